This is an optimization exercise on Yosys and OpenROAD, whose aim is small area, a short achievable clock period and few clock cycles per item, not a production implementation. RTL that was checked went through simulation tests only; none was proved equivalent to the original. Runs are listed by start time; runs that overlapped did not see each other's results, and the first one shown may already differ from the original design. The series may have gaps, and a smaller design here may also do less where the tests do not look. Function not checked in runs 9, 11, 13 to 15, 17 to 20 and 22: the RTL went through the layout flow alone. No activity file was given, so power comes from the tool's default toggle rates.

File: design/flow/config.mk
export PLATFORM = sky130hd
export DESIGN_NAME = kf_tss_check
export DESIGN_NICKNAME = kf_tss_check
export VERILOG_FILES = /design/flow/design.v
export SDC_FILE = /design/flow/constraint.sdc
export NUM_CORES = 4
export LEC_CHECK = 0
export CAP_MARGIN = 20
export CORE_MARGIN = 2
export CORE_UTILIZATION = 40
export PLACE_DENSITY = 0.6
export SLEW_MARGIN = 20
File: design/flow/run.sh
#!/bin/bash
# synth_recipe.tcl (not shown) runs the flow's synth.tcl, then flattens the netlist and writes it again
# the make line also repeats each setting of config.mk as NAME=value (left out here)
make -C /OpenROAD-flow-scripts/flow DESIGN_CONFIG=/design/flow/config.mk WORK_HOME=/design/flow/orfs CLKGATE_MAP_FILE= SYNTH_SCRIPT=/design/flow/synth_recipe.tcl finish
File: design/flow/constraint.sdc
create_clock -name core_clock -period 7.0 [get_ports {clk}]
set_input_delay 1.4000 -clock core_clock [delete_from_list [all_inputs] [get_ports {clk}]]
set_output_delay 1.4000 -clock core_clock [all_outputs]
set_load 0.01 [all_outputs]
File: design/flow/design.v
module kf_tss_check (
    input  wire         clk,
    input  wire         rst,
    input  wire         in_valid,
    output wire         in_ready,
    input  wire         in_seq_stopped,
    input  wire         in_pin_owned,
    input  wire [31:0]  in_period,
    input  wire [319:0] in_entry,
    output reg          out_valid,
    output reg  [15:0]  out_status,
    output reg  [3:0]   out_field
);
    localparam [15:0] ST_OK                 = 16'h0000;
    localparam [15:0] ST_SLOT_CODE          = 16'h0106;
    localparam [15:0] ST_EDGE_BEYOND_PERIOD = 16'h0107;
    localparam [15:0] ST_EDGE_SPACING       = 16'h0108;
    localparam [15:0] ST_STROBE_ORDER       = 16'h0109;
    localparam [15:0] ST_SEQ_STATE          = 16'h0200;
    localparam [15:0] ST_PIN_UNASSIGNED     = 16'h0201;
    localparam [15:0] ST_PERIOD_EMPTY       = 16'h0202;
    localparam [3:0]  F_NONE                = 4'd15;
    assign in_ready = 1'b1;
    reg         r_valid;
    reg         r_stopped;
    reg         r_owned;
    reg [31:0]  r_period;
    reg [319:0] r_entry;
    always @(posedge clk) begin
        if (rst) begin
            r_valid <= 1'b0;
        end else begin
            r_valid <= in_valid;
        end
        if (in_valid) begin
            r_stopped <= in_seq_stopped;
            r_owned   <= in_pin_owned;
            r_period  <= in_period;
            r_entry   <= in_entry;
        end
    end
    wire [31:0] off  [0:7];
    wire [15:0] slot [0:3];
    genvar g;
    generate
        for (g = 0; g < 8; g = g + 1) begin : g_off
            assign off[g] = r_entry[32*g +: 32];
        end
        for (g = 0; g < 4; g = g + 1) begin : g_slot
            assign slot[g] = r_entry[256 + 16*g +: 16];
        end
    endgenerate
    reg [3:0] slot_bad;
    integer i, k;
    always @(*) begin
        for (i = 0; i < 4; i = i + 1) begin
            slot_bad[i] = 1'b0;
            for (k = 0; k < 6; k = k + 1)
                if (slot[i][2*k +: 2] == 2'b11)
                    slot_bad[i] = 1'b1;
            if (slot[i][15:14] == 2'b11)
                slot_bad[i] = 1'b1;
            if (slot[i][13:12] == 2'b00 && slot[i][15:14] != 2'b00)
                slot_bad[i] = 1'b1;
        end
    end
    reg       c5_fail;
    reg [1:0] c5_slot;
    always @(*) begin
        c5_fail = 1'b0;
        c5_slot = 2'd0;
        for (i = 3; i >= 0; i = i - 1)
            if (slot_bad[i]) begin
                c5_fail = 1'b1;
                c5_slot = i[1:0];
            end
    end
    reg [7:0] used;
    always @(*) begin
        for (k = 0; k < 6; k = k + 1) begin
            used[k] = 1'b0;
            for (i = 0; i < 4; i = i + 1)
                if (slot[i][2*k +: 2] != 2'b00)
                    used[k] = 1'b1;
        end
        used[6] = 1'b1;
        used[7] = 1'b0;
        for (i = 0; i < 4; i = i + 1)
            if (slot[i][15:14] == 2'b01 || slot[i][15:14] == 2'b10)
                used[7] = 1'b1;
    end
    reg       c6_fail;
    reg [2:0] c6_off;
    always @(*) begin
        c6_fail = 1'b0;
        c6_off  = 3'd0;
        for (k = 7; k >= 0; k = k - 1)
            if (used[k] && off[k] >= r_period) begin
                c6_fail = 1'b1;
                c6_off  = k[2:0];
            end
    end
    reg        c7_bad  [0:3];
    reg [1:0]  c7_edge [0:3];
    reg        have_prev;
    reg [31:0] prev_off;
    always @(*) begin
        for (i = 0; i < 4; i = i + 1) begin
            c7_bad[i]  = 1'b0;
            c7_edge[i] = 2'd0;
            have_prev  = 1'b0;
            prev_off   = 32'd0;
            for (k = 0; k < 4; k = k + 1)
                if (slot[i][2*k +: 2] != 2'b00) begin
                    if (have_prev && !c7_bad[i] &&
                        {1'b0, off[k]} < {1'b0, prev_off} + 33'd1024) begin
                        c7_bad[i]  = 1'b1;
                        c7_edge[i] = k[1:0];
                    end
                    have_prev = 1'b1;
                    prev_off  = off[k];
                end
        end
    end
    reg       c7_fail;
    reg [1:0] c7_off;
    always @(*) begin
        c7_fail = 1'b0;
        c7_off  = 2'd0;
        for (i = 3; i >= 0; i = i - 1)
            if (c7_bad[i]) begin
                c7_fail = 1'b1;
                c7_off  = c7_edge[i];
            end
    end
    reg c8_fail;
    always @(*) begin
        c8_fail = 1'b0;
        for (i = 0; i < 4; i = i + 1)
            if (slot[i][9:8] != 2'b00 && slot[i][11:10] != 2'b00 &&
                {1'b0, off[5]} < {1'b0, off[4]} + 33'd2048)
                c8_fail = 1'b1;
    end
    reg c9_fail;
    always @(*) begin
        c9_fail = 1'b0;
        for (i = 0; i < 4; i = i + 1)
            if ((slot[i][15:14] == 2'b01 || slot[i][15:14] == 2'b10) &&
                {1'b0, off[7]} < {1'b0, off[6]} + 33'd1024)
                c9_fail = 1'b1;
    end
    reg [15:0] status;
    reg [3:0]  field;
    always @(*) begin
        if (!r_stopped) begin
            status = ST_SEQ_STATE;          field = F_NONE;
        end else if (!r_owned) begin
            status = ST_PIN_UNASSIGNED;     field = F_NONE;
        end else if (r_period == 32'd0) begin
            status = ST_PERIOD_EMPTY;       field = F_NONE;
        end else if (c5_fail) begin
            status = ST_SLOT_CODE;          field = {2'b10, c5_slot};
        end else if (c6_fail) begin
            status = ST_EDGE_BEYOND_PERIOD; field = {1'b0, c6_off};
        end else if (c7_fail) begin
            status = ST_EDGE_SPACING;       field = {2'b00, c7_off};
        end else if (c8_fail) begin
            status = ST_EDGE_SPACING;       field = 4'd5;
        end else if (c9_fail) begin
            status = ST_STROBE_ORDER;       field = 4'd7;
        end else begin
            status = ST_OK;                 field = F_NONE;
        end
    end
    always @(posedge clk) begin
        if (rst) begin
            out_valid  <= 1'b0;
            out_status <= ST_OK;
            out_field  <= F_NONE;
        end else begin
            out_valid  <= r_valid;
            if (r_valid) begin
                out_status <= status;
                out_field  <= field;
            end
        end
    end
endmodule
==> results of run 1 <==
-- layout by cell type, fill, tap and decap left out, drive strengths merged, types with 52 or more instances in the layout --
| master | n |
|---|---|
| buf | 145 |
| clkdlybuf4s50 | 366 |
| xnor2 | 141 |
| nor2 | 313 |
| nand2 | 461 |
| a21oi | 323 |
| o21a | 52 |
| clkbuf | 54 |
| nand4 | 117 |
| ha | 708 |
| inv | 115 |
| xor2 | 125 |
| nor3 | 82 |
| a211oi | 58 |
| edfxtp | 354 |
| nand3 | 122 |
| o21ai | 258 |
| a21o | 62 |
-- per-stage QoR --
stage	instance area (sq um)	power [mW]
finish	43700	8.40
global route	43700	8.84
CTS	43700	8.38
detailed placement	42200	5.97
global placement	42200	5.94
floorplan	36700	4.64
-- report_power, final --
group	internal [mW]	switching (mW)
Combinational	1.23	1.89
Clock	1.34	1.04
Sequential	2.60	0.298
-- layout make-up --
class | instances | area [sq um] | share of cell area
Antenna cell | 5 | 12.5 | 0.000286
Inverter | 114 | 428 | 0.00980
Sequential cell | 366 | 10900 | 0.249
Tap cell | 1186 | 1480 | 0.0340
Clock inverter | 24 | 320 | 0.00733
Timing Repair Buffer | 511 | 4780 | 0.110
Clock buffer | 54 | 1120 | 0.0256
Multi-Input combinational cell | 3429 | 24700 | 0.565
-- registers in the layout, summed over array words and instances (netlist names) --
register	flops
r_period	32
out_status	6
r_owned	1
r_stopped	1
r_valid	1
r_entry	320
out_valid	1
out_field	4
-- worst register-to-register path: cells and delay by family, from the launching register on --
kind	cells	cell delay, ns
and+or+nand+nor	9	3.55
AOI/OAI and AO/OA	5	1.58
DFF	1	0.54
adders and majority gates	1	0.31
xor gates and xnor gates	1	0.20
buffers and inverters	1	0.19
-- final timing paths --
check | start | to | slack [ns] | cells after the start
setup / recovery | r_entry[307] | out_field[3] | 0.53 | 17
hold / removal | out_status[1] | out_status[1] | 0.48 | 2
setup reg to reg | r_entry[307] | out_field[3] | 0.53 | 17
hold reg to reg | out_status[1] | out_status[1] | 0.48 | 2
-- logic make-up (layout without fill, tap and decap cells) --
group	count (synthesis)	in the layout	share of synthesized area
buffers and inverters	283	703	0.0324
DFF	366	366	0.297
AOI/OAI and AO/OA	1084	1084	0.188
and+or+nand+nor	1348	1348	0.174
adders and majority gates	708	708	0.242
other	2	16	0.000205
xor gates and xnor gates	266	266	0.0636
muxes	12	12	0.00331
-- layer usage --
layer / wire (um) / vias up / GRT usage
li1: - / 16200 / -
met1: 64100 / 16600 / 0.418
met2: 68400 / 1609 / 0.507
met3: 14100 / 350 / 0.0692
met4: 10200 / 26 / 0.186
met5: 157 / - / 0
==> impl_metrics.csv, run 1 <==
group,metric,value,unit
timing,worst_hold_slack,0.481,ns
synthesis,synth_top_area_cell,"edfxtp_1",
cells_and_area,drive_gt1_frac,0.0567,
timing,slew_headroom,0.169,
place,portBuffers,367,
timing,slew_viol_final,0,
critical_path,slowest_delay,0.70,ns
route,drt_iter0_drc,3713,
die,start_util,0.402,
place,place_congestion,1.05,
cells_and_area,filler_cell_count,8652,
synthesis,yosys-top-cells-count,"ha_1 (708), nand2_1 (461), edfxtp_1 (354)",
die,num_io_pins,379,
route,drc,0,
route,drt-total-wl,157,mm
die,die_y,307,um
place,post-dp-hpwl,128,mm
status,status,"timing/DRC/antenna clean",
synthesis,synth_area,0.0366,sq mm
min_path,hp-class,"register to register",
route,vias,34800,
critical_path,cpMaxStageDelayCell,"nor4_1",
cells_and_area,final_util,0.479,
cells_and_area,fin_nets,5530,
route,drt_first_pass_iters,9,
timing,skew,0.0496,ns
route,antenna_left,0,
synthesis,yosys.area.top_type_share,0.290,
timing,setup_viol_count_final,0,
global_routing,track_usage,0.326,
critical_path,worst-path-buf-inv,1,
timing,period_share,0.924,
run,drv_cap,0,
cts,clockRootBuffer,"clkbuf_16",
cts,postCtsHoldBufs,0,
global_routing,antenna_found_initial,20,
global_routing,grt_pass1_vias,33700,
route,viasPerCell,6.12,
cells_and_area,fin_cells,5689,
timing,hold_viol_final,0,
power,powerDensity,192,mW/mm^2
die,rows,111,
critical_path,end_kind,"register",
cts,cts_buffers,43,
critical_path,startpoint_type,"register",
critical_path,worstPathRequired,7.55,ns
global_routing,grt_first_pass_wirelength,225,mm
cts,clk_pin_slew,0.06,ns
cts,htreeDepth,2,
timing,max_freq,155,MHz
synthesis,synth_edf_count,354,
synthesis,ys_ff_latch,366,
synthesis,synthArstFlopShare,0,
synthesis,ys_seq_area_frac,0.297,
cts,cts_sinks,366,
cts,clkLatencyLatePin,0.66,ns
timing,tightest_slew,1.23,ns
global_routing,grt_max_degree,129,
synthesis,synth_cells,4069,
place,dp_cells,5606,
timing,setup_ws,0.531,ns
die,fp.dieW,307,um
die,core,0.0912,sq mm
place,dpl_worst_slack,0.523,ns
power,max-vdd-ir-drop,0.000207,V
cts,cts-resized-gates,0,
timing,rsz0062_at_grt,"no",
synthesis,ys.flop_type,"edfxtp_1",
synthesis,yosys_warnings,3,
global_routing,grt_overflow,0,
cts,cts_tree,"done",
critical_path,worstSetupPathType,"register to register",
cts,cts_setup_buffers,0,
timing,fin_crit,6.47,ns
critical_path,crit_fanout,32,
route,avgRoutedWirePerCell,27.6,um
synthesis,synth_most_common_cell,"ha_1",
cells_and_area,area_growth,19.2,%
synthesis,synth.distinct_cells,95,
timing,setup_tns,0,ns
cts,cts_max_path_buffers,3,
critical_path,path_delay_family,"simple AND/OR/NAND/NOR gates",
synthesis,synth.area.top_cells,"edfxtp_1 (29%), ha_1 (24%), nand2_1 (4.7%)",
critical_path,worst_ep_arrival_time,7.02,ns
synthesis,postSynthAreaPerCell,9.01,sq um
critical_path,cp_cell_sequence,"or2_2 > o41ai_1 > nand3_1 > nor4_1 > o21ai_0 > xor2_1 > ha_1 > and4_1 > nand2_1 > or3_1 > a2111oi_0 > buf_4 > o32a_1 > nand2_1 > or4_1 > or3_1 > a21oi_1",
power,leakagePower,17.7,nW
die,die_area,0.0941,sq mm
Testbench counts, summed over its fixed seeds: cycles 24,016, items 24,000.
==> inputs of run 2 (changes only) <==
--- a/design/flow/design.v
+++ b/design/flow/design.v
@@ -7,9 +7,9 @@
     input  wire         in_pin_owned,
     input  wire [31:0]  in_period,
     input  wire [319:0] in_entry,
-    output reg          out_valid,
-    output reg  [15:0]  out_status,
-    output reg  [3:0]   out_field
+    output wire         out_valid,
+    output wire [15:0]  out_status,
+    output wire [3:0]   out_field
 );
     localparam [15:0] ST_OK                 = 16'h0000;
     localparam [15:0] ST_SLOT_CODE          = 16'h0106;
@@ -21,24 +21,10 @@
     localparam [15:0] ST_PERIOD_EMPTY       = 16'h0202;
     localparam [3:0]  F_NONE                = 4'd15;
     assign in_ready = 1'b1;
-    reg         r_valid;
-    reg         r_stopped;
-    reg         r_owned;
-    reg [31:0]  r_period;
-    reg [319:0] r_entry;
-    always @(posedge clk) begin
-        if (rst) begin
-            r_valid <= 1'b0;
-        end else begin
-            r_valid <= in_valid;
-        end
-        if (in_valid) begin
-            r_stopped <= in_seq_stopped;
-            r_owned   <= in_pin_owned;
-            r_period  <= in_period;
-            r_entry   <= in_entry;
-        end
-    end
+    wire        r_stopped = in_seq_stopped;
+    wire        r_owned   = in_pin_owned;
+    wire [31:0] r_period  = in_period;
+    wire [319:0] r_entry  = in_entry;
     wire [31:0] off  [0:7];
     wire [15:0] slot [0:3];
     genvar g;
@@ -172,17 +158,15 @@
             status = ST_OK;                 field = F_NONE;
         end
     end
+    reg       o_valid;
+    reg [5:0] o_status;    
+    reg [3:0] o_field;
     always @(posedge clk) begin
-        if (rst) begin
-            out_valid  <= 1'b0;
-            out_status <= ST_OK;
-            out_field  <= F_NONE;
-        end else begin
-            out_valid  <= r_valid;
-            if (r_valid) begin
-                out_status <= status;
-                out_field  <= field;
-            end
-        end
+        o_valid  <= in_valid & ~rst;
+        o_status <= {status[9:8], status[3:0]};
+        o_field  <= field;
     end
+    assign out_valid  = o_valid;
+    assign out_status = {6'd0, o_status[5:4], 4'd0, o_status[3:0]};
+    assign out_field  = o_field;
 endmodule
==> impl_metrics.csv, run 2 <==
group,metric,value,unit
power,internal-power,1.12,mW
route,drt-total-wl,131,mm
cts,cts_buffers,3,
power,switching_power,1.39,mW
place,portBuffers,367,
min_path,holdPathStages,2,
cells_and_area,area_growth,27.6,%
route,avgRoutedWirePerCell,26.0,um
cts,cts_sinks,11,
critical_path,startpoint_type,"primary input",
cts,htreeDepth,1,
route,viasPerCell,6.14,
cts,cts_tree,"done",
die,die_area,0.0664,sq mm
cells_and_area,drive_gt1_frac,0.114,
synthesis,synth_cells,3600,
timing,period_share,0.976,
synthesis,yosys.area.top_type_share,0.343,
cts,clockRootBuffer,"clkbuf_16",
critical_path,crit_start,"in_entry[259]",
synthesis,synth.area.top_cells,"ha_1 (34%), nand2_1 (6.4%), a21oi_1 (6.1%)",
cells_and_area,reg.largest.list,"o_status (6), o_field (4), o_valid (1)",
die,start_util,0.407,
synthesis,synth_most_common_cell,"ha_1",
route,vias,31100,
die,die_y,258,um
route,drc,0,
critical_path,slowest_delay,0.51,ns
cells_and_area,fin_cells,5058,
timing,setup_viol_count_final,0,
power,clkPwrFrac,0.043,
critical_path,worstPathRequired,7.19,ns
min_path,hp-class,"primary input to register",
die,core,0.0633,sq mm
critical_path,end_kind,"register",
timing,max_freq,146,MHz
synthesis,postSynthAreaPerCell,7.15,sq um
power,powerDensity,76.5,mW/mm^2
global_routing,track_usage,0.379,
timing,hold_viol_final,0,
route,drt_first_pass_iters,8,
cells_and_area,largest_register_ffs,6,
timing,setup_ws,0.168,ns
global_routing,grt_overflow,0,
synthesis,ys_ff_latch,11,
route,drt_iter0_drc,3014,
place,post-dp-hpwl,112,mm
synthesis,synth_top_area_cell,"ha_1",
cts,cts_max_path_buffers,2,
route,antenna_left,0,
min_path,min_from,"rst",
critical_path,worst-path-buf-inv,7,
critical_path,path_depth,31,
cts,clk_pin_slew,0.04,ns
place,place_congestion,1.06,
cells_and_area,largest_register,"o_status",
power,leakagePower,15.0,nW
cells_and_area,final_common_cell,"ha_1",
place,dpl_worst_slack,-0.127,ns
die,rows,92,
timing,slew_headroom,0.262,
synthesis,yosys-top-cells-count,"ha_1 (706), nand2_1 (439), a21oi_1 (315)",
power,max-vdd-ir-drop,0.0000874,V
global_routing,grt_max_degree,33,
power,switching_share,0.555,
die,fp.dieW,258,um
critical_path,path_delay_family,"compound AO/OA/AOI/OAI gates",
timing,slew_viol_final,0,
global_routing,antenna_found_initial,9,
critical_path,crit_fanout,11,
synthesis,ys_seq_area_frac,0.00856,
cells_and_area,layout_common_cells,"ha_1 (705), nand2_1 (439), buf_4 (377)",
critical_path,worstSetupPathType,"primary input to register",
place,dp_cells,5043,
die,num_io_pins,379,
synthesis,synth.distinct_cells,111,
synthesis,synthArstFlopShare,0,
synthesis,synth_edf_count,0,
critical_path,cpMaxStageDelayCell,"a2111oi_1",
global_routing,grt_first_pass_wirelength,191,mm
power,pwr-share-seq,0.027,
synthesis,yosys_warnings,3,
run,drv_cap,0,
timing,tightest_slew,1.09,ns
synthesis,ys.flop_type,"dfxtp_1",
synthesis,synth_area,0.0257,sq mm
status,status,"timing/DRC/antenna clean",
critical_path,crit_top_cell,"buf_4",
power,pwr-share-comb,0.931,
global_routing,grt_pass1_vias,29700,
cells_and_area,fin_nets,5267,
timing,fin_crit,6.83,ns
critical_path,worst_ep_arrival_time,7.02,ns
## run 2: cell types whose count changed after synthesis, sizes merged, moves of 11 or more
cell	delta
buf	+11
nand3	-19
edfxtp	-354
nor3	-22
xor2	+11
o211ai	-16
a21o	+46
a211oi	-13
nand2	-22
o21ai	-23
a22oi	+17
xnor2	-21
clkbuf	-24
## run 2: final timing paths
kind    endpoint  slack [ns]
max   o_field[1]        0.17
min      o_valid        1.71
## run 2: final cells by class
| class | count | area, sq um |
|---|---|---|
| fillers | 6435 | 30500 |
| multi-input cells | 3324 | 24500 |
| repair buffers | 746 | 6550 |
| well taps | 846 | 1060 |
| inverters | 118 | 443 |
| flip-flops and latches | 11 | 220 |
| clock buffers | 4 | 78.8 |
| diodes | 9 | 22.5 |
## run 2: cell families after synthesis
family	share of synthesized area
AOI/OAI and AO/OA	0.271
xor gates and xnor gates	0.0871
adders and majority gates	0.343
buffers and inverters	0.0469
DFF	0.00856
muxes	0.00233
other	0.000292
and+or+nand+nor	0.240
## run 2: repair_timing
item,CTS,global route
hold buffers,0,0
setup endpoints to repair,0,7
setup buffers,0,2
resized for setup,0,39
## run 2: power groups by stage
stage | sequential (mW) | clock (mW) | combinational [mW]
2_1_floorplan | 0.0699 | 0 | 1.25
5_1_grt | 0.0674 | 0.110 | 2.54
3_5_place_dp | 0.0683 | 0 | 2.26
4_1_cts | 0.0672 | 0.107 | 2.27
3_3_place_gp | 0.0682 | 0 | 2.25
6_report | 0.0672 | 0.107 | 2.34
## run 2: metal layers
layer,share of wire,track usage
met3,0.087,0.0599
met2,0.44,0.620
met1,0.43,0.500
met4,0.044,0.143
met5,0.000099,0
## run 2: stage by stage
stage / util / power (mW) / setup TNS (ns) / cell area [sq um] / hold WS, ns
final: 0.519 / 2.51 / 0 / 32800 / 1.71
after global placement: 0.515 / 2.31 / -0.442 / 32600 / 1.95
after global routing: 0.518 / 2.72 / -0.0125 / 32800 / 1.72
after detailed placement: 0.515 / 2.33 / -0.416 / 32600 / 1.95
after floorplan: - / 1.32 / 0 / 25800 / 1.47
after CTS: 0.516 / 2.44 / 0 / 32700 / 1.71
Testbench counts for the RTL of run 2, summed over its fixed seeds: cycles 24,008, items 24,000.
==> inputs of run 3 (changes only) <==
==> design/flow/design.v (replaced) <==
module kf_tss_check (
    input  wire         clk,
    input  wire         rst,
    input  wire         in_valid,
    output wire         in_ready,
    input  wire         in_seq_stopped,
    input  wire         in_pin_owned,
    input  wire [31:0]  in_period,
    input  wire [319:0] in_entry,
    output wire         out_valid,
    output wire [15:0]  out_status,
    output wire [3:0]   out_field
);
    assign in_ready = 1'b1;
    wire [31:0] off  [0:7];
    wire [15:0] slot [0:3];
    genvar g;
    generate
        for (g = 0; g < 8; g = g + 1) begin : g_off
            assign off[g] = in_entry[32*g +: 32];
        end
        for (g = 0; g < 4; g = g + 1) begin : g_slot
            assign slot[g] = in_entry[256 + 16*g +: 16];
        end
    endgenerate
    integer i, k;
    reg [1:0] pre;
    always @(*) begin
        if (!in_seq_stopped)        pre = 2'd1;
        else if (!in_pin_owned)     pre = 2'd2;
        else if (in_period == 32'd0) pre = 2'd3;
        else                        pre = 2'd0;
    end
    reg [3:0] slot_bad;
    always @(*) begin
        for (i = 0; i < 4; i = i + 1) begin
            slot_bad[i] = 1'b0;
            for (k = 0; k < 6; k = k + 1)
                if (slot[i][2*k +: 2] == 2'b11)
                    slot_bad[i] = 1'b1;
            if (slot[i][15:14] == 2'b11)
                slot_bad[i] = 1'b1;
            if (slot[i][13:12] == 2'b00 && slot[i][15:14] != 2'b00)
                slot_bad[i] = 1'b1;
        end
    end
    reg [5:0] fire [0:3];
    reg [3:0] stb2;
    always @(*) begin
        for (i = 0; i < 4; i = i + 1) begin
            for (k = 0; k < 6; k = k + 1)
                fire[i][k] = slot[i][2*k +: 2] != 2'b00;
            stb2[i] = slot[i][15:14] == 2'b01 || slot[i][15:14] == 2'b10;
        end
    end
    reg [7:0] used;
    always @(*) begin
        for (k = 0; k < 6; k = k + 1)
            used[k] = fire[0][k] | fire[1][k] | fire[2][k] | fire[3][k];
        used[6] = 1'b1;
        used[7] = |stb2;
    end
    reg [7:0] c6v;
    always @(*)
        for (k = 0; k < 8; k = k + 1)
            c6v[k] = used[k] && off[k] >= in_period;
    wire near10 = {1'b0, off[1]} < {1'b0, off[0]} + 33'd1024;
    wire near20 = {1'b0, off[2]} < {1'b0, off[0]} + 33'd1024;
    wire near21 = {1'b0, off[2]} < {1'b0, off[1]} + 33'd1024;
    wire near30 = {1'b0, off[3]} < {1'b0, off[0]} + 33'd1024;
    wire near31 = {1'b0, off[3]} < {1'b0, off[1]} + 33'd1024;
    wire near32 = {1'b0, off[3]} < {1'b0, off[2]} + 33'd1024;
    wire near54 = {1'b0, off[5]} < {1'b0, off[4]} + 33'd2048;
    wire near76 = {1'b0, off[7]} < {1'b0, off[6]} + 33'd1024;
    reg [2:0] c7v [0:3];
    always @(*) begin
        for (i = 0; i < 4; i = i + 1) begin
            c7v[i][0] = fire[i][1] & fire[i][0] & near10;
            c7v[i][1] = fire[i][2] & (fire[i][1] ? near21 : fire[i][0] & near20);
            c7v[i][2] = fire[i][3] & (fire[i][2] ? near32 :
                                      fire[i][1] ? near31 : fire[i][0] & near30);
        end
    end
    wire c8 = ((fire[0][4] & fire[0][5]) | (fire[1][4] & fire[1][5]) |
               (fire[2][4] & fire[2][5]) | (fire[3][4] & fire[3][5])) & near54;
    wire c9 = used[7] & near76;
    reg        s_valid;
    reg [1:0]  s_pre;
    reg [3:0]  s_bad;
    reg [7:0]  s_c6;
    reg [2:0]  s_c7 [0:3];
    reg        s_c8, s_c9;
    always @(posedge clk) begin
        s_valid <= in_valid & ~rst;
        s_pre   <= pre;
        s_bad   <= slot_bad;
        s_c6    <= c6v;
        for (i = 0; i < 4; i = i + 1)
            s_c7[i] <= c7v[i];
        s_c8    <= c8;
        s_c9    <= c9;
    end
    localparam [15:0] ST_OK                 = 16'h0000;
    localparam [15:0] ST_SLOT_CODE          = 16'h0106;
    localparam [15:0] ST_EDGE_BEYOND_PERIOD = 16'h0107;
    localparam [15:0] ST_EDGE_SPACING       = 16'h0108;
    localparam [15:0] ST_STROBE_ORDER       = 16'h0109;
    localparam [15:0] ST_SEQ_STATE          = 16'h0200;
    localparam [15:0] ST_PIN_UNASSIGNED     = 16'h0201;
    localparam [15:0] ST_PERIOD_EMPTY       = 16'h0202;
    localparam [3:0]  F_NONE                = 4'd15;
    reg       c5_fail;
    reg [1:0] c5_slot;
    always @(*) begin
        c5_fail = 1'b0;
        c5_slot = 2'd0;
        for (i = 3; i >= 0; i = i - 1)
            if (s_bad[i]) begin
                c5_fail = 1'b1;
                c5_slot = i[1:0];
            end
    end
    reg       c6_fail;
    reg [2:0] c6_off;
    always @(*) begin
        c6_fail = 1'b0;
        c6_off  = 3'd0;
        for (k = 7; k >= 0; k = k - 1)
            if (s_c6[k]) begin
                c6_fail = 1'b1;
                c6_off  = k[2:0];
            end
    end
    reg       c7_fail;
    reg [1:0] c7_off;
    always @(*) begin
        c7_fail = 1'b0;
        c7_off  = 2'd0;
        for (i = 3; i >= 0; i = i - 1)
            if (s_c7[i] != 3'd0) begin
                c7_fail = 1'b1;
                c7_off  = s_c7[i][0] ? 2'd1 : s_c7[i][1] ? 2'd2 : 2'd3;
            end
    end
    reg [15:0] status;
    reg [3:0]  field;
    always @(*) begin
        if (s_pre == 2'd1) begin
            status = ST_SEQ_STATE;          field = F_NONE;
        end else if (s_pre == 2'd2) begin
            status = ST_PIN_UNASSIGNED;     field = F_NONE;
        end else if (s_pre == 2'd3) begin
            status = ST_PERIOD_EMPTY;       field = F_NONE;
        end else if (c5_fail) begin
            status = ST_SLOT_CODE;          field = {2'b10, c5_slot};
        end else if (c6_fail) begin
            status = ST_EDGE_BEYOND_PERIOD; field = {1'b0, c6_off};
        end else if (c7_fail) begin
            status = ST_EDGE_SPACING;       field = {2'b00, c7_off};
        end else if (s_c8) begin
            status = ST_EDGE_SPACING;       field = 4'd5;
        end else if (s_c9) begin
            status = ST_STROBE_ORDER;       field = 4'd7;
        end else begin
            status = ST_OK;                 field = F_NONE;
        end
    end
    reg       o_valid;
    reg [5:0] o_status;    
    reg [3:0] o_field;
    always @(posedge clk) begin
        o_valid  <= s_valid & ~rst;
        o_status <= {status[9:8], status[3:0]};
        o_field  <= field;
    end
    assign out_valid  = o_valid;
    assign out_status = {6'd0, o_status[5:4], 4'd0, o_status[3:0]};
    assign out_field  = o_field;
endmodule
==> impl_metrics.csv, run 3 <==
group,metric,value,unit
status,status,"timing/DRC/antenna clean",
cells_and_area,fin_cells,2680,
timing,setup_tns,0,ns
cts,cts_sinks,40,
critical_path,worstSetupPathType,"primary input to register",
route,avgRoutedWirePerCell,21.4,um
power,powerDensity,83.2,mW/mm^2
critical_path,end_kind,"register",
cells_and_area,drive_gt1_frac,0.00999,
critical_path,worstPathRequired,7.15,ns
critical_path,timing.reg2reg.setup_slack,4.92,ns
timing,slew_headroom,0.260,
critical_path,crit_fanout,7,
synthesis,synthArstFlopShare,0,
synthesis,ys.flop_type,"dfxtp_1",
global_routing,grt_pass1_vias,15200,
cts,htreeDepth,2,
min_path,hp-class,"register to register",
global_routing,grt_max_degree,14,
cells_and_area,final_util,0.525,
timing,rsz0062_at_grt,"no",
synthesis,ys_ff_latch,40,
die,fp.dieW,196,um
die,core,0.0365,sq mm
cts,postCtsHoldBufs,0,
power,max-vdd-ir-drop,0.0000719,V
critical_path,crit_start,"in_entry[42]",
timing,fin_crit,5.25,ns
cts,cts_tree,"done",
place,place_congestion,0.950,
global_routing,grt_first_pass_wirelength,86.3,mm
synthesis,synth.distinct_cells,66,
global_routing,grt_busiest_layer,"met2",
critical_path,reg2reg_from,"s_c7[0][1]",
global_routing,track_usage,0.286,
global_routing,met3_usage,0.0474,
cells_and_area,largest_register_ffs,12,
place,dpl_worst_slack,1.53,ns
cts,clk_pin_slew,0.06,ns
route,antenna_left,0,
synthesis,synth_area,0.0148,sq mm
route,drt_first_pass_iters,5,
cells_and_area,reg.largest.list,"s_c7 (12), s_c6 (8), o_status (6)",
synthesis,ys_seq_area_frac,0.0541,
cells_and_area,final_common_cell,"ha_1",
synthesis,yosys-top-cells-count,"ha_1 (486), a21oi_1 (133), inv_1 (121)",
global_routing,grt_overflow,0,
synthesis,yosys_warnings,4,
place,dp_cells,2664,
critical_path,startpoint_type,"primary input",
route,vias,15600,
cts,clockRootBuffer,"clkbuf_16",
place,place_area,0.0190,sq mm
die,rows,70,
timing,hold_viol_final,0,
run,drv_cap,0,
route,drt_iter0_drc,880,
place,post-dp-hpwl,50.3,mm
route,drt-total-wl,57.4,mm
global_routing,antenna_found_initial,15,
timing,setup_viol_count_final,0,
timing,slew_viol_final,0,
synthesis,synth_edf_count,0,
global_routing,grt_use_met1,0.356,
timing,tightest_slew,1.10,ns
cts,clkLatencyLatePin,0.28,ns
die,die_y,196,um
min_path,min_from,"s_valid",
cells_and_area,area_growth,29.3,%
power,p_total,1.59,mW
die,num_io_pins,379,
route,drc,0,
cts,cts_buffers,5,
critical_path,worst_ep_arrival_time,5.40,ns
cells_and_area,largest_register,"s_c7",
cells_and_area,layout_common_cells,"ha_1 (486), clkdlybuf4s50_1 (367), a21oi_1 (133)",
place,portBuffers,367,
timing,setup_ws,1.75,ns
die,start_util,0.406,
cts,cts_setup_buffers,0,
timing,period_share,0.750,
cells_and_area,postLayoutCellArea,0.0192,sq mm
timing,max_freq,190,MHz
route,viasPerCell,5.82,
timing,worst_hold_slack,0.447,ns
cts,cts-resized-gates,0,
cells_and_area,fin_nets,3046,
global_routing,met2_usage,0.505,
synthesis,synth_top_area_cell,"ha_1",
power,leakagePower,8.91,nW
synthesis,postSynthAreaPerCell,8.06,sq um
cts,cts_max_path_buffers,2,
timing,skew,0.00625,ns
synthesis,synth.area.top_cells,"ha_1 (41%), a21o_1 (6.0%), dfxtp_1 (5.4%)",
synthesis,synth_cells,1839,
die,die_area,0.0386,sq mm
synthesis,synth_most_common_cell,"ha_1",
synthesis,yosys.area.top_type_share,0.410,
## run 3: area by class of cell
class	count	area, sq um
Timing Repair Buffer	368	3680
Clock buffer	6	129
Sequential cell	40	801
Tap cell	468	586
Inverter	121	454
Fill cell	3499	17400
Clock inverter	1	5.00
Multi-Input combinational cell	1667	13500
Antenna cell	9	22.5
## run 3: cells by family after synthesis
| kind of cell | count (synthesis) | share of synthesized area |
|---|---|---|
| DFF | 40 | 0.0541 |
| xor gates and xnor gates | 126 | 0.0750 |
| adders and majority gates | 501 | 0.421 |
| buffers and inverters | 141 | 0.0385 |
| other | 2 | 0.000507 |
| AOI/OAI and AO/OA | 495 | 0.218 |
| and+or+nand+nor | 534 | 0.193 |
## run 3: path summary, 6_finish.rpt
check | end | cells after the start
setup / recovery | s_c7[3][2] | 16
hold / removal | o_valid | 1
setup reg to reg | o_field[1] | 7
hold reg to reg | o_valid | 1
## run 3: worst max-delay path: stages
cell and delay [ns]:
clkdlybuf4s50_1 0.68, ha_1 0.28, inv_1 0.09, nor2_1 0.34
nand3_1 0.17, nor2_1 0.35, xnor2_1 0.15, ha_1 0.32
and4_1 0.22, nand4_1 0.10, nor2_1 0.11, a221oi_1 0.11
a2111oi_0 0.59, o21bai_1 0.26, o21ai_0 0.13, a31oi_1 0.10
## run 3: layer usage
layer	wire, um	vias up
met2	27100	526
met4	1670	12
li1	-	7796
met5	80	-
met1	24800	7168
met3	3730	104
## run 3: power breakdown
part | internal (mW) | total [mW] | switching, mW
logic | 0.532 | 1.11 | 0.575
registers | 0.252 | 0.268 | 0.0163
clock network | 0.130 | 0.220 | 0.0902
total | 0.913 | 1.59 | 0.682
Testbench counts for the RTL of run 3, summed over its fixed seeds: cycles 24,016, items 24,000.
==> inputs of run 4 (changes only) <==
--- a/design/flow/design.v
+++ b/design/flow/design.v
@@ -24,6 +24,70 @@
         end
     endgenerate
     integer i, k;
+    function ge32(input [31:0] a, input [31:0] b);
+        reg [31:0] G, P;
+        integer s, j;
+        begin
+            G = a & ~b;
+            P = a | ~b;
+            G[0] = P[0];
+            for (s = 1; s < 32; s = s * 2)
+                for (j = 0; j < 32; j = j + 2 * s) begin
+                    G[j] = G[j+s] | (P[j+s] & G[j]);
+                    P[j] = P[j+s] & P[j];
+                end
+            ge32 = G[0];
+        end
+    endfunction
+    function near_cs(input [31:0] a, input [31:0] b, input integer m);
+        reg [32:0] S, V, G, P;
+        integer s, j;
+        begin
+            for (j = 0; j < 33; j = j + 1) begin
+                if (j == 32) S[j] = 1'b0;
+                else if (j < m) S[j] = ~(a[j] ^ b[j]);
+                else S[j] = a[j] ^ b[j];
+                if (j == 0) V[j] = 1'b1;    
+                else if (j - 1 < m) V[j] = a[j-1] & ~b[j-1];
+                else V[j] = a[j-1] | ~b[j-1];
+            end
+            G = S & V;
+            P = S | V;
+            for (s = 1; s < 33; s = s * 2)
+                for (j = 0; j + s < 33; j = j + 2 * s) begin
+                    G[j] = G[j+s] | (P[j+s] & G[j]);
+                    P[j] = P[j+s] & P[j];
+                end
+            near_cs = ~G[0];
+        end
+    endfunction
+    function lt33(input [32:0] a, input [32:0] c);
+        reg [32:0] G, P;
+        integer s, j;
+        begin
+            G = c & ~a;
+            P = c | ~a;
+            for (s = 1; s < 33; s = s * 2)
+                for (j = 0; j + s < 33; j = j + 2 * s) begin
+                    G[j] = G[j+s] | (P[j+s] & G[j]);
+                    P[j] = P[j+s] & P[j];
+                end
+            lt33 = G[0];
+        end
+    endfunction
+    function [32:0] addp2(input [31:0] b, input integer m);
+        reg t;
+        integer i, j;
+        begin
+            addp2 = {1'b0, b};
+            for (i = m; i < 33; i = i + 1) begin
+                t = 1'b1;
+                for (j = m; j < i; j = j + 1)
+                    t = t & b[j];
+                addp2[i] = (i == 32 ? 1'b0 : b[i]) ^ t;
+            end
+        end
+    endfunction
     reg [1:0] pre;
     always @(*) begin
         if (!in_seq_stopped)        pre = 2'd1;
@@ -63,15 +127,15 @@
     reg [7:0] c6v;
     always @(*)
         for (k = 0; k < 8; k = k + 1)
-            c6v[k] = used[k] && off[k] >= in_period;
-    wire near10 = {1'b0, off[1]} < {1'b0, off[0]} + 33'd1024;
-    wire near20 = {1'b0, off[2]} < {1'b0, off[0]} + 33'd1024;
-    wire near21 = {1'b0, off[2]} < {1'b0, off[1]} + 33'd1024;
-    wire near30 = {1'b0, off[3]} < {1'b0, off[0]} + 33'd1024;
-    wire near31 = {1'b0, off[3]} < {1'b0, off[1]} + 33'd1024;
-    wire near32 = {1'b0, off[3]} < {1'b0, off[2]} + 33'd1024;
-    wire near54 = {1'b0, off[5]} < {1'b0, off[4]} + 33'd2048;
-    wire near76 = {1'b0, off[7]} < {1'b0, off[6]} + 33'd1024;
+            c6v[k] = used[k] && ge32(off[k], in_period);
+    wire near10 = near_cs(off[1], off[0], 10);
+    wire near20 = near_cs(off[2], off[0], 10);
+    wire near21 = near_cs(off[2], off[1], 10);
+    wire near30 = near_cs(off[3], off[0], 10);
+    wire near31 = near_cs(off[3], off[1], 10);
+    wire near32 = near_cs(off[3], off[2], 10);
+    wire near54 = near_cs(off[5], off[4], 11);
+    wire near76 = near_cs(off[7], off[6], 10);
     reg [2:0] c7v [0:3];
     always @(*) begin
         for (i = 0; i < 4; i = i + 1) begin
==> impl_metrics.csv, run 4 <==
group,metric,value,unit
critical_path,path_depth,11,
cells_and_area,reg.largest.list,"s_c7 (12), s_c6 (8), o_status (6)",
timing,slew_headroom,0.315,
global_routing,grt_first_pass_wirelength,87.0,mm
route,vias,15700,
die,die_y,183,um
run,drv_cap,0,
synthesis,synth_cells,1729,
synthesis,postSynthAreaPerCell,7.40,sq um
cells_and_area,fin_nets,2694,
cts,cts_setup_buffers,0,
critical_path,timing.reg2reg.setup_slack,4.94,ns
critical_path,r2r_cells,5,
critical_path,path_delay_family,"compound AO/OA/AOI/OAI gates",
critical_path,worstPathRequired,7.20,ns
synthesis,synth_most_common_cell,"ha_1",
synthesis,synth_top_area_cell,"ha_1",
cts,cts_tree,"done",
critical_path,startpoint_type,"primary input",
synthesis,synth_edf_count,0,
cells_and_area,multi_input_area,0.0109,sq mm
synthesis,ys_seq_area_frac,0.0626,
status,status,"timing/DRC/antenna clean",
global_routing,grt_pass1_vias,15100,
route,antenna_left,0,
cells_and_area,drive_gt1_frac,0.0217,
timing,slew_viol_final,0,
cells_and_area,largest_register_ffs,12,
power,max-vdd-ir-drop,0.0000773,V
cells_and_area,final_common_cell,"clkdlybuf4s50_1",
synthesis,ys.flop_type,"dfxtp_1",
min_path,min_from,"s_valid",
timing,setup_viol_count_final,0,
critical_path,slowest_delay,0.88,ns
synthesis,yosys-top-cells-count,"ha_1 (268), inv_1 (212), maj3_1 (120)",
synthesis,yosys.area.top_type_share,0.262,
die,die_area,0.0334,sq mm
route,drt_iter0_drc,1374,
die,fp.dieW,183,um
cells_and_area,layout_common_cells,"clkdlybuf4s50_1 (367), ha_1 (268), inv_1 (212)",
cts,htreeDepth,2,
cells_and_area,fin_cells,2474,
cts,cts_max_path_buffers,2,
die,core,0.0316,sq mm
cts,clockRootBuffer,"clkbuf_16",
place,dp_cells,2464,
critical_path,reg2reg_from,"s_c6[5]",
timing,rsz0062_at_grt,"no",
route,viasPerCell,6.34,
timing,tightest_slew,1.02,ns
route,drt-total-wl,59.1,mm
min_path,holdPathStages,1,
die,start_util,0.405,
critical_path,worstSetupPathType,"primary input to register",
critical_path,cp_cell_sequence,"clkdlybuf4s50_1 > inv_1 > ha_1 > a2111oi_0 > a21oi_1 > nor4bb_1 > o41ai_1 > o2111ai_1 > a31oi_1 > nand3b_1 > o311ai_1",
critical_path,crit_fanout,4,
place,place_congestion,0.991,
timing,setup_tns,0,ns
place,post-dp-hpwl,51.1,mm
cells_and_area,largest_register,"s_c7",
cts,clkLatencyLatePin,0.30,ns
synthesis,synth.distinct_cells,72,
timing,max_freq,203,MHz
power,powerDensity,101,mW/mm^2
critical_path,reg2reg_to,"o_field[1]",
global_routing,antenna_found_initial,2,
cts,clk_pin_slew,0.07,ns
min_path,hp-class,"register to register",
cells_and_area,regArea,801,sq um
critical_path,worst_ep_arrival_time,5.12,ns
synthesis,yosys_warnings,4,
cts,cts_sinks,40,
synthesis,ys_ff_latch,40,
place,portBuffers,367,
timing,period_share,0.702,
global_routing,grt_max_degree,17,
die,num_io_pins,379,
timing,hold_viol_final,0,
cells_and_area,filler_cell_count,3062,
cells_and_area,area_growth,32.5,%
synthesis,synth_area,0.0128,sq mm
die,rows,65,
min_path,min_to,"o_valid",
power,leakagePower,7.24,nW
timing,skew,0.00549,ns
place,place_area,0.0168,sq mm
critical_path,cpMaxStageDelayCell,"o41ai_1",
cells_and_area,postLayoutCellArea,0.0169,sq mm
global_routing,grt_overflow,0,
cts,cts_buffers,5,
synthesis,synthArstFlopShare,0,
power,p_total,1.71,mW
synthesis,synth.area.top_cells,"ha_1 (26%), maj3_1 (9.4%), dfxtp_1 (6.3%)",
route,drc,0,
route,avgRoutedWirePerCell,23.9,um
cts,postCtsHoldBufs,0,
critical_path,worst-path-buf-inv,2,
timing,fin_crit,4.92,ns
critical_path,end_kind,"register",
global_routing,track_usage,0.335,
cts,cts-resized-gates,0,
route,drt_first_pass_iters,6,
run 4: cell count changes after synthesis, sizes merged, moves of 44 or more:
cell | previous run | this run
ha | 486 | 268
a21o | 118 | 2
maj3 | 15 | 130
inv | 121 | 226
o22ai | 9 | 95
nand4 | 89 | 15
xnor2 | 63 | 0
xor2 | 63 | 0
a22oi | 6 | 64
a222oi | 4 | 51
a21oi | 133 | 89
run 4: worst max-delay path by stage:
stage / start / endpoint / slack [ns]
after floorplan: in_entry[59] / s_c7[3][0] / 2.90
after global placement: in_entry[171] / s_c8 / 1.86
after detailed placement: in_entry[171] / s_c8 / 1.93
after CTS: in_entry[139] / s_c8 / 2.22
after global routing: in_entry[37] / s_c7[3][2] / 2.07
final: in_entry[37] / s_c7[3][2] / 2.08
run 4: worst reg2reg max path: stages, from the launching register on:
cell and delay [ns]:
dfxtp_1 0.35, or4_1 0.58, or2_2 0.37, a311o_1 0.29, a311oi_1 0.27, o31ai_1 0.09
run 4: cells by family after synthesis:
family / synth area share
AO/OA/AOI/OAI: 0.330
AND/OR/NAND/NOR: 0.158
adder cells (fa/ha/maj): 0.365
buffers and inverters: 0.0844
flip-flops: 0.0626
other: 0.000587
run 4: routing by layer:
| metal | routed length, um | vias up | GRT usage |
|---|---|---|---|
| met1 | 24700 | 7326 | 0.423 |
| li1 | - | 7437 | - |
| met3 | 4740 | 127 | 0.0433 |
| met4 | 1730 | 2 | 0.0973 |
| met5 | 11 | - | 0 |
| met2 | 27900 | 798 | 0.596 |
run 4: layout make-up:
type                    instances  area share
multi-input cells            1423       0.646
repair buffers                367       0.217
inverters                     232      0.0514
flip-flops and latches         40      0.0473
well taps                     402      0.0297
clock buffers                   6     0.00820
clock inverters                 2    0.000812
diodes                          2    0.000295
run 4: per-stage QoR:
stage	util	setup WS (ns)	hold slack, ns
6_report	0.537	2.08	0.446
5_1_grt	0.537	2.07	0.466
4_1_cts	0.537	2.22	0.451
3_5_place_dp	0.532	1.93	0.437
3_3_place_gp	0.532	1.86	0.425
2_1_floorplan	-	2.90	0.414
run 4: power breakdown:
group          internal, mW  switching (mW)  total, mW
combinational         0.552           0.628       1.18
sequential            0.253          0.0217      0.275
clock                 0.143           0.114      0.257
Testbench counts for the RTL of run 4, summed over its fixed seeds: cycles 24,016, items 24,000.
==> inputs of run 5 (changes only) <==
--- a/design/flow/config.mk
+++ b/design/flow/config.mk
@@ -9,4 +9,5 @@
 export CORE_MARGIN = 2
 export CORE_UTILIZATION = 40
 export PLACE_DENSITY = 0.6
+export SETUP_SLACK_MARGIN = 2
 export SLEW_MARGIN = 20
==> impl_metrics.csv, run 5 <==
group,metric,value,unit
cells_and_area,fin_nets,2694,
synthesis,synth_edf_count,0,
die,fp.dieW,183,um
synthesis,synth-xor-area-share,0,
global_routing,track_usage,0.335,
timing,fin_crit,4.92,ns
synthesis,synth_fa_ha_area_frac,0.365,
status,status,"timing/DRC/antenna clean",
timing,setup_tns,0,ns
cells_and_area,drive_gt1_frac,0.0217,
route,drt_iter0_drc,1374,
critical_path,startpoint_type,"primary input",
global_routing,antenna_found_initial,2,
global_routing,grt_pass1_vias,15100,
timing,max_freq,203,MHz
critical_path,path_delay_family,"compound AO/OA/AOI/OAI gates",
global_routing,grt_first_pass_wirelength,87.0,mm
synthesis,synth_comb_area_leader,"adder cells",
cells_and_area,largest_register,"s_c7",
cells_and_area,layout_common_cells,"clkdlybuf4s50_1 (367), ha_1 (268), inv_1 (212)",
synthesis,yosys.area.top_type_share,0.262,
critical_path,cpMaxStageDelayCell,"o41ai_1",
synthesis,synth-compound-area-share,0.330,
die,start_util,0.405,
critical_path,cp_cell_sequence,"clkdlybuf4s50_1 > inv_1 > ha_1 > a2111oi_0 > a21oi_1 > nor4bb_1 > o41ai_1 > o2111ai_1 > a31oi_1 > nand3b_1 > o311ai_1",
cts,cts_buffers,5,
power,pwr-share-comb,0.689,
route,drc,0,
cells_and_area,reg.largest.list,"s_c7 (12), s_c6 (8), o_status (6)",
critical_path,worst-path-buf-inv,2,
synthesis,synth_cells,1729,
cts,clockRootBuffer,"clkbuf_16",
synthesis,yosys_warnings,4,
synthesis,synth.area.top_cells,"ha_1 (26%), maj3_1 (9.4%), dfxtp_1 (6.3%)",
synthesis,postSynthAreaPerCell,7.40,sq um
synthesis,yosys-top-cells-count,"ha_1 (268), inv_1 (212), maj3_1 (120)",
route,vias,15700,
run,drv_cap,0,
die,die_area,0.0334,sq mm
cells_and_area,largest_register_ffs,12,
synthesis,synth.distinct_cells,72,
synthesis,synthSimpleGateAreaFrac,0.158,
cts,cts_setup_buffers,0,
power,switching_share,0.446,
synthesis,ys_seq_area_frac,0.0626,
cts,clkLatencyLatePin,0.30,ns
power,switching_power,0.764,mW
cts,cts_tree,"done",
power,internal-power,0.948,mW
critical_path,reg2reg_from,"s_c6[5]",
timing,rsz0062_at_grt,"no",
min_path,hp-class,"register to register",
place,post-dp-hpwl,51.1,mm
global_routing,grt_overflow,0,
synthesis,synth_top_area_cell,"ha_1",
power,pwr-share-seq,0.161,
synthesis,synthArstFlopShare,0,
power,leakagePower,7.24,nW
global_routing,grt_max_degree,17,
die,num_io_pins,379,
critical_path,timing.reg2reg.setup_slack,4.94,ns
power,max-vdd-ir-drop,0.0000773,V
power,clkPwrFrac,0.150,
timing,tightest_slew,1.02,ns
timing,skew,0.00549,ns
route,antenna_left,0,
critical_path,crit_start,"in_entry[37]",
timing,hold_viol_final,0,
cts,cts_sinks,40,
synthesis,synth_most_common_cell,"ha_1",
timing,period_share,0.702,
synthesis,synth_area,0.0128,sq mm
place,portBuffers,367,
die,die_y,183,um
timing,slew_viol_final,0,
die,core,0.0316,sq mm
cts,cts_max_path_buffers,2,
place,place_congestion,0.991,
timing,worst_hold_slack,0.446,ns
synthesis,ys_ff_latch,40,
critical_path,worstPathRequired,7.20,ns
route,avgRoutedWirePerCell,23.9,um
cts,postCtsHoldBufs,0,
min_path,min_from,"s_valid",
cells_and_area,final_common_cell,"clkdlybuf4s50_1",
synthesis,ys.flop_type,"dfxtp_1",
cts,htreeDepth,2,
critical_path,end_kind,"register",
critical_path,worstSetupPathType,"primary input to register",
route,viasPerCell,6.34,
critical_path,slowest_delay,0.88,ns
synthesis,synthMuxAreaShare,0,
cells_and_area,area_growth,32.5,%
cts,cts-resized-gates,0,
route,drt-total-wl,59.1,mm
timing,setup_viol_count_final,0,
critical_path,worst_ep_arrival_time,5.12,ns
die,rows,65,
route,drt_first_pass_iters,6,
cts,clk_pin_slew,0.07,ns
timing,slew_headroom,0.315,
power,powerDensity,101,mW/mm^2
critical_path,crit_fanout,4,
run 5: metrics by stage:
step | instances | utilization | instance area, sq um | worst slack (ns) | power, mW
final | 2474 | 0.537 | 16900 | 2.08 | 1.71
after floorplan | 1738 | - | 12800 | 2.90 | 0.934
after global routing | 2472 | 0.537 | 16900 | 2.07 | 1.82
after detailed placement | 2464 | 0.532 | 16800 | 1.93 | 1.43
after CTS | 2472 | 0.537 | 16900 | 2.22 | 1.68
after global placement | 2464 | 0.532 | 16800 | 1.86 | 1.41
run 5: path summary, 6_finish.rpt:
path                      to  depth (start not counted)
setup / recovery  s_c7[3][2]                         11
hold / removal       o_valid                          1
setup reg to reg  o_field[1]                          5
hold reg to reg      o_valid                          1
run 5: worst reg2reg max path, delay by kind of cell (launching register included):
kind | cells | cell delay (ns)
simple gates | 2 | 0.95
compound gates | 3 | 0.65
flops | 1 | 0.35
run 5: cells by family after synthesis:
group                    Yosys count
AO/OA/AOI/OAI                    603
AND/OR/NAND/NOR                  411
adder cells (fa/ha/maj)          398
buffers and inverters            275
flip-flops                        40
other                              2
run 5: cell type report:
type	instances	area (sq um)
Multi-Input combinational cell	1423	10900
Clock buffer	6	139
Antenna cell	2	5.00
Sequential cell	40	801
Tap cell	402	503
Clock inverter	2	13.8
Fill cell	3062	14600
Timing Repair Buffer	367	3670
Inverter	232	871
run 5: layer usage:
metal,vias to the layer above,global-route usage,wire [um]
met3,127,0.0433,4740
met2,798,0.596,27900
li1,7437,-,-
met5,-,0,11
met4,2,0.0973,1730
met1,7326,0.423,24700
run 5: power by group through the flow:
stage / combinational (mW) / clock (mW) / sequential, mW
finish: 1.18 / 0.257 / 0.275
global route: 1.28 / 0.265 / 0.276
CTS: 1.16 / 0.255 / 0.273
detailed placement: 1.15 / 0 / 0.277
global placement: 1.14 / 0 / 0.279
floorplan: 0.663 / 0 / 0.271
==> inputs of run 6 (changes only) <==
==> design/flow/design.v (replaced) <==
module kf_tss_check (
    input  wire         clk,
    input  wire         rst,
    input  wire         in_valid,
    output wire         in_ready,
    input  wire         in_seq_stopped,
    input  wire         in_pin_owned,
    input  wire [31:0]  in_period,
    input  wire [319:0] in_entry,
    output wire         out_valid,
    output wire [15:0]  out_status,
    output wire [3:0]   out_field
);
    localparam integer H = 16;    
    assign in_ready = 1'b1;
    wire [31:0] off  [0:7];
    wire [15:0] slot [0:3];
    genvar g;
    generate
        for (g = 0; g < 8; g = g + 1) begin : g_off
            assign off[g] = in_entry[32*g +: 32];
        end
        for (g = 0; g < 4; g = g + 1) begin : g_slot
            assign slot[g] = in_entry[256 + 16*g +: 16];
        end
    endgenerate
    integer i, k;
    function [1:0] gp(input [32:0] U, input [32:0] V, input integer lo, input integer hi);
        reg [32:0] G, P;
        integer s, j;
        begin
            G = U & V;
            P = U | V;
            for (s = 1; s < hi - lo; s = s * 2)
                for (j = lo; j + s < hi; j = j + 2 * s) begin
                    G[j] = G[j+s] | (P[j+s] & G[j]);
                    P[j] = P[j+s] & P[j];
                end
            gp = {G[lo], P[lo]};
        end
    endfunction
    function [2:0] ge_parts(input [31:0] a, input [31:0] b);
        reg [32:0] U, V;
        reg [1:0] lo, hi;
        begin
            U = {1'b0, a};
            V = {1'b0, ~b};
            U[0] = a[0] | ~b[0];
            V[0] = a[0] | ~b[0];
            lo = gp(U, V, 0, H);
            hi = gp(U, V, H, 32);
            ge_parts = {hi, lo[1]};
        end
    endfunction
    function [2:0] far_parts(input [31:0] a, input [31:0] b, input integer m);
        reg [32:0] S, V;
        reg [1:0] lo, hi;
        integer j;
        begin
            for (j = 0; j < 33; j = j + 1) begin
                if (j == 32) S[j] = 1'b0;
                else if (j < m) S[j] = ~(a[j] ^ b[j]);
                else S[j] = a[j] ^ b[j];
                if (j == 0) V[j] = 1'b1;
                else if (j - 1 < m) V[j] = a[j-1] & ~b[j-1];
                else V[j] = a[j-1] | ~b[j-1];
            end
            lo = gp(S, V, 0, H);
            hi = gp(S, V, H, 33);
            far_parts = {hi, lo[1]};
        end
    endfunction
    function done3(input [2:0] x);
        done3 = x[2] | (x[1] & x[0]);
    endfunction
    reg [1:0] pre;
    always @(*) begin
        if (!in_seq_stopped)         pre = 2'd1;
        else if (!in_pin_owned)      pre = 2'd2;
        else if (in_period == 32'd0) pre = 2'd3;
        else                         pre = 2'd0;
    end
    reg [3:0] slot_bad;
    always @(*) begin
        for (i = 0; i < 4; i = i + 1) begin
            slot_bad[i] = 1'b0;
            for (k = 0; k < 6; k = k + 1)
                if (slot[i][2*k +: 2] == 2'b11)
                    slot_bad[i] = 1'b1;
            if (slot[i][15:14] == 2'b11)
                slot_bad[i] = 1'b1;
            if (slot[i][13:12] == 2'b00 && slot[i][15:14] != 2'b00)
                slot_bad[i] = 1'b1;
        end
    end
    reg [5:0] fire [0:3];
    reg [7:0] used;
    reg       en2;
    always @(*) begin
        for (i = 0; i < 4; i = i + 1)
            for (k = 0; k < 6; k = k + 1)
                fire[i][k] = slot[i][2*k +: 2] != 2'b00;
        for (k = 0; k < 6; k = k + 1)
            used[k] = fire[0][k] | fire[1][k] | fire[2][k] | fire[3][k];
        used[6] = 1'b1;
        used[7] = 1'b0;
        for (i = 0; i < 4; i = i + 1)
            if (slot[i][15:14] == 2'b01 || slot[i][15:14] == 2'b10)
                used[7] = 1'b1;
        en2 = 1'b0;
        for (i = 0; i < 4; i = i + 1)
            if (fire[i][4] & fire[i][5])
                en2 = 1'b1;
    end
    reg [2:0] ge_p [0:7];     
    reg [2:0] far_p [0:7];    
    always @(*) begin
        for (k = 0; k < 8; k = k + 1)
            ge_p[k] = ge_parts(off[k], in_period);
        far_p[0] = far_parts(off[1], off[0], 10);
        far_p[1] = far_parts(off[2], off[0], 10);
        far_p[2] = far_parts(off[2], off[1], 10);
        far_p[3] = far_parts(off[3], off[0], 10);
        far_p[4] = far_parts(off[3], off[1], 10);
        far_p[5] = far_parts(off[3], off[2], 10);
        far_p[6] = far_parts(off[5], off[4], 11);
        far_p[7] = far_parts(off[7], off[6], 10);
    end
    reg        s_valid;
    reg [1:0]  s_pre;
    reg [3:0]  s_bad;
    reg [7:0]  s_used;
    reg [3:0]  s_fire [0:3];
    reg        s_en2;
    reg [2:0]  s_ge  [0:7];
    reg [2:0]  s_far [0:7];
    always @(posedge clk) begin
        s_valid <= in_valid & ~rst;
        s_pre   <= pre;
        s_bad   <= slot_bad;
        s_used  <= used;
        for (i = 0; i < 4; i = i + 1)
            s_fire[i] <= fire[i][3:0];
        s_en2   <= en2;
        for (k = 0; k < 8; k = k + 1) begin
            s_ge[k]  <= ge_p[k];
            s_far[k] <= far_p[k];
        end
    end
    localparam [15:0] ST_OK                 = 16'h0000;
    localparam [15:0] ST_SLOT_CODE          = 16'h0106;
    localparam [15:0] ST_EDGE_BEYOND_PERIOD = 16'h0107;
    localparam [15:0] ST_EDGE_SPACING       = 16'h0108;
    localparam [15:0] ST_STROBE_ORDER       = 16'h0109;
    localparam [15:0] ST_SEQ_STATE          = 16'h0200;
    localparam [15:0] ST_PIN_UNASSIGNED     = 16'h0201;
    localparam [15:0] ST_PERIOD_EMPTY       = 16'h0202;
    localparam [3:0]  F_NONE                = 4'd15;
    reg       c5_fail;
    reg [1:0] c5_slot;
    always @(*) begin
        c5_fail = 1'b0;
        c5_slot = 2'd0;
        for (i = 3; i >= 0; i = i - 1)
            if (s_bad[i]) begin
                c5_fail = 1'b1;
                c5_slot = i[1:0];
            end
    end
    reg       c6_fail;
    reg [2:0] c6_off;
    always @(*) begin
        c6_fail = 1'b0;
        c6_off  = 3'd0;
        for (k = 7; k >= 0; k = k - 1)
            if (s_used[k] && done3(s_ge[k])) begin
                c6_fail = 1'b1;
                c6_off  = k[2:0];
            end
    end
    wire near10 = !done3(s_far[0]);
    wire near20 = !done3(s_far[1]);
    wire near21 = !done3(s_far[2]);
    wire near30 = !done3(s_far[3]);
    wire near31 = !done3(s_far[4]);
    wire near32 = !done3(s_far[5]);
    wire near54 = !done3(s_far[6]);
    wire near76 = !done3(s_far[7]);
    reg [2:0] c7v [0:3];
    always @(*) begin
        for (i = 0; i < 4; i = i + 1) begin
            c7v[i][0] = s_fire[i][1] & s_fire[i][0] & near10;
            c7v[i][1] = s_fire[i][2] & (s_fire[i][1] ? near21 : s_fire[i][0] & near20);
            c7v[i][2] = s_fire[i][3] & (s_fire[i][2] ? near32 :
                                        s_fire[i][1] ? near31 : s_fire[i][0] & near30);
        end
    end
    reg       c7_fail;
    reg [1:0] c7_off;
    always @(*) begin
        c7_fail = 1'b0;
        c7_off  = 2'd0;
        for (i = 3; i >= 0; i = i - 1)
            if (c7v[i] != 3'd0) begin
                c7_fail = 1'b1;
                c7_off  = c7v[i][0] ? 2'd1 : c7v[i][1] ? 2'd2 : 2'd3;
            end
    end
    wire c8_fail = s_en2 & near54;
    wire c9_fail = s_used[7] & near76;
    reg [15:0] status;
    reg [3:0]  field;
    always @(*) begin
        if (s_pre == 2'd1) begin
            status = ST_SEQ_STATE;          field = F_NONE;
        end else if (s_pre == 2'd2) begin
            status = ST_PIN_UNASSIGNED;     field = F_NONE;
        end else if (s_pre == 2'd3) begin
            status = ST_PERIOD_EMPTY;       field = F_NONE;
        end else if (c5_fail) begin
            status = ST_SLOT_CODE;          field = {2'b10, c5_slot};
        end else if (c6_fail) begin
            status = ST_EDGE_BEYOND_PERIOD; field = {1'b0, c6_off};
        end else if (c7_fail) begin
            status = ST_EDGE_SPACING;       field = {2'b00, c7_off};
        end else if (c8_fail) begin
            status = ST_EDGE_SPACING;       field = 4'd5;
        end else if (c9_fail) begin
            status = ST_STROBE_ORDER;       field = 4'd7;
        end else begin
            status = ST_OK;                 field = F_NONE;
        end
    end
    reg       o_valid;
    reg [5:0] o_status;    
    reg [3:0] o_field;
    always @(posedge clk) begin
        o_valid  <= s_valid & ~rst;
        o_status <= {status[9:8], status[3:0]};
        o_field  <= field;
    end
    assign out_valid  = o_valid;
    assign out_status = {6'd0, o_status[5:4], 4'd0, o_status[3:0]};
    assign out_field  = o_field;
endmodule
--- a/design/flow/config.mk
+++ b/design/flow/config.mk
@@ -9,5 +9,4 @@
 export CORE_MARGIN = 2
 export CORE_UTILIZATION = 40
 export PLACE_DENSITY = 0.6
-export SETUP_SLACK_MARGIN = 2
 export SLEW_MARGIN = 20
==> impl_metrics.csv, run 6 <==
group,metric,value,unit
status,status,"timing/DRC/antenna clean",
cts,cts_max_path_buffers,2,
synthesis,synth.area.top_cells,"ha_1 (24%), dfxtp_1 (13%), maj3_1 (6.5%)",
power,switching_power,0.862,mW
synthesis,synth_edf_count,0,
synthesis,synth-xor-area-share,0,
route,avgRoutedWirePerCell,22.8,um
place,portBuffers,367,
power,pwr-share-seq,0.256,
synthesis,ys_ff_latch,90,
cells_and_area,drive_gt1_frac,0.0463,
cells_and_area,fin_nets,2718,
power,leakagePower,7.80,nW
global_routing,grt_use_met1,0.391,
timing,max_freq,222,MHz
die,die_area,0.0360,sq mm
run,drv_cap,0,
timing,slew_viol_final,0,
synthesis,synthMuxAreaShare,0,
global_routing,grt_max_degree,19,
synthesis,synth_top_area_cell,"ha_1",
critical_path,end_kind,"register",
synthesis,ys_seq_area_frac,0.131,
global_routing,grt_overflow,0,
cts,cts_setup_buffers,0,
power,powerDensity,125,mW/mm^2
critical_path,worst_ep_arrival_time,4.74,ns
route,antenna_left,0,
cts,cts_buffers,9,
synthesis,yosys.area.top_type_share,0.243,
timing,tightest_slew,0.887,ns
power,clkPwrFrac,0.227,
die,die_y,190,um
synthesis,synth_most_common_cell,"ha_1",
global_routing,met2_usage,0.542,
synthesis,yosys-top-cells-count,"ha_1 (268), inv_1 (221), nor2_1 (95)",
synthesis,synthSimpleGateAreaFrac,0.142,
cts,clkLatencyLatePin,0.36,ns
global_routing,antenna_found_initial,5,
die,core,0.0343,sq mm
synthesis,yosys_warnings,8,
synthesis,synth_area,0.0138,sq mm
min_path,hp-class,"register to register",
power,internal-power,1.40,mW
timing,setup_viol_count_final,0,
route,drc,0,
die,start_util,0.403,
power,p_total,2.26,mW
synthesis,postSynthAreaPerCell,7.87,sq um
global_routing,grt_pass1_vias,15000,
die,num_io_pins,379,
global_routing,grt_busiest_layer,"met2",
place,post-dp-hpwl,49.9,mm
critical_path,worstSetupPathType,"primary input to register",
cells_and_area,area_growth,31.4,%
critical_path,startpoint_type,"primary input",
place,dp_cells,2537,
timing,setup_tns,0,ns
power,switching_share,0.381,
die,rows,68,
timing,period_share,0.642,
synthesis,synth_comb_area_leader,"adder cells",
synthesis,synth.distinct_cells,65,
power,pwr-share-comb,0.518,
cells_and_area,regArea,0.00180,sq mm
route,drt_first_pass_iters,8,
place,place_congestion,0.934,
critical_path,r2r_cells,9,
global_routing,met3_usage,0.0515,
synthesis,ys.flop_type,"dfxtp_1",
cts,postCtsHoldBufs,0,
cells_and_area,fin_cells,2552,
critical_path,crit_fanout,11,
global_routing,grt_first_pass_wirelength,86.8,mm
cts,cts_sinks,90,
cells_and_area,final_common_cell,"clkdlybuf4s50_1",
timing,slew_headroom,0.393,
timing,skew,0.00722,ns
cells_and_area,antenna_cells,0,
cells_and_area,filler_cell_count,3318,
synthesis,synthArstFlopShare,0,
cells_and_area,reg.largest.list,"s_far (24), s_ge (24), s_fire (16)",
cts,cts_tree,"done",
cts,htreeDepth,3,
route,drt-total-wl,58.1,mm
route,viasPerCell,6.11,
global_routing,track_usage,0.311,
cells_and_area,multi_input_area,0.0109,sq mm
cts,clockRootBuffer,"clkbuf_16",
cts,clk_pin_slew,0.07,ns
synthesis,synth-compound-area-share,0.302,
synthesis,synth_fa_ha_area_frac,0.346,
die,fp.dieW,190,um
timing,fin_crit,4.50,ns
power,max-vdd-ir-drop,0.000127,V
cells_and_area,layout_common_cells,"clkdlybuf4s50_1 (367), ha_1 (268), inv_1 (221)",
cts,cts-resized-gates,0,
route,drt_iter0_drc,1303,
timing,hold_viol_final,0,
critical_path,worstPathRequired,7.24,ns
synthesis,synth_cells,1753,
route,vias,15600,
timing,rsz0062_at_grt,"no",
min_path,holdPathStages,1,
[run 6: cell count changes in the layout (fill, tap and decap cells not counted), sizes merged, moves of 11 or more]
cell    change
nor2       -21
a21oi      -17
nand3      +13
dfxtp      +50
o221ai     +11
or2        +20
[run 6: final cells by class]
cell class,instances,share of cell area
multi-input cells,1398,0.603
repair buffers,368,0.203
flip-flops and latches,90,0.0993
inverters,226,0.0469
well taps,455,0.0314
clock buffers,10,0.0132
clock inverters,5,0.00352
[run 6: cells by family (layout without fill, tap and decap cells)]
group / count (synthesis) / after routing
adders and majority gates: 404 / 404
AOI/OAI and AO/OA: 585 / 585
and+or+nand+nor: 398 / 398
DFF: 90 / 90
buffers and inverters: 274 / 609
other: 2 / 11
[run 6: worst max-delay path, stage by stage]
cell	delay, ns
clkdlybuf4s50_1	0.76
inv_4	0.16
maj3_2	0.35
maj3_2	0.31
maj3_2	0.32
maj3_1	0.36
maj3_2	0.32
maj3_2	0.32
maj3_2	0.30
o21bai_1	0.14
[run 6: stage by stage]
stage	setup slack [ns]	util	area, sq um	hold slack, ns
after floorplan	2.97	-	13800	0.414
after global placement	2.19	0.520	17800	0.421
after detailed placement	2.17	0.520	17800	0.428
after CTS	2.55	0.529	18100	0.445
after global routing	2.42	0.529	18100	0.458
final	2.50	0.529	18100	0.439
[run 6: worst paths after layout]
path,startpoint,end,slack [ns]
worst max-delay path,in_period[25],s_ge[6][2],2.50
worst min-delay path,s_valid,o_valid,0.44
worst max register to register,s_far[5][0],o_field[1],4.46
worst min register to register,s_valid,o_valid,0.44
[run 6: metal layers]
metal	wire length (um)	vias up
met1	24500	7287
met2	27600	689
met3	4350	107
met4	1640	8
met5	57	-
li1	-	7498
[run 6: power groups by stage]
stage                     Combinational, mW  Clock (mW)  Sequential (mW)
after detailed placement               1.15           0            0.589
after global routing                   1.28       0.541            0.581
after CTS                              1.16       0.524            0.578
final                                  1.17       0.513            0.578
after floorplan                       0.665           0            0.580
after global placement                 1.13           0            0.589
Testbench counts for the RTL of run 6, summed over its fixed seeds: cycles 24,016, items 24,000.
==> inputs of run 7 (changes only) <==
==> design/flow/design.v: back to that of run 4 <==
--- a/design/flow/config.mk
+++ b/design/flow/config.mk
@@ -9,4 +9,5 @@
 export CORE_MARGIN = 2
 export CORE_UTILIZATION = 40
 export PLACE_DENSITY = 0.6
+export SETUP_SLACK_MARGIN = 3.5
 export SLEW_MARGIN = 20
==> impl_metrics.csv, run 7 <==
group,metric,value,unit
cells_and_area,largest_register_ffs,12,
status,status,"timing/DRC/antenna clean",
synthesis,synth_cells,1729,
timing,rsz0062_at_grt,"yes",
timing,skew,0.0117,ns
critical_path,worst_ep_arrival_time,4.10,ns
place,portBuffers,367,
global_routing,grt_overflow,0,
cells_and_area,largest_register,"s_c7",
global_routing,grt_max_degree,17,
route,drt_iter0_drc,1412,
timing,setup_tns,0,ns
cts,clockRootBuffer,"clkbuf_16",
critical_path,reg2reg_from,"s_c6[5]",
die,num_io_pins,379,
critical_path,end_kind,"register",
place,post-dp-hpwl,50.6,mm
timing,slew_headroom,0.488,
die,die_y,183,um
timing,slew_viol_final,0,
route,avgRoutedWirePerCell,23.6,um
cells_and_area,drive_gt1_frac,0.263,
route,vias,16500,
min_path,min_from,"s_valid",
global_routing,antenna_found_initial,10,
route,met3_length,5.08,mm
synthesis,synth_edf_count,0,
place,dp_cells,2466,
synthesis,synth.area.top_cells,"ha_1 (26%), maj3_1 (9.4%), dfxtp_1 (6.3%)",
die,rows,65,
timing,setup_ws,3.09,ns
cells_and_area,fin_nets,2835,
cells_and_area,fin_cells,2618,
die,core,0.0316,sq mm
route,wl_met2,29.5,mm
cts,clkLatencyLatePin,0.29,ns
timing,fin_crit,3.91,ns
critical_path,worstSetupPathType,"primary input to register",
run,drv_cap,0,
cts,cts_tree,"done",
critical_path,startpoint_type,"primary input",
die,fp.dieW,183,um
critical_path,crit_fanout,4,
synthesis,synth.distinct_cells,72,
cts,cts_buffers,5,
cells_and_area,final_common_cell,"ha_1",
cts,clk_pin_slew,0.06,ns
place,dpl_worst_slack,2.20,ns
synthesis,synth_most_common_cell,"ha_1",
power,leakagePower,8.51,nW
synthesis,ys_ff_latch,40,
power,max-vdd-ir-drop,0.000135,V
cells_and_area,layout_common_cells,"ha_1 (217), clkdlybuf4s50_1 (183), inv_1 (144)",
route,drt_first_pass_iters,7,
synthesis,yosys.area.top_type_share,0.262,
synthesis,ys_seq_area_frac,0.0626,
cts,cts_sinks,40,
timing,hold_viol_final,0,
timing,period_share,0.558,
global_routing,grt_pass1_vias,16200,
min_path,hp-class,"register to register",
global_routing,track_usage,0.349,
route,drt-total-wl,61.7,mm
timing,tightest_slew,0.766,ns
cts,postCtsHoldBufs,0,
global_routing,grt_first_pass_wirelength,91.2,mm
cts,htreeDepth,2,
route,antenna_left,0,
timing,max_freq,256,MHz
synthesis,synth_area,0.0128,sq mm
synthesis,synth_top_area_cell,"ha_1",
cells_and_area,area_growth,52.4,%
cells_and_area,postLayoutCellArea,0.0195,sq mm
synthesis,synthArstFlopShare,0,
cells_and_area,reg.largest.list,"s_c7 (12), s_c6 (8), o_status (6)",
die,die_area,0.0334,sq mm
place,place_area,0.0171,sq mm
cts,cts_max_path_buffers,2,
synthesis,ys.flop_type,"dfxtp_1",
route,viasPerCell,6.28,
critical_path,crit_start,"in_entry[65]",
synthesis,postSynthAreaPerCell,7.40,sq um
critical_path,worstPathRequired,7.19,ns
route,highest_layer,"met5",
route,drc,0,
timing,setup_viol_count_final,0,
synthesis,yosys-top-cells-count,"ha_1 (268), inv_1 (212), maj3_1 (120)",
power,powerDensity,101,mW/mm^2
place,place_congestion,0.994,
die,start_util,0.405,
synthesis,yosys_warnings,4,
route,met1Wirelength,24.3,mm
run 7: worst max-delay path, stage by stage:
cell      delay [ns]
buf_8           0.10
inv_6           0.05
ha_4            0.18
maj3_2          0.30
maj3_2          0.29
maj3_2          0.29
maj3_2          0.29
maj3_2          0.32
a21oi_4         0.21
o221ai_2        0.13
a41o_4          0.30
o311ai_2        0.22
run 7: final timing paths:
path / end / slack [ns] / depth (start not counted)
max: s_c7[2][2] / 3.09 / 12
min reg2reg: o_valid / 0.44 / 1
max reg2reg: o_field[1] / 4.83 / 5
min: o_valid / 0.44 / 1
run 7: metal layers:
metal,vias to the layer above,global-route usage
li1,7735,-
met1,7661,0.414
met2,856,0.620
met3,188,0.0669
met4,12,0.136
met5,-,0
run 7: per-stage QoR:
stage	hold slack [ns]	util	power [mW]
finish	0.439	0.618	1.97
global route	0.460	0.617	2.10
CTS	0.447	0.597	1.86
detailed placement	0.428	0.543	1.45
global placement	0.420	0.543	1.44
floorplan	0.414	-	0.959
run 7: cells by family after synthesis:
logic type | after synthesis | share of synthesized area
AOI/OAI and AO/OA | 603 | 0.330
other | 2 | 0.000587
adders and majority gates | 398 | 0.365
buffers and inverters | 275 | 0.0844
DFF | 40 | 0.0626
and+or+nand+nor | 411 | 0.158
run 7: final cells by class:
type	count	area [sq um]
repair buffers	508	4620
inverters	232	970
diodes	5	12.5
multi-input cells	1423	12400
flip-flops and latches	40	801
well taps	402	503
fillers	2883	12100
clock inverters	3	42.5
clock buffers	5	125
run 7: where the power goes:
| group | internal [mW] | leakage, nW | switching, mW | total, mW |
|---|---|---|---|---|
| Sequential | 0.253 | 0.333 | 0.0186 | 0.272 |
| Clock | 0.168 | 0.0798 | 0.102 | 0.270 |
| Combinational | 0.690 | 8.09 | 0.740 | 1.43 |
run 7: timing repair:
action	in CTS	in global routing
setup buffers	113	26
gates resized for setup	660	214
endpoints found under the setup margin	22	21
hold endpoints to repair	0	0
pin swaps	139	117
Testbench counts for the RTL of run 7, summed over its fixed seeds: cycles 24,016, items 24,000.
==> inputs of run 8 (changes only) <==
==> design/flow/flow/run.sh (new file) <==
#!/bin/bash
# The standard layout (standard.sh), with the ports buffered by the smallest buffer
# (sky130_fd_sc_hd__buf_1) instead of the one buffer_ports picks by default.
set -euo pipefail
export BUFFER_PORTS_ARGS="-buffer_cell sky130_fd_sc_hd__buf_1"
bash standard.sh > standard.log 2>&1
==> design/flow/standard.sh (new file) <==
#!/bin/bash
# synth_recipe.tcl (not shown) runs the flow's synth.tcl, then flattens the netlist and writes it again
# the make line also repeats each setting of config.mk as NAME=value (left out here)
make -C /OpenROAD-flow-scripts/flow DESIGN_CONFIG=/design/flow/config.mk WORK_HOME=/design/flow/orfs CLKGATE_MAP_FILE= SYNTH_SCRIPT=/design/flow/synth_recipe.tcl "${@:-finish}"
--- a/design/flow/config.mk
+++ b/design/flow/config.mk
@@ -9,5 +9,4 @@
 export CORE_MARGIN = 2
 export CORE_UTILIZATION = 40
 export PLACE_DENSITY = 0.6
-export SETUP_SLACK_MARGIN = 3.5
 export SLEW_MARGIN = 20
removed: design/flow/run.sh
==> impl_metrics.csv, run 8 <==
group,metric,value,unit
route,drt-total-wl,54.7,mm
timing,fin_crit,4.50,ns
die,num_io_pins,379,
synthesis,postSynthAreaPerCell,7.40,sq um
cts,clockRootBuffer,"clkbuf_16",
global_routing,grt_overflow,0,
critical_path,cpMaxStageDelayCell,"o41ai_1",
timing,max_freq,222,MHz
synthesis,synth.distinct_cells,72,
critical_path,crit_fanout,4,
global_routing,antenna_found_initial,5,
cts,cts_tree,"done",
critical_path,path_delay_family,"compound AO/OA/AOI/OAI gates",
critical_path,path_depth,11,
place,post-dp-hpwl,48.1,mm
cts,htreeDepth,2,
timing,setup_ws,2.50,ns
run,drv_cap,0,
critical_path,end_kind,"register",
power,max-vdd-ir-drop,0.0000836,V
critical_path,timing.reg2reg.setup_slack,4.79,ns
global_routing,track_usage,0.310,
timing,skew,0.00945,ns
synthesis,ys_ff_latch,40,
critical_path,slowest_delay,0.93,ns
place,dpl_worst_slack,2.21,ns
min_path,holdPathStages,1,
synthesis,yosys_warnings,4,
die,start_util,0.405,
timing,setup_tns,0,ns
timing,setup_viol_count_final,0,
cells_and_area,area_growth,14.9,%
die,rows,65,
cts,cts_setup_buffers,0,
min_path,hp-class,"register to register",
cells_and_area,final_util,0.466,
global_routing,grt_pass1_vias,14500,
place,portBuffers,367,
timing,tightest_slew,1.14,ns
cells_and_area,drive_gt1_frac,0.0227,
cts,clk_pin_slew,0.07,ns
synthesis,synthArstFlopShare,0,
cts,cts_max_path_buffers,2,
cells_and_area,largest_register_ffs,12,
synthesis,synth_top_area_cell,"ha_1",
timing,slew_viol_final,0,
timing,hold_viol_final,0,
cts,cts_sinks,40,
synthesis,ys_seq_area_frac,0.0626,
route,antenna_left,0,
critical_path,worst_ep_arrival_time,4.71,ns
die,die_area,0.0334,sq mm
critical_path,worstSetupPathType,"primary input to register",
synthesis,yosys.area.top_type_share,0.262,
global_routing,grt_max_degree,17,
cells_and_area,reg.largest.list,"s_c7 (12), s_c6 (8), o_status (6)",
die,core,0.0316,sq mm
route,drt_iter0_drc,1465,
synthesis,synth_edf_count,0,
synthesis,yosys-top-cells-count,"ha_1 (268), inv_1 (212), maj3_1 (120)",
cts,cts_buffers,5,
synthesis,ys.flop_type,"dfxtp_1",
cells_and_area,layout_common_cells,"buf_1 (367), ha_1 (268), inv_1 (212)",
power,leakagePower,6.25,nW
synthesis,synth_area,0.0128,sq mm
synthesis,synth.area.top_cells,"ha_1 (26%), maj3_1 (9.4%), dfxtp_1 (6.3%)",
synthesis,synth_most_common_cell,"ha_1",
synthesis,synth_cells,1729,
timing,rsz0062_at_grt,"no",
critical_path,cp_cell_sequence,"buf_1 > inv_1 > ha_1 > a2111oi_0 > a21oi_1 > nor4bb_1 > o41ai_1 > o2111ai_1 > a31oi_1 > nand3b_1 > o311ai_1",
cells_and_area,final_common_cell,"buf_1",
cts,clkLatencyLatePin,0.30,ns
critical_path,startpoint_type,"primary input",
power,powerDensity,108,mW/mm^2
cts,cts-resized-gates,0,
route,drc,0,
global_routing,grt_first_pass_wirelength,81.4,mm
timing,slew_headroom,0.231,
route,viasPerCell,6.23,
route,vias,15400,
cells_and_area,fin_nets,2696,
critical_path,r2r_cells,5,
cells_and_area,largest_register,"s_c7",
die,fp.dieW,183,um
die,die_y,183,um
timing,period_share,0.643,
route,avgRoutedWirePerCell,22.1,um
route,drt_first_pass_iters,7,
status,status,"timing/DRC/antenna clean",
cts,postCtsHoldBufs,0,
place,place_congestion,1.00,
critical_path,worst-path-buf-inv,2,
critical_path,worstPathRequired,7.21,ns
==> run 8: per-stage QoR <==
| stage | hold WS (ns) | instances | area (sq um) | total power, mW |
|---|---|---|---|---|
| 5_1_grt | 0.471 | 2476 | 14700 | 1.70 |
| 3_5_place_dp | 0.439 | 2466 | 14500 | 1.28 |
| 4_1_cts | 0.452 | 2474 | 14700 | 1.56 |
| 2_1_floorplan | 0.414 | 1738 | 12800 | 0.934 |
| 3_3_place_gp | 0.417 | 2466 | 14500 | 1.26 |
| 6_report | 0.448 | 2478 | 14700 | 1.58 |
==> run 8: cells by family (layout without fill, tap and decap cells) <==
family | after synthesis | count (layout) | share of synthesized area
AOI/OAI and AO/OA | 603 | 603 | 0.330
adders and majority gates | 398 | 398 | 0.365
buffers and inverters | 275 | 609 | 0.0844
DFF | 40 | 40 | 0.0626
other | 2 | 15 | 0.000587
and+or+nand+nor | 411 | 411 | 0.158
==> run 8: cell type report <==
cell class	instances	area, sq um
repair buffers	369	1390
diodes	4	10.0
inverters	232	871
well taps	402	503
fillers	3333	16900
multi-input cells	1423	10900
clock inverters	3	46.3
clock buffers	5	125
flip-flops and latches	40	801
==> run 8: worst reg2reg max path, cell delays in order (launching register included) <==
cell and delay, ns:
dfxtp_1 0.36, or4_1 0.61, or2_2 0.40, a311o_1 0.29
a311oi_1 0.32, o31ai_1 0.12
==> run 8: power by group <==
part	internal, mW	switching (mW)
combinational	0.416	0.614
clock	0.170	0.109
sequential	0.253	0.0200
total	0.839	0.743
==> run 8: per-layer routing <==
layer  up-vias  GRT usage  part of all wire
li1       7438          -                 -
met1      7113      0.385              0.41
met2       770      0.544              0.47
met3       120     0.0584             0.088
met4         6     0.0909             0.030
met5         -          0           0.00066
==> run 8: worst paths after layout <==
| check | start | endpoint |
|---|---|---|
| max | in_entry[37] | s_c7[3][2] |
| min | s_valid | o_valid |
| max reg2reg | s_c6[5] | o_field[1] |
| min reg2reg | s_valid | o_valid |
==> inputs of run 9 (changes only) <==
--- a/design/flow/design.v
+++ b/design/flow/design.v
@@ -24,70 +24,6 @@
         end
     endgenerate
     integer i, k;
-    function ge32(input [31:0] a, input [31:0] b);
-        reg [31:0] G, P;
-        integer s, j;
-        begin
-            G = a & ~b;
-            P = a | ~b;
-            G[0] = P[0];
-            for (s = 1; s < 32; s = s * 2)
-                for (j = 0; j < 32; j = j + 2 * s) begin
-                    G[j] = G[j+s] | (P[j+s] & G[j]);
-                    P[j] = P[j+s] & P[j];
-                end
-            ge32 = G[0];
-        end
-    endfunction
-    function near_cs(input [31:0] a, input [31:0] b, input integer m);
-        reg [32:0] S, V, G, P;
-        integer s, j;
-        begin
-            for (j = 0; j < 33; j = j + 1) begin
-                if (j == 32) S[j] = 1'b0;
-                else if (j < m) S[j] = ~(a[j] ^ b[j]);
-                else S[j] = a[j] ^ b[j];
-                if (j == 0) V[j] = 1'b1;    
-                else if (j - 1 < m) V[j] = a[j-1] & ~b[j-1];
-                else V[j] = a[j-1] | ~b[j-1];
-            end
-            G = S & V;
-            P = S | V;
-            for (s = 1; s < 33; s = s * 2)
-                for (j = 0; j + s < 33; j = j + 2 * s) begin
-                    G[j] = G[j+s] | (P[j+s] & G[j]);
-                    P[j] = P[j+s] & P[j];
-                end
-            near_cs = ~G[0];
-        end
-    endfunction
-    function lt33(input [32:0] a, input [32:0] c);
-        reg [32:0] G, P;
-        integer s, j;
-        begin
-            G = c & ~a;
-            P = c | ~a;
-            for (s = 1; s < 33; s = s * 2)
-                for (j = 0; j + s < 33; j = j + 2 * s) begin
-                    G[j] = G[j+s] | (P[j+s] & G[j]);
-                    P[j] = P[j+s] & P[j];
-                end
-            lt33 = G[0];
-        end
-    endfunction
-    function [32:0] addp2(input [31:0] b, input integer m);
-        reg t;
-        integer i, j;
-        begin
-            addp2 = {1'b0, b};
-            for (i = m; i < 33; i = i + 1) begin
-                t = 1'b1;
-                for (j = m; j < i; j = j + 1)
-                    t = t & b[j];
-                addp2[i] = (i == 32 ? 1'b0 : b[i]) ^ t;
-            end
-        end
-    endfunction
     reg [1:0] pre;
     always @(*) begin
         if (!in_seq_stopped)        pre = 2'd1;
@@ -124,18 +60,33 @@
         used[6] = 1'b1;
         used[7] = |stb2;
     end
+    wire [7:0] ge;
+    generate
+        for (g = 0; g < 8; g = g + 1) begin : g_ge
+            kf_tss_ge u_ge (.a(off[g]), .b(in_period), .y(ge[g]));
+        end
+    endgenerate
     reg [7:0] c6v;
     always @(*)
         for (k = 0; k < 8; k = k + 1)
-            c6v[k] = used[k] && ge32(off[k], in_period);
-    wire near10 = near_cs(off[1], off[0], 10);
-    wire near20 = near_cs(off[2], off[0], 10);
-    wire near21 = near_cs(off[2], off[1], 10);
-    wire near30 = near_cs(off[3], off[0], 10);
-    wire near31 = near_cs(off[3], off[1], 10);
-    wire near32 = near_cs(off[3], off[2], 10);
-    wire near54 = near_cs(off[5], off[4], 11);
-    wire near76 = near_cs(off[7], off[6], 10);
+            c6v[k] = used[k] && ge[k];
+    wire far10, far20, far21, far30, far31, far32, far54, far76;
+    kf_tss_far10 u_far10 (.a(off[1]), .b(off[0]), .y(far10));
+    kf_tss_far10 u_far20 (.a(off[2]), .b(off[0]), .y(far20));
+    kf_tss_far10 u_far21 (.a(off[2]), .b(off[1]), .y(far21));
+    kf_tss_far10 u_far30 (.a(off[3]), .b(off[0]), .y(far30));
+    kf_tss_far10 u_far31 (.a(off[3]), .b(off[1]), .y(far31));
+    kf_tss_far10 u_far32 (.a(off[3]), .b(off[2]), .y(far32));
+    kf_tss_far11 u_far54 (.a(off[5]), .b(off[4]), .y(far54));
+    kf_tss_far10 u_far76 (.a(off[7]), .b(off[6]), .y(far76));
+    wire near10 = !far10;
+    wire near20 = !far20;
+    wire near21 = !far21;
+    wire near30 = !far30;
+    wire near31 = !far31;
+    wire near32 = !far32;
+    wire near54 = !far54;
+    wire near76 = !far76;
     reg [2:0] c7v [0:3];
     always @(*) begin
         for (i = 0; i < 4; i = i + 1) begin
@@ -241,3 +192,74 @@
     assign out_status = {6'd0, o_status[5:4], 4'd0, o_status[3:0]};
     assign out_field  = o_field;
 endmodule
+module kf_tss_ge (
+    input  wire [31:0] a,
+    input  wire [31:0] b,
+    output wire        y
+);
+    reg [31:0] G, P;
+    integer s, j;
+    always @(*) begin
+        G = a & ~b;
+        P = a | ~b;
+        G[0] = P[0];
+        for (s = 1; s < 32; s = s * 2)
+            for (j = 0; j < 32; j = j + 2 * s) begin
+                G[j] = G[j+s] | (P[j+s] & G[j]);
+                P[j] = P[j+s] & P[j];
+            end
+    end
+    assign y = G[0];
+endmodule
+module kf_tss_far10 (
+    input  wire [31:0] a,
+    input  wire [31:0] b,
+    output wire        y
+);
+    reg [32:0] S, V, G, P;
+    integer s, j;
+    always @(*) begin
+        for (j = 0; j < 33; j = j + 1) begin
+            if (j == 32)    S[j] = 1'b0;
+            else if (j < 10) S[j] = ~(a[j] ^ b[j]);
+            else            S[j] = a[j] ^ b[j];
+            if (j == 0)          V[j] = 1'b1;
+            else if (j - 1 < 10)  V[j] = a[j-1] & ~b[j-1];
+            else                 V[j] = a[j-1] | ~b[j-1];
+        end
+        G = S & V;
+        P = S | V;
+        for (s = 1; s < 33; s = s * 2)
+            for (j = 0; j + s < 33; j = j + 2 * s) begin
+                G[j] = G[j+s] | (P[j+s] & G[j]);
+                P[j] = P[j+s] & P[j];
+            end
+    end
+    assign y = G[0];
+endmodule
+module kf_tss_far11 (
+    input  wire [31:0] a,
+    input  wire [31:0] b,
+    output wire        y
+);
+    reg [32:0] S, V, G, P;
+    integer s, j;
+    always @(*) begin
+        for (j = 0; j < 33; j = j + 1) begin
+            if (j == 32)    S[j] = 1'b0;
+            else if (j < 11) S[j] = ~(a[j] ^ b[j]);
+            else            S[j] = a[j] ^ b[j];
+            if (j == 0)          V[j] = 1'b1;
+            else if (j - 1 < 11)  V[j] = a[j-1] & ~b[j-1];
+            else                 V[j] = a[j-1] | ~b[j-1];
+        end
+        G = S & V;
+        P = S | V;
+        for (s = 1; s < 33; s = s * 2)
+            for (j = 0; j + s < 33; j = j + 2 * s) begin
+                G[j] = G[j+s] | (P[j+s] & G[j]);
+                P[j] = P[j+s] & P[j];
+            end
+    end
+    assign y = G[0];
+endmodule
--- a/design/flow/config.mk
+++ b/design/flow/config.mk
@@ -10,3 +10,5 @@
 export CORE_UTILIZATION = 40
 export PLACE_DENSITY = 0.6
 export SLEW_MARGIN = 20
+export SYNTH_HIERARCHICAL = 1
+export SYNTH_MINIMUM_KEEP_SIZE = 0
==> impl_metrics.csv, run 9 <==
group,metric,value,unit
die,start_util,0.407,
cells_and_area,largest_register_ffs,12,
synthesis,ys.flop_type,"dfxtp_1",
timing,tightest_slew,1.01,ns
timing,fin_crit,3.87,ns
synthesis,yosys_warnings,16,
timing,period_share,0.553,
timing,setup_viol_count_final,0,
synthesis,synth_most_common_cell,"inv_1",
critical_path,worst_ep_arrival_time,4.06,ns
synthesis,synth_cells,2100,
route,antenna_left,0,
cts,cts_tree,"done",
power,leakagePower,8.16,nW
cells_and_area,fin_nets,3101,
cts,clk_pin_slew,0.06,ns
synthesis,ys_seq_area_frac,0.0550,
cts,cts_max_path_buffers,2,
synthesis,ys_ff_latch,40,
power,max-vdd-ir-drop,0.000100,V
global_routing,track_usage,0.286,
critical_path,end_kind,"register",
global_routing,grt_overflow,0,
cells_and_area,filler_cell_count,3840,
timing,skew,0.00732,ns
cells_and_area,layout_common_cells,"inv_1 (465), buf_1 (367), ha_1 (268)",
timing,hold_viol_final,0,
synthesis,synth.distinct_cells,65,
global_routing,antenna_found_initial,10,
synthesis,postSynthAreaPerCell,6.93,sq um
cts,clockRootBuffer,"clkbuf_16",
route,drc,0,
power,powerDensity,101,mW/mm^2
min_path,hp-class,"register to register",
die,fp.dieW,195,um
status,status,"timing/DRC/antenna clean",
timing,max_freq,258,MHz
cts,cts-resized-gates,0,
global_routing,grt_pass1_vias,16300,
synthesis,yosys.area.top_type_share,0.230,
cts,cts_setup_buffers,0,
critical_path,worstPathRequired,7.19,ns
die,core,0.0357,sq mm
cts,cts_sinks,40,
timing,worst_hold_slack,0.451,ns
run,drv_cap,0,
synthesis,synth_edf_count,0,
cells_and_area,drive_gt1_frac,0.0400,
place,portBuffers,367,
cells_and_area,largest_register,"s_c7",
timing,rsz0062_at_grt,"no",
critical_path,reg2reg_from,"s_c6[2]",
route,avgRoutedWirePerCell,19.2,um
die,die_area,0.0379,sq mm
synthesis,synth.area.top_cells,"ha_1 (23%), inv_1 (12%), dfxtp_1 (5.5%)",
cts,cts_buffers,5,
route,drt_iter0_drc,1230,
synthesis,yosys-top-cells-count,"inv_1 (465), ha_1 (268), nand2_1 (186)",
min_path,min_from,"s_valid",
route,viasPerCell,5.83,
global_routing,grt_max_degree,26,
synthesis,synthArstFlopShare,0,
route,vias,17200,
cts,clkLatencyLatePin,0.30,ns
cells_and_area,reg.largest.list,"s_c7 (12), s_c6 (8), o_status (6)",
place,place_congestion,0.952,
critical_path,crit_fanout,5,
power,p_total,1.69,mW
cells_and_area,final_common_cell,"inv_1",
timing,slew_viol_final,0,
global_routing,grt_first_pass_wirelength,86.9,mm
timing,setup_tns,0,ns
timing,slew_headroom,0.330,
critical_path,startpoint_type,"primary input",
cts,htreeDepth,2,
synthesis,synth_top_area_cell,"ha_1",
die,rows,69,
critical_path,crit_start,"in_entry[117]",
route,drt-total-wl,56.5,mm
cells_and_area,area_growth,14.5,%
route,drt_first_pass_iters,7,
place,post-dp-hpwl,50.0,mm
die,die_y,195,um
synthesis,synth_area,0.0146,sq mm
die,num_io_pins,379,
critical_path,worstSetupPathType,"primary input to register",
cts,postCtsHoldBufs,0,
## run 9: changes by cell type after synthesis, sizes merged, moves of 16 or more
cell	change
a221oi	+16
a22oi	-18
clkbuf	-27
clkinv	+18
inv	+255
maj3	-51
nand2	+97
nand2b	+38
nand3	+34
nor2	-39
o2111ai	+21
o21ai	-41
o22a	+19
## run 9: kinds of logic (layout without fill, tap and decap cells)
| kind of cell | count (synthesis) | in the layout | share of synthesized area |
|---|---|---|---|
| AO/OA/AOI/OAI | 614 | 614 | 0.312 |
| AND/OR/NAND/NOR | 573 | 573 | 0.207 |
| other | 2 | 14 | 0.000516 |
| flip-flops | 40 | 40 | 0.0550 |
| buffers and inverters | 524 | 892 | 0.139 |
| adder cells (fa/ha/maj) | 347 | 347 | 0.287 |
## run 9: critical path, stage by stage
cell	delay, ns
buf_1	0.23
inv_1	0.08
ha_1	0.31
a222oi_1	0.45
nand3_1	0.15
nor3_1	0.49
o311ai_1	0.28
nand4b_1	0.34
o221ai_1	0.18
o211a_1	0.15
## run 9: power by group
part	internal, mW	total [mW]	switching (mW)
registers	0.254	0.283	0.0289
logic	0.459	1.13	0.674
clock network	0.169	0.270	0.101
## run 9: metrics by stage
step	worst slack [ns]	instance area (sq um)	utilization	std cells
2_1_floorplan	3.84	14600	-	2109
3_3_place_gp	2.91	16500	0.461	2930
5_1_grt	3.00	16700	0.466	2938
3_5_place_dp	2.91	16500	0.461	2930
4_1_cts	3.20	16700	0.466	2938
6_report	3.13	16700	0.466	2941
## run 9: worst paths after layout
check | endpoint | slack, ns | depth (start not counted)
max | s_c7[0][2] | 3.13 | 10
min | o_valid | 0.45 | 1
max reg2reg | o_field[0] | 5.31 | 4
min reg2reg | o_valid | 0.45 | 1
## run 9: final cells by class
cell class,count,area [sq um],share of cell area
clock buffers,5,125,0.00751
well taps,461,577,0.0346
diodes,3,7.51,0.000450
inverters,513,1940,0.116
flip-flops and latches,40,801,0.0480
clock inverters,3,47.5,0.00285
repair buffers,371,1410,0.0844
multi-input cells,1545,11800,0.706
## run 9: metal layers
layer | share of wire | GRT usage | vias to the layer above
li1 | - | - | 8479
met1 | 0.43 | 0.358 | 7938
met2 | 0.47 | 0.503 | 607
met3 | 0.073 | 0.0514 | 116
met4 | 0.027 | 0.0792 | 14
met5 | 0.0016 | 0 | -
## run 9: Yosys stat by module (local to each module, per instance)
module        flops+latches  cells inside  cell area, sq um  times used
kf_tss_check             40           232              2100           1
kf_tss_far10              0           138               970           7
kf_tss_far11              0           126               937           1
kf_tss_ge                 0            97               591           8
==> inputs of run 10 (changes only) <==
==> design/flow/design.v: back to that of run 4 <==
--- a/design/flow/config.mk
+++ b/design/flow/config.mk
@@ -9,6 +9,5 @@
 export CORE_MARGIN = 2
 export CORE_UTILIZATION = 40
 export PLACE_DENSITY = 0.6
+export SETUP_SLACK_MARGIN = 3.5
 export SLEW_MARGIN = 20
-export SYNTH_HIERARCHICAL = 1
-export SYNTH_MINIMUM_KEEP_SIZE = 0
==> impl_metrics.csv, run 10 <==
group,metric,value,unit
status,status,"timing/DRC/antenna clean",
synthesis,ys_seq_area_frac,0.0626,
timing,slew_headroom,0.401,
timing,fin_crit,3.87,ns
synthesis,synth_most_common_cell,"ha_1",
critical_path,cpMaxStageDelayCell,"a222oi_1",
cells_and_area,final_common_cell,"buf_1",
critical_path,slowest_delay,0.38,ns
route,drc,0,
cts,clk_pin_slew,0.07,ns
global_routing,antenna_found_initial,3,
cts,postCtsHoldBufs,0,
cts,cts_buffers,5,
place,place_congestion,0.991,
route,viasPerCell,6.23,
critical_path,crit_top_cell,"buf_4",
timing,hold_viol_final,0,
global_routing,grt_first_pass_wirelength,85.8,mm
global_routing,grt_overflow,0,
timing,skew,0.0133,ns
die,die_area,0.0334,sq mm
synthesis,synth.distinct_cells,72,
cts,cts_tree,"done",
synthesis,synth.area.top_cells,"ha_1 (26%), maj3_1 (9.4%), dfxtp_1 (6.3%)",
cts,cts_sinks,40,
timing,period_share,0.553,
critical_path,path_delay_family,"buffers and inverters",
synthesis,synth_edf_count,0,
route,vias,15900,
timing,tightest_slew,0.877,ns
power,max-vdd-ir-drop,0.0000964,V
synthesis,synth_cells,1729,
synthesis,postSynthAreaPerCell,7.40,sq um
route,drt_first_pass_iters,8,
timing,slew_viol_final,0,
cells_and_area,layout_common_cells,"buf_1 (290), ha_1 (243), inv_1 (178)",
cells_and_area,largest_register_ffs,12,
die,fp.dieW,183,um
synthesis,ys.flop_type,"dfxtp_1",
route,avgRoutedWirePerCell,22.5,um
die,start_util,0.405,
cts,htreeDepth,2,
route,antenna_left,0,
critical_path,worst-path-buf-inv,12,
place,post-dp-hpwl,48.8,mm
cells_and_area,largest_register,"s_c7",
synthesis,synthArstFlopShare,0,
run,drv_cap,0,
synthesis,synth_top_area_cell,"ha_1",
die,num_io_pins,379,
critical_path,crit_fanout,4,
die,core,0.0316,sq mm
die,rows,65,
global_routing,grt_max_degree,17,
timing,rsz0062_at_grt,"yes",
place,portBuffers,367,
place,dpl_worst_slack,2.42,ns
timing,setup_ws,3.13,ns
cts,cts_max_path_buffers,2,
cells_and_area,fin_nets,2776,
die,die_y,183,um
global_routing,track_usage,0.328,
critical_path,startpoint_type,"primary input",
synthesis,yosys-top-cells-count,"ha_1 (268), inv_1 (212), maj3_1 (120)",
synthesis,yosys_warnings,4,
route,drt_iter0_drc,1309,
synthesis,synth_area,0.0128,sq mm
cts,clockRootBuffer,"clkbuf_16",
cells_and_area,area_growth,30.1,%
synthesis,yosys.area.top_type_share,0.262,
timing,setup_tns,0,ns
power,leakagePower,7.06,nW
critical_path,worstSetupPathType,"primary input to register",
cells_and_area,filler_cell_count,3138,
timing,worst_hold_slack,0.425,ns
global_routing,grt_pass1_vias,15400,
min_path,hp-class,"register to register",
timing,max_freq,259,MHz
cts,clkLatencyLatePin,0.30,ns
critical_path,cp_cell_sequence,"buf_1 > inv_1 > ha_1 > a222oi_1 > buf_4 > buf_4 > buf_4 > buf_4 > buf_4 > buf_4 > buf_4 > buf_4 > buf_4 > buf_4 > nand3_1 > o221ai_2 > a41o_4 > o311ai_4",
critical_path,end_kind,"register",
cells_and_area,drive_gt1_frac,0.183,
critical_path,worst_ep_arrival_time,4.02,ns
power,powerDensity,105,mW/mm^2
critical_path,worstPathRequired,7.15,ns
route,drt-total-wl,57.4,mm
synthesis,ys_ff_latch,40,
power,p_total,1.75,mW
cells_and_area,reg.largest.list,"s_c7 (12), s_c6 (8), o_status (6)",
timing,setup_viol_count_final,0,
-- run 10: repair_timing --
| item | in CTS | in global routing |
|---|---|---|
| pin swaps | 69 | 72 |
| resized for setup | 199 | 120 |
| cloned | 0 | 0 |
| setup buffers | 63 | 17 |
| setup endpoints to repair | 22 | 21 |
-- run 10: worst paths after layout --
check	cells after the start	slack, ns	endpoint	start
setup / recovery	18	3.13	s_c7[0][2]	in_entry[112]
hold / removal	1	0.43	o_valid	s_valid
setup reg to reg	5	4.88	o_field[1]	s_c6[5]
hold reg to reg	1	0.43	o_valid	s_valid
-- run 10: metrics by stage --
step,utilization,instances,instance area (sq um)
after floorplan,-,1738,13200
after global placement,0.470,2466,14800
after detailed placement,0.470,2466,14800
after CTS,0.508,2537,16000
after global routing,0.527,2554,16600
final,0.527,2556,16600
-- run 10: cell type report --
class                           count  area [sq um]  share of cell area
Multi-Input combinational cell   1423         11900               0.717
Timing Repair Buffer              449          2310               0.139
Inverter                          232           948              0.0570
Sequential cell                    40           801              0.0481
Tap cell                          402           503              0.0302
Clock buffer                        5           125             0.00752
Clock inverter                      3          18.8             0.00113
Antenna cell                        2          5.00            0.000301
-- run 10: logic make-up (layout without fill, tap and decap cells) --
kind of cell / count (synthesis) / count (layout) / share of synthesized area
compound gates: 603 / 603 / 0.330
simple gates: 411 / 411 / 0.158
fa+ha+maj: 398 / 398 / 0.365
buf+inv: 275 / 689 / 0.0844
flops: 40 / 40 / 0.0626
other cells: 2 / 13 / 0.000587
-- run 10: where the power goes --
part	leakage [nW]	total, mW	internal, mW	switching [mW]
combinational	6.65	1.24	0.548	0.697
clock	0.0736	0.238	0.132	0.107
sequential	0.333	0.272	0.253	0.0187
total	7.06	1.75	0.932	0.822
-- run 10: layer usage --
layer  up-vias  share of wire  global-route usage
met3       140          0.074              0.0544
li1       7600              -                   -
met1      7405           0.42               0.405
met4         4          0.034               0.114
met5         -        0.00042                   0
met2       764           0.47               0.575
Testbench counts for the RTL of run 10, summed over its fixed seeds: cycles 24,016, items 24,000.
==> inputs of run 11 (changes only) <==
==> design/flow/design.v: back to that of run 9 <==
--- a/design/flow/config.mk
+++ b/design/flow/config.mk
@@ -11,3 +11,5 @@
 export PLACE_DENSITY = 0.6
 export SETUP_SLACK_MARGIN = 3.5
 export SLEW_MARGIN = 20
+export SYNTH_HIERARCHICAL = 1
+export SYNTH_MINIMUM_KEEP_SIZE = 0
==> impl_metrics.csv, run 11 <==
group,metric,value,unit
cells_and_area,drive_gt1_frac,0.0730,
timing,slew_headroom,0.296,
synthesis,synth.area.top_cells,"ha_1 (23%), inv_1 (12%), dfxtp_1 (5.5%)",
cells_and_area,largest_register_ffs,12,
power,max-vdd-ir-drop,0.000100,V
global_routing,grt_overflow,0,
power,internal-power,0.908,mW
status,status,"timing/DRC/antenna clean",
cts,cts_tree,"done",
synthesis,synth_top_area_cell,"ha_1",
global_routing,grt_max_degree,26,
power,clkPwrFrac,0.156,
cells_and_area,largest_register,"s_c7",
cells_and_area,reg.largest.list,"s_c7 (12), s_c6 (8), o_status (6)",
die,num_io_pins,379,
timing,setup_viol_count_final,0,
place,place_congestion,0.952,
power,pwr-share-comb,0.681,
timing,period_share,0.494,
synthesis,synth_most_common_cell,"inv_1",
synthesis,yosys_warnings,16,
critical_path,worstSetupPathType,"primary input to register",
route,avgRoutedWirePerCell,19.2,um
synthesis,ys_ff_latch,40,
critical_path,worstPathRequired,7.17,ns
cts,clk_pin_slew,0.06,ns
synthesis,synth.distinct_cells,65,
timing,fin_crit,3.46,ns
global_routing,grt_pass1_vias,16400,
power,leakagePower,8.37,nW
cts,htreeDepth,2,
cts,cts_buffers,5,
place,post-dp-hpwl,50.0,mm
critical_path,startpoint_type,"primary input",
synthesis,synth_area,0.0146,sq mm
synthesis,postSynthAreaPerCell,6.93,sq um
power,switching_share,0.475,
timing,tightest_slew,1.04,ns
die,start_util,0.407,
critical_path,crit_fanout,4,
route,viasPerCell,5.84,
global_routing,grt_first_pass_wirelength,87.3,mm
min_path,holdPathStages,1,
synthesis,synth_edf_count,0,
cts,clockRootBuffer,"clkbuf_16",
route,drc,0,
power,p_total,1.73,mW
run,drv_cap,0,
timing,hold_viol_final,0,
min_path,hp-class,"register to register",
critical_path,r2r_cells,4,
power,pwr-share-seq,0.164,
global_routing,antenna_found_initial,10,
route,drt-total-wl,56.9,mm
synthesis,ys_seq_area_frac,0.0550,
synthesis,synth_cells,2100,
route,drt_iter0_drc,1203,
synthesis,ys.flop_type,"dfxtp_1",
timing,max_freq,289,MHz
die,core,0.0357,sq mm
cts,cts_max_path_buffers,2,
cts,clkLatencyLatePin,0.29,ns
die,fp.dieW,195,um
synthesis,synthArstFlopShare,0,
critical_path,worst_ep_arrival_time,3.63,ns
timing,setup_tns,0,ns
cells_and_area,final_common_cell,"inv_1",
place,portBuffers,367,
cells_and_area,area_growth,17.1,%
critical_path,end_kind,"register",
cts,cts_sinks,40,
route,antenna_left,0,
die,die_y,195,um
synthesis,yosys-top-cells-count,"inv_1 (465), ha_1 (268), nand2_1 (186)",
route,drt_first_pass_iters,9,
die,die_area,0.0379,sq mm
power,powerDensity,102,mW/mm^2
cells_and_area,layout_common_cells,"inv_1 (465), buf_1 (322), ha_1 (265)",
global_routing,track_usage,0.288,
synthesis,yosys.area.top_type_share,0.230,
route,vias,17300,
timing,slew_viol_final,0,
timing,skew,0.00758,ns
power,switching_power,0.822,mW
die,rows,69,
cells_and_area,fin_nets,3116,
timing,rsz0062_at_grt,"no",
run 11: changes by cell type after synthesis, sizes merged, moves of 19 or more:
cell and delta:
clkbuf -27, inv +255, maj3 -51, nand2 +97, nand2b +38, nand3 +34, nor2 -39, o2111ai +21
o21ai -41, o22a +19
run 11: timing repair:
item / 4_1_cts / 5_1_grt
gates resized for setup: 13 / 69
hold buffers: 0 / 0
setup buffers: 5 / 10
pin swaps: 9 / 31
endpoints found under the setup margin: 9 / 16
run 11: kinds of logic (layout without fill, tap and decap cells):
| group | count (synthesis) | count (layout) | share of synthesized area |
|---|---|---|---|
| adders and majority gates | 347 | 347 | 0.287 |
| buffers and inverters | 524 | 907 | 0.139 |
| DFF | 40 | 40 | 0.0550 |
| AOI/OAI and AO/OA | 614 | 614 | 0.312 |
| other | 2 | 13 | 0.000516 |
| and+or+nand+nor | 573 | 573 | 0.207 |
run 11: cell type report:
class                   instances  area, sq um
fillers                      3830        18700
multi-input cells            1545        11900
inverters                     513         1940
repair buffers                386         1600
flip-flops and latches         40          801
well taps                     461          577
clock buffers                   5          125
clock inverters                 3         47.5
diodes                          2         5.00
run 11: through the flow:
stage	util	hold slack [ns]	setup WS (ns)	std cells	instance area, sq um
2_1_floorplan	-	0.414	3.84	2109	14600
3_3_place_gp	0.461	0.419	2.91	2930	16500
3_5_place_dp	0.461	0.434	2.91	2930	16500
4_1_cts	0.469	0.453	3.50	2943	16800
5_1_grt	0.477	0.466	3.48	2953	17000
6_report	0.477	0.451	3.54	2955	17000
run 11: layer usage:
layer | up-vias | GRT usage | share of wire | wire [um]
met5 | - | 0 | 0.0016 | 92
met4 | 14 | 0.0792 | 0.026 | 1490
met3 | 108 | 0.0529 | 0.076 | 4320
met2 | 594 | 0.506 | 0.47 | 26900
met1 | 8037 | 0.358 | 0.42 | 24000
li1 | 8513 | - | - | -
run 11: Yosys stat by module, one instance, submodules excluded:
module	times used	cells	flops+latches
kf_tss_check	1	232	40
kf_tss_far11	1	126	0
kf_tss_ge	8	97	0
kf_tss_far10	7	138	0
run 11: power by group through the flow:
stage	Sequential, mW	Clock, mW	Combinational (mW)
global placement	0.287	0	1.09
floorplan	0.281	0	0.717
detailed placement	0.287	0	1.11
CTS	0.282	0.270	1.13
finish	0.283	0.270	1.18
global route	0.285	0.279	1.31
run 11: path summary, 6_finish.rpt:
kind	startpoint	endpoint	slack, ns
setup reg to reg	s_c6[2]	o_field[0]	5.32
hold / removal	s_valid	o_valid	0.45
setup / recovery	in_entry[83]	s_c7[0][1]	3.54
hold reg to reg	s_valid	o_valid	0.45
run 11: worst max-delay path: stages:
cell and delay (ns):
clkbuf_2 0.14, inv_1 0.06, ha_1 0.31, a222oi_1 0.47, a22oi_1 0.20, maj3_2 0.34, a21oi_1 0.23, nand4b_1 0.15
buf_4 0.15, o22a_1 0.13, nor2_1 0.04
==> inputs of run 12 (changes only) <==
==> design/flow/design.v (replaced) <==
module kf_tss_check (
    input  wire         clk,
    input  wire         rst,
    input  wire         in_valid,
    output wire         in_ready,
    input  wire         in_seq_stopped,
    input  wire         in_pin_owned,
    input  wire [31:0]  in_period,
    input  wire [319:0] in_entry,
    output wire         out_valid,
    output wire [15:0]  out_status,
    output wire [3:0]   out_field
);
    assign in_ready = 1'b1;
    wire [31:0] off  [0:7];
    wire [15:0] slot [0:3];
    genvar g;
    generate
        for (g = 0; g < 8; g = g + 1) begin : g_off
            assign off[g] = in_entry[32*g +: 32];
        end
        for (g = 0; g < 4; g = g + 1) begin : g_slot
            assign slot[g] = in_entry[256 + 16*g +: 16];
        end
    endgenerate
    integer i, k;
    reg [1:0] pre;
    always @(*) begin
        if (!in_seq_stopped)         pre = 2'd1;
        else if (!in_pin_owned)      pre = 2'd2;
        else if (in_period == 32'd0) pre = 2'd3;
        else                         pre = 2'd0;
    end
    reg [3:0] slot_bad;
    always @(*) begin
        for (i = 0; i < 4; i = i + 1) begin
            slot_bad[i] = 1'b0;
            for (k = 0; k < 6; k = k + 1)
                if (slot[i][2*k +: 2] == 2'b11)
                    slot_bad[i] = 1'b1;
            if (slot[i][15:14] == 2'b11)
                slot_bad[i] = 1'b1;
            if (slot[i][13:12] == 2'b00 && slot[i][15:14] != 2'b00)
                slot_bad[i] = 1'b1;
        end
    end
    reg [5:0] fire [0:3];
    reg [7:0] used;
    reg       en2;
    always @(*) begin
        for (i = 0; i < 4; i = i + 1)
            for (k = 0; k < 6; k = k + 1)
                fire[i][k] = slot[i][2*k +: 2] != 2'b00;
        for (k = 0; k < 6; k = k + 1)
            used[k] = fire[0][k] | fire[1][k] | fire[2][k] | fire[3][k];
        used[6] = 1'b1;
        used[7] = 1'b0;
        for (i = 0; i < 4; i = i + 1)
            if (slot[i][15:14] == 2'b01 || slot[i][15:14] == 2'b10)
                used[7] = 1'b1;
        en2 = 1'b0;
        for (i = 0; i < 4; i = i + 1)
            if (fire[i][4] & fire[i][5])
                en2 = 1'b1;
    end
    wire [2:0] ge_p  [0:7];
    wire [2:0] far_p [0:7];
    generate
        for (g = 0; g < 8; g = g + 1) begin : g_ge
            kf_tss_ge_lo u_lo (.a(off[g][15:0]),  .b(in_period[15:0]),  .c(ge_p[g][0]));
            kf_tss_ge_hi u_hi (.a(off[g][31:16]), .b(in_period[31:16]), .g(ge_p[g][2]),
                               .p(ge_p[g][1]));
        end
    endgenerate
    kf_tss_far_lo10 u_far10_lo (.a(off[1][15:0]), .b(off[0][15:0]), .c(far_p[0][0]));
    kf_tss_far_lo10 u_far20_lo (.a(off[2][15:0]), .b(off[0][15:0]), .c(far_p[1][0]));
    kf_tss_far_lo10 u_far21_lo (.a(off[2][15:0]), .b(off[1][15:0]), .c(far_p[2][0]));
    kf_tss_far_lo10 u_far30_lo (.a(off[3][15:0]), .b(off[0][15:0]), .c(far_p[3][0]));
    kf_tss_far_lo10 u_far31_lo (.a(off[3][15:0]), .b(off[1][15:0]), .c(far_p[4][0]));
    kf_tss_far_lo10 u_far32_lo (.a(off[3][15:0]), .b(off[2][15:0]), .c(far_p[5][0]));
    kf_tss_far_lo11 u_far54_lo (.a(off[5][15:0]), .b(off[4][15:0]), .c(far_p[6][0]));
    kf_tss_far_lo10 u_far76_lo (.a(off[7][15:0]), .b(off[6][15:0]), .c(far_p[7][0]));
    kf_tss_far_hi u_far10_hi (.a(off[1][31:15]), .b(off[0][31:15]), .g(far_p[0][2]), .p(far_p[0][1]));
    kf_tss_far_hi u_far20_hi (.a(off[2][31:15]), .b(off[0][31:15]), .g(far_p[1][2]), .p(far_p[1][1]));
    kf_tss_far_hi u_far21_hi (.a(off[2][31:15]), .b(off[1][31:15]), .g(far_p[2][2]), .p(far_p[2][1]));
    kf_tss_far_hi u_far30_hi (.a(off[3][31:15]), .b(off[0][31:15]), .g(far_p[3][2]), .p(far_p[3][1]));
    kf_tss_far_hi u_far31_hi (.a(off[3][31:15]), .b(off[1][31:15]), .g(far_p[4][2]), .p(far_p[4][1]));
    kf_tss_far_hi u_far32_hi (.a(off[3][31:15]), .b(off[2][31:15]), .g(far_p[5][2]), .p(far_p[5][1]));
    kf_tss_far_hi u_far54_hi (.a(off[5][31:15]), .b(off[4][31:15]), .g(far_p[6][2]), .p(far_p[6][1]));
    kf_tss_far_hi u_far76_hi (.a(off[7][31:15]), .b(off[6][31:15]), .g(far_p[7][2]), .p(far_p[7][1]));
    reg        s_valid;
    reg [1:0]  s_pre;
    reg [3:0]  s_bad;
    reg [7:0]  s_used;
    reg [3:0]  s_fire [0:3];
    reg        s_en2;
    reg [2:0]  s_ge  [0:7];
    reg [2:0]  s_far [0:7];
    always @(posedge clk) begin
        s_valid <= in_valid & ~rst;
        s_pre   <= pre;
        s_bad   <= slot_bad;
        s_used  <= used;
        for (i = 0; i < 4; i = i + 1)
            s_fire[i] <= fire[i][3:0];
        s_en2   <= en2;
        for (k = 0; k < 8; k = k + 1) begin
            s_ge[k]  <= ge_p[k];
            s_far[k] <= far_p[k];
        end
    end
    localparam [15:0] ST_OK                 = 16'h0000;
    localparam [15:0] ST_SLOT_CODE          = 16'h0106;
    localparam [15:0] ST_EDGE_BEYOND_PERIOD = 16'h0107;
    localparam [15:0] ST_EDGE_SPACING       = 16'h0108;
    localparam [15:0] ST_STROBE_ORDER       = 16'h0109;
    localparam [15:0] ST_SEQ_STATE          = 16'h0200;
    localparam [15:0] ST_PIN_UNASSIGNED     = 16'h0201;
    localparam [15:0] ST_PERIOD_EMPTY       = 16'h0202;
    localparam [3:0]  F_NONE                = 4'd15;
    reg       c5_fail;
    reg [1:0] c5_slot;
    always @(*) begin
        c5_fail = 1'b0;
        c5_slot = 2'd0;
        for (i = 3; i >= 0; i = i - 1)
            if (s_bad[i]) begin
                c5_fail = 1'b1;
                c5_slot = i[1:0];
            end
    end
    reg [7:0] ge;       
    reg [7:0] far;      
    always @(*)
        for (k = 0; k < 8; k = k + 1) begin
            ge[k]  = s_ge[k][2]  | (s_ge[k][1]  & s_ge[k][0]);
            far[k] = s_far[k][2] | (s_far[k][1] & s_far[k][0]);
        end
    reg       c6_fail;
    reg [2:0] c6_off;
    always @(*) begin
        c6_fail = 1'b0;
        c6_off  = 3'd0;
        for (k = 7; k >= 0; k = k - 1)
            if (s_used[k] && ge[k]) begin
                c6_fail = 1'b1;
                c6_off  = k[2:0];
            end
    end
    wire near10 = !far[0];
    wire near20 = !far[1];
    wire near21 = !far[2];
    wire near30 = !far[3];
    wire near31 = !far[4];
    wire near32 = !far[5];
    wire near54 = !far[6];
    wire near76 = !far[7];
    reg [2:0] c7v [0:3];
    always @(*) begin
        for (i = 0; i < 4; i = i + 1) begin
            c7v[i][0] = s_fire[i][1] & s_fire[i][0] & near10;
            c7v[i][1] = s_fire[i][2] & (s_fire[i][1] ? near21 : s_fire[i][0] & near20);
            c7v[i][2] = s_fire[i][3] & (s_fire[i][2] ? near32 :
                                        s_fire[i][1] ? near31 : s_fire[i][0] & near30);
        end
    end
    reg       c7_fail;
    reg [1:0] c7_off;
    always @(*) begin
        c7_fail = 1'b0;
        c7_off  = 2'd0;
        for (i = 3; i >= 0; i = i - 1)
            if (c7v[i] != 3'd0) begin
                c7_fail = 1'b1;
                c7_off  = c7v[i][0] ? 2'd1 : c7v[i][1] ? 2'd2 : 2'd3;
            end
    end
    wire c8_fail = s_en2 & near54;
    wire c9_fail = s_used[7] & near76;
    reg [15:0] status;
    reg [3:0]  field;
    always @(*) begin
        if (s_pre == 2'd1) begin
            status = ST_SEQ_STATE;          field = F_NONE;
        end else if (s_pre == 2'd2) begin
            status = ST_PIN_UNASSIGNED;     field = F_NONE;
        end else if (s_pre == 2'd3) begin
            status = ST_PERIOD_EMPTY;       field = F_NONE;
        end else if (c5_fail) begin
            status = ST_SLOT_CODE;          field = {2'b10, c5_slot};
        end else if (c6_fail) begin
            status = ST_EDGE_BEYOND_PERIOD; field = {1'b0, c6_off};
        end else if (c7_fail) begin
            status = ST_EDGE_SPACING;       field = {2'b00, c7_off};
        end else if (c8_fail) begin
            status = ST_EDGE_SPACING;       field = 4'd5;
        end else if (c9_fail) begin
            status = ST_STROBE_ORDER;       field = 4'd7;
        end else begin
            status = ST_OK;                 field = F_NONE;
        end
    end
    reg       o_valid;
    reg [5:0] o_status;    
    reg [3:0] o_field;
    always @(posedge clk) begin
        o_valid  <= s_valid & ~rst;
        o_status <= {status[9:8], status[3:0]};
        o_field  <= field;
    end
    assign out_valid  = o_valid;
    assign out_status = {6'd0, o_status[5:4], 4'd0, o_status[3:0]};
    assign out_field  = o_field;
endmodule
module kf_tss_ge_lo (
    input  wire [15:0] a,
    input  wire [15:0] b,
    output wire        c
);
    reg [15:0] G, P;
    integer s, j;
    always @(*) begin
        G = a & ~b;
        P = a | ~b;
        G[0] = P[0];
        for (s = 1; s < 16; s = s * 2)
            for (j = 0; j + s < 16; j = j + 2 * s) begin
                G[j] = G[j+s] | (P[j+s] & G[j]);
                P[j] = P[j+s] & P[j];
            end
    end
    assign c = G[0];
endmodule
module kf_tss_ge_hi (
    input  wire [15:0] a,
    input  wire [15:0] b,
    output wire        g,
    output wire        p
);
    reg [15:0] G, P;
    integer s, j;
    always @(*) begin
        G = a & ~b;
        P = a | ~b;
        for (s = 1; s < 16; s = s * 2)
            for (j = 0; j + s < 16; j = j + 2 * s) begin
                G[j] = G[j+s] | (P[j+s] & G[j]);
                P[j] = P[j+s] & P[j];
            end
    end
    assign g = G[0];
    assign p = P[0];
endmodule
module kf_tss_far_lo10 (
    input  wire [15:0] a,
    input  wire [15:0] b,
    output wire        c
);
    reg [15:0] S, G, P;
    integer s, j;
    always @(*) begin
        for (j = 0; j < 16; j = j + 1)
            S[j] = (j < 10) ? ~(a[j] ^ b[j]) : a[j] ^ b[j];
        G[0] = S[0];
        P[0] = 1'b1;
        for (j = 1; j < 16; j = j + 1)
            if (j - 1 < 10) begin
                G[j] = (S[j] & a[j-1]) & ~b[j-1];
                P[j] = (S[j] | a[j-1]) & (S[j] | ~b[j-1]);
            end else begin
                G[j] = (S[j] & a[j-1]) | (S[j] & ~b[j-1]);
                P[j] = (S[j] | a[j-1]) | ~b[j-1];
            end
        for (s = 1; s < 16; s = s * 2)
            for (j = 0; j + s < 16; j = j + 2 * s) begin
                G[j] = G[j+s] | (P[j+s] & G[j]);
                P[j] = P[j+s] & P[j];
            end
    end
    assign c = G[0];
endmodule
module kf_tss_far_lo11 (
    input  wire [15:0] a,
    input  wire [15:0] b,
    output wire        c
);
    reg [15:0] S, G, P;
    integer s, j;
    always @(*) begin
        for (j = 0; j < 16; j = j + 1)
            S[j] = (j < 11) ? ~(a[j] ^ b[j]) : a[j] ^ b[j];
        G[0] = S[0];
        P[0] = 1'b1;
        for (j = 1; j < 16; j = j + 1)
            if (j - 1 < 11) begin
                G[j] = (S[j] & a[j-1]) & ~b[j-1];
                P[j] = (S[j] | a[j-1]) & (S[j] | ~b[j-1]);
            end else begin
                G[j] = (S[j] & a[j-1]) | (S[j] & ~b[j-1]);
                P[j] = (S[j] | a[j-1]) | ~b[j-1];
            end
        for (s = 1; s < 16; s = s * 2)
            for (j = 0; j + s < 16; j = j + 2 * s) begin
                G[j] = G[j+s] | (P[j+s] & G[j]);
                P[j] = P[j+s] & P[j];
            end
    end
    assign c = G[0];
endmodule
module kf_tss_far_hi (
    input  wire [16:0] a,
    input  wire [16:0] b,
    output wire        g,
    output wire        p
);
    reg [16:0] S, G, P;
    integer s, j;
    always @(*) begin
        for (j = 0; j < 17; j = j + 1)
            S[j] = (j == 16) ? 1'b0 : a[j+1] ^ b[j+1];
        for (j = 0; j < 17; j = j + 1) begin
            G[j] = (S[j] & a[j]) | (S[j] & ~b[j]);
            P[j] = (S[j] | a[j]) | ~b[j];
        end
        for (s = 1; s < 17; s = s * 2)
            for (j = 0; j + s < 17; j = j + 2 * s) begin
                G[j] = G[j+s] | (P[j+s] & G[j]);
                P[j] = P[j+s] & P[j];
            end
    end
    assign g = G[0];
    assign p = P[0];
endmodule
--- a/design/flow/config.mk
+++ b/design/flow/config.mk
@@ -9,7 +9,6 @@
 export CORE_MARGIN = 2
 export CORE_UTILIZATION = 40
 export PLACE_DENSITY = 0.6
-export SETUP_SLACK_MARGIN = 3.5
 export SLEW_MARGIN = 20
 export SYNTH_HIERARCHICAL = 1
 export SYNTH_MINIMUM_KEEP_SIZE = 0
==> impl_metrics.csv, run 12 <==
group,metric,value,unit
cells_and_area,fin_nets,3056,
critical_path,reg2reg_from,"s_far[1][0]",
global_routing,grt_pass1_vias,17900,
cells_and_area,drive_gt1_frac,0.0894,
route,drt_first_pass_iters,7,
cts,cts_tree,"done",
min_path,hp-class,"register to register",
place,place_area,0.0186,sq mm
critical_path,startpoint_type,"primary input",
die,die_y,208,um
synthesis,synth_area,0.0166,sq mm
global_routing,grt_overflow,0,
die,start_util,0.405,
route,antenna_left,0,
cts,postCtsHoldBufs,0,
power,leakagePower,7.49,nW
synthesis,yosys-top-cells-count,"inv_1 (280), nand2b_1 (201), nand2_1 (146)",
power,clkPwrFrac,0.234,
cells_and_area,postLayoutCellArea,0.0189,sq mm
critical_path,crit_fanout,23,
power,pwr-share-comb,0.509,
power,switching_share,0.422,
synthesis,synth.area.top_cells,"dfxtp_1 (11%), nand2b_1 (7.6%), inv_1 (6.3%)",
cells_and_area,area_growth,14.0,%
timing,slew_headroom,0.283,
cells_and_area,antenna_cells,0,
timing,max_freq,314,MHz
cts,cts_setup_buffers,0,
die,rows,74,
cts,htreeDepth,3,
timing,period_share,0.455,
timing,rsz0062_at_grt,"no",
power,switching_power,0.956,mW
critical_path,worstSetupPathType,"primary input to register",
die,core,0.0409,sq mm
route,drt_iter0_drc,1575,
place,post-dp-hpwl,49.1,mm
status,status,"timing/DRC/antenna clean",
timing,hold_viol_final,0,
power,pwr-share-seq,0.257,
route,avgRoutedWirePerCell,18.7,um
timing,setup_tns,0,ns
synthesis,synth_cells,2305,
synthesis,synth.distinct_cells,82,
global_routing,grt_max_degree,27,
critical_path,worst_ep_arrival_time,3.39,ns
timing,setup_viol_count_final,0,
place,portBuffers,367,
cells_and_area,multi_input_area,0.0134,sq mm
route,drt-total-wl,60.2,mm
synthesis,yosys.area.top_type_share,0.109,
synthesis,ys_seq_area_frac,0.109,
critical_path,worstPathRequired,7.21,ns
cts,cts_sinks,90,
cells_and_area,reg.largest.list,"s_far (24), s_ge (24), s_fire (16)",
power,max-vdd-ir-drop,0.000112,V
synthesis,synth_most_common_cell,"inv_1",
synthesis,synth_top_area_cell,"dfxtp_1",
die,die_area,0.0431,sq mm
global_routing,antenna_found_initial,9,
route,vias,18800,
critical_path,crit_start,"in_entry[17]",
timing,slew_viol_final,0,
timing,tightest_slew,1.07,ns
cells_and_area,final_common_cell,"buf_1",
die,num_io_pins,379,
power,powerDensity,120,mW/mm^2
cells_and_area,filler_cell_count,4268,
critical_path,end_kind,"register",
cts,cts-resized-gates,0,
synthesis,ys.flop_type,"dfxtp_1",
cts,clkLatencyLatePin,0.37,ns
cts,cts_buffers,9,
die,fp.dieW,208,um
cts,cts_max_path_buffers,2,
timing,skew,0.0175,ns
cells_and_area,layout_common_cells,"buf_1 (365), inv_1 (280), nand2b_1 (201)",
synthesis,synthArstFlopShare,0,
timing,fin_crit,3.18,ns
synthesis,synth_edf_count,0,
power,internal-power,1.31,mW
synthesis,yosys_warnings,22,
cts,clockRootBuffer,"clkbuf_16",
global_routing,track_usage,0.267,
global_routing,grt_first_pass_wirelength,94.3,mm
power,p_total,2.26,mW
cells_and_area,final_util,0.462,
run,drv_cap,0,
min_path,min_from,"s_valid",
route,drc,0,
synthesis,postSynthAreaPerCell,7.20,sq um
route,viasPerCell,5.85,
synthesis,ys_ff_latch,90,
cts,clk_pin_slew,0.07,ns
cells_and_area,regArea,0.00180,sq mm
place,place_congestion,0.913,
==> run 12: cell types whose count changed after synthesis, sizes merged, moves of 42 or more <==
cell and change:
ha -248, inv -168, nand2b +135, xor2 +68
nor2 +58, xnor2 +58, o22ai -54, nor2b +52
dfxtp +50, and2b +47, o21ai +42
==> run 12: layout make-up <==
cell class                      instances  area share
Clock inverter                          5     0.00357
Multi-Input combinational cell       1860       0.709
Clock buffer                           11      0.0134
Sequential cell                        90      0.0953
Tap cell                              532      0.0352
Timing Repair Buffer                  373      0.0755
Inverter                              345      0.0685
==> run 12: critical path: stages <==
cell and delay (ns):
buf_1 0.72, nand2b_1 0.20, a21oi_1 0.07, nor4_2 0.30, a221oi_1 0.14, a221oi_1 0.39
o221ai_1 0.18
==> run 12: metrics by stage <==
| stage | hold WS (ns) | cells | worst slack [ns] |
|---|---|---|---|
| global route | 0.469 | 3216 | 3.66 |
| detailed placement | 0.437 | 3200 | 3.47 |
| floorplan | 0.414 | 2314 | 4.36 |
| finish | 0.445 | 3216 | 3.82 |
| CTS | 0.453 | 3216 | 3.85 |
| global placement | 0.423 | 3199 | 3.63 |
==> run 12: cells by family (layout without fill, tap and decap cells) <==
logic type      after synthesis  in the layout  share of synthesized area
buf+inv                     364            734                     0.0855
compound gates              679            679                      0.309
fa+ha+maj                   108            108                     0.0707
other cells                   2             11                   0.000453
xor+xnor                    126            126                     0.0665
mux                          16             16                    0.00965
simple gates                920            920                      0.349
flops                        90             90                      0.109
==> run 12: per-layer routing <==
metal	vias up	global-route usage	share of wire
li1	9161	-	-
met1	8846	0.357	0.45
met2	715	0.447	0.46
met3	88	0.0457	0.073
met4	18	0.0575	0.018
met5	-	0	0.0021
==> run 12: per-module statistics from Yosys, one instance, submodules excluded <==
| module | cells | times used | cell area [sq um] | flops+latches |
|---|---|---|---|---|
| kf_tss_far_lo11 | 68 | 1 | 480 | 0 |
| kf_tss_far_lo10 | 63 | 7 | 415 | 0 |
| kf_tss_check | 308 | 1 | 3220 | 90 |
| kf_tss_far_hi | 92 | 8 | 627 | 0 |
| kf_tss_ge_hi | 51 | 8 | 310 | 0 |
| kf_tss_ge_lo | 43 | 8 | 310 | 0 |
==> run 12: path summary, 6_finish.rpt <==
check	slack [ns]	end	depth (start not counted)
max	3.82	s_far[3][2]	7
max reg2reg	4.59	o_field[1]	7
min reg2reg	0.45	o_valid	1
min	0.45	o_valid	1
==> run 12: power groups by stage <==
| stage | clock (mW) | sequential [mW] | combinational [mW] |
|---|---|---|---|
| after floorplan | 0 | 0.581 | 0.708 |
| after global placement | 0 | 0.594 | 1.11 |
| after detailed placement | 0 | 0.593 | 1.13 |
| after CTS | 0.544 | 0.582 | 1.14 |
| after global routing | 0.562 | 0.586 | 1.27 |
| final | 0.530 | 0.582 | 1.15 |
Testbench counts for the RTL of run 12, summed over its fixed seeds: cycles 24,016, items 24,000.
==> inputs of run 13 (changes only) <==
==> design/flow/design.v (replaced) <==
module kf_tss_check (
    input  wire         clk,
    input  wire         rst,
    input  wire         in_valid,
    output wire         in_ready,
    input  wire         in_seq_stopped,
    input  wire         in_pin_owned,
    input  wire [31:0]  in_period,
    input  wire [319:0] in_entry,
    output wire         out_valid,
    output wire [15:0]  out_status,
    output wire [3:0]   out_field
);
    assign in_ready = 1'b1;
    wire [31:0] off  [0:7];
    wire [15:0] slot [0:3];
    genvar g;
    generate
        for (g = 0; g < 8; g = g + 1) begin : g_off
            assign off[g] = in_entry[32*g +: 32];
        end
        for (g = 0; g < 4; g = g + 1) begin : g_slot
            assign slot[g] = in_entry[256 + 16*g +: 16];
        end
    endgenerate
    integer i, k;
    reg [1:0] pre;
    always @(*) begin
        if (!in_seq_stopped)        pre = 2'd1;
        else if (!in_pin_owned)     pre = 2'd2;
        else if (in_period == 32'd0) pre = 2'd3;
        else                        pre = 2'd0;
    end
    reg [3:0] slot_bad;
    always @(*) begin
        for (i = 0; i < 4; i = i + 1) begin
            slot_bad[i] = 1'b0;
            for (k = 0; k < 6; k = k + 1)
                if (slot[i][2*k +: 2] == 2'b11)
                    slot_bad[i] = 1'b1;
            if (slot[i][15:14] == 2'b11)
                slot_bad[i] = 1'b1;
            if (slot[i][13:12] == 2'b00 && slot[i][15:14] != 2'b00)
                slot_bad[i] = 1'b1;
        end
    end
    reg [5:0] fire [0:3];
    reg [3:0] stb2;
    always @(*) begin
        for (i = 0; i < 4; i = i + 1) begin
            for (k = 0; k < 6; k = k + 1)
                fire[i][k] = slot[i][2*k +: 2] != 2'b00;
            stb2[i] = slot[i][15:14] == 2'b01 || slot[i][15:14] == 2'b10;
        end
    end
    reg [7:0] used;
    always @(*) begin
        for (k = 0; k < 6; k = k + 1)
            used[k] = fire[0][k] | fire[1][k] | fire[2][k] | fire[3][k];
        used[6] = 1'b1;
        used[7] = |stb2;
    end
    wire [7:0] ge;
    generate
        for (g = 0; g < 8; g = g + 1) begin : g_ge
            kf_tss_ge u_ge (.a(off[g]), .b(in_period), .y(ge[g]));
        end
    endgenerate
    wire far10, far20, far21, far30, far31, far32, far54, far76;
    kf_tss_far10 u_far10 (.a(off[1]), .b(off[0]), .y(far10));
    kf_tss_far10 u_far20 (.a(off[2]), .b(off[0]), .y(far20));
    kf_tss_far10 u_far21 (.a(off[2]), .b(off[1]), .y(far21));
    kf_tss_far10 u_far30 (.a(off[3]), .b(off[0]), .y(far30));
    kf_tss_far10 u_far31 (.a(off[3]), .b(off[1]), .y(far31));
    kf_tss_far10 u_far32 (.a(off[3]), .b(off[2]), .y(far32));
    kf_tss_far11 u_far54 (.a(off[5]), .b(off[4]), .y(far54));
    kf_tss_far10 u_far76 (.a(off[7]), .b(off[6]), .y(far76));
    wire en2 = (fire[0][4] & fire[0][5]) | (fire[1][4] & fire[1][5]) |
               (fire[2][4] & fire[2][5]) | (fire[3][4] & fire[3][5]);
    reg        s_valid;
    reg [1:0]  s_pre;
    reg [3:0]  s_bad;
    reg [7:0]  s_ge;
    reg [5:0]  s_used_d;  
    reg        s_used_s1;  
    reg [7:0]  s_near;    
    reg [3:0]  s_fire [0:3];
    reg        s_en2;
    always @(posedge clk) begin
        s_valid <= in_valid & ~rst;
        s_pre   <= pre;
        s_bad   <= slot_bad;
        s_ge    <= ge;
        s_used_d  <= used[5:0];
        s_used_s1 <= used[7];
        s_near  <= ~{far76, far54, far32, far31, far30, far21, far20, far10};
        for (i = 0; i < 4; i = i + 1)
            s_fire[i] <= fire[i][3:0];
        s_en2   <= en2;
    end
    wire [7:0] s_c6 = {s_used_s1, 1'b1, s_used_d} & s_ge;    
    reg [2:0] s_c7 [0:3];
    always @(*) begin
        for (i = 0; i < 4; i = i + 1) begin
            s_c7[i][0] = s_fire[i][1] & s_fire[i][0] & s_near[0];
            s_c7[i][1] = s_fire[i][2] & (s_fire[i][1] ? s_near[2] : s_fire[i][0] & s_near[1]);
            s_c7[i][2] = s_fire[i][3] & (s_fire[i][2] ? s_near[5] :
                                         s_fire[i][1] ? s_near[4] : s_fire[i][0] & s_near[3]);
        end
    end
    wire s_c8 = s_en2 & s_near[6];
    wire s_c9 = s_used_s1 & s_near[7];
    localparam [15:0] ST_OK                 = 16'h0000;
    localparam [15:0] ST_SLOT_CODE          = 16'h0106;
    localparam [15:0] ST_EDGE_BEYOND_PERIOD = 16'h0107;
    localparam [15:0] ST_EDGE_SPACING       = 16'h0108;
    localparam [15:0] ST_STROBE_ORDER       = 16'h0109;
    localparam [15:0] ST_SEQ_STATE          = 16'h0200;
    localparam [15:0] ST_PIN_UNASSIGNED     = 16'h0201;
    localparam [15:0] ST_PERIOD_EMPTY       = 16'h0202;
    localparam [3:0]  F_NONE                = 4'd15;
    reg       c5_fail;
    reg [1:0] c5_slot;
    always @(*) begin
        c5_fail = 1'b0;
        c5_slot = 2'd0;
        for (i = 3; i >= 0; i = i - 1)
            if (s_bad[i]) begin
                c5_fail = 1'b1;
                c5_slot = i[1:0];
            end
    end
    reg       c6_fail;
    reg [2:0] c6_off;
    always @(*) begin
        c6_fail = 1'b0;
        c6_off  = 3'd0;
        for (k = 7; k >= 0; k = k - 1)
            if (s_c6[k]) begin
                c6_fail = 1'b1;
                c6_off  = k[2:0];
            end
    end
    reg       c7_fail;
    reg [1:0] c7_off;
    always @(*) begin
        c7_fail = 1'b0;
        c7_off  = 2'd0;
        for (i = 3; i >= 0; i = i - 1)
            if (s_c7[i] != 3'd0) begin
                c7_fail = 1'b1;
                c7_off  = s_c7[i][0] ? 2'd1 : s_c7[i][1] ? 2'd2 : 2'd3;
            end
    end
    reg [15:0] status;
    reg [3:0]  field;
    always @(*) begin
        if (s_pre == 2'd1) begin
            status = ST_SEQ_STATE;          field = F_NONE;
        end else if (s_pre == 2'd2) begin
            status = ST_PIN_UNASSIGNED;     field = F_NONE;
        end else if (s_pre == 2'd3) begin
            status = ST_PERIOD_EMPTY;       field = F_NONE;
        end else if (c5_fail) begin
            status = ST_SLOT_CODE;          field = {2'b10, c5_slot};
        end else if (c6_fail) begin
            status = ST_EDGE_BEYOND_PERIOD; field = {1'b0, c6_off};
        end else if (c7_fail) begin
            status = ST_EDGE_SPACING;       field = {2'b00, c7_off};
        end else if (s_c8) begin
            status = ST_EDGE_SPACING;       field = 4'd5;
        end else if (s_c9) begin
            status = ST_STROBE_ORDER;       field = 4'd7;
        end else begin
            status = ST_OK;                 field = F_NONE;
        end
    end
    reg       o_valid;
    reg [5:0] o_status;    
    reg [3:0] o_field;
    always @(posedge clk) begin
        o_valid  <= s_valid & ~rst;
        o_status <= {status[9:8], status[3:0]};
        o_field  <= field;
    end
    assign out_valid  = o_valid;
    assign out_status = {6'd0, o_status[5:4], 4'd0, o_status[3:0]};
    assign out_field  = o_field;
endmodule
module kf_tss_ge (
    input  wire [31:0] a,
    input  wire [31:0] b,
    output wire        y
);
    reg [31:0] G, P;
    integer s, j;
    always @(*) begin
        G = a & ~b;
        P = a | ~b;
        G[0] = P[0];
        for (s = 1; s < 32; s = s * 2)
            for (j = 0; j < 32; j = j + 2 * s) begin
                G[j] = G[j+s] | (P[j+s] & G[j]);
                P[j] = P[j+s] & P[j];
            end
    end
    assign y = G[0];
endmodule
module kf_tss_far10 (
    input  wire [31:0] a,
    input  wire [31:0] b,
    output wire        y
);
    reg [32:0] S, G, P;
    integer s, j;
    always @(*) begin
        for (j = 0; j < 33; j = j + 1)
            if (j == 32)     S[j] = 1'b0;
            else if (j < 10) S[j] = ~(a[j] ^ b[j]);
            else             S[j] = a[j] ^ b[j];
        G[0] = S[0];
        P[0] = 1'b1;
        for (j = 1; j < 33; j = j + 1)
            if (j - 1 < 10) begin
                G[j] = (S[j] & a[j-1]) & ~b[j-1];
                P[j] = (S[j] | a[j-1]) & (S[j] | ~b[j-1]);
            end else begin
                G[j] = (S[j] & a[j-1]) | (S[j] & ~b[j-1]);
                P[j] = (S[j] | a[j-1]) | ~b[j-1];
            end
        for (s = 1; s < 33; s = s * 2)
            for (j = 0; j + s < 33; j = j + 2 * s) begin
                G[j] = G[j+s] | (P[j+s] & G[j]);
                P[j] = P[j+s] & P[j];
            end
    end
    assign y = G[0];
endmodule
module kf_tss_far11 (
    input  wire [31:0] a,
    input  wire [31:0] b,
    output wire        y
);
    reg [32:0] S, G, P;
    integer s, j;
    always @(*) begin
        for (j = 0; j < 33; j = j + 1)
            if (j == 32)     S[j] = 1'b0;
            else if (j < 11) S[j] = ~(a[j] ^ b[j]);
            else             S[j] = a[j] ^ b[j];
        G[0] = S[0];
        P[0] = 1'b1;
        for (j = 1; j < 33; j = j + 1)
            if (j - 1 < 11) begin
                G[j] = (S[j] & a[j-1]) & ~b[j-1];
                P[j] = (S[j] | a[j-1]) & (S[j] | ~b[j-1]);
            end else begin
                G[j] = (S[j] & a[j-1]) | (S[j] & ~b[j-1]);
                P[j] = (S[j] | a[j-1]) | ~b[j-1];
            end
        for (s = 1; s < 33; s = s * 2)
            for (j = 0; j + s < 33; j = j + 2 * s) begin
                G[j] = G[j+s] | (P[j+s] & G[j]);
                P[j] = P[j+s] & P[j];
            end
    end
    assign y = G[0];
endmodule
--- a/design/flow/config.mk
+++ b/design/flow/config.mk
@@ -7,8 +7,9 @@
 export LEC_CHECK = 0
 export CAP_MARGIN = 20
 export CORE_MARGIN = 2
-export CORE_UTILIZATION = 40
-export PLACE_DENSITY = 0.6
+export CORE_UTILIZATION = 60
+export PLACE_DENSITY = 0.7
+export SETUP_SLACK_MARGIN = 4
 export SLEW_MARGIN = 20
 export SYNTH_HIERARCHICAL = 1
 export SYNTH_MINIMUM_KEEP_SIZE = 0
==> impl_metrics.csv, run 13 <==
group,metric,value,unit
synthesis,synth_top_area_cell,"dfxtp_1",
status,status,"timing/DRC/antenna clean",
route,antenna_left,0,
synthesis,synthArstFlopShare,0,
cells_and_area,final_common_cell,"buf_1",
cells_and_area,drive_gt1_frac,0.0763,
place,portBuffers,367,
cts,clockRootBuffer,"clkbuf_16",
timing,setup_viol_count_final,0,
synthesis,yosys_warnings,16,
timing,slew_viol_final,0,
route,drt_first_pass_iters,6,
cts,htreeDepth,3,
synthesis,ys.flop_type,"dfxtp_1",
die,die_y,165,um
critical_path,end_kind,"register",
critical_path,r2r_cells,5,
cells_and_area,largest_register_ffs,16,
critical_path,reg2reg_from,"s_ge[1]",
global_routing,grt_pass1_vias,16700,
cts,cts_tree,"done",
cts,cts_buffers,9,
global_routing,grt_first_pass_wirelength,82.6,mm
synthesis,synth_cells,2295,
critical_path,worstSetupPathType,"primary input to register",
cells_and_area,multi_input_area,0.0131,sq mm
critical_path,worstPathRequired,7.28,ns
cells_and_area,area_growth,14.7,%
synthesis,synth.area.top_cells,"dfxtp_1 (7.5%), nand2b_1 (7.5%), inv_1 (7.1%)",
synthesis,yosys-top-cells-count,"inv_1 (292), nand2b_1 (185), nor2b_1 (175)",
synthesis,yosys.area.top_type_share,0.0748,
critical_path,timing.reg2reg.setup_slack,4.91,ns
die,rows,58,
place,place_congestion,0.974,
route,highest_layer,"met5",
timing,rsz0062_at_grt,"yes",
route,viasPerCell,6.24,
cells_and_area,largest_register,"s_fire",
power,powerDensity,112,mW/mm^2
die,num_io_pins,379,
place,dp_cells,2994,
synthesis,postSynthAreaPerCell,6.76,sq um
synthesis,synth.distinct_cells,83,
cts,cts_max_path_buffers,2,
timing,skew,0.00976,ns
die,die_area,0.0272,sq mm
cts,clkLatencyLatePin,0.34,ns
power,leakagePower,7.20,nW
synthesis,ys_seq_area_frac,0.0748,
place,dpl_worst_slack,3.37,ns
synthesis,synth_most_common_cell,"inv_1",
route,met3_length,4.77,mm
timing,hold_viol_final,0,
synthesis,synth_area,0.0155,sq mm
synthesis,synth_edf_count,0,
cells_and_area,regArea,0.00116,sq mm
cells_and_area,layout_common_cells,"buf_1 (317), inv_1 (292), nand2b_1 (185)",
timing,tightest_slew,1.00,ns
cells_and_area,final_util,0.703,
cts,clk_pin_slew,0.05,ns
timing,slew_headroom,0.327,
critical_path,reg2reg_to,"o_field[0]",
global_routing,grt_overflow,0,
power,max-vdd-ir-drop,0.000249,V
route,drc,0,
cells_and_area,filler_cell_count,2262,
critical_path,cp-endpoint,"s_near[0]",
cells_and_area,fin_cells,3020,
route,wl_met2,24.8,mm
cts,cts_sinks,58,
timing,period_share,0.424,
critical_path,crit_fanout,9,
min_path,hp-class,"register to register",
route,drt-total-wl,53.5,mm
route,drt_iter0_drc,1849,
die,fp.dieW,165,um
die,start_util,0.613,
cells_and_area,fin_nets,3060,
critical_path,worst_ep_arrival_time,3.25,ns
global_routing,grt_max_degree,26,
critical_path,startpoint_type,"primary input",
global_routing,antenna_found_initial,5,
die,core,0.0253,sq mm
global_routing,track_usage,0.373,
route,met1Wirelength,22.3,mm
route,avgRoutedWirePerCell,17.7,um
run,drv_cap,0,
route,vias,18900,
synthesis,ys_ff_latch,58,
place,post-dp-hpwl,44.2,mm
cells_and_area,reg.largest.list,"s_fire (16), s_ge (8), s_near (8)",
timing,setup_ws,4.03,ns
timing,setup_tns,0,ns
timing,worst_hold_slack,0.446,ns
timing,max_freq,337,MHz
timing,fin_crit,2.97,ns
critical_path,crit_start,"in_entry[7]",
## run 13: cell count changes after synthesis, moves of 18 or more
cell	before	now
nor2_1	135	77
o221ai_1	46	20
a32oi_1	28	10
dfxtp_1	90	58
o22ai_1	41	62
o21ai_0	77	115
nor3_1	13	36
xnor2_1	58	93
nor2b_1	71	175
nand3b_1	10	32
or2b_1	40	0
## run 13: worst min-delay path by stage
stage	depth (start not counted)	to	startpoint	slack (ns)
final	1	o_valid	s_valid	0.45
after global routing	1	o_valid	s_valid	0.46
after global placement	1	o_valid	s_valid	0.43
after detailed placement	1	o_valid	s_valid	0.43
after CTS	1	o_valid	s_valid	0.45
after floorplan	1	o_valid	s_valid	0.41
## run 13: where the power goes
group	switching (mW)	leakage, nW	internal, mW
clock	0.174	0.171	0.351
sequential	0.0351	0.482	0.358
combinational	0.646	6.54	0.438
total	0.855	7.20	1.15
## run 13: cell type report
cell class / count / area share
Clock inverter: 7 / 0.00702
Tap cell: 330 / 0.0232
Clock buffer: 9 / 0.0126
Sequential cell: 58 / 0.0652
Timing Repair Buffer: 380 / 0.0867
Multi-Input combinational cell: 1894 / 0.733
Antenna cell: 2 / 0.000281
Inverter: 340 / 0.0722
## run 13: critical path, cell delays in order
cell and delay [ns]:
buf_1 0.41, xor2_1 0.25, nor2_1 0.08, a2bb2oi_1 0.15, a21oi_1 0.11, o311ai_1 0.59
nand4_1 0.17, inv_1 0.07
## run 13: metal layers
metal,GRT usage,vias to the layer above
met4,0.114,6
met2,0.644,918
met1,0.474,8598
met5,0,-
met3,0.0610,132
li1,-,9202
## run 13: through the flow
stage	cell area [sq um]	power (mW)
floorplan	15600	1.04
global placement	17300	1.41
detailed placement	17300	1.44
CTS	17700	1.97
global route	17800	2.13
finish	17800	2.00
## run 13: kinds of logic (layout without fill, tap and decap cells)
| kind of cell | Yosys count | after routing | synth area share |
|---|---|---|---|
| buffers and inverters | 352 | 736 | 0.0885 |
| xor gates and xnor gates | 158 | 158 | 0.0891 |
| and+or+nand+nor | 928 | 928 | 0.354 |
| DFF | 58 | 58 | 0.0748 |
| adders and majority gates | 99 | 99 | 0.0689 |
| other | 2 | 13 | 0.000484 |
| AOI/OAI and AO/OA | 689 | 689 | 0.318 |
| muxes | 9 | 9 | 0.00588 |
## run 13: what timing repair did
item                                    4_1_cts  5_1_grt
hold buffers                                  0        0
gates cloned                                  0        0
gates resized for setup                      16       45
setup buffers                                 1        7
pin swaps                                     2       11
endpoints found under the setup margin        8       16
## run 13: per-module statistics from Yosys (local to each module, per instance)
module	cells	copies in the design	flops+latches
kf_tss_far10	157	7	0
kf_tss_check	270	1	58
kf_tss_far11	150	1	0
kf_tss_ge	97	8	0
==> inputs of run 14 (changes only) <==
--- a/design/flow/design.v
+++ b/design/flow/design.v
@@ -60,21 +60,23 @@
         used[6] = 1'b1;
         used[7] = |stb2;
     end
+    wire [31:0] nperiod = ~in_period;
+    wire [31:0] noff0 = ~off[0], noff1 = ~off[1], noff2 = ~off[2], noff4 = ~off[4], noff6 = ~off[6];
     wire [7:0] ge;
     generate
         for (g = 0; g < 8; g = g + 1) begin : g_ge
-            kf_tss_ge u_ge (.a(off[g]), .b(in_period), .y(ge[g]));
+            kf_tss_ge u_ge (.a(off[g]), .nb(nperiod), .y(ge[g]));
         end
     endgenerate
     wire far10, far20, far21, far30, far31, far32, far54, far76;
-    kf_tss_far10 u_far10 (.a(off[1]), .b(off[0]), .y(far10));
-    kf_tss_far10 u_far20 (.a(off[2]), .b(off[0]), .y(far20));
-    kf_tss_far10 u_far21 (.a(off[2]), .b(off[1]), .y(far21));
-    kf_tss_far10 u_far30 (.a(off[3]), .b(off[0]), .y(far30));
-    kf_tss_far10 u_far31 (.a(off[3]), .b(off[1]), .y(far31));
-    kf_tss_far10 u_far32 (.a(off[3]), .b(off[2]), .y(far32));
-    kf_tss_far11 u_far54 (.a(off[5]), .b(off[4]), .y(far54));
-    kf_tss_far10 u_far76 (.a(off[7]), .b(off[6]), .y(far76));
+    kf_tss_far10 u_far10 (.a(off[1]), .nb(noff0), .y(far10));
+    kf_tss_far10 u_far20 (.a(off[2]), .nb(noff0), .y(far20));
+    kf_tss_far10 u_far21 (.a(off[2]), .nb(noff1), .y(far21));
+    kf_tss_far10 u_far30 (.a(off[3]), .nb(noff0), .y(far30));
+    kf_tss_far10 u_far31 (.a(off[3]), .nb(noff1), .y(far31));
+    kf_tss_far10 u_far32 (.a(off[3]), .nb(noff2), .y(far32));
+    kf_tss_far11 u_far54 (.a(off[5]), .nb(noff4), .y(far54));
+    kf_tss_far10 u_far76 (.a(off[7]), .nb(noff6), .y(far76));
     wire en2 = (fire[0][4] & fire[0][5]) | (fire[1][4] & fire[1][5]) |
                (fire[2][4] & fire[2][5]) | (fire[3][4] & fire[3][5]);
     reg        s_valid;
@@ -189,14 +191,14 @@
 endmodule
 module kf_tss_ge (
     input  wire [31:0] a,
-    input  wire [31:0] b,
+    input  wire [31:0] nb,
     output wire        y
 );
     reg [31:0] G, P;
     integer s, j;
     always @(*) begin
-        G = a & ~b;
-        P = a | ~b;
+        G = a & nb;
+        P = a | nb;
         G[0] = P[0];
         for (s = 1; s < 32; s = s * 2)
             for (j = 0; j < 32; j = j + 2 * s) begin
@@ -208,7 +210,7 @@
 endmodule
 module kf_tss_far10 (
     input  wire [31:0] a,
-    input  wire [31:0] b,
+    input  wire [31:0] nb,
     output wire        y
 );
     reg [32:0] S, G, P;
@@ -216,17 +218,17 @@
     always @(*) begin
         for (j = 0; j < 33; j = j + 1)
             if (j == 32)     S[j] = 1'b0;
-            else if (j < 10) S[j] = ~(a[j] ^ b[j]);
-            else             S[j] = a[j] ^ b[j];
+            else if (j < 10) S[j] = a[j] ^ nb[j];
+            else             S[j] = ~(a[j] ^ nb[j]);
         G[0] = S[0];
         P[0] = 1'b1;
         for (j = 1; j < 33; j = j + 1)
             if (j - 1 < 10) begin
-                G[j] = (S[j] & a[j-1]) & ~b[j-1];
-                P[j] = (S[j] | a[j-1]) & (S[j] | ~b[j-1]);
+                G[j] = (S[j] & a[j-1]) & nb[j-1];
+                P[j] = (S[j] | a[j-1]) & (S[j] | nb[j-1]);
             end else begin
-                G[j] = (S[j] & a[j-1]) | (S[j] & ~b[j-1]);
-                P[j] = (S[j] | a[j-1]) | ~b[j-1];
+                G[j] = (S[j] & a[j-1]) | (S[j] & nb[j-1]);
+                P[j] = (S[j] | a[j-1]) | nb[j-1];
             end
         for (s = 1; s < 33; s = s * 2)
             for (j = 0; j + s < 33; j = j + 2 * s) begin
@@ -238,7 +240,7 @@
 endmodule
 module kf_tss_far11 (
     input  wire [31:0] a,
-    input  wire [31:0] b,
+    input  wire [31:0] nb,
     output wire        y
 );
     reg [32:0] S, G, P;
@@ -246,17 +248,17 @@
     always @(*) begin
         for (j = 0; j < 33; j = j + 1)
             if (j == 32)     S[j] = 1'b0;
-            else if (j < 11) S[j] = ~(a[j] ^ b[j]);
-            else             S[j] = a[j] ^ b[j];
+            else if (j < 11) S[j] = a[j] ^ nb[j];
+            else             S[j] = ~(a[j] ^ nb[j]);
         G[0] = S[0];
         P[0] = 1'b1;
         for (j = 1; j < 33; j = j + 1)
             if (j - 1 < 11) begin
-                G[j] = (S[j] & a[j-1]) & ~b[j-1];
-                P[j] = (S[j] | a[j-1]) & (S[j] | ~b[j-1]);
+                G[j] = (S[j] & a[j-1]) & nb[j-1];
+                P[j] = (S[j] | a[j-1]) & (S[j] | nb[j-1]);
             end else begin
-                G[j] = (S[j] & a[j-1]) | (S[j] & ~b[j-1]);
-                P[j] = (S[j] | a[j-1]) | ~b[j-1];
+                G[j] = (S[j] & a[j-1]) | (S[j] & nb[j-1]);
+                P[j] = (S[j] | a[j-1]) | nb[j-1];
             end
         for (s = 1; s < 33; s = s * 2)
             for (j = 0; j + s < 33; j = j + 2 * s) begin
==> impl_metrics.csv, run 14 <==
group,metric,value,unit
status,status,"timing/DRC/antenna clean",
run,drv_cap,0,
die,fp.dieW,158,um
cells_and_area,reg.largest.list,"s_fire (16), s_ge (8), s_near (8)",
route,vias,20400,
cells_and_area,postLayoutCellArea,0.0180,sq mm
timing,slew_headroom,0.360,
global_routing,track_usage,0.435,
timing,setup_viol_count_final,0,
power,leakagePower,7.08,nW
cells_and_area,layout_common_cells,"nor2_1 (286), buf_1 (261), inv_1 (194)",
cells_and_area,drive_gt1_frac,0.160,
cts,postCtsHoldBufs,0,
synthesis,yosys-top-cells-count,"nor2_1 (287), inv_1 (242), a21oi_1 (159)",
power,powerDensity,120,mW/mm^2
synthesis,yosys_warnings,16,
timing,rsz0062_at_grt,"yes",
timing,slew_viol_final,0,
timing,fin_crit,3.07,ns
synthesis,synth_top_area_cell,"dfxtp_1",
cts,cts_sinks,58,
route,avgRoutedWirePerCell,19.9,um
global_routing,grt_first_pass_wirelength,87.9,mm
power,p_total,2.15,mW
cells_and_area,largest_register_ffs,16,
cells_and_area,filler_cell_count,1852,
power,switching_power,0.966,mW
synthesis,ys_ff_latch,58,
power,clkPwrFrac,0.244,
route,antenna_left,0,
power,max-vdd-ir-drop,0.000129,V
cells_and_area,fin_nets,3066,
global_routing,grt_max_degree,25,
timing,max_freq,326,MHz
synthesis,synth_cells,2212,
synthesis,synth_area,0.0142,sq mm
route,viasPerCell,6.77,
cells_and_area,largest_register,"s_fire",
cts,clockRootBuffer,"clkbuf_16",
cts,cts_buffers,9,
power,pwr-share-comb,0.576,
route,drt_first_pass_iters,11,
place,place_area,0.0160,sq mm
timing,setup_tns,0,ns
cts,clkLatencyLatePin,0.33,ns
place,place_congestion,1.02,
synthesis,yosys.area.top_type_share,0.0818,
critical_path,startpoint_type,"primary input",
critical_path,path_delay_family,"compound AO/OA/AOI/OAI gates",
route,drt_iter0_drc,2868,
route,drc,0,
synthesis,synth.distinct_cells,72,
timing,period_share,0.439,
critical_path,worst_ep_arrival_time,3.26,ns
synthesis,synthArstFlopShare,0,
route,drt-total-wl,60.0,mm
place,portBuffers,367,
die,die_y,158,um
cts,clk_pin_slew,0.06,ns
die,die_area,0.0249,sq mm
place,post-dp-hpwl,45.0,mm
power,switching_share,0.449,
synthesis,postSynthAreaPerCell,6.42,sq um
critical_path,worst-path-buf-inv,3,
min_path,hp-class,"register to register",
timing,hold_viol_final,0,
critical_path,worstSetupPathType,"primary input to register",
critical_path,cpMaxStageDelayCell,"o31ai_1",
cts,cts_tree,"done",
cells_and_area,final_common_cell,"nor2_1",
power,pwr-share-seq,0.180,
global_routing,antenna_found_initial,6,
cells_and_area,area_growth,26.8,%
critical_path,slowest_delay,0.51,ns
synthesis,synth.area.top_cells,"dfxtp_1 (8.2%), nor2_1 (7.6%), xor2_1 (7.0%)",
cts,cts_max_path_buffers,2,
critical_path,worstPathRequired,7.19,ns
die,rows,56,
timing,tightest_slew,0.951,ns
die,start_util,0.608,
die,core,0.0233,sq mm
global_routing,grt_pass1_vias,17400,
cts,htreeDepth,3,
synthesis,synth_edf_count,0,
critical_path,crit_fanout,7,
critical_path,cp_cell_sequence,"clkbuf_2 > clkinvlp_4 > buf_4 > o31ai_1 > nand3_1 > a211oi_1 > a2111oi_0 > o31ai_1 > nand3_1",
global_routing,grt_overflow,0,
synthesis,ys_seq_area_frac,0.0818,
synthesis,ys.flop_type,"dfxtp_1",
critical_path,end_kind,"register",
power,internal-power,1.18,mW
timing,skew,0.00554,ns
synthesis,synth_most_common_cell,"nor2_1",
die,num_io_pins,379,
## run 14: routing by layer
layer / share of wire / track usage
met1: 0.37 / 0.535
met2: 0.44 / 0.710
met3: 0.12 / 0.0884
met4: 0.070 / 0.240
met5: 0.00018 / 0
## run 14: final timing paths
path | startpoint | endpoint | slack (ns) | depth (start not counted)
max | in_period[0] | s_ge[2] | 3.93 | 9
min | s_valid | o_valid | 0.44 | 1
min reg2reg | s_valid | o_valid | 0.44 | 1
max reg2reg | s_near[5] | o_field[1] | 4.92 | 6
## run 14: area by class of cell
class | instances | area [sq um] | area share
flip-flops and latches | 58 | 1160 | 0.0645
clock buffers | 9 | 225 | 0.0125
repair buffers | 460 | 2370 | 0.132
repair inverters | 8 | 57.6 | 0.00320
well taps | 319 | 399 | 0.0222
diodes | 5 | 12.5 | 0.000695
multi-input cells | 1909 | 12600 | 0.701
clock inverters | 7 | 125 | 0.00695
inverters | 243 | 1040 | 0.0576
## run 14: what timing repair did
item,CTS,global route
pin swaps,9,52
endpoints found under the setup margin,15,16
resized for setup,95,225
cloned,4,4
setup buffers,20,62
## run 14: logic make-up (layout without fill, tap and decap cells)
group                      Yosys count  after routing  synth area share
buffers and inverters              254            727            0.0701
and+or+nand+nor                    750            750             0.252
other                                2             16          0.000529
xor gates and xnor gates           185            185             0.114
muxes                                8              8           0.00564
DFF                                 58             58            0.0818
AOI/OAI and AO/OA                  892            892             0.426
adders and majority gates           63             63            0.0498
## run 14: power groups by stage
stage / Combinational (mW) / Clock, mW / Sequential [mW]
2_1_floorplan: 0.686 / 0 / 0.380
3_3_place_gp: 1.03 / 0 / 0.391
3_5_place_dp: 1.05 / 0 / 0.391
4_1_cts: 1.10 / 0.525 / 0.384
5_1_grt: 1.34 / 0.541 / 0.387
6_report: 1.24 / 0.525 / 0.387
## run 14: worst register-to-register path, stage by stage, from the launching register on
cell and delay [ns]:
dfxtp_1 0.37, clkinv_1 0.21, a221oi_1 0.50, a221oi_2 0.15
and4b_1 0.24, a211oi_1 0.27, o221ai_1 0.20
## run 14: per-module statistics from Yosys, one instance, submodules excluded
module / cells / flip-flops and latches / area (sq um)
kf_tss_check: 469 / 58 / 3320
kf_tss_far10: 137 / 0 / 903
kf_tss_far11: 152 / 0 / 936
kf_tss_ge: 79 / 0 / 452
## run 14: per-stage QoR
stage / cells / utilization / hold slack (ns) / setup slack (ns)
global placement: 2907 / 0.686 / 0.425 / 3.25
floorplan: 2221 / - / 0.414 / 4.08
global route: 3015 / 0.771 / 0.478 / 3.85
finish: 3018 / 0.771 / 0.444 / 3.93
CTS: 2947 / 0.720 / 0.448 / 3.95
detailed placement: 2907 / 0.686 / 0.436 / 3.28
==> inputs of run 15 (changes only) <==
==> design/flow/design.v (replaced) <==
module kf_tss_check (
    input  wire         clk,
    input  wire         rst,
    input  wire         in_valid,
    output wire         in_ready,
    input  wire         in_seq_stopped,
    input  wire         in_pin_owned,
    input  wire [31:0]  in_period,
    input  wire [319:0] in_entry,
    output wire         out_valid,
    output wire [15:0]  out_status,
    output wire [3:0]   out_field
);
    assign in_ready = 1'b1;
    wire [31:0] off  [0:7];
    wire [15:0] slot [0:3];
    genvar g;
    generate
        for (g = 0; g < 8; g = g + 1) begin : g_off
            assign off[g] = in_entry[32*g +: 32];
        end
        for (g = 0; g < 4; g = g + 1) begin : g_slot
            assign slot[g] = in_entry[256 + 16*g +: 16];
        end
    endgenerate
    integer i, k;
    reg [1:0] pre;
    always @(*) begin
        if (!in_seq_stopped)         pre = 2'd1;
        else if (!in_pin_owned)      pre = 2'd2;
        else if (in_period == 32'd0) pre = 2'd3;
        else                         pre = 2'd0;
    end
    reg [3:0] slot_bad;
    always @(*) begin
        for (i = 0; i < 4; i = i + 1) begin
            slot_bad[i] = 1'b0;
            for (k = 0; k < 6; k = k + 1)
                if (slot[i][2*k +: 2] == 2'b11)
                    slot_bad[i] = 1'b1;
            if (slot[i][15:14] == 2'b11)
                slot_bad[i] = 1'b1;
            if (slot[i][13:12] == 2'b00 && slot[i][15:14] != 2'b00)
                slot_bad[i] = 1'b1;
        end
    end
    reg [5:0] fire [0:3];
    reg [7:0] used;
    reg       en2;
    always @(*) begin
        for (i = 0; i < 4; i = i + 1)
            for (k = 0; k < 6; k = k + 1)
                fire[i][k] = slot[i][2*k +: 2] != 2'b00;
        for (k = 0; k < 6; k = k + 1)
            used[k] = fire[0][k] | fire[1][k] | fire[2][k] | fire[3][k];
        used[6] = 1'b1;
        used[7] = 1'b0;
        for (i = 0; i < 4; i = i + 1)
            if (slot[i][15:14] == 2'b01 || slot[i][15:14] == 2'b10)
                used[7] = 1'b1;
        en2 = 1'b0;
        for (i = 0; i < 4; i = i + 1)
            if (fire[i][4] & fire[i][5])
                en2 = 1'b1;
    end
    wire [31:0] nperiod = ~in_period;
    wire [31:0] noff [0:7];
    generate
        for (g = 0; g < 8; g = g + 1) begin : g_noff
            assign noff[g] = ~off[g];
        end
    endgenerate
    wire [2:0] ge_p  [0:7];
    wire [2:0] far_p [0:7];
    generate
        for (g = 0; g < 8; g = g + 1) begin : g_ge
            kf_tss_ge_lo u_lo (.a(off[g][15:0]),  .nb(nperiod[15:0]),  .c(ge_p[g][0]));
            kf_tss_ge_hi u_hi (.a(off[g][31:16]), .nb(nperiod[31:16]), .g(ge_p[g][2]),
                               .p(ge_p[g][1]));
        end
    endgenerate
    kf_tss_far_lo10 u_far10_lo (.a(off[1][15:0]), .nb(noff[0][15:0]), .c(far_p[0][0]));
    kf_tss_far_lo10 u_far20_lo (.a(off[2][15:0]), .nb(noff[0][15:0]), .c(far_p[1][0]));
    kf_tss_far_lo10 u_far21_lo (.a(off[2][15:0]), .nb(noff[1][15:0]), .c(far_p[2][0]));
    kf_tss_far_lo10 u_far30_lo (.a(off[3][15:0]), .nb(noff[0][15:0]), .c(far_p[3][0]));
    kf_tss_far_lo10 u_far31_lo (.a(off[3][15:0]), .nb(noff[1][15:0]), .c(far_p[4][0]));
    kf_tss_far_lo10 u_far32_lo (.a(off[3][15:0]), .nb(noff[2][15:0]), .c(far_p[5][0]));
    kf_tss_far_lo11 u_far54_lo (.a(off[5][15:0]), .nb(noff[4][15:0]), .c(far_p[6][0]));
    kf_tss_far_lo10 u_far76_lo (.a(off[7][15:0]), .nb(noff[6][15:0]), .c(far_p[7][0]));
    kf_tss_far_hi u_far10_hi (.a(off[1][31:15]), .nb(noff[0][31:15]), .g(far_p[0][2]), .p(far_p[0][1]));
    kf_tss_far_hi u_far20_hi (.a(off[2][31:15]), .nb(noff[0][31:15]), .g(far_p[1][2]), .p(far_p[1][1]));
    kf_tss_far_hi u_far21_hi (.a(off[2][31:15]), .nb(noff[1][31:15]), .g(far_p[2][2]), .p(far_p[2][1]));
    kf_tss_far_hi u_far30_hi (.a(off[3][31:15]), .nb(noff[0][31:15]), .g(far_p[3][2]), .p(far_p[3][1]));
    kf_tss_far_hi u_far31_hi (.a(off[3][31:15]), .nb(noff[1][31:15]), .g(far_p[4][2]), .p(far_p[4][1]));
    kf_tss_far_hi u_far32_hi (.a(off[3][31:15]), .nb(noff[2][31:15]), .g(far_p[5][2]), .p(far_p[5][1]));
    kf_tss_far_hi u_far54_hi (.a(off[5][31:15]), .nb(noff[4][31:15]), .g(far_p[6][2]), .p(far_p[6][1]));
    kf_tss_far_hi u_far76_hi (.a(off[7][31:15]), .nb(noff[6][31:15]), .g(far_p[7][2]), .p(far_p[7][1]));
    reg        s_valid;
    reg [1:0]  s_pre;
    reg [3:0]  s_bad;
    reg [7:0]  s_used;
    reg [3:0]  s_fire [0:3];
    reg        s_en2;
    reg [2:0]  s_ge  [0:7];
    reg [2:0]  s_far [0:7];
    always @(posedge clk) begin
        s_valid <= in_valid & ~rst;
        s_pre   <= pre;
        s_bad   <= slot_bad;
        s_used  <= used;
        for (i = 0; i < 4; i = i + 1)
            s_fire[i] <= fire[i][3:0];
        s_en2   <= en2;
        for (k = 0; k < 8; k = k + 1) begin
            s_ge[k]  <= ge_p[k];
            s_far[k] <= far_p[k];
        end
    end
    localparam [15:0] ST_OK                 = 16'h0000;
    localparam [15:0] ST_SLOT_CODE          = 16'h0106;
    localparam [15:0] ST_EDGE_BEYOND_PERIOD = 16'h0107;
    localparam [15:0] ST_EDGE_SPACING       = 16'h0108;
    localparam [15:0] ST_STROBE_ORDER       = 16'h0109;
    localparam [15:0] ST_SEQ_STATE          = 16'h0200;
    localparam [15:0] ST_PIN_UNASSIGNED     = 16'h0201;
    localparam [15:0] ST_PERIOD_EMPTY       = 16'h0202;
    localparam [3:0]  F_NONE                = 4'd15;
    reg       c5_fail;
    reg [1:0] c5_slot;
    always @(*) begin
        c5_fail = 1'b0;
        c5_slot = 2'd0;
        for (i = 3; i >= 0; i = i - 1)
            if (s_bad[i]) begin
                c5_fail = 1'b1;
                c5_slot = i[1:0];
            end
    end
    reg [7:0] ge;       
    reg [7:0] far;      
    always @(*)
        for (k = 0; k < 8; k = k + 1) begin
            ge[k]  = s_ge[k][2]  | (s_ge[k][1]  & s_ge[k][0]);
            far[k] = s_far[k][2] | (s_far[k][1] & s_far[k][0]);
        end
    reg       c6_fail;
    reg [2:0] c6_off;
    always @(*) begin
        c6_fail = 1'b0;
        c6_off  = 3'd0;
        for (k = 7; k >= 0; k = k - 1)
            if (s_used[k] && ge[k]) begin
                c6_fail = 1'b1;
                c6_off  = k[2:0];
            end
    end
    wire near10 = !far[0];
    wire near20 = !far[1];
    wire near21 = !far[2];
    wire near30 = !far[3];
    wire near31 = !far[4];
    wire near32 = !far[5];
    wire near54 = !far[6];
    wire near76 = !far[7];
    reg [2:0] c7v [0:3];
    always @(*) begin
        for (i = 0; i < 4; i = i + 1) begin
            c7v[i][0] = s_fire[i][1] & s_fire[i][0] & near10;
            c7v[i][1] = s_fire[i][2] & (s_fire[i][1] ? near21 : s_fire[i][0] & near20);
            c7v[i][2] = s_fire[i][3] & (s_fire[i][2] ? near32 :
                                        s_fire[i][1] ? near31 : s_fire[i][0] & near30);
        end
    end
    reg       c7_fail;
    reg [1:0] c7_off;
    always @(*) begin
        c7_fail = 1'b0;
        c7_off  = 2'd0;
        for (i = 3; i >= 0; i = i - 1)
            if (c7v[i] != 3'd0) begin
                c7_fail = 1'b1;
                c7_off  = c7v[i][0] ? 2'd1 : c7v[i][1] ? 2'd2 : 2'd3;
            end
    end
    wire c8_fail = s_en2 & near54;
    wire c9_fail = s_used[7] & near76;
    reg [15:0] status;
    reg [3:0]  field;
    always @(*) begin
        if (s_pre == 2'd1) begin
            status = ST_SEQ_STATE;          field = F_NONE;
        end else if (s_pre == 2'd2) begin
            status = ST_PIN_UNASSIGNED;     field = F_NONE;
        end else if (s_pre == 2'd3) begin
            status = ST_PERIOD_EMPTY;       field = F_NONE;
        end else if (c5_fail) begin
            status = ST_SLOT_CODE;          field = {2'b10, c5_slot};
        end else if (c6_fail) begin
            status = ST_EDGE_BEYOND_PERIOD; field = {1'b0, c6_off};
        end else if (c7_fail) begin
            status = ST_EDGE_SPACING;       field = {2'b00, c7_off};
        end else if (c8_fail) begin
            status = ST_EDGE_SPACING;       field = 4'd5;
        end else if (c9_fail) begin
            status = ST_STROBE_ORDER;       field = 4'd7;
        end else begin
            status = ST_OK;                 field = F_NONE;
        end
    end
    reg       o_valid;
    reg [5:0] o_status;    
    reg [3:0] o_field;
    always @(posedge clk) begin
        o_valid  <= s_valid & ~rst;
        o_status <= {status[9:8], status[3:0]};
        o_field  <= field;
    end
    assign out_valid  = o_valid;
    assign out_status = {6'd0, o_status[5:4], 4'd0, o_status[3:0]};
    assign out_field  = o_field;
endmodule
module kf_tss_ge_lo (
    input  wire [15:0] a,
    input  wire [15:0] nb,
    output wire        c
);
    reg [15:0] G, P;
    integer s, j;
    always @(*) begin
        G = a & nb;
        P = a | nb;
        G[0] = P[0];
        for (s = 1; s < 16; s = s * 2)
            for (j = 0; j + s < 16; j = j + 2 * s) begin
                G[j] = G[j+s] | (P[j+s] & G[j]);
                P[j] = P[j+s] & P[j];
            end
    end
    assign c = G[0];
endmodule
module kf_tss_ge_hi (
    input  wire [15:0] a,
    input  wire [15:0] nb,
    output wire        g,
    output wire        p
);
    reg [15:0] G, P;
    integer s, j;
    always @(*) begin
        G = a & nb;
        P = a | nb;
        for (s = 1; s < 16; s = s * 2)
            for (j = 0; j + s < 16; j = j + 2 * s) begin
                G[j] = G[j+s] | (P[j+s] & G[j]);
                P[j] = P[j+s] & P[j];
            end
    end
    assign g = G[0];
    assign p = P[0];
endmodule
module kf_tss_far_lo10 (
    input  wire [15:0] a,
    input  wire [15:0] nb,
    output wire        c
);
    reg [15:0] S, G, P;
    integer s, j;
    always @(*) begin
        for (j = 0; j < 16; j = j + 1)
            S[j] = (j < 10) ? a[j] ^ nb[j] : ~(a[j] ^ nb[j]);
        G[0] = S[0];
        P[0] = 1'b1;
        for (j = 1; j < 16; j = j + 1)
            if (j - 1 < 10) begin
                G[j] = (S[j] & a[j-1]) & nb[j-1];
                P[j] = (S[j] | a[j-1]) & (S[j] | nb[j-1]);
            end else begin
                G[j] = (S[j] & a[j-1]) | (S[j] & nb[j-1]);
                P[j] = (S[j] | a[j-1]) | nb[j-1];
            end
        for (s = 1; s < 16; s = s * 2)
            for (j = 0; j + s < 16; j = j + 2 * s) begin
                G[j] = G[j+s] | (P[j+s] & G[j]);
                P[j] = P[j+s] & P[j];
            end
    end
    assign c = G[0];
endmodule
module kf_tss_far_lo11 (
    input  wire [15:0] a,
    input  wire [15:0] nb,
    output wire        c
);
    reg [15:0] S, G, P;
    integer s, j;
    always @(*) begin
        for (j = 0; j < 16; j = j + 1)
            S[j] = (j < 11) ? a[j] ^ nb[j] : ~(a[j] ^ nb[j]);
        G[0] = S[0];
        P[0] = 1'b1;
        for (j = 1; j < 16; j = j + 1)
            if (j - 1 < 11) begin
                G[j] = (S[j] & a[j-1]) & nb[j-1];
                P[j] = (S[j] | a[j-1]) & (S[j] | nb[j-1]);
            end else begin
                G[j] = (S[j] & a[j-1]) | (S[j] & nb[j-1]);
                P[j] = (S[j] | a[j-1]) | nb[j-1];
            end
        for (s = 1; s < 16; s = s * 2)
            for (j = 0; j + s < 16; j = j + 2 * s) begin
                G[j] = G[j+s] | (P[j+s] & G[j]);
                P[j] = P[j+s] & P[j];
            end
    end
    assign c = G[0];
endmodule
module kf_tss_far_hi (
    input  wire [16:0] a,
    input  wire [16:0] nb,
    output wire        g,
    output wire        p
);
    reg [16:0] S, G, P;
    integer s, j;
    always @(*) begin
        for (j = 0; j < 17; j = j + 1)
            S[j] = (j == 16) ? 1'b0 : ~(a[j+1] ^ nb[j+1]);
        for (j = 0; j < 17; j = j + 1) begin
            G[j] = (S[j] & a[j]) | (S[j] & nb[j]);
            P[j] = (S[j] | a[j]) | nb[j];
        end
        for (s = 1; s < 17; s = s * 2)
            for (j = 0; j + s < 17; j = j + 2 * s) begin
                G[j] = G[j+s] | (P[j+s] & G[j]);
                P[j] = P[j+s] & P[j];
            end
    end
    assign g = G[0];
    assign p = P[0];
endmodule
--- a/design/flow/config.mk
+++ b/design/flow/config.mk
@@ -9,7 +9,7 @@
 export CORE_MARGIN = 2
 export CORE_UTILIZATION = 60
 export PLACE_DENSITY = 0.7
-export SETUP_SLACK_MARGIN = 4
+export SETUP_SLACK_MARGIN = 4.2
 export SLEW_MARGIN = 20
 export SYNTH_HIERARCHICAL = 1
 export SYNTH_MINIMUM_KEEP_SIZE = 0
==> impl_metrics.csv, run 15 <==
group,metric,value,unit
status,status,"timing/DRC/antenna clean",
timing,skew,0.0106,ns
cells_and_area,filler_cell_count,2130,
synthesis,ys_seq_area_frac,0.117,
power,leakagePower,7.27,nW
die,start_util,0.612,
timing,fin_crit,2.95,ns
cells_and_area,area_growth,22.6,%
timing,period_share,0.422,
die,rows,58,
synthesis,ys_ff_latch,90,
power,max-vdd-ir-drop,0.000142,V
critical_path,crit_fanout,12,
cells_and_area,reg.largest.list,"s_far (24), s_ge (24), s_fire (16)",
timing,slew_headroom,0.378,
synthesis,ys.flop_type,"dfxtp_1",
die,core,0.0253,sq mm
timing,rsz0062_at_grt,"yes",
timing,tightest_slew,0.933,ns
route,avgRoutedWirePerCell,19.5,um
cts,clockRootBuffer,"clkbuf_16",
timing,hold_viol_final,0,
critical_path,crit_start,"in_period[30]",
timing,max_freq,339,MHz
die,num_io_pins,379,
synthesis,yosys-top-cells-count,"nor2_1 (320), inv_1 (240), a21oi_1 (201)",
critical_path,worst_ep_arrival_time,3.14,ns
cts,htreeDepth,3,
min_path,hp-class,"register to register",
critical_path,worstPathRequired,7.19,ns
synthesis,synth.distinct_cells,71,
global_routing,grt_overflow,0,
cells_and_area,regArea,0.00180,sq mm
critical_path,end_kind,"register",
die,fp.dieW,165,um
cts,clk_pin_slew,0.07,ns
route,drc,0,
cells_and_area,final_util,0.750,
global_routing,antenna_found_initial,7,
run,drv_cap,0,
cells_and_area,drive_gt1_frac,0.159,
synthesis,postSynthAreaPerCell,6.70,sq um
global_routing,grt_max_degree,25,
synthesis,synth_cells,2308,
synthesis,synthArstFlopShare,0,
die,die_area,0.0271,sq mm
synthesis,synth_top_area_cell,"dfxtp_1",
route,drt_iter0_drc,2567,
cells_and_area,multi_input_area,0.0131,sq mm
cells_and_area,layout_common_cells,"nor2_1 (319), buf_1 (284), a21oi_1 (201)",
route,viasPerCell,6.76,
synthesis,yosys_warnings,22,
cts,cts_tree,"done",
synthesis,yosys.area.top_type_share,0.117,
route,vias,21000,
timing,setup_tns,0,ns
cts,clkLatencyLatePin,0.36,ns
route,drt_first_pass_iters,6,
timing,slew_viol_final,0,
cts,cts_max_path_buffers,2,
place,post-dp-hpwl,44.8,mm
route,antenna_left,0,
min_path,min_from,"s_valid",
cts,cts_buffers,9,
synthesis,synth_edf_count,0,
critical_path,startpoint_type,"primary input",
place,place_congestion,0.971,
power,p_total,2.36,mW
global_routing,grt_pass1_vias,17800,
cells_and_area,final_common_cell,"nor2_1",
die,die_y,165,um
timing,setup_viol_count_final,0,
power,powerDensity,125,mW/mm^2
place,portBuffers,367,
synthesis,synth_area,0.0155,sq mm
critical_path,reg2reg_from,"s_far[3][1]",
synthesis,synth_most_common_cell,"nor2_1",
route,drt-total-wl,60.4,mm
cells_and_area,fin_nets,3140,
synthesis,synth.area.top_cells,"dfxtp_1 (12%), nor2_1 (7.8%), xor2_1 (7.1%)",
cts,cts_sinks,90,
critical_path,worstSetupPathType,"primary input to register",
global_routing,track_usage,0.403,
global_routing,grt_first_pass_wirelength,89.6,mm
## run 15: cell count changes after synthesis, sizes merged, moves of 33 or more
cell / change
o21ai: -73
xnor2: -44
a31oi: -36
a21oi: +60
nor2: +33
a22oi: +35
## run 15: metal layers
metal	global-route usage	up-vias	wire length, um
met1	0.518	9640	23400
li1	-	9706	-
met5	0	-	23
met3	0.0952	234	6920
met4	0.162	4	2820
met2	0.651	1389	27300
## run 15: critical path, cell delays in order
cell and delay, ns:
buf_1 0.30, clkinvlp_2 0.54, a21oi_1 0.34, nor2_1 0.11, a21oi_1 0.26, nand4_1 0.20
## run 15: worst paths after layout
| check | to | slack (ns) | cells after the start |
|---|---|---|---|
| setup / recovery | s_ge[1][2] | 4.05 | 6 |
| hold / removal | o_valid | 0.45 | 1 |
| setup reg to reg | o_field[1] | 4.82 | 7 |
| hold reg to reg | o_valid | 0.45 | 1 |
## run 15: cell type report
class | instances | area share
antenna | 5 | 0.000660
tap | 330 | 0.0218
multi-input combinational | 1962 | 0.691
clock buffer | 9 | 0.0119
sequential | 90 | 0.0951
inverter | 247 | 0.0561
clock inverter | 7 | 0.00429
timing repair buffer | 443 | 0.116
timing repair inverter | 10 | 0.00370
## run 15: power breakdown
| group | total [mW] | switching [mW] | internal (mW) |
|---|---|---|---|
| sequential | 0.579 | 0.0240 | 0.555 |
| combinational | 1.28 | 0.797 | 0.487 |
| clock | 0.500 | 0.245 | 0.255 |
| total | 2.36 | 1.07 | 1.30 |
## run 15: cells by family after synthesis
family	Yosys count	share of synthesized area
compound gates	900	0.409
xor+xnor	153	0.0867
fa+ha+maj	35	0.0266
buf+inv	265	0.0687
flops	90	0.117
other cells	2	0.000486
simple gates	863	0.292
## run 15: metrics by stage
step                std cells  setup WS [ns]  hold slack, ns  area (sq um)
finish                   3103           4.05           0.452         18900
global placement         2996           3.55           0.445         17300
floorplan                2317           4.20           0.414         15600
global route             3099           4.05           0.477         18900
CTS                      3041           4.17           0.461         18000
detailed placement       2996           3.58           0.439         17300
## run 15: timing repair
action,4_1_cts,5_1_grt
hold buffers,0,0
gates cloned,3,7
pin swaps,10,54
endpoints found under the setup margin,37,44
setup buffers,26,50
gates resized for setup,87,167
## run 15: Yosys stat by module, one instance, submodules excluded
module           times used  flip-flops and latches  cells inside  area (sq um)
kf_tss_ge_hi              8                       0            40           259
kf_tss_ge_lo              8                       0            34           211
kf_tss_far_hi             8                       0            89           571
kf_tss_check              1                      90           500          3940
kf_tss_far_lo10           7                       0            63           398
kf_tss_far_lo11           1                       0            63           402
==> inputs of run 16 (changes only) <==
==> design/flow/design.v: back to that of run 12 <==
==> impl_metrics.csv, run 16 <==
group,metric,value,unit
critical_path,worstSetupPathType,"primary input to register",
cells_and_area,drive_gt1_frac,0.116,
critical_path,startpoint_type,"primary input",
cells_and_area,fin_nets,3058,
cells_and_area,final_common_cell,"buf_1",
critical_path,r2r_cells,7,
global_routing,antenna_found_initial,2,
timing,rsz0062_at_grt,"yes",
synthesis,yosys_warnings,22,
route,viasPerCell,6.25,
critical_path,path_depth,7,
synthesis,postSynthAreaPerCell,7.20,sq um
place,post-dp-hpwl,44.4,mm
synthesis,yosys.area.top_type_share,0.109,
cells_and_area,layout_common_cells,"buf_1 (307), inv_1 (280), nand2b_1 (201)",
status,status,"timing/DRC/antenna clean",
timing,period_share,0.390,
route,vias,18900,
place,place_congestion,0.993,
die,die_y,170,um
timing,setup_tns,0,ns
die,rows,60,
global_routing,track_usage,0.363,
cells_and_area,postLayoutCellArea,0.0189,sq mm
timing,slew_viol_final,0,
cts,cts_buffers,9,
cts,clk_pin_slew,0.08,ns
cts,postCtsHoldBufs,0,
synthesis,synth_top_area_cell,"dfxtp_1",
synthesis,synthArstFlopShare,0,
critical_path,worst-path-buf-inv,1,
synthesis,synth_area,0.0166,sq mm
route,drt_first_pass_iters,14,
cts,cts_tree,"done",
cts,clkLatencyLatePin,0.36,ns
cts,cts_sinks,90,
global_routing,grt_first_pass_wirelength,86.1,mm
cts,htreeDepth,3,
power,max-vdd-ir-drop,0.000110,V
synthesis,synth_cells,2305,
die,num_io_pins,379,
power,leakagePower,7.66,nW
route,avgRoutedWirePerCell,18.2,um
die,die_area,0.0290,sq mm
route,drt-total-wl,55.0,mm
global_routing,grt_overflow,0,
critical_path,crit_fanout,7,
place,portBuffers,367,
run,drv_cap,0,
cells_and_area,reg.largest.list,"s_far (24), s_ge (24), s_fire (16)",
synthesis,ys_ff_latch,90,
global_routing,grt_pass1_vias,17600,
critical_path,end_kind,"register",
synthesis,synth_edf_count,0,
timing,slew_headroom,0.326,
critical_path,worst_ep_arrival_time,2.94,ns
cts,cts_max_path_buffers,2,
critical_path,cpMaxStageDelayCell,"buf_1",
die,core,0.0270,sq mm
synthesis,synth.area.top_cells,"dfxtp_1 (11%), nand2b_1 (7.6%), inv_1 (6.3%)",
cells_and_area,area_growth,13.7,%
die,start_util,0.614,
min_path,hp-class,"register to register",
timing,fin_crit,2.73,ns
route,antenna_left,0,
critical_path,worstPathRequired,7.21,ns
route,drc,0,
timing,skew,0.0137,ns
synthesis,ys.flop_type,"dfxtp_1",
route,drt_iter0_drc,1535,
cts,clockRootBuffer,"clkbuf_16",
place,place_area,0.0183,sq mm
timing,tightest_slew,1.01,ns
synthesis,synth_most_common_cell,"inv_1",
critical_path,slowest_delay,0.35,ns
critical_path,path_delay_family,"compound AO/OA/AOI/OAI gates",
timing,hold_viol_final,0,
synthesis,ys_seq_area_frac,0.109,
critical_path,cp_cell_sequence,"buf_1 > and2b_4 > o21ai_1 > a21o_1 > a211o_1 > a21oi_1 > o221ai_1",
die,fp.dieW,170,um
global_routing,grt_max_degree,27,
synthesis,yosys-top-cells-count,"inv_1 (280), nand2b_1 (201), nand2_1 (146)",
timing,setup_viol_count_final,0,
min_path,holdPathStages,1,
timing,max_freq,366,MHz
power,powerDensity,118,mW/mm^2
synthesis,synth.distinct_cells,82,
-- run 16: cell types whose count changed in the layout (fill, tap and decap cells not counted), sizes merged, moves of 72 or more --
cell    change
a21oi     -110
nand2b    +202
maj3       +73
nor2      -192
nor2b      +72
inv        +96
o22ai      -78
-- run 16: per-stage QoR --
stage | util | instances | setup slack, ns | hold WS (ns) | total power, mW
5_1_grt | 0.698 | 3027 | 4.15 | 0.481 | 2.37
4_1_cts | 0.693 | 3024 | 4.20 | 0.445 | 2.20
6_report | 0.698 | 3028 | 4.27 | 0.442 | 2.23
3_3_place_gp | 0.678 | 3007 | 3.69 | 0.424 | 1.67
3_5_place_dp | 0.678 | 3007 | 3.56 | 0.427 | 1.70
2_1_floorplan | - | 2314 | 4.36 | 0.414 | 1.29
-- run 16: layout make-up --
cell class / count / area, sq um
Tap cell: 341 / 427
Sequential cell: 90 / 1800
Antenna cell: 1 / 2.50
Clock buffer: 9 / 225
Inverter: 345 / 1290
Clock inverter: 7 / 71.3
Multi-Input combinational cell: 1860 / 13500
Timing Repair Buffer: 375 / 1520
Fill cell: 2449 / 8170
-- run 16: cell families (layout without fill, tap and decap cells) --
group | Yosys count | count (layout) | synth area share
AO/OA/AOI/OAI | 679 | 679 | 0.309
XOR/XNOR | 126 | 126 | 0.0665
adder cells (fa/ha/maj) | 108 | 108 | 0.0707
buffers and inverters | 364 | 736 | 0.0855
flip-flops | 90 | 90 | 0.109
multiplexers | 16 | 16 | 0.00965
other | 2 | 12 | 0.000453
AND/OR/NAND/NOR | 920 | 920 | 0.349
-- run 16: final timing paths --
check	start	end	slack (ns)
hold / removal	s_valid	o_valid	0.44
setup / recovery	in_entry[85]	s_far[5][2]	4.27
hold reg to reg	s_valid	o_valid	0.44
setup reg to reg	s_far[1][0]	o_field[1]	4.60
-- run 16: report_power, final --
part	leakage, nW	switching (mW)	internal (mW)
sequential	0.747	0.0270	0.557
combinational	6.78	0.695	0.459
clock	0.139	0.239	0.251
-- run 16: worst register-to-register path: stages, from the launching register on --
cell	delay, ns
dfxtp_1	0.36
a21oi_1	0.54
a32oi_1	0.26
a22oi_1	0.38
nand2b_1	0.17
a21oi_1	0.08
o211a_1	0.23
a211o_1	0.26
-- run 16: per-module statistics from Yosys, one instance, submodules excluded --
module           flip-flops and latches  area [sq um]  copies in the design  cells
kf_tss_far_hi                         0           627                     8     92
kf_tss_check                         90          3220                     1    308
kf_tss_far_lo11                       0           480                     1     68
kf_tss_ge_hi                          0           310                     8     51
kf_tss_far_lo10                       0           415                     7     63
kf_tss_ge_lo                          0           310                     8     43
-- run 16: routing by layer --
| metal | up-vias | share of wire | wire length, um | track usage |
|---|---|---|---|---|
| li1 | 9157 | - | - | - |
| met1 | 8783 | 0.42 | 23200 | 0.456 |
| met2 | 827 | 0.45 | 25000 | 0.609 |
| met3 | 148 | 0.086 | 4710 | 0.0705 |
| met4 | 2 | 0.037 | 2010 | 0.145 |
| met5 | - | 0.00035 | 19 | 0 |
-- run 16: repair_timing --
action                     in CTS  in global routing
setup buffers                   1                  3
resized for setup              34                 77
pin swaps                       5                  7
setup endpoints to repair      30                 45
Testbench counts for the RTL of run 16, summed over its fixed seeds: cycles 24,016, items 24,000.
==> inputs of run 17 (changes only) <==
==> design/flow/design.v (replaced) <==
module kf_tss_check (
    input  wire         clk,
    input  wire         rst,
    input  wire         in_valid,
    output wire         in_ready,
    input  wire         in_seq_stopped,
    input  wire         in_pin_owned,
    input  wire [31:0]  in_period,
    input  wire [319:0] in_entry,
    output wire         out_valid,
    output wire [15:0]  out_status,
    output wire [3:0]   out_field
);
    assign in_ready = 1'b1;
    wire [31:0] off  [0:7];
    wire [15:0] slot [0:3];
    genvar g;
    generate
        for (g = 0; g < 8; g = g + 1) begin : g_off
            assign off[g] = in_entry[32*g +: 32];
        end
        for (g = 0; g < 4; g = g + 1) begin : g_slot
            assign slot[g] = in_entry[256 + 16*g +: 16];
        end
    endgenerate
    integer i, k;
    reg [1:0] pre;
    always @(*) begin
        if (!in_seq_stopped)        pre = 2'd1;
        else if (!in_pin_owned)     pre = 2'd2;
        else if (in_period == 32'd0) pre = 2'd3;
        else                        pre = 2'd0;
    end
    reg [3:0] slot_bad;
    always @(*) begin
        for (i = 0; i < 4; i = i + 1) begin
            slot_bad[i] = 1'b0;
            for (k = 0; k < 6; k = k + 1)
                if (slot[i][2*k +: 2] == 2'b11)
                    slot_bad[i] = 1'b1;
            if (slot[i][15:14] == 2'b11)
                slot_bad[i] = 1'b1;
            if (slot[i][13:12] == 2'b00 && slot[i][15:14] != 2'b00)
                slot_bad[i] = 1'b1;
        end
    end
    reg       c5_fail;
    reg [1:0] c5_slot;
    always @(*) begin
        c5_fail = 1'b0;
        c5_slot = 2'd0;
        for (i = 3; i >= 0; i = i - 1)
            if (slot_bad[i]) begin
                c5_fail = 1'b1;
                c5_slot = i[1:0];
            end
    end
    reg [2:0] early;
    always @(*)
        if (pre != 2'd0)  early = {1'b0, pre};
        else if (c5_fail) early = {1'b1, c5_slot};
        else              early = 3'd0;
    reg [5:0] fire [0:3];
    reg [3:0] stb2;
    always @(*) begin
        for (i = 0; i < 4; i = i + 1) begin
            for (k = 0; k < 6; k = k + 1)
                fire[i][k] = slot[i][2*k +: 2] != 2'b00;
            stb2[i] = slot[i][15:14] == 2'b01 || slot[i][15:14] == 2'b10;
        end
    end
    reg [7:0] used;
    always @(*) begin
        for (k = 0; k < 6; k = k + 1)
            used[k] = fire[0][k] | fire[1][k] | fire[2][k] | fire[3][k];
        used[6] = 1'b1;
        used[7] = |stb2;
    end
    wire [7:0] ge;
    generate
        for (g = 0; g < 8; g = g + 1) begin : g_ge
            kf_tss_ge u_ge (.a(off[g]), .b(in_period), .y(ge[g]));
        end
    endgenerate
    wire far10, far20, far21, far30, far31, far32, far54, far76;
    kf_tss_far10 u_far10 (.a(off[1]), .b(off[0]), .y(far10));
    kf_tss_far10 u_far20 (.a(off[2]), .b(off[0]), .y(far20));
    kf_tss_far10 u_far21 (.a(off[2]), .b(off[1]), .y(far21));
    kf_tss_far10 u_far30 (.a(off[3]), .b(off[0]), .y(far30));
    kf_tss_far10 u_far31 (.a(off[3]), .b(off[1]), .y(far31));
    kf_tss_far10 u_far32 (.a(off[3]), .b(off[2]), .y(far32));
    kf_tss_far11 u_far54 (.a(off[5]), .b(off[4]), .y(far54));
    kf_tss_far10 u_far76 (.a(off[7]), .b(off[6]), .y(far76));
    wire en2 = (fire[0][4] & fire[0][5]) | (fire[1][4] & fire[1][5]) |
               (fire[2][4] & fire[2][5]) | (fire[3][4] & fire[3][5]);
    reg        s_valid;
    reg [2:0]  s_early;
    reg [7:0]  s_ge;
    reg [1:0]  s_used_e;  
    reg        s_used_s1;  
    reg [7:0]  s_near;    
    reg [3:0]  s_fire [0:3];
    reg        s_en2;
    always @(posedge clk) begin
        s_valid <= in_valid & ~rst;
        s_early <= early;
        s_ge    <= ge;
        s_used_e  <= used[5:4];
        s_used_s1 <= used[7];
        s_near  <= ~{far76, far54, far32, far31, far30, far21, far20, far10};
        for (i = 0; i < 4; i = i + 1)
            s_fire[i] <= fire[i][3:0];
        s_en2   <= en2;
    end
    wire [3:0] s_used_d = s_fire[0] | s_fire[1] | s_fire[2] | s_fire[3];
    wire [7:0] s_c6 = {s_used_s1, 1'b1, s_used_e, s_used_d} & s_ge;
    reg [2:0] s_c7 [0:3];
    always @(*) begin
        for (i = 0; i < 4; i = i + 1) begin
            s_c7[i][0] = s_fire[i][1] & s_fire[i][0] & s_near[0];
            s_c7[i][1] = s_fire[i][2] & (s_fire[i][1] ? s_near[2] : s_fire[i][0] & s_near[1]);
            s_c7[i][2] = s_fire[i][3] & (s_fire[i][2] ? s_near[5] :
                                         s_fire[i][1] ? s_near[4] : s_fire[i][0] & s_near[3]);
        end
    end
    wire s_c8 = s_en2 & s_near[6];
    wire s_c9 = s_used_s1 & s_near[7];
    localparam [15:0] ST_OK                 = 16'h0000;
    localparam [15:0] ST_SLOT_CODE          = 16'h0106;
    localparam [15:0] ST_EDGE_BEYOND_PERIOD = 16'h0107;
    localparam [15:0] ST_EDGE_SPACING       = 16'h0108;
    localparam [15:0] ST_STROBE_ORDER       = 16'h0109;
    localparam [15:0] ST_SEQ_STATE          = 16'h0200;
    localparam [15:0] ST_PIN_UNASSIGNED     = 16'h0201;
    localparam [15:0] ST_PERIOD_EMPTY       = 16'h0202;
    localparam [3:0]  F_NONE                = 4'd15;
    reg       c6_fail;
    reg [2:0] c6_off;
    always @(*) begin
        c6_fail = 1'b0;
        c6_off  = 3'd0;
        for (k = 7; k >= 0; k = k - 1)
            if (s_c6[k]) begin
                c6_fail = 1'b1;
                c6_off  = k[2:0];
            end
    end
    reg       c7_fail;
    reg [1:0] c7_off;
    always @(*) begin
        c7_fail = 1'b0;
        c7_off  = 2'd0;
        for (i = 3; i >= 0; i = i - 1)
            if (s_c7[i] != 3'd0) begin
                c7_fail = 1'b1;
                c7_off  = s_c7[i][0] ? 2'd1 : s_c7[i][1] ? 2'd2 : 2'd3;
            end
    end
    reg [15:0] status;
    reg [3:0]  field;
    always @(*) begin
        if (s_early == 3'd1) begin
            status = ST_SEQ_STATE;          field = F_NONE;
        end else if (s_early == 3'd2) begin
            status = ST_PIN_UNASSIGNED;     field = F_NONE;
        end else if (s_early == 3'd3) begin
            status = ST_PERIOD_EMPTY;       field = F_NONE;
        end else if (s_early[2]) begin
            status = ST_SLOT_CODE;          field = {2'b10, s_early[1:0]};
        end else if (c6_fail) begin
            status = ST_EDGE_BEYOND_PERIOD; field = {1'b0, c6_off};
        end else if (c7_fail) begin
            status = ST_EDGE_SPACING;       field = {2'b00, c7_off};
        end else if (s_c8) begin
            status = ST_EDGE_SPACING;       field = 4'd5;
        end else if (s_c9) begin
            status = ST_STROBE_ORDER;       field = 4'd7;
        end else begin
            status = ST_OK;                 field = F_NONE;
        end
    end
    reg       o_valid;
    reg [5:0] o_status;    
    reg [3:0] o_field;
    always @(posedge clk) begin
        o_valid  <= s_valid & ~rst;
        o_status <= {status[9:8], status[3:0]};
        o_field  <= field;
    end
    assign out_valid  = o_valid;
    assign out_status = {6'd0, o_status[5:4], 4'd0, o_status[3:0]};
    assign out_field  = o_field;
endmodule
module kf_tss_ge (
    input  wire [31:0] a,
    input  wire [31:0] b,
    output wire        y
);
    reg [31:0] G, P;
    integer s, j;
    always @(*) begin
        G = a & ~b;
        P = a | ~b;
        G[0] = P[0];
        for (s = 1; s < 32; s = s * 2)
            for (j = 0; j < 32; j = j + 2 * s) begin
                G[j] = G[j+s] | (P[j+s] & G[j]);
                P[j] = P[j+s] & P[j];
            end
    end
    assign y = G[0];
endmodule
module kf_tss_far10 (
    input  wire [31:0] a,
    input  wire [31:0] b,
    output wire        y
);
    reg [32:0] G, P, S;
    reg        clo;
    integer s, j;
    always @(*) begin
        G = {1'b0, a & ~b};
        P = {1'b0, a | ~b};
        G[0] = P[0];
        for (s = 1; s < 10; s = s * 2)
            for (j = 0; j + s < 10; j = j + 2 * s) begin
                G[j] = G[j+s] | (P[j+s] & G[j]);
                P[j] = P[j+s] & P[j];
            end
        clo = (a[10] ^ b[10]) & G[0];
        for (j = 11; j < 33; j = j + 1) begin
            S[j] = (j == 32) ? 1'b0 : a[j] ^ b[j];
            G[j] = (S[j] & a[j-1]) | (S[j] & ~b[j-1]);    
            P[j] = (S[j] | a[j-1]) | ~b[j-1];
        end
        for (s = 1; s < 33 - 11; s = s * 2)
            for (j = 11; j + s < 33; j = j + 2 * s) begin
                G[j] = G[j+s] | (P[j+s] & G[j]);
                P[j] = P[j+s] & P[j];
            end
    end
    assign y = G[11] | (P[11] & clo);
endmodule
module kf_tss_far11 (
    input  wire [31:0] a,
    input  wire [31:0] b,
    output wire        y
);
    reg [32:0] G, P, S;
    reg        clo;
    integer s, j;
    always @(*) begin
        G = {1'b0, a & ~b};
        P = {1'b0, a | ~b};
        G[0] = P[0];
        for (s = 1; s < 11; s = s * 2)
            for (j = 0; j + s < 11; j = j + 2 * s) begin
                G[j] = G[j+s] | (P[j+s] & G[j]);
                P[j] = P[j+s] & P[j];
            end
        clo = (a[11] ^ b[11]) & G[0];
        for (j = 12; j < 33; j = j + 1) begin
            S[j] = (j == 32) ? 1'b0 : a[j] ^ b[j];
            G[j] = (S[j] & a[j-1]) | (S[j] & ~b[j-1]);    
            P[j] = (S[j] | a[j-1]) | ~b[j-1];
        end
        for (s = 1; s < 33 - 12; s = s * 2)
            for (j = 12; j + s < 33; j = j + 2 * s) begin
                G[j] = G[j+s] | (P[j+s] & G[j]);
                P[j] = P[j+s] & P[j];
            end
    end
    assign y = G[12] | (P[12] & clo);
endmodule
==> impl_metrics.csv, run 17 <==
group,metric,value,unit
global_routing,grt_overflow,0,
die,num_io_pins,379,
global_routing,grt_max_degree,26,
cells_and_area,final_common_cell,"inv_1",
timing,max_freq,351,MHz
timing,skew,0.0134,ns
synthesis,synthMuxAreaShare,0.0110,
synthesis,ys.flop_type,"dfxtp_1",
place,place_congestion,1.00,
critical_path,worstPathRequired,7.24,ns
place,place_area,0.0163,sq mm
route,drc,0,
global_routing,antenna_found_initial,12,
critical_path,crit_fanout,8,
critical_path,cpMaxStageDelayCell,"a221oi_1",
synthesis,ys_ff_latch,51,
status,status,"timing/DRC/antenna clean",
cells_and_area,postLayoutCellArea,0.0174,sq mm
min_path,hp-class,"register to register",
power,leakagePower,7.29,nW
timing,setup_tns,0,ns
cts,cts_max_path_buffers,2,
critical_path,worstSetupPathType,"primary input to register",
power,max-vdd-ir-drop,0.0000970,V
cts,htreeDepth,2,
cts,clkLatencyLatePin,0.30,ns
place,post-dp-hpwl,42.4,mm
critical_path,startpoint_type,"primary input",
route,viasPerCell,6.30,
die,die_y,160,um
route,avgRoutedWirePerCell,18.7,um
timing,fin_crit,2.85,ns
critical_path,end_kind,"register",
timing,tightest_slew,0.819,ns
global_routing,grt_first_pass_wirelength,81.2,mm
synthesis,synthArstFlopShare,0,
route,drt_first_pass_iters,8,
timing,rsz0062_at_grt,"yes",
synthesis,yosys-top-cells-count,"inv_1 (305), nor2b_1 (191), nand2_1 (129)",
cells_and_area,filler_cell_count,2017,
synthesis,synthSimpleGateAreaFrac,0.340,
global_routing,grt_pass1_vias,16100,
cts,cts_buffers,5,
synthesis,synth_area,0.0145,sq mm
route,antenna_left,0,
synthesis,postSynthAreaPerCell,6.91,sq um
die,start_util,0.616,
run,drv_cap,0,
die,fp.dieW,160,um
route,drt-total-wl,53.1,mm
synthesis,yosys.area.top_type_share,0.0822,
synthesis,yosys_warnings,16,
global_routing,track_usage,0.383,
synthesis,synth-xor-area-share,0.0783,
synthesis,synth.distinct_cells,87,
synthesis,synth_cells,2105,
synthesis,synth_fa_ha_area_frac,0.0721,
die,die_area,0.0255,sq mm
critical_path,worst_ep_arrival_time,3.09,ns
power,powerDensity,101,mW/mm^2
timing,setup_viol_count_final,0,
timing,hold_viol_final,0,
timing,slew_viol_final,0,
cts,clk_pin_slew,0.07,ns
timing,slew_headroom,0.454,
synthesis,synth_comb_area_leader,"simple AND/OR/NAND/NOR gates",
cells_and_area,drive_gt1_frac,0.165,
die,core,0.0236,sq mm
cells_and_area,reg.largest.list,"s_fire (16), s_ge (8), s_near (8)",
cells_and_area,largest_register_ffs,16,
place,portBuffers,367,
synthesis,synth_most_common_cell,"inv_1",
route,drt_iter0_drc,1884,
cells_and_area,layout_common_cells,"inv_1 (304), buf_1 (229), nor2b_1 (174)",
synthesis,synth_edf_count,0,
synthesis,synth.area.top_cells,"nor2b_1 (8.2%), inv_1 (7.9%), dfxtp_1 (7.0%)",
timing,period_share,0.407,
cts,cts_sinks,51,
cts,clockRootBuffer,"clkbuf_16",
route,vias,17900,
critical_path,cp_cell_sequence,"buf_2 > xor2_1 > o2bb2a_4 > a221oi_1 > nor2_1 > a21oi_4 > nand3_2 > a41o_1 > inv_1",
critical_path,slowest_delay,0.30,ns
cts,cts_tree,"done",
die,rows,56,
synthesis,ys_seq_area_frac,0.0702,
synthesis,synth-compound-area-share,0.328,
cells_and_area,area_growth,19.7,%
synthesis,synth_top_area_cell,"nor2b_1",
cells_and_area,largest_register,"s_fire",
cells_and_area,fin_nets,2882,
## run 17: cell types whose count changed after synthesis, sizes merged, moves of 30 or more
cell,change
nor2b,+110
nand2b,-104
nor2,-76
xnor2,+54
xor2,-50
dfxtp,-39
o221ai,-38
a21oi,-36
o22ai,+35
or2b,-30
## run 17: area by class of cell
cell class | count | area, sq um | share of cell area
flip-flops and latches | 51 | 1020 | 0.0587
inverters | 362 | 1380 | 0.0793
repair buffers | 400 | 1970 | 0.113
multi-input cells | 1689 | 12400 | 0.716
well taps | 319 | 399 | 0.0229
diodes | 11 | 27.5 | 0.00158
clock buffers | 5 | 125 | 0.00719
clock inverters | 3 | 26.3 | 0.00151
## run 17: power breakdown
group	switching (mW)	internal, mW
combinational	0.666	0.476
sequential	0.0290	0.318
clock	0.125	0.136
total	0.820	0.930
## run 17: per-module statistics from Yosys (local to each module, per instance)
module / area, sq um / times used / flops+latches
kf_tss_ge: 591 / 8 / 0
kf_tss_check: 2390 / 1 / 51
kf_tss_far11: 962 / 1 / 0
kf_tss_far10: 922 / 7 / 0
## run 17: logic make-up (layout without fill, tap and decap cells)
group | after synthesis | after routing
xor+xnor | 130 | 130
flops | 51 | 51
compound gates | 620 | 620
fa+ha+maj | 97 | 97
mux | 16 | 16
other cells | 2 | 22
simple gates | 815 | 815
buf+inv | 374 | 770
## run 17: worst paths after layout
check                startpoint          to  slack (ns)  cells past startpoint
setup / recovery  in_entry[109]   s_near[3]        4.15                      9
hold / removal          s_valid     o_valid        0.44                      1
setup reg to reg   s_fire[1][0]  o_field[0]        4.94                      6
hold reg to reg         s_valid     o_valid        0.44                      1
## run 17: per-layer routing
layer | part of all wire | routed length (um) | global-route usage | vias to the layer above
li1 | - | - | - | 8512
met1 | 0.39 | 20900 | 0.493 | 8251
met2 | 0.46 | 24500 | 0.638 | 960
met3 | 0.11 | 5680 | 0.0732 | 161
met4 | 0.037 | 1950 | 0.134 | 10
met5 | 0.0014 | 74 | 0 | -
## run 17: worst max-delay path, delay by kind of cell
kind	cells	cell delay, ns
xor+xnor	1	0.21
buf+inv	2	0.23
compound gates	4	1.00
simple gates	2	0.25
## run 17: through the flow
stage	power [mW]	cells	setup WS (ns)	utilization	hold WS [ns]
6_report	1.75	2840	4.15	0.737	0.444
3_5_place_dp	1.39	2794	3.58	0.690	0.441
2_1_floorplan	1.00	2114	4.39	-	0.414
4_1_cts	1.67	2804	4.18	0.707	0.450
5_1_grt	1.86	2834	4.05	0.736	0.483
3_3_place_gp	1.37	2794	3.57	0.690	0.427
## run 17: what timing repair did
action | CTS | global route
setup buffers | 2 | 24
pin swaps | 10 | 61
setup endpoints to repair | 14 | 18
gates resized for setup | 121 | 168
cloned | 0 | 1
hold buffers | 0 | 0
==> inputs of run 18 (changes only) <==
--- a/design/flow/config.mk
+++ b/design/flow/config.mk
@@ -9,7 +9,7 @@
 export CORE_MARGIN = 2
 export CORE_UTILIZATION = 60
 export PLACE_DENSITY = 0.7
-export SETUP_SLACK_MARGIN = 4.2
+export SETUP_SLACK_MARGIN = 4.5
 export SLEW_MARGIN = 20
 export SYNTH_HIERARCHICAL = 1
 export SYNTH_MINIMUM_KEEP_SIZE = 0
==> impl_metrics.csv, run 18 <==
group,metric,value,unit
power,clkPwrFrac,0.142,
power,max-vdd-ir-drop,0.000138,V
critical_path,worst_ep_arrival_time,3.17,ns
global_routing,track_usage,0.403,
route,viasPerCell,6.55,
critical_path,worst-path-buf-inv,2,
timing,hold_viol_final,0,
timing,slew_viol_final,0,
route,drt-total-wl,56.8,mm
critical_path,worstSetupPathType,"primary input to register",
timing,max_freq,344,MHz
timing,setup_tns,0,ns
global_routing,grt_pass1_vias,17000,
synthesis,synth_area,0.0145,sq mm
critical_path,worstPathRequired,7.26,ns
critical_path,crit_fanout,7,
global_routing,grt_overflow,0,
synthesis,ys.flop_type,"dfxtp_1",
min_path,holdPathStages,1,
timing,setup_ws,4.09,ns
timing,skew,0.0181,ns
cells_and_area,layout_common_cells,"inv_1 (300), buf_1 (161), nor2b_1 (143)",
timing,setup_viol_count_final,0,
die,fp.dieW,160,um
place,dpl_worst_slack,3.51,ns
place,place_congestion,1.01,
timing,rsz0062_at_grt,"yes",
timing,fin_crit,2.91,ns
route,avgRoutedWirePerCell,19.9,um
synthesis,yosys-top-cells-count,"inv_1 (305), nor2b_1 (191), nand2_1 (129)",
synthesis,postSynthAreaPerCell,6.91,sq um
synthesis,synth_edf_count,0,
power,switching_share,0.469,
critical_path,startpoint_type,"primary input",
synthesis,synth.area.top_cells,"nor2b_1 (8.2%), inv_1 (7.9%), dfxtp_1 (7.0%)",
power,leakagePower,8.06,nW
critical_path,cpMaxStageDelayCell,"nor2b_1",
place,portBuffers,367,
synthesis,synth_most_common_cell,"inv_1",
cells_and_area,reg.largest.list,"s_fire (16), s_ge (8), s_near (8)",
die,die_y,160,um
cells_and_area,largest_register,"s_fire",
power,internal-power,1.00,mW
critical_path,path_delay_family,"compound AO/OA/AOI/OAI gates",
die,die_area,0.0255,sq mm
critical_path,end_kind,"register",
critical_path,slowest_delay,0.32,ns
timing,slew_headroom,0.614,
power,switching_power,0.885,mW
cts,htreeDepth,2,
cts,postCtsHoldBufs,0,
power,pwr-share-seq,0.184,
status,status,"timing/DRC/antenna clean",
cells_and_area,final_common_cell,"inv_1",
global_routing,grt_max_degree,26,
cts,clockRootBuffer,"clkbuf_16",
die,start_util,0.616,
global_routing,grt_first_pass_wirelength,85.7,mm
cells_and_area,area_growth,30.1,%
synthesis,synthArstFlopShare,0,
cts,clkLatencyLatePin,0.31,ns
route,drt_iter0_drc,2179,
die,rows,56,
cts,cts_buffers,5,
cells_and_area,drive_gt1_frac,0.246,
cts,clk_pin_slew,0.09,ns
min_path,hp-class,"register to register",
place,post-dp-hpwl,42.8,mm
route,vias,18700,
route,drc,0,
synthesis,ys_seq_area_frac,0.0702,
synthesis,yosys_warnings,16,
power,powerDensity,99.8,mW/mm^2
synthesis,synth.distinct_cells,87,
critical_path,path_depth,9,
run,drv_cap,0,
cts,cts_sinks,51,
route,antenna_left,0,
die,core,0.0236,sq mm
synthesis,ys_ff_latch,51,
critical_path,r2r_cells,6,
global_routing,antenna_found_initial,6,
timing,worst_hold_slack,0.460,ns
die,num_io_pins,379,
synthesis,synth_top_area_cell,"nor2b_1",
synthesis,synth_cells,2105,
cells_and_area,largest_register_ffs,16,
cts,cts_tree,"done",
timing,tightest_slew,0.571,ns
cells_and_area,fin_nets,2904,
cts,cts_max_path_buffers,2,
power,p_total,1.89,mW
critical_path,cp_cell_sequence,"buf_2 > nor2b_1 > o22ai_1 > a22oi_1 > nor2_2 > nor3_2 > o21ai_1 > a41o_1 > inv_1",
power,pwr-share-comb,0.674,
synthesis,yosys.area.top_type_share,0.0822,
route,drt_first_pass_iters,9,
timing,period_share,0.415,
cells_and_area,final_util,0.801,
-- run 18: cell counts after synthesis --
No cell type changed its count.
-- run 18: timing repair --
action,4_1_cts,5_1_grt
resized for setup,365,286
cloned,1,1
setup endpoints to repair,19,19
pin swaps,80,98
setup buffers,28,17
-- run 18: through the flow --
| stage | std cells | instance area, sq um |
|---|---|---|
| after floorplan | 2114 | 14600 |
| after global placement | 2796 | 16300 |
| after detailed placement | 2796 | 16300 |
| after CTS | 2833 | 17700 |
| after global routing | 2853 | 18900 |
| final | 2856 | 18900 |
-- run 18: path summary, 6_finish.rpt --
kind,startpoint,endpoint,slack (ns)
setup / recovery,in_entry[51],s_near[2],4.09
setup reg to reg,s_near[4],o_field[0],4.94
hold reg to reg,s_valid,o_valid,0.46
hold / removal,s_valid,o_valid,0.46
-- run 18: cell type report --
type	count	area [sq um]
flip-flops and latches	51	1020
clock inverters	3	26.3
well taps	319	399
fillers	1756	4700
repair buffers	422	2600
clock buffers	5	125
multi-input cells	1689	13300
diodes	5	12.5
inverters	362	1380
-- run 18: modules after synthesis, one instance, submodules excluded --
module,flip-flops and latches,cells,area (sq um)
kf_tss_far10,0,131,922
kf_tss_check,51,266,2390
kf_tss_ge,0,97,591
kf_tss_far11,0,146,962
-- run 18: routing by layer --
layer,up-vias,global-route usage,part of all wire
li1,8552,-,-
met1,8675,0.503,0.38
met2,1222,0.683,0.46
met3,253,0.0696,0.11
met4,4,0.171,0.051
met5,-,0,0.00042
-- run 18: logic make-up (layout without fill, tap and decap cells) --
family	after synthesis	after routing	synth area share
flip-flops	51	51	0.0702
AND/OR/NAND/NOR	815	815	0.340
multiplexers	16	16	0.0110
other	2	16	0.000517
buffers and inverters	374	792	0.100
adder cells (fa/ha/maj)	97	97	0.0721
XOR/XNOR	130	130	0.0783
AO/OA/AOI/OAI	620	620	0.328
-- run 18: power groups by stage --
stage / sequential [mW] / combinational [mW] / clock [mW]
CTS: 0.345 / 1.14 / 0.267
floorplan: 0.342 / 0.658 / 0
global route: 0.348 / 1.37 / 0.279
global placement: 0.352 / 1.02 / 0
finish: 0.347 / 1.27 / 0.267
detailed placement: 0.352 / 1.04 / 0
==> inputs of run 19 (changes only) <==
--- a/design/flow/config.mk
+++ b/design/flow/config.mk
@@ -13,3 +13,4 @@
 export SLEW_MARGIN = 20
 export SYNTH_HIERARCHICAL = 1
 export SYNTH_MINIMUM_KEEP_SIZE = 0
+export TNS_END_PERCENT = 5
==> impl_metrics.csv, run 19 <==
group,metric,value,unit
synthesis,synth_edf_count,0,
timing,max_freq,354,MHz
critical_path,crit_fanout,6,
route,vias,18100,
cells_and_area,largest_register_ffs,16,
global_routing,grt_overflow,0,
cells_and_area,largest_register,"s_fire",
critical_path,crit_top_cell,"inv_1",
critical_path,slowest_delay,0.52,ns
power,powerDensity,102,mW/mm^2
cells_and_area,layout_common_cells,"inv_1 (304), buf_1 (227), nor2b_1 (166)",
synthesis,yosys_warnings,16,
synthesis,ys.flop_type,"dfxtp_1",
critical_path,crit_start,"in_entry[35]",
cells_and_area,fin_nets,2873,
synthesis,synth.area.top_cells,"nor2b_1 (8.2%), inv_1 (7.9%), dfxtp_1 (7.0%)",
power,max-vdd-ir-drop,0.000117,V
place,post-dp-hpwl,43.3,mm
synthesis,synthArstFlopShare,0,
cts,clk_pin_slew,0.08,ns
route,avgRoutedWirePerCell,19.3,um
route,drt-total-wl,54.7,mm
synthesis,synth_top_area_cell,"nor2b_1",
die,num_io_pins,379,
critical_path,reg2reg_from,"s_fire[1][0]",
global_routing,grt_first_pass_wirelength,84.5,mm
route,drt_iter0_drc,2040,
die,die_area,0.0255,sq mm
synthesis,postSynthAreaPerCell,6.91,sq um
timing,rsz0062_at_grt,"yes",
timing,fin_crit,2.82,ns
timing,period_share,0.403,
synthesis,ys_ff_latch,51,
timing,skew,0.0137,ns
route,drt_first_pass_iters,6,
critical_path,worstSetupPathType,"primary input to register",
die,rows,56,
cells_and_area,area_growth,20.3,%
cells_and_area,reg.largest.list,"s_fire (16), s_ge (8), s_near (8)",
synthesis,synth_most_common_cell,"inv_1",
route,drc,0,
global_routing,track_usage,0.397,
place,place_area,0.0163,sq mm
synthesis,synth_area,0.0145,sq mm
cts,htreeDepth,2,
timing,slew_headroom,0.454,
place,portBuffers,367,
die,core,0.0236,sq mm
route,viasPerCell,6.40,
timing,slew_viol_final,0,
run,drv_cap,0,
critical_path,end_kind,"register",
cts,cts_max_path_buffers,2,
timing,worst_hold_slack,0.455,ns
die,start_util,0.616,
power,leakagePower,7.32,nW
synthesis,synth_cells,2105,
min_path,hp-class,"register to register",
critical_path,worst_ep_arrival_time,3.08,ns
timing,setup_tns,0,ns
global_routing,grt_pass1_vias,16900,
critical_path,worstPathRequired,7.26,ns
cts,clockRootBuffer,"clkbuf_16",
die,die_y,160,um
critical_path,cpMaxStageDelayCell,"a222oi_1",
critical_path,startpoint_type,"primary input",
place,place_congestion,1.01,
synthesis,synth.distinct_cells,87,
timing,tightest_slew,0.819,ns
critical_path,cp_cell_sequence,"buf_4 > inv_1 > a222oi_1 > o211ai_2 > a21oi_2 > nand3_2 > a41o_1 > inv_1",
min_path,min_from,"s_valid",
die,fp.dieW,160,um
timing,setup_viol_count_final,0,
cts,cts_buffers,5,
power,p_total,1.78,mW
cts,cts_sinks,51,
status,status,"timing/DRC/antenna clean",
global_routing,grt_max_degree,26,
cells_and_area,postLayoutCellArea,0.0175,sq mm
route,antenna_left,0,
global_routing,antenna_found_initial,14,
cells_and_area,final_common_cell,"inv_1",
cts,clkLatencyLatePin,0.31,ns
synthesis,ys_seq_area_frac,0.0702,
synthesis,yosys-top-cells-count,"inv_1 (305), nor2b_1 (191), nand2_1 (129)",
cells_and_area,drive_gt1_frac,0.172,
synthesis,yosys.area.top_type_share,0.0822,
timing,hold_viol_final,0,
cts,cts_tree,"done",
run 19: changes by cell type in the layout (fill, tap and decap cells not counted), sizes merged:
| cell | before | now |
|---|---|---|
| clkbuf | 74 | 31 |
| buf | 353 | 361 |
| diode | 5 | 12 |
| clkdlybuf4s15 | 0 | 2 |
| bufbuf | 0 | 1 |
| clkdlybuf4s18 | 0 | 1 |
run 19: what timing repair did:
item | in CTS | in global routing
pin swaps | 41 | 24
setup buffers | 14 | 3
resized for setup | 228 | 76
setup endpoints to repair | 19 | 19
hold buffers | 0 | 0
gates cloned | 1 | 0
run 19: where the power goes:
part | internal, mW | switching, mW | total, mW
Combinational | 0.481 | 0.682 | 1.16
Clock | 0.136 | 0.130 | 0.267
Sequential | 0.318 | 0.0288 | 0.346
Total | 0.935 | 0.841 | 1.78
run 19: cell type report:
type	instances	area, sq um
fill	1990	6120
antenna	12	30.0
tap	319	399
inverter	362	1380
timing repair buffer	391	1940
sequential	51	1020
clock inverter	3	26.3
clock buffer	5	125
multi-input combinational	1689	12600
run 19: worst max-delay path: cells and delay by family:
kind	cells	cell delay [ns]
compound gates	4	1.26
buf+inv	3	0.25
simple gates	1	0.15
run 19: kinds of logic (layout without fill, tap and decap cells):
| family | Yosys count | count (layout) | share of synthesized area |
|---|---|---|---|
| fa+ha+maj | 97 | 97 | 0.0721 |
| xor+xnor | 130 | 130 | 0.0783 |
| compound gates | 620 | 620 | 0.328 |
| flops | 51 | 51 | 0.0702 |
| buf+inv | 374 | 761 | 0.100 |
| other cells | 2 | 23 | 0.000517 |
| mux | 16 | 16 | 0.0110 |
| simple gates | 815 | 815 | 0.340 |
run 19: worst paths after layout:
kind,endpoint,slack (ns),cells past startpoint
max,s_near[2],4.18,8
max reg2reg,o_field[0],4.97,6
min reg2reg,o_valid,0.46,1
min,o_valid,0.46,1
run 19: routing by layer:
layer | vias up | routed length, um | track usage
li1 | 8489 | - | -
met1 | 8383 | 21500 | 0.492
met5 | - | 53 | 0
met2 | 1038 | 25100 | 0.668
met4 | 8 | 2460 | 0.177
met3 | 216 | 5540 | 0.0764
run 19: stage by stage:
stage	setup WS, ns	utilization	std cells
after floorplan	4.40	-	2114
after global placement	3.56	0.690	2794
after detailed placement	3.53	0.690	2794
after CTS	4.28	0.728	2817
after global routing	4.11	0.740	2827
final	4.18	0.741	2832
run 19: per-module statistics from Yosys (local to each module, per instance):
module        cells inside  cell area [sq um]
kf_tss_far11           146                962
kf_tss_far10           131                922
kf_tss_check           266               2390
kf_tss_ge               97                591
==> inputs of run 20 (changes only) <==
--- a/design/flow/design.v
+++ b/design/flow/design.v
@@ -98,7 +98,7 @@
     reg [7:0]  s_ge;
     reg [1:0]  s_used_e;  
     reg        s_used_s1;  
-    reg [7:0]  s_near;    
+    reg [7:0]  s_far;     
     reg [3:0]  s_fire [0:3];
     reg        s_en2;
     always @(posedge clk) begin
@@ -107,13 +107,14 @@
         s_ge    <= ge;
         s_used_e  <= used[5:4];
         s_used_s1 <= used[7];
-        s_near  <= ~{far76, far54, far32, far31, far30, far21, far20, far10};
+        s_far   <= {far76, far54, far32, far31, far30, far21, far20, far10};
         for (i = 0; i < 4; i = i + 1)
             s_fire[i] <= fire[i][3:0];
         s_en2   <= en2;
     end
     wire [3:0] s_used_d = s_fire[0] | s_fire[1] | s_fire[2] | s_fire[3];
     wire [7:0] s_c6 = {s_used_s1, 1'b1, s_used_e, s_used_d} & s_ge;
+    wire [7:0] s_near = ~s_far;
     reg [2:0] s_c7 [0:3];
     always @(*) begin
         for (i = 0; i < 4; i = i + 1) begin
--- a/design/flow/config.mk
+++ b/design/flow/config.mk
@@ -9,8 +9,7 @@
 export CORE_MARGIN = 2
 export CORE_UTILIZATION = 60
 export PLACE_DENSITY = 0.7
-export SETUP_SLACK_MARGIN = 4.5
+export SETUP_SLACK_MARGIN = 4.0
 export SLEW_MARGIN = 20
 export SYNTH_HIERARCHICAL = 1
 export SYNTH_MINIMUM_KEEP_SIZE = 0
-export TNS_END_PERCENT = 5
==> impl_metrics.csv, run 20 <==
group,metric,value,unit
status,status,"timing/DRC/antenna clean",
timing,setup_tns,0,ns
place,post-dp-hpwl,43.0,mm
critical_path,cpMaxStageDelayCell,"a222oi_1",
synthesis,synth_area,0.0146,sq mm
die,start_util,0.605,
timing,rsz0062_at_grt,"yes",
timing,skew,0.0148,ns
die,rows,57,
route,drt_first_pass_iters,9,
power,leakagePower,6.69,nW
route,antenna_left,0,
synthesis,synthArstFlopShare,0,
critical_path,slowest_delay,0.46,ns
synthesis,synth_cells,2101,
route,vias,17900,
global_routing,grt_overflow,0,
timing,slew_headroom,0.324,
timing,fin_crit,2.98,ns
synthesis,ys_ff_latch,51,
synthesis,synth_top_area_cell,"nor2b_1",
die,num_io_pins,379,
synthesis,yosys.area.top_type_share,0.0866,
die,die_area,0.0256,sq mm
route,drc,0,
global_routing,track_usage,0.392,
synthesis,synth_most_common_cell,"inv_1",
critical_path,crit_fanout,6,
timing,setup_viol_count_final,0,
route,drt-total-wl,52.8,mm
timing,max_freq,335,MHz
synthesis,synth.area.top_cells,"nor2b_1 (8.7%), inv_1 (7.5%), dfxtp_1 (7.0%)",
global_routing,antenna_found_initial,8,
min_path,hp-class,"register to register",
critical_path,path_delay_family,"compound AO/OA/AOI/OAI gates",
cells_and_area,final_common_cell,"buf_1",
cts,clkLatencyLatePin,0.31,ns
route,viasPerCell,6.35,
synthesis,postSynthAreaPerCell,6.94,sq um
die,die_y,160,um
critical_path,worst_ep_arrival_time,3.19,ns
cells_and_area,area_growth,14.4,%
critical_path,end_kind,"register",
global_routing,grt_first_pass_wirelength,83.6,mm
cts,cts_max_path_buffers,2,
synthesis,synth_edf_count,0,
synthesis,yosys-top-cells-count,"inv_1 (293), nor2b_1 (202), nand2_1 (123)",
cells_and_area,filler_cell_count,2269,
cts,clockRootBuffer,"clkbuf_16",
cells_and_area,largest_register_ffs,16,
critical_path,worst-path-buf-inv,2,
cells_and_area,layout_common_cells,"buf_1 (309), inv_1 (293), nor2b_1 (200)",
critical_path,worstSetupPathType,"primary input to register",
cells_and_area,reg.largest.list,"s_fire (16), s_far (8), s_ge (8)",
timing,slew_viol_final,0,
run,drv_cap,0,
cts,postCtsHoldBufs,0,
cells_and_area,fin_nets,2853,
global_routing,grt_pass1_vias,16300,
cells_and_area,largest_register,"s_fire",
synthesis,ys.flop_type,"dfxtp_1",
power,powerDensity,103,mW/mm^2
timing,hold_viol_final,0,
route,drt_iter0_drc,1764,
cts,cts_buffers,5,
cells_and_area,regArea,0.00102,sq mm
synthesis,yosys_warnings,16,
place,place_congestion,1.00,
cells_and_area,fin_cells,2813,
synthesis,ys_seq_area_frac,0.0700,
cells_and_area,drive_gt1_frac,0.103,
global_routing,grt_max_degree,26,
critical_path,cp_cell_sequence,"buf_1 > inv_1 > a2bb2oi_1 > a222oi_1 > o211ai_2 > a21oi_2 > nand3_1 > a41o_1",
cts,cts_tree,"done",
die,core,0.0241,sq mm
timing,tightest_slew,1.01,ns
place,dp_cells,2793,
synthesis,synth.distinct_cells,90,
place,portBuffers,367,
critical_path,worstPathRequired,7.21,ns
timing,worst_hold_slack,0.467,ns
timing,period_share,0.426,
die,fp.dieW,160,um
route,avgRoutedWirePerCell,18.8,um
critical_path,startpoint_type,"primary input",
power,max-vdd-ir-drop,0.000109,V
cells_and_area,multi_input_area,0.0122,sq mm
cts,htreeDepth,2,
cts,clk_pin_slew,0.09,ns
cts,cts_sinks,51,
run 20: cell count changes after synthesis, moves of 4 or more:
cell | before | now
inv_1 | 305 | 293
nor2b_1 | 191 | 202
nor3b_1 | 16 | 24
nand3_1 | 68 | 61
nand2_1 | 129 | 123
nand2b_1 | 104 | 110
nand3b_1 | 35 | 30
and3_1 | 5 | 1
run 20: power breakdown:
group | internal [mW] | switching (mW) | total, mW | leakage, nW
Clock | 0.137 | 0.131 | 0.268 | 0.0760
Combinational | 0.447 | 0.653 | 1.10 | 6.19
Sequential | 0.318 | 0.0327 | 0.351 | 0.426
Total | 0.902 | 0.817 | 1.72 | 6.69
run 20: cell families after synthesis:
kind of cell             share of synthesized area
AO/OA/AOI/OAI                                0.331
AND/OR/NAND/NOR                              0.341
flip-flops                                  0.0700
other                                     0.000515
buffers and inverters                       0.0972
XOR/XNOR                                    0.0781
adder cells (fa/ha/maj)                     0.0719
multiplexers                                0.0110
run 20: modules after synthesis (local to each module, per instance):
module | cells inside | cell area (sq um) | times used
kf_tss_check | 262 | 2440 | 1
kf_tss_far11 | 146 | 962 | 1
kf_tss_far10 | 131 | 922 | 7
kf_tss_ge | 97 | 591 | 8
run 20: area by class of cell:
cell class / instances / area share
antenna: 8 / 0.00120
clock buffer: 5 / 0.00750
clock inverter: 3 / 0.00172
inverter: 350 / 0.0793
multi-input combinational: 1695 / 0.733
sequential: 51 / 0.0612
tap: 324 / 0.0243
timing repair buffer: 377 / 0.0914
run 20: through the flow:
step | setup slack, ns | cell area, sq um | utilization | total power, mW
floorplan | 4.40 | 14600 | - | 1.01
global placement | 3.50 | 16400 | 0.678 | 1.39
detailed placement | 3.45 | 16400 | 0.678 | 1.41
CTS | 4.01 | 16600 | 0.687 | 1.68
global route | 3.98 | 16700 | 0.692 | 1.83
finish | 4.02 | 16700 | 0.692 | 1.72
run 20: path summary, 6_finish.rpt:
kind	from	end	slack, ns	cells past startpoint
max	in_entry[34]	s_far[4]	4.02	8
min	s_valid	o_valid	0.47	1
max reg2reg	s_fire[2][2]	o_field[1]	4.61	5
min reg2reg	s_valid	o_valid	0.47	1
run 20: per-layer routing:
layer	global-route usage	vias to the layer above	wire (um)
met1	0.502	8307	21700
li1	-	8477	-
met3	0.0782	149	5250
met4	0.140	4	2050
met2	0.656	919	23800
met5	0	-	22
run 20: timing repair:
item                                    CTS  global route
gates resized for setup                  13            61
pin swaps                                 1             6
setup buffers                             1             3
endpoints found under the setup margin    9            15
==> inputs of run 21 (changes only) <==
==> design/flow/design.v (replaced) <==
module kf_tss_check (
    input  wire         clk,
    input  wire         rst,
    input  wire         in_valid,
    output wire         in_ready,
    input  wire         in_seq_stopped,
    input  wire         in_pin_owned,
    input  wire [31:0]  in_period,
    input  wire [319:0] in_entry,
    output wire         out_valid,
    output wire [15:0]  out_status,
    output wire [3:0]   out_field
);
    assign in_ready = 1'b1;
    wire [31:0] off  [0:7];
    wire [15:0] slot [0:3];
    genvar g;
    generate
        for (g = 0; g < 8; g = g + 1) begin : g_off
            assign off[g] = in_entry[32*g +: 32];
        end
        for (g = 0; g < 4; g = g + 1) begin : g_slot
            assign slot[g] = in_entry[256 + 16*g +: 16];
        end
    endgenerate
    integer i, k;
    reg [1:0] pre;
    always @(*) begin
        if (!in_seq_stopped)         pre = 2'd1;
        else if (!in_pin_owned)      pre = 2'd2;
        else if (in_period == 32'd0) pre = 2'd3;
        else                         pre = 2'd0;
    end
    reg [3:0] slot_bad;
    always @(*) begin
        for (i = 0; i < 4; i = i + 1) begin
            slot_bad[i] = 1'b0;
            for (k = 0; k < 6; k = k + 1)
                if (slot[i][2*k +: 2] == 2'b11)
                    slot_bad[i] = 1'b1;
            if (slot[i][15:14] == 2'b11)
                slot_bad[i] = 1'b1;
            if (slot[i][13:12] == 2'b00 && slot[i][15:14] != 2'b00)
                slot_bad[i] = 1'b1;
        end
    end
    reg [5:0] fire [0:3];
    reg [7:0] used;
    reg       en2;
    always @(*) begin
        for (i = 0; i < 4; i = i + 1)
            for (k = 0; k < 6; k = k + 1)
                fire[i][k] = slot[i][2*k +: 2] != 2'b00;
        for (k = 0; k < 6; k = k + 1)
            used[k] = fire[0][k] | fire[1][k] | fire[2][k] | fire[3][k];
        used[6] = 1'b1;
        used[7] = 1'b0;
        for (i = 0; i < 4; i = i + 1)
            if (slot[i][15:14] == 2'b01 || slot[i][15:14] == 2'b10)
                used[7] = 1'b1;
        en2 = 1'b0;
        for (i = 0; i < 4; i = i + 1)
            if (fire[i][4] & fire[i][5])
                en2 = 1'b1;
    end
    wire [7:0] ge;
    wire [2:0] far_p [0:7];
    generate
        for (g = 0; g < 8; g = g + 1) begin : g_ge
            kf_tss_ge u_ge (.a(off[g]), .b(in_period), .y(ge[g]));
        end
    endgenerate
    kf_tss_far_lo10 u_far10_lo (.a(off[1][15:0]), .b(off[0][15:0]), .c(far_p[0][0]));
    kf_tss_far_lo10 u_far20_lo (.a(off[2][15:0]), .b(off[0][15:0]), .c(far_p[1][0]));
    kf_tss_far_lo10 u_far21_lo (.a(off[2][15:0]), .b(off[1][15:0]), .c(far_p[2][0]));
    kf_tss_far_lo10 u_far30_lo (.a(off[3][15:0]), .b(off[0][15:0]), .c(far_p[3][0]));
    kf_tss_far_lo10 u_far31_lo (.a(off[3][15:0]), .b(off[1][15:0]), .c(far_p[4][0]));
    kf_tss_far_lo10 u_far32_lo (.a(off[3][15:0]), .b(off[2][15:0]), .c(far_p[5][0]));
    kf_tss_far_lo11 u_far54_lo (.a(off[5][15:0]), .b(off[4][15:0]), .c(far_p[6][0]));
    kf_tss_far_lo10 u_far76_lo (.a(off[7][15:0]), .b(off[6][15:0]), .c(far_p[7][0]));
    kf_tss_far_hi u_far10_hi (.a(off[1][31:15]), .b(off[0][31:15]), .g(far_p[0][2]), .p(far_p[0][1]));
    kf_tss_far_hi u_far20_hi (.a(off[2][31:15]), .b(off[0][31:15]), .g(far_p[1][2]), .p(far_p[1][1]));
    kf_tss_far_hi u_far21_hi (.a(off[2][31:15]), .b(off[1][31:15]), .g(far_p[2][2]), .p(far_p[2][1]));
    kf_tss_far_hi u_far30_hi (.a(off[3][31:15]), .b(off[0][31:15]), .g(far_p[3][2]), .p(far_p[3][1]));
    kf_tss_far_hi u_far31_hi (.a(off[3][31:15]), .b(off[1][31:15]), .g(far_p[4][2]), .p(far_p[4][1]));
    kf_tss_far_hi u_far32_hi (.a(off[3][31:15]), .b(off[2][31:15]), .g(far_p[5][2]), .p(far_p[5][1]));
    kf_tss_far_hi u_far54_hi (.a(off[5][31:15]), .b(off[4][31:15]), .g(far_p[6][2]), .p(far_p[6][1]));
    kf_tss_far_hi u_far76_hi (.a(off[7][31:15]), .b(off[6][31:15]), .g(far_p[7][2]), .p(far_p[7][1]));
    reg        s_valid;
    reg [1:0]  s_pre;
    reg [3:0]  s_bad;
    reg [7:0]  s_used;
    reg [3:0]  s_fire [0:3];
    reg        s_en2;
    reg [7:0]  s_ge;
    reg [2:0]  s_far [0:7];
    always @(posedge clk) begin
        s_valid <= in_valid & ~rst;
        s_pre   <= pre;
        s_bad   <= slot_bad;
        s_used  <= used;
        for (i = 0; i < 4; i = i + 1)
            s_fire[i] <= fire[i][3:0];
        s_en2   <= en2;
        s_ge    <= ge;
        for (k = 0; k < 8; k = k + 1) begin
            s_far[k] <= far_p[k];
        end
    end
    localparam [15:0] ST_OK                 = 16'h0000;
    localparam [15:0] ST_SLOT_CODE          = 16'h0106;
    localparam [15:0] ST_EDGE_BEYOND_PERIOD = 16'h0107;
    localparam [15:0] ST_EDGE_SPACING       = 16'h0108;
    localparam [15:0] ST_STROBE_ORDER       = 16'h0109;
    localparam [15:0] ST_SEQ_STATE          = 16'h0200;
    localparam [15:0] ST_PIN_UNASSIGNED     = 16'h0201;
    localparam [15:0] ST_PERIOD_EMPTY       = 16'h0202;
    localparam [3:0]  F_NONE                = 4'd15;
    reg       c5_fail;
    reg [1:0] c5_slot;
    always @(*) begin
        c5_fail = 1'b0;
        c5_slot = 2'd0;
        for (i = 3; i >= 0; i = i - 1)
            if (s_bad[i]) begin
                c5_fail = 1'b1;
                c5_slot = i[1:0];
            end
    end
    reg [7:0] far;      
    always @(*)
        for (k = 0; k < 8; k = k + 1)
            far[k] = s_far[k][2] | (s_far[k][1] & s_far[k][0]);
    reg       c6_fail;
    reg [2:0] c6_off;
    always @(*) begin
        c6_fail = 1'b0;
        c6_off  = 3'd0;
        for (k = 7; k >= 0; k = k - 1)
            if (s_used[k] && s_ge[k]) begin
                c6_fail = 1'b1;
                c6_off  = k[2:0];
            end
    end
    wire near10 = !far[0];
    wire near20 = !far[1];
    wire near21 = !far[2];
    wire near30 = !far[3];
    wire near31 = !far[4];
    wire near32 = !far[5];
    wire near54 = !far[6];
    wire near76 = !far[7];
    reg [2:0] c7v [0:3];
    always @(*) begin
        for (i = 0; i < 4; i = i + 1) begin
            c7v[i][0] = s_fire[i][1] & s_fire[i][0] & near10;
            c7v[i][1] = s_fire[i][2] & (s_fire[i][1] ? near21 : s_fire[i][0] & near20);
            c7v[i][2] = s_fire[i][3] & (s_fire[i][2] ? near32 :
                                        s_fire[i][1] ? near31 : s_fire[i][0] & near30);
        end
    end
    reg       c7_fail;
    reg [1:0] c7_off;
    always @(*) begin
        c7_fail = 1'b0;
        c7_off  = 2'd0;
        for (i = 3; i >= 0; i = i - 1)
            if (c7v[i] != 3'd0) begin
                c7_fail = 1'b1;
                c7_off  = c7v[i][0] ? 2'd1 : c7v[i][1] ? 2'd2 : 2'd3;
            end
    end
    wire c8_fail = s_en2 & near54;
    wire c9_fail = s_used[7] & near76;
    reg [15:0] status;
    reg [3:0]  field;
    always @(*) begin
        if (s_pre == 2'd1) begin
            status = ST_SEQ_STATE;          field = F_NONE;
        end else if (s_pre == 2'd2) begin
            status = ST_PIN_UNASSIGNED;     field = F_NONE;
        end else if (s_pre == 2'd3) begin
            status = ST_PERIOD_EMPTY;       field = F_NONE;
        end else if (c5_fail) begin
            status = ST_SLOT_CODE;          field = {2'b10, c5_slot};
        end else if (c6_fail) begin
            status = ST_EDGE_BEYOND_PERIOD; field = {1'b0, c6_off};
        end else if (c7_fail) begin
            status = ST_EDGE_SPACING;       field = {2'b00, c7_off};
        end else if (c8_fail) begin
            status = ST_EDGE_SPACING;       field = 4'd5;
        end else if (c9_fail) begin
            status = ST_STROBE_ORDER;       field = 4'd7;
        end else begin
            status = ST_OK;                 field = F_NONE;
        end
    end
    reg       o_valid;
    reg [5:0] o_status;    
    reg [3:0] o_field;
    always @(posedge clk) begin
        o_valid  <= s_valid & ~rst;
        o_status <= {status[9:8], status[3:0]};
        o_field  <= field;
    end
    assign out_valid  = o_valid;
    assign out_status = {6'd0, o_status[5:4], 4'd0, o_status[3:0]};
    assign out_field  = o_field;
endmodule
module kf_tss_ge (
    input  wire [31:0] a,
    input  wire [31:0] b,
    output wire        y
);
    reg [31:0] G, P;
    integer s, j;
    always @(*) begin
        G = a & ~b;
        P = a | ~b;
        G[0] = P[0];
        for (s = 1; s < 32; s = s * 2)
            for (j = 0; j < 32; j = j + 2 * s) begin
                G[j] = G[j+s] | (P[j+s] & G[j]);
                P[j] = P[j+s] & P[j];
            end
    end
    assign y = G[0];
endmodule
module kf_tss_far_lo10 (
    input  wire [15:0] a,
    input  wire [15:0] b,
    output wire        c
);
    reg [15:0] G, P, S;
    reg        clo;
    integer s, j;
    always @(*) begin
        G = a & ~b;
        P = a | ~b;
        G[0] = P[0];
        for (s = 1; s < 10; s = s * 2)
            for (j = 0; j + s < 10; j = j + 2 * s) begin
                G[j] = G[j+s] | (P[j+s] & G[j]);
                P[j] = P[j+s] & P[j];
            end
        clo = (a[10] ^ b[10]) & G[0];
        for (j = 11; j < 16; j = j + 1) begin
            S[j] = a[j] ^ b[j];
            G[j] = (S[j] & a[j-1]) | (S[j] & ~b[j-1]);    
            P[j] = (S[j] | a[j-1]) | ~b[j-1];
        end
        for (s = 1; s < 16 - 11; s = s * 2)
            for (j = 11; j + s < 16; j = j + 2 * s) begin
                G[j] = G[j+s] | (P[j+s] & G[j]);
                P[j] = P[j+s] & P[j];
            end
    end
    assign c = G[11] | (P[11] & clo);
endmodule
module kf_tss_far_lo11 (
    input  wire [15:0] a,
    input  wire [15:0] b,
    output wire        c
);
    reg [15:0] G, P, S;
    reg        clo;
    integer s, j;
    always @(*) begin
        G = a & ~b;
        P = a | ~b;
        G[0] = P[0];
        for (s = 1; s < 11; s = s * 2)
            for (j = 0; j + s < 11; j = j + 2 * s) begin
                G[j] = G[j+s] | (P[j+s] & G[j]);
                P[j] = P[j+s] & P[j];
            end
        clo = (a[11] ^ b[11]) & G[0];
        for (j = 12; j < 16; j = j + 1) begin
            S[j] = a[j] ^ b[j];
            G[j] = (S[j] & a[j-1]) | (S[j] & ~b[j-1]);    
            P[j] = (S[j] | a[j-1]) | ~b[j-1];
        end
        for (s = 1; s < 16 - 12; s = s * 2)
            for (j = 12; j + s < 16; j = j + 2 * s) begin
                G[j] = G[j+s] | (P[j+s] & G[j]);
                P[j] = P[j+s] & P[j];
            end
    end
    assign c = G[12] | (P[12] & clo);
endmodule
module kf_tss_far_hi (
    input  wire [16:0] a,
    input  wire [16:0] b,
    output wire        g,
    output wire        p
);
    reg [16:0] S, G, P;
    integer s, j;
    always @(*) begin
        for (j = 0; j < 17; j = j + 1)
            S[j] = (j == 16) ? 1'b0 : a[j+1] ^ b[j+1];
        for (j = 0; j < 17; j = j + 1) begin
            G[j] = (S[j] & a[j]) | (S[j] & ~b[j]);
            P[j] = (S[j] | a[j]) | ~b[j];
        end
        for (s = 1; s < 17; s = s * 2)
            for (j = 0; j + s < 17; j = j + 2 * s) begin
                G[j] = G[j+s] | (P[j+s] & G[j]);
                P[j] = P[j+s] & P[j];
            end
    end
    assign g = G[0];
    assign p = P[0];
endmodule
--- a/design/flow/config.mk
+++ b/design/flow/config.mk
@@ -9,7 +9,7 @@
 export CORE_MARGIN = 2
 export CORE_UTILIZATION = 60
 export PLACE_DENSITY = 0.7
-export SETUP_SLACK_MARGIN = 4.0
+export SETUP_SLACK_MARGIN = 4.2
 export SLEW_MARGIN = 20
 export SYNTH_HIERARCHICAL = 1
 export SYNTH_MINIMUM_KEEP_SIZE = 0
==> impl_metrics.csv, run 21 <==
group,metric,value,unit
timing,fin_crit,2.80,ns
route,drt_iter0_drc,2343,
synthesis,synth_area,0.0150,sq mm
timing,rsz0062_at_grt,"yes",
synthesis,synth.area.top_cells,"dfxtp_1 (9.9%), inv_1 (7.0%), nor2b_1 (6.0%)",
critical_path,worstSetupPathType,"primary input to register",
timing,hold_viol_final,0,
min_path,hp-class,"register to register",
cells_and_area,reg.largest.list,"s_far (24), s_fire (16), s_ge (8)",
critical_path,crit_fanout,17,
cts,cts_max_path_buffers,2,
cells_and_area,postLayoutCellArea,0.0175,sq mm
global_routing,grt_overflow,0,
global_routing,grt_first_pass_wirelength,87.3,mm
die,die_area,0.0263,sq mm
die,start_util,0.614,
die,rows,57,
timing,tightest_slew,0.690,ns
cells_and_area,final_util,0.715,
route,drc,0,
cts,cts_tree,"done",
die,fp.dieW,162,um
cts,clockRootBuffer,"clkbuf_16",
place,post-dp-hpwl,45.1,mm
cells_and_area,fin_cells,2838,
critical_path,startpoint_type,"primary input",
die,die_y,162,um
place,place_area,0.0168,sq mm
cts,clk_pin_slew,0.07,ns
timing,slew_headroom,0.540,
place,portBuffers,367,
status,status,"timing/DRC/antenna clean",
cts,postCtsHoldBufs,0,
route,viasPerCell,6.52,
synthesis,yosys_warnings,19,
cts,cts_buffers,9,
cts,htreeDepth,3,
synthesis,ys_ff_latch,74,
timing,setup_tns,0,ns
cells_and_area,drive_gt1_frac,0.121,
route,drt-total-wl,56.8,mm
global_routing,grt_pass1_vias,16700,
place,place_congestion,0.994,
route,vias,18500,
synthesis,yosys-top-cells-count,"inv_1 (281), nor2b_1 (144), nand2b_1 (135)",
route,drt_first_pass_iters,9,
place,dp_cells,2810,
timing,period_share,0.401,
synthesis,ys_seq_area_frac,0.0986,
synthesis,yosys.area.top_type_share,0.0986,
power,max-vdd-ir-drop,0.000114,V
synthesis,synth_most_common_cell,"inv_1",
synthesis,postSynthAreaPerCell,7.12,sq um
global_routing,grt_max_degree,26,
run,drv_cap,0,
power,p_total,2.15,mW
synthesis,synth_edf_count,0,
route,antenna_left,0,
timing,slew_viol_final,0,
cells_and_area,area_growth,16.3,%
synthesis,synthArstFlopShare,0,
global_routing,antenna_found_initial,3,
cts,cts_sinks,74,
cells_and_area,largest_register,"s_far",
power,leakagePower,6.98,nW
synthesis,synth_top_area_cell,"dfxtp_1",
synthesis,synth.distinct_cells,78,
timing,max_freq,357,MHz
power,powerDensity,123,mW/mm^2
timing,skew,0.00904,ns
cells_and_area,fin_nets,2883,
die,core,0.0245,sq mm
synthesis,ys.flop_type,"dfxtp_1",
cts,clkLatencyLatePin,0.35,ns
die,num_io_pins,379,
synthesis,synth_cells,2112,
route,avgRoutedWirePerCell,20.0,um
critical_path,worstPathRequired,7.22,ns
global_routing,track_usage,0.408,
cells_and_area,final_common_cell,"buf_1",
critical_path,worst_ep_arrival_time,3.03,ns
timing,setup_viol_count_final,0,
critical_path,end_kind,"register",
cells_and_area,largest_register_ffs,24,
cells_and_area,layout_common_cells,"buf_1 (296), inv_1 (281), nor2b_1 (144)",
[run 21: cell types whose count changed in the layout (fill, tap and decap cells not counted), sizes merged, moves of 16 or more]
cell	change
nor3	-19
dfxtp	+23
nand3b	-21
nand2b	+25
nor2b	-64
a32oi	+27
xnor2	-24
o21ai	+28
o21a	+16
a22oi	-38
a21boi	+17
a31oi	+17
[run 21: timing repair]
item	4_1_cts	5_1_grt
setup buffers	1	8
setup endpoints to repair	15	19
hold endpoints to repair	0	0
pin swaps	1	18
gates resized for setup	40	73
[run 21: cell type report]
| class | count | area (sq um) |
|---|---|---|
| clock inverter | 7 | 108 |
| timing repair buffer | 385 | 1640 |
| fill | 2171 | 6980 |
| clock buffer | 9 | 225 |
| antenna | 3 | 7.51 |
| tap | 324 | 405 |
| multi-input combinational | 1682 | 12300 |
| inverter | 354 | 1340 |
| sequential | 74 | 1480 |
[run 21: cell families after synthesis]
kind of cell,after synthesis,share of synthesized area
buffers and inverters,365,0.0946
AOI/OAI and AO/OA,707,0.367
muxes,25,0.0166
and+or+nand+nor,711,0.275
DFF,74,0.0986
other,2,0.000500
xor gates and xnor gates,118,0.0688
adders and majority gates,110,0.0782
[run 21: modules after synthesis (local to each module, per instance)]
module	cells inside	flops+latches	area, sq um
kf_tss_far_hi	78	0	567
kf_tss_ge	97	0	591
kf_tss_far_lo11	51	0	364
kf_tss_check	283	74	2890
kf_tss_far_lo10	54	0	360
[run 21: per-stage QoR]
stage | hold slack [ns] | setup slack, ns
after floorplan | 0.414 | 4.40
after global placement | 0.417 | 3.43
after detailed placement | 0.450 | 3.42
after CTS | 0.463 | 4.20
after global routing | 0.468 | 4.13
final | 0.461 | 4.20
[run 21: path summary, 6_finish.rpt]
check | startpoint | depth (start not counted) | endpoint | slack, ns
max | in_period[29] | 7 | s_ge[0] | 4.20
min | s_valid | 1 | o_valid | 0.46
max reg2reg | s_far[3][2] | 7 | o_field[0] | 5.00
min reg2reg | s_valid | 1 | o_valid | 0.46
[run 21: where the power goes]
part           leakage, nW  switching (mW)  internal [mW]
Combinational         6.21           0.685          0.448
Clock                0.161           0.209          0.320
Sequential           0.615          0.0281          0.461
Total                 6.98           0.922           1.23
[run 21: worst max-delay path, stage by stage]
cell and delay [ns]:
buf_2 0.31, nand2b_1 0.21, nand3_1 0.10, a221oi_1 0.27, a31oi_1 0.10, a221oi_1 0.53
nand2_1 0.10
[run 21: layer usage]
metal | global-route usage | part of all wire | up-vias
met5 | 0 | 0.00041 | -
met3 | 0.0715 | 0.11 | 172
li1 | - | - | 8633
met1 | 0.532 | 0.40 | 8537
met2 | 0.680 | 0.46 | 1147
met4 | 0.142 | 0.035 | 4
Testbench counts for the RTL of run 21, summed over its fixed seeds: cycles 24,016, items 24,000.
==> inputs of run 22 (changes only) <==
==> design/flow/design.v: back to that of run 20 <==
--- a/design/flow/config.mk
+++ b/design/flow/config.mk
@@ -9,7 +9,8 @@
 export CORE_MARGIN = 2
 export CORE_UTILIZATION = 60
 export PLACE_DENSITY = 0.7
-export SETUP_SLACK_MARGIN = 4.2
+export SETUP_SLACK_MARGIN = 4.5
 export SLEW_MARGIN = 20
 export SYNTH_HIERARCHICAL = 1
 export SYNTH_MINIMUM_KEEP_SIZE = 0
+export TNS_END_PERCENT = 0
==> impl_metrics.csv, run 22 <==
group,metric,value,unit
synthesis,synth_cells,2101,
critical_path,worst_ep_arrival_time,3.17,ns
timing,rsz0062_at_grt,"yes",
die,die_y,160,um
cts,cts_max_path_buffers,2,
timing,fin_crit,2.92,ns
route,vias,18100,
route,drt-total-wl,53.4,mm
cells_and_area,multi_input_area,0.0123,sq mm
status,status,"timing/DRC/antenna clean",
die,start_util,0.605,
global_routing,grt_pass1_vias,16800,
cells_and_area,reg.largest.list,"s_fire (16), s_far (8), s_ge (8)",
synthesis,synth.area.top_cells,"nor2b_1 (8.7%), inv_1 (7.5%), dfxtp_1 (7.0%)",
cells_and_area,filler_cell_count,2251,
timing,slew_headroom,0.407,
power,pwr-share-comb,0.646,
critical_path,crit_fanout,8,
timing,worst_hold_slack,0.454,ns
synthesis,synth_edf_count,0,
cells_and_area,area_growth,16.4,%
cells_and_area,regArea,0.00102,sq mm
cells_and_area,layout_common_cells,"inv_1 (293), buf_1 (283), nor2b_1 (202)",
place,place_congestion,1.03,
die,fp.dieW,160,um
power,switching_share,0.472,
route,antenna_left,0,
critical_path,startpoint_type,"primary input",
timing,hold_viol_final,0,
timing,slew_viol_final,0,
cells_and_area,largest_register_ffs,16,
route,viasPerCell,6.40,
place,portBuffers,367,
cts,htreeDepth,2,
power,switching_power,0.818,mW
timing,setup_tns,0,ns
cts,cts_sinks,51,
cts,clkLatencyLatePin,0.31,ns
global_routing,grt_first_pass_wirelength,85.0,mm
global_routing,grt_max_degree,26,
timing,skew,0.0145,ns
cts,clockRootBuffer,"clkbuf_16",
die,core,0.0241,sq mm
global_routing,antenna_found_initial,14,
cells_and_area,largest_register,"s_fire",
route,drt_first_pass_iters,6,
timing,setup_viol_count_final,0,
synthesis,synth_top_area_cell,"nor2b_1",
synthesis,yosys_warnings,16,
die,die_area,0.0256,sq mm
timing,tightest_slew,0.889,ns
critical_path,worstPathRequired,7.25,ns
critical_path,worstSetupPathType,"primary input to register",
cts,cts_buffers,5,
run,drv_cap,0,
power,max-vdd-ir-drop,0.000130,V
critical_path,r2r_cells,5,
die,rows,57,
global_routing,track_usage,0.398,
synthesis,ys.flop_type,"dfxtp_1",
route,avgRoutedWirePerCell,18.9,um
power,powerDensity,102,mW/mm^2
route,drt_iter0_drc,1828,
synthesis,synth_area,0.0146,sq mm
synthesis,synthArstFlopShare,0,
place,post-dp-hpwl,43.6,mm
cells_and_area,fin_nets,2868,
cts,cts_tree,"done",
die,num_io_pins,379,
timing,max_freq,342,MHz
critical_path,end_kind,"register",
cts,clk_pin_slew,0.08,ns
synthesis,postSynthAreaPerCell,6.94,sq um
synthesis,yosys.area.top_type_share,0.0866,
power,leakagePower,6.88,nW
synthesis,yosys-top-cells-count,"inv_1 (293), nor2b_1 (202), nand2_1 (123)",
cells_and_area,final_common_cell,"inv_1",
synthesis,synth.distinct_cells,90,
global_routing,grt_overflow,0,
power,pwr-share-seq,0.202,
synthesis,synth_most_common_cell,"inv_1",
place,place_area,0.0164,sq mm
power,internal-power,0.916,mW
cells_and_area,postLayoutCellArea,0.0170,sq mm
cells_and_area,drive_gt1_frac,0.122,
min_path,holdPathStages,1,
timing,period_share,0.417,
power,clkPwrFrac,0.152,
route,drc,0,
synthesis,ys_ff_latch,51,
min_path,hp-class,"register to register",
synthesis,ys_seq_area_frac,0.0700,
-- run 22: stage by stage --
| stage | power, mW | worst slack (ns) | utilization | instances |
|---|---|---|---|---|
| 3_5_place_dp | 1.41 | 3.55 | 0.680 | 2797 |
| 3_3_place_gp | 1.39 | 3.60 | 0.680 | 2797 |
| 5_1_grt | 1.85 | 3.97 | 0.704 | 2824 |
| 4_1_cts | 1.70 | 4.18 | 0.698 | 2812 |
| 6_report | 1.73 | 4.08 | 0.704 | 2830 |
| 2_1_floorplan | 1.01 | 4.40 | - | 2110 |
-- run 22: path summary, 6_finish.rpt --
check	startpoint	to	slack (ns)
worst min-delay path	s_valid	o_valid	0.45
worst max register to register	s_fire[1][1]	o_field[3]	4.59
worst min register to register	s_valid	o_valid	0.45
worst max-delay path	in_entry[102]	s_far[5]	4.08
-- run 22: logic make-up (layout without fill, tap and decap cells) --
group                    count (synthesis)  after routing  synth area share
AO/OA/AOI/OAI                          629            629             0.331
XOR/XNOR                               130            130            0.0781
adder cells (fa/ha/maj)                 97             97            0.0719
buffers and inverters                  364            750            0.0972
flip-flops                              51             51            0.0700
multiplexers                            16             16            0.0110
other                                    2             21          0.000515
AND/OR/NAND/NOR                        812            812             0.341
-- run 22: power groups by stage --
stage	sequential, mW	clock, mW	combinational, mW
3_3_place_gp	0.354	0	1.03
5_1_grt	0.352	0.277	1.22
4_1_cts	0.348	0.263	1.08
3_5_place_dp	0.355	0	1.06
2_1_floorplan	0.342	0	0.669
6_report	0.350	0.264	1.12
-- run 22: worst max-delay path, stage by stage --
cell	delay, ns
buf_1	0.34
nor2b_1	0.14
a2111oi_2	0.38
o221ai_1	0.26
o211ai_2	0.23
a21oi_2	0.13
nand3_1	0.13
a41o_1	0.16
-- run 22: metal layers --
metal	part of all wire	global-route usage	wire length, um
met3	0.11	0.0901	5690
met5	0.0015	0	82
met4	0.044	0.166	2350
met2	0.46	0.667	24400
met1	0.39	0.492	20900
-- run 22: Yosys stat by module, one instance, submodules excluded --
| module | flip-flops and latches | times used | area [sq um] | cells |
|---|---|---|---|---|
| kf_tss_far10 | 0 | 7 | 922 | 131 |
| kf_tss_ge | 0 | 8 | 591 | 97 |
| kf_tss_check | 51 | 1 | 2440 | 262 |
| kf_tss_far11 | 0 | 1 | 962 | 146 |
-- run 22: final cells by class --
class,count,share of cell area
Antenna cell,10,0.00147
Clock buffer,5,0.00737
Clock inverter,3,0.00169
Inverter,350,0.0780
Multi-Input combinational cell,1695,0.723
Sequential cell,51,0.0601
Tap cell,324,0.0239
Timing Repair Buffer,392,0.104
-- run 22: what timing repair did --
item,4_1_cts,5_1_grt
endpoints found under the setup margin,19,21
resized for setup,101,26
hold buffers,0,0
setup buffers,7,8
pin swaps,16,12
==> inputs of run 23 (changes only) <==
==> design/flow/design.v: back to that of run 21 <==
--- a/design/flow/config.mk
+++ b/design/flow/config.mk
@@ -13,4 +13,4 @@
 export SLEW_MARGIN = 20
 export SYNTH_HIERARCHICAL = 1
 export SYNTH_MINIMUM_KEEP_SIZE = 0
-export TNS_END_PERCENT = 0
+export TNS_END_PERCENT = 5
==> impl_metrics.csv, run 23 <==
group,metric,value,unit
status,status,"timing/DRC/antenna clean",
min_path,min_to,"o_valid",
die,num_io_pins,379,
critical_path,cp_cell_sequence,"buf_8 > buf_8 > buf_6 > a222oi_1 > buf_4 > o21ai_0 > o31ai_4 > a221oi_2 > nand2_1",
cells_and_area,filler_cell_count,1954,
synthesis,synth_area,0.0150,sq mm
critical_path,worst-path-buf-inv,4,
die,fp.dieW,162,um
synthesis,synth_cells,2112,
run,drv_cap,0,
route,drt_first_pass_iters,8,
synthesis,ys_ff_latch,74,
place,portBuffers,367,
global_routing,grt_max_degree,26,
critical_path,worstPathRequired,7.31,ns
global_routing,track_usage,0.413,
cells_and_area,drive_gt1_frac,0.178,
critical_path,path_delay_family,"compound AO/OA/AOI/OAI gates",
cts,htreeDepth,3,
synthesis,ys.flop_type,"dfxtp_1",
critical_path,r2r_cells,7,
synthesis,yosys.area.top_type_share,0.0986,
synthesis,yosys_warnings,19,
route,vias,18900,
timing,slew_headroom,0.520,
power,powerDensity,120,mW/mm^2
cells_and_area,fin_nets,2922,
critical_path,path_depth,9,
critical_path,end_kind,"register",
min_path,min_from,"s_valid",
critical_path,crit_start,"in_period[26]",
die,die_area,0.0263,sq mm
route,drt-total-wl,58.4,mm
critical_path,reg2reg_from,"s_far[1][0]",
timing,setup_tns,0,ns
timing,hold_viol_final,0,
timing,period_share,0.385,
synthesis,yosys-top-cells-count,"inv_1 (281), nor2b_1 (144), nand2b_1 (135)",
critical_path,slowest_delay,0.39,ns
cells_and_area,final_common_cell,"inv_1",
die,start_util,0.614,
cts,clk_pin_slew,0.07,ns
die,core,0.0245,sq mm
synthesis,synth.area.top_cells,"dfxtp_1 (9.9%), inv_1 (7.0%), nor2b_1 (6.0%)",
route,drt_iter0_drc,2403,
synthesis,synthArstFlopShare,0,
die,die_y,162,um
timing,skew,0.00627,ns
critical_path,cpMaxStageDelayCell,"a222oi_1",
cts,clockRootBuffer,"clkbuf_16",
critical_path,crit_fanout,7,
place,post-dp-hpwl,44.7,mm
cts,cts_sinks,74,
synthesis,postSynthAreaPerCell,7.12,sq um
route,avgRoutedWirePerCell,20.3,um
critical_path,worstSetupPathType,"primary input to register",
timing,fin_crit,2.69,ns
synthesis,synth_most_common_cell,"inv_1",
cts,cts_buffers,9,
power,p_total,2.21,mW
cts,postCtsHoldBufs,0,
timing,tightest_slew,0.720,ns
route,antenna_left,0,
critical_path,timing.reg2reg.setup_slack,5.01,ns
synthesis,ys_seq_area_frac,0.0986,
place,place_congestion,1.01,
power,max-vdd-ir-drop,0.000116,V
cts,cts_max_path_buffers,2,
route,viasPerCell,6.55,
timing,slew_viol_final,0,
cts,clkLatencyLatePin,0.36,ns
synthesis,synth_edf_count,0,
min_path,holdPathStages,1,
route,drc,0,
global_routing,antenna_found_initial,2,
min_path,hp-class,"register to register",
synthesis,synth.distinct_cells,78,
critical_path,crit_top_cell,"buf_8",
global_routing,grt_overflow,0,
global_routing,grt_pass1_vias,16900,
cells_and_area,largest_register,"s_far",
power,leakagePower,7.47,nW
critical_path,worst_ep_arrival_time,3.00,ns
cts,cts_tree,"done",
cells_and_area,largest_register_ffs,24,
die,rows,57,
cells_and_area,layout_common_cells,"inv_1 (280), buf_1 (252), nor2b_1 (144)",
synthesis,synth_top_area_cell,"dfxtp_1",
timing,setup_viol_count_final,0,
critical_path,reg2reg_to,"o_field[1]",
timing,max_freq,371,MHz
timing,rsz0062_at_grt,"yes",
global_routing,grt_first_pass_wirelength,88.1,mm
cells_and_area,reg.largest.list,"s_far (24), s_fire (16), s_ge (8)",
cells_and_area,area_growth,22.7,%
critical_path,startpoint_type,"primary input",
[run 23: cell count changes in the layout (fill, tap and decap cells not counted), sizes merged, moves of 24 or more]
cell	change
xnor2	-24
nor2b	-64
o21ai	+28
a32oi	+27
a22oi	-38
nand2b	+25
[run 23: repair_timing]
| item | 4_1_cts | 5_1_grt |
|---|---|---|
| pin swaps | 32 | 50 |
| setup buffers | 26 | 18 |
| setup endpoints to repair | 28 | 31 |
| resized for setup | 175 | 110 |
| cloned | 4 | 1 |
[run 23: final cells by class]
cell class                      instances  area [sq um]  share of cell area
Multi-Input combinational cell       1682         12800               0.692
Timing Repair Buffer                  424          2120               0.115
Sequential cell                        74          1480              0.0803
Inverter                              354          1340              0.0726
Tap cell                              324           405              0.0220
Clock buffer                           10           239              0.0130
Clock inverter                          6          70.1             0.00380
Antenna cell                            5          12.5            0.000679
[run 23: logic make-up after synthesis]
kind of cell	share of synthesized area
fa+ha+maj	0.0782
simple gates	0.275
flops	0.0986
xor+xnor	0.0688
buf+inv	0.0946
compound gates	0.367
mux	0.0166
other cells	0.000500
[run 23: metrics by stage]
stage | std cells | hold slack, ns | worst slack (ns) | util | instance area [sq um]
2_1_floorplan | 2121 | 0.414 | 4.40 | - | 15100
3_3_place_gp | 2809 | 0.422 | 3.45 | 0.688 | 16800
3_5_place_dp | 2809 | 0.431 | 3.41 | 0.688 | 16800
4_1_cts | 2855 | 0.450 | 4.41 | 0.728 | 17800
5_1_grt | 2874 | 0.462 | 4.29 | 0.753 | 18400
6_report | 2879 | 0.448 | 4.31 | 0.754 | 18400
[run 23: layer usage]
layer / wire (um) / share of wire / track usage / up-vias
li1: - / - / - / 8708
met4: 2150 / 0.037 / 0.155 / 2
met5: 13 / 0.00022 / 0 / -
met2: 26600 / 0.46 / 0.684 / 1277
met3: 6710 / 0.11 / 0.0621 / 201
met1: 22900 / 0.39 / 0.542 / 8673
[run 23: worst reg2reg max path: cells and delay by family, from the launching register on]
| family | cells | cell delay [ns] |
|---|---|---|
| AND/OR/NAND/NOR | 1 | 0.14 |
| flip-flops | 1 | 0.31 |
| AO/OA/AOI/OAI | 6 | 1.42 |
[run 23: report_power, final]
group	internal (mW)	total [mW]	switching, mW
combinational	0.502	1.22	0.719
clock	0.290	0.498	0.208
sequential	0.461	0.490	0.0292
[run 23: worst max path at each step]
stage,end,slack (ns)
after floorplan,s_ge[0],4.40
after global placement,s_ge[1],3.45
after detailed placement,s_ge[0],3.41
after CTS,s_ge[5],4.41
after global routing,s_far[6][2],4.29
final,s_ge[1],4.31
[run 23: Yosys stat by module, one instance, submodules excluded]
module	cells	times used	area [sq um]
kf_tss_check	283	1	2890
kf_tss_ge	97	8	591
kf_tss_far_lo11	51	1	364
kf_tss_far_hi	78	8	567
kf_tss_far_lo10	54	7	360
Testbench counts for the RTL of run 23, summed over its fixed seeds: cycles 24,016, items 24,000.
==> inputs of run 24 (changes only) <==
--- a/design/flow/design.v
+++ b/design/flow/design.v
@@ -26,10 +26,10 @@
     integer i, k;
     reg [1:0] pre;
     always @(*) begin
-        if (!in_seq_stopped)         pre = 2'd1;
-        else if (!in_pin_owned)      pre = 2'd2;
+        if (!in_seq_stopped)        pre = 2'd1;
+        else if (!in_pin_owned)     pre = 2'd2;
         else if (in_period == 32'd0) pre = 2'd3;
-        else                         pre = 2'd0;
+        else                        pre = 2'd0;
     end
     reg [3:0] slot_bad;
     always @(*) begin
@@ -44,30 +44,45 @@
                 slot_bad[i] = 1'b1;
         end
     end
+    reg       c5_fail;
+    reg [1:0] c5_slot;
+    always @(*) begin
+        c5_fail = 1'b0;
+        c5_slot = 2'd0;
+        for (i = 3; i >= 0; i = i - 1)
+            if (slot_bad[i]) begin
+                c5_fail = 1'b1;
+                c5_slot = i[1:0];
+            end
+    end
+    reg [2:0] early;
+    always @(*)
+        if (pre != 2'd0)  early = {1'b0, pre};
+        else if (c5_fail) early = {1'b1, c5_slot};
+        else              early = 3'd0;
     reg [5:0] fire [0:3];
-    reg [7:0] used;
-    reg       en2;
+    reg [3:0] stb2;
     always @(*) begin
-        for (i = 0; i < 4; i = i + 1)
+        for (i = 0; i < 4; i = i + 1) begin
             for (k = 0; k < 6; k = k + 1)
                 fire[i][k] = slot[i][2*k +: 2] != 2'b00;
+            stb2[i] = slot[i][15:14] == 2'b01 || slot[i][15:14] == 2'b10;
+        end
+    end
+    reg [7:0] used;
+    always @(*) begin
         for (k = 0; k < 6; k = k + 1)
             used[k] = fire[0][k] | fire[1][k] | fire[2][k] | fire[3][k];
         used[6] = 1'b1;
-        used[7] = 1'b0;
-        for (i = 0; i < 4; i = i + 1)
-            if (slot[i][15:14] == 2'b01 || slot[i][15:14] == 2'b10)
-                used[7] = 1'b1;
-        en2 = 1'b0;
-        for (i = 0; i < 4; i = i + 1)
-            if (fire[i][4] & fire[i][5])
-                en2 = 1'b1;
+        used[7] = |stb2;
     end
-    wire [7:0] ge;
+    wire [2:0] ge_p  [0:7];
     wire [2:0] far_p [0:7];
     generate
         for (g = 0; g < 8; g = g + 1) begin : g_ge
-            kf_tss_ge u_ge (.a(off[g]), .b(in_period), .y(ge[g]));
+            kf_tss_ge_lo u_lo (.a(off[g][15:0]),  .b(in_period[15:0]),  .c(ge_p[g][0]));
+            kf_tss_ge_hi u_hi (.a(off[g][31:16]), .b(in_period[31:16]), .g(ge_p[g][2]),
+                               .p(ge_p[g][1]));
         end
     endgenerate
     kf_tss_far_lo10 u_far10_lo (.a(off[1][15:0]), .b(off[0][15:0]), .c(far_p[0][0]));
@@ -86,27 +101,49 @@
     kf_tss_far_hi u_far32_hi (.a(off[3][31:15]), .b(off[2][31:15]), .g(far_p[5][2]), .p(far_p[5][1]));
     kf_tss_far_hi u_far54_hi (.a(off[5][31:15]), .b(off[4][31:15]), .g(far_p[6][2]), .p(far_p[6][1]));
     kf_tss_far_hi u_far76_hi (.a(off[7][31:15]), .b(off[6][31:15]), .g(far_p[7][2]), .p(far_p[7][1]));
+    wire en2 = (fire[0][4] & fire[0][5]) | (fire[1][4] & fire[1][5]) |
+               (fire[2][4] & fire[2][5]) | (fire[3][4] & fire[3][5]);
     reg        s_valid;
-    reg [1:0]  s_pre;
-    reg [3:0]  s_bad;
-    reg [7:0]  s_used;
+    reg [2:0]  s_early;
+    reg [2:0]  s_ge  [0:7];
+    reg [1:0]  s_used_e;  
+    reg        s_used_s1;  
+    reg [2:0]  s_far [0:7];
     reg [3:0]  s_fire [0:3];
     reg        s_en2;
-    reg [7:0]  s_ge;
-    reg [2:0]  s_far [0:7];
     always @(posedge clk) begin
         s_valid <= in_valid & ~rst;
-        s_pre   <= pre;
-        s_bad   <= slot_bad;
-        s_used  <= used;
+        s_early <= early;
+        s_used_e  <= used[5:4];
+        s_used_s1 <= used[7];
+        for (k = 0; k < 8; k = k + 1) begin
+            s_ge[k]  <= ge_p[k];
+            s_far[k] <= far_p[k];
+        end
         for (i = 0; i < 4; i = i + 1)
             s_fire[i] <= fire[i][3:0];
         s_en2   <= en2;
-        s_ge    <= ge;
+    end
+    reg [7:0] s_gek;     
+    reg [7:0] s_near;    
+    always @(*)
         for (k = 0; k < 8; k = k + 1) begin
-            s_far[k] <= far_p[k];
+            s_gek[k]  = s_ge[k][2] | (s_ge[k][1] & s_ge[k][0]);
+            s_near[k] = !(s_far[k][2] | (s_far[k][1] & s_far[k][0]));
+        end
+    wire [3:0] s_used_d = s_fire[0] | s_fire[1] | s_fire[2] | s_fire[3];
+    wire [7:0] s_c6 = {s_used_s1, 1'b1, s_used_e, s_used_d} & s_gek;
+    reg [2:0] s_c7 [0:3];
+    always @(*) begin
+        for (i = 0; i < 4; i = i + 1) begin
+            s_c7[i][0] = s_fire[i][1] & s_fire[i][0] & s_near[0];
+            s_c7[i][1] = s_fire[i][2] & (s_fire[i][1] ? s_near[2] : s_fire[i][0] & s_near[1]);
+            s_c7[i][2] = s_fire[i][3] & (s_fire[i][2] ? s_near[5] :
+                                         s_fire[i][1] ? s_near[4] : s_fire[i][0] & s_near[3]);
         end
     end
+    wire s_c8 = s_en2 & s_near[6];
+    wire s_c9 = s_used_s1 & s_near[7];
     localparam [15:0] ST_OK                 = 16'h0000;
     localparam [15:0] ST_SLOT_CODE          = 16'h0106;
     localparam [15:0] ST_EDGE_BEYOND_PERIOD = 16'h0107;
@@ -116,80 +153,46 @@
     localparam [15:0] ST_PIN_UNASSIGNED     = 16'h0201;
     localparam [15:0] ST_PERIOD_EMPTY       = 16'h0202;
     localparam [3:0]  F_NONE                = 4'd15;
-    reg       c5_fail;
-    reg [1:0] c5_slot;
-    always @(*) begin
-        c5_fail = 1'b0;
-        c5_slot = 2'd0;
-        for (i = 3; i >= 0; i = i - 1)
-            if (s_bad[i]) begin
-                c5_fail = 1'b1;
-                c5_slot = i[1:0];
-            end
-    end
-    reg [7:0] far;      
-    always @(*)
-        for (k = 0; k < 8; k = k + 1)
-            far[k] = s_far[k][2] | (s_far[k][1] & s_far[k][0]);
     reg       c6_fail;
     reg [2:0] c6_off;
     always @(*) begin
         c6_fail = 1'b0;
         c6_off  = 3'd0;
         for (k = 7; k >= 0; k = k - 1)
-            if (s_used[k] && s_ge[k]) begin
+            if (s_c6[k]) begin
                 c6_fail = 1'b1;
                 c6_off  = k[2:0];
             end
     end
-    wire near10 = !far[0];
-    wire near20 = !far[1];
-    wire near21 = !far[2];
-    wire near30 = !far[3];
-    wire near31 = !far[4];
-    wire near32 = !far[5];
-    wire near54 = !far[6];
-    wire near76 = !far[7];
-    reg [2:0] c7v [0:3];
-    always @(*) begin
-        for (i = 0; i < 4; i = i + 1) begin
-            c7v[i][0] = s_fire[i][1] & s_fire[i][0] & near10;
-            c7v[i][1] = s_fire[i][2] & (s_fire[i][1] ? near21 : s_fire[i][0] & near20);
-            c7v[i][2] = s_fire[i][3] & (s_fire[i][2] ? near32 :
-                                        s_fire[i][1] ? near31 : s_fire[i][0] & near30);
-        end
-    end
     reg       c7_fail;
     reg [1:0] c7_off;
     always @(*) begin
         c7_fail = 1'b0;
         c7_off  = 2'd0;
         for (i = 3; i >= 0; i = i - 1)
-            if (c7v[i] != 3'd0) begin
+            if (s_c7[i] != 3'd0) begin
                 c7_fail = 1'b1;
-                c7_off  = c7v[i][0] ? 2'd1 : c7v[i][1] ? 2'd2 : 2'd3;
+                c7_off  = s_c7[i][0] ? 2'd1 : s_c7[i][1] ? 2'd2 : 2'd3;
             end
     end
-    wire c8_fail = s_en2 & near54;
-    wire c9_fail = s_used[7] & near76;
     reg [15:0] status;
     reg [3:0]  field;
     always @(*) begin
-        if (s_pre == 2'd1) begin
+        if (s_early == 3'd1) begin
             status = ST_SEQ_STATE;          field = F_NONE;
-        end else if (s_pre == 2'd2) begin
+        end else if (s_early == 3'd2) begin
             status = ST_PIN_UNASSIGNED;     field = F_NONE;
-        end else if (s_pre == 2'd3) begin
+        end else if (s_early == 3'd3) begin
             status = ST_PERIOD_EMPTY;       field = F_NONE;
-        end else if (c5_fail) begin
-            status = ST_SLOT_CODE;          field = {2'b10, c5_slot};
+        end else if (s_early[2]) begin
+            status = ST_SLOT_CODE;          field = {2'b10, s_early[1:0]};
         end else if (c6_fail) begin
             status = ST_EDGE_BEYOND_PERIOD; field = {1'b0, c6_off};
         end else if (c7_fail) begin
             status = ST_EDGE_SPACING;       field = {2'b00, c7_off};
-        end else if (c8_fail) begin
+        end else if (s_c8) begin
             status = ST_EDGE_SPACING;       field = 4'd5;
-        end else if (c9_fail) begin
+        end else if (s_c9) begin
             status = ST_STROBE_ORDER;       field = 4'd7;
         end else begin
             status = ST_OK;                 field = F_NONE;
@@ -207,24 +210,44 @@
     assign out_status = {6'd0, o_status[5:4], 4'd0, o_status[3:0]};
     assign out_field  = o_field;
 endmodule
-module kf_tss_ge (
-    input  wire [31:0] a,
-    input  wire [31:0] b,
-    output wire        y
+module kf_tss_ge_lo (
+    input  wire [15:0] a,
+    input  wire [15:0] b,
+    output wire        c
 );
-    reg [31:0] G, P;
+    reg [15:0] G, P;
     integer s, j;
     always @(*) begin
         G = a & ~b;
         P = a | ~b;
         G[0] = P[0];
-        for (s = 1; s < 32; s = s * 2)
-            for (j = 0; j < 32; j = j + 2 * s) begin
+        for (s = 1; s < 16; s = s * 2)
+            for (j = 0; j + s < 16; j = j + 2 * s) begin
+                G[j] = G[j+s] | (P[j+s] & G[j]);
+                P[j] = P[j+s] & P[j];
+            end
+    end
+    assign c = G[0];
+endmodule
+module kf_tss_ge_hi (
+    input  wire [15:0] a,
+    input  wire [15:0] b,
+    output wire        g,
+    output wire        p
+);
+    reg [15:0] G, P;
+    integer s, j;
+    always @(*) begin
+        G = a & ~b;
+        P = a | ~b;
+        for (s = 1; s < 16; s = s * 2)
+            for (j = 0; j + s < 16; j = j + 2 * s) begin
                 G[j] = G[j+s] | (P[j+s] & G[j]);
                 P[j] = P[j+s] & P[j];
             end
     end
-    assign y = G[0];
+    assign g = G[0];
+    assign p = P[0];
 endmodule
 module kf_tss_far_lo10 (
     input  wire [15:0] a,
==> impl_metrics.csv, run 24 <==
group,metric,value,unit
status,status,"timing/DRC/antenna clean",
timing,skew,0.00837,ns
synthesis,yosys.area.top_type_share,0.107,
route,drt_first_pass_iters,7,
global_routing,grt_pass1_vias,16700,
critical_path,startpoint_type,"primary input",
critical_path,worstPathRequired,7.22,ns
critical_path,end_kind,"register",
synthesis,synth_cells,2116,
power,leakagePower,7.44,nW
timing,fin_crit,2.59,ns
min_path,hp-class,"register to register",
route,vias,18400,
synthesis,ys.flop_type,"dfxtp_1",
die,rows,58,
synthesis,synth_most_common_cell,"inv_1",
global_routing,grt_max_degree,26,
die,num_io_pins,379,
timing,setup_viol_count_final,0,
critical_path,worst_ep_arrival_time,2.81,ns
global_routing,met3_usage,0.0593,
cts,cts_max_path_buffers,2,
die,fp.dieW,165,um
critical_path,crit_fanout,7,
global_routing,grt_busiest_layer,"met2",
cts,htreeDepth,3,
route,drc,0,
synthesis,ys_seq_area_frac,0.107,
global_routing,met2_usage,0.641,
global_routing,grt_overflow,0,
cells_and_area,final_common_cell,"inv_1",
route,drt-total-wl,56.0,mm
global_routing,grt_first_pass_wirelength,83.0,mm
synthesis,synth_area,0.0155,sq mm
cells_and_area,layout_common_cells,"inv_1 (270), buf_1 (243), nand2b_1 (142)",
power,max-vdd-ir-drop,0.000123,V
cells_and_area,reg.largest.list,"s_far (24), s_ge (24), s_fire (16)",
timing,slew_viol_final,0,
die,start_util,0.614,
cells_and_area,drive_gt1_frac,0.174,
power,powerDensity,122,mW/mm^2
cts,clkLatencyLatePin,0.35,ns
timing,rsz0062_at_grt,"yes",
synthesis,synth.distinct_cells,83,
run,drv_cap,0,
timing,max_freq,386,MHz
timing,tightest_slew,0.860,ns
place,portBuffers,367,
global_routing,antenna_found_initial,2,
timing,hold_viol_final,0,
place,post-dp-hpwl,43.5,mm
global_routing,track_usage,0.380,
cts,postCtsHoldBufs,0,
timing,setup_tns,0,ns
die,die_y,165,um
cts,cts_buffers,9,
route,antenna_left,0,
timing,period_share,0.370,
synthesis,synth_edf_count,0,
cts,clockRootBuffer,"clkbuf_16",
route,avgRoutedWirePerCell,19.6,um
timing,slew_headroom,0.427,
route,drt_iter0_drc,1955,
cells_and_area,fin_nets,2893,
global_routing,grt_use_met1,0.479,
cts,cts_tree,"done",
synthesis,synth.area.top_cells,"dfxtp_1 (11%), inv_1 (6.6%), nand2b_1 (5.7%)",
route,viasPerCell,6.44,
timing,worst_hold_slack,0.452,ns
cts,clk_pin_slew,0.07,ns
synthesis,ys_ff_latch,83,
place,place_congestion,0.972,
cts,cts_sinks,83,
die,die_area,0.0272,sq mm
synthesis,postSynthAreaPerCell,7.34,sq um
synthesis,synthArstFlopShare,0,
synthesis,synth_top_area_cell,"dfxtp_1",
critical_path,worstSetupPathType,"primary input to register",
cells_and_area,area_growth,18.8,%
synthesis,yosys_warnings,22,
die,core,0.0253,sq mm
synthesis,yosys-top-cells-count,"inv_1 (273), nand2b_1 (142), nor2b_1 (130)",
run 24: cell types whose count changed after synthesis, sizes merged, moves of 16 or more:
| cell | previous run | this run |
|---|---|---|
| nand2 | 122 | 71 |
| nor2 | 72 | 122 |
| o22ai | 77 | 52 |
| nand3 | 46 | 29 |
| a2bb2oi | 2 | 18 |
| nor3b | 17 | 1 |
run 24: modules after synthesis (local to each module, per instance):
module	copies in the design	area (sq um)	flip-flops and latches
kf_tss_far_lo11	1	364	0
kf_tss_far_hi	8	567	0
kf_tss_check	1	3150	83
kf_tss_ge_hi	8	310	0
kf_tss_far_lo10	7	360	0
kf_tss_ge_lo	8	310	0
run 24: path summary, 6_finish.rpt:
path | startpoint | end | slack, ns | cells past startpoint
hold reg to reg | s_valid | o_valid | 0.45 | 1
setup / recovery | in_entry[119] | s_far[5][2] | 4.41 | 7
setup reg to reg | s_fire[0][2] | o_status[4] | 4.69 | 5
hold / removal | s_valid | o_valid | 0.45 | 1
run 24: critical path: stages:
cell and delay (ns):
buf_2 0.21, xnor2_1 0.30, o21ai_0 0.14, o21a_1 0.14
a221o_1 0.27, a31oi_1 0.21, o22ai_1 0.14
run 24: cell type report:
type	instances	area (sq um)
Multi-Input combinational cell	1667	12800
Fill cell	2170	6870
Timing Repair Buffer	397	1920
Sequential cell	83	1660
Inverter	362	1360
Tap cell	330	413
Clock buffer	9	225
Clock inverter	7	66.3
Antenna cell	2	5.00
run 24: cell families (layout without fill, tap and decap cells):
group / after synthesis / after routing / synth area share
other cells: 2 / 13 / 0.000483
fa+ha+maj: 98 / 98 / 0.0679
simple gates: 685 / 685 / 0.271
mux: 25 / 25 / 0.0161
buf+inv: 375 / 775 / 0.0932
xor+xnor: 118 / 118 / 0.0665
flops: 83 / 83 / 0.107
compound gates: 730 / 730 / 0.378
run 24: metal layers:
layer  up-vias  routed length, um
li1       8667                  -
met4         2               2310
met1      8531              22700
met5         -                 13
met3       193               5210
met2      1020              25700
run 24: where the power goes:
| group | internal (mW) | switching (mW) |
|---|---|---|
| Clock | 0.251 | 0.228 |
| Combinational | 0.505 | 0.705 |
| Sequential | 0.521 | 0.0340 |
run 24: what timing repair did:
action | CTS | global route
setup buffers | 8 | 16
gates cloned | 0 | 2
gates resized for setup | 96 | 167
endpoints found under the setup margin | 47 | 49
pin swaps | 12 | 46
run 24: metrics by stage:
stage / setup WS, ns / instance area (sq um) / utilization / instances / power, mW
detailed placement: 3.66 / 17300 / 0.683 / 2813 / 1.67
CTS: 4.42 / 17800 / 0.704 / 2837 / 2.16
global placement: 3.78 / 17300 / 0.683 / 2813 / 1.64
global route: 4.39 / 18500 / 0.729 / 2855 / 2.37
floorplan: 4.50 / 15600 / - / 2125 / 1.25
finish: 4.41 / 18500 / 0.729 / 2857 / 2.24
Testbench counts for the RTL of run 24, summed over its fixed seeds: cycles 24,016, items 24,000.
==> inputs of run 25 (changes only) <==
--- a/design/flow/config.mk
+++ b/design/flow/config.mk
@@ -9,7 +9,7 @@
 export CORE_MARGIN = 2
 export CORE_UTILIZATION = 60
 export PLACE_DENSITY = 0.7
-export SETUP_SLACK_MARGIN = 4.5
+export SETUP_SLACK_MARGIN = 4.3
 export SLEW_MARGIN = 20
 export SYNTH_HIERARCHICAL = 1
 export SYNTH_MINIMUM_KEEP_SIZE = 0
==> impl_metrics.csv, run 25 <==
group,metric,value,unit
min_path,hp-class,"register to register",
die,rows,58,
power,leakagePower,7.08,nW
synthesis,synth.distinct_cells,83,
route,vias,18200,
timing,max_freq,368,MHz
route,drc,0,
global_routing,antenna_found_initial,2,
cts,postCtsHoldBufs,0,
route,antenna_left,0,
die,die_y,165,um
synthesis,ys_ff_latch,83,
cts,htreeDepth,3,
critical_path,cp_cell_sequence,"buf_1 > nor2b_1 > a32oi_1 > o2111ai_1 > nand2b_1 > a21boi_0 > o22ai_1",
cts,cts_max_path_buffers,2,
power,powerDensity,123,mW/mm^2
route,drt_iter0_drc,1864,
global_routing,grt_max_degree,26,
cells_and_area,layout_common_cells,"buf_1 (308), inv_1 (273), nand2b_1 (142)",
critical_path,worst_ep_arrival_time,2.95,ns
synthesis,synth_cells,2116,
timing,rsz0062_at_grt,"yes",
cts,clockRootBuffer,"clkbuf_16",
cells_and_area,fin_nets,2875,
power,switching_power,0.947,mW
cells_and_area,reg.largest.list,"s_far (24), s_ge (24), s_fire (16)",
synthesis,yosys_warnings,22,
die,fp.dieW,165,um
cts,clk_pin_slew,0.08,ns
power,clkPwrFrac,0.218,
cells_and_area,drive_gt1_frac,0.126,
synthesis,synth_edf_count,0,
timing,slew_viol_final,0,
critical_path,startpoint_type,"primary input",
global_routing,track_usage,0.385,
synthesis,synth_area,0.0155,sq mm
route,viasPerCell,6.40,
critical_path,end_kind,"register",
synthesis,yosys.area.top_type_share,0.107,
run,drv_cap,0,
synthesis,yosys-top-cells-count,"inv_1 (273), nand2b_1 (142), nor2b_1 (130)",
synthesis,synthArstFlopShare,0,
power,switching_share,0.434,
critical_path,crit_fanout,8,
critical_path,cpMaxStageDelayCell,"buf_1",
route,avgRoutedWirePerCell,19.3,um
cts,cts_buffers,9,
critical_path,slowest_delay,0.41,ns
cts,cts_tree,"done",
place,post-dp-hpwl,43.5,mm
timing,slew_headroom,0.386,
global_routing,grt_first_pass_wirelength,84.0,mm
cells_and_area,final_common_cell,"buf_1",
route,drt_first_pass_iters,7,
cts,clkLatencyLatePin,0.36,ns
timing,period_share,0.388,
timing,fin_crit,2.72,ns
place,portBuffers,367,
synthesis,ys.flop_type,"dfxtp_1",
cells_and_area,area_growth,14.6,%
timing,tightest_slew,0.922,ns
power,internal-power,1.24,mW
route,drt-total-wl,54.8,mm
place,place_congestion,0.976,
power,pwr-share-seq,0.255,
critical_path,path_delay_family,"compound AO/OA/AOI/OAI gates",
power,max-vdd-ir-drop,0.000108,V
synthesis,synth_most_common_cell,"inv_1",
power,pwr-share-comb,0.527,
critical_path,worstPathRequired,7.24,ns
timing,skew,0.00892,ns
timing,setup_tns,0,ns
global_routing,grt_overflow,0,
die,die_area,0.0272,sq mm
global_routing,grt_pass1_vias,16600,
timing,setup_viol_count_final,0,
synthesis,postSynthAreaPerCell,7.34,sq um
cells_and_area,filler_cell_count,2225,
synthesis,ys_seq_area_frac,0.107,
status,status,"timing/DRC/antenna clean",
die,start_util,0.614,
cts,cts_sinks,83,
power,p_total,2.18,mW
die,num_io_pins,379,
critical_path,worst-path-buf-inv,1,
die,core,0.0253,sq mm
synthesis,synth_top_area_cell,"dfxtp_1",
critical_path,worstSetupPathType,"primary input to register",
synthesis,synth.area.top_cells,"dfxtp_1 (11%), inv_1 (6.6%), nand2b_1 (5.7%)",
timing,hold_viol_final,0,
run 25: changes by cell type in the layout (fill, tap and decap cells not counted), moves of 9 or more:
cell,change
clkbuf_4,-12
o2111ai_2,-9
buf_2,-41
buf_1,+65
o2111ai_1,+9
buf_4,-18
run 25: cell families (layout without fill, tap and decap cells):
logic type	after synthesis	after routing	share of synthesized area
adder cells (fa/ha/maj)	98	98	0.0679
buffers and inverters	375	757	0.0932
other	2	12	0.000483
AND/OR/NAND/NOR	685	685	0.271
multiplexers	25	25	0.0161
AO/OA/AOI/OAI	730	730	0.378
flip-flops	83	83	0.107
XOR/XNOR	118	118	0.0665
run 25: worst reg2reg max path: stages (launching register included):
cell and delay, ns:
dfxtp_1 0.37, or4_4 0.54, a222oi_1 0.60, nand4b_2 0.29, a311oi_1 0.34, nor3_1 0.09
run 25: power by group through the flow:
stage	Sequential, mW	Combinational, mW	Clock, mW
after floorplan	0.549	0.701	0
after global placement	0.565	1.08	0
after detailed placement	0.564	1.10	0
after CTS	0.554	1.12	0.482
after global routing	0.559	1.25	0.506
final	0.556	1.15	0.477
run 25: layer usage:
layer,routed length (um),track usage,up-vias
met2,25300,0.641,971
met1,22300,0.496,8422
li1,-,-,8634
met4,1660,0.142,2
met3,5470,0.0673,127
met5,13,0,-
run 25: Yosys stat by module (local to each module, per instance):
module	copies in the design	cell area, sq um	cells inside	flip-flops and latches
kf_tss_check	1	3150	311	83
kf_tss_far_hi	8	567	78	0
kf_tss_far_lo10	7	360	54	0
kf_tss_far_lo11	1	364	51	0
kf_tss_ge_hi	8	310	51	0
kf_tss_ge_lo	8	310	43	0
run 25: final timing paths:
kind / startpoint / endpoint / slack (ns) / depth (start not counted)
max: in_entry[25] / s_far[3][2] / 4.28 / 7
min reg2reg: s_valid / o_valid / 0.45 / 1
max reg2reg: s_fire[0][3] / o_status[0] / 4.65 / 5
min: s_valid / o_valid / 0.45 / 1
run 25: layout make-up:
cell class / count / area [sq um] / share of cell area
Multi-Input combinational cell: 1667 / 12500 / 0.703
Sequential cell: 83 / 1660 / 0.0933
Timing Repair Buffer: 379 / 1560 / 0.0876
Inverter: 362 / 1360 / 0.0763
Tap cell: 330 / 413 / 0.0232
Clock buffer: 9 / 225 / 0.0126
Clock inverter: 7 / 63.8 / 0.00358
Antenna cell: 1 / 2.50 / 0.000141
run 25: stage by stage:
step / std cells / setup slack, ns / utilization / instance area [sq um] / hold WS (ns)
global route: 2837 / 4.26 / 0.703 / 17800 / 0.467
detailed placement: 2813 / 3.63 / 0.683 / 17300 / 0.439
finish: 2838 / 4.28 / 0.703 / 17800 / 0.449
CTS: 2835 / 4.21 / 0.697 / 17700 / 0.454
global placement: 2813 / 3.72 / 0.683 / 17300 / 0.421
floorplan: 2125 / 4.48 / - / 15600 / 0.414
run 25: timing repair:
item	CTS	global route
endpoints found under the setup margin	32	47
setup buffers	6	2
pin swaps	6	6
gates resized for setup	9	81
==> inputs of run 26 (changes only) <==
--- a/design/flow/config.mk
+++ b/design/flow/config.mk
@@ -9,7 +9,7 @@
 export CORE_MARGIN = 2
 export CORE_UTILIZATION = 60
 export PLACE_DENSITY = 0.7
-export SETUP_SLACK_MARGIN = 4.3
+export SETUP_SLACK_MARGIN = 4.8
 export SLEW_MARGIN = 20
 export SYNTH_HIERARCHICAL = 1
 export SYNTH_MINIMUM_KEEP_SIZE = 0
==> impl_metrics.csv, run 26 <==
group,metric,value,unit
status,status,"timing/DRC/antenna clean",
die,num_io_pins,379,
power,powerDensity,120,mW/mm^2
critical_path,worstPathRequired,7.24,ns
place,post-dp-hpwl,43.1,mm
timing,setup_viol_count_final,0,
run,drv_cap,0,
cells_and_area,drive_gt1_frac,0.206,
die,fp.dieW,165,um
cts,clk_pin_slew,0.07,ns
route,vias,18500,
die,die_area,0.0272,sq mm
critical_path,startpoint_type,"primary input",
die,die_y,165,um
global_routing,grt_first_pass_wirelength,85.0,mm
critical_path,end_kind,"register",
route,avgRoutedWirePerCell,19.4,um
synthesis,synth.area.top_cells,"dfxtp_1 (11%), inv_1 (6.6%), nand2b_1 (5.7%)",
power,max-vdd-ir-drop,0.000108,V
cts,cts_tree,"done",
synthesis,ys.flop_type,"dfxtp_1",
synthesis,ys_ff_latch,83,
timing,hold_viol_final,0,
power,p_total,2.29,mW
die,rows,58,
min_path,hp-class,"register to register",
timing,skew,0.0130,ns
synthesis,synth_most_common_cell,"inv_1",
cts,clockRootBuffer,"clkbuf_16",
global_routing,grt_pass1_vias,17000,
cts,postCtsHoldBufs,0,
die,start_util,0.614,
timing,max_freq,399,MHz
route,drt-total-wl,55.8,mm
cells_and_area,final_common_cell,"inv_1",
cts,cts_sinks,83,
cts,htreeDepth,3,
cells_and_area,layout_common_cells,"inv_1 (264), buf_1 (213), nand2b_1 (141)",
route,drt_first_pass_iters,9,
global_routing,grt_max_degree,26,
route,viasPerCell,6.43,
timing,slew_viol_final,0,
critical_path,worstSetupPathType,"primary input to register",
cts,cts_buffers,9,
synthesis,synth_area,0.0155,sq mm
synthesis,yosys_warnings,22,
synthesis,synth_edf_count,0,
cts,clkLatencyLatePin,0.36,ns
place,dpl_worst_slack,3.67,ns
cells_and_area,fin_nets,2912,
place,portBuffers,367,
route,drc,0,
timing,tightest_slew,0.806,ns
synthesis,synth.distinct_cells,83,
timing,setup_tns,0,ns
cells_and_area,reg.largest.list,"s_far (24), s_ge (24), s_fire (16)",
timing,worst_hold_slack,0.443,ns
timing,rsz0062_at_grt,"yes",
synthesis,synthArstFlopShare,0,
cts,cts_max_path_buffers,2,
power,leakagePower,7.77,nW
die,core,0.0253,sq mm
synthesis,yosys.area.top_type_share,0.107,
cells_and_area,antenna_cells,0,
global_routing,antenna_found_initial,2,
timing,fin_crit,2.51,ns
cells_and_area,final_util,0.753,
synthesis,synth_cells,2116,
global_routing,track_usage,0.387,
critical_path,crit_fanout,7,
route,antenna_left,0,
cells_and_area,area_growth,22.8,%
timing,period_share,0.358,
timing,slew_headroom,0.462,
global_routing,grt_overflow,0,
timing,setup_ws,4.49,ns
synthesis,synth_top_area_cell,"dfxtp_1",
synthesis,postSynthAreaPerCell,7.34,sq um
route,drt_iter0_drc,1734,
synthesis,ys_seq_area_frac,0.107,
critical_path,worst_ep_arrival_time,2.75,ns
place,place_congestion,0.981,
synthesis,yosys-top-cells-count,"inv_1 (273), nand2b_1 (142), nor2b_1 (130)",
[run 26: cells by family after synthesis]
group                    synth area share
AO/OA/AOI/OAI                       0.378
XOR/XNOR                           0.0665
AND/OR/NAND/NOR                     0.271
buffers and inverters              0.0932
other                            0.000483
multiplexers                       0.0161
flip-flops                          0.107
adder cells (fa/ha/maj)            0.0679
[run 26: repair_timing]
action / in CTS / in global routing
setup endpoints to repair: 66 / 68
setup buffers: 34 / 9
gates resized for setup: 254 / 120
pin swaps: 46 / 36
cloned: 3 / 0
[run 26: Yosys stat by module, one instance, submodules excluded]
module | copies in the design | flops+latches | cells inside | area [sq um]
kf_tss_far_lo10 | 7 | 0 | 54 | 360
kf_tss_far_lo11 | 1 | 0 | 51 | 364
kf_tss_far_hi | 8 | 0 | 78 | 567
kf_tss_ge_hi | 8 | 0 | 51 | 310
kf_tss_check | 1 | 83 | 311 | 3150
kf_tss_ge_lo | 8 | 0 | 43 | 310
[run 26: final cells by class]
cell class | instances | area, sq um
multi-input combinational | 1667 | 13000
fill | 2086 | 6250
timing repair buffer | 416 | 2340
sequential | 83 | 1660
inverter | 362 | 1370
tap | 330 | 413
clock buffer | 9 | 225
clock inverter | 7 | 71.3
[run 26: final timing paths]
path | depth (start not counted) | to | from | slack [ns]
worst min-delay path | 1 | o_valid | s_valid | 0.44
worst max register to register | 5 | o_field[1] | s_fire[0][3] | 4.69
worst max-delay path | 6 | s_far[5][2] | in_entry[91] | 4.49
worst min register to register | 1 | o_valid | s_valid | 0.44
[run 26: stage by stage]
stage | area (sq um) | cells
finish | 19100 | 2874
global route | 19100 | 2874
CTS | 18700 | 2865
detailed placement | 17400 | 2812
global placement | 17400 | 2812
floorplan | 15700 | 2125
[run 26: routing by layer]
layer | vias up | GRT usage | wire length (um)
met5 | - | 0 | 34
met4 | 4 | 0.169 | 2240
met3 | 172 | 0.0663 | 4920
met2 | 983 | 0.662 | 26200
met1 | 8618 | 0.478 | 22400
li1 | 8716 | - | -
[run 26: critical path: stages]
cell and delay [ns]:
buf_4 0.17, nor2b_1 0.42, o22a_1 0.28, o211ai_1 0.14
a21boi_2 0.22, o22ai_1 0.11
[run 26: where the power goes]
| part | leakage, nW | internal [mW] | switching, mW | total [mW] |
|---|---|---|---|---|
| sequential | 0.691 | 0.521 | 0.0340 | 0.555 |
| combinational | 6.94 | 0.540 | 0.714 | 1.25 |
| clock | 0.139 | 0.250 | 0.227 | 0.477 |
| total | 7.77 | 1.31 | 0.975 | 2.29 |
==> inputs of run 27 (changes only) <==
--- a/design/flow/config.mk
+++ b/design/flow/config.mk
@@ -9,7 +9,7 @@
 export CORE_MARGIN = 2
 export CORE_UTILIZATION = 60
 export PLACE_DENSITY = 0.7
-export SETUP_SLACK_MARGIN = 4.8
+export SETUP_SLACK_MARGIN = 5
 export SLEW_MARGIN = 20
 export SYNTH_HIERARCHICAL = 1
 export SYNTH_MINIMUM_KEEP_SIZE = 0
==> impl_metrics.csv, run 27 <==
group,metric,value,unit
global_routing,antenna_found_initial,2,
timing,slew_viol_final,0,
route,avgRoutedWirePerCell,19.4,um
cts,clkLatencyLatePin,0.36,ns
power,internal-power,1.31,mW
critical_path,worstSetupPathType,"primary input to register",
timing,hold_viol_final,0,
synthesis,yosys.area.top_type_share,0.107,
power,p_total,2.29,mW
synthesis,synth_most_common_cell,"inv_1",
cts,clk_pin_slew,0.07,ns
power,clkPwrFrac,0.209,
synthesis,yosys-top-cells-count,"inv_1 (273), nand2b_1 (142), nor2b_1 (130)",
route,drt_iter0_drc,1734,
cells_and_area,drive_gt1_frac,0.206,
die,core,0.0253,sq mm
synthesis,synth_area,0.0155,sq mm
cts,clockRootBuffer,"clkbuf_16",
power,pwr-share-comb,0.549,
cells_and_area,filler_cell_count,2086,
route,drt-total-wl,55.8,mm
place,place_congestion,0.981,
place,post-dp-hpwl,43.1,mm
place,dp_cells,2812,
place,place_area,0.0174,sq mm
die,die_area,0.0272,sq mm
timing,setup_ws,4.49,ns
route,antenna_left,0,
cts,cts_tree,"done",
route,met3_length,4.92,mm
cells_and_area,final_common_cell,"inv_1",
synthesis,synth.distinct_cells,83,
cts,htreeDepth,3,
timing,skew,0.0130,ns
synthesis,synth_cells,2116,
die,num_io_pins,379,
cells_and_area,layout_common_cells,"inv_1 (264), buf_1 (213), nand2b_1 (141)",
global_routing,grt_pass1_vias,17000,
critical_path,startpoint_type,"primary input",
die,rows,58,
cells_and_area,antenna_cells,0,
timing,period_share,0.358,
timing,setup_viol_count_final,0,
synthesis,ys_ff_latch,83,
min_path,holdPathStages,1,
timing,worst_hold_slack,0.443,ns
critical_path,crit_fanout,7,
timing,fin_crit,2.51,ns
synthesis,postSynthAreaPerCell,7.34,sq um
route,highest_layer,"met5",
synthesis,synth.area.top_cells,"dfxtp_1 (11%), inv_1 (6.6%), nand2b_1 (5.7%)",
global_routing,track_usage,0.387,
synthesis,ys.flop_type,"dfxtp_1",
cells_and_area,postLayoutCellArea,0.0191,sq mm
place,portBuffers,367,
timing,slew_headroom,0.462,
synthesis,synth_edf_count,0,
timing,rsz0062_at_grt,"yes",
critical_path,r2r_cells,5,
power,pwr-share-seq,0.243,
route,wl_met2,26.2,mm
route,drc,0,
route,vias,18500,
run,drv_cap,0,
timing,tightest_slew,0.806,ns
status,status,"timing/DRC/antenna clean",
power,powerDensity,120,mW/mm^2
cells_and_area,final_util,0.753,
synthesis,synthArstFlopShare,0,
critical_path,worstPathRequired,7.24,ns
cts,cts_sinks,83,
global_routing,grt_max_degree,26,
cells_and_area,fin_nets,2912,
timing,max_freq,399,MHz
route,met1Wirelength,22.4,mm
synthesis,yosys_warnings,22,
die,die_y,165,um
die,start_util,0.614,
global_routing,grt_overflow,0,
route,drt_first_pass_iters,9,
route,viasPerCell,6.43,
power,switching_power,0.975,mW
synthesis,ys_seq_area_frac,0.107,
die,fp.dieW,165,um
cells_and_area,reg.largest.list,"s_far (24), s_ge (24), s_fire (16)",
power,max-vdd-ir-drop,0.000108,V
power,leakagePower,7.77,nW
cells_and_area,fin_cells,2874,
place,dpl_worst_slack,3.67,ns
cts,cts_max_path_buffers,2,
timing,setup_tns,0,ns
synthesis,synth_top_area_cell,"dfxtp_1",
min_path,hp-class,"register to register",
global_routing,grt_first_pass_wirelength,85.0,mm
power,switching_share,0.426,
cells_and_area,area_growth,22.8,%
critical_path,worst_ep_arrival_time,2.75,ns
critical_path,end_kind,"register",
cts,cts_buffers,9,
cts,postCtsHoldBufs,0,
## run 27: cell counts after synthesis
Identical to the previous run, type by type.
## run 27: timing repair
action / 4_1_cts / 5_1_grt
setup buffers: 34 / 9
resized for setup: 254 / 120
setup endpoints to repair: 71 / 71
endpoints found under the hold margin: 0 / 0
pin swaps: 46 / 36
gates cloned: 3 / 0
## run 27: Yosys stat by module (local to each module, per instance)
module           area [sq um]  cells
kf_tss_check             3150    311
kf_tss_far_hi             567     78
kf_tss_far_lo10           360     54
kf_tss_far_lo11           364     51
kf_tss_ge_hi              310     51
kf_tss_ge_lo              310     43
## run 27: worst paths after layout
check / from / end / slack (ns)
setup / recovery: in_entry[91] / s_far[5][2] / 4.49
hold / removal: s_valid / o_valid / 0.44
setup reg to reg: s_fire[0][3] / o_field[1] / 4.69
hold reg to reg: s_valid / o_valid / 0.44
## run 27: layout make-up
| type | count | area (sq um) | share of cell area |
|---|---|---|---|
| Multi-Input combinational cell | 1667 | 13000 | 0.681 |
| Clock buffer | 9 | 225 | 0.0118 |
| Timing Repair Buffer | 416 | 2340 | 0.123 |
| Inverter | 362 | 1370 | 0.0719 |
| Clock inverter | 7 | 71.3 | 0.00374 |
| Sequential cell | 83 | 1660 | 0.0871 |
| Tap cell | 330 | 413 | 0.0216 |
## run 27: kinds of logic (layout without fill, tap and decap cells)
kind of cell,Yosys count,count (layout),share of synthesized area
fa+ha+maj,98,98,0.0679
flops,83,83,0.107
simple gates,685,685,0.271
compound gates,730,730,0.378
xor+xnor,118,118,0.0665
other cells,2,11,0.000483
mux,25,25,0.0161
buf+inv,375,794,0.0932
## run 27: worst max-delay path: stages
cell	delay, ns
buf_4	0.17
nor2b_1	0.42
o22a_1	0.28
o211ai_1	0.14
a21boi_2	0.22
o22ai_1	0.11
## run 27: layer usage
metal	GRT usage	vias up
met5	0	-
met4	0.169	4
met3	0.0663	172
met2	0.662	983
met1	0.478	8618
li1	-	8716
## run 27: power by group through the flow
stage	combinational, mW	clock, mW	sequential [mW]
after floorplan	0.709	0	0.549
after global placement	1.08	0	0.563
after detailed placement	1.11	0	0.563
after CTS	1.19	0.483	0.553
after global routing	1.36	0.502	0.557
final	1.25	0.477	0.555
==> inputs of run 28 (changes only) <==
--- a/design/flow/design.v
+++ b/design/flow/design.v
@@ -85,22 +85,22 @@
                                .p(ge_p[g][1]));
         end
     endgenerate
-    kf_tss_far_lo10 u_far10_lo (.a(off[1][15:0]), .b(off[0][15:0]), .c(far_p[0][0]));
-    kf_tss_far_lo10 u_far20_lo (.a(off[2][15:0]), .b(off[0][15:0]), .c(far_p[1][0]));
-    kf_tss_far_lo10 u_far21_lo (.a(off[2][15:0]), .b(off[1][15:0]), .c(far_p[2][0]));
-    kf_tss_far_lo10 u_far30_lo (.a(off[3][15:0]), .b(off[0][15:0]), .c(far_p[3][0]));
-    kf_tss_far_lo10 u_far31_lo (.a(off[3][15:0]), .b(off[1][15:0]), .c(far_p[4][0]));
-    kf_tss_far_lo10 u_far32_lo (.a(off[3][15:0]), .b(off[2][15:0]), .c(far_p[5][0]));
-    kf_tss_far_lo11 u_far54_lo (.a(off[5][15:0]), .b(off[4][15:0]), .c(far_p[6][0]));
-    kf_tss_far_lo10 u_far76_lo (.a(off[7][15:0]), .b(off[6][15:0]), .c(far_p[7][0]));
-    kf_tss_far_hi u_far10_hi (.a(off[1][31:15]), .b(off[0][31:15]), .g(far_p[0][2]), .p(far_p[0][1]));
-    kf_tss_far_hi u_far20_hi (.a(off[2][31:15]), .b(off[0][31:15]), .g(far_p[1][2]), .p(far_p[1][1]));
-    kf_tss_far_hi u_far21_hi (.a(off[2][31:15]), .b(off[1][31:15]), .g(far_p[2][2]), .p(far_p[2][1]));
-    kf_tss_far_hi u_far30_hi (.a(off[3][31:15]), .b(off[0][31:15]), .g(far_p[3][2]), .p(far_p[3][1]));
-    kf_tss_far_hi u_far31_hi (.a(off[3][31:15]), .b(off[1][31:15]), .g(far_p[4][2]), .p(far_p[4][1]));
-    kf_tss_far_hi u_far32_hi (.a(off[3][31:15]), .b(off[2][31:15]), .g(far_p[5][2]), .p(far_p[5][1]));
-    kf_tss_far_hi u_far54_hi (.a(off[5][31:15]), .b(off[4][31:15]), .g(far_p[6][2]), .p(far_p[6][1]));
-    kf_tss_far_hi u_far76_hi (.a(off[7][31:15]), .b(off[6][31:15]), .g(far_p[7][2]), .p(far_p[7][1]));
+    kf_tss_far_lo10 u_far10_lo (.a(off[1][16:0]), .b(off[0][16:0]), .c(far_p[0][0]));
+    kf_tss_far_lo10 u_far20_lo (.a(off[2][16:0]), .b(off[0][16:0]), .c(far_p[1][0]));
+    kf_tss_far_lo10 u_far21_lo (.a(off[2][16:0]), .b(off[1][16:0]), .c(far_p[2][0]));
+    kf_tss_far_lo10 u_far30_lo (.a(off[3][16:0]), .b(off[0][16:0]), .c(far_p[3][0]));
+    kf_tss_far_lo10 u_far31_lo (.a(off[3][16:0]), .b(off[1][16:0]), .c(far_p[4][0]));
+    kf_tss_far_lo10 u_far32_lo (.a(off[3][16:0]), .b(off[2][16:0]), .c(far_p[5][0]));
+    kf_tss_far_lo11 u_far54_lo (.a(off[5][16:0]), .b(off[4][16:0]), .c(far_p[6][0]));
+    kf_tss_far_lo10 u_far76_lo (.a(off[7][16:0]), .b(off[6][16:0]), .c(far_p[7][0]));
+    kf_tss_far_hi u_far10_hi (.a(off[1][31:16]), .b(off[0][31:16]), .g(far_p[0][2]), .p(far_p[0][1]));
+    kf_tss_far_hi u_far20_hi (.a(off[2][31:16]), .b(off[0][31:16]), .g(far_p[1][2]), .p(far_p[1][1]));
+    kf_tss_far_hi u_far21_hi (.a(off[2][31:16]), .b(off[1][31:16]), .g(far_p[2][2]), .p(far_p[2][1]));
+    kf_tss_far_hi u_far30_hi (.a(off[3][31:16]), .b(off[0][31:16]), .g(far_p[3][2]), .p(far_p[3][1]));
+    kf_tss_far_hi u_far31_hi (.a(off[3][31:16]), .b(off[1][31:16]), .g(far_p[4][2]), .p(far_p[4][1]));
+    kf_tss_far_hi u_far32_hi (.a(off[3][31:16]), .b(off[2][31:16]), .g(far_p[5][2]), .p(far_p[5][1]));
+    kf_tss_far_hi u_far54_hi (.a(off[5][31:16]), .b(off[4][31:16]), .g(far_p[6][2]), .p(far_p[6][1]));
+    kf_tss_far_hi u_far76_hi (.a(off[7][31:16]), .b(off[6][31:16]), .g(far_p[7][2]), .p(far_p[7][1]));
     wire en2 = (fire[0][4] & fire[0][5]) | (fire[1][4] & fire[1][5]) |
                (fire[2][4] & fire[2][5]) | (fire[3][4] & fire[3][5]);
     reg        s_valid;
@@ -250,11 +250,11 @@
     assign p = P[0];
 endmodule
 module kf_tss_far_lo10 (
-    input  wire [15:0] a,
-    input  wire [15:0] b,
+    input  wire [16:0] a,
+    input  wire [16:0] b,
     output wire        c
 );
-    reg [15:0] G, P, S;
+    reg [16:0] G, P, S;
     reg        clo;
     integer s, j;
     always @(*) begin
@@ -267,13 +267,13 @@
                 P[j] = P[j+s] & P[j];
             end
         clo = (a[10] ^ b[10]) & G[0];
-        for (j = 11; j < 16; j = j + 1) begin
+        for (j = 11; j < 17; j = j + 1) begin
             S[j] = a[j] ^ b[j];
             G[j] = (S[j] & a[j-1]) | (S[j] & ~b[j-1]);    
             P[j] = (S[j] | a[j-1]) | ~b[j-1];
         end
-        for (s = 1; s < 16 - 11; s = s * 2)
-            for (j = 11; j + s < 16; j = j + 2 * s) begin
+        for (s = 1; s < 17 - 11; s = s * 2)
+            for (j = 11; j + s < 17; j = j + 2 * s) begin
                 G[j] = G[j+s] | (P[j+s] & G[j]);
                 P[j] = P[j+s] & P[j];
             end
@@ -281,11 +281,11 @@
     assign c = G[11] | (P[11] & clo);
 endmodule
 module kf_tss_far_lo11 (
-    input  wire [15:0] a,
-    input  wire [15:0] b,
+    input  wire [16:0] a,
+    input  wire [16:0] b,
     output wire        c
 );
-    reg [15:0] G, P, S;
+    reg [16:0] G, P, S;
     reg        clo;
     integer s, j;
     always @(*) begin
@@ -298,13 +298,13 @@
                 P[j] = P[j+s] & P[j];
             end
         clo = (a[11] ^ b[11]) & G[0];
-        for (j = 12; j < 16; j = j + 1) begin
+        for (j = 12; j < 17; j = j + 1) begin
             S[j] = a[j] ^ b[j];
             G[j] = (S[j] & a[j-1]) | (S[j] & ~b[j-1]);    
             P[j] = (S[j] | a[j-1]) | ~b[j-1];
         end
-        for (s = 1; s < 16 - 12; s = s * 2)
-            for (j = 12; j + s < 16; j = j + 2 * s) begin
+        for (s = 1; s < 17 - 12; s = s * 2)
+            for (j = 12; j + s < 17; j = j + 2 * s) begin
                 G[j] = G[j+s] | (P[j+s] & G[j]);
                 P[j] = P[j+s] & P[j];
             end
@@ -312,22 +312,22 @@
     assign c = G[12] | (P[12] & clo);
 endmodule
 module kf_tss_far_hi (
-    input  wire [16:0] a,
-    input  wire [16:0] b,
+    input  wire [15:0] a,
+    input  wire [15:0] b,
     output wire        g,
     output wire        p
 );
-    reg [16:0] S, G, P;
+    reg [15:0] S, G, P;
     integer s, j;
     always @(*) begin
-        for (j = 0; j < 17; j = j + 1)
-            S[j] = (j == 16) ? 1'b0 : a[j+1] ^ b[j+1];
-        for (j = 0; j < 17; j = j + 1) begin
+        for (j = 0; j < 16; j = j + 1)
+            S[j] = (j == 15) ? 1'b0 : a[j+1] ^ b[j+1];
+        for (j = 0; j < 16; j = j + 1) begin
             G[j] = (S[j] & a[j]) | (S[j] & ~b[j]);
             P[j] = (S[j] | a[j]) | ~b[j];
         end
-        for (s = 1; s < 17; s = s * 2)
-            for (j = 0; j + s < 17; j = j + 2 * s) begin
+        for (s = 1; s < 16; s = s * 2)
+            for (j = 0; j + s < 16; j = j + 2 * s) begin
                 G[j] = G[j+s] | (P[j+s] & G[j]);
                 P[j] = P[j+s] & P[j];
             end
--- a/design/flow/config.mk
+++ b/design/flow/config.mk
@@ -9,7 +9,7 @@
 export CORE_MARGIN = 2
 export CORE_UTILIZATION = 60
 export PLACE_DENSITY = 0.7
-export SETUP_SLACK_MARGIN = 5
+export SETUP_SLACK_MARGIN = 4.8
 export SLEW_MARGIN = 20
 export SYNTH_HIERARCHICAL = 1
 export SYNTH_MINIMUM_KEEP_SIZE = 0
==> impl_metrics.csv, run 28 <==
group,metric,value,unit
power,switching_share,0.437,
critical_path,startpoint_type,"primary input",
timing,rsz0062_at_grt,"yes",
critical_path,worst_ep_arrival_time,2.81,ns
power,switching_power,0.969,mW
synthesis,yosys.area.top_type_share,0.109,
status,status,"timing/DRC/antenna clean",
cts,clk_pin_slew,0.07,ns
timing,slew_viol_final,0,
synthesis,yosys_warnings,22,
synthesis,yosys-top-cells-count,"inv_1 (278), nand2b_1 (205), nor2_1 (137)",
place,portBuffers,367,
timing,slew_headroom,0.440,
critical_path,crit_fanout,6,
global_routing,grt_pass1_vias,16500,
place,dp_cells,2825,
timing,max_freq,393,MHz
cts,htreeDepth,3,
cts,cts_max_path_buffers,2,
synthesis,synth.area.top_cells,"dfxtp_1 (11%), nand2b_1 (8.5%), xor2_1 (7.8%)",
power,powerDensity,122,mW/mm^2
cts,cts_tree,"done",
power,clkPwrFrac,0.215,
die,die_y,163,um
cts,cts_sinks,83,
synthesis,synth_area,0.0152,sq mm
cells_and_area,fin_cells,2873,
timing,tightest_slew,0.819,ns
die,die_area,0.0266,sq mm
place,dpl_worst_slack,3.75,ns
route,drt-total-wl,54.4,mm
timing,skew,0.0134,ns
synthesis,synth_edf_count,0,
run,drv_cap,0,
critical_path,cpMaxStageDelayCell,"o22ai_1",
timing,fin_crit,2.54,ns
global_routing,antenna_found_initial,2,
synthesis,ys.flop_type,"dfxtp_1",
global_routing,grt_max_degree,26,
cells_and_area,final_common_cell,"inv_1",
route,drt_first_pass_iters,9,
global_routing,track_usage,0.388,
cells_and_area,reg.largest.list,"s_far (24), s_ge (24), s_fire (16)",
synthesis,ys_seq_area_frac,0.109,
power,pwr-share-comb,0.536,
global_routing,grt_overflow,0,
route,vias,18000,
global_routing,grt_first_pass_wirelength,83.3,mm
cells_and_area,postLayoutCellArea,0.0182,sq mm
timing,period_share,0.363,
synthesis,synth_cells,2126,
cells_and_area,layout_common_cells,"inv_1 (276), buf_1 (236), nand2b_1 (204)",
place,place_congestion,0.982,
power,p_total,2.22,mW
synthesis,synthArstFlopShare,0,
critical_path,cp_cell_sequence,"buf_1 > inv_1 > o22ai_1 > a2111oi_2 > and3_1 > o211ai_2",
synthesis,postSynthAreaPerCell,7.14,sq um
die,rows,58,
die,num_io_pins,379,
power,max-vdd-ir-drop,0.000119,V
route,drt_iter0_drc,2102,
cells_and_area,filler_cell_count,2133,
cells_and_area,fin_nets,2909,
power,internal-power,1.25,mW
timing,setup_ws,4.46,ns
route,viasPerCell,6.26,
route,drc,0,
critical_path,end_kind,"register",
critical_path,slowest_delay,0.37,ns
route,antenna_left,0,
timing,setup_tns,0,ns
timing,hold_viol_final,0,
synthesis,ys_ff_latch,83,
power,leakagePower,7.68,nW
synthesis,synth.distinct_cells,84,
critical_path,worstPathRequired,7.26,ns
cts,clkLatencyLatePin,0.36,ns
synthesis,synth_top_area_cell,"dfxtp_1",
critical_path,worstSetupPathType,"primary input to register",
place,place_area,0.0170,sq mm
cts,cts_buffers,9,
die,fp.dieW,163,um
critical_path,timing.reg2reg.setup_slack,4.75,ns
route,avgRoutedWirePerCell,18.9,um
place,post-dp-hpwl,42.9,mm
cells_and_area,area_growth,19.6,%
power,pwr-share-seq,0.249,
synthesis,synth_most_common_cell,"inv_1",
cts,clockRootBuffer,"clkbuf_16",
min_path,hp-class,"register to register",
die,core,0.0250,sq mm
cells_and_area,drive_gt1_frac,0.174,
timing,setup_viol_count_final,0,
die,start_util,0.606,
[run 28: cell types whose count changed after synthesis, moves of 17 or more]
cell	previous run	this run
nand2b_1	142	205
xnor2_1	88	16
o211ai_1	29	12
nor2b_1	130	70
a22oi_1	31	63
o22ai_1	52	84
a21oi_1	83	112
a21boi_0	28	11
xor2_1	30	135
mux2i_1	25	0
o21ai_0	105	82
[run 28: timing repair]
item                       CTS  global route
cloned                       1             1
resized for setup          173            85
pin swaps                   39            13
hold buffers                 0             0
setup endpoints to repair   62            67
setup buffers               23             5
hold endpoints to repair     0             0
[run 28: kinds of logic after synthesis]
logic type      Yosys count  synth area share
flops                    83             0.109
simple gates            770             0.319
xor+xnor                151            0.0871
other cells               2          0.000495
compound gates          652             0.323
buf+inv                 377            0.0960
fa+ha+maj                91            0.0655
[run 28: power groups by stage]
stage	combinational [mW]	sequential, mW	clock (mW)
detailed placement	1.08	0.561	0
finish	1.19	0.552	0.476
CTS	1.14	0.551	0.482
global placement	1.06	0.560	0
global route	1.29	0.555	0.500
floorplan	0.679	0.547	0
[run 28: final cells by class]
class                      count  area (sq um)  share of cell area
multi-input combinational   1675         12400               0.685
timing repair buffer         403          1970               0.109
sequential                    83          1660              0.0915
inverter                     364          1370              0.0757
tap                          330           413              0.0227
clock buffer                   9           225              0.0124
clock inverter                 7          66.3             0.00365
antenna                        2          5.00            0.000276
[run 28: final timing paths]
path	endpoint	from	cells after the start
max reg2reg	o_status[0]	s_fire[0][1]	5
max	s_far[1][0]	in_entry[73]	6
min	o_valid	s_valid	1
min reg2reg	o_valid	s_valid	1
[run 28: layer usage]
layer,vias up,share of wire,global-route usage
met2,941,0.47,0.669
met4,0,0.041,0.156
met1,8360,0.40,0.485
li1,8504,-,-
met5,-,0,0
met3,192,0.091,0.0582
[run 28: Yosys stat by module, one instance, submodules excluded]
module	flops+latches	cells	area, sq um	copies in the design
kf_tss_check	83	311	3150	1
kf_tss_far_hi	0	73	485	8
kf_tss_far_lo10	0	61	399	7
kf_tss_far_lo11	0	52	379	1
kf_tss_ge_hi	0	51	310	8
kf_tss_ge_lo	0	43	310	8
[run 28: worst max-delay path: cells and delay by family]
| family | cells | cell delay (ns) |
|---|---|---|
| buf+inv | 2 | 0.45 |
| simple gates | 1 | 0.24 |
| compound gates | 3 | 0.72 |
[run 28: stage by stage]
step                       util  hold WS, ns
after floorplan               -        0.414
after detailed placement  0.678        0.441
after global routing      0.725        0.460
final                     0.725        0.455
after global placement    0.678        0.421
after CTS                 0.712        0.460
Testbench counts for the RTL of run 28, summed over its fixed seeds: cycles 24,016, items 24,000.
==> inputs of run 29 (changes only) <==
==> design/flow/design.v: back to that of run 24 <==
--- a/design/flow/config.mk
+++ b/design/flow/config.mk
@@ -8,6 +8,7 @@
 export CAP_MARGIN = 20
 export CORE_MARGIN = 2
 export CORE_UTILIZATION = 60
+export CTS_BUF_LIST = sky130_fd_sc_hd__clkbuf_8
 export PLACE_DENSITY = 0.7
 export SETUP_SLACK_MARGIN = 4.8
 export SLEW_MARGIN = 20
==> impl_metrics.csv, run 29 <==
group,metric,value,unit
cells_and_area,layout_common_cells,"inv_1 (267), buf_1 (222), nand2b_1 (142)",
route,antenna_left,0,
synthesis,synth_most_common_cell,"inv_1",
synthesis,ys_seq_area_frac,0.107,
place,dpl_worst_slack,3.67,ns
critical_path,worst-path-buf-inv,1,
timing,period_share,0.352,
die,start_util,0.614,
timing,slew_viol_final,0,
place,place_area,0.0174,sq mm
critical_path,worst_ep_arrival_time,2.69,ns
timing,worst_hold_slack,0.449,ns
synthesis,synth.area.top_cells,"dfxtp_1 (11%), inv_1 (6.6%), nand2b_1 (5.7%)",
synthesis,synthArstFlopShare,0,
critical_path,path_delay_family,"compound AO/OA/AOI/OAI gates",
timing,skew,0.0123,ns
timing,max_freq,406,MHz
cells_and_area,final_util,0.745,
synthesis,synth_area,0.0155,sq mm
critical_path,slowest_delay,0.32,ns
cells_and_area,final_common_cell,"inv_1",
timing,fin_crit,2.46,ns
route,wl_met2,26.6,mm
timing,setup_tns,0,ns
critical_path,worstSetupPathType,"primary input to register",
synthesis,postSynthAreaPerCell,7.34,sq um
cts,postCtsHoldBufs,0,
global_routing,grt_overflow,0,
run,drv_cap,0,
cells_and_area,antenna_cells,0,
route,drt_first_pass_iters,6,
critical_path,worstPathRequired,7.22,ns
global_routing,track_usage,0.385,
synthesis,ys_ff_latch,83,
timing,rsz0062_at_grt,"yes",
die,core,0.0253,sq mm
route,drt_iter0_drc,1933,
die,die_y,165,um
place,place_congestion,0.981,
power,max-vdd-ir-drop,0.0000729,V
synthesis,synth_top_area_cell,"dfxtp_1",
place,portBuffers,367,
cells_and_area,area_growth,21.4,%
die,rows,58,
cts,cts_tree,"done",
synthesis,yosys_warnings,22,
cts,cts_buffers,9,
critical_path,startpoint_type,"primary input",
global_routing,grt_pass1_vias,17000,
cts,cts_sinks,83,
cells_and_area,drive_gt1_frac,0.197,
synthesis,synth.distinct_cells,83,
synthesis,synth_edf_count,0,
timing,tightest_slew,0.785,ns
die,fp.dieW,165,um
critical_path,cp_cell_sequence,"buf_1 > nor2b_1 > a222oi_1 > o21ai_0 > a31oi_2 > o211ai_2",
timing,setup_viol_count_final,0,
route,highest_layer,"met5",
die,num_io_pins,379,
synthesis,yosys-top-cells-count,"inv_1 (273), nand2b_1 (142), nor2b_1 (130)",
die,die_area,0.0272,sq mm
synthesis,ys.flop_type,"dfxtp_1",
cts,htreeDepth,3,
power,leakagePower,7.67,nW
cts,clockRootBuffer,"clkbuf_8",
cells_and_area,reg.largest.list,"s_far (24), s_ge (24), s_fire (16)",
cts,cts_max_path_buffers,2,
status,status,"timing/DRC/antenna clean",
critical_path,crit_fanout,8,
route,drt-total-wl,56.1,mm
global_routing,antenna_found_initial,2,
timing,setup_ws,4.54,ns
place,dp_cells,2812,
power,powerDensity,114,mW/mm^2
critical_path,cpMaxStageDelayCell,"buf_1",
cells_and_area,fin_nets,2913,
cts,clk_pin_slew,0.10,ns
route,met1Wirelength,22.3,mm
synthesis,yosys.area.top_type_share,0.107,
min_path,hp-class,"register to register",
global_routing,grt_max_degree,26,
place,post-dp-hpwl,43.1,mm
route,drc,0,
cells_and_area,postLayoutCellArea,0.0189,sq mm
route,vias,18700,
global_routing,grt_first_pass_wirelength,84.8,mm
cells_and_area,fin_cells,2875,
route,viasPerCell,6.50,
route,avgRoutedWirePerCell,19.5,um
synthesis,synth_cells,2116,
cts,clkLatencyLatePin,0.39,ns
critical_path,end_kind,"register",
timing,slew_headroom,0.477,
route,met3_length,5.20,mm
timing,hold_viol_final,0,
power,p_total,2.15,mW
[run 29: power by group]
| part | switching, mW | internal (mW) |
|---|---|---|
| clock network | 0.211 | 0.138 |
| logic | 0.714 | 0.534 |
| registers | 0.0339 | 0.521 |
| total | 0.959 | 1.19 |
[run 29: path summary, 6_finish.rpt]
check / start / end / slack, ns / cells after the start
max: in_entry[6] / s_far[1][0] / 4.54 / 6
max reg2reg: s_fire[0][2] / o_field[1] / 4.66 / 5
min: s_valid / o_valid / 0.45 / 1
min reg2reg: s_valid / o_valid / 0.45 / 1
[run 29: metal layers]
metal	up-vias	global-route usage
li1	8711	-
met5	-	0
met4	4	0.155
met1	8762	0.480
met3	173	0.0640
met2	1029	0.661
[run 29: final cells by class]
class                           instances  area [sq um]
Multi-Input combinational cell       1667         12900
Tap cell                              330           413
Timing Repair Buffer                  417          2290
Clock inverter                          7          71.3
Fill cell                            2125          6460
Inverter                              362          1370
Sequential cell                        83          1660
Clock buffer                            9           124
[run 29: per-module statistics from Yosys (local to each module, per instance)]
module	flip-flops and latches	cells	copies in the design	cell area, sq um
kf_tss_check	83	311	1	3150
kf_tss_far_hi	0	78	8	567
kf_tss_far_lo10	0	54	7	360
kf_tss_far_lo11	0	51	1	364
kf_tss_ge_hi	0	51	8	310
kf_tss_ge_lo	0	43	8	310
[run 29: worst reg2reg max path, cell delays in order (launching register included)]
cell	delay [ns]
dfxtp_1	0.39
or4_4	0.54
a222oi_1	0.57
nand4b_2	0.31
a211oi_1	0.30
o211ai_1	0.12
[run 29: cells by family (layout without fill, tap and decap cells)]
group,after synthesis,in the layout,synth area share
xor+xnor,118,118,0.0665
simple gates,685,685,0.271
flops,83,83,0.107
mux,25,25,0.0161
compound gates,730,730,0.378
buf+inv,375,795,0.0932
other cells,2,11,0.000483
fa+ha+maj,98,98,0.0679
[run 29: timing repair]
item,in CTS,in global routing
gates resized for setup,242,82
pin swaps,44,34
setup buffers,34,10
gates cloned,2,1
endpoints found under the setup margin,66,67
Testbench counts for the RTL of run 29, summed over its fixed seeds: cycles 24,016, items 24,000.
==> inputs of run 30 (changes only) <==
==> design/flow/design.v: back to that of run 28 <==
==> impl_metrics.csv, run 30 <==
group,metric,value,unit
route,antenna_left,0,
cts,clk_pin_slew,0.11,ns
route,viasPerCell,6.25,
global_routing,grt_max_degree,26,
route,avgRoutedWirePerCell,19.0,um
critical_path,worst-path-buf-inv,3,
power,pwr-share-comb,0.571,
die,die_area,0.0266,sq mm
place,place_area,0.0170,sq mm
synthesis,postSynthAreaPerCell,7.14,sq um
synthesis,synth_edf_count,0,
cells_and_area,drive_gt1_frac,0.179,
cells_and_area,final_common_cell,"inv_1",
timing,slew_viol_final,0,
min_path,min_from,"s_valid",
cells_and_area,filler_cell_count,2111,
cells_and_area,layout_common_cells,"inv_1 (275), buf_1 (228), nand2b_1 (203)",
cells_and_area,fin_nets,2905,
global_routing,grt_pass1_vias,16500,
synthesis,ys.flop_type,"dfxtp_1",
synthesis,yosys.area.top_type_share,0.109,
cells_and_area,postLayoutCellArea,0.0182,sq mm
synthesis,synth_cells,2126,
cts,cts_buffers,9,
power,switching_share,0.456,
power,p_total,2.10,mW
cells_and_area,reg.largest.list,"s_far (24), s_ge (24), s_fire (16)",
place,portBuffers,367,
timing,slew_headroom,0.435,
timing,max_freq,393,MHz
global_routing,track_usage,0.386,
critical_path,timing.reg2reg.setup_slack,4.80,ns
critical_path,end_kind,"register",
critical_path,worstPathRequired,7.31,ns
critical_path,crit_fanout,7,
cts,cts_tree,"done",
synthesis,synthArstFlopShare,0,
min_path,min_to,"o_valid",
cts,htreeDepth,3,
timing,setup_tns,0,ns
timing,skew,0.0243,ns
critical_path,slowest_delay,0.44,ns
die,rows,58,
critical_path,reg2reg_to,"o_status[0]",
power,pwr-share-seq,0.262,
route,vias,17900,
cts,clkLatencyLatePin,0.38,ns
synthesis,synth_top_area_cell,"dfxtp_1",
cts,cts_sinks,83,
route,drt-total-wl,54.4,mm
cells_and_area,area_growth,20.0,%
power,powerDensity,115,mW/mm^2
critical_path,worstSetupPathType,"primary input to register",
route,drt_iter0_drc,2178,
die,die_y,163,um
die,num_io_pins,379,
timing,rsz0062_at_grt,"yes",
die,core,0.0250,sq mm
synthesis,ys_seq_area_frac,0.109,
timing,fin_crit,2.55,ns
timing,setup_viol_count_final,0,
synthesis,synth_most_common_cell,"inv_1",
place,post-dp-hpwl,42.9,mm
power,clkPwrFrac,0.167,
critical_path,r2r_cells,5,
timing,period_share,0.364,
timing,tightest_slew,0.847,ns
critical_path,path_delay_family,"simple AND/OR/NAND/NOR gates",
synthesis,ys_ff_latch,83,
critical_path,reg2reg_from,"s_fire[0][1]",
critical_path,startpoint_type,"primary input",
power,internal-power,1.14,mW
status,status,"timing/DRC/antenna clean",
critical_path,cpMaxStageDelayCell,"a222oi_1",
cts,clockRootBuffer,"clkbuf_8",
run,drv_cap,0,
synthesis,synth.distinct_cells,84,
power,leakagePower,7.68,nW
min_path,holdPathStages,1,
cts,cts_max_path_buffers,2,
critical_path,cp_cell_sequence,"buf_8 > buf_8 > buf_6 > a222oi_1 > nor4b_4 > nand4_1 > nand4_1",
power,switching_power,0.959,mW
synthesis,yosys-top-cells-count,"inv_1 (278), nand2b_1 (205), nor2_1 (137)",
timing,hold_viol_final,0,
die,fp.dieW,163,um
critical_path,worst_ep_arrival_time,2.85,ns
route,drt_first_pass_iters,9,
global_routing,antenna_found_initial,3,
die,start_util,0.606,
global_routing,grt_first_pass_wirelength,82.9,mm
synthesis,synth_area,0.0152,sq mm
cts,postCtsHoldBufs,0,
min_path,hp-class,"register to register",
global_routing,grt_overflow,0,
power,max-vdd-ir-drop,0.000120,V
synthesis,synth.area.top_cells,"dfxtp_1 (11%), nand2b_1 (8.5%), xor2_1 (7.8%)",
place,place_congestion,0.982,
route,drc,0,
synthesis,yosys_warnings,22,
==> run 30: changes by cell type after synthesis, moves of 17 or more <==
cell      delta
a21boi_0    -17
a21oi_1     +29
a22oi_1     +32
mux2i_1     -25
nand2b_1    +63
nor2b_1     -60
o211ai_1    -17
o21ai_0     -23
o22ai_1     +32
xnor2_1     -72
xor2_1     +105
==> run 30: area by class of cell <==
| cell class | instances | area, sq um | share of cell area |
|---|---|---|---|
| clock inverter | 7 | 66.3 | 0.00364 |
| timing repair buffer | 399 | 2010 | 0.111 |
| sequential | 83 | 1660 | 0.0912 |
| clock buffer | 9 | 124 | 0.00680 |
| multi-input combinational | 1675 | 12600 | 0.689 |
| antenna | 3 | 7.51 | 0.000412 |
| inverter | 364 | 1370 | 0.0754 |
| tap | 330 | 413 | 0.0227 |
==> run 30: kinds of logic after synthesis <==
group	Yosys count	share of synthesized area
adders and majority gates	91	0.0655
AOI/OAI and AO/OA	652	0.323
DFF	83	0.109
other	2	0.000495
and+or+nand+nor	770	0.319
buffers and inverters	377	0.0960
xor gates and xnor gates	151	0.0871
==> run 30: worst max-delay path by stage <==
stage | start | end | slack (ns) | cells past startpoint
after floorplan | in_entry[134] | s_far[6][0] | 4.45 | 5
after global placement | in_entry[62] | s_ge[1][1] | 3.82 | 6
after detailed placement | in_entry[94] | s_ge[2][1] | 3.75 | 6
after CTS | in_entry[168] | s_far[6][0] | 4.58 | 6
after global routing | in_period[31] | s_ge[1][2] | 4.33 | 7
final | in_period[31] | s_ge[1][2] | 4.45 | 7
==> run 30: power groups by stage <==
stage	combinational [mW]	clock [mW]	sequential [mW]
2_1_floorplan	0.679	0	0.547
3_3_place_gp	1.06	0	0.560
3_5_place_dp	1.08	0	0.561
4_1_cts	1.13	0.355	0.550
5_1_grt	1.30	0.370	0.555
6_report	1.20	0.351	0.552
==> run 30: repair_timing <==
item | in CTS | in global routing
setup endpoints to repair | 61 | 66
setup buffers | 23 | 1
pin swaps | 39 | 20
gates resized for setup | 169 | 159
cloned | 1 | 1
==> run 30: Yosys stat by module, one instance, submodules excluded <==
module           cells inside  area [sq um]
kf_tss_ge_lo               43           310
kf_tss_far_lo10            61           399
kf_tss_check              311          3150
kf_tss_ge_hi               51           310
kf_tss_far_lo11            52           379
kf_tss_far_hi              73           485
==> run 30: per-layer routing <==
layer	wire [um]	GRT usage
met3	4680	0.0526
met1	21700	0.484
met5	0	0
met4	2270	0.153
met2	25800	0.668
==> run 30: stage by stage <==
stage,hold WS [ns],std cells,util,worst slack (ns)
5_1_grt,0.465,2868,0.727,4.33
3_5_place_dp,0.441,2825,0.678,3.75
3_3_place_gp,0.421,2825,0.678,3.82
6_report,0.462,2870,0.727,4.45
4_1_cts,0.465,2865,0.708,4.58
2_1_floorplan,0.414,2135,-,4.45
Testbench counts for the RTL of run 30, summed over its fixed seeds: cycles 24,016, items 24,000.
==> inputs of run 31 (changes only) <==
--- a/design/flow/config.mk
+++ b/design/flow/config.mk
@@ -10,7 +10,7 @@
 export CORE_UTILIZATION = 60
 export CTS_BUF_LIST = sky130_fd_sc_hd__clkbuf_8
 export PLACE_DENSITY = 0.7
-export SETUP_SLACK_MARGIN = 4.8
+export SETUP_SLACK_MARGIN = 4.6
 export SLEW_MARGIN = 20
 export SYNTH_HIERARCHICAL = 1
 export SYNTH_MINIMUM_KEEP_SIZE = 0
==> impl_metrics.csv, run 31 <==
group,metric,value,unit
status,status,"timing/DRC/antenna clean",
global_routing,antenna_found_initial,2,
cts,clockRootBuffer,"clkbuf_8",
global_routing,grt_pass1_vias,16500,
die,start_util,0.606,
die,num_io_pins,379,
synthesis,yosys_warnings,22,
critical_path,worst_ep_arrival_time,2.75,ns
run,drv_cap,0,
cells_and_area,area_growth,16.1,%
synthesis,yosys.area.top_type_share,0.109,
synthesis,synth_area,0.0152,sq mm
critical_path,slowest_delay,0.37,ns
synthesis,synthArstFlopShare,0,
timing,setup_viol_count_final,0,
synthesis,ys_ff_latch,83,
die,fp.dieW,163,um
cells_and_area,reg.largest.list,"s_far (24), s_ge (24), s_fire (16)",
cts,cts_max_path_buffers,2,
critical_path,reg2reg_from,"s_fire[0][3]",
timing,worst_hold_slack,0.466,ns
power,powerDensity,116,mW/mm^2
global_routing,grt_first_pass_wirelength,82.3,mm
timing,tightest_slew,0.808,ns
cts,clkLatencyLatePin,0.38,ns
cells_and_area,layout_common_cells,"inv_1 (278), buf_1 (253), nand2b_1 (205)",
power,leakagePower,7.42,nW
critical_path,r2r_cells,5,
route,vias,17800,
critical_path,crit_fanout,3,
synthesis,synth.area.top_cells,"dfxtp_1 (11%), nand2b_1 (8.5%), xor2_1 (7.8%)",
synthesis,synth_most_common_cell,"inv_1",
timing,skew,0.0162,ns
synthesis,synth.distinct_cells,84,
cts,clk_pin_slew,0.11,ns
global_routing,track_usage,0.384,
route,viasPerCell,6.22,
route,drt_first_pass_iters,6,
cells_and_area,final_util,0.704,
critical_path,worst-path-buf-inv,1,
place,dpl_worst_slack,3.68,ns
timing,setup_tns,0,ns
timing,slew_viol_final,0,
global_routing,grt_max_degree,26,
synthesis,synth_cells,2126,
synthesis,ys.flop_type,"dfxtp_1",
synthesis,synth_edf_count,0,
critical_path,cp_cell_sequence,"buf_6 > nor2b_4 > maj3_2 > a2111oi_4 > o221a_4 > o221ai_4",
critical_path,crit_start,"in_entry[168]",
cts,postCtsHoldBufs,0,
die,core,0.0250,sq mm
place,place_congestion,0.964,
critical_path,path_delay_family,"compound AO/OA/AOI/OAI gates",
cells_and_area,final_common_cell,"inv_1",
synthesis,ys_seq_area_frac,0.109,
critical_path,cpMaxStageDelayCell,"a2111oi_4",
power,p_total,2.05,mW
synthesis,synth_top_area_cell,"dfxtp_1",
die,die_y,163,um
die,die_area,0.0266,sq mm
min_path,hp-class,"register to register",
critical_path,path_depth,6,
place,portBuffers,367,
timing,max_freq,397,MHz
critical_path,worstPathRequired,7.23,ns
cts,cts_buffers,9,
global_routing,grt_overflow,0,
cts,cts_sinks,83,
cells_and_area,fin_nets,2894,
die,rows,58,
critical_path,timing.reg2reg.setup_slack,4.67,ns
timing,hold_viol_final,0,
synthesis,yosys-top-cells-count,"inv_1 (278), nand2b_1 (205), nor2_1 (137)",
critical_path,cp-endpoint,"s_far[6][0]",
cells_and_area,drive_gt1_frac,0.155,
route,drc,0,
timing,rsz0062_at_grt,"yes",
timing,period_share,0.360,
route,drt_iter0_drc,1833,
critical_path,reg2reg_to,"o_status[0]",
route,drt-total-wl,53.1,mm
place,post-dp-hpwl,43.3,mm
route,avgRoutedWirePerCell,18.6,um
cts,cts_tree,"done",
cts,htreeDepth,3,
timing,setup_ws,4.48,ns
critical_path,worstSetupPathType,"primary input to register",
timing,fin_crit,2.52,ns
timing,slew_headroom,0.461,
synthesis,postSynthAreaPerCell,7.14,sq um
critical_path,startpoint_type,"primary input",
power,max-vdd-ir-drop,0.0000864,V
critical_path,end_kind,"register",
route,antenna_left,0,
-- run 31: worst min path at each step --
stage	slack (ns)	endpoint	cells after the start	start
after floorplan	0.41	o_valid	1	s_valid
after global placement	0.42	o_valid	1	s_valid
after detailed placement	0.44	o_valid	1	s_valid
after CTS	0.47	o_valid	1	s_valid
after global routing	0.49	o_valid	1	s_valid
final	0.47	o_valid	1	s_valid
-- run 31: area by class of cell --
| cell class | instances | area, sq um |
|---|---|---|
| diodes | 1 | 2.50 |
| clock buffers | 9 | 124 |
| clock inverters | 7 | 66.3 |
| fillers | 2280 | 7410 |
| inverters | 364 | 1370 |
| multi-input cells | 1675 | 12300 |
| flip-flops and latches | 83 | 1660 |
| well taps | 330 | 413 |
| repair buffers | 388 | 1740 |
-- run 31: cell families after synthesis --
kind of cell,synth area share
AO/OA/AOI/OAI,0.323
adder cells (fa/ha/maj),0.0655
XOR/XNOR,0.0871
buffers and inverters,0.0960
flip-flops,0.109
other,0.000495
AND/OR/NAND/NOR,0.319
-- run 31: power breakdown --
group          total [mW]  switching [mW]  internal (mW)
logic                1.15           0.690          0.455
clock network       0.352           0.213          0.139
registers           0.554          0.0343          0.520
total                2.05           0.938           1.11
-- run 31: per-layer routing --
layer,vias to the layer above,track usage,wire (um)
li1,8487,-,-
met4,0,0.163,2220
met3,139,0.0538,4640
met1,8271,0.481,21400
met2,877,0.657,24900
met5,-,0,0
-- run 31: modules after synthesis (local to each module, per instance) --
module | cells inside | area (sq um)
kf_tss_check | 311 | 3150
kf_tss_far_hi | 73 | 485
kf_tss_far_lo10 | 61 | 399
kf_tss_far_lo11 | 52 | 379
kf_tss_ge_hi | 51 | 310
kf_tss_ge_lo | 43 | 310
-- run 31: per-stage QoR --
| stage | instances | cell area [sq um] |
|---|---|---|
| finish | 2857 | 17600 |
| CTS | 2849 | 17400 |
| global route | 2856 | 17600 |
| global placement | 2825 | 17000 |
| floorplan | 2135 | 15200 |
| detailed placement | 2825 | 17000 |
-- run 31: repair_timing --
item / 4_1_cts / 5_1_grt
gates cloned: 0 / 1
setup buffers: 8 / 6
setup endpoints to repair: 47 / 48
resized for setup: 85 / 105
pin swaps: 8 / 15
endpoints found under the hold margin: 0 / 0
==> inputs of run 32 (changes only) <==
--- a/design/flow/config.mk
+++ b/design/flow/config.mk
@@ -10,7 +10,7 @@
 export CORE_UTILIZATION = 60
 export CTS_BUF_LIST = sky130_fd_sc_hd__clkbuf_8
 export PLACE_DENSITY = 0.7
-export SETUP_SLACK_MARGIN = 4.6
+export SETUP_SLACK_MARGIN = 4.4
 export SLEW_MARGIN = 20
 export SYNTH_HIERARCHICAL = 1
 export SYNTH_MINIMUM_KEEP_SIZE = 0
==> impl_metrics.csv, run 32 <==
group,metric,value,unit
status,status,"timing/DRC/antenna clean",
synthesis,ys.flop_type,"dfxtp_1",
place,portBuffers,367,
timing,slew_viol_final,0,
critical_path,worst-path-buf-inv,1,
power,switching_share,0.458,
cells_and_area,area_growth,14.1,%
die,rows,58,
synthesis,postSynthAreaPerCell,7.14,sq um
route,drc,0,
synthesis,synthArstFlopShare,0,
global_routing,grt_pass1_vias,16000,
power,pwr-share-seq,0.273,
critical_path,startpoint_type,"primary input",
route,avgRoutedWirePerCell,18.5,um
min_path,hp-class,"register to register",
global_routing,grt_overflow,0,
cells_and_area,drive_gt1_frac,0.117,
die,num_io_pins,379,
timing,max_freq,374,MHz
critical_path,cpMaxStageDelayCell,"nor4_2",
cts,cts_buffers,9,
critical_path,slowest_delay,0.53,ns
synthesis,ys_ff_latch,83,
synthesis,synth_most_common_cell,"inv_1",
cts,postCtsHoldBufs,0,
power,clkPwrFrac,0.171,
synthesis,synth_edf_count,0,
synthesis,yosys_warnings,22,
cells_and_area,layout_common_cells,"buf_1 (328), inv_1 (278), nand2b_1 (205)",
die,core,0.0250,sq mm
critical_path,worstSetupPathType,"primary input to register",
power,leakagePower,7.11,nW
critical_path,path_delay_family,"simple AND/OR/NAND/NOR gates",
power,pwr-share-comb,0.555,
place,post-dp-hpwl,43.1,mm
cells_and_area,reg.largest.list,"s_far (24), s_ge (24), s_fire (16)",
cts,cts_max_path_buffers,2,
place,place_area,0.0169,sq mm
cells_and_area,postLayoutCellArea,0.0173,sq mm
cts,cts_sinks,83,
synthesis,synth_area,0.0152,sq mm
die,die_y,163,um
cells_and_area,final_common_cell,"buf_1",
power,switching_power,0.926,mW
die,start_util,0.606,
timing,tightest_slew,0.993,ns
die,die_area,0.0266,sq mm
cts,clkLatencyLatePin,0.38,ns
route,antenna_left,0,
timing,setup_viol_count_final,0,
cts,clockRootBuffer,"clkbuf_8",
cts,clk_pin_slew,0.10,ns
global_routing,grt_first_pass_wirelength,80.7,mm
synthesis,yosys-top-cells-count,"inv_1 (278), nand2b_1 (205), nor2_1 (137)",
critical_path,worst_ep_arrival_time,2.99,ns
timing,period_share,0.382,
synthesis,yosys.area.top_type_share,0.109,
timing,rsz0062_at_grt,"yes",
route,drt_iter0_drc,1678,
place,dp_cells,2822,
route,viasPerCell,6.24,
critical_path,worstPathRequired,7.32,ns
place,place_congestion,0.994,
synthesis,synth_top_area_cell,"dfxtp_1",
timing,hold_viol_final,0,
run,drv_cap,0,
cells_and_area,fin_cells,2846,
critical_path,end_kind,"register",
synthesis,synth_cells,2126,
timing,fin_crit,2.67,ns
global_routing,track_usage,0.377,
timing,slew_headroom,0.338,
route,drt-total-wl,52.7,mm
critical_path,crit_top_cell,"nor2_1",
cts,cts_tree,"done",
power,max-vdd-ir-drop,0.0000909,V
synthesis,ys_seq_area_frac,0.109,
critical_path,crit_fanout,17,
synthesis,synth.area.top_cells,"dfxtp_1 (11%), nand2b_1 (8.5%), xor2_1 (7.8%)",
global_routing,antenna_found_initial,3,
critical_path,cp_cell_sequence,"buf_1 > nor4_2 > nand4_1 > o21ai_0 > nor2_1 > nor2_1",
route,drt_first_pass_iters,9,
timing,setup_tns,0,ns
power,powerDensity,117,mW/mm^2
power,internal-power,1.09,mW
die,fp.dieW,163,um
cells_and_area,fin_nets,2883,
global_routing,grt_max_degree,26,
cts,htreeDepth,3,
route,vias,17800,
synthesis,synth.distinct_cells,84,
timing,skew,0.0122,ns
==> run 32: final cells by class <==
type / count / area (sq um)
Multi-Input combinational cell: 1675 / 12100
Fill cell: 2248 / 7730
Sequential cell: 83 / 1660
Timing Repair Buffer: 377 / 1540
Inverter: 364 / 1370
Tap cell: 330 / 413
Clock buffer: 9 / 124
Clock inverter: 7 / 66.3
Antenna cell: 1 / 2.50
==> run 32: path summary, 6_finish.rpt <==
path,slack [ns],startpoint,cells past startpoint,endpoint
hold reg to reg,0.47,s_valid,1,o_valid
setup reg to reg,4.69,s_fire[0][3],5,o_status[0]
hold / removal,0.47,s_valid,1,o_valid
setup / recovery,4.33,in_period[27],6,s_early[1]
==> run 32: cells by family (layout without fill, tap and decap cells) <==
group           after synthesis  after routing  synth area share
simple gates                770            770             0.319
fa+ha+maj                    91             91            0.0655
buf+inv                     377            757            0.0960
other cells                   2             12          0.000495
compound gates              652            652             0.323
flops                        83             83             0.109
xor+xnor                    151            151            0.0871
==> run 32: per-layer routing <==
layer | wire length [um] | vias to the layer above | global-route usage
li1 | - | 8470 | -
met1 | 21100 | 8266 | 0.476
met2 | 24300 | 864 | 0.632
met3 | 4990 | 147 | 0.0622
met4 | 2270 | 4 | 0.168
met5 | 27 | - | 0
==> run 32: per-module statistics from Yosys, one instance, submodules excluded <==
module / flops+latches / area (sq um) / copies in the design / cells inside
kf_tss_check: 83 / 3150 / 1 / 311
kf_tss_far_lo10: 0 / 399 / 7 / 61
kf_tss_far_lo11: 0 / 379 / 1 / 52
kf_tss_far_hi: 0 / 485 / 8 / 73
kf_tss_ge_lo: 0 / 310 / 8 / 43
kf_tss_ge_hi: 0 / 310 / 8 / 51
==> run 32: power groups by stage <==
| stage | Clock, mW | Combinational, mW | Sequential [mW] |
|---|---|---|---|
| 2_1_floorplan | 0 | 0.679 | 0.547 |
| 3_3_place_gp | 0 | 1.06 | 0.561 |
| 3_5_place_dp | 0 | 1.08 | 0.561 |
| 4_1_cts | 0.351 | 1.09 | 0.551 |
| 5_1_grt | 0.371 | 1.22 | 0.556 |
| 6_report | 0.346 | 1.12 | 0.552 |
==> run 32: what timing repair did <==
item / in CTS / in global routing
setup endpoints to repair: 30 / 39
resized for setup: 30 / 29
setup buffers: 4 / 3
pin swaps: 7 / 5
==> run 32: per-stage QoR <==
| stage | power, mW | utilization | hold slack (ns) | worst slack (ns) |
|---|---|---|---|---|
| detailed placement | 1.64 | 0.676 | 0.470 | 3.69 |
| CTS | 2.00 | 0.689 | 0.475 | 4.38 |
| floorplan | 1.23 | - | 0.414 | 4.40 |
| finish | 2.02 | 0.691 | 0.467 | 4.33 |
| global placement | 1.62 | 0.676 | 0.420 | 3.78 |
| global route | 2.15 | 0.691 | 0.475 | 4.30 |
==> inputs of run 33 (changes only) <==
--- a/design/flow/config.mk
+++ b/design/flow/config.mk
@@ -10,8 +10,8 @@
 export CORE_UTILIZATION = 60
 export CTS_BUF_LIST = sky130_fd_sc_hd__clkbuf_8
 export PLACE_DENSITY = 0.7
-export SETUP_SLACK_MARGIN = 4.4
+export SETUP_SLACK_MARGIN = 4.6
 export SLEW_MARGIN = 20
 export SYNTH_HIERARCHICAL = 1
 export SYNTH_MINIMUM_KEEP_SIZE = 0
-export TNS_END_PERCENT = 5
+export TNS_END_PERCENT = 10
==> impl_metrics.csv, run 33 <==
group,metric,value,unit
route,drt-total-wl,53.3,mm
timing,hold_viol_final,0,
cts,cts_tree,"done",
timing,max_freq,398,MHz
cts,cts_buffers,9,
cts,clk_pin_slew,0.11,ns
route,avgRoutedWirePerCell,18.7,um
route,antenna_left,0,
synthesis,ys.flop_type,"dfxtp_1",
synthesis,synth_top_area_cell,"dfxtp_1",
power,powerDensity,117,mW/mm^2
route,vias,17800,
synthesis,synth_most_common_cell,"inv_1",
place,portBuffers,367,
synthesis,ys_seq_area_frac,0.109,
die,core,0.0250,sq mm
place,dpl_worst_slack,3.68,ns
global_routing,grt_use_met1,0.482,
cells_and_area,postLayoutCellArea,0.0176,sq mm
cts,cts_sinks,83,
global_routing,met3_usage,0.0551,
cts,cts_max_path_buffers,2,
critical_path,worstSetupPathType,"primary input to register",
global_routing,grt_pass1_vias,16500,
die,rows,58,
cts,htreeDepth,3,
route,viasPerCell,6.23,
global_routing,grt_busiest_layer,"met2",
cells_and_area,fin_nets,2893,
route,drc,0,
global_routing,antenna_found_initial,2,
route,drt_iter0_drc,1787,
cells_and_area,final_common_cell,"inv_1",
place,place_congestion,0.964,
synthesis,yosys_warnings,22,
place,place_area,0.0170,sq mm
synthesis,yosys-top-cells-count,"inv_1 (278), nand2b_1 (205), nor2_1 (137)",
global_routing,grt_max_degree,26,
synthesis,ys_ff_latch,83,
critical_path,startpoint_type,"primary input",
cells_and_area,reg.largest.list,"s_far (24), s_ge (24), s_fire (16)",
power,leakagePower,7.43,nW
timing,setup_tns,0,ns
cts,clockRootBuffer,"clkbuf_8",
critical_path,timing.reg2reg.setup_slack,4.67,ns
synthesis,synth_area,0.0152,sq mm
cells_and_area,area_growth,16.2,%
die,die_y,163,um
synthesis,synth_cells,2126,
power,p_total,2.06,mW
timing,setup_viol_count_final,0,
timing,skew,0.0167,ns
cells_and_area,layout_common_cells,"inv_1 (278), buf_1 (250), nand2b_1 (205)",
synthesis,synth.area.top_cells,"dfxtp_1 (11%), nand2b_1 (8.5%), xor2_1 (7.8%)",
timing,slew_viol_final,0,
die,start_util,0.606,
synthesis,yosys.area.top_type_share,0.109,
die,num_io_pins,379,
run,drv_cap,0,
synthesis,postSynthAreaPerCell,7.14,sq um
critical_path,end_kind,"register",
timing,setup_ws,4.49,ns
critical_path,worst_ep_arrival_time,2.74,ns
cells_and_area,drive_gt1_frac,0.156,
critical_path,worstPathRequired,7.23,ns
global_routing,track_usage,0.384,
global_routing,grt_overflow,0,
status,status,"timing/DRC/antenna clean",
timing,fin_crit,2.51,ns
cts,clkLatencyLatePin,0.38,ns
critical_path,crit_fanout,3,
power,max-vdd-ir-drop,0.0000866,V
timing,period_share,0.358,
global_routing,grt_first_pass_wirelength,82.4,mm
place,post-dp-hpwl,43.3,mm
global_routing,met2_usage,0.654,
synthesis,synth_edf_count,0,
route,drt_first_pass_iters,6,
timing,slew_headroom,0.496,
min_path,hp-class,"register to register",
timing,rsz0062_at_grt,"yes",
synthesis,synth.distinct_cells,84,
die,die_area,0.0266,sq mm
timing,tightest_slew,0.756,ns
synthesis,synthArstFlopShare,0,
die,fp.dieW,163,um
-- run 33: logic make-up (layout without fill, tap and decap cells) --
kind of cell             after synthesis  count (layout)  share of synthesized area
AO/OA/AOI/OAI                        652             652                      0.323
other                                  2              12                   0.000495
AND/OR/NAND/NOR                      770             770                      0.319
buffers and inverters                377             767                     0.0960
flip-flops                            83              83                      0.109
adder cells (fa/ha/maj)               91              91                     0.0655
XOR/XNOR                             151             151                     0.0871
-- run 33: where the power goes --
| group | total [mW] | switching [mW] | leakage, nW | internal, mW |
|---|---|---|---|---|
| registers | 0.554 | 0.0347 | 0.690 | 0.520 |
| logic | 1.15 | 0.691 | 6.65 | 0.455 |
| clock network | 0.355 | 0.216 | 0.0922 | 0.139 |
-- run 33: path summary, 6_finish.rpt --
check / start / cells past startpoint / to
hold / removal: s_valid / 1 / o_valid
setup reg to reg: s_fire[1][2] / 5 / o_status[0]
hold reg to reg: s_valid / 1 / o_valid
setup / recovery: in_entry[168] / 6 / s_far[6][0]
-- run 33: modules after synthesis, one instance, submodules excluded --
module,flops+latches,area [sq um]
kf_tss_ge_hi,0,310
kf_tss_far_lo11,0,379
kf_tss_far_hi,0,485
kf_tss_ge_lo,0,310
kf_tss_check,83,3150
kf_tss_far_lo10,0,399
-- run 33: worst max-delay path: stages --
cell and delay, ns:
buf_6 0.10, nor2b_4 0.11, maj3_2 0.34, a2111oi_4 0.37
o221a_4 0.28, o221ai_4 0.13
-- run 33: metrics by stage --
stage,hold slack [ns],cells,util
2_1_floorplan,0.414,2135,-
3_3_place_gp,0.422,2825,0.677
3_5_place_dp,0.441,2825,0.677
4_1_cts,0.471,2849,0.694
5_1_grt,0.488,2855,0.704
6_report,0.466,2856,0.704
-- run 33: area by class of cell --
type                       instances  area (sq um)
antenna                            1          2.50
clock buffer                       9           124
clock inverter                     7          66.3
fill                            2274          7410
inverter                         364          1370
multi-input combinational       1675         12300
sequential                        83          1660
tap                              330           413
timing repair buffer             387          1740
-- run 33: what timing repair did --
action | CTS | global route
setup buffers | 8 | 5
gates cloned | 0 | 1
gates resized for setup | 99 | 94
pin swaps | 9 | 13
endpoints found under the setup margin | 47 | 48
hold buffers | 0 | 0
-- run 33: layer usage --
metal  routed length (um)  up-vias
li1                     -     8468
met1                21600     8282
met2                24700      882
met3                 4660      152
met4                 2360        0
met5                    0        -
==> inputs of run 34 (changes only) <==
--- a/design/flow/config.mk
+++ b/design/flow/config.mk
@@ -9,9 +9,9 @@
 export CORE_MARGIN = 2
 export CORE_UTILIZATION = 60
 export CTS_BUF_LIST = sky130_fd_sc_hd__clkbuf_8
-export PLACE_DENSITY = 0.7
+export PLACE_DENSITY = 0.55
 export SETUP_SLACK_MARGIN = 4.6
 export SLEW_MARGIN = 20
 export SYNTH_HIERARCHICAL = 1
 export SYNTH_MINIMUM_KEEP_SIZE = 0
-export TNS_END_PERCENT = 10
+export TNS_END_PERCENT = 5
==> impl_metrics.csv, run 34 <==
group,metric,value,unit
cells_and_area,multi_input_area,0.0122,sq mm
route,drc,0,
power,powerDensity,117,mW/mm^2
power,max-vdd-ir-drop,0.000115,V
critical_path,timing.reg2reg.setup_slack,4.80,ns
synthesis,synthArstFlopShare,0,
critical_path,reg2reg_to,"o_status[3]",
timing,max_freq,410,MHz
cts,cts_tree,"done",
cells_and_area,drive_gt1_frac,0.159,
route,avgRoutedWirePerCell,19.0,um
synthesis,ys_ff_latch,83,
cts,cts_sinks,83,
min_path,hp-class,"register to register",
synthesis,ys.flop_type,"dfxtp_1",
cells_and_area,fin_nets,2893,
critical_path,end_kind,"register",
global_routing,grt_pass1_vias,16300,
timing,tightest_slew,0.793,ns
timing,fin_crit,2.44,ns
synthesis,postSynthAreaPerCell,7.14,sq um
timing,setup_viol_count_final,0,
cts,cts_max_path_buffers,2,
critical_path,worstPathRequired,7.28,ns
cells_and_area,layout_common_cells,"inv_1 (278), buf_1 (242), nand2b_1 (205)",
synthesis,synth_edf_count,0,
cts,clockRootBuffer,"clkbuf_8",
die,core,0.0250,sq mm
critical_path,reg2reg_from,"s_far[3][1]",
timing,rsz0062_at_grt,"yes",
critical_path,worst-path-buf-inv,3,
cts,clkLatencyLatePin,0.39,ns
global_routing,grt_max_degree,26,
timing,slew_headroom,0.472,
route,drt_first_pass_iters,6,
route,vias,17800,
critical_path,path_delay_family,"buffers and inverters",
route,met1Wirelength,21.9,mm
global_routing,antenna_found_initial,2,
route,met3_length,4.85,mm
cts,htreeDepth,3,
place,post-dp-hpwl,43.6,mm
critical_path,crit_fanout,9,
critical_path,r2r_cells,6,
critical_path,crit_start,"in_period[25]",
timing,setup_tns,0,ns
cells_and_area,regArea,0.00166,sq mm
timing,slew_viol_final,0,
critical_path,path_depth,7,
critical_path,worst_ep_arrival_time,2.72,ns
route,highest_layer,"met5",
critical_path,crit_top_cell,"nand4_1",
route,viasPerCell,6.23,
synthesis,synth.distinct_cells,84,
timing,setup_ws,4.56,ns
synthesis,synth_most_common_cell,"inv_1",
die,num_io_pins,379,
die,rows,58,
cells_and_area,reg.largest.list,"s_far (24), s_ge (24), s_fire (16)",
synthesis,synth_top_area_cell,"dfxtp_1",
place,place_congestion,1.01,
place,portBuffers,367,
cells_and_area,final_common_cell,"inv_1",
synthesis,yosys_warnings,22,
critical_path,cp-endpoint,"s_ge[0][2]",
cts,clk_pin_slew,0.11,ns
cells_and_area,area_growth,15.7,%
timing,hold_viol_final,0,
critical_path,slowest_delay,0.52,ns
die,fp.dieW,163,um
critical_path,worstSetupPathType,"primary input to register",
critical_path,cp_cell_sequence,"buf_1 > inv_1 > nor2_1 > nor4b_4 > buf_4 > nand4_1 > nand4_1",
global_routing,grt_overflow,0,
synthesis,yosys-top-cells-count,"inv_1 (278), nand2b_1 (205), nor2_1 (137)",
timing,period_share,0.349,
die,start_util,0.606,
route,drt-total-wl,54.4,mm
timing,skew,0.0109,ns
cts,cts_buffers,9,
die,die_y,163,um
cells_and_area,filler_cell_count,2273,
critical_path,cpMaxStageDelayCell,"buf_1",
synthesis,synth_area,0.0152,sq mm
power,leakagePower,7.43,nW
synthesis,ys_seq_area_frac,0.109,
synthesis,yosys.area.top_type_share,0.109,
status,status,"timing/DRC/antenna clean",
place,dpl_worst_slack,3.53,ns
synthesis,synth.area.top_cells,"dfxtp_1 (11%), nand2b_1 (8.5%), xor2_1 (7.8%)",
global_routing,track_usage,0.391,
route,drt_iter0_drc,1499,
critical_path,startpoint_type,"primary input",
global_routing,grt_first_pass_wirelength,82.9,mm
route,wl_met2,25.1,mm
synthesis,synth_cells,2126,
cells_and_area,final_util,0.701,
run,drv_cap,0,
route,antenna_left,0,
die,die_area,0.0266,sq mm
==> run 34: cell counts after synthesis <==
No cell type changed its count.
==> run 34: per-layer routing <==
metal  up-vias  global-route usage
met5         -                   0
met4         2               0.187
met3       167              0.0640
met2       854               0.646
met1      8310               0.495
li1       8465                   -
==> run 34: worst min path at each step <==
stage                       start      end  slack, ns  depth (start not counted)
after floorplan           s_valid  o_valid       0.41                          1
after global placement    s_valid  o_valid       0.42                          1
after detailed placement  s_valid  o_valid       0.44                          1
after CTS                 s_valid  o_valid       0.47                          1
after global routing      s_valid  o_valid       0.48                          1
final                     s_valid  o_valid       0.46                          1
==> run 34: per-stage QoR <==
step | instances | hold WS (ns) | power [mW] | instance area (sq um)
floorplan | 2135 | 0.414 | 1.23 | 15200
global placement | 2824 | 0.423 | 1.62 | 16900
detailed placement | 2824 | 0.443 | 1.64 | 16900
CTS | 2847 | 0.473 | 2.02 | 17400
global route | 2856 | 0.481 | 2.18 | 17600
finish | 2856 | 0.463 | 2.06 | 17600
==> run 34: per-module statistics from Yosys (local to each module, per instance) <==
module / area, sq um / cells inside / times used / flip-flops and latches
kf_tss_ge_hi: 310 / 51 / 8 / 0
kf_tss_far_hi: 485 / 73 / 8 / 0
kf_tss_far_lo10: 399 / 61 / 7 / 0
kf_tss_far_lo11: 379 / 52 / 1 / 0
kf_tss_ge_lo: 310 / 43 / 8 / 0
kf_tss_check: 3150 / 311 / 1 / 83
==> run 34: layout make-up <==
type	count	area share
flip-flops and latches	83	0.0946
well taps	330	0.0235
clock inverters	7	0.00413
inverters	364	0.0778
diodes	1	0.000142
clock buffers	9	0.00705
multi-input cells	1675	0.695
repair buffers	387	0.0976
==> run 34: cells by family (layout without fill, tap and decap cells) <==
logic type	count (synthesis)	count (layout)	synth area share
and+or+nand+nor	770	770	0.319
AOI/OAI and AO/OA	652	652	0.323
buffers and inverters	377	767	0.0960
xor gates and xnor gates	151	151	0.0871
adders and majority gates	91	91	0.0655
DFF	83	83	0.109
other	2	12	0.000495
==> run 34: power breakdown <==
part	leakage, nW	switching (mW)	internal (mW)	total (mW)
Sequential	0.690	0.0347	0.520	0.554
Combinational	6.65	0.690	0.451	1.14
Clock	0.0902	0.225	0.139	0.364
Total	7.43	0.950	1.11	2.06
==> run 34: what timing repair did <==
item / in CTS / in global routing
hold buffers: 0 / 0
pin swaps: 11 / 19
resized for setup: 112 / 84
setup buffers: 7 / 8
endpoints found under the setup margin: 46 / 50
==> inputs of run 35 (changes only) <==
--- a/design/flow/config.mk
+++ b/design/flow/config.mk
@@ -9,7 +9,7 @@
 export CORE_MARGIN = 2
 export CORE_UTILIZATION = 60
 export CTS_BUF_LIST = sky130_fd_sc_hd__clkbuf_8
-export PLACE_DENSITY = 0.55
+export PLACE_DENSITY = 0.66
 export SETUP_SLACK_MARGIN = 4.6
 export SLEW_MARGIN = 20
 export SYNTH_HIERARCHICAL = 1
==> impl_metrics.csv, run 35 <==
group,metric,value,unit
place,portBuffers,367,
critical_path,worstPathRequired,7.28,ns
global_routing,met3_usage,0.0640,
synthesis,ys_ff_latch,83,
synthesis,synth_top_area_cell,"dfxtp_1",
global_routing,grt_max_degree,26,
global_routing,grt_use_met1,0.495,
critical_path,cp_cell_sequence,"buf_1 > inv_1 > nor2_1 > nor4b_4 > buf_4 > nand4_1 > nand4_1",
timing,setup_viol_count_final,0,
synthesis,ys_seq_area_frac,0.109,
cts,clockRootBuffer,"clkbuf_8",
cells_and_area,postLayoutCellArea,0.0176,sq mm
place,dp_cells,2824,
global_routing,grt_overflow,0,
route,viasPerCell,6.23,
timing,fin_crit,2.44,ns
cells_and_area,drive_gt1_frac,0.159,
cells_and_area,filler_cell_count,2273,
cts,postCtsHoldBufs,0,
route,drc,0,
power,internal-power,1.11,mW
die,start_util,0.606,
place,place_area,0.0169,sq mm
synthesis,ys.flop_type,"dfxtp_1",
run,drv_cap,0,
timing,setup_tns,0,ns
synthesis,synth_edf_count,0,
min_path,hp-class,"register to register",
cts,clkLatencyLatePin,0.39,ns
cts,cts_tree,"done",
critical_path,worst_ep_arrival_time,2.72,ns
cells_and_area,area_growth,15.7,%
synthesis,yosys-top-cells-count,"inv_1 (278), nand2b_1 (205), nor2_1 (137)",
route,drt-total-wl,54.4,mm
timing,max_freq,410,MHz
die,fp.dieW,163,um
timing,skew,0.0109,ns
critical_path,crit_fanout,9,
synthesis,synthSimpleGateAreaFrac,0.319,
synthesis,synth_cells,2126,
synthesis,synth_most_common_cell,"inv_1",
power,pwr-share-seq,0.269,
die,die_y,163,um
synthesis,synth_comb_area_leader,"compound AO/OA/AOI/OAI gates",
global_routing,grt_first_pass_wirelength,82.9,mm
power,switching_power,0.950,mW
cts,cts_buffers,9,
die,num_io_pins,379,
timing,rsz0062_at_grt,"yes",
power,pwr-share-comb,0.554,
place,post-dp-hpwl,43.6,mm
route,antenna_left,0,
timing,hold_viol_final,0,
critical_path,startpoint_type,"primary input",
cts,htreeDepth,3,
global_routing,grt_busiest_layer,"met2",
power,leakagePower,7.43,nW
route,avgRoutedWirePerCell,19.0,um
die,die_area,0.0266,sq mm
synthesis,synth_fa_ha_area_frac,0.0655,
cells_and_area,regArea,0.00166,sq mm
synthesis,synthArstFlopShare,0,
die,rows,58,
synthesis,synthMuxAreaShare,0,
route,vias,17800,
power,max-vdd-ir-drop,0.000115,V
timing,period_share,0.349,
synthesis,yosys_warnings,22,
cts,clk_pin_slew,0.11,ns
critical_path,crit_top_cell,"nand4_1",
synthesis,synth_area,0.0152,sq mm
cells_and_area,fin_nets,2893,
synthesis,synth-compound-area-share,0.323,
critical_path,cpMaxStageDelayCell,"buf_1",
route,drt_iter0_drc,1499,
route,drt_first_pass_iters,6,
cells_and_area,final_common_cell,"inv_1",
cells_and_area,layout_common_cells,"inv_1 (278), buf_1 (242), nand2b_1 (205)",
global_routing,grt_pass1_vias,16300,
timing,slew_headroom,0.472,
timing,slew_viol_final,0,
cells_and_area,multi_input_area,0.0122,sq mm
critical_path,slowest_delay,0.52,ns
cells_and_area,reg.largest.list,"s_far (24), s_ge (24), s_fire (16)",
timing,tightest_slew,0.793,ns
synthesis,yosys.area.top_type_share,0.109,
power,switching_share,0.461,
power,clkPwrFrac,0.177,
critical_path,worstSetupPathType,"primary input to register",
critical_path,end_kind,"register",
synthesis,synth-xor-area-share,0.0871,
cts,cts_max_path_buffers,2,
global_routing,antenna_found_initial,2,
cts,cts_sinks,83,
place,place_congestion,1.01,
synthesis,synth.distinct_cells,84,
critical_path,timing.reg2reg.setup_slack,4.80,ns
die,core,0.0250,sq mm
global_routing,met2_usage,0.646,
global_routing,track_usage,0.391,
synthesis,postSynthAreaPerCell,7.14,sq um
status,status,"timing/DRC/antenna clean",
cells_and_area,fin_cells,2856,
synthesis,synth.area.top_cells,"dfxtp_1 (11%), nand2b_1 (8.5%), xor2_1 (7.8%)",
power,powerDensity,117,mW/mm^2
## run 35: cell counts after synthesis
No cell type changed its count.
## run 35: per-stage QoR
step                       util  setup WS (ns)  hold slack [ns]  power, mW
after floorplan               -           4.45            0.414       1.23
after global placement    0.677           3.53            0.423       1.62
after detailed placement  0.677           3.53            0.443       1.64
after CTS                 0.693           4.55            0.473       2.02
after global routing      0.701           4.52            0.481       2.18
final                     0.701           4.56            0.463       2.06
## run 35: cells by family (layout without fill, tap and decap cells)
kind of cell | count (synthesis) | after routing
and+or+nand+nor | 770 | 770
AOI/OAI and AO/OA | 652 | 652
buffers and inverters | 377 | 767
xor gates and xnor gates | 151 | 151
adders and majority gates | 91 | 91
DFF | 83 | 83
other | 2 | 12
## run 35: cell type report
class                   count  area share
clock buffers               9     0.00705
inverters                 364      0.0778
well taps                 330      0.0235
repair buffers            387      0.0976
clock inverters             7     0.00413
multi-input cells        1675       0.695
flip-flops and latches     83      0.0946
diodes                      1    0.000142
## run 35: power by group through the flow
stage | Clock, mW | Sequential, mW | Combinational [mW]
3_3_place_gp | 0 | 0.562 | 1.06
5_1_grt | 0.387 | 0.557 | 1.24
2_1_floorplan | 0 | 0.547 | 0.679
3_5_place_dp | 0 | 0.563 | 1.08
6_report | 0.364 | 0.554 | 1.14
4_1_cts | 0.369 | 0.552 | 1.10
## run 35: critical path: cells and delay by family
| family | cells | cell delay [ns] |
|---|---|---|
| buffers and inverters | 3 | 0.80 |
| and+or+nand+nor | 4 | 0.52 |
## run 35: worst paths after layout
check,cells past startpoint,to,start
worst min-delay path,1,o_valid,s_valid
worst max register to register,6,o_status[3],s_far[3][1]
worst max-delay path,7,s_ge[0][2],in_period[25]
worst min register to register,1,o_valid,s_valid
## run 35: repair_timing
action                                  4_1_cts  5_1_grt
endpoints found under the hold margin         0        0
setup buffers                                 7        8
resized for setup                           112       84
pin swaps                                    11       19
endpoints found under the setup margin       46       50
## run 35: per-module statistics from Yosys, one instance, submodules excluded
| module | times used | cells | cell area [sq um] | flip-flops and latches |
|---|---|---|---|---|
| kf_tss_far_lo10 | 7 | 61 | 399 | 0 |
| kf_tss_far_hi | 8 | 73 | 485 | 0 |
| kf_tss_ge_lo | 8 | 43 | 310 | 0 |
| kf_tss_far_lo11 | 1 | 52 | 379 | 0 |
| kf_tss_check | 1 | 311 | 3150 | 83 |
| kf_tss_ge_hi | 8 | 51 | 310 | 0 |
## run 35: metal layers
metal,routed length [um],vias up
met2,25100,854
met4,2590,2
met3,4850,167
li1,-,8465
met5,11,-
met1,21900,8310
==> inputs of run 36 (changes only) <==
==> design/flow/flow/run.sh (replaced) <==
#!/bin/bash
# The standard layout (standard.sh), with the ports buffered by the smallest buffer
# (sky130_fd_sc_hd__buf_1) instead of the one buffer_ports picks by default, and the
# period bits' port buffers, which drive every period comparison, resized to
# sky130_fd_sc_hd__buf_4 after global placement (flow/upsize.tcl).
set -euo pipefail
export BUFFER_PORTS_ARGS="-buffer_cell sky130_fd_sc_hd__buf_1"
export POST_GLOBAL_PLACE_TCL="$(pwd)/flow/upsize.tcl"
bash standard.sh > standard.log 2>&1
==> design/flow/flow/upsize.tcl (new file) <==
# Drive the period bits, which fan out to every period comparison, with a stronger port
# buffer than the others.
set n 0
foreach port [get_ports {in_period[*]}] {
  set net [get_nets [get_full_name $port]]
  foreach pin [get_pins -of_objects $net] {
    set inst [get_cells -of_objects $pin]
    if { [get_property [get_lib_cells -of_objects $inst] name] eq "sky130_fd_sc_hd__buf_1" } {
      replace_cell $inst sky130_fd_sc_hd__buf_4
      incr n
    }
  }
}
puts "upsize.tcl: $n period port buffers resized to sky130_fd_sc_hd__buf_4"
--- a/design/flow/config.mk
+++ b/design/flow/config.mk
@@ -9,7 +9,7 @@
 export CORE_MARGIN = 2
 export CORE_UTILIZATION = 60
 export CTS_BUF_LIST = sky130_fd_sc_hd__clkbuf_8
-export PLACE_DENSITY = 0.66
+export PLACE_DENSITY = 0.62
 export SETUP_SLACK_MARGIN = 4.6
 export SLEW_MARGIN = 20
 export SYNTH_HIERARCHICAL = 1
==> impl_metrics.csv, run 36 <==
group,metric,value,unit
critical_path,cp_cell_sequence,"buf_2 > nand2b_1 > o221ai_1 > o21ai_0 > nand4_1 > nand4_1",
critical_path,path_delay_family,"compound AO/OA/AOI/OAI gates",
critical_path,cpMaxStageDelayCell,"o21ai_0",
power,internal-power,1.11,mW
min_path,hp-class,"register to register",
route,drt_first_pass_iters,9,
synthesis,yosys_warnings,22,
die,die_area,0.0266,sq mm
synthesis,ys_ff_latch,83,
critical_path,path_depth,6,
timing,hold_viol_final,0,
run,drv_cap,0,
critical_path,crit_fanout,11,
power,clkPwrFrac,0.176,
timing,fin_crit,2.47,ns
cells_and_area,reg.largest.list,"s_far (24), s_ge (24), s_fire (16)",
status,status,"timing/DRC/antenna clean",
cts,clkLatencyLatePin,0.39,ns
die,num_io_pins,379,
power,pwr-share-comb,0.556,
global_routing,grt_first_pass_wirelength,83.1,mm
die,start_util,0.606,
critical_path,crit_top_cell,"nand4_1",
cts,cts_tree,"done",
critical_path,r2r_cells,5,
synthesis,synth_edf_count,0,
timing,skew,0.00767,ns
cts,cts_buffers,9,
synthesis,synth_area,0.0152,sq mm
critical_path,slowest_delay,0.54,ns
power,powerDensity,117,mW/mm^2
die,fp.dieW,163,um
cells_and_area,filler_cell_count,2263,
timing,setup_viol_count_final,0,
route,vias,17900,
power,leakagePower,7.45,nW
power,pwr-share-seq,0.269,
global_routing,grt_pass1_vias,16100,
synthesis,postSynthAreaPerCell,7.14,sq um
critical_path,startpoint_type,"primary input",
global_routing,met2_usage,0.650,
die,core,0.0250,sq mm
global_routing,grt_max_degree,26,
synthesis,synth-xor-area-share,0.0871,
synthesis,yosys-top-cells-count,"inv_1 (278), nand2b_1 (205), nor2_1 (137)",
place,dp_cells,2824,
min_path,holdPathStages,1,
global_routing,antenna_found_initial,3,
cts,htreeDepth,3,
global_routing,grt_busiest_layer,"met2",
synthesis,synth_most_common_cell,"inv_1",
synthesis,synthMuxAreaShare,0,
timing,period_share,0.352,
cells_and_area,postLayoutCellArea,0.0176,sq mm
cts,clockRootBuffer,"clkbuf_8",
power,switching_power,0.952,mW
synthesis,synthSimpleGateAreaFrac,0.319,
cells_and_area,final_common_cell,"inv_1",
cells_and_area,fin_cells,2849,
place,place_area,0.0171,sq mm
timing,setup_tns,0,ns
critical_path,worstPathRequired,7.34,ns
place,post-dp-hpwl,43.8,mm
cts,cts_sinks,83,
synthesis,synth_comb_area_leader,"compound AO/OA/AOI/OAI gates",
cells_and_area,layout_common_cells,"inv_1 (278), buf_1 (235), nand2b_1 (205)",
critical_path,end_kind,"register",
route,drt_iter0_drc,1706,
cells_and_area,fin_nets,2886,
place,portBuffers,367,
synthesis,synth_cells,2126,
route,drt-total-wl,54.8,mm
cts,clk_pin_slew,0.11,ns
critical_path,worst-path-buf-inv,1,
timing,rsz0062_at_grt,"yes",
route,avgRoutedWirePerCell,19.2,um
critical_path,worst_ep_arrival_time,2.81,ns
synthesis,ys_seq_area_frac,0.109,
synthesis,ys.flop_type,"dfxtp_1",
route,viasPerCell,6.28,
timing,slew_viol_final,0,
cells_and_area,drive_gt1_frac,0.160,
cells_and_area,final_util,0.704,
global_routing,track_usage,0.392,
timing,worst_hold_slack,0.465,ns
die,rows,58,
synthesis,synthArstFlopShare,0,
synthesis,synth-compound-area-share,0.323,
global_routing,grt_use_met1,0.507,
synthesis,synth.area.top_cells,"dfxtp_1 (11%), nand2b_1 (8.5%), xor2_1 (7.8%)",
route,drc,0,
die,die_y,163,um
global_routing,grt_overflow,0,
timing,tightest_slew,0.749,ns
synthesis,yosys.area.top_type_share,0.109,
power,max-vdd-ir-drop,0.000116,V
critical_path,worstSetupPathType,"primary input to register",
synthesis,synth.distinct_cells,84,
cells_and_area,area_growth,16.1,%
synthesis,synth_top_area_cell,"dfxtp_1",
timing,slew_headroom,0.500,
synthesis,synth_fa_ha_area_frac,0.0655,
power,switching_share,0.461,
route,antenna_left,0,
cts,cts_max_path_buffers,2,
timing,max_freq,406,MHz
global_routing,met3_usage,0.0503,
run 36: final cells by class:
type | count | area [sq um] | share of cell area
Antenna cell | 1 | 2.50 | 0.000142
Sequential cell | 83 | 1660 | 0.0943
Multi-Input combinational cell | 1675 | 12200 | 0.695
Clock buffer | 9 | 124 | 0.00703
Tap cell | 330 | 413 | 0.0234
Timing Repair Buffer | 380 | 1740 | 0.0986
Clock inverter | 7 | 71.3 | 0.00405
Inverter | 364 | 1370 | 0.0775
run 36: modules after synthesis (local to each module, per instance):
module           flip-flops and latches  times used  cell area (sq um)
kf_tss_far_hi                         0           8                485
kf_tss_ge_lo                          0           8                310
kf_tss_far_lo11                       0           1                379
kf_tss_far_lo10                       0           7                399
kf_tss_check                         83           1               3150
kf_tss_ge_hi                          0           8                310
run 36: final timing paths:
check                 to  slack, ns    startpoint
max           s_ge[0][2]       4.53  in_entry[19]
min              o_valid       0.47       s_valid
max reg2reg  o_status[0]       4.68  s_fire[0][3]
min reg2reg      o_valid       0.47       s_valid
run 36: repair_timing:
item / 4_1_cts / 5_1_grt
cloned: 0 / 0
hold buffers: 0 / 0
resized for setup: 21 / 119
setup endpoints to repair: 41 / 50
setup buffers: 3 / 5
pin swaps: 2 / 15
run 36: cells by family (layout without fill, tap and decap cells):
group                    count (synthesis)  in the layout
AND/OR/NAND/NOR                        770            770
AO/OA/AOI/OAI                          652            652
buffers and inverters                  377            760
XOR/XNOR                               151            151
adder cells (fa/ha/maj)                 91             91
flip-flops                              83             83
other                                    2             12
run 36: stage by stage:
step           setup slack (ns)  total power, mW
3_3_place_gp               3.53             1.62
6_report                   4.53             2.07
2_1_floorplan              4.45             1.23
3_5_place_dp               3.73             1.65
4_1_cts                    4.47             2.02
5_1_grt                    4.50             2.19
run 36: worst reg2reg max path: cells and delay by family (launching register included):
family	cells	cell delay [ns]
flip-flops	1	0.37
AO/OA/AOI/OAI	2	0.89
AND/OR/NAND/NOR	3	0.93
run 36: routing by layer:
layer	vias to the layer above	wire length, um
met1	8348	22300
li1	8461	-
met5	-	30
met3	168	4610
met4	4	2420
met2	904	25400
run 36: power by group through the flow:
stage                     combinational (mW)  clock [mW]  sequential (mW)
after detailed placement                1.09           0            0.563
after global routing                    1.25       0.386            0.557
final                                   1.15       0.363            0.555
after floorplan                        0.679           0            0.547
after global placement                  1.06           0            0.562
after CTS                               1.10       0.366            0.552
==> inputs of run 37 (changes only) <==
==> design/flow/flow/run.sh (replaced) <==
#!/bin/bash
# The standard layout (standard.sh), with the ports buffered by the smallest buffer
# (sky130_fd_sc_hd__buf_1) instead of the one buffer_ports picks by default.
set -euo pipefail
export BUFFER_PORTS_ARGS="-buffer_cell sky130_fd_sc_hd__buf_1"
bash standard.sh > standard.log 2>&1
removed: design/flow/flow/upsize.tcl
==> impl_metrics.csv, run 37 <==
group,metric,value,unit
status,status,"timing/DRC/antenna clean",
die,num_io_pins,379,
route,antenna_left,0,
die,die_y,163,um
route,viasPerCell,6.23,
global_routing,grt_overflow,0,
timing,slew_viol_final,0,
cells_and_area,drive_gt1_frac,0.159,
cts,cts_max_path_buffers,2,
synthesis,ys_ff_latch,83,
synthesis,synthSimpleGateAreaFrac,0.319,
synthesis,synth_fa_ha_area_frac,0.0655,
cells_and_area,layout_common_cells,"inv_1 (278), buf_1 (242), nand2b_1 (205)",
timing,slew_headroom,0.472,
timing,rsz0062_at_grt,"yes",
synthesis,ys_seq_area_frac,0.109,
route,drc,0,
cts,clockRootBuffer,"clkbuf_8",
global_routing,grt_pass1_vias,16300,
synthesis,synth.distinct_cells,84,
synthesis,yosys_warnings,22,
timing,period_share,0.349,
synthesis,yosys.area.top_type_share,0.109,
route,drt_first_pass_iters,6,
power,pwr-share-seq,0.269,
cells_and_area,reg.largest.list,"s_far (24), s_ge (24), s_fire (16)",
timing,setup_ws,4.56,ns
timing,max_freq,410,MHz
cells_and_area,fin_nets,2893,
cts,cts_buffers,9,
die,core,0.0250,sq mm
place,dpl_worst_slack,3.53,ns
timing,skew,0.0109,ns
critical_path,reg2reg_to,"o_status[3]",
synthesis,synth_top_area_cell,"dfxtp_1",
die,die_area,0.0266,sq mm
critical_path,crit_fanout,9,
cells_and_area,area_growth,15.7,%
power,leakagePower,7.43,nW
cts,postCtsHoldBufs,0,
route,vias,17800,
critical_path,worstPathRequired,7.28,ns
global_routing,track_usage,0.391,
power,max-vdd-ir-drop,0.000115,V
timing,fin_crit,2.44,ns
synthesis,synthArstFlopShare,0,
route,drt_iter0_drc,1499,
min_path,hp-class,"register to register",
power,switching_power,0.950,mW
die,fp.dieW,163,um
synthesis,postSynthAreaPerCell,7.14,sq um
critical_path,end_kind,"register",
timing,setup_viol_count_final,0,
place,place_congestion,1.01,
place,post-dp-hpwl,43.6,mm
power,clkPwrFrac,0.177,
critical_path,worstSetupPathType,"primary input to register",
power,pwr-share-comb,0.554,
timing,hold_viol_final,0,
power,switching_share,0.461,
run,drv_cap,0,
cts,cts_sinks,83,
synthesis,synth_area,0.0152,sq mm
synthesis,synth_comb_area_leader,"compound AO/OA/AOI/OAI gates",
synthesis,synth_most_common_cell,"inv_1",
critical_path,startpoint_type,"primary input",
die,rows,58,
route,drt-total-wl,54.4,mm
route,avgRoutedWirePerCell,19.0,um
critical_path,worst_ep_arrival_time,2.72,ns
global_routing,antenna_found_initial,2,
die,start_util,0.606,
power,powerDensity,117,mW/mm^2
min_path,holdPathStages,1,
cts,cts_tree,"done",
global_routing,grt_max_degree,26,
synthesis,synth-xor-area-share,0.0871,
synthesis,ys.flop_type,"dfxtp_1",
synthesis,synth_edf_count,0,
timing,setup_tns,0,ns
place,portBuffers,367,
synthesis,yosys-top-cells-count,"inv_1 (278), nand2b_1 (205), nor2_1 (137)",
cells_and_area,final_common_cell,"inv_1",
power,internal-power,1.11,mW
critical_path,timing.reg2reg.setup_slack,4.80,ns
synthesis,synth_cells,2126,
timing,tightest_slew,0.793,ns
cts,clk_pin_slew,0.11,ns
cts,clkLatencyLatePin,0.39,ns
critical_path,r2r_cells,6,
synthesis,synth-compound-area-share,0.323,
global_routing,grt_first_pass_wirelength,82.9,mm
min_path,min_to,"o_valid",
synthesis,synthMuxAreaShare,0,
critical_path,reg2reg_from,"s_far[3][1]",
min_path,min_from,"s_valid",
cells_and_area,filler_cell_count,2273,
cts,htreeDepth,3,
synthesis,synth.area.top_cells,"dfxtp_1 (11%), nand2b_1 (8.5%), xor2_1 (7.8%)",
==> run 37: metal layers <==
layer	track usage	vias to the layer above	routed length (um)
met5	0	-	11
met4	0.187	2	2590
met3	0.0640	167	4850
met2	0.646	854	25100
met1	0.495	8310	21900
li1	-	8465	-
==> run 37: how the worst max path moves through the flow <==
stage | from | to | slack [ns] | cells after the start
2_1_floorplan | in_entry[134] | s_far[6][0] | 4.45 | 5
3_3_place_gp | in_period[31] | s_early[1] | 3.53 | 6
3_5_place_dp | in_period[31] | s_early[1] | 3.53 | 6
4_1_cts | in_entry[76] | s_ge[2][0] | 4.55 | 5
5_1_grt | in_period[25] | s_ge[0][2] | 4.52 | 7
6_report | in_period[25] | s_ge[0][2] | 4.56 | 7
==> run 37: cells by family (layout without fill, tap and decap cells) <==
logic type	after synthesis	count (layout)
DFF	83	83
AOI/OAI and AO/OA	652	652
xor gates and xnor gates	151	151
adders and majority gates	91	91
other	2	12
and+or+nand+nor	770	770
buffers and inverters	377	767
==> run 37: per-stage QoR <==
step / cell area (sq um) / cells / util / hold slack (ns) / total power [mW]
2_1_floorplan: 15200 / 2135 / - / 0.414 / 1.23
3_3_place_gp: 16900 / 2824 / 0.677 / 0.423 / 1.62
3_5_place_dp: 16900 / 2824 / 0.677 / 0.443 / 1.64
4_1_cts: 17400 / 2847 / 0.693 / 0.473 / 2.02
5_1_grt: 17600 / 2856 / 0.701 / 0.481 / 2.18
6_report: 17600 / 2856 / 0.701 / 0.463 / 2.06
==> run 37: layout make-up <==
type | instances | area [sq um] | share of cell area
inverter | 364 | 1370 | 0.0778
timing repair buffer | 387 | 1710 | 0.0976
sequential | 83 | 1660 | 0.0946
tap | 330 | 413 | 0.0235
clock inverter | 7 | 72.6 | 0.00413
multi-input combinational | 1675 | 12200 | 0.695
clock buffer | 9 | 124 | 0.00705
antenna | 1 | 2.50 | 0.000142
==> run 37: repair_timing <==
action	CTS	global route
resized for setup	112	84
pin swaps	11	19
setup endpoints to repair	46	50
setup buffers	7	8
==> run 37: power by group through the flow <==
stage / registers [mW] / clock network [mW] / logic [mW]
finish: 0.554 / 0.364 / 1.14
global route: 0.557 / 0.387 / 1.24
CTS: 0.552 / 0.369 / 1.10
detailed placement: 0.563 / 0 / 1.08
global placement: 0.562 / 0 / 1.06
floorplan: 0.547 / 0 / 0.679
==> run 37: per-module statistics from Yosys (local to each module, per instance) <==
| module | times used | cell area [sq um] | flip-flops and latches |
|---|---|---|---|
| kf_tss_ge_hi | 8 | 310 | 0 |
| kf_tss_check | 1 | 3150 | 83 |
| kf_tss_far_lo11 | 1 | 379 | 0 |
| kf_tss_ge_lo | 8 | 310 | 0 |
| kf_tss_far_lo10 | 7 | 399 | 0 |
| kf_tss_far_hi | 8 | 485 | 0 |
==> run 37: critical path, stage by stage <==
cell     delay (ns)
buf_1          0.52
inv_1          0.13
nor2_1         0.28
nor4b_4        0.09
buf_4          0.15
nand4_1        0.06
nand4_1        0.09
==> inputs of run 38 (changes only) <==
--- a/design/flow/config.mk
+++ b/design/flow/config.mk
@@ -7,9 +7,9 @@
 export LEC_CHECK = 0
 export CAP_MARGIN = 20
 export CORE_MARGIN = 2
-export CORE_UTILIZATION = 60
+export CORE_UTILIZATION = 65
 export CTS_BUF_LIST = sky130_fd_sc_hd__clkbuf_8
-export PLACE_DENSITY = 0.62
+export PLACE_DENSITY = 0.7
 export SETUP_SLACK_MARGIN = 4.6
 export SLEW_MARGIN = 20
 export SYNTH_HIERARCHICAL = 1
==> impl_metrics.csv, run 38 <==
group,metric,value,unit
synthesis,postSynthAreaPerCell,7.14,sq um
critical_path,worstSetupPathType,"primary input to register",
timing,worst_hold_slack,0.468,ns
critical_path,worst_ep_arrival_time,2.82,ns
synthesis,yosys.area.top_type_share,0.109,
place,portBuffers,367,
critical_path,cp-endpoint,"s_far[4][1]",
route,avgRoutedWirePerCell,19.5,um
place,place_area,0.0169,sq mm
timing,tightest_slew,0.988,ns
critical_path,reg2reg_from,"s_far[0][0]",
cts,clkLatencyLatePin,0.39,ns
critical_path,cp_cell_sequence,"buf_1 > xor2_1 > nor2_1 > nor3_2 > and4_1",
synthesis,synthArstFlopShare,0,
cts,cts_buffers,9,
cts,cts_max_path_buffers,2,
timing,max_freq,395,MHz
min_path,hp-class,"register to register",
place,post-dp-hpwl,43.7,mm
critical_path,timing.reg2reg.setup_slack,4.66,ns
power,internal-power,1.11,mW
die,rows,55,
cells_and_area,layout_common_cells,"inv_1 (277), buf_1 (245), nand2b_1 (205)",
global_routing,grt_max_degree,26,
critical_path,crit_start,"in_entry[121]",
cells_and_area,postLayoutCellArea,0.0176,sq mm
cells_and_area,final_common_cell,"inv_1",
timing,hold_viol_final,0,
cts,htreeDepth,3,
place,dp_cells,2807,
synthesis,synth_cells,2126,
cts,cts_tree,"done",
synthesis,ys.flop_type,"dfxtp_1",
die,die_area,0.0246,sq mm
status,status,"timing/DRC/antenna clean",
cells_and_area,reg.largest.list,"s_far (24), s_ge (24), s_fire (16)",
critical_path,crit_fanout,8,
route,viasPerCell,6.46,
power,switching_power,0.949,mW
cts,cts_sinks,83,
power,max-vdd-ir-drop,0.0000886,V
critical_path,reg2reg_to,"o_status[0]",
cells_and_area,drive_gt1_frac,0.159,
route,antenna_left,0,
cts,clk_pin_slew,0.10,ns
die,start_util,0.666,
global_routing,grt_first_pass_wirelength,85.9,mm
route,vias,18400,
timing,rsz0062_at_grt,"yes",
power,clkPwrFrac,0.169,
power,powerDensity,117,mW/mm^2
global_routing,antenna_found_initial,1,
synthesis,ys_ff_latch,83,
cts,clockRootBuffer,"clkbuf_8",
cells_and_area,fin_nets,2895,
timing,fin_crit,2.53,ns
synthesis,synth_most_common_cell,"inv_1",
power,p_total,2.06,mW
run,drv_cap,0,
die,core,0.0228,sq mm
synthesis,synth_edf_count,0,
synthesis,synth.area.top_cells,"dfxtp_1 (11%), nand2b_1 (8.5%), xor2_1 (7.8%)",
critical_path,end_kind,"register",
synthesis,yosys_warnings,22,
critical_path,cpMaxStageDelayCell,"buf_1",
synthesis,synth_top_area_cell,"dfxtp_1",
synthesis,synth_area,0.0152,sq mm
critical_path,r2r_cells,6,
route,drt_iter0_drc,2026,
global_routing,grt_overflow,0,
timing,slew_headroom,0.341,
synthesis,ys_seq_area_frac,0.109,
global_routing,track_usage,0.436,
die,die_y,157,um
timing,skew,0.0226,ns
die,num_io_pins,379,
power,leakagePower,7.43,nW
place,place_congestion,1.02,
timing,period_share,0.361,
route,drt-total-wl,55.5,mm
timing,slew_viol_final,0,
power,pwr-share-seq,0.269,
timing,setup_tns,0,ns
cts,postCtsHoldBufs,0,
synthesis,yosys-top-cells-count,"inv_1 (278), nand2b_1 (205), nor2_1 (137)",
cells_and_area,antenna_cells,0,
synthesis,synth.distinct_cells,84,
die,fp.dieW,157,um
route,drt_first_pass_iters,9,
timing,setup_viol_count_final,0,
critical_path,slowest_delay,0.42,ns
power,pwr-share-comb,0.562,
critical_path,startpoint_type,"primary input",
critical_path,worstPathRequired,7.29,ns
cells_and_area,fin_cells,2840,
global_routing,grt_pass1_vias,17500,
route,drc,0,
cells_and_area,area_growth,15.8,%
power,switching_share,0.461,
run 38: changes by cell type in the layout (fill, tap and decap cells not counted), moves of 3 or more:
cell | previous run | this run
clkbuf_2 | 48 | 29
buf_2 | 68 | 83
buf_1 | 242 | 245
buf_6 | 2 | 5
clkbuf_4 | 4 | 1
inv_6 | 0 | 3
o21ai_0 | 79 | 82
o21ai_1 | 18 | 15
run 38: worst max-delay path: cells and delay by family:
| family | cells | cell delay, ns |
|---|---|---|
| buffers and inverters | 1 | 0.42 |
| AND/OR/NAND/NOR | 3 | 0.76 |
| XOR/XNOR | 1 | 0.23 |
run 38: per-layer routing:
layer  up-vias  wire, um  GRT usage
met5         -        13          0
met4         2      3480      0.268
met3       287      5340     0.0892
met2      1024     26200      0.737
met1      8570     20500      0.504
li1       8476         -          -
run 38: layout make-up:
cell class	instances	area (sq um)
clock inverter	7	58.8
timing repair buffer	389	1750
sequential	83	1660
clock buffer	9	124
fill	1864	5200
tap	313	392
multi-input combinational	1675	12200
inverter	364	1370
run 38: cells by family after synthesis:
logic type      share of synthesized area
compound gates                      0.323
xor+xnor                           0.0871
fa+ha+maj                          0.0655
buf+inv                            0.0960
flops                               0.109
other cells                      0.000495
simple gates                        0.319
run 38: worst min-delay path by stage:
stage               slack (ns)    start      end  depth (start not counted)
finish                    0.47  s_valid  o_valid                          1
global route              0.49  s_valid  o_valid                          1
CTS                       0.48  s_valid  o_valid                          1
detailed placement        0.45  s_valid  o_valid                          1
global placement          0.43  s_valid  o_valid                          1
floorplan                 0.41  s_valid  o_valid                          1
run 38: power groups by stage:
stage / combinational (mW) / clock (mW) / sequential (mW)
2_1_floorplan: 0.679 / 0 / 0.547
3_3_place_gp: 1.05 / 0 / 0.560
3_5_place_dp: 1.08 / 0 / 0.561
4_1_cts: 1.11 / 0.343 / 0.550
5_1_grt: 1.25 / 0.363 / 0.555
6_report: 1.16 / 0.348 / 0.553
run 38: Yosys stat by module (local to each module, per instance):
module	cells	flops+latches	times used
kf_tss_check	311	83	1
kf_tss_far_hi	73	0	8
kf_tss_far_lo10	61	0	7
kf_tss_far_lo11	52	0	1
kf_tss_ge_hi	51	0	8
kf_tss_ge_lo	43	0	8
run 38: per-stage QoR:
stage	utilization	setup WS, ns
floorplan	-	4.45
global placement	0.743	3.81
detailed placement	0.743	3.66
CTS	0.762	4.55
global route	0.772	4.46
finish	0.772	4.47
run 38: repair_timing:
item                                    4_1_cts  5_1_grt
hold endpoints to repair                      0        0
setup buffers                                 9        8
endpoints found under the setup margin       46       48
gates resized for setup                     121       70
pin swaps                                     9       13
==> inputs of run 39 (changes only) <==
--- a/design/flow/config.mk
+++ b/design/flow/config.mk
@@ -7,9 +7,9 @@
 export LEC_CHECK = 0
 export CAP_MARGIN = 20
 export CORE_MARGIN = 2
-export CORE_UTILIZATION = 65
+export CORE_UTILIZATION = 55
 export CTS_BUF_LIST = sky130_fd_sc_hd__clkbuf_8
-export PLACE_DENSITY = 0.7
+export PLACE_DENSITY = 0.62
 export SETUP_SLACK_MARGIN = 4.6
 export SLEW_MARGIN = 20
 export SYNTH_HIERARCHICAL = 1
==> impl_metrics.csv, run 39 <==
group,metric,value,unit
status,status,"timing/DRC/antenna clean",
timing,slew_viol_final,0,
cts,clk_pin_slew,0.10,ns
power,leakagePower,7.46,nW
route,avgRoutedWirePerCell,19.8,um
timing,hold_viol_final,0,
power,p_total,2.06,mW
timing,max_freq,400,MHz
synthesis,ys_seq_area_frac,0.109,
cells_and_area,layout_common_cells,"inv_1 (279), buf_1 (238), nand2b_1 (205)",
place,post-dp-hpwl,45.8,mm
run,drv_cap,0,
cts,htreeDepth,3,
die,start_util,0.562,
cells_and_area,fin_cells,2866,
route,drt_first_pass_iters,7,
cells_and_area,reg.largest.list,"s_far (24), s_ge (24), s_fire (16)",
global_routing,grt_pass1_vias,16700,
cts,clkLatencyLatePin,0.38,ns
synthesis,synth_top_area_cell,"dfxtp_1",
cells_and_area,final_util,0.652,
die,rows,60,
cts,cts_sinks,83,
synthesis,synth_edf_count,0,
synthesis,synth_most_common_cell,"inv_1",
route,vias,17900,
synthesis,ys.flop_type,"dfxtp_1",
cells_and_area,drive_gt1_frac,0.161,
cts,cts_tree,"done",
synthesis,synth.area.top_cells,"dfxtp_1 (11%), nand2b_1 (8.5%), xor2_1 (7.8%)",
route,drc,0,
synthesis,ys_ff_latch,83,
place,dpl_worst_slack,3.52,ns
cells_and_area,fin_nets,2892,
synthesis,synthArstFlopShare,0,
global_routing,grt_overflow,0,
timing,fin_crit,2.50,ns
global_routing,grt_max_degree,26,
critical_path,end_kind,"register",
synthesis,yosys_warnings,22,
place,dp_cells,2834,
critical_path,startpoint_type,"primary input",
critical_path,worst_ep_arrival_time,2.79,ns
cts,clockRootBuffer,"clkbuf_8",
critical_path,crit_fanout,11,
timing,slew_headroom,0.457,
timing,setup_tns,0,ns
cells_and_area,area_growth,16.1,%
timing,skew,0.0146,ns
synthesis,yosys.area.top_type_share,0.109,
die,core,0.0270,sq mm
route,antenna_left,0,
power,powerDensity,117,mW/mm^2
synthesis,postSynthAreaPerCell,7.14,sq um
critical_path,worstPathRequired,7.28,ns
min_path,hp-class,"register to register",
route,drt_iter0_drc,1717,
critical_path,r2r_cells,5,
timing,period_share,0.358,
place,place_congestion,1.02,
die,num_io_pins,379,
min_path,holdPathStages,1,
global_routing,track_usage,0.378,
synthesis,yosys-top-cells-count,"inv_1 (278), nand2b_1 (205), nor2_1 (137)",
timing,tightest_slew,0.814,ns
route,drt-total-wl,56.8,mm
die,die_area,0.0289,sq mm
synthesis,synth.distinct_cells,84,
cts,cts_buffers,9,
place,portBuffers,367,
global_routing,grt_first_pass_wirelength,87.0,mm
synthesis,synth_cells,2126,
cts,cts_max_path_buffers,2,
cts,postCtsHoldBufs,0,
route,viasPerCell,6.24,
die,die_y,170,um
die,fp.dieW,170,um
timing,setup_viol_count_final,0,
timing,setup_ws,4.50,ns
synthesis,synth_area,0.0152,sq mm
power,max-vdd-ir-drop,0.0000819,V
timing,rsz0062_at_grt,"yes",
global_routing,antenna_found_initial,2,
cells_and_area,final_common_cell,"inv_1",
critical_path,worstSetupPathType,"primary input to register",
[run 39: path summary, 6_finish.rpt]
check / to / slack, ns / from
max: s_far[4][1] / 4.50 / in_entry[118]
min: o_valid / 0.45 / s_valid
max reg2reg: o_status[0] / 4.71 / s_fire[0][3]
min reg2reg: o_valid / 0.45 / s_valid
[run 39: critical path, cell delays in order]
cell and delay, ns:
buf_2 0.24, xor2_1 0.23, o22ai_1 0.18, nor4_2 0.35
and4_1 0.37
[run 39: cells by family after synthesis]
kind of cell,synth area share
AOI/OAI and AO/OA,0.323
buffers and inverters,0.0960
xor gates and xnor gates,0.0871
and+or+nand+nor,0.319
adders and majority gates,0.0655
DFF,0.109
other,0.000495
[run 39: area by class of cell]
cell class	count	area, sq um
Multi-Input combinational cell	1675	12200
Fill cell	2526	9400
Timing Repair Buffer	386	1750
Sequential cell	83	1660
Inverter	364	1370
Tap cell	341	427
Clock buffer	9	124
Clock inverter	7	51.3
Antenna cell	1	2.50
[run 39: what timing repair did]
item,4_1_cts,5_1_grt
resized for setup,139,86
setup buffers,12,3
setup endpoints to repair,47,48
pin swaps,15,12
[run 39: routing by layer]
layer	wire [um]	share of wire	global-route usage	up-vias
met5	25	0.00044	0	-
met4	2550	0.045	0.167	4
met3	5120	0.090	0.0556	169
met2	26700	0.47	0.639	856
met1	22300	0.39	0.476	8377
li1	-	-	-	8468
[run 39: power by group]
part | switching [mW] | internal [mW]
logic | 0.704 | 0.456
clock network | 0.209 | 0.133
registers | 0.0356 | 0.520
total | 0.948 | 1.11
[run 39: Yosys stat by module (local to each module, per instance)]
module / area [sq um] / copies in the design / flops+latches
kf_tss_ge_hi: 310 / 8 / 0
kf_tss_check: 3150 / 1 / 83
kf_tss_ge_lo: 310 / 8 / 0
kf_tss_far_lo10: 399 / 7 / 0
kf_tss_far_lo11: 379 / 1 / 0
kf_tss_far_hi: 485 / 8 / 0
[run 39: through the flow]
step,area [sq um],hold slack [ns]
after floorplan,15200,0.414
after global placement,17000,0.424
after CTS,17400,0.459
after global routing,17600,0.466
final,17600,0.455
after detailed placement,17000,0.428

[what the ideal ports hide]
How much do the figures lean on ideal ports? The routed layouts below were timed once more, with nothing changed but the port constraints. Step 1 (the two cells are an assumption about what drives the block):
set clk [get_ports {clk}]
set_driving_cell -lib_cell sky130_fd_sc_hd__clkbuf_16 $clk
set_driving_cell -lib_cell sky130_fd_sc_hd__buf_2 [delete_from_list [all_inputs] $clk]
Step 2 moves the port delays by t, midway between the first and last clock arrival at a register: inputs arrive t later, outputs are due t later. That takes back most of the time a late clock gives input paths. Slacks: ideal / step 1 / step 2; pairs: ideal / step 1.
| run | t (ns) | slack for setup (ns) | hold slack, ns | slew at the worst register clock pin (ns) |
|---|---|---|---|---|
| run 1 | 0.715 | 0.531 / 0.531 / 0.531 | 0.481 / 0.481 / 0.481 | 0.07 / 0.07 |
| run 2 | 0.272 | 0.168 / 0.173 / -0.098 | 1.708 / 1.717 / 1.988 | 0.04 / 0.04 |
| run 3 | 0.323 | 1.749 / 1.744 / 1.422 | 0.447 / 0.447 / 0.447 | 0.06 / 0.06 |
| run 4 | 0.337 | 2.084 / 2.104 / 1.767 | 0.446 / 0.446 / 0.446 | 0.07 / 0.07 |
| run 5 | 0.337 | 2.084 / 2.104 / 1.767 | 0.446 / 0.446 / 0.446 | 0.07 / 0.07 |
| run 6 | 0.400 | 2.503 / 2.514 / 2.114 | 0.439 / 0.439 / 0.439 | 0.07 / 0.07 |
| run 7 | 0.330 | 3.094 / 3.091 / 2.762 | 0.439 / 0.439 / 0.439 | 0.07 / 0.07 |
| run 8 | 0.336 | 2.501 / 2.474 / 2.138 | 0.448 / 0.448 / 0.448 | 0.07 / 0.07 |
| run 9 | 0.331 | 3.129 / 3.095 / 2.764 | 0.451 / 0.451 / 0.451 | 0.06 / 0.06 |
| run 10 | 0.329 | 3.132 / 3.057 / 2.728 | 0.425 / 0.425 / 0.425 | 0.07 / 0.07 |
| run 11 | 0.332 | 3.543 / 3.558 / 3.226 | 0.451 / 0.451 / 0.451 | 0.06 / 0.06 |
| run 12 | 0.407 | 3.815 / 3.841 / 3.433 | 0.445 / 0.445 / 0.445 | 0.09 / 0.09 |
| run 13 | 0.370 | 4.034 / 4.035 / 3.665 | 0.446 / 0.446 / 0.446 | 0.06 / 0.06 |
| run 14 | 0.367 | 3.929 / 3.927 / 3.559 | 0.444 / 0.444 / 0.444 | 0.06 / 0.06 |
| run 15 | 0.391 | 4.047 / 4.063 / 3.672 | 0.452 / 0.452 / 0.452 | 0.08 / 0.08 |
| run 16 | 0.398 | 4.267 / 4.290 / 3.892 | 0.442 / 0.442 / 0.442 | 0.08 / 0.08 |
| run 17 | 0.334 | 4.152 / 4.173 / 3.840 | 0.444 / 0.444 / 0.444 | 0.08 / 0.08 |
| run 18 | 0.339 | 4.093 / 4.111 / 3.772 | 0.460 / 0.460 / 0.460 | 0.09 / 0.09 |
| run 19 | 0.341 | 4.177 / 4.169 / 3.828 | 0.455 / 0.455 / 0.455 | 0.09 / 0.09 |
| run 20 | 0.337 | 4.018 / 4.003 / 3.666 | 0.467 / 0.467 / 0.467 | 0.09 / 0.09 |
| run 21 | 0.391 | 4.195 / 4.203 / 3.812 | 0.461 / 0.461 / 0.461 | 0.07 / 0.07 |
| run 22 | 0.335 | 4.080 / 4.079 / 3.744 | 0.454 / 0.454 / 0.454 | 0.08 / 0.08 |
| run 23 | 0.397 | 4.308 / 4.310 / 3.913 | 0.448 / 0.448 / 0.448 | 0.07 / 0.07 |
| run 24 | 0.399 | 4.411 / 4.418 / 4.019 | 0.452 / 0.452 / 0.452 | 0.07 / 0.07 |
| run 25 | 0.398 | 4.281 / 4.306 / 3.908 | 0.449 / 0.449 / 0.449 | 0.08 / 0.08 |
| run 26 | 0.397 | 4.491 / 4.450 / 4.054 | 0.443 / 0.443 / 0.443 | 0.07 / 0.07 |
| run 27 | 0.397 | 4.491 / 4.450 / 4.054 | 0.443 / 0.443 / 0.443 | 0.07 / 0.07 |
| run 28 | 0.397 | 4.456 / 4.467 / 4.070 | 0.455 / 0.455 / 0.455 | 0.07 / 0.07 |
| run 29 | 0.424 | 4.537 / 4.467 / 4.043 | 0.449 / 0.449 / 0.449 | 0.10 / 0.10 |
| run 30 | 0.419 | 4.454 / 4.462 / 4.043 | 0.462 / 0.462 / 0.462 | 0.11 / 0.11 |
| run 31 | 0.418 | 4.483 / 4.493 / 4.075 | 0.466 / 0.466 / 0.466 | 0.11 / 0.11 |
| run 32 | 0.414 | 4.329 / 4.351 / 3.937 | 0.467 / 0.467 / 0.467 | 0.10 / 0.10 |
| run 33 | 0.419 | 4.491 / 4.496 / 4.077 | 0.466 / 0.466 / 0.466 | 0.11 / 0.11 |
| run 34 | 0.429 | 4.559 / 4.573 / 4.144 | 0.463 / 0.463 / 0.463 | 0.11 / 0.11 |
| run 35 | 0.429 | 4.559 / 4.573 / 4.144 | 0.463 / 0.463 / 0.463 | 0.11 / 0.11 |
| run 36 | 0.429 | 4.535 / 4.537 / 4.108 | 0.465 / 0.465 / 0.465 | 0.11 / 0.11 |
| run 37 | 0.429 | 4.559 / 4.573 / 4.144 | 0.463 / 0.463 / 0.463 | 0.11 / 0.11 |
| run 38 | 0.427 | 4.470 / 4.492 / 4.065 | 0.468 / 0.468 / 0.468 | 0.11 / 0.11 |
| run 39 | 0.419 | 4.497 / 4.519 / 4.100 | 0.455 / 0.455 / 0.455 | 0.10 / 0.10 |
With both steps, setup timing fails in run 2, where it was met with ideal ports. For run 29, which loses most, drivers alone change the setup slack by -0.070 ns; drivers and shift together by -0.494 ns.
